Background: an optimization exercise with open tools, aiming at small area, a short achievable clock period and few clock cycles per item. Do not read the settings as production practice. RTL that was checked went through simulation tests only; none was proved equivalent to the original. Runs are listed by start time; runs that overlapped did not see each other's results, and the first one shown may already differ from the original design. Not every run is shown, and edits may drop behaviour that the tests do not exercise. For runs 12, 13 and 19 to 22, only the layout was checked, not whether the RTL still works.

## flow/config.mk

```make
export PLATFORM = sky130hd
export DESIGN_NAME = aes128_enc
export DESIGN_NICKNAME = aes128_enc
export VERILOG_FILES = /design/flow/design.v
export SDC_FILE = /design/flow/constraint.sdc
export NUM_CORES = 8
export LEC_CHECK = 0
export CAP_MARGIN = 20
export CORE_MARGIN = 2
export CORE_UTILIZATION = 25
export SLEW_MARGIN = 20
```

## flow/constraint.sdc

```tcl
create_clock -name core_clock -period 10.0 [get_ports {clk}]
set_input_delay 2.0000 -clock core_clock [delete_from_list [all_inputs] [get_ports {clk}]]
set_output_delay 2.0000 -clock core_clock [all_outputs]
set_load 0.01 [all_outputs]
```

## flow/design.v

```verilog
module aes_sbox (
    input  wire [7:0] a,
    output reg  [7:0] y
);
    always @* begin
        case (a)
            8'h00: y = 8'h63;
            8'h01: y = 8'h7c;
            8'h02: y = 8'h77;
            8'h03: y = 8'h7b;
            8'h04: y = 8'hf2;
            8'h05: y = 8'h6b;
            8'h06: y = 8'h6f;
            8'h07: y = 8'hc5;
            8'h08: y = 8'h30;
            8'h09: y = 8'h01;
            8'h0a: y = 8'h67;
            8'h0b: y = 8'h2b;
            8'h0c: y = 8'hfe;
            8'h0d: y = 8'hd7;
            8'h0e: y = 8'hab;
            8'h0f: y = 8'h76;
            8'h10: y = 8'hca;
            8'h11: y = 8'h82;
            8'h12: y = 8'hc9;
            8'h13: y = 8'h7d;
            8'h14: y = 8'hfa;
            8'h15: y = 8'h59;
            8'h16: y = 8'h47;
            8'h17: y = 8'hf0;
            8'h18: y = 8'had;
            8'h19: y = 8'hd4;
            8'h1a: y = 8'ha2;
            8'h1b: y = 8'haf;
            8'h1c: y = 8'h9c;
            8'h1d: y = 8'ha4;
            8'h1e: y = 8'h72;
            8'h1f: y = 8'hc0;
            8'h20: y = 8'hb7;
            8'h21: y = 8'hfd;
            8'h22: y = 8'h93;
            8'h23: y = 8'h26;
            8'h24: y = 8'h36;
            8'h25: y = 8'h3f;
            8'h26: y = 8'hf7;
            8'h27: y = 8'hcc;
            8'h28: y = 8'h34;
            8'h29: y = 8'ha5;
            8'h2a: y = 8'he5;
            8'h2b: y = 8'hf1;
            8'h2c: y = 8'h71;
            8'h2d: y = 8'hd8;
            8'h2e: y = 8'h31;
            8'h2f: y = 8'h15;
            8'h30: y = 8'h04;
            8'h31: y = 8'hc7;
            8'h32: y = 8'h23;
            8'h33: y = 8'hc3;
            8'h34: y = 8'h18;
            8'h35: y = 8'h96;
            8'h36: y = 8'h05;
            8'h37: y = 8'h9a;
            8'h38: y = 8'h07;
            8'h39: y = 8'h12;
            8'h3a: y = 8'h80;
            8'h3b: y = 8'he2;
            8'h3c: y = 8'heb;
            8'h3d: y = 8'h27;
            8'h3e: y = 8'hb2;
            8'h3f: y = 8'h75;
            8'h40: y = 8'h09;
            8'h41: y = 8'h83;
            8'h42: y = 8'h2c;
            8'h43: y = 8'h1a;
            8'h44: y = 8'h1b;
            8'h45: y = 8'h6e;
            8'h46: y = 8'h5a;
            8'h47: y = 8'ha0;
            8'h48: y = 8'h52;
            8'h49: y = 8'h3b;
            8'h4a: y = 8'hd6;
            8'h4b: y = 8'hb3;
            8'h4c: y = 8'h29;
            8'h4d: y = 8'he3;
            8'h4e: y = 8'h2f;
            8'h4f: y = 8'h84;
            8'h50: y = 8'h53;
            8'h51: y = 8'hd1;
            8'h52: y = 8'h00;
            8'h53: y = 8'hed;
            8'h54: y = 8'h20;
            8'h55: y = 8'hfc;
            8'h56: y = 8'hb1;
            8'h57: y = 8'h5b;
            8'h58: y = 8'h6a;
            8'h59: y = 8'hcb;
            8'h5a: y = 8'hbe;
            8'h5b: y = 8'h39;
            8'h5c: y = 8'h4a;
            8'h5d: y = 8'h4c;
            8'h5e: y = 8'h58;
            8'h5f: y = 8'hcf;
            8'h60: y = 8'hd0;
            8'h61: y = 8'hef;
            8'h62: y = 8'haa;
            8'h63: y = 8'hfb;
            8'h64: y = 8'h43;
            8'h65: y = 8'h4d;
            8'h66: y = 8'h33;
            8'h67: y = 8'h85;
            8'h68: y = 8'h45;
            8'h69: y = 8'hf9;
            8'h6a: y = 8'h02;
            8'h6b: y = 8'h7f;
            8'h6c: y = 8'h50;
            8'h6d: y = 8'h3c;
            8'h6e: y = 8'h9f;
            8'h6f: y = 8'ha8;
            8'h70: y = 8'h51;
            8'h71: y = 8'ha3;
            8'h72: y = 8'h40;
            8'h73: y = 8'h8f;
            8'h74: y = 8'h92;
            8'h75: y = 8'h9d;
            8'h76: y = 8'h38;
            8'h77: y = 8'hf5;
            8'h78: y = 8'hbc;
            8'h79: y = 8'hb6;
            8'h7a: y = 8'hda;
            8'h7b: y = 8'h21;
            8'h7c: y = 8'h10;
            8'h7d: y = 8'hff;
            8'h7e: y = 8'hf3;
            8'h7f: y = 8'hd2;
            8'h80: y = 8'hcd;
            8'h81: y = 8'h0c;
            8'h82: y = 8'h13;
            8'h83: y = 8'hec;
            8'h84: y = 8'h5f;
            8'h85: y = 8'h97;
            8'h86: y = 8'h44;
            8'h87: y = 8'h17;
            8'h88: y = 8'hc4;
            8'h89: y = 8'ha7;
            8'h8a: y = 8'h7e;
            8'h8b: y = 8'h3d;
            8'h8c: y = 8'h64;
            8'h8d: y = 8'h5d;
            8'h8e: y = 8'h19;
            8'h8f: y = 8'h73;
            8'h90: y = 8'h60;
            8'h91: y = 8'h81;
            8'h92: y = 8'h4f;
            8'h93: y = 8'hdc;
            8'h94: y = 8'h22;
            8'h95: y = 8'h2a;
            8'h96: y = 8'h90;
            8'h97: y = 8'h88;
            8'h98: y = 8'h46;
            8'h99: y = 8'hee;
            8'h9a: y = 8'hb8;
            8'h9b: y = 8'h14;
            8'h9c: y = 8'hde;
            8'h9d: y = 8'h5e;
            8'h9e: y = 8'h0b;
            8'h9f: y = 8'hdb;
            8'ha0: y = 8'he0;
            8'ha1: y = 8'h32;
            8'ha2: y = 8'h3a;
            8'ha3: y = 8'h0a;
            8'ha4: y = 8'h49;
            8'ha5: y = 8'h06;
            8'ha6: y = 8'h24;
            8'ha7: y = 8'h5c;
            8'ha8: y = 8'hc2;
            8'ha9: y = 8'hd3;
            8'haa: y = 8'hac;
            8'hab: y = 8'h62;
            8'hac: y = 8'h91;
            8'had: y = 8'h95;
            8'hae: y = 8'he4;
            8'haf: y = 8'h79;
            8'hb0: y = 8'he7;
            8'hb1: y = 8'hc8;
            8'hb2: y = 8'h37;
            8'hb3: y = 8'h6d;
            8'hb4: y = 8'h8d;
            8'hb5: y = 8'hd5;
            8'hb6: y = 8'h4e;
            8'hb7: y = 8'ha9;
            8'hb8: y = 8'h6c;
            8'hb9: y = 8'h56;
            8'hba: y = 8'hf4;
            8'hbb: y = 8'hea;
            8'hbc: y = 8'h65;
            8'hbd: y = 8'h7a;
            8'hbe: y = 8'hae;
            8'hbf: y = 8'h08;
            8'hc0: y = 8'hba;
            8'hc1: y = 8'h78;
            8'hc2: y = 8'h25;
            8'hc3: y = 8'h2e;
            8'hc4: y = 8'h1c;
            8'hc5: y = 8'ha6;
            8'hc6: y = 8'hb4;
            8'hc7: y = 8'hc6;
            8'hc8: y = 8'he8;
            8'hc9: y = 8'hdd;
            8'hca: y = 8'h74;
            8'hcb: y = 8'h1f;
            8'hcc: y = 8'h4b;
            8'hcd: y = 8'hbd;
            8'hce: y = 8'h8b;
            8'hcf: y = 8'h8a;
            8'hd0: y = 8'h70;
            8'hd1: y = 8'h3e;
            8'hd2: y = 8'hb5;
            8'hd3: y = 8'h66;
            8'hd4: y = 8'h48;
            8'hd5: y = 8'h03;
            8'hd6: y = 8'hf6;
            8'hd7: y = 8'h0e;
            8'hd8: y = 8'h61;
            8'hd9: y = 8'h35;
            8'hda: y = 8'h57;
            8'hdb: y = 8'hb9;
            8'hdc: y = 8'h86;
            8'hdd: y = 8'hc1;
            8'hde: y = 8'h1d;
            8'hdf: y = 8'h9e;
            8'he0: y = 8'he1;
            8'he1: y = 8'hf8;
            8'he2: y = 8'h98;
            8'he3: y = 8'h11;
            8'he4: y = 8'h69;
            8'he5: y = 8'hd9;
            8'he6: y = 8'h8e;
            8'he7: y = 8'h94;
            8'he8: y = 8'h9b;
            8'he9: y = 8'h1e;
            8'hea: y = 8'h87;
            8'heb: y = 8'he9;
            8'hec: y = 8'hce;
            8'hed: y = 8'h55;
            8'hee: y = 8'h28;
            8'hef: y = 8'hdf;
            8'hf0: y = 8'h8c;
            8'hf1: y = 8'ha1;
            8'hf2: y = 8'h89;
            8'hf3: y = 8'h0d;
            8'hf4: y = 8'hbf;
            8'hf5: y = 8'he6;
            8'hf6: y = 8'h42;
            8'hf7: y = 8'h68;
            8'hf8: y = 8'h41;
            8'hf9: y = 8'h99;
            8'hfa: y = 8'h2d;
            8'hfb: y = 8'h0f;
            8'hfc: y = 8'hb0;
            8'hfd: y = 8'h54;
            8'hfe: y = 8'hbb;
            8'hff: y = 8'h16;
            default: y = 8'h00;
        endcase
    end
endmodule
module aes_xtime (
    input  wire [7:0] a,
    output wire [7:0] y
);
    assign y = {a[6:0], 1'b0} ^ (a[7] ? 8'h1b : 8'h00);
endmodule
module aes_mixcol (
    input  wire [31:0] c,
    output wire [31:0] m
);
    wire [7:0] b0 = c[31:24], b1 = c[23:16], b2 = c[15:8], b3 = c[7:0];
    wire [7:0] x0, x1, x2, x3;
    aes_xtime u0 (.a(b0), .y(x0));
    aes_xtime u1 (.a(b1), .y(x1));
    aes_xtime u2 (.a(b2), .y(x2));
    aes_xtime u3 (.a(b3), .y(x3));
    assign m[31:24] = x0 ^ (x1 ^ b1) ^ b2 ^ b3;
    assign m[23:16] = b0 ^ x1 ^ (x2 ^ b2) ^ b3;
    assign m[15:8]  = b0 ^ b1 ^ x2 ^ (x3 ^ b3);
    assign m[7:0]   = (x0 ^ b0) ^ b1 ^ b2 ^ x3;
endmodule
module aes_round (
    input  wire [127:0] s,
    input  wire         last,
    output wire [127:0] y
);
    wire [127:0] sb;
    wire [127:0] sr;
    wire [127:0] mc;
    genvar i, c, r;
    generate
        for (i = 0; i < 16; i = i + 1) begin : g_sub
            aes_sbox u_sb (.a(s[127-8*i -: 8]), .y(sb[127-8*i -: 8]));
        end
        for (c = 0; c < 4; c = c + 1) begin : g_col
            for (r = 0; r < 4; r = r + 1) begin : g_row
                assign sr[127-8*(r+4*c) -: 8] = sb[127-8*(r+4*((c+r)%4)) -: 8];
            end
            aes_mixcol u_mc (.c(sr[127-32*c -: 32]), .m(mc[127-32*c -: 32]));
        end
    endgenerate
    assign y = last ? sr : mc;
endmodule
module aes_keystep (
    input  wire [127:0] k,
    input  wire [7:0]   rcon,
    output wire [127:0] n
);
    wire [31:0] w0 = k[127:96], w1 = k[95:64], w2 = k[63:32], w3 = k[31:0];
    wire [31:0] rot = {w3[23:0], w3[31:24]};
    wire [31:0] sub;
    aes_sbox s0 (.a(rot[31:24]), .y(sub[31:24]));
    aes_sbox s1 (.a(rot[23:16]), .y(sub[23:16]));
    aes_sbox s2 (.a(rot[15:8]),  .y(sub[15:8]));
    aes_sbox s3 (.a(rot[7:0]),   .y(sub[7:0]));
    wire [31:0] n0 = w0 ^ sub ^ {rcon, 24'h0};
    wire [31:0] n1 = w1 ^ n0;
    wire [31:0] n2 = w2 ^ n1;
    wire [31:0] n3 = w3 ^ n2;
    assign n = {n0, n1, n2, n3};
endmodule
module aes128_enc (
    input  wire         clk,
    input  wire         rst,       
    input  wire         start,
    input  wire [127:0] key,
    input  wire [127:0] block,
    output reg          done,
    output reg  [127:0] result
);
    reg [127:0] state;
    reg [127:0] rkey;
    reg [3:0]   round;    
    reg         busy;
    reg [7:0]   rcon;
    wire [127:0] nkey;
    wire [127:0] rout;
    aes_keystep u_key (.k(rkey), .rcon(rcon), .n(nkey));
    aes_round   u_rnd (.s(state), .last(round == 4'd10), .y(rout));
    wire [127:0] nstate = rout ^ nkey;
    always @(posedge clk) begin
        if (rst) begin
            state  <= 128'd0;
            rkey   <= 128'd0;
            round  <= 4'd0;
            busy   <= 1'b0;
            rcon   <= 8'h01;
            done   <= 1'b0;
            result <= 128'd0;
        end else begin
            done <= 1'b0;
            if (start && !busy) begin
                state <= block ^ key;
                rkey  <= key;
                round <= 4'd1;
                rcon  <= 8'h01;
                busy  <= 1'b1;
            end else if (busy) begin
                state <= nstate;
                rkey  <= nkey;
                rcon  <= {rcon[6:0], 1'b0} ^ (rcon[7] ? 8'h1b : 8'h00);
                round <= round + 4'd1;
                if (round == 4'd10) begin
                    busy   <= 1'b0;
                    done   <= 1'b1;
                    result <= nstate;
                end
            end
        end
    end
endmodule
```

## flow/run.sh

```bash
#!/bin/bash
# synth_recipe.tcl (not shown) runs the flow's synth.tcl, then flattens the netlist and writes it again
# the make line also repeats each setting of config.mk as NAME=value (left out here)
make -C /OpenROAD-flow-scripts/flow DESIGN_CONFIG=/design/flow/config.mk WORK_HOME=/design/flow/orfs CLKGATE_MAP_FILE= SYNTH_SCRIPT=/design/flow/synth_recipe.tcl finish
```

==> results by group, run 1 <==
Run status
  – Outcome: complete, no violations

Global route
  – Global-route wire length before repair: 974400 um
  – Vias in the first global route: 119506
  – Pin count of the biggest net entering global routing: 123
  – GRT Util Overall: 33.20%
  – Overflow left after global routing: 0
  – Antenna violations before repair: 55

Floorplanning
  – Die area: 0.3997 mm2
  – Core Region: 0.3928 mm2
  – Initial core utilization: 25.12%
  – Num rows: 230
  – Die H: 632.2 um
  – Die W: 632.2 um
  – Io pins: 388

Placed design
  – Gp weighted congestion: 1.097
  – Port Buf Inserts: 387
  – Worst slack, placed: 2.657 ns
  – Dpl hpwl: 506400 um

Yosys
  – Mapped Avg Cell Area: 6.682 um2
  – Post-synth top cells: 1554 x nand2_1, 1405 x nor2_1, 1338 x a21oi_1
  – Dominant cell type by area after synthesis: dfxtp_1
  – Mapped Cells: 14766
  – Largest cells by area after synthesis: dfxtp_1 11%, a21oi_1 6.8%, o21ai_0 6.1%
  – Post-synth top flop: dfxtp_1
  – Seq cells post-synth: 558
  – Synth warn: 2
  – Fraction of synthesis flops using an asynchronous set or reset pin: 0%
  – Sequential element share of the synthesized area: 11.32%
  – Mapped Nets: 15275
  – Count leader, synth: nand2_1
  – Library cells used by synthesis: 122
  – Synth top area share: 11.32%
  – Post-synth EDFFs: 0
  – Mapped Area: 0.09866 mm2

STA
  – Setup_tns: 0 ns
  – # setup viols final: 0
  – Fin crit period: 7.011 ns
  – Final Max Slew Viols: 0
  – FMAX: 0.1426 GHz
  – Max_slew headroom: 12.77%
  – Final hold vios: 0
  – Fin Hold WS: 0.4482 ns
  – Final period util: 70.11%
  – Final setup margin: 2.989 ns
  – Worst Max-Slew Pin Slew: 1.299 ns
  – RSZ-0062 raised after global routing: false
  – Worst Skew: 0.08607 ns

Setup path
  – R2R setup slack: 2.99 ns
  – Worst Setup End Kind: register
  – Worst EP arrival: 7.73 ns
  – Worst R2R Start: busy$_SDFF_PP0_
  – Buf/Inv on CP: 7
  – CP most frequent cell: buf_4
  – Startpoint type of the worst setup path: register
  – Worst path max stage delay: 0.78 ns
  – Worst path cell trace: buf_4 > inv_8 > buf_4 > nor2_4 > buf_4 > nand3_1 > and3_1 > buf_4 > nor2_1 > inv_1 > ha_1 > buf_4 > nor2_1 > o21ai_0 > and3_1 > a211oi_1 > o21ai_0 > o221ai_1
  – Max stage delay cell, worst path: buf_4
  – Worst Reg-to-Reg Cells: 18
  – Critical Path RT: 10.72 ns
  – Kind of cell adding the most delay to the critical path: buffers and inverters
  – R2r endpoint: u_rnd.g_col[1].u_mc.u3.a[7]$_DFF_P_
  – CP max FO: 73
  – Worst Setup SP: busy$_SDFF_PP0_
  – Critical path type: register to register

Cells and area
  – Final core occ: 27.97%
  – FF+latch area: 0.01117 mm2
  – Synth-to-layout area growth: 11.36%
  – Area used by multi-input combinational logic: 0.07974 mm2
  – Share of cells above drive strength 1: 7.504%
  – # nets final: 14581
  – Filler cell count: 43714

Run
  – Maximum capacitance violations: 0

Route
  – Drt pass-1 iters: 9
  – Drt first-iter violations: 24831
  – Met1 Wirelength: 258800 um
  – Post-DR vias/cell: 6.832
  – DRT antenna net count: 0
  – Vias: 132567
  – WL per Instance: 36.28 um
  – DRC Markers: 0
  – Met3 WL: 93590 um
  – DR top layer: met5
  – Total routed wirelength: 704100 um
  – Routed length on met2: 280200 um

Hold path
  – HP Start: result[23]$_SDFFE_PP0P_
  – WHS Path Cells: 2
  – Worst Hold Class: register to register
  – WHS Endpoint: result[23]$_SDFFE_PP0P_

Clock network
  – H-tree Lvls: 3
  – Clk latency of the worst-skew pair: 0.92 ns
  – Clk buf depth: 4
  – Clk sinks: 558
  – Cts repair resizes: 0
  – Hold-fix buffers at CTS: 0
  – Clock-pin slew on the worst setup and hold paths: 0.06 ns
  – Root Driver: clkbuf_16
  – Setup repair bufs after CTS: 0
  – Total CTS buffers: 91
  – CTS tree: done
[how the worst max path moves through the flow]
stage	to	slack [ns]	depth (start not counted)
final	u_rnd.g_col[1].u_mc.u3.a[7]$_DFF_P_	2.99	18
after global routing	u_rnd.g_col[1].u_mc.u3.a[3]$_DFF_P_	2.98	17
after CTS	u_rnd.g_col[1].u_mc.u3.a[7]$_DFF_P_	3.38	18
after detailed placement	u_rnd.g_col[2].u_mc.u2.a[6]$_DFF_P_	2.66	16
after global placement	u_rnd.g_col[2].u_mc.u3.a[4]$_DFF_P_	2.50	16
after floorplan	u_rnd.g_col[1].u_mc.u3.a[2]$_DFF_P_	4.14	21
[worst min-delay path: stages (launching register included)]
cell	delay, ns
dfxtp_1	0.30
nand2_1	0.05
a21oi_1	0.05
[per-layer routing]
layer	track usage, %	up-vias
li1	-	54850
met1	41.34	63310
met2	47.09	11705
met3	10.18	2670
met4	26.34	32
met5	0	-
[placed cells by master, fill, tap and decap left out, drive strengths merged, types with 93 or more instances in the layout]
cell / n
a211o: 149
a211oi: 650
a21oi: 1341
a221oi: 163
a311oi: 167
a31oi: 350
and2: 104
and3: 109
buf: 558
clkbuf: 121
clkdlybuf4s50: 385
dfxtp: 558
ha: 250
inv: 265
mux2i: 170
nand2: 1555
nand3: 486
nand4: 93
nor2: 1409
nor2b: 100
nor3: 482
o211ai: 408
o21ai: 1239
o221ai: 150
o22ai: 160
o311ai: 196
o31ai: 120
or3: 96
xnor2: 384
xnor3: 171
xor2: 179
[cell families (layout without fill, tap and decap cells)]
group / after synthesis / after routing / share of synthesized area (%)
AOI/OAI and AO/OA: 6192 / 6192 / 42.70
xor gates and xnor gates: 782 / 782 / 10.18
buffers and inverters: 2028 / 1402 / 8.551
and+or+nand+nor: 4755 / 4755 / 21.89
adders and majority gates: 251 / 251 / 3.181
other: 0 / 44 / 0
muxes: 200 / 200 / 2.174
DFF: 558 / 558 / 11.32
[metrics by stage]
| stage | area, um2 | std cells |
|---|---|---|
| 6_report | 109900 | 19404 |
| 5_1_grt | 109800 | 19385 |
| 4_1_cts | 109700 | 19360 |
| 3_5_place_dp | 106600 | 19199 |
| 3_3_place_gp | 106600 | 19198 |
| 2_1_floorplan | 98660 | 14766 |
[state kept, by name, summed over array words and instances, names as in the netlist]
| signal | cells |
|---|---|
| u_key.s1.y | 8 |
| done | 1 |
| result | 128 |
| u_key.s2.y | 8 |
| state | 128 |
| rcon | 8 |
| u_key.s0.y | 8 |
| u_rnd.g_col.u_mc.u3.a | 32 |
| u_rnd.g_col.u_mc.u1.a | 32 |
| u_rnd.g_col.u_mc.u0.a | 32 |
| u_rnd.g_col.u_mc.u2.a | 32 |
| round | 4 |
| rkey | 128 |
| busy | 1 |
| u_key.s3.y | 8 |
[final cells by class]
cell class                 instances  area share [%]
multi-input combinational      12180           72.57
sequential                       558           10.17
timing repair buffer             943           7.388
tap                             5220           5.944
clock buffer                     121           2.322
inverter                         298           1.032
clock inverter                    40          0.4703
antenna                           44          0.1002
Testbench counts, summed over its fixed seeds: cycles 5,640, blocks 512.
Power of run 1 is left out: the tool's default activity adds up to more than one toggle a clock period on the data nets, which glitch-free logic cannot reach.
==> run 2: changes to the inputs <==
==> flow/design.v (replaced) <==
module g_xor2 (input wire a, input wire b, output wire y);
    assign y = a ^ b;
endmodule
module g_xnor2 (input wire a, input wire b, output wire y);
    assign y = ~(a ^ b);
endmodule
module g_nand2 (input wire a, input wire b, output wire y);
    assign y = ~(a & b);
endmodule
module g_nor2 (input wire a, input wire b, output wire y);
    assign y = ~(a | b);
endmodule
module g_andn2 (input wire a, input wire b, output wire y);
    assign y = a & ~b;
endmodule
module g_and2 (input wire a, input wire b, output wire y);
    assign y = a & b;
endmodule
module aes_sbox (
    input  wire [7:0] a,
    output wire [7:0] y
);
    wire U0 = a[7], U1 = a[6], U2 = a[5], U3 = a[4];
    wire U4 = a[3], U5 = a[2], U6 = a[1], U7 = a[0];
    wire T1, T2, T3, T4, T5, T6, T7, T8, T9, T10, T11, T12, T13, T14, T15, T16, T17, T18, T19, T20, T21, T22, T23, T24, T25, T26, T27, M1, M2, M3, M4, M5, M6, M7, M8, M9, M10, M11, M12, M13, M14, M15, M16, M17, M18, M19, M20, M21, M22, M23, M24, M25, M26, M27, M28, M29, M30, M31, M32, M33, M34, M35, M36, M37, M38, M39, M40, M41, M42, M43, M44, M45, M46, M47, M48, M49, M50, M51, M52, M53, M54, M55, M56, M57, M58, M59, M60, M61, M62, M63, L0, L1, L2, L3, L4, L5, L6, L7, L8, L9, L10, L11, L12, L13, L14, L15, L16, L17, L18, L19, L20, L21, L22, L23, L24, L25, L26, L27, L28, L29, S0, S1, S2, S3, S4, S5, S6, S7;
    g_xor2 g_T1 (.a(U0), .b(U3), .y(T1));
    g_xor2 g_T2 (.a(U0), .b(U5), .y(T2));
    g_xor2 g_T3 (.a(U0), .b(U6), .y(T3));
    g_xor2 g_T4 (.a(U3), .b(U5), .y(T4));
    g_xor2 g_T5 (.a(U4), .b(U6), .y(T5));
    g_xor2 g_T6 (.a(T1), .b(T5), .y(T6));
    g_xor2 g_T7 (.a(U1), .b(U2), .y(T7));
    g_xor2 g_T8 (.a(U7), .b(T6), .y(T8));
    g_xor2 g_T9 (.a(U7), .b(T7), .y(T9));
    g_xor2 g_T10 (.a(T6), .b(T7), .y(T10));
    g_xor2 g_T11 (.a(U1), .b(U5), .y(T11));
    g_xor2 g_T12 (.a(U2), .b(U5), .y(T12));
    g_xor2 g_T13 (.a(T3), .b(T4), .y(T13));
    g_xor2 g_T14 (.a(T6), .b(T11), .y(T14));
    g_xor2 g_T15 (.a(T5), .b(T11), .y(T15));
    g_xor2 g_T16 (.a(T5), .b(T12), .y(T16));
    g_xor2 g_T17 (.a(T9), .b(T16), .y(T17));
    g_xor2 g_T18 (.a(U3), .b(U7), .y(T18));
    g_xor2 g_T19 (.a(T7), .b(T18), .y(T19));
    g_xor2 g_T20 (.a(T1), .b(T19), .y(T20));
    g_xor2 g_T21 (.a(U6), .b(U7), .y(T21));
    g_xor2 g_T22 (.a(T7), .b(T21), .y(T22));
    g_xor2 g_T23 (.a(T2), .b(T22), .y(T23));
    g_xor2 g_T24 (.a(T2), .b(T10), .y(T24));
    g_xor2 g_T25 (.a(T20), .b(T17), .y(T25));
    g_xor2 g_T26 (.a(T3), .b(T16), .y(T26));
    g_xor2 g_T27 (.a(T1), .b(T12), .y(T27));
    g_nand2 g_M1 (.a(T13), .b(T6), .y(M1));
    g_nand2 g_M2 (.a(T23), .b(T8), .y(M2));
    g_xnor2 g_M3 (.a(T14), .b(M1), .y(M3));
    g_nand2 g_M4 (.a(T19), .b(U7), .y(M4));
    g_xor2 g_M5 (.a(M4), .b(M1), .y(M5));
    g_nand2 g_M6 (.a(T3), .b(T16), .y(M6));
    g_nand2 g_M7 (.a(T22), .b(T9), .y(M7));
    g_xnor2 g_M8 (.a(T26), .b(M6), .y(M8));
    g_nand2 g_M9 (.a(T20), .b(T17), .y(M9));
    g_xor2 g_M10 (.a(M9), .b(M6), .y(M10));
    g_nand2 g_M11 (.a(T1), .b(T15), .y(M11));
    g_nand2 g_M12 (.a(T4), .b(T27), .y(M12));
    g_xor2 g_M13 (.a(M12), .b(M11), .y(M13));
    g_nand2 g_M14 (.a(T2), .b(T10), .y(M14));
    g_xor2 g_M15 (.a(M14), .b(M11), .y(M15));
    g_xnor2 g_M16 (.a(M3), .b(M2), .y(M16));
    g_xor2 g_M17 (.a(M5), .b(T24), .y(M17));
    g_xnor2 g_M18 (.a(M8), .b(M7), .y(M18));
    g_xor2 g_M19 (.a(M10), .b(M15), .y(M19));
    g_xor2 g_M20 (.a(M16), .b(M13), .y(M20));
    g_xor2 g_M21 (.a(M17), .b(M15), .y(M21));
    g_xor2 g_M22 (.a(M18), .b(M13), .y(M22));
    g_xor2 g_M23 (.a(M19), .b(T25), .y(M23));
    g_xor2 g_M24 (.a(M22), .b(M23), .y(M24));
    g_nand2 g_M25 (.a(M22), .b(M20), .y(M25));
    g_xnor2 g_M26 (.a(M21), .b(M25), .y(M26));
    g_xor2 g_M27 (.a(M20), .b(M21), .y(M27));
    g_xnor2 g_M28 (.a(M23), .b(M25), .y(M28));
    g_nand2 g_M29 (.a(M28), .b(M27), .y(M29));
    g_nand2 g_M30 (.a(M26), .b(M24), .y(M30));
    g_nand2 g_M31 (.a(M20), .b(M23), .y(M31));
    g_andn2 g_M32 (.a(M27), .b(M31), .y(M32));
    g_xnor2 g_M33 (.a(M27), .b(M25), .y(M33));
    g_nand2 g_M34 (.a(M21), .b(M22), .y(M34));
    g_andn2 g_M35 (.a(M24), .b(M34), .y(M35));
    g_xnor2 g_M36 (.a(M24), .b(M25), .y(M36));
    g_xnor2 g_M37 (.a(M21), .b(M29), .y(M37));
    g_xor2 g_M38 (.a(M32), .b(M33), .y(M38));
    g_xnor2 g_M39 (.a(M23), .b(M30), .y(M39));
    g_xor2 g_M40 (.a(M35), .b(M36), .y(M40));
    g_xor2 g_M41 (.a(M38), .b(M40), .y(M41));
    g_xor2 g_M42 (.a(M37), .b(M39), .y(M42));
    g_xor2 g_M43 (.a(M37), .b(M38), .y(M43));
    g_xor2 g_M44 (.a(M39), .b(M40), .y(M44));
    g_xor2 g_M45 (.a(M42), .b(M41), .y(M45));
    g_nand2 g_M46 (.a(M44), .b(T6), .y(M46));
    g_nand2 g_M47 (.a(M40), .b(T8), .y(M47));
    g_nand2 g_M48 (.a(M39), .b(U7), .y(M48));
    g_nand2 g_M49 (.a(M43), .b(T16), .y(M49));
    g_nand2 g_M50 (.a(M38), .b(T9), .y(M50));
    g_nand2 g_M51 (.a(M37), .b(T17), .y(M51));
    g_nand2 g_M52 (.a(M42), .b(T15), .y(M52));
    g_nand2 g_M53 (.a(M45), .b(T27), .y(M53));
    g_nand2 g_M54 (.a(M41), .b(T10), .y(M54));
    g_nand2 g_M55 (.a(M44), .b(T13), .y(M55));
    g_nand2 g_M56 (.a(M40), .b(T23), .y(M56));
    g_nand2 g_M57 (.a(M39), .b(T19), .y(M57));
    g_nand2 g_M58 (.a(M43), .b(T3), .y(M58));
    g_nand2 g_M59 (.a(M38), .b(T22), .y(M59));
    g_nand2 g_M60 (.a(M37), .b(T20), .y(M60));
    g_nand2 g_M61 (.a(M42), .b(T1), .y(M61));
    g_nand2 g_M62 (.a(M45), .b(T4), .y(M62));
    g_nand2 g_M63 (.a(M41), .b(T2), .y(M63));
    g_xor2 g_L0 (.a(M61), .b(M62), .y(L0));
    g_xor2 g_L1 (.a(M50), .b(M56), .y(L1));
    g_xor2 g_L2 (.a(M46), .b(M48), .y(L2));
    g_xor2 g_L3 (.a(M47), .b(M55), .y(L3));
    g_xor2 g_L4 (.a(M54), .b(M58), .y(L4));
    g_xor2 g_L5 (.a(M49), .b(M61), .y(L5));
    g_xnor2 g_L6 (.a(M62), .b(L5), .y(L6));
    g_xnor2 g_L7 (.a(M46), .b(L3), .y(L7));
    g_xor2 g_L8 (.a(M51), .b(M59), .y(L8));
    g_xor2 g_L9 (.a(M52), .b(M53), .y(L9));
    g_xnor2 g_L10 (.a(M53), .b(L4), .y(L10));
    g_xnor2 g_L11 (.a(M60), .b(L2), .y(L11));
    g_xor2 g_L12 (.a(M48), .b(M51), .y(L12));
    g_xnor2 g_L13 (.a(M50), .b(L0), .y(L13));
    g_xor2 g_L14 (.a(M52), .b(M61), .y(L14));
    g_xnor2 g_L15 (.a(M55), .b(L1), .y(L15));
    g_xnor2 g_L16 (.a(M56), .b(L0), .y(L16));
    g_xnor2 g_L17 (.a(M57), .b(L1), .y(L17));
    g_xnor2 g_L18 (.a(M58), .b(L8), .y(L18));
    g_xnor2 g_L19 (.a(M63), .b(L4), .y(L19));
    g_xor2 g_L20 (.a(L0), .b(L1), .y(L20));
    g_xor2 g_L21 (.a(L1), .b(L7), .y(L21));
    g_xor2 g_L22 (.a(L3), .b(L12), .y(L22));
    g_xor2 g_L23 (.a(L18), .b(L2), .y(L23));
    g_xor2 g_L24 (.a(L15), .b(L9), .y(L24));
    g_xor2 g_L25 (.a(L6), .b(L10), .y(L25));
    g_xor2 g_L26 (.a(L7), .b(L9), .y(L26));
    g_xor2 g_L27 (.a(L8), .b(L10), .y(L27));
    g_xor2 g_L28 (.a(L11), .b(L14), .y(L28));
    g_xor2 g_L29 (.a(L11), .b(L17), .y(L29));
    g_xor2 g_S0 (.a(L6), .b(L24), .y(S0));
    g_xnor2 g_S1 (.a(L16), .b(L26), .y(S1));
    g_xnor2 g_S2 (.a(L19), .b(L28), .y(S2));
    g_xor2 g_S3 (.a(L6), .b(L21), .y(S3));
    g_xor2 g_S4 (.a(L20), .b(L22), .y(S4));
    g_xor2 g_S5 (.a(L25), .b(L29), .y(S5));
    g_xnor2 g_S6 (.a(L13), .b(L27), .y(S6));
    g_xnor2 g_S7 (.a(L6), .b(L23), .y(S7));
    assign y = {S0, S1, S2, S3, S4, S5, S6, S7};
endmodule
module aes_mixcol (
    input  wire [31:0] c,
    input  wire        mix,
    output wire [31:0] m
);
    wire [7:0] b0 = c[31:24], b1 = c[23:16], b2 = c[15:8], b3 = c[7:0];
    wire [7:0] t = b0 ^ b1 ^ b2 ^ b3;
    wire [7:0] p0 = b0 ^ b1, p1 = b1 ^ b2, p2 = b2 ^ b3, p3 = b3 ^ b0;
    wire [7:0] x0 = {p0[6:0], 1'b0} ^ (p0[7] ? 8'h1b : 8'h00);
    wire [7:0] x1 = {p1[6:0], 1'b0} ^ (p1[7] ? 8'h1b : 8'h00);
    wire [7:0] x2 = {p2[6:0], 1'b0} ^ (p2[7] ? 8'h1b : 8'h00);
    wire [7:0] x3 = {p3[6:0], 1'b0} ^ (p3[7] ? 8'h1b : 8'h00);
    assign m[31:24] = b0 ^ ({8{mix}} & (t ^ x0));
    assign m[23:16] = b1 ^ ({8{mix}} & (t ^ x1));
    assign m[15:8]  = b2 ^ ({8{mix}} & (t ^ x2));
    assign m[7:0]   = b3 ^ ({8{mix}} & (t ^ x3));
endmodule
module aes128_enc (
    input  wire         clk,
    input  wire         rst,       
    input  wire         start,
    input  wire [127:0] key,
    input  wire [127:0] block,
    output reg          done,
    output wire [127:0] result
);
    reg [127:0] state;
    reg [127:0] rkey;
    reg [3:0]   round;    
    reg         busy;
    assign result = state;
    reg [7:0] rcon;
    always @* begin
        case (round)
            4'd0: rcon = 8'h01;
            4'd1: rcon = 8'h02;
            4'd2: rcon = 8'h04;
            4'd3: rcon = 8'h08;
            4'd4: rcon = 8'h10;
            4'd5: rcon = 8'h20;
            4'd6: rcon = 8'h40;
            4'd7: rcon = 8'h80;
            4'd8: rcon = 8'h1b;
            default: rcon = 8'h36;
        endcase
    end
    wire [31:0] w0 = rkey[127:96], w1 = rkey[95:64], w2 = rkey[63:32], w3 = rkey[31:0];
    wire [31:0] sub;
    aes_sbox ks0 (.a(w3[23:16]), .y(sub[31:24]));
    aes_sbox ks1 (.a(w3[15:8]),  .y(sub[23:16]));
    aes_sbox ks2 (.a(w3[7:0]),   .y(sub[15:8]));
    aes_sbox ks3 (.a(w3[31:24]), .y(sub[7:0]));
    wire [31:0] n0 = w0 ^ sub ^ {rcon, 24'h0};
    wire [31:0] n1 = w1 ^ n0;
    wire [31:0] n2 = w2 ^ n1;
    wire [31:0] n3 = w3 ^ n2;
    wire [127:0] nkey = {n0, n1, n2, n3};
    wire [127:0] sb, sr, mc;
    genvar i, c, r;
    generate
        for (i = 0; i < 16; i = i + 1) begin : g_sub
            aes_sbox u_sb (.a(state[127-8*i -: 8]), .y(sb[127-8*i -: 8]));
        end
        for (c = 0; c < 4; c = c + 1) begin : g_col
            for (r = 0; r < 4; r = r + 1) begin : g_row
                assign sr[127-8*(r+4*c) -: 8] = sb[127-8*(r+4*((c+r)%4)) -: 8];
            end
            aes_mixcol u_mc (.c(sr[127-32*c -: 32]), .mix(round != 4'd9), .m(mc[127-32*c -: 32]));
        end
    endgenerate
    always @(posedge clk) begin
        if (start) begin
            state <= block ^ key;
            rkey  <= key;
        end else begin
            state <= mc ^ nkey;
            rkey  <= nkey;
        end
    end
    always @(posedge clk) begin
        if (rst) begin
            round <= 4'd0;
            busy  <= 1'b0;
            done  <= 1'b0;
        end else begin
            done <= 1'b0;
            if (start && !busy) begin
                round <= 4'd0;
                busy  <= 1'b1;
            end else if (busy) begin
                round <= round + 4'd1;
                if (round == 4'd9) begin
                    busy <= 1'b0;
                    done <= 1'b1;
                end
            end
        end
    end
endmodule
--- a/flow/config.mk
+++ b/flow/config.mk
@@ -11 +11,2 @@
 export SLEW_MARGIN = 20
+export SYNTH_HIERARCHICAL = 1
==> run 2 against run 1 <==
  * Cell area decreased by 59%
  * Global-route usage shrank 16 points
  * Sequential cell count is 288 lower
  * Critical endpoint is now state[60]$_DFF_P_
  * Largest cell class unchanged
  * Highest routed layer is now met4
==> results by group, run 2 <==
Run status
  – Outcome: complete, no violations (unchanged)

Yosys
  – Mapped Area: 0.03827 mm2 (was 0.09866 mm2)
  – Mapped Nets: 4846 (was 15275)
  – Mapped Avg Cell Area: 8.346 um2 (was 6.682 um2)
  – Dominant cell type by area after synthesis: xor2_1 (was dfxtp_1)
  – Post-synth EDFFs: 0 (unchanged)
  – Sequential element share of the synthesized area: 14.12% (was 11.32%)
  – Largest cells by area after synthesis: xor2_1 39%, xnor2_1 22%, dfxtp_1 14% (was dfxtp_1 11%, a21oi_1 6.8%, o21ai_0 6.1%)
  – Synth warn: 7 (was 2)
  – Library cells used by synthesis: 40 (was 122)
  – Fraction of synthesis flops using an asynchronous set or reset pin: 0% (unchanged)
  – Count leader, synth: xor2_1 (was nand2_1)
  – Seq cells post-synth: 270 (was 558)
  – Synth top area share: 39.48% (was 11.32%)
  – Post-synth top flop: dfxtp_1 (unchanged)
  – Post-synth top cells: 1725 x xor2_1, 966 x xnor2_1, 961 x nand2_1 (was 1554 x nand2_1, 1405 x nor2_1, 1338 x a21oi_1)
  – Mapped Cells: 4585 (was 14766)

Clock network
  – Clk sinks: 270 (was 558)
  – Setup repair bufs after CTS: 0 (unchanged)
  – H-tree Lvls: 2 (was 3)
  – Clk latency of the worst-skew pair: 0.58 ns (was 0.92 ns)
  – Cts repair resizes: 0 (unchanged)
  – Clk buf depth: 3 (was 4)
  – Total CTS buffers: 38 (was 91)
  – CTS tree: done (unchanged)
  – Root Driver: clkbuf_16 (unchanged)
  – Clock-pin slew on the worst setup and hold paths: 0.06 ns (about the same)
  – Hold-fix buffers at CTS: 0 (unchanged)

Cells and area
  – Final instance area: 0.04467 mm2 (was 0.1099 mm2)
  – Non-filler cells, final: 6853 (was 19404)
  – # nets final: 5055 (was 14581)
  – Commonest non-fill, non-tap cell in the layout: xor2_1 (was nand2_1)
  – Filler cell count: 16211 (was 43714)
  – Share of cells above drive strength 1: 3.880% (was 7.504%)
  – Most frequent cells in the layout: 1725 x xor2_1, 966 x xnor2_1, 961 x nand2_1, 386 x clkdlybuf4s50_1, 270 x dfxtp_1 (was 1550 x nand2_1, 1400 x nor2_1, 1331 x a21oi_1, 1207 x o21ai_0, 638 x a211oi_1)
  – Synth-to-layout area growth: 16.72% (was 11.36%)

Route
  – Post-DR vias/cell: 4.259 (was 6.832)
  – DRC Markers: 0 (unchanged)
  – WL per Instance: 20.70 um (was 36.28 um)
  – Total routed wirelength: 141900 um (was 704100 um)
  – DRT antenna net count: 0 (unchanged)
  – Drt first-iter violations: 2046 (was 24831)
  – Vias: 29184 (was 132567)
  – Drt pass-1 iters: 5 (was 9)

Setup path
  – CP max FO: 5 (was 73)
  – Critical Path RT: 10.44 ns (was 10.72 ns)
  – Worst EP arrival: 8.34 ns (was 7.73 ns)
  – Startpoint type of the worst setup path: register (unchanged)
  – Worst Reg-to-Reg Cells: 22 (was 18)
  – Worst Setup End Kind: register (unchanged)
  – Critical path type: register to register (unchanged)

Floorplanning
  – Io pins: 388 (unchanged)
  – Die area: 0.1562 mm2 (was 0.3997 mm2)
  – Initial core utilization: 25.19% (was 25.12%)
  – Die H: 395.2 um (was 632.2 um)
  – Die W: 395.2 um (was 632.2 um)
  – Core Region: 0.1519 mm2 (was 0.3928 mm2)
  – Num rows: 143 (was 230)

STA
  – # setup viols final: 0 (unchanged)
  – Worst Max-Slew Pin Slew: 1.016 ns (was 1.299 ns)
  – Fin crit period: 7.902 ns (was 7.011 ns)
  – Setup_tns: 0 ns (unchanged)
  – Max_slew headroom: 31.54% (was 12.77%)
  – Final period util: 79.02% (was 70.11%)
  – Final hold vios: 0 (unchanged)
  – Final Max Slew Viols: 0 (unchanged)
  – RSZ-0062 raised after global routing: false (unchanged)
  – Worst Skew: 0.02802 ns (was 0.08607 ns)
  – FMAX: 0.1266 GHz (was 0.1426 GHz)

Placed design
  – Port Buf Inserts: 387 (unchanged)
  – Dpl hpwl: 123800 um (was 506400 um)
  – Gp weighted congestion: 0.9647 (was 1.097)
  – Placed Cells: 6784 (was 19199)
  – Dpl cell area: 0.04327 mm2 (was 0.1066 mm2)

Global route
  – Global-route wire length before repair: 200900 um (was 974400 um)
  – GRT Util Overall: 17.57% (was 33.20%)
  – Antenna violations before repair: 8 (was 55)
  – Overflow left after global routing: 0 (unchanged)
  – Pin count of the biggest net entering global routing: 168 (was 123)
  – Vias in the first global route: 29341 (was 119506)

Hold path
  – WHS Path Cells: 2 (unchanged)
  – Worst Hold Class: register to register (unchanged)

Run
  – Maximum capacitance violations: 0 (unchanged)
==> run 2: cell types whose count changed in the layout (fill, tap and decap cells not counted), sizes merged, moves of 550 or more <==
cell / before / now
nor2: 1409 / 4
xnor2: 384 / 990
a21oi: 1341 / 3
o21ai: 1239 / 196
a211oi: 650 / 2
buf: 558 / 8
nand2: 1555 / 961
xor2: 179 / 1729
==> run 2: area by class of cell <==
class,count,area (um2),area share (%)
Multi-Input combinational cell,4062,31280,70.03
Clock inverter,17,322.8,0.7227
Antenna cell,4,10.01,0.02241
Clock buffer,48,1060,2.373
Timing Repair Buffer,394,3944,8.830
Inverter,28,105.1,0.2353
Sequential cell,270,5405,12.10
Tap cell,2030,2540,5.687
==> run 2: kinds of logic (layout without fill, tap and decap cells) <==
family                     count (synthesis)  in the layout  share of synthesized area (%)
AOI/OAI and AO/OA                        208            208                          2.782
xor gates and xnor gates                2767           2767                          65.89
adders and majority gates                  2              2                        0.06538
buffers and inverters                    253            487                          4.139
DFF                                      270            270                          14.12
muxes                                     66             66                          1.857
other                                      0              4                              0
and+or+nand+nor                         1019           1019                          11.14
==> run 2: Yosys stat by module (local to each module, per instance) <==
module / flip-flops and latches / copies in the design / area [um2] / cells inside
aes128_enc: 270 / 1 / 12850 / 1257
aes_mixcol: 0 / 4 / 1200 / 152
aes_sbox: 0 / 20 / 60.06 / 8
g_andn2: 0 / 40 / 13.76 / 1
g_nand2: 0 / 640 / 3.754 / 1
g_xnor2: 0 / 480 / 8.758 / 1
g_xor2: 0 / 1400 / 8.758 / 1
==> run 2: worst max-delay path, cell delays in order (launching register included) <==
cell	delay, ns
dfxtp_1	0.44
xor2_1	0.47
xor2_1	0.55
xor2_1	0.42
nand2_1	0.12
xor2_1	0.27
xor2_1	0.22
xor2_1	0.43
xor2_1	0.30
nand2_1	0.10
xnor2_1	0.45
xor2_1	0.30
nand2_1	0.18
xor2_1	0.22
xnor2_1	0.48
xor2_1	0.53
xnor2_1	0.24
xnor2_1	0.60
xnor2_1	0.20
nand2_1	0.08
xnor2_1	0.45
xnor3_1	0.39
o21ai_0	0.31
==> run 2: final timing paths <==
| check | from | endpoint | slack, ns |
|---|---|---|---|
| setup / recovery | state[20]$_DFF_P_ | state[60]$_DFF_P_ | 2.10 |
| hold / removal | round[1]$_SDFFE_PP0P_ | round[1]$_SDFFE_PP0P_ | 0.59 |
| setup reg to reg | state[20]$_DFF_P_ | state[60]$_DFF_P_ | 2.10 |
| hold reg to reg | round[1]$_SDFFE_PP0P_ | round[1]$_SDFFE_PP0P_ | 0.59 |
==> run 2: stage by stage <==
stage	hold slack (ns)	util [%]	setup slack [ns]
floorplan	0.5184	-	4.077
global placement	0.5542	28.49	2.245
detailed placement	0.5727	28.49	2.265
CTS	0.5800	29.40	2.171
global route	0.6140	29.40	1.670
finish	0.5938	29.40	2.098
==> run 2: routing by layer <==
layer / share of wire (%) / vias to the layer above / global-route usage, %
met3: 5.6 / 129 / 2.266
met2: 47 / 752 / 29.46
met4: 2.2 / 0 / 3.871
met5: 0 / - / 0
met1: 45 / 13921 / 23.85
li1: - / 14382 / -
Testbench counts for the RTL of run 2, summed over its fixed seeds: cycles 5,640, blocks 512.
Power of run 2 is left out for the same reason.
==> run 3: changes to the inputs <==
--- a/flow/design.v
+++ b/flow/design.v
@@ -9,10 +9,7 @@
 endmodule
-module g_nor2 (input wire a, input wire b, output wire y);
-    assign y = ~(a | b);
-endmodule
-module g_andn2 (input wire a, input wire b, output wire y);
-    assign y = a & ~b;
-endmodule
 module g_and2 (input wire a, input wire b, output wire y);
     assign y = a & b;
+endmodule
+module g_muxh (input wire s, input wire a, input wire b, output wire y);
+    assign y = s ? b : ~a;
 endmodule
@@ -82,12 +79,12 @@
     g_nand2 g_M30 (.a(M26), .b(M24), .y(M30));
-    g_nand2 g_M31 (.a(M20), .b(M23), .y(M31));
-    g_andn2 g_M32 (.a(M27), .b(M31), .y(M32));
+    g_and2 g_M31 (.a(M20), .b(M23), .y(M31));
+    g_nand2 g_M32 (.a(M27), .b(M31), .y(M32));
     g_xnor2 g_M33 (.a(M27), .b(M25), .y(M33));
-    g_nand2 g_M34 (.a(M21), .b(M22), .y(M34));
-    g_andn2 g_M35 (.a(M24), .b(M34), .y(M35));
+    g_and2 g_M34 (.a(M21), .b(M22), .y(M34));
+    g_nand2 g_M35 (.a(M24), .b(M34), .y(M35));
     g_xnor2 g_M36 (.a(M24), .b(M25), .y(M36));
     g_xnor2 g_M37 (.a(M21), .b(M29), .y(M37));
-    g_xor2 g_M38 (.a(M32), .b(M33), .y(M38));
+    g_xnor2 g_M38 (.a(M32), .b(M33), .y(M38));
     g_xnor2 g_M39 (.a(M23), .b(M30), .y(M39));
-    g_xor2 g_M40 (.a(M35), .b(M36), .y(M40));
+    g_xnor2 g_M40 (.a(M35), .b(M36), .y(M40));
     g_xor2 g_M41 (.a(M38), .b(M40), .y(M41));
@@ -155,18 +152,32 @@
 endmodule
-module aes_mixcol (
+module aes_mixcol_n (
     input  wire [31:0] c,
-    input  wire        mix,
-    output wire [31:0] m
+    output wire [31:0] mn
 );
-    wire [7:0] b0 = c[31:24], b1 = c[23:16], b2 = c[15:8], b3 = c[7:0];
-    wire [7:0] t = b0 ^ b1 ^ b2 ^ b3;
-    wire [7:0] p0 = b0 ^ b1, p1 = b1 ^ b2, p2 = b2 ^ b3, p3 = b3 ^ b0;
-    wire [7:0] x0 = {p0[6:0], 1'b0} ^ (p0[7] ? 8'h1b : 8'h00);
-    wire [7:0] x1 = {p1[6:0], 1'b0} ^ (p1[7] ? 8'h1b : 8'h00);
-    wire [7:0] x2 = {p2[6:0], 1'b0} ^ (p2[7] ? 8'h1b : 8'h00);
-    wire [7:0] x3 = {p3[6:0], 1'b0} ^ (p3[7] ? 8'h1b : 8'h00);
-    assign m[31:24] = b0 ^ ({8{mix}} & (t ^ x0));
-    assign m[23:16] = b1 ^ ({8{mix}} & (t ^ x1));
-    assign m[15:8]  = b2 ^ ({8{mix}} & (t ^ x2));
-    assign m[7:0]   = b3 ^ ({8{mix}} & (t ^ x3));
+    wire [7:0] b [0:3];
+    assign b[0] = c[31:24];
+    assign b[1] = c[23:16];
+    assign b[2] = c[15:8];
+    assign b[3] = c[7:0];
+    wire [7:0] p [0:3];
+    wire [7:0] x [0:3];
+    wire [7:0] q [0:3];
+    genvar i, j;
+    generate
+        for (i = 0; i < 4; i = i + 1) begin : g_b
+            for (j = 0; j < 8; j = j + 1) begin : g_p
+                g_xor2 u_p (.a(b[i][j]), .b(b[(i + 1) % 4][j]), .y(p[i][j]));
+            end
+            assign x[i][0] = p[i][7];
+            g_xor2 u_x1 (.a(p[i][0]), .b(p[i][7]), .y(x[i][1]));
+            assign x[i][2] = p[i][1];
+            g_xor2 u_x3 (.a(p[i][2]), .b(p[i][7]), .y(x[i][3]));
+            g_xor2 u_x4 (.a(p[i][3]), .b(p[i][7]), .y(x[i][4]));
+            assign x[i][7:5] = p[i][6:4];
+            for (j = 0; j < 8; j = j + 1) begin : g_q
+                g_xor2 u_q (.a(b[(i + 1) % 4][j]), .b(p[(i + 2) % 4][j]), .y(q[i][j]));
+                g_xnor2 u_m (.a(x[i][j]), .b(q[i][j]), .y(mn[31 - 8 * i - 7 + j]));
+            end
+        end
+    endgenerate
 endmodule
@@ -182,22 +193,49 @@
     reg [127:0] state;
-    reg [127:0] rkey;
-    reg [3:0]   round;    
+    reg [127:0] kregn;
+    reg [3:0]   cnt;      
     reg         busy;
-    assign result = state;
-    reg [7:0] rcon;
+    reg [7:0] rc;
     always @* begin
-        case (round)
-            4'd0: rcon = 8'h01;
-            4'd1: rcon = 8'h02;
-            4'd2: rcon = 8'h04;
-            4'd3: rcon = 8'h08;
-            4'd4: rcon = 8'h10;
-            4'd5: rcon = 8'h20;
-            4'd6: rcon = 8'h40;
-            4'd7: rcon = 8'h80;
-            4'd8: rcon = 8'h1b;
-            default: rcon = 8'h36;
-        endcase
+        if (start)
+            rc = 8'h01;
+        else
+            case (cnt)
+                4'd1: rc = 8'h02;
+                4'd2: rc = 8'h04;
+                4'd3: rc = 8'h08;
+                4'd4: rc = 8'h10;
+                4'd5: rc = 8'h20;
+                4'd6: rc = 8'h40;
+                4'd7: rc = 8'h80;
+                4'd8: rc = 8'h1b;
+                default: rc = 8'h36;
+            endcase
     end
-    wire [31:0] w0 = rkey[127:96], w1 = rkey[95:64], w2 = rkey[63:32], w3 = rkey[31:0];
+    wire [127:0] sr;
+    genvar i, c, r;
+    generate
+        for (c = 0; c < 4; c = c + 1) begin : g_col
+            for (r = 0; r < 4; r = r + 1) begin : g_row
+                assign sr[127-8*(r+4*c) -: 8] = state[127-8*(r+4*((c+r)%4)) -: 8];
+            end
+        end
+    endgenerate
+    wire [127:0] mcn;
+    generate
+        for (c = 0; c < 4; c = c + 1) begin : g_mc
+            aes_mixcol_n u_mc (.c(sr[127-32*c -: 32]), .mn(mcn[127-32*c -: 32]));
+        end
+    endgenerate
+    wire [127:0] din, kin, sbin, nstate;
+    generate
+        for (i = 0; i < 128; i = i + 1) begin : g_ark
+            g_muxh u_d (.s(start), .a(mcn[i]), .b(block[i]), .y(din[i]));
+            g_muxh u_k (.s(start), .a(kregn[i]), .b(key[i]), .y(kin[i]));
+            g_xor2 u_x (.a(din[i]), .b(kin[i]), .y(sbin[i]));
+        end
+        for (i = 0; i < 16; i = i + 1) begin : g_sub
+            aes_sbox u_sb (.a(sbin[127-8*i -: 8]), .y(nstate[127-8*i -: 8]));
+        end
+    endgenerate
+    wire [31:0] w0 = kin[127:96], w1 = kin[95:64], w2 = kin[63:32], w3 = kin[31:0];
     wire [31:0] sub;
@@ -207,18 +245,21 @@
     aes_sbox ks3 (.a(w3[31:24]), .y(sub[7:0]));
-    wire [31:0] n0 = w0 ^ sub ^ {rcon, 24'h0};
-    wire [31:0] n1 = w1 ^ n0;
-    wire [31:0] n2 = w2 ^ n1;
-    wire [31:0] n3 = w3 ^ n2;
-    wire [127:0] nkey = {n0, n1, n2, n3};
-    wire [127:0] sb, sr, mc;
-    genvar i, c, r;
-    generate
-        for (i = 0; i < 16; i = i + 1) begin : g_sub
-            aes_sbox u_sb (.a(state[127-8*i -: 8]), .y(sb[127-8*i -: 8]));
-        end
-        for (c = 0; c < 4; c = c + 1) begin : g_col
-            for (r = 0; r < 4; r = r + 1) begin : g_row
-                assign sr[127-8*(r+4*c) -: 8] = sb[127-8*(r+4*((c+r)%4)) -: 8];
-            end
-            aes_mixcol u_mc (.c(sr[127-32*c -: 32]), .mix(round != 4'd9), .m(mc[127-32*c -: 32]));
+    wire [31:0] w0r;
+    wire [31:0] a01, a23, n0n, n1n, n2n, n3n;
+    assign w0r[23:0] = w0[23:0];
+    generate
+        for (i = 0; i < 8; i = i + 1) begin : g_rc
+            g_xor2 u_rc (.a(w0[24+i]), .b(rc[i]), .y(w0r[24+i]));
+        end
+        for (i = 0; i < 32; i = i + 1) begin : g_ks
+            g_xor2  u_a01 (.a(w0r[i]), .b(w1[i]), .y(a01[i]));
+            g_xor2  u_a23 (.a(w2[i]), .b(w3[i]), .y(a23[i]));
+            g_xnor2 u_n0 (.a(w0r[i]), .b(sub[i]), .y(n0n[i]));
+            g_xnor2 u_n1 (.a(a01[i]), .b(sub[i]), .y(n1n[i]));
+            g_xor2  u_n2 (.a(w2[i]), .b(n1n[i]), .y(n2n[i]));
+            g_xor2  u_n3 (.a(a23[i]), .b(n1n[i]), .y(n3n[i]));
+        end
+    endgenerate
+    generate
+        for (i = 0; i < 128; i = i + 1) begin : g_out
+            g_xnor2 u_o (.a(sr[i]), .b(kregn[i]), .y(result[i]));
         end
@@ -226,9 +267,4 @@
     always @(posedge clk) begin
-        if (start) begin
-            state <= block ^ key;
-            rkey  <= key;
-        end else begin
-            state <= mc ^ nkey;
-            rkey  <= nkey;
-        end
+        state <= nstate;
+        kregn <= {n0n, n1n, n2n, n3n};
     end
@@ -236,16 +272,14 @@
         if (rst) begin
-            round <= 4'd0;
-            busy  <= 1'b0;
-            done  <= 1'b0;
+            cnt  <= 4'd0;
+            busy <= 1'b0;
+            done <= 1'b0;
         end else begin
-            done <= 1'b0;
-            if (start && !busy) begin
-                round <= 4'd0;
-                busy  <= 1'b1;
+            done <= busy && cnt == 4'd9;
+            if (start) begin
+                cnt  <= 4'd1;
+                busy <= 1'b1;
             end else if (busy) begin
-                round <= round + 4'd1;
-                if (round == 4'd9) begin
+                cnt <= cnt + 4'd1;
+                if (cnt == 4'd9)
                     busy <= 1'b0;
-                    done <= 1'b1;
-                end
             end
--- a/flow/config.mk
+++ b/flow/config.mk
@@ -9,3 +9,3 @@
 export CORE_MARGIN = 2
-export CORE_UTILIZATION = 25
+export CORE_UTILIZATION = 50
 export SLEW_MARGIN = 20
==> run 3 against run 2 <==
  * Non-clock buffer count is 14 higher
  * Worst hold slack improved by 0.011 ns
  * Via count down 2.1%
  * Still clean on timing, DRC and antenna
  * Critical path depth is the same
  * First-iteration DRC count grew 4.7%
  * Fmax shrank 8.3%
==> results by group, run 3 <==
STA
  – RSZ-0062 raised after global routing: false (unchanged)
  – Fin Hold WS: 0.6043 ns (was 0.5938 ns)
  – Final hold vios: 0 (unchanged)
  – Worst Skew: 0.02542 ns (was 0.02802 ns)
  – Max_slew headroom: 23.30% (was 31.54%)
  – # setup viols final: 0 (unchanged)
  – Final period util: 86.13% (was 79.02%)
  – Setup_tns: 0 ns (unchanged)
  – Final Max Slew Viols: 0 (unchanged)
  – Fin crit period: 8.613 ns (was 7.902 ns)
  – FMAX: 0.1161 GHz (was 0.1266 GHz)
  – Worst Max-Slew Pin Slew: 1.142 ns (was 1.016 ns)

Floorplanning
  – Num rows: 98 (was 143)
  – Die H: 272.0 um (was 395.2 um)
  – Core Region: 0.07124 mm2 (was 0.1519 mm2)
  – Io pins: 388 (unchanged)
  – Die area: 0.07398 mm2 (was 0.1562 mm2)
  – Die W: 272.0 um (was 395.2 um)
  – Initial core utilization: 50.41% (was 25.19%)

Hold path
  – HP Start: cnt[1]$_SDFFE_PP0P_ (was round[1]$_SDFFE_PP0P_)
  – Worst Hold Class: register to register (unchanged)
  – WHS Path Cells: 2 (unchanged)

Setup path
  – CP max FO: 63 (was 5)
  – Critical Path RT: 10.38 ns (was 10.44 ns)
  – Kind of cell adding the most delay to the critical path: XOR/XNOR gates (unchanged)
  – CP most frequent cell: xor2_1 (unchanged)
  – Worst Setup End Kind: register (unchanged)
  – WP depth: 22 (unchanged)
  – Worst R2R Start: state[39]$_DFF_P_ (was state[20]$_DFF_P_)
  – Worst path max stage delay: 0.95 ns (was 0.60 ns)
  – Worst Setup SP: start (was state[20]$_DFF_P_)
  – Critical path type: input pin to register (was register to register)
  – Max stage delay cell, worst path: xnor2_1 (unchanged)
  – Worst EP arrival: 9.00 ns (was 8.34 ns)
  – Worst Reg-to-Reg Cells: 21 (was 22)
  – Buf/Inv on CP: 2 (was 0)
  – Startpoint type of the worst setup path: input pin (was register)
  – Worst path cell trace: buf_8 > buf_4 > nand2_1 > o21ai_1 > xor2_1 > xor2_1 > xor2_1 > nand2_1 > xor2_1 > xor2_1 > xor2_1 > xor2_1 > xnor2_1 > xnor2_1 > xor2_1 > xor2_1 > nand2_1 > xor2_1 > xnor2_1 > xnor2_1 > xnor2_1 > xor2_1 (was xor2_1 > xor2_1 > xor2_1 > nand2_1 > xor2_1 > xor2_1 > xor2_1 > xor2_1 > nand2_1 > xnor2_1 > xor2_1 > nand2_1 > xor2_1 > xnor2_1 > xor2_1 > xnor2_1 > xnor2_1 > xnor2_1 > nand2_1 > xnor2_1 > xnor3_1 > o21ai_0)

Yosys
  – Mux contribution to synthesized area: 0.08711% (was 1.857%)
  – Main combinational cell family by area after synthesis: XOR/XNOR gates (unchanged)
  – Post-synth top flop: dfxtp_1 (unchanged)
  – Mapped Area: 0.03591 mm2 (was 0.03827 mm2)
  – Fraction of synthesis flops using an asynchronous set or reset pin: 0% (unchanged)
  – Mapped Cells: 4425 (was 4585)
  – Post-synth EDFFs: 0 (unchanged)
  – Synth top area share: 47.02% (was 39.48%)
  – Seq cells post-synth: 262 (was 270)
  – Mapped Avg Cell Area: 8.115 um2 (was 8.346 um2)
  – Post-synthesis compound-gate area fraction: 3.746% (was 2.782%)
  – Count leader, synth: xor2_1 (unchanged)
  – Library cells used by synthesis: 27 (was 40)
  – Sequential element share of the synthesized area: 14.61% (was 14.12%)
  – Synth warn: 8 (was 7)
  – Simple-Gate Fraction of Synth Area: 10.34% (was 11.14%)
  – Post-synth top cells: 1928 x xor2_1, 898 x nand2_1, 841 x xnor2_1 (was 1725 x xor2_1, 966 x xnor2_1, 961 x nand2_1)
  – Mapped Nets: 4690 (was 4846)
  – Post-synthesis adder-cell area fraction: 0.2091% (was 0.06539%)
  – Largest cells by area after synthesis: xor2_1 47%, xnor2_1 21%, dfxtp_1 15% (was xor2_1 39%, xnor2_1 22%, dfxtp_1 14%)
  – Dominant cell type by area after synthesis: xor2_1 (unchanged)
  – XOR/XNOR Fraction of Synth Area: 67.54% (was 65.89%)

Route
  – Drt first-iter violations: 2142 (was 2046)
  – DRT antenna net count: 0 (unchanged)
  – WL per Instance: 21.63 um (was 20.70 um)
  – Vias: 28562 (was 29184)
  – Drt pass-1 iters: 5 (unchanged)
  – Post-DR vias/cell: 5.026 (was 4.259)
  – Total routed wirelength: 122900 um (was 141900 um)
  – DRC Markers: 0 (unchanged)

Clock network
  – Hold-fix buffers at CTS: 0 (unchanged)
  – Total CTS buffers: 36 (was 38)
  – Cts repair resizes: 0 (unchanged)
  – Clk buf depth: 3 (unchanged)
  – Setup repair bufs after CTS: 0 (unchanged)
  – Clk latency of the worst-skew pair: 0.56 ns (was 0.58 ns)
  – Clk sinks: 262 (was 270)
  – Root Driver: clkbuf_16 (unchanged)
  – CTS tree: done (unchanged)
  – H-tree Lvls: 2 (unchanged)
  – Clock-pin slew on the worst setup and hold paths: 0.06 ns (about the same)

Run status
  – Outcome: complete, no violations (unchanged)

Global route
  – Vias in the first global route: 28441 (was 29341)
  – Pin count of the biggest net entering global routing: 105 (was 168)
  – Antenna violations before repair: 1 (was 8)
  – GRT Util Overall: 32.16% (was 17.57%)
  – Global-route wire length before repair: 179000 um (was 200900 um)
  – Overflow left after global routing: 0 (unchanged)

Cells and area
  – Synth-to-layout area growth: 14.67% (was 16.72%)
  – N_diodes: 0 (was 4)
  – # nets final: 4973 (was 5055)
  – Commonest non-fill, non-tap cell in the layout: xor2_1 (unchanged)
  – Most frequent cells in the layout: 1928 x xor2_1, 898 x nand2_1, 841 x xnor2_1, 386 x clkdlybuf4s50_1, 262 x dfxtp_1 (was 1725 x xor2_1, 966 x xnor2_1, 961 x nand2_1, 386 x clkdlybuf4s50_1, 270 x dfxtp_1)
  – Final core occ: 57.80% (was 29.40%)
  – Share of cells above drive strength 1: 1.775% (was 3.880%)
  – Non-filler cells, final: 5683 (was 6853)

Placed design
  – Port Buf Inserts: 387 (unchanged)
  – Dpl hpwl: 105200 um (was 123800 um)
  – Gp weighted congestion: 1.025 (was 0.9647)
  – Placed Cells: 5620 (was 6784)

Run
  – Maximum capacitance violations: 0 (unchanged)
run 3: changes by cell type after synthesis, moves of 42 or more:
cell / delta
xnor2_1: -125
clkbuf_1: -42
o21ai_1: +256
o21ai_0: -196
xor2_1: +203
nand2_1: -63
run 3: worst reg2reg max path: stages (launching register included):
cell and delay, ns:
dfxtp_1 0.56, xor2_1 0.66, xor2_1 0.17, xnor2_1 0.15
o21ai_1 0.41, xor2_1 0.45, xor2_1 0.48, xor2_1 0.58
xor2_1 0.33, nand2_1 0.11, xor2_1 0.26, xor2_1 0.22
xor2_1 0.41, xor2_1 0.29, nand2_1 0.10, xnor2_1 0.37
xor2_1 0.35, nand2_1 0.19, xor2_1 0.22, xnor2_1 0.47
xor2_1 0.22, xor2_1 0.16
run 3: worst paths after layout:
path	endpoint	slack, ns
worst min-delay path	cnt[1]$_SDFFE_PP0P_	0.60
worst min register to register	cnt[1]$_SDFFE_PP0P_	0.60
worst max-delay path	kregn[22]$_DFF_P_	1.39
worst max register to register	state[2]$_DFF_P_	2.78
run 3: layout make-up:
| cell class | count | area [um2] |
|---|---|---|
| inverter | 5 | 18.77 |
| fill | 6847 | 30060 |
| clock inverter | 20 | 276.5 |
| tap | 950 | 1189 |
| timing repair buffer | 408 | 4061 |
| clock buffer | 43 | 968.4 |
| multi-input combinational | 3995 | 29420 |
| sequential | 262 | 5245 |
run 3: kinds of logic after synthesis:
logic type | after synthesis
XOR/XNOR | 2769
buffers and inverters | 168
AO/OA/AOI/OAI | 264
flip-flops | 262
adder cells (fa/ha/maj) | 6
AND/OR/NAND/NOR | 953
multiplexers | 3
run 3: modules after synthesis (local to each module, per instance), a selection:
module,cells inside,area (um2)
g_muxh,2,8.758
g_and2,1,6.256
aes128_enc,305,5570
g_xnor2,1,8.758
g_nand2,1,3.754
aes_sbox,8,60.06
g_xor2,1,8.758
run 3: routing by layer:
metal  GRT usage, %  wire (um)
met1          44.45      56570
met2          51.58      54510
met3          3.174       6770
met4          12.17       5085
met5              0          0
run 3: metrics by stage:
step                      instance area [um2]  setup slack, ns
after CTS                               41180            1.568
after floorplan                         35910            3.162
after global routing                    41180           0.9225
after detailed placement                39930            1.030
after global placement                  39930            1.075
final                                   41180            1.387
Testbench counts for the RTL of run 3, summed over its fixed seeds: cycles 5,128, blocks 512.
Power of run 3 is left out for the same reason.
==> run 4: changes to the inputs <==
--- a/flow/design.v
+++ b/flow/design.v
@@ -195,6 +195,6 @@
     reg [3:0]   cnt;      
-    reg         busy;
+    reg         idle;
     reg [7:0] rc;
     always @* begin
-        if (start)
+        if (idle)
             rc = 8'h01;
@@ -231,4 +231,4 @@
         for (i = 0; i < 128; i = i + 1) begin : g_ark
-            g_muxh u_d (.s(start), .a(mcn[i]), .b(block[i]), .y(din[i]));
-            g_muxh u_k (.s(start), .a(kregn[i]), .b(key[i]), .y(kin[i]));
+            g_muxh u_d (.s(idle), .a(mcn[i]), .b(block[i]), .y(din[i]));
+            g_muxh u_k (.s(idle), .a(kregn[i]), .b(key[i]), .y(kin[i]));
             g_xor2 u_x (.a(din[i]), .b(kin[i]), .y(sbin[i]));
@@ -246,3 +246,3 @@
     wire [31:0] w0r;
-    wire [31:0] a01, a23, n0n, n1n, n2n, n3n;
+    wire [31:0] a01, a012, a0123, n0n, n1n, n2n, n3n;
     assign w0r[23:0] = w0[23:0];
@@ -254,7 +254,8 @@
             g_xor2  u_a01 (.a(w0r[i]), .b(w1[i]), .y(a01[i]));
-            g_xor2  u_a23 (.a(w2[i]), .b(w3[i]), .y(a23[i]));
+            g_xor2  u_a012 (.a(a01[i]), .b(w2[i]), .y(a012[i]));
+            g_xor2  u_a0123 (.a(a012[i]), .b(w3[i]), .y(a0123[i]));
             g_xnor2 u_n0 (.a(w0r[i]), .b(sub[i]), .y(n0n[i]));
             g_xnor2 u_n1 (.a(a01[i]), .b(sub[i]), .y(n1n[i]));
-            g_xor2  u_n2 (.a(w2[i]), .b(n1n[i]), .y(n2n[i]));
-            g_xor2  u_n3 (.a(a23[i]), .b(n1n[i]), .y(n3n[i]));
+            g_xnor2 u_n2 (.a(a012[i]), .b(sub[i]), .y(n2n[i]));
+            g_xnor2 u_n3 (.a(a0123[i]), .b(sub[i]), .y(n3n[i]));
         end
@@ -273,13 +274,13 @@
             cnt  <= 4'd0;
-            busy <= 1'b0;
+            idle <= 1'b1;
             done <= 1'b0;
         end else begin
-            done <= busy && cnt == 4'd9;
-            if (start) begin
+            done <= !idle && cnt == 4'd9;
+            if (start && idle) begin
                 cnt  <= 4'd1;
-                busy <= 1'b1;
-            end else if (busy) begin
+                idle <= 1'b0;
+            end else if (!idle) begin
                 cnt <= cnt + 4'd1;
                 if (cnt == 4'd9)
-                    busy <= 1'b0;
+                    idle <= 1'b1;
             end
==> run 4 against run 3 <==
  * Still clean on timing, DRC and antenna
  * Via count about the same
  * Clock-buffer cell count unchanged
  * Utilization increased by 0.13 points
  * Worst setup slack improved by 0.71 ns
  * Critical path type unchanged
  * Critical endpoint is now kregn[63]$_DFF_P_
  * Highest routed layer unchanged
==> results by group, run 4 <==
Floorplanning
  – Die area: 0.07446 mm2 (was 0.07398 mm2)
  – Num rows: 98 (unchanged)
  – Die W: 272.9 um (was 272.0 um)
  – Die H: 272.9 um (was 272.0 um)
  – Core Region: 0.07149 mm2 (was 0.07124 mm2)
  – Io pins: 388 (unchanged)
  – Initial core utilization: 50.57% (was 50.41%)

Yosys
  – Mapped Nets: 4722 (was 4690)
  – Synth top area share: 45.94% (was 47.02%)
  – Library cells used by synthesis: 25 (was 27)
  – Largest cells by area after synthesis: xor2_1 46%, xnor2_1 22%, dfxtp_1 15% (was xor2_1 47%, xnor2_1 21%, dfxtp_1 15%)
  – Post-synth top cells: 1896 x xor2_1, 904 x xnor2_1, 899 x nand2_1 (was 1928 x xor2_1, 898 x nand2_1, 841 x xnor2_1)
  – Dominant cell type by area after synthesis: xor2_1 (unchanged)
  – Mapped Cells: 4457 (was 4425)
  – Seq cells post-synth: 262 (unchanged)
  – Count leader, synth: xor2_1 (unchanged)
  – Mapped Avg Cell Area: 8.110 um2 (was 8.115 um2)
  – Synth warn: 8 (unchanged)
  – Fraction of synthesis flops using an asynchronous set or reset pin: 0% (unchanged)
  – Post-synth EDFFs: 0 (unchanged)
  – Post-synth top flop: dfxtp_1 (unchanged)
  – Sequential element share of the synthesized area: 14.51% (was 14.61%)
  – Mapped Area: 0.03615 mm2 (was 0.03591 mm2)

Placed design
  – Dpl hpwl: 104600 um (was 105200 um)
  – Port Buf Inserts: 387 (unchanged)
  – Gp weighted congestion: 0.9953 (was 1.025)

STA
  – Final period util: 79.04% (was 86.13%)
  – Worst Skew: 0.02818 ns (was 0.02542 ns)
  – Worst Max-Slew Pin Slew: 1.196 ns (was 1.142 ns)
  – # setup viols final: 0 (unchanged)
  – Max_slew headroom: 20.00% (was 23.30%)
  – RSZ-0062 raised after global routing: false (unchanged)
  – Fin crit period: 7.904 ns (was 8.613 ns)
  – Setup_tns: 0 ns (unchanged)
  – FMAX: 0.1265 GHz (was 0.1161 GHz)
  – Final hold vios: 0 (unchanged)
  – Final Max Slew Viols: 0 (unchanged)

Global route
  – Pin count of the biggest net entering global routing: 96 (was 105)
  – Vias in the first global route: 28597 (was 28441)
  – GRT Util Overall: 32.11% (was 32.16%)
  – Global-route wire length before repair: 179100 um (was 179000 um)
  – Overflow left after global routing: 0 (unchanged)
  – Antenna violations before repair: 0 (was 1)

Setup path
  – Max stage delay cell, worst path: xor2_1 (was xnor2_1)
  – CP max FO: 5 (was 63)
  – Kind of cell adding the most delay to the critical path: XOR/XNOR gates (unchanged)
  – Worst Setup End Kind: register (unchanged)
  – Startpoint type of the worst setup path: input pin (unchanged)
  – Worst EP arrival: 8.31 ns (was 9.00 ns)
  – Critical path type: input pin to register (unchanged)
  – Worst path cell trace: clkdlybuf4s50_1 > nand2_1 > o21ai_1 > xor2_1 > xor2_1 > xor2_1 > nand2_1 > xor2_1 > xor2_1 > xor2_1 > xor2_1 > nand2_1 > xnor2_1 > xor2_1 > nand2_1 > xor2_1 > xnor2_1 > xor2_1 > xnor2_1 (was buf_8 > buf_4 > nand2_1 > o21ai_1 > xor2_1 > xor2_1 > xor2_1 > nand2_1 > xor2_1 > xor2_1 > xor2_1 > xor2_1 > xnor2_1 > xnor2_1 > xor2_1 > xor2_1 > nand2_1 > xor2_1 > xnor2_1 > xnor2_1 > xnor2_1 > xor2_1)
  – Buf/Inv on CP: 1 (was 2)
  – Critical Path RT: 10.40 ns (was 10.38 ns)
  – Worst path max stage delay: 0.94 ns (was 0.95 ns)
  – CP most frequent cell: xor2_1 (unchanged)

Route
  – Post-DR vias/cell: 4.997 (was 5.026)
  – Total routed wirelength: 123200 um (was 122900 um)
  – DRT antenna net count: 0 (unchanged)
  – Drt first-iter violations: 2085 (was 2142)
  – WL per Instance: 21.56 um (was 21.63 um)
  – Drt pass-1 iters: 8 (was 5)
  – DRC Markers: 0 (unchanged)
  – Vias: 28544 (was 28562)

Clock network
  – Root Driver: clkbuf_16 (unchanged)
  – Clk buf depth: 3 (unchanged)
  – Clk latency of the worst-skew pair: 0.57 ns (was 0.56 ns)
  – Total CTS buffers: 36 (unchanged)
  – Clock-pin slew on the worst setup and hold paths: 0.06 ns (about the same)
  – Setup repair bufs after CTS: 0 (unchanged)
  – H-tree Lvls: 2 (unchanged)
  – Cts repair resizes: 0 (unchanged)
  – CTS tree: done (unchanged)
  – Clk sinks: 262 (unchanged)
  – Hold-fix buffers at CTS: 0 (unchanged)

Cells and area
  – Final core occ: 57.93% (was 57.80%)
  – Filler cell count: 6866 (was 6847)
  – Share of cells above drive strength 1: 1.764% (was 1.775%)
  – Commonest non-fill, non-tap cell in the layout: xor2_1 (unchanged)
  – # nets final: 4999 (was 4973)
  – Most frequent cells in the layout: 1895 x xor2_1, 900 x xnor2_1, 899 x nand2_1, 387 x clkdlybuf4s50_1, 261 x dfxtp_1 (was 1928 x xor2_1, 898 x nand2_1, 841 x xnor2_1, 386 x clkdlybuf4s50_1, 262 x dfxtp_1)
  – N_diodes: 0 (unchanged)
  – Synth-to-layout area growth: 14.57% (was 14.67%)

Run status
  – Outcome: complete, no violations (unchanged)

Hold path
  – Worst Hold Class: register to register (unchanged)

Run
  – Maximum capacitance violations: 0 (unchanged)
[run 4: changes by cell type in the layout (fill, tap and decap cells not counted), sizes merged, moves of 2 or more]
cell,change
nor2,+4
o21ai,+2
xnor2,+63
a221oi,-2
nor3,-3
a21oi,+3
buf,-9
clkinvlp,-3
inv,+2
clkinv,+4
xor2,-32
[run 4: logic make-up (layout without fill, tap and decap cells)]
logic type / after synthesis / after routing / share of synthesized area (%)
compound gates: 267 / 267 / 3.717
xor+xnor: 2800 / 2800 / 67.84
fa+ha+maj: 6 / 6 / 0.2077
buf+inv: 165 / 470 / 3.396
flops: 262 / 262 / 14.51
mux: 1 / 1 / 0.02769
simple gates: 956 / 956 / 10.30
[run 4: modules after synthesis (local to each module, per instance), a selection]
module | cell area [um2] | copies in the design | flip-flops and latches
aes128_enc | 5529 | 1 | 262
aes_sbox | 60.06 | 20 | 0
g_muxh | 8.758 | 256 | 0
g_xnor2 | 8.758 | 904 | 0
g_xor2 | 8.758 | 1896 | 0
g_and2 | 6.256 | 40 | 0
g_nand2 | 3.754 | 640 | 0
[run 4: final cells by class]
| class | instances | area (um2) | area share, % |
|---|---|---|---|
| clock inverter | 23 | 270.3 | 0.6526 |
| multi-input combinational | 4030 | 29710 | 71.75 |
| clock buffer | 43 | 968.4 | 2.338 |
| tap | 950 | 1189 | 2.870 |
| inverter | 4 | 15.01 | 0.03625 |
| timing repair buffer | 400 | 4009 | 9.680 |
| sequential | 262 | 5249 | 12.67 |
[run 4: final timing paths]
check / depth (start not counted) / start / end / slack [ns]
worst max-delay path: 19 / key[20] / kregn[63]$_DFF_P_ / 2.10
worst min-delay path: 2 / cnt[0]$_SDFFE_PP0P_ / cnt[3]$_SDFFE_PP0N_ / 0.55
worst max register to register: 19 / idle$_SDFF_PP1_ / kregn[63]$_DFF_P_ / 2.57
worst min register to register: 2 / cnt[0]$_SDFFE_PP0P_ / cnt[3]$_SDFFE_PP0N_ / 0.55
[run 4: per-stage QoR]
stage / area [um2] / std cells / hold slack [ns] / setup WS [ns]
after floorplan: 36150 / 4457 / 0.4866 / 1.959
after global placement: 40160 / 5646 / 0.5390 / 1.735
after detailed placement: 40170 / 5646 / 0.5285 / 1.715
after CTS: 41410 / 5712 / 0.5477 / 2.296
after global routing: 41410 / 5712 / 0.5844 / 1.716
final: 41410 / 5712 / 0.5484 / 2.096
[run 4: worst min-delay path: stages, from the launching register on]
cell     delay (ns)
dfxtp_1        0.36
nand4_1        0.09
a21oi_1        0.05
[run 4: routing by layer]
layer / vias up / global-route usage (%) / share of wire, %
met4: 0 / 10.83 / 3.7
met2: 859 / 52.02 / 45
met1: 13356 / 43.80 / 46
met5: - / 0 / 0
li1: 14173 / - / -
met3: 156 / 4.156 / 5.8
Testbench counts for the RTL of run 4, summed over its fixed seeds: cycles 5,128, blocks 512.
Power of run 4 is left out for the same reason.
==> run 5: changes to the inputs <==
==> flow/flow/run.sh (new file) <==
#!/bin/bash
# The standard layout, with the smallest buffer on the ports.
set -euo pipefail
bash standard.sh BUFFER_PORTS_ARGS="-buffer_cell sky130_fd_sc_hd__buf_1" finish > standard.log 2>&1
==> flow/standard.sh (new file) <==
#!/bin/bash
# synth_recipe.tcl (not shown) runs the flow's synth.tcl, then flattens the netlist and writes it again
# the make line also repeats each setting of config.mk as NAME=value (left out here)
make -C /OpenROAD-flow-scripts/flow DESIGN_CONFIG=/design/flow/config.mk WORK_HOME=/design/flow/orfs CLKGATE_MAP_FILE= SYNTH_SCRIPT=/design/flow/synth_recipe.tcl "${@:-finish}"
removed: flow/run.sh
==> run 5 against run 4 <==
  * Final cell count about the same
  * Non-clock buffer count increased by 6
  * Utilization decreased by 3.4 points
  * Die area unchanged
  * Register-to-register slack got worse by 0.17 ns
  * First-iteration DRC count increased by 8.4%
  * Highest routed layer unchanged
==> results by group, run 5 <==
Run
  – Maximum capacitance violations: 0 (unchanged)

Yosys
  – Post-synth top cells: 1896 x xor2_1, 904 x xnor2_1, 899 x nand2_1 (unchanged)
  – Mux contribution to synthesized area: 0.02769% (unchanged)
  – Post-synthesis compound-gate area fraction: 3.717% (unchanged)
  – Count leader, synth: xor2_1 (unchanged)
  – Dominant cell type by area after synthesis: xor2_1 (unchanged)
  – Post-synth top flop: dfxtp_1 (unchanged)
  – Fraction of synthesis flops using an asynchronous set or reset pin: 0% (unchanged)
  – Simple-Gate Fraction of Synth Area: 10.30% (unchanged)
  – Library cells used by synthesis: 25 (unchanged)
  – Post-synth EDFFs: 0 (unchanged)
  – Sequential element share of the synthesized area: 14.51% (unchanged)
  – Synth warn: 8 (unchanged)
  – Synth top area share: 45.94% (unchanged)
  – Seq cells post-synth: 262 (unchanged)
  – Mapped Cells: 4457 (unchanged)
  – XOR/XNOR Fraction of Synth Area: 67.84% (unchanged)
  – Post-synthesis adder-cell area fraction: 0.2077% (unchanged)
  – Mapped Avg Cell Area: 8.110 um2 (unchanged)
  – Mapped Nets: 4722 (unchanged)
  – Largest cells by area after synthesis: xor2_1 46%, xnor2_1 22%, dfxtp_1 15% (unchanged)
  – Mapped Area: 0.03615 mm2 (unchanged)
  – Main combinational cell family by area after synthesis: XOR/XNOR gates (unchanged)

Route
  – DRT antenna net count: 0 (unchanged)
  – WL per Instance: 21.36 um (was 21.56 um)
  – Vias: 28951 (was 28544)
  – Total routed wirelength: 122100 um (was 123200 um)
  – DRC Markers: 0 (unchanged)
  – Drt first-iter violations: 2260 (was 2085)
  – Drt pass-1 iters: 6 (was 8)
  – Post-DR vias/cell: 5.066 (was 4.997)

Cells and area
  – Most frequent cells in the layout: 1896 x xor2_1, 902 x xnor2_1, 899 x nand2_1, 387 x buf_1, 261 x dfxtp_1 (was 1895 x xor2_1, 900 x xnor2_1, 899 x nand2_1, 387 x clkdlybuf4s50_1, 261 x dfxtp_1)
  – FF+latch area: 0.005249 mm2 (unchanged)
  – Area used by multi-input combinational logic: 0.02969 mm2 (was 0.02971 mm2)
  – # nets final: 5004 (was 4999)
  – Synth-to-layout area growth: 7.774% (was 14.57%)
  – N_diodes: 0 (unchanged)
  – Final core occ: 54.50% (was 57.93%)
  – Filler cell count: 7121 (was 6866)
  – Share of cells above drive strength 1: 1.637% (was 1.764%)
  – Commonest non-fill, non-tap cell in the layout: xor2_1 (unchanged)

Setup path
  – Critical Path RT: 10.42 ns (was 10.40 ns)
  – Worst setup path end: kregn[122]$_DFF_P_ (was kregn[63]$_DFF_P_)
  – Startpoint type of the worst setup path: input pin (unchanged)
  – CP max FO: 5 (unchanged)
  – Worst R2R Start: idle$_SDFF_PP1_ (unchanged)
  – R2R setup slack: 2.40 ns (was 2.57 ns)
  – Worst EP arrival: 8.09 ns (was 8.31 ns)
  – Worst Reg-to-Reg Cells: 20 (was 19)
  – R2r endpoint: kregn[122]$_DFF_P_ (was kregn[63]$_DFF_P_)
  – Worst Setup End Kind: register (unchanged)
  – Critical path type: input pin to register (unchanged)
  – Worst Setup SP: key[23] (was key[20])

Floorplanning
  – Num rows: 98 (unchanged)
  – Initial core utilization: 50.57% (unchanged)
  – Die W: 272.9 um (unchanged)
  – Die area: 0.07446 mm2 (unchanged)
  – Core Region: 0.07149 mm2 (unchanged)
  – Die H: 272.9 um (unchanged)
  – Io pins: 388 (unchanged)

Clock network
  – Clk buf depth: 3 (unchanged)
  – Hold-fix buffers at CTS: 0 (unchanged)
  – Clk latency of the worst-skew pair: 0.59 ns (was 0.57 ns)
  – CTS tree: done (unchanged)
  – Clock-pin slew on the worst setup and hold paths: 0.06 ns (about the same)
  – Root Driver: clkbuf_16 (unchanged)
  – Cts repair resizes: 0 (unchanged)
  – Clk sinks: 262 (unchanged)
  – Total CTS buffers: 35 (was 36)
  – Setup repair bufs after CTS: 0 (unchanged)
  – H-tree Lvls: 2 (unchanged)

STA
  – Worst Max-Slew Pin Slew: 1.232 ns (was 1.196 ns)
  – Worst Skew: 0.04175 ns (was 0.02818 ns)
  – Setup_tns: 0 ns (unchanged)
  – Max_slew headroom: 17.30% (was 20.00%)
  – Final Max Slew Viols: 0 (unchanged)
  – Fin crit period: 7.671 ns (was 7.904 ns)
  – # setup viols final: 0 (unchanged)
  – Final hold vios: 0 (unchanged)
  – RSZ-0062 raised after global routing: false (unchanged)
  – FMAX: 0.1304 GHz (was 0.1265 GHz)
  – Final period util: 76.71% (was 79.04%)

Placed design
  – Port Buf Inserts: 387 (unchanged)
  – Gp weighted congestion: 0.9771 (was 0.9953)
  – Dpl hpwl: 104000 um (was 104600 um)

Global route
  – Pin count of the biggest net entering global routing: 101 (was 96)
  – Overflow left after global routing: 0 (unchanged)
  – Global-route wire length before repair: 176500 um (was 179100 um)
  – Antenna violations before repair: 0 (unchanged)
  – GRT Util Overall: 31.73% (was 32.11%)
  – Vias in the first global route: 28249 (was 28597)

Hold path
  – Worst Hold Class: register to register (unchanged)

Run status
  – Outcome: complete, no violations (unchanged)
## run 5: cells by family after synthesis
group | after synthesis
multiplexers | 1
XOR/XNOR | 2800
AO/OA/AOI/OAI | 267
adder cells (fa/ha/maj) | 6
buffers and inverters | 165
flip-flops | 262
AND/OR/NAND/NOR | 956
## run 5: layout make-up
type / instances / share of cell area [%]
clock inverter: 11 / 0.3822
inverter: 4 / 0.03854
timing repair buffer: 406 / 4.223
multi-input combinational: 4030 / 76.21
clock buffer: 52 / 2.621
sequential: 262 / 13.47
tap: 950 / 3.051
## run 5: critical path, stage by stage
cell and delay, ns:
buf_1 0.06, nand2_1 0.10, o21ai_1 0.38, xor2_1 0.52
xor2_1 0.52, xor2_1 0.33, nand2_1 0.10, xor2_1 0.24
xor2_1 0.19, xor2_1 0.39, xor2_1 0.28, xnor2_1 0.11
xnor2_1 0.40, xor2_1 0.34, xor2_1 0.22, nand2_1 0.12
xnor2_1 0.47, xor2_1 0.22, xor2_1 0.87, xnor2_1 0.19
## run 5: routing by layer
layer  up-vias  global-route usage, %  share of wire [%]
met1     13651                  43.28                 45
met4         0                  10.80                3.7
met2       961                  51.01                 44
met5         -                      0                  0
met3       159                  4.534                6.9
li1      14180                      -                  -
## run 5: how the worst min path moves through the flow
stage / startpoint / end / slack (ns) / depth (start not counted)
finish: cnt[0]$_SDFFE_PP0P_ / cnt[3]$_SDFFE_PP0N_ / 0.57 / 2
detailed placement: cnt[0]$_SDFFE_PP0P_ / cnt[3]$_SDFFE_PP0N_ / 0.55 / 2
global route: cnt[0]$_SDFFE_PP0P_ / cnt[3]$_SDFFE_PP0N_ / 0.60 / 2
global placement: cnt[0]$_SDFFE_PP0P_ / cnt[3]$_SDFFE_PP0N_ / 0.55 / 2
CTS: cnt[0]$_SDFFE_PP0P_ / cnt[3]$_SDFFE_PP0N_ / 0.56 / 2
floorplan: cnt[0]$_SDFFE_PP0P_ / cnt[3]$_SDFFE_PP0N_ / 0.49 / 2
## run 5: metrics by stage
step | cell area (um2) | setup WS (ns) | hold WS (ns) | cells
after floorplan | 36150 | 1.959 | 0.4866 | 4457
after detailed placement | 37780 | 1.903 | 0.5512 | 5651
final | 38960 | 2.329 | 0.5667 | 5715
after global routing | 38960 | 1.954 | 0.5982 | 5715
after CTS | 38950 | 2.487 | 0.5552 | 5714
after global placement | 37780 | 1.987 | 0.5494 | 5651
## run 5: Yosys stat by module (local to each module, per instance), a selection
| module | flip-flops and latches | area [um2] | copies in the design | cells |
|---|---|---|---|---|
| g_nand2 | 0 | 3.754 | 640 | 1 |
| g_xnor2 | 0 | 8.758 | 904 | 1 |
| g_and2 | 0 | 6.256 | 40 | 1 |
| g_xor2 | 0 | 8.758 | 1896 | 1 |
| aes_sbox | 0 | 60.06 | 20 | 8 |
| g_muxh | 0 | 8.758 | 256 | 2 |
| aes128_enc | 262 | 5529 | 1 | 305 |
Power of run 5 is left out for the same reason.
==> run 6: changes to the inputs <==
--- a/flow/config.mk
+++ b/flow/config.mk
@@ -10,2 +10,3 @@
 export CORE_UTILIZATION = 50
+export SETUP_SLACK_MARGIN = 1.0
 export SLEW_MARGIN = 20
==> run 6 against run 5 <==
  * Non-clock buffer count is the same
  * Critical path depth is the same
  * Critical path type unchanged
  * Register-to-register slack is essentially flat
  * Via count is the same
  * Clock-buffer cell count is the same
  * Fmax is the same
  * Global-route usage is the same
  * Highest routed layer unchanged
  * Worst setup slack is the same
  * First-iteration DRC count is the same
  * Clock skew is the same
==> results by group, run 6 <==
Placed design
  – Gp weighted congestion: 0.9771 (unchanged)
  – Port Buf Inserts: 387 (unchanged)
  – Dpl hpwl: 104000 um (unchanged)

STA
  – # setup viols final: 0 (unchanged)
  – FMAX: 0.1304 GHz (unchanged)
  – Worst Max-Slew Pin Slew: 1.232 ns (unchanged)
  – RSZ-0062 raised after global routing: false (unchanged)
  – Final period util: 76.71% (unchanged)
  – Final hold vios: 0 (unchanged)
  – Worst Skew: 0.04175 ns (unchanged)
  – Setup_tns: 0 ns (unchanged)
  – Max_slew headroom: 17.30% (unchanged)
  – Fin crit period: 7.671 ns (unchanged)
  – Final Max Slew Viols: 0 (unchanged)

Setup path
  – Worst Setup SP: key[23] (unchanged)
  – Worst Setup End Kind: register (unchanged)
  – Worst R2R Start: idle$_SDFF_PP1_ (unchanged)
  – CP most frequent cell: xor2_1 (unchanged)
  – Worst EP arrival: 8.09 ns (about the same)
  – Critical Path RT: 10.42 ns (about the same)
  – CP max FO: 5 (unchanged)
  – Buf/Inv on CP: 1 (unchanged)
  – R2R setup slack: 2.40 ns (about the same)
  – R2r endpoint: kregn[122]$_DFF_P_ (unchanged)
  – Worst Reg-to-Reg Cells: 20 (unchanged)
  – Max stage delay cell, worst path: xor2_1 (unchanged)
  – Critical path type: input pin to register (unchanged)
  – Startpoint type of the worst setup path: input pin (unchanged)
  – Kind of cell adding the most delay to the critical path: XOR/XNOR gates (unchanged)
  – Worst path max stage delay: 0.87 ns (about the same)
  – Worst path cell trace: buf_1 > nand2_1 > o21ai_1 > xor2_1 > xor2_1 > xor2_1 > nand2_1 > xor2_1 > xor2_1 > xor2_1 > xor2_1 > xnor2_1 > xnor2_1 > xor2_1 > xor2_1 > nand2_1 > xnor2_1 > xor2_1 > xor2_1 > xnor2_1 (unchanged)

Clock network
  – Total CTS buffers: 35 (unchanged)
  – Clk latency of the worst-skew pair: 0.59 ns (about the same)
  – Root Driver: clkbuf_16 (unchanged)
  – Setup repair bufs after CTS: 0 (unchanged)
  – Clk sinks: 262 (unchanged)
  – CTS tree: done (unchanged)
  – H-tree Lvls: 2 (unchanged)
  – Cts repair resizes: 0 (unchanged)
  – Clk buf depth: 3 (unchanged)
  – Clock-pin slew on the worst setup and hold paths: 0.06 ns (about the same)
  – Hold-fix buffers at CTS: 0 (unchanged)

Route
  – Drt first-iter violations: 2260 (unchanged)
  – Total routed wirelength: 122100 um (unchanged)
  – DRC Markers: 0 (unchanged)
  – DRT antenna net count: 0 (unchanged)
  – Post-DR vias/cell: 5.066 (unchanged)
  – Drt pass-1 iters: 6 (unchanged)
  – WL per Instance: 21.36 um (unchanged)
  – Vias: 28951 (unchanged)

Yosys
  – Library cells used by synthesis: 25 (unchanged)
  – Count leader, synth: xor2_1 (unchanged)
  – Synth top area share: 45.94% (unchanged)
  – Mapped Nets: 4722 (unchanged)
  – Synth warn: 8 (unchanged)
  – Dominant cell type by area after synthesis: xor2_1 (unchanged)
  – Mapped Cells: 4457 (unchanged)
  – Post-synth EDFFs: 0 (unchanged)
  – Mapped Avg Cell Area: 8.110 um2 (unchanged)
  – Fraction of synthesis flops using an asynchronous set or reset pin: 0% (unchanged)
  – Mapped Area: 0.03615 mm2 (unchanged)
  – Seq cells post-synth: 262 (unchanged)
  – Post-synth top cells: 1896 x xor2_1, 904 x xnor2_1, 899 x nand2_1 (unchanged)
  – Post-synth top flop: dfxtp_1 (unchanged)
  – Largest cells by area after synthesis: xor2_1 46%, xnor2_1 22%, dfxtp_1 15% (unchanged)
  – Sequential element share of the synthesized area: 14.51% (unchanged)

Hold path
  – WHS Endpoint: cnt[3]$_SDFFE_PP0N_ (unchanged)
  – HP Start: cnt[0]$_SDFFE_PP0P_ (unchanged)
  – Worst Hold Class: register to register (unchanged)
  – WHS Path Cells: 2 (unchanged)

Cells and area
  – Synth-to-layout area growth: 7.774% (unchanged)
  – Commonest non-fill, non-tap cell in the layout: xor2_1 (unchanged)
  – N_diodes: 0 (unchanged)
  – Share of cells above drive strength 1: 1.637% (unchanged)
  – # nets final: 5004 (unchanged)
  – Most frequent cells in the layout: 1896 x xor2_1, 902 x xnor2_1, 899 x nand2_1, 387 x buf_1, 261 x dfxtp_1 (unchanged)

Global route
  – Overflow left after global routing: 0 (unchanged)
  – GRT Util Overall: 31.73% (unchanged)
  – Met2 usage: 51.01% (unchanged)
  – Antenna violations before repair: 0 (unchanged)
  – Met3 Usage GRT: 4.534% (unchanged)
  – Global-route wire length before repair: 176500 um (unchanged)
  – Met1 Usage GRT: 43.28% (unchanged)
  – Vias in the first global route: 28249 (unchanged)
  – GR peak layer: met2 (unchanged)
  – Pin count of the biggest net entering global routing: 101 (unchanged)

Floorplanning
  – Num rows: 98 (unchanged)
  – Io pins: 388 (unchanged)
  – Die W: 272.9 um (unchanged)
  – Core Region: 0.07149 mm2 (unchanged)
  – Die H: 272.9 um (unchanged)
  – Die area: 0.07446 mm2 (unchanged)
  – Initial core utilization: 50.57% (unchanged)

Run status
  – Outcome: complete, no violations (unchanged)

Run
  – Maximum capacitance violations: 0 (unchanged)
run 6: Yosys stat by module, one instance, submodules excluded, a selection:
module | area [um2] | flip-flops and latches | times used | cells inside
g_muxh | 8.758 | 0 | 256 | 2
g_nand2 | 3.754 | 0 | 640 | 1
g_and2 | 6.256 | 0 | 40 | 1
aes128_enc | 5529 | 262 | 1 | 305
g_xor2 | 8.758 | 0 | 1896 | 1
aes_sbox | 60.06 | 0 | 20 | 8
g_xnor2 | 8.758 | 0 | 904 | 1
run 6: area by class of cell:
cell class	instances	area (um2)
inverters	4	15.01
flip-flops and latches	262	5249
clock buffers	52	1021
fillers	7121	32530
multi-input cells	4030	29690
repair buffers	406	1645
clock inverters	11	148.9
well taps	950	1189
run 6: worst max path at each step:
stage | cells after the start | end
after floorplan | 19 | state[10]$_DFF_P_
after global placement | 20 | kregn[122]$_DFF_P_
after detailed placement | 20 | kregn[122]$_DFF_P_
after CTS | 20 | kregn[122]$_DFF_P_
after global routing | 20 | kregn[122]$_DFF_P_
final | 20 | kregn[122]$_DFF_P_
run 6: cells by family (layout without fill, tap and decap cells):
group / after synthesis / after routing / synth area share (%)
simple gates: 956 / 956 / 10.30
xor+xnor: 2800 / 2800 / 67.84
fa+ha+maj: 6 / 6 / 0.2077
mux: 1 / 1 / 0.02769
flops: 262 / 262 / 14.51
compound gates: 267 / 267 / 3.717
buf+inv: 165 / 473 / 3.396
run 6: worst reg2reg max path, cell delays in order, from the launching register on:
cell and delay [ns]:
dfxtp_4 0.91, buf_12 0.39, nand2_1 0.24, o21ai_1 0.38
xor2_1 0.53, xor2_1 0.52, xor2_1 0.33, nand2_1 0.10
xor2_1 0.24, xor2_1 0.19, xor2_1 0.39, xor2_1 0.28
xnor2_1 0.11, xnor2_1 0.40, xor2_1 0.34, xor2_1 0.22
nand2_1 0.12, xnor2_1 0.47, xor2_1 0.22, xor2_1 0.87
xnor2_1 0.19
run 6: metrics by stage:
step / cells / hold slack (ns) / util [%] / worst slack, ns / area (um2)
4_1_cts: 5714 / 0.5552 / 54.49 / 2.487 / 38950
6_report: 5715 / 0.5667 / 54.50 / 2.329 / 38960
2_1_floorplan: 4457 / 0.4866 / - / 1.959 / 36150
3_5_place_dp: 5651 / 0.5512 / 52.85 / 1.903 / 37780
3_3_place_gp: 5651 / 0.5494 / 52.85 / 1.987 / 37780
5_1_grt: 5715 / 0.5982 / 54.50 / 1.954 / 38960
run 6: metal layers:
metal	up-vias	share of wire [%]	routed length, um
met5	-	0	0
met4	0	3.7	4499
met3	159	6.9	8390
met2	961	44	54310
met1	13651	45	54890
li1	14180	-	-
Power of run 6 is left out for the same reason.
==> run 7: changes to the inputs <==
--- a/flow/config.mk
+++ b/flow/config.mk
@@ -10,3 +10,3 @@
 export CORE_UTILIZATION = 50
-export SETUP_SLACK_MARGIN = 1.0
+export SETUP_SLACK_MARGIN = 2.5
 export SLEW_MARGIN = 20
==> run 7 against run 6 <==
  * Synthesized cell count stayed put
  * Sequential cell count stayed put
  * Utilization is 2.1 points higher
  * Global-route usage is 1.2 points higher
  * Clock-buffer cell count is 6 lower
  * Critical path depth is 1 lower
  * Final cell count hardly changed
  * Cell area is 3.9% higher
  * Synthesized area stayed put
  * Register-to-register slack better by 0.50 ns
  * Critical path type unchanged
  * Via count is 0.74% higher
  * Highest routed layer unchanged
  * Critical endpoint is now kregn[36]$_DFF_P_
  * Still clean on timing, DRC and antenna
  * Sequential share of layout area is 0.51 points lower
==> results by group, run 7 <==
Route
  – Drt pass-1 iters: 7 (was 6)
  – WL per Instance: 22.02 um (was 21.36 um)
  – Drt first-iter violations: 2447 (was 2260)
  – Vias: 29166 (was 28951)
  – DRC Markers: 0 (unchanged)
  – DRT antenna net count: 0 (unchanged)
  – Total routed wirelength: 125800 um (was 122100 um)
  – Post-DR vias/cell: 5.105 (was 5.066)

Floorplanning
  – Num rows: 98 (unchanged)
  – Die H: 272.9 um (unchanged)
  – Die area: 0.07446 mm2 (unchanged)
  – Die W: 272.9 um (unchanged)
  – Io pins: 388 (unchanged)
  – Core Region: 0.07149 mm2 (unchanged)
  – Initial core utilization: 50.57% (unchanged)

Clock network
  – Clk sinks: 262 (unchanged)
  – Clk buf depth: 3 (unchanged)
  – Root Driver: clkbuf_16 (unchanged)
  – Clock-pin slew on the worst setup and hold paths: 0.06 ns (about the same)
  – CTS tree: done (unchanged)
  – Total CTS buffers: 35 (unchanged)
  – H-tree Lvls: 2 (unchanged)
  – Clk latency of the worst-skew pair: 0.57 ns (was 0.59 ns)

Hold path
  – HP Start: cnt[0]$_SDFFE_PP0P_ (unchanged)
  – WHS Endpoint: cnt[3]$_SDFFE_PP0N_ (unchanged)
  – WHS Path Cells: 2 (unchanged)
  – Worst Hold Class: register to register (unchanged)

Global route
  – Antenna violations before repair: 1 (was 0)
  – Global-route wire length before repair: 181200 um (was 176500 um)
  – Met3 Usage GRT: 3.761% (was 4.534%)
  – Met1 Usage GRT: 45.56% (was 43.28%)
  – Met2 usage: 53.21% (was 51.01%)
  – Vias in the first global route: 28291 (was 28249)
  – Overflow left after global routing: 0 (unchanged)
  – GRT Util Overall: 32.91% (was 31.73%)
  – Pin count of the biggest net entering global routing: 122 (was 101)
  – GR peak layer: met2 (unchanged)

Setup path
  – Worst Setup End Kind: register (unchanged)
  – CP max FO: 5 (unchanged)
  – Worst EP arrival: 7.53 ns (was 8.09 ns)
  – Worst R2R Start: state[15]$_DFF_P_ (was idle$_SDFF_PP1_)
  – R2R setup slack: 2.90 ns (was 2.40 ns)
  – Worst Reg-to-Reg Cells: 21 (was 20)
  – Critical Path RT: 10.39 ns (was 10.42 ns)
  – R2r endpoint: state[74]$_DFF_P_ (was kregn[122]$_DFF_P_)
  – Startpoint type of the worst setup path: input pin (unchanged)
  – Critical path type: input pin to register (unchanged)

STA
  – Worst Skew: 0.03587 ns (was 0.04175 ns)
  – FMAX: 0.1401 GHz (was 0.1304 GHz)
  – Final Max Slew Viols: 0 (unchanged)
  – # setup viols final: 0 (unchanged)
  – Fin crit period: 7.139 ns (was 7.671 ns)
  – Worst Max-Slew Pin Slew: 1.161 ns (was 1.232 ns)
  – Final hold vios: 0 (unchanged)
  – Final period util: 71.39% (was 76.71%)
  – RSZ-0062 raised after global routing: false (unchanged)
  – Setup_tns: 0 ns (unchanged)
  – Max_slew headroom: 22.05% (was 17.30%)

Placed design
  – Port Buf Inserts: 387 (unchanged)
  – Dpl hpwl: 107900 um (was 104000 um)
  – Gp weighted congestion: 0.9796 (was 0.9771)

Yosys
  – Post-synth EDFFs: 0 (unchanged)
  – Post-synth top flop: dfxtp_1 (unchanged)
  – Library cells used by synthesis: 25 (unchanged)
  – Synth top area share: 45.94% (unchanged)
  – Mapped Cells: 4457 (unchanged)
  – Synth warn: 8 (unchanged)
  – Mapped Nets: 4722 (unchanged)
  – Fraction of synthesis flops using an asynchronous set or reset pin: 0% (unchanged)
  – Dominant cell type by area after synthesis: xor2_1 (unchanged)
  – Post-synth top cells: 1896 x xor2_1, 904 x xnor2_1, 899 x nand2_1 (unchanged)
  – Mapped Area: 0.03615 mm2 (unchanged)
  – Seq cells post-synth: 262 (unchanged)
  – Mapped Avg Cell Area: 8.110 um2 (unchanged)
  – Count leader, synth: xor2_1 (unchanged)
  – Largest cells by area after synthesis: xor2_1 46%, xnor2_1 22%, dfxtp_1 15% (unchanged)
  – Sequential element share of the synthesized area: 14.51% (unchanged)

Cells and area
  – Most frequent cells in the layout: 1762 x xor2_1, 888 x nand2_1, 843 x xnor2_1, 387 x buf_1, 261 x dfxtp_1 (was 1896 x xor2_1, 902 x xnor2_1, 899 x nand2_1, 387 x buf_1, 261 x dfxtp_1)
  – Commonest non-fill, non-tap cell in the layout: xor2_1 (unchanged)
  – # nets final: 5004 (unchanged)
  – N_diodes: 0 (unchanged)
  – Synth-to-layout area growth: 12.02% (was 7.774%)
  – Share of cells above drive strength 1: 5.963% (was 1.637%)

Run
  – Maximum capacitance violations: 0 (unchanged)

Run status
  – Outcome: complete, no violations (unchanged)
## run 7: cell counts after synthesis
Identical to the previous run, type by type.
## run 7: per-stage QoR
stage	setup slack, ns	hold slack, ns	cells	cell area (um2)	util [%]
floorplan	2.200	0.4866	4457	37730	-
global placement	2.446	0.5326	5650	39320	55.00
detailed placement	2.466	0.5301	5651	39330	55.01
CTS	2.853	0.5248	5712	40460	56.60
global route	2.556	0.5530	5713	40490	56.65
finish	2.861	0.5323	5713	40490	56.65
## run 7: routing by layer
layer | share of wire, % | vias to the layer above | wire (um)
met2 | 45 | 1053 | 56550
met5 | 0 | - | 0
li1 | - | 14066 | -
met4 | 3.5 | 0 | 4388
met1 | 45 | 13888 | 56200
met3 | 6.9 | 159 | 8645
## run 7: area by class of cell
class / instances / area, um2
Multi-Input combinational cell: 4030 / 31260
Fill cell: 6909 / 30990
Sequential cell: 262 / 5249
Timing Repair Buffer: 406 / 1649
Tap cell: 950 / 1189
Clock buffer: 46 / 989.7
Clock inverter: 15 / 145.1
Inverter: 4 / 15.01
## run 7: modules after synthesis, one instance, submodules excluded, a selection
module	times used	cell area [um2]	cells
g_and2	40	6.256	1
g_nand2	640	3.754	1
aes128_enc	1	5529	305
aes_sbox	20	60.06	8
g_xnor2	904	8.758	1
g_muxh	256	8.758	2
g_xor2	1896	8.758	1
## run 7: critical path: stages
cell     delay [ns]
buf_1          0.15
nand2_1        0.07
o21ai_1        0.48
xor2_2         0.38
xor2_2         0.35
xor2_1         0.34
nand2_1        0.14
xor2_2         0.21
xor2_1         0.25
xor2_2         0.32
xor2_1         0.28
nand2_1        0.14
xnor2_2        0.31
xor2_1         0.32
xor2_1         0.27
nand2_2        0.16
xnor2_4        0.29
xor2_1         0.85
xnor2_1        0.19
## run 7: repair_timing
action / CTS / global route
hold buffers: 0 / 0
setup buffers: 0 / 1
resized for setup: 0 / 2
endpoints found under the setup margin: 0 / 20
## run 7: cell families after synthesis
group / synth area share (%)
xor gates and xnor gates: 67.84
muxes: 0.02769
adders and majority gates: 0.2077
and+or+nand+nor: 10.30
buffers and inverters: 3.396
DFF: 14.51
AOI/OAI and AO/OA: 3.717
## run 7: how the worst max path moves through the flow
stage | startpoint | to | slack (ns) | cells after the start
4_1_cts | idle$_SDFF_PP1_ | state[114]$_DFF_P_ | 2.85 | 19
2_1_floorplan | idle$_SDFF_PP1_ | state[10]$_DFF_P_ | 2.20 | 19
3_5_place_dp | key[28] | kregn[98]$_DFF_P_ | 2.47 | 20
6_report | key[28] | kregn[36]$_DFF_P_ | 2.86 | 19
5_1_grt | block[76] | state[74]$_DFF_P_ | 2.56 | 20
3_3_place_gp | key[28] | kregn[98]$_DFF_P_ | 2.45 | 20
Power of run 7 is left out for the same reason.
==> run 8: changes to the inputs <==
--- a/flow/config.mk
+++ b/flow/config.mk
@@ -10,3 +10,3 @@
 export CORE_UTILIZATION = 50
-export SETUP_SLACK_MARGIN = 2.5
+export SETUP_SLACK_MARGIN = 3.5
 export SLEW_MARGIN = 20
==> run 8 against run 7 <==
  * Sequential cell count unchanged
  * Highest routed layer unchanged
  * Fmax increased by 13%
  * Largest cell class unchanged
  * Critical endpoint is now kregn[106]$_DFF_P_
  * Non-clock buffer count increased by 148
  * First-iteration DRC count decreased by 13%
  * Global-route usage decreased by 0.32 points
  * Utilization increased by 7.7 points
==> results by group, run 8 <==
Global route
  – Met1 Usage GRT: 45.21% (was 45.56%)
  – Met3 Usage GRT: 4.156% (was 3.761%)
  – Vias in the first global route: 28474 (was 28291)
  – Met2 usage: 51.36% (was 53.21%)
  – Overflow left after global routing: 0 (unchanged)
  – Antenna violations before repair: 2 (was 1)
  – Global-route wire length before repair: 180400 um (was 181200 um)
  – GR peak layer: met2 (unchanged)
  – GRT Util Overall: 32.59% (was 32.91%)
  – Pin count of the biggest net entering global routing: 141 (was 122)

Hold path
  – WHS Path Cells: 2 (unchanged)
  – Worst Hold Class: register to register (unchanged)
  – HP Start: cnt[0]$_SDFFE_PP0P_ (unchanged)
  – WHS Endpoint: cnt[3]$_SDFFE_PP0N_ (unchanged)

Cells and area
  – Filler cell count: 6271 (was 6909)
  – Synth-to-layout area growth: 27.24% (was 12.02%)
  – Final core occ: 64.34% (was 56.65%)
  – Commonest non-fill, non-tap cell in the layout: xor2_1 (unchanged)
  – Most frequent cells in the layout: 1453 x xor2_1, 882 x nand2_1, 769 x xnor2_1, 387 x buf_1, 372 x xor2_2 (was 1762 x xor2_1, 888 x nand2_1, 843 x xnor2_1, 387 x buf_1, 261 x dfxtp_1)
  – # nets final: 5153 (was 5004)
  – Share of cells above drive strength 1: 18.17% (was 5.963%)

Floorplanning
  – Die H: 272.9 um (unchanged)
  – Io pins: 388 (unchanged)
  – Core Region: 0.07149 mm2 (unchanged)
  – Initial core utilization: 50.57% (unchanged)
  – Num rows: 98 (unchanged)
  – Die area: 0.07446 mm2 (unchanged)
  – Die W: 272.9 um (unchanged)

Clock network
  – Hold-fix buffers at CTS: 0 (unchanged)
  – Clk latency of the worst-skew pair: 0.58 ns (was 0.57 ns)
  – Clock-pin slew on the worst setup and hold paths: 0.06 ns (about the same)
  – H-tree Lvls: 2 (unchanged)
  – Root Driver: clkbuf_16 (unchanged)
  – CTS tree: done (unchanged)
  – Total CTS buffers: 36 (was 35)
  – Clk sinks: 262 (unchanged)
  – Clk buf depth: 3 (unchanged)

STA
  – Final setup margin: 3.669 ns (was 2.861 ns)
  – RSZ-0062 raised after global routing: true (was false)
  – Fin crit period: 6.331 ns (was 7.139 ns)
  – Setup_tns: 0 ns (unchanged)
  – Worst Max-Slew Pin Slew: 1.027 ns (was 1.161 ns)
  – Final hold vios: 0 (unchanged)
  – FMAX: 0.1580 GHz (was 0.1401 GHz)
  – Worst Skew: 0.02992 ns (was 0.03587 ns)
  – Max_slew headroom: 31.28% (was 22.05%)
  – Final period util: 63.31% (was 71.39%)
  – Final Max Slew Viols: 0 (unchanged)
  – # setup viols final: 0 (unchanged)
  – Fin Hold WS: 0.5632 ns (was 0.5323 ns)

Yosys
  – Synth warn: 8 (unchanged)
  – Mapped Area: 0.03615 mm2 (unchanged)
  – Post-synth top cells: 1896 x xor2_1, 904 x xnor2_1, 899 x nand2_1 (unchanged)
  – Library cells used by synthesis: 25 (unchanged)
  – Largest cells by area after synthesis: xor2_1 46%, xnor2_1 22%, dfxtp_1 15% (unchanged)
  – Mapped Avg Cell Area: 8.110 um2 (unchanged)
  – Post-synth top flop: dfxtp_1 (unchanged)
  – Synth top area share: 45.94% (unchanged)
  – Count leader, synth: xor2_1 (unchanged)
  – Post-synth EDFFs: 0 (unchanged)
  – Sequential element share of the synthesized area: 14.51% (unchanged)
  – Fraction of synthesis flops using an asynchronous set or reset pin: 0% (unchanged)
  – Seq cells post-synth: 262 (unchanged)
  – Mapped Nets: 4722 (unchanged)
  – Mapped Cells: 4457 (unchanged)
  – Dominant cell type by area after synthesis: xor2_1 (unchanged)

Setup path
  – Buf/Inv on CP: 3 (was 1)
  – Worst path cell trace: buf_1 > nand2_1 > o21ai_1 > buf_4 > xor2_2 > xor2_1 > xor2_1 > nand2_1 > xor2_1 > xor2_1 > xor2_2 > xor2_1 > nand2_1 > xnor2_2 > xor2_1 > xor2_1 > nand2_2 > xnor2_4 > xor2_1 > xor2_2 > buf_4 > xnor2_1 (was buf_1 > nand2_1 > o21ai_1 > xor2_2 > xor2_2 > xor2_1 > nand2_1 > xor2_2 > xor2_1 > xor2_2 > xor2_1 > nand2_1 > xnor2_2 > xor2_1 > xor2_1 > nand2_2 > xnor2_4 > xor2_1 > xnor2_1)
  – Worst Reg-to-Reg Cells: 22 (was 21)
  – Kind of cell adding the most delay to the critical path: XOR/XNOR gates (unchanged)
  – Worst R2R Start: state[127]$_DFF_P_ (was state[15]$_DFF_P_)
  – Worst path max stage delay: 0.35 ns (was 0.85 ns)
  – Startpoint type of the worst setup path: input pin (unchanged)
  – R2r endpoint: state[114]$_DFF_P_ (was state[74]$_DFF_P_)
  – Max stage delay cell, worst path: xor2_1 (unchanged)
  – CP max FO: 4 (was 5)
  – Worst EP arrival: 6.77 ns (was 7.53 ns)
  – Critical Path RT: 10.44 ns (was 10.39 ns)
  – Worst Setup End Kind: register (unchanged)
  – CP most frequent cell: xor2_1 (unchanged)
  – Critical path type: input pin to register (unchanged)
  – R2R setup slack: 3.77 ns (was 2.90 ns)

Route
  – Drt first-iter violations: 2129 (was 2447)
  – DRC Markers: 0 (unchanged)
  – DRT antenna net count: 0 (unchanged)
  – Post-DR vias/cell: 5.005 (was 5.105)
  – Total routed wirelength: 127800 um (was 125800 um)
  – Vias: 29369 (was 29166)
  – Drt pass-1 iters: 5 (was 7)
  – WL per Instance: 21.78 um (was 22.02 um)

Run status
  – Outcome: complete, no violations (unchanged)

Placed design
  – Gp weighted congestion: 0.9918 (was 0.9796)
  – Dpl hpwl: 106400 um (was 107900 um)
  – Worst slack, placed: 2.292 ns (was 2.466 ns)
  – Port Buf Inserts: 387 (unchanged)

Run
  – Maximum capacitance violations: 0 (unchanged)
run 8: what timing repair did:
| action | CTS | global route |
|---|---|---|
| setup buffers | 7 | 144 |
| pin swaps | 4 | 111 |
| gates resized for setup | 112 | 382 |
| gates cloned | 0 | 0 |
| endpoints found under the setup margin | 201 | 255 |
run 8: logic make-up (layout without fill, tap and decap cells):
family | after synthesis | in the layout | share of synthesized area (%)
buf+inv | 165 | 624 | 3.396
xor+xnor | 2800 | 2800 | 67.84
flops | 262 | 262 | 14.51
other cells | 0 | 2 | 0
compound gates | 267 | 267 | 3.717
mux | 1 | 1 | 0.02769
simple gates | 956 | 956 | 10.30
fa+ha+maj | 6 | 6 | 0.2077
run 8: worst max path at each step:
stage	startpoint	end	slack, ns	cells after the start
global placement	key[20]	kregn[57]$_DFF_P_	2.33	20
CTS	key[27]	kregn[98]$_DFF_P_	3.36	20
floorplan	idle$_SDFF_PP1_	state[10]$_DFF_P_	2.20	19
finish	key[6]	kregn[106]$_DFF_P_	3.67	22
global route	key[13]	kregn[18]$_DFF_P_	3.38	21
detailed placement	key[20]	kregn[25]$_DFF_P_	2.29	20
run 8: metrics by stage:
step                      area [um2]  std cells
after floorplan                38210       4457
after global placement         39790       5649
after detailed placement       39790       5649
after CTS                      41850       5722
after global routing           45990       5866
final                          46000       5868
run 8: metal layers:
layer	vias to the layer above	share of wire (%)
li1	14115	-
met1	14042	44
met2	1021	45
met3	191	6.7
met4	0	4.3
met5	-	0
run 8: modules after synthesis (local to each module, per instance), a selection:
module | cells | flip-flops and latches
g_xnor2 | 1 | 0
aes128_enc | 305 | 262
g_xor2 | 1 | 0
aes_sbox | 8 | 0
g_nand2 | 1 | 0
g_and2 | 1 | 0
run 8: tightest hold or removal path: stages, from the launching register on:
cell and delay [ns]:
dfxtp_1 0.36, nand4_1 0.09, a21oi_1 0.06
run 8: final cells by class:
type                    count  area [um2]  area share [%]
clock inverters            14       160.2          0.3482
well taps                 950        1189           2.584
repair buffers            554        2858           6.213
multi-input cells        4030       35480           77.13
clock buffers              52        1041           2.263
diodes                      2       5.005         0.01088
inverters                   4       15.01         0.03264
flip-flops and latches    262        5251           11.42
Power of run 8 is left out for the same reason.
==> run 9: changes to the inputs <==
--- a/flow/config.mk
+++ b/flow/config.mk
@@ -10,3 +10,3 @@
 export CORE_UTILIZATION = 50
-export SETUP_SLACK_MARGIN = 3.5
+export SETUP_SLACK_MARGIN = 3.0
 export SLEW_MARGIN = 20
==> run 9 against run 8 <==
  * Critical path depth down 2
  * Sequential share of layout area is 1.2 points higher
  * Die area did not move
  * Non-clock buffer count down 148
  * Clock-buffer cell count is the same
  * Highest routed layer is now met5
  * Synthesized cell count stayed put
  * Fmax is 7.3% lower
  * Still clean on timing, DRC and antenna
  * Routed wire length is 2.9% lower
  * Via count down 2.6%
  * Worst hold slack got worse by 0.00069 ns
  * Worst setup slack lost 0.50 ns
  * Cell area down 9.3%
  * Critical endpoint is now kregn[18]$_DFF_P_
==> results by group, run 9 <==
STA
  – RSZ-0062 raised after global routing: true (unchanged)
  – Final period util: 68.32% (was 63.31%)
  – Final Max Slew Viols: 0 (unchanged)
  – Max_slew headroom: 30.10% (was 31.28%)
  – Fin crit period: 6.832 ns (was 6.331 ns)
  – Worst Max-Slew Pin Slew: 1.041 ns (was 1.027 ns)
  – Final hold vios: 0 (unchanged)
  – # setup viols final: 0 (unchanged)
  – FMAX: 0.1464 GHz (was 0.1580 GHz)
  – Setup_tns: 0 ns (unchanged)
  – Worst Skew: 0.03177 ns (was 0.02992 ns)

Clock network
  – CTS tree: done (unchanged)
  – Clk latency of the worst-skew pair: 0.58 ns (about the same)
  – Clk buf depth: 3 (unchanged)
  – Total CTS buffers: 36 (unchanged)
  – H-tree Lvls: 2 (unchanged)
  – Clk sinks: 262 (unchanged)
  – Root Driver: clkbuf_16 (unchanged)
  – Clock-pin slew on the worst setup and hold paths: 0.06 ns (about the same)

Setup path
  – Worst Reg-to-Reg Cells: 20 (was 22)
  – Critical path type: input pin to register (unchanged)
  – R2r endpoint: state[74]$_DFF_P_ (was state[114]$_DFF_P_)
  – Worst Setup End Kind: register (unchanged)
  – Worst EP arrival: 7.25 ns (was 6.77 ns)
  – Critical Path RT: 10.42 ns (was 10.44 ns)
  – Worst R2R Start: state[15]$_DFF_P_ (was state[127]$_DFF_P_)
  – R2R setup slack: 3.34 ns (was 3.77 ns)
  – CP max FO: 4 (unchanged)
  – Startpoint type of the worst setup path: input pin (unchanged)
  – Worst setup path end: kregn[18]$_DFF_P_ (was kregn[106]$_DFF_P_)
  – Worst Setup SP: key[11] (was key[6])

Route
  – DRT antenna net count: 0 (unchanged)
  – Drt first-iter violations: 2220 (was 2129)
  – WL per Instance: 21.70 um (was 21.78 um)
  – DRC Markers: 0 (unchanged)
  – Drt pass-1 iters: 5 (unchanged)
  – Total routed wirelength: 124100 um (was 127800 um)
  – Post-DR vias/cell: 5.005 (about the same)
  – Vias: 28620 (was 29369)

Floorplanning
  – Io pins: 388 (unchanged)
  – Initial core utilization: 50.57% (unchanged)
  – Num rows: 98 (unchanged)
  – Die area: 0.07446 mm2 (unchanged)
  – Die H: 272.9 um (unchanged)
  – Die W: 272.9 um (unchanged)
  – Core Region: 0.07149 mm2 (unchanged)

Yosys
  – Fraction of synthesis flops using an asynchronous set or reset pin: 0% (unchanged)
  – Count leader, synth: xor2_1 (unchanged)
  – Sequential element share of the synthesized area: 14.51% (unchanged)
  – Post-synth top cells: 1896 x xor2_1, 904 x xnor2_1, 899 x nand2_1 (unchanged)
  – Largest cells by area after synthesis: xor2_1 46%, xnor2_1 22%, dfxtp_1 15% (unchanged)
  – Mapped Cells: 4457 (unchanged)
  – Seq cells post-synth: 262 (unchanged)
  – Library cells used by synthesis: 25 (unchanged)
  – Dominant cell type by area after synthesis: xor2_1 (unchanged)
  – Synth top area share: 45.94% (unchanged)
  – Synth warn: 8 (unchanged)
  – Post-synth top flop: dfxtp_1 (unchanged)
  – Post-synth EDFFs: 0 (unchanged)
  – Mapped Avg Cell Area: 8.110 um2 (unchanged)
  – Mapped Area: 0.03615 mm2 (unchanged)
  – Mapped Nets: 4722 (unchanged)

Placed design
  – Dpl hpwl: 106400 um (unchanged)
  – Port Buf Inserts: 387 (unchanged)
  – Gp weighted congestion: 0.9918 (unchanged)

Global route
  – GRT Util Overall: 32.42% (was 32.59%)
  – Global-route wire length before repair: 179600 um (was 180400 um)
  – Met2 usage: 51.03% (was 51.36%)
  – GR peak layer: met2 (unchanged)
  – Antenna violations before repair: 1 (was 2)
  – Met3 Usage GRT: 3.813% (was 4.156%)
  – Met1 Usage GRT: 45.27% (was 45.21%)
  – Overflow left after global routing: 0 (unchanged)
  – Pin count of the biggest net entering global routing: 141 (unchanged)
  – Vias in the first global route: 28278 (was 28474)

Run status
  – Outcome: complete, no violations (unchanged)

Cells and area
  – Commonest non-fill, non-tap cell in the layout: xor2_1 (unchanged)
  – # nets final: 5005 (was 5153)
  – Synth-to-layout area growth: 15.37% (was 27.24%)
  – Filler cell count: 6743 (was 6271)
  – N_diodes: 0 (was 2)
  – Most frequent cells in the layout: 1671 x xor2_1, 882 x nand2_1, 801 x xnor2_1, 387 x buf_1, 261 x dfxtp_1 (was 1453 x xor2_1, 882 x nand2_1, 769 x xnor2_1, 387 x buf_1, 372 x xor2_2)
  – Share of cells above drive strength 1: 9.354% (was 18.17%)

Run
  – Maximum capacitance violations: 0 (unchanged)

Hold path
  – Worst Hold Class: register to register (unchanged)
## run 9: cell count changes in the layout (fill, tap and decap cells not counted), moves of 40 or more
cell | previous run | this run
o21ai_1 | 189 | 236
o21ai_2 | 60 | 20
xor2_2 | 372 | 223
xor2_4 | 71 | 2
xor2_1 | 1453 | 1671
buf_4 | 155 | 15
## run 9: worst min path at each step
stage,start,to,slack [ns],cells past startpoint
final,cnt[0]$_SDFFE_PP0P_,cnt[3]$_SDFFE_PP0N_,0.56,2
after global routing,cnt[0]$_SDFFE_PP0P_,cnt[3]$_SDFFE_PP0N_,0.58,2
after CTS,cnt[0]$_SDFFE_PP0P_,cnt[3]$_SDFFE_PP0N_,0.56,2
after detailed placement,cnt[0]$_SDFFE_PP0P_,cnt[3]$_SDFFE_PP0N_,0.55,2
after global placement,cnt[0]$_SDFFE_PP0P_,cnt[3]$_SDFFE_PP0N_,0.55,2
after floorplan,cnt[0]$_SDFFE_PP0P_,cnt[3]$_SDFFE_PP0N_,0.49,2
## run 9: metrics by stage
stage / utilization (%) / setup WS, ns / hold slack (ns) / instances / instance area [um2]
after detailed placement: 55.66 / 2.292 / 0.5545 / 5649 / 39790
final: 58.34 / 3.168 / 0.5625 / 5718 / 41700
after global placement: 55.66 / 2.327 / 0.5481 / 5649 / 39790
after CTS: 57.44 / 3.063 / 0.5630 / 5716 / 41060
after global routing: 58.34 / 2.849 / 0.5776 / 5718 / 41700
after floorplan: - / 2.202 / 0.4866 / 4457 / 38210
## run 9: area by class of cell
| class | count | area, um2 | area share [%] |
|---|---|---|---|
| Multi-Input combinational cell | 4030 | 32400 | 77.70 |
| Sequential cell | 262 | 5249 | 12.59 |
| Timing Repair Buffer | 406 | 1648 | 3.951 |
| Tap cell | 950 | 1189 | 2.850 |
| Clock buffer | 52 | 1041 | 2.496 |
| Clock inverter | 14 | 160.2 | 0.3840 |
| Inverter | 4 | 15.01 | 0.03600 |
## run 9: worst max-delay path, cell delays in order
cell and delay, ns:
buf_1 0.07, nand2_1 0.05, o21ai_1 0.38, xor2_1 0.45
xor2_1 0.42, xor2_1 0.32, nand2_1 0.10, xor2_1 0.17
xor2_1 0.24, xor2_2 0.31, xor2_1 0.30, nand2_1 0.14
xnor2_2 0.34, xor2_1 0.30, xor2_1 0.25, nand2_2 0.16
xnor2_4 0.35, xor2_1 0.27, xor2_2 0.48, xnor2_1 0.14
## run 9: modules after synthesis, one instance, submodules excluded, excerpt
module | flip-flops and latches | cell area, um2 | copies in the design | cells
g_nand2 | 0 | 3.754 | 640 | 1
g_xnor2 | 0 | 8.758 | 904 | 1
g_and2 | 0 | 6.256 | 40 | 1
aes128_enc | 262 | 5529 | 1 | 305
g_xor2 | 0 | 8.758 | 1896 | 1
aes_sbox | 0 | 60.06 | 20 | 8
g_muxh | 0 | 8.758 | 256 | 2
## run 9: repair_timing
action	in CTS	in global routing
gates resized for setup	7	94
cloned	0	0
pin swaps	0	4
setup buffers	1	2
hold buffers	0	0
endpoints found under the setup margin	36	170
## run 9: layer usage
layer,share of wire [%],vias to the layer above,wire [um]
met5,0.010,-,13
met4,4.1,2,5140
met3,6.4,176,7908
met2,44,965,54630
met1,45,13491,56410
li1,-,13986,-
## run 9: logic make-up (layout without fill, tap and decap cells)
kind of cell	after synthesis	in the layout	share of synthesized area (%)
compound gates	267	267	3.717
buf+inv	165	476	3.396
mux	1	1	0.02769
xor+xnor	2800	2800	67.84
simple gates	956	956	10.30
fa+ha+maj	6	6	0.2077
flops	262	262	14.51
Power of run 9 is left out for the same reason.
==> run 10: changes to the inputs <==
--- a/flow/config.mk
+++ b/flow/config.mk
@@ -10,2 +10,5 @@
 export CORE_UTILIZATION = 50
+export CTS_BUF_LIST = sky130_fd_sc_hd__clkbuf_8
+export CTS_CLUSTER_DIAMETER = 60
+export CTS_CLUSTER_SIZE = 16
 export SETUP_SLACK_MARGIN = 3.0
==> run 10 against run 9 <==
  * Utilization decreased by 0.68 points
  * Clock-buffer cell count decreased by 13
  * Largest cell class unchanged
  * Synthesized cell count unchanged
==> results by group, run 10 <==
Run status
  – Outcome: complete, no violations (unchanged)

Yosys
  – Post-synth top flop: dfxtp_1 (unchanged)
  – Dominant cell type by area after synthesis: xor2_1 (unchanged)
  – Library cells used by synthesis: 25 (unchanged)
  – Mapped Area: 0.03615 mm2 (unchanged)
  – Post-synth top cells: 1896 x xor2_1, 904 x xnor2_1, 899 x nand2_1 (unchanged)
  – Mapped Avg Cell Area: 8.110 um2 (unchanged)
  – Synth top area share: 45.94% (unchanged)
  – Sequential element share of the synthesized area: 14.51% (unchanged)
  – Synth warn: 8 (unchanged)
  – Seq cells post-synth: 262 (unchanged)
  – Mapped Nets: 4722 (unchanged)
  – Fraction of synthesis flops using an asynchronous set or reset pin: 0% (unchanged)
  – Count leader, synth: xor2_1 (unchanged)
  – Post-synth EDFFs: 0 (unchanged)
  – Largest cells by area after synthesis: xor2_1 46%, xnor2_1 22%, dfxtp_1 15% (unchanged)
  – Mapped Cells: 4457 (unchanged)

Setup path
  – Worst Setup End Kind: register (unchanged)
  – CP max FO: 5 (was 4)
  – Worst Reg-to-Reg Cells: 20 (unchanged)
  – Worst EP arrival: 7.35 ns (was 7.25 ns)
  – Critical Path RT: 10.50 ns (was 10.42 ns)
  – Startpoint type of the worst setup path: input pin (unchanged)
  – Critical path type: input pin to register (unchanged)

Global route
  – GRT Util Overall: 32.40% (was 32.42%)
  – Global-route wire length before repair: 179400 um (was 179600 um)
  – Pin count of the biggest net entering global routing: 141 (unchanged)
  – Vias in the first global route: 28312 (was 28278)
  – Antenna violations before repair: 3 (was 1)
  – Overflow left after global routing: 0 (unchanged)

STA
  – Fin crit period: 6.853 ns (was 6.832 ns)
  – RSZ-0062 raised after global routing: true (unchanged)
  – Worst Skew: 0.06434 ns (was 0.03177 ns)
  – Final setup margin: 3.147 ns (was 3.168 ns)
  – Max_slew headroom: 27.54% (was 30.10%)
  – Final hold vios: 0 (unchanged)
  – # setup viols final: 0 (unchanged)
  – Setup_tns: 0 ns (unchanged)
  – Final Max Slew Viols: 0 (unchanged)
  – FMAX: 0.1459 GHz (was 0.1464 GHz)
  – Final period util: 68.53% (was 68.32%)
  – Worst Max-Slew Pin Slew: 1.083 ns (was 1.041 ns)

Route
  – DRT antenna net count: 0 (unchanged)
  – DRC Markers: 0 (unchanged)
  – Drt pass-1 iters: 5 (unchanged)
  – Vias: 28655 (was 28620)
  – Total routed wirelength: 124100 um (about the same)
  – Drt first-iter violations: 2045 (was 2220)
  – Post-DR vias/cell: 5.005 (about the same)
  – WL per Instance: 21.67 um (was 21.70 um)

Clock network
  – Root Driver: clkbuf_8 (was clkbuf_16)
  – Clock-pin slew on the worst setup and hold paths: 0.09 ns (was 0.06 ns)
  – Clk sinks: 262 (unchanged)
  – Total CTS buffers: 38 (was 36)
  – H-tree Lvls: 2 (unchanged)
  – Hold-fix buffers at CTS: 0 (unchanged)
  – Clk latency of the worst-skew pair: 0.68 ns (was 0.58 ns)
  – Clk buf depth: 3 (unchanged)
  – CTS tree: done (unchanged)

Run
  – Maximum capacitance violations: 0 (unchanged)

Floorplanning
  – Die area: 0.07446 mm2 (unchanged)
  – Initial core utilization: 50.57% (unchanged)
  – Num rows: 98 (unchanged)
  – Core Region: 0.07149 mm2 (unchanged)
  – Die W: 272.9 um (unchanged)
  – Die H: 272.9 um (unchanged)
  – Io pins: 388 (unchanged)

Hold path
  – Worst Hold Class: register to register (unchanged)
  – WHS Path Cells: 2 (unchanged)

Cells and area
  – Area used by multi-input combinational logic: 0.03214 mm2 (was 0.03240 mm2)
  – Commonest non-fill, non-tap cell in the layout: xor2_1 (unchanged)
  – # nets final: 5008 (was 5005)
  – Filler cell count: 6787 (was 6743)
  – Share of cells above drive strength 1: 8.820% (was 9.354%)
  – Synth-to-layout area growth: 14.03% (was 15.37%)
  – FF+latch area: 0.005249 mm2 (unchanged)
  – Most frequent cells in the layout: 1698 x xor2_1, 882 x nand2_1, 803 x xnor2_1, 387 x buf_1, 261 x dfxtp_1 (was 1671 x xor2_1, 882 x nand2_1, 801 x xnor2_1, 387 x buf_1, 261 x dfxtp_1)

Placed design
  – Dpl hpwl: 106400 um (unchanged)
  – Gp weighted congestion: 0.9918 (unchanged)
  – Port Buf Inserts: 387 (unchanged)
  – Worst slack, placed: 2.292 ns (unchanged)
-- run 10: changes by cell type in the layout (fill, tap and decap cells not counted), moves of 26 or more --
cell / delta
clkbuf_16: -36
clkbuf_8: +31
xor2_1: +27
xor2_2: -26
-- run 10: layout make-up --
type | instances | area share, %
Clock inverter | 31 | 1.005
Sequential cell | 262 | 12.73
Antenna cell | 2 | 0.01214
Timing Repair Buffer | 407 | 4.043
Inverter | 4 | 0.03643
Multi-Input combinational cell | 4030 | 77.98
Tap cell | 950 | 2.884
Clock buffer | 39 | 1.302
-- run 10: kinds of logic after synthesis --
family          after synthesis  share of synthesized area [%]
mux                           1                        0.02769
flops                       262                          14.51
simple gates                956                          10.30
compound gates              267                          3.717
buf+inv                     165                          3.396
fa+ha+maj                     6                         0.2077
xor+xnor                   2800                          67.84
-- run 10: repair_timing --
action / CTS / global route
resized for setup: 3 / 61
setup buffers: 1 / 3
setup endpoints to repair: 44 / 172
pin swaps: 0 / 2
-- run 10: per-stage QoR --
| stage | area (um2) | instances | util, % | hold WS, ns |
|---|---|---|---|---|
| after floorplan | 38210 | 4457 | - | 0.4866 |
| after global placement | 39790 | 5649 | 55.66 | 0.5481 |
| after detailed placement | 39790 | 5649 | 55.66 | 0.5545 |
| after CTS | 40790 | 5720 | 57.05 | 0.5676 |
| after global routing | 41220 | 5724 | 57.66 | 0.5827 |
| final | 41220 | 5725 | 57.66 | 0.5670 |
-- run 10: final timing paths --
path | from | endpoint | slack, ns
setup / recovery | key[15] | kregn[20]$_DFF_P_ | 3.15
hold reg to reg | cnt[0]$_SDFFE_PP0P_ | cnt[3]$_SDFFE_PP0N_ | 0.57
hold / removal | cnt[0]$_SDFFE_PP0P_ | cnt[3]$_SDFFE_PP0N_ | 0.57
setup reg to reg | state[15]$_DFF_P_ | state[74]$_DFF_P_ | 3.27
-- run 10: modules after synthesis (local to each module, per instance), excerpt --
module	copies in the design	cell area, um2	flops+latches	cells inside
aes128_enc	1	5529	262	305
g_and2	40	6.256	0	1
g_nand2	640	3.754	0	1
g_xor2	1896	8.758	0	1
aes_sbox	20	60.06	0	8
g_muxh	256	8.758	0	2
g_xnor2	904	8.758	0	1
-- run 10: critical path, stage by stage --
cell     delay (ns)
buf_1          0.06
nand2_1        0.05
o21ai_1        0.48
xor2_2         0.40
xor2_2         0.32
xor2_1         0.31
nand2_1        0.14
xor2_2         0.20
xor2_1         0.24
xor2_2         0.30
xor2_1         0.29
nand2_1        0.14
xnor2_2        0.34
xor2_1         0.30
xor2_1         0.26
nand2_2        0.16
xnor2_4        0.32
xor2_1         0.85
xnor2_1        0.17
-- run 10: per-layer routing --
layer	global-route usage, %	part of all wire, %	vias to the layer above
met3	4.112	6.3	182
met2	50.79	44	923
li1	-	-	14023
met1	44.90	45	13523
met4	13.16	4.5	4
met5	0	0.022	-
Power of run 10 is left out for the same reason.
==> run 11: changes to the inputs <==
--- a/flow/config.mk
+++ b/flow/config.mk
@@ -9,6 +9,3 @@
 export CORE_MARGIN = 2
-export CORE_UTILIZATION = 50
-export CTS_BUF_LIST = sky130_fd_sc_hd__clkbuf_8
-export CTS_CLUSTER_DIAMETER = 60
-export CTS_CLUSTER_SIZE = 16
+export CORE_UTILIZATION = 65
 export SETUP_SLACK_MARGIN = 3.0
==> run 11 against run 10 <==
  * Still clean on timing, DRC and antenna
  * First-iteration DRC count grew 15%
  * Fmax grew 1.1%
  * Utilization grew 17 points
  * Global-route usage grew 8.0 points
  * Clock-buffer cell count grew 9
  * Synthesized cell count is the same
  * Worst hold slack lost 0.024 ns
==> results by group, run 11 <==
Run status
  – Outcome: complete, no violations (unchanged)

Yosys
  – Count leader, synth: xor2_1 (unchanged)
  – Synth top area share: 45.94% (unchanged)
  – Synth warn: 8 (unchanged)
  – Largest cells by area after synthesis: xor2_1 46%, xnor2_1 22%, dfxtp_1 15% (unchanged)
  – Post-synth top flop: dfxtp_1 (unchanged)
  – Seq cells post-synth: 262 (unchanged)
  – Post-synth top cells: 1896 x xor2_1, 904 x xnor2_1, 899 x nand2_1 (unchanged)
  – Post-synth EDFFs: 0 (unchanged)
  – Dominant cell type by area after synthesis: xor2_1 (unchanged)
  – Mapped Cells: 4457 (unchanged)
  – Fraction of synthesis flops using an asynchronous set or reset pin: 0% (unchanged)
  – Mapped Avg Cell Area: 8.110 um2 (unchanged)
  – Sequential element share of the synthesized area: 14.51% (unchanged)
  – Mapped Area: 0.03615 mm2 (unchanged)
  – Library cells used by synthesis: 25 (unchanged)
  – Mapped Nets: 4722 (unchanged)

Floorplanning
  – Die area: 0.05752 mm2 (was 0.07446 mm2)
  – Num rows: 86 (was 98)
  – Io pins: 388 (unchanged)
  – Initial core utilization: 65.61% (was 50.57%)
  – Core Region: 0.05509 mm2 (was 0.07149 mm2)
  – Die W: 239.8 um (was 272.9 um)
  – Die H: 239.8 um (was 272.9 um)

Setup path
  – Critical path type: input pin to register (unchanged)
  – CP max FO: 5 (unchanged)
  – Startpoint type of the worst setup path: input pin (unchanged)
  – Worst Setup End Kind: register (unchanged)
  – Critical Path RT: 10.48 ns (was 10.50 ns)
  – Worst EP arrival: 7.26 ns (was 7.35 ns)

STA
  – Max_slew headroom: 29.87% (was 27.54%)
  – Final hold vios: 0 (unchanged)
  – # setup viols final: 0 (unchanged)
  – Final period util: 67.79% (was 68.53%)
  – Setup_tns: 0 ns (unchanged)
  – RSZ-0062 raised after global routing: true (unchanged)
  – Final Max Slew Viols: 0 (unchanged)
  – Worst Max-Slew Pin Slew: 1.045 ns (was 1.083 ns)
  – Worst Skew: 0.01916 ns (was 0.06434 ns)
  – Fin crit period: 6.779 ns (was 6.853 ns)
  – FMAX: 0.1475 GHz (was 0.1459 GHz)

Route
  – DRT antenna net count: 0 (unchanged)
  – DRC Markers: 0 (unchanged)
  – WL per Instance: 21.80 um (was 21.67 um)
  – Drt first-iter violations: 2353 (was 2045)
  – Total routed wirelength: 120100 um (was 124100 um)
  – Post-DR vias/cell: 5.368 (was 5.005)
  – Drt pass-1 iters: 6 (was 5)
  – Vias: 29567 (was 28655)

Cells and area
  – # nets final: 5001 (was 5008)
  – N_diodes: 0 (was 2)
  – Synth-to-layout area growth: 14.31% (was 14.03%)
  – Share of cells above drive strength 1: 8.824% (was 8.820%)
  – Most frequent cells in the layout: 1690 x xor2_1, 882 x nand2_1, 799 x xnor2_1, 387 x buf_1, 261 x dfxtp_1 (was 1698 x xor2_1, 882 x nand2_1, 803 x xnor2_1, 387 x buf_1, 261 x dfxtp_1)
  – Commonest non-fill, non-tap cell in the layout: xor2_1 (unchanged)

Clock network
  – Root Driver: clkbuf_16 (was clkbuf_8)
  – Hold-fix buffers at CTS: 0 (unchanged)
  – Clock-pin slew on the worst setup and hold paths: 0.06 ns (was 0.09 ns)
  – Clk sinks: 262 (unchanged)
  – Total CTS buffers: 35 (was 38)
  – H-tree Lvls: 2 (unchanged)
  – Clk latency of the worst-skew pair: 0.55 ns (was 0.68 ns)
  – CTS tree: done (unchanged)
  – Clk buf depth: 3 (unchanged)

Global route
  – Vias in the first global route: 29129 (was 28312)
  – Overflow left after global routing: 0 (unchanged)
  – Pin count of the biggest net entering global routing: 179 (was 141)
  – GRT Util Overall: 40.36% (was 32.40%)
  – Antenna violations before repair: 0 (was 3)
  – Global-route wire length before repair: 173600 um (was 179400 um)

Placed design
  – Dpl hpwl: 100300 um (was 106400 um)
  – Port Buf Inserts: 387 (unchanged)
  – Gp weighted congestion: 1.043 (was 0.9918)

Hold path
  – Worst Hold Class: register to register (unchanged)

Run
  – Maximum capacitance violations: 0 (unchanged)
[run 11: routing by layer]
| metal | routed length (um) | up-vias | share of wire (%) | track usage (%) |
|---|---|---|---|---|
| li1 | - | 13985 | - | - |
| met1 | 48880 | 14052 | 41 | 50.97 |
| met2 | 53660 | 1248 | 45 | 64.92 |
| met3 | 9920 | 282 | 8.3 | 7.456 |
| met4 | 7635 | 0 | 6.4 | 22.38 |
| met5 | 0 | - | 0 | 0 |
[run 11: cell families (layout without fill, tap and decap cells)]
logic type                 count (synthesis)  in the layout  synth area share [%]
AOI/OAI and AO/OA                        267            267                 3.717
xor gates and xnor gates                2800           2800                 67.84
adders and majority gates                  6              6                0.2077
buffers and inverters                    165            468                 3.396
and+or+nand+nor                          956            956                 10.30
DFF                                      262            262                 14.51
muxes                                      1              1               0.02769
[run 11: what timing repair did]
item | in CTS | in global routing
resized for setup | 4 | 75
setup buffers | 0 | 4
gates cloned | 0 | 1
endpoints found under the setup margin | 10 | 186
pin swaps | 0 | 1
[run 11: final cells by class]
cell class | count | area (um2)
Multi-Input combinational cell | 4030 | 32260
Fill cell | 4459 | 13770
Sequential cell | 262 | 5249
Timing Repair Buffer | 403 | 1643
Clock buffer | 48 | 1017
Tap cell | 748 | 935.9
Clock inverter | 13 | 198.9
Inverter | 4 | 15.01
[run 11: critical path, cell delays in order]
cell	delay, ns
buf_1	0.19
nand2_1	0.07
o21ai_1	0.17
xor2_1	0.59
xor2_2	0.37
xor2_2	0.35
xor2_1	0.38
xor2_1	0.24
xor2_1	0.20
xor2_1	0.39
xor2_1	0.29
nand2_1	0.11
xnor2_1	0.41
xor2_1	0.29
nand2_1	0.20
xor2_1	0.24
xnor2_2	0.35
xor2_1	0.25
xor2_1	0.16
[run 11: worst paths after layout]
| path | startpoint | endpoint | slack, ns | depth (start not counted) |
|---|---|---|---|---|
| max | key[65] | state[66]$_DFF_P_ | 3.22 | 19 |
| min | cnt[0]$_SDFFE_PP0P_ | cnt[3]$_SDFFE_PP0N_ | 0.54 | 2 |
| max reg2reg | state[55]$_DFF_P_ | state[74]$_DFF_P_ | 3.31 | 21 |
| min reg2reg | cnt[0]$_SDFFE_PP0P_ | cnt[3]$_SDFFE_PP0N_ | 0.54 | 2 |
[run 11: per-module statistics from Yosys (local to each module, per instance), excerpt]
module / flops+latches / cell area (um2) / copies in the design
aes_sbox: 0 / 60.06 / 20
aes128_enc: 262 / 5529 / 1
g_and2: 0 / 6.256 / 40
g_xnor2: 0 / 8.758 / 904
g_muxh: 0 / 8.758 / 256
g_nand2: 0 / 3.754 / 640
g_xor2: 0 / 8.758 / 1896
[run 11: per-stage QoR]
| stage | hold WS [ns] | utilization (%) | cells | instance area, um2 | setup slack (ns) |
|---|---|---|---|---|---|
| after floorplan | 0.4866 | - | 4457 | 38210 | 2.202 |
| after global placement | 0.5257 | 71.68 | 5442 | 39490 | 2.509 |
| after detailed placement | 0.5296 | 71.68 | 5442 | 39490 | 2.391 |
| after CTS | 0.5408 | 73.93 | 5503 | 40730 | 3.047 |
| after global routing | 0.5555 | 75.00 | 5508 | 41320 | 2.887 |
| final | 0.5429 | 75.00 | 5508 | 41320 | 3.221 |
Power of run 11 is left out for the same reason.
==> run 12: changes to the inputs <==
--- a/flow/design.v
+++ b/flow/design.v
@@ -152,7 +152,9 @@
 endmodule
-module aes_mixcol_n (
+module aes_mixcol_ark_n (
     input  wire [31:0] c,
-    output wire [31:0] mn
+    input  wire [31:0] kn,
+    output wire [31:0] mkn
 );
     wire [7:0] b [0:3];
+    wire [7:0] k [0:3];
     assign b[0] = c[31:24];
@@ -161,5 +163,10 @@
     assign b[3] = c[7:0];
+    assign k[0] = kn[31:24];
+    assign k[1] = kn[23:16];
+    assign k[2] = kn[15:8];
+    assign k[3] = kn[7:0];
     wire [7:0] p [0:3];
     wire [7:0] x [0:3];
-    wire [7:0] q [0:3];
+    wire [7:0] e [0:3];
+    wire [7:0] f [0:3];
     genvar i, j;
@@ -177,4 +184,5 @@
             for (j = 0; j < 8; j = j + 1) begin : g_q
-                g_xor2 u_q (.a(b[(i + 1) % 4][j]), .b(p[(i + 2) % 4][j]), .y(q[i][j]));
-                g_xnor2 u_m (.a(x[i][j]), .b(q[i][j]), .y(mn[31 - 8 * i - 7 + j]));
+                g_xnor2 u_e (.a(b[(i + 1) % 4][j]), .b(k[i][j]), .y(e[i][j]));
+                g_xor2  u_f (.a(e[i][j]), .b(p[(i + 2) % 4][j]), .y(f[i][j]));
+                g_xnor2 u_m (.a(x[i][j]), .b(f[i][j]), .y(mkn[31 - 8 * i - 7 + j]));
             end
@@ -222,14 +230,15 @@
     endgenerate
-    wire [127:0] mcn;
+    wire [127:0] mkn;
     generate
         for (c = 0; c < 4; c = c + 1) begin : g_mc
-            aes_mixcol_n u_mc (.c(sr[127-32*c -: 32]), .mn(mcn[127-32*c -: 32]));
-        end
-    endgenerate
-    wire [127:0] din, kin, sbin, nstate;
+            aes_mixcol_ark_n u_mc (.c(sr[127-32*c -: 32]), .kn(kregn[127-32*c -: 32]),
+                                   .mkn(mkn[127-32*c -: 32]));
+        end
+    endgenerate
+    wire [127:0] bk, kin, sbin, nstate;
     generate
         for (i = 0; i < 128; i = i + 1) begin : g_ark
-            g_muxh u_d (.s(idle), .a(mcn[i]), .b(block[i]), .y(din[i]));
+            g_xor2 u_bk (.a(block[i]), .b(key[i]), .y(bk[i]));
+            g_muxh u_d (.s(idle), .a(mkn[i]), .b(bk[i]), .y(sbin[i]));
             g_muxh u_k (.s(idle), .a(kregn[i]), .b(key[i]), .y(kin[i]));
-            g_xor2 u_x (.a(din[i]), .b(kin[i]), .y(sbin[i]));
         end
==> run 12 against run 11 <==
  * Clock skew rose by 0.0096 ns
  * Synthesized cell count rose by 2.9%
  * Highest routed layer is now met5
  * Cell area rose by 1.3%
  * Still clean
  * First-iteration DRC count rose by 13%
  * Critical path depth rose by 1
  * Sequential share of layout area fell by 0.16 points
==> results by group, run 12 <==
Setup path
  – CP most frequent cell: xor2_1 (unchanged)
  – Worst path cell trace: buf_1 > nand2_1 > o21ai_1 > xor2_2 > xor2_2 > xor2_1 > nand2_1 > xor2_2 > xor2_1 > xor2_2 > xor2_1 > nand2_1 > xnor2_2 > xor2_1 > xor2_1 > nand2_1 > xor2_1 > xor2_1 > xor2_1 > xnor2_1 (was buf_1 > nand2_1 > o21ai_1 > xor2_1 > xor2_2 > xor2_2 > xor2_1 > xor2_1 > xor2_1 > xor2_1 > xor2_1 > nand2_1 > xnor2_1 > xor2_1 > nand2_1 > xor2_1 > xnor2_2 > xor2_1 > xor2_1)
  – Max stage delay cell, worst path: xor2_1 (unchanged)
  – Worst Setup End Kind: register (unchanged)
  – Buf/Inv on CP: 1 (unchanged)
  – Worst EP arrival: 7.25 ns (was 7.26 ns)
  – Worst path max stage delay: 0.52 ns (was 0.59 ns)
  – Startpoint type of the worst setup path: input pin (unchanged)
  – Critical Path RT: 10.47 ns (was 10.48 ns)
  – Kind of cell adding the most delay to the critical path: XOR/XNOR gates (unchanged)
  – Critical path type: input pin to register (unchanged)
  – CP max FO: 5 (unchanged)

Global route
  – Antenna violations before repair: 1 (was 0)
  – GRT Util Overall: 40.65% (was 40.36%)
  – Global-route wire length before repair: 182400 um (was 173600 um)
  – Overflow left after global routing: 0 (unchanged)
  – Vias in the first global route: 29962 (was 29129)
  – Pin count of the biggest net entering global routing: 158 (was 179)

STA
  – Max_slew headroom: 29.72% (was 29.87%)
  – RSZ-0062 raised after global routing: true (unchanged)
  – Worst Max-Slew Pin Slew: 1.047 ns (was 1.045 ns)
  – FMAX: 0.1476 GHz (was 0.1475 GHz)
  – Setup_tns: 0 ns (unchanged)
  – Final period util: 67.75% (was 67.79%)
  – Fin crit period: 6.775 ns (was 6.779 ns)
  – Fin Hold WS: 0.5538 ns (was 0.5429 ns)
  – # setup viols final: 0 (unchanged)
  – Worst Skew: 0.02881 ns (was 0.01916 ns)
  – Final Max Slew Viols: 0 (unchanged)
  – Final hold vios: 0 (unchanged)

Clock network
  – Hold-fix buffers at CTS: 0 (unchanged)
  – Clk sinks: 262 (unchanged)
  – Clk buf depth: 3 (unchanged)
  – Clk latency of the worst-skew pair: 0.62 ns (was 0.55 ns)
  – Clock-pin slew on the worst setup and hold paths: 0.06 ns (about the same)
  – Root Driver: clkbuf_16 (unchanged)
  – Total CTS buffers: 31 (was 35)
  – CTS tree: done (unchanged)
  – H-tree Lvls: 1 (was 2)

Yosys
  – Post-synth top cells: 1896 x xor2_1, 1032 x xnor2_1, 899 x nand2_1 (was 1896 x xor2_1, 904 x xnor2_1, 899 x nand2_1)
  – Count leader, synth: xor2_1 (unchanged)
  – Fraction of synthesis flops using an asynchronous set or reset pin: 0% (unchanged)
  – Post-synth EDFFs: 0 (unchanged)
  – Mapped Avg Cell Area: 8.129 um2 (was 8.110 um2)
  – Mapped Area: 0.03727 mm2 (was 0.03615 mm2)
  – Library cells used by synthesis: 25 (unchanged)
  – Synth warn: 8 (unchanged)
  – Mux contribution to synthesized area: 0.02686% (was 0.02769%)
  – Mapped Cells: 4585 (was 4457)
  – Synth top area share: 44.56% (was 45.94%)
  – Post-synth top flop: dfxtp_1 (unchanged)
  – Sequential element share of the synthesized area: 14.07% (was 14.51%)
  – XOR/XNOR Fraction of Synth Area: 68.81% (was 67.84%)
  – Post-synthesis adder-cell area fraction: 0.2014% (was 0.2077%)
  – Simple-Gate Fraction of Synth Area: 9.991% (was 10.30%)
  – Dominant cell type by area after synthesis: xor2_1 (unchanged)
  – Largest cells by area after synthesis: xor2_1 45%, xnor2_1 24%, dfxtp_1 14% (was xor2_1 46%, xnor2_1 22%, dfxtp_1 15%)
  – Mapped Nets: 4850 (was 4722)
  – Seq cells post-synth: 262 (unchanged)
  – Main combinational cell family by area after synthesis: XOR/XNOR gates (unchanged)
  – Post-synthesis compound-gate area fraction: 3.606% (was 3.717%)

Floorplanning
  – Io pins: 388 (unchanged)
  – Num rows: 87 (was 86)
  – Initial core utilization: 65.97% (was 65.61%)
  – Die W: 243.5 um (was 239.8 um)
  – Die H: 243.5 um (was 239.8 um)
  – Core Region: 0.05650 mm2 (was 0.05509 mm2)
  – Die area: 0.05927 mm2 (was 0.05752 mm2)

Cells and area
  – Most frequent cells in the layout: 1744 x xor2_1, 921 x xnor2_1, 879 x nand2_1, 387 x buf_1, 261 x dfxtp_1 (was 1690 x xor2_1, 882 x nand2_1, 799 x xnor2_1, 387 x buf_1, 261 x dfxtp_1)
  – Filler cell count: 4543 (was 4459)
  – Share of cells above drive strength 1: 7.289% (was 8.824%)
  – Commonest non-fill, non-tap cell in the layout: xor2_1 (unchanged)
  – # nets final: 5126 (was 5001)
  – Synth-to-layout area growth: 12.27% (was 14.31%)
  – N_diodes: 0 (unchanged)
  – Final core occ: 74.07% (was 75.00%)

Route
  – Drt pass-1 iters: 5 (was 6)
  – DRT antenna net count: 0 (unchanged)
  – Vias: 30570 (was 29567)
  – DRC Markers: 0 (unchanged)
  – Drt first-iter violations: 2655 (was 2353)
  – Total routed wirelength: 125300 um (was 120100 um)
  – WL per Instance: 22.22 um (was 21.80 um)
  – Post-DR vias/cell: 5.420 (was 5.368)

Placed design
  – Gp weighted congestion: 1.068 (was 1.043)
  – Dpl hpwl: 106000 um (was 100300 um)
  – Port Buf Inserts: 387 (unchanged)

Run
  – Maximum capacitance violations: 0 (unchanged)

Hold path
  – Worst Hold Class: register to register (unchanged)

Run status
  – Outcome: complete, no violations (unchanged)
[run 12: cell count changes in the layout (fill, tap and decap cells not counted), moves of 4 or more]
cell and change:
buf_4 +4, clkbuf_16 -7, o21ai_1 +14, o21ai_2 -14
xnor2_1 +122, xnor2_2 +12, xnor2_4 -6, xor2_1 +54
xor2_2 -56
[run 12: what timing repair did]
action / 4_1_cts / 5_1_grt
setup buffers: 0 / 9
setup endpoints to repair: 0 / 132
hold endpoints to repair: 0 / 0
gates resized for setup: 0 / 47
[run 12: final cells by class]
type                            instances  area, um2  area share [%]
Tap cell                              756      945.9           2.261
Clock buffer                           46      912.1           2.180
Sequential cell                       262       5249           12.54
Clock inverter                         10      170.2          0.4067
Timing Repair Buffer                  404       1618           3.866
Inverter                                4      15.01         0.03588
Multi-Input combinational cell       4158      32930           78.71
[run 12: per-layer routing]
metal / vias up / part of all wire [%] / wire length, um / GRT usage [%]
met5: - / 0.010 / 13 / 0
met4: 2 / 6.5 / 8195 / 22.56
met3: 315 / 8.3 / 10450 / 5.089
met2: 1437 / 44 / 55140 / 64.45
met1: 14399 / 41 / 51520 / 53.55
li1: 14417 / - / - / -
[run 12: kinds of logic (layout without fill, tap and decap cells)]
kind of cell / Yosys count / after routing
simple gates: 956 / 956
compound gates: 267 / 267
fa+ha+maj: 6 / 6
mux: 1 / 1
xor+xnor: 2928 / 2928
buf+inv: 165 / 464
flops: 262 / 262
[run 12: worst register-to-register path: stages, from the launching register on]
cell	delay (ns)
dfxtp_1	0.60
xor2_1	0.51
xor2_1	0.24
xnor2_1	0.15
o21ai_1	0.56
xor2_1	0.74
xor2_2	0.40
xor2_1	0.30
nand2_1	0.14
xor2_2	0.20
xor2_1	0.24
xor2_2	0.33
xor2_1	0.30
nand2_1	0.14
xnor2_2	0.28
xor2_1	0.29
nand2_1	0.21
xor2_1	0.24
xnor2_2	0.30
xor2_1	0.23
xor2_1	0.16
[run 12: metrics by stage]
stage / std cells / cell area, um2 / worst slack, ns
final: 5640 / 41840 / 3.225
after CTS: 5630 / 41390 / 3.033
after global routing: 5640 / 41840 / 2.933
after floorplan: 4585 / 39040 / 2.470
after global placement: 5574 / 40310 / 2.442
after detailed placement: 5574 / 40310 / 2.450
[run 12: final timing paths]
kind	from	endpoint	slack (ns)	depth (start not counted)
setup / recovery	key[9]	kregn[55]$_DFF_P_	3.22	20
hold / removal	cnt[0]$_SDFFE_PP0P_	cnt[3]$_SDFFE_PP0N_	0.55	2
setup reg to reg	state[103]$_DFF_P_	state[74]$_DFF_P_	3.37	20
hold reg to reg	cnt[0]$_SDFFE_PP0P_	cnt[3]$_SDFFE_PP0N_	0.55	2
[run 12: per-module statistics from Yosys (local to each module, per instance), excerpt]
module / times used / cell area (um2) / flip-flops and latches / cells inside
g_and2: 40 / 6.256 / 0 / 1
g_nand2: 640 / 3.754 / 0 / 1
aes128_enc: 1 / 5529 / 262 / 305
g_xor2: 1896 / 8.758 / 0 / 1
aes_sbox: 20 / 60.06 / 0 / 8
g_muxh: 256 / 8.758 / 0 / 2
g_xnor2: 1032 / 8.758 / 0 / 1
Power of run 12 is left out for the same reason.
==> run 13: changes to the inputs <==
--- a/flow/config.mk
+++ b/flow/config.mk
@@ -10,2 +10,5 @@
 export CORE_UTILIZATION = 65
+export CTS_BUF_LIST = sky130_fd_sc_hd__clkbuf_8
+export CTS_CLUSTER_DIAMETER = 60
+export CTS_CLUSTER_SIZE = 16
 export SETUP_SLACK_MARGIN = 3.0
==> run 13 against run 12 <==
  * Final cell count is essentially flat
  * Cell area fell by 0.79%
  * Via count up 0.69%
  * Still clean on timing, DRC and antenna
  * First-iteration DRC count rose by 4.4%
  * Global-route usage up 0.20 points
  * Critical path depth decreased by 2
  * Utilization down 0.58 points
  * Routed wire length is essentially flat
  * Worst hold slack gained 0.0046 ns
  * Clock skew grew 0.030 ns
==> results by group, run 13 <==
Setup path
  – Critical path type: input pin to register (unchanged)
  – Worst path max stage delay: 0.74 ns (was 0.52 ns)
  – Critical Path RT: 10.47 ns (about the same)
  – Max stage delay cell, worst path: xnor2_1 (was xor2_1)
  – Worst Setup End Kind: register (unchanged)
  – Worst path cell trace: buf_1 > nand2_1 > o21ai_1 > xor2_1 > xor2_2 > xor2_1 > xor2_1 > xor2_1 > xor2_1 > xor2_1 > nand2_1 > xnor2_1 > xor2_1 > nand2_1 > xor2_1 > xor2_1 > xnor2_1 > xnor2_1 (was buf_1 > nand2_1 > o21ai_1 > xor2_2 > xor2_2 > xor2_1 > nand2_1 > xor2_2 > xor2_1 > xor2_2 > xor2_1 > nand2_1 > xnor2_2 > xor2_1 > xor2_1 > nand2_1 > xor2_1 > xor2_1 > xor2_1 > xnor2_1)
  – CP max FO: 5 (unchanged)
  – CP most frequent cell: xor2_1 (unchanged)
  – Startpoint type of the worst setup path: input pin (unchanged)
  – Worst EP arrival: 7.27 ns (was 7.25 ns)

Route
  – Drt first-iter violations: 2771 (was 2655)
  – Vias: 30781 (was 30570)
  – DRC Markers: 0 (unchanged)
  – DR top layer: met5 (unchanged)
  – DRT antenna net count: 0 (unchanged)
  – WL per Instance: 22.19 um (was 22.22 um)
  – Routed length on met2: 54860 um (was 55140 um)
  – Met1 Wirelength: 51160 um (was 51520 um)
  – Met3 WL: 10910 um (was 10450 um)
  – Total routed wirelength: 125200 um (was 125300 um)
  – Drt pass-1 iters: 5 (unchanged)
  – Post-DR vias/cell: 5.454 (was 5.420)

Clock network
  – Hold-fix buffers at CTS: 0 (unchanged)
  – Total CTS buffers: 37 (was 31)
  – Clk latency of the worst-skew pair: 0.67 ns (was 0.62 ns)
  – Root Driver: clkbuf_8 (was clkbuf_16)
  – Clk buf depth: 3 (unchanged)
  – CTS tree: done (unchanged)
  – H-tree Lvls: 2 (was 1)
  – Clock-pin slew on the worst setup and hold paths: 0.09 ns (was 0.06 ns)
  – Clk sinks: 262 (unchanged)

Yosys
  – Seq cells post-synth: 262 (unchanged)
  – Mapped Area: 0.03727 mm2 (unchanged)
  – Post-synth EDFFs: 0 (unchanged)
  – Sequential element share of the synthesized area: 14.07% (unchanged)
  – Post-synth top cells: 1896 x xor2_1, 1032 x xnor2_1, 899 x nand2_1 (unchanged)
  – Fraction of synthesis flops using an asynchronous set or reset pin: 0% (unchanged)
  – Mapped Avg Cell Area: 8.129 um2 (unchanged)
  – Synth warn: 8 (unchanged)
  – Count leader, synth: xor2_1 (unchanged)
  – Mapped Cells: 4585 (unchanged)
  – Mapped Nets: 4850 (unchanged)
  – Largest cells by area after synthesis: xor2_1 45%, xnor2_1 24%, dfxtp_1 14% (unchanged)
  – Synth top area share: 44.56% (unchanged)
  – Post-synth top flop: dfxtp_1 (unchanged)
  – Library cells used by synthesis: 25 (unchanged)
  – Dominant cell type by area after synthesis: xor2_1 (unchanged)

Placed design
  – Port Buf Inserts: 387 (unchanged)
  – Gp weighted congestion: 1.068 (unchanged)
  – Dpl hpwl: 106000 um (unchanged)

Hold path
  – Worst Hold Class: register to register (unchanged)

Global route
  – Pin count of the biggest net entering global routing: 158 (unchanged)
  – GRT Util Overall: 40.85% (was 40.65%)
  – Vias in the first global route: 30026 (was 29962)
  – Overflow left after global routing: 0 (unchanged)
  – Antenna violations before repair: 2 (was 1)
  – Global-route wire length before repair: 182600 um (was 182400 um)

Cells and area
  – FF+latch area: 0.005249 mm2 (unchanged)
  – Share of cells above drive strength 1: 7.244% (was 7.289%)
  – Commonest non-fill, non-tap cell in the layout: xor2_1 (unchanged)
  – Most frequent cells in the layout: 1753 x xor2_1, 921 x xnor2_1, 879 x nand2_1, 387 x buf_1, 261 x dfxtp_1 (was 1744 x xor2_1, 921 x xnor2_1, 879 x nand2_1, 387 x buf_1, 261 x dfxtp_1)
  – Area used by multi-input combinational logic: 0.03283 mm2 (was 0.03293 mm2)
  – # nets final: 5123 (was 5126)
  – Synth-to-layout area growth: 11.39% (was 12.27%)
  – Filler cell count: 4593 (was 4543)

Floorplanning
  – Initial core utilization: 65.97% (unchanged)
  – Die W: 243.5 um (unchanged)
  – Die H: 243.5 um (unchanged)
  – Io pins: 388 (unchanged)
  – Num rows: 87 (unchanged)
  – Die area: 0.05927 mm2 (unchanged)
  – Core Region: 0.05650 mm2 (unchanged)

STA
  – Setup_tns: 0 ns (unchanged)
  – Final period util: 68.00% (was 67.75%)
  – Worst Skew: 0.05869 ns (was 0.02881 ns)
  – Fin crit period: 6.800 ns (was 6.775 ns)
  – RSZ-0062 raised after global routing: true (unchanged)
  – FMAX: 0.1471 GHz (was 0.1476 GHz)
  – Worst Max-Slew Pin Slew: 1.066 ns (was 1.047 ns)
  – Final Max Slew Viols: 0 (unchanged)
  – # setup viols final: 0 (unchanged)
  – Final hold vios: 0 (unchanged)
  – Max_slew headroom: 28.45% (was 29.72%)

Run
  – Maximum capacitance violations: 0 (unchanged)

Run status
  – Outcome: complete, no violations (unchanged)
run 13: changes by cell type in the layout (fill, tap and decap cells not counted), moves of 5 or more:
cell / previous run / this run
buf_4: 14 / 5
xor2_1: 1744 / 1753
xor2_2: 149 / 142
clkbuf_16: 31 / 0
inv_8: 0 / 5
clkinv_8: 0 / 9
clkbuf_8: 8 / 38
inv_6: 0 / 5
clkbuf_1: 7 / 0
run 13: stage by stage:
step | hold WS, ns | worst slack, ns | area [um2] | std cells | utilization, %
floorplan | 0.4866 | 2.470 | 39040 | 4585 | -
global placement | 0.5450 | 2.442 | 40310 | 5574 | 71.34
detailed placement | 0.5356 | 2.450 | 40310 | 5574 | 71.34
CTS | 0.5549 | 3.005 | 41230 | 5642 | 72.98
global route | 0.5862 | 2.950 | 41510 | 5644 | 73.48
finish | 0.5583 | 3.200 | 41510 | 5644 | 73.48
run 13: per-module statistics from Yosys (local to each module, per instance), excerpt:
module	copies in the design	cell area, um2	flip-flops and latches
g_nand2	640	3.754	0
aes128_enc	1	5529	262
aes_sbox	20	60.06	0
g_xnor2	1032	8.758	0
g_muxh	256	8.758	0
g_and2	40	6.256	0
g_xor2	1896	8.758	0
run 13: worst paths after layout:
check,start,end,slack (ns),cells after the start
min,cnt[0]$_SDFFE_PP0P_,cnt[3]$_SDFFE_PP0N_,0.56,2
max reg2reg,state[103]$_DFF_P_,state[74]$_DFF_P_,3.32,20
max,key[17],kregn[29]$_DFF_P_,3.20,18
min reg2reg,cnt[0]$_SDFFE_PP0P_,cnt[3]$_SDFFE_PP0N_,0.56,2
run 13: layout make-up:
cell class | count | share of cell area [%]
antenna | 1 | 0.006028
clock inverter | 30 | 0.9615
multi-input combinational | 4158 | 79.08
sequential | 262 | 12.64
clock buffer | 38 | 1.260
timing repair buffer | 395 | 3.734
tap | 756 | 2.279
inverter | 4 | 0.03617
run 13: cells by family (layout without fill, tap and decap cells):
family	count (synthesis)	after routing	share of synthesized area, %
and+or+nand+nor	956	956	9.991
buffers and inverters	165	467	3.293
muxes	1	1	0.02686
DFF	262	262	14.07
xor gates and xnor gates	2928	2928	68.81
other	0	1	0
AOI/OAI and AO/OA	267	267	3.606
adders and majority gates	6	6	0.2014
run 13: what timing repair did:
item / CTS / global route
endpoints found under the setup margin: 0 / 124
setup buffers: 0 / 1
gates resized for setup: 0 / 34
run 13: routing by layer:
| metal | track usage, % | up-vias |
|---|---|---|
| met1 | 53.74 | 14535 |
| met5 | 0 | - |
| met3 | 5.067 | 327 |
| met2 | 64.38 | 1498 |
| met4 | 23.80 | 2 |
| li1 | - | 14419 |
run 13: worst max-delay path, delay by kind of cell:
kind / cells / cell delay (ns)
AOI/OAI and AO/OA: 1 / 0.35
xor gates and xnor gates: 13 / 4.31
and+or+nand+nor: 3 / 0.44
buffers and inverters: 1 / 0.16
Power of run 13 is left out for the same reason.
==> run 14: changes to the inputs <==
--- a/flow/design.v
+++ b/flow/design.v
@@ -152,9 +152,7 @@
 endmodule
-module aes_mixcol_ark_n (
+module aes_mixcol_n (
     input  wire [31:0] c,
-    input  wire [31:0] kn,
-    output wire [31:0] mkn
+    output wire [31:0] mn
 );
     wire [7:0] b [0:3];
-    wire [7:0] k [0:3];
     assign b[0] = c[31:24];
@@ -163,10 +161,5 @@
     assign b[3] = c[7:0];
-    assign k[0] = kn[31:24];
-    assign k[1] = kn[23:16];
-    assign k[2] = kn[15:8];
-    assign k[3] = kn[7:0];
     wire [7:0] p [0:3];
     wire [7:0] x [0:3];
-    wire [7:0] e [0:3];
-    wire [7:0] f [0:3];
+    wire [7:0] q [0:3];
     genvar i, j;
@@ -184,5 +177,4 @@
             for (j = 0; j < 8; j = j + 1) begin : g_q
-                g_xnor2 u_e (.a(b[(i + 1) % 4][j]), .b(k[i][j]), .y(e[i][j]));
-                g_xor2  u_f (.a(e[i][j]), .b(p[(i + 2) % 4][j]), .y(f[i][j]));
-                g_xnor2 u_m (.a(x[i][j]), .b(f[i][j]), .y(mkn[31 - 8 * i - 7 + j]));
+                g_xor2 u_q (.a(b[(i + 1) % 4][j]), .b(p[(i + 2) % 4][j]), .y(q[i][j]));
+                g_xnor2 u_m (.a(x[i][j]), .b(q[i][j]), .y(mn[31 - 8 * i - 7 + j]));
             end
@@ -230,15 +222,14 @@
     endgenerate
-    wire [127:0] mkn;
+    wire [127:0] mcn;
     generate
         for (c = 0; c < 4; c = c + 1) begin : g_mc
-            aes_mixcol_ark_n u_mc (.c(sr[127-32*c -: 32]), .kn(kregn[127-32*c -: 32]),
-                                   .mkn(mkn[127-32*c -: 32]));
-        end
-    endgenerate
-    wire [127:0] bk, kin, sbin, nstate;
+            aes_mixcol_n u_mc (.c(sr[127-32*c -: 32]), .mn(mcn[127-32*c -: 32]));
+        end
+    endgenerate
+    wire [127:0] din, kin, sbin, nstate;
     generate
         for (i = 0; i < 128; i = i + 1) begin : g_ark
-            g_xor2 u_bk (.a(block[i]), .b(key[i]), .y(bk[i]));
-            g_muxh u_d (.s(idle), .a(mkn[i]), .b(bk[i]), .y(sbin[i]));
+            g_muxh u_d (.s(idle), .a(mcn[i]), .b(block[i]), .y(din[i]));
             g_muxh u_k (.s(idle), .a(kregn[i]), .b(key[i]), .y(kin[i]));
+            g_xor2 u_x (.a(din[i]), .b(kin[i]), .y(sbin[i]));
         end
--- a/flow/config.mk
+++ b/flow/config.mk
@@ -10,6 +10,3 @@
 export CORE_UTILIZATION = 65
-export CTS_BUF_LIST = sky130_fd_sc_hd__clkbuf_8
-export CTS_CLUSTER_DIAMETER = 60
-export CTS_CLUSTER_SIZE = 16
-export SETUP_SLACK_MARGIN = 3.0
+export SETUP_SLACK_MARGIN = 3.2
 export SLEW_MARGIN = 20
==> run 14 against run 13 <==
  * Highest routed layer is now met4
  * Register-to-register slack better by 0.03 ns
  * Clock skew shrank 0.043 ns
  * Non-clock buffer count increased by 29
  * Die area down 3.0%
==> results by group, run 14 <==
Yosys
  – Post-synth top cells: 1896 x xor2_1, 904 x xnor2_1, 899 x nand2_1 (was 1896 x xor2_1, 1032 x xnor2_1, 899 x nand2_1)
  – Mapped Nets: 4722 (was 4850)
  – Count leader, synth: xor2_1 (unchanged)
  – Mapped Area: 0.03615 mm2 (was 0.03727 mm2)
  – Mapped Avg Cell Area: 8.110 um2 (was 8.129 um2)
  – Synth top area share: 45.94% (was 44.56%)
  – Seq cells post-synth: 262 (unchanged)
  – Library cells used by synthesis: 25 (unchanged)
  – Mapped Cells: 4457 (was 4585)
  – Synth warn: 8 (unchanged)
  – Sequential element share of the synthesized area: 14.51% (was 14.07%)
  – Post-synth EDFFs: 0 (unchanged)
  – Largest cells by area after synthesis: xor2_1 46%, xnor2_1 22%, dfxtp_1 15% (was xor2_1 45%, xnor2_1 24%, dfxtp_1 14%)
  – Post-synth top flop: dfxtp_1 (unchanged)
  – Dominant cell type by area after synthesis: xor2_1 (unchanged)
  – Fraction of synthesis flops using an asynchronous set or reset pin: 0% (unchanged)

Hold path
  – Worst Hold Class: register to register (unchanged)

Floorplanning
  – Die H: 239.8 um (was 243.5 um)
  – Die W: 239.8 um (was 243.5 um)
  – Initial core utilization: 65.61% (was 65.97%)
  – Num rows: 86 (was 87)
  – Core Region: 0.05509 mm2 (was 0.05650 mm2)
  – Io pins: 388 (unchanged)
  – Die area: 0.05752 mm2 (was 0.05927 mm2)

STA
  – Worst Max-Slew Pin Slew: 0.9795 ns (was 1.066 ns)
  – # setup viols final: 0 (unchanged)
  – Final period util: 66.72% (was 68.00%)
  – RSZ-0062 raised after global routing: true (unchanged)
  – Setup_tns: 0 ns (unchanged)
  – Max_slew headroom: 34.23% (was 28.45%)
  – Fin crit period: 6.672 ns (was 6.800 ns)
  – Final hold vios: 0 (unchanged)
  – FMAX: 0.1499 GHz (was 0.1471 GHz)
  – Final Max Slew Viols: 0 (unchanged)
  – Worst Skew: 0.01550 ns (was 0.05869 ns)

Route
  – Vias: 29771 (was 30781)
  – DRC Markers: 0 (unchanged)
  – Post-DR vias/cell: 5.385 (was 5.454)
  – Total routed wirelength: 121500 um (was 125200 um)
  – Drt first-iter violations: 2294 (was 2771)
  – WL per Instance: 21.97 um (was 22.19 um)
  – DRT antenna net count: 0 (unchanged)
  – Drt pass-1 iters: 6 (was 5)

Setup path
  – Critical path type: input pin to register (unchanged)
  – Critical Path RT: 10.48 ns (was 10.47 ns)
  – Worst Setup End Kind: register (unchanged)
  – Worst EP arrival: 7.15 ns (was 7.27 ns)
  – Startpoint type of the worst setup path: input pin (unchanged)
  – CP max FO: 5 (unchanged)

Clock network
  – H-tree Lvls: 2 (unchanged)
  – Clk buf depth: 3 (unchanged)
  – CTS tree: done (unchanged)
  – Hold-fix buffers at CTS: 0 (unchanged)
  – Clk latency of the worst-skew pair: 0.55 ns (was 0.67 ns)
  – Total CTS buffers: 35 (was 37)
  – Clk sinks: 262 (unchanged)
  – Root Driver: clkbuf_16 (was clkbuf_8)
  – Clock-pin slew on the worst setup and hold paths: 0.06 ns (was 0.09 ns)

Global route
  – Global-route wire length before repair: 173900 um (was 182600 um)
  – Pin count of the biggest net entering global routing: 179 (was 158)
  – GRT Util Overall: 40.44% (was 40.85%)
  – Vias in the first global route: 29191 (was 30026)
  – Overflow left after global routing: 0 (unchanged)
  – Antenna violations before repair: 0 (was 2)

Placed design
  – Gp weighted congestion: 1.043 (was 1.068)
  – Dpl hpwl: 100300 um (was 106000 um)
  – Port Buf Inserts: 387 (unchanged)

Run status
  – Outcome: complete, no violations (unchanged)

Cells and area
  – Commonest non-fill, non-tap cell in the layout: xor2_1 (unchanged)
  – Most frequent cells in the layout: 1616 x xor2_1, 882 x nand2_1, 792 x xnor2_1, 387 x buf_1, 267 x xor2_2 (was 1753 x xor2_1, 921 x xnor2_1, 879 x nand2_1, 387 x buf_1, 261 x dfxtp_1)
  – Share of cells above drive strength 1: 11.32% (was 7.244%)
  – Synth-to-layout area growth: 17.03% (was 11.39%)
  – N_diodes: 0 (was 1)
  – # nets final: 5022 (was 5123)

Run
  – Maximum capacitance violations: 0 (unchanged)
run 14: repair_timing:
action,CTS,global route
setup buffers,0,25
gates cloned,0,1
setup endpoints to repair,95,240
pin swaps,0,13
gates resized for setup,24,170
run 14: final timing paths:
| kind | startpoint | end | slack, ns | cells after the start |
|---|---|---|---|---|
| setup / recovery | key[65] | state[66]$_DFF_P_ | 3.33 | 20 |
| hold / removal | cnt[0]$_SDFFE_PP0P_ | cnt[3]$_SDFFE_PP0N_ | 0.54 | 2 |
| setup reg to reg | state[111]$_DFF_P_ | state[42]$_DFF_P_ | 3.35 | 20 |
| hold reg to reg | cnt[0]$_SDFFE_PP0P_ | cnt[3]$_SDFFE_PP0N_ | 0.54 | 2 |
run 14: layer usage:
layer | up-vias | part of all wire (%) | GRT usage, %
met5 | - | 0 | 0
met4 | 0 | 6.2 | 22.44
met3 | 291 | 8.3 | 7.145
met2 | 1339 | 45 | 65.03
met1 | 14161 | 40 | 51.28
li1 | 13980 | - | -
run 14: per-module statistics from Yosys (local to each module, per instance), a selection:
module | copies in the design | area [um2]
aes128_enc | 1 | 5529
aes_sbox | 20 | 60.06
g_and2 | 40 | 6.256
g_muxh | 256 | 8.758
g_nand2 | 640 | 3.754
g_xnor2 | 904 | 8.758
run 14: critical path, cell delays in order:
cell and delay [ns]:
buf_1 0.20, nand2_1 0.08, o21ai_1 0.20, xor2_2 0.40, xor2_2 0.37, xor2_2 0.34, xor2_1 0.39, nand2_1 0.16
xor2_2 0.20, xor2_1 0.24, xor2_2 0.33, xor2_1 0.29, nand2_1 0.14, xnor2_2 0.28, xor2_1 0.32, xor2_1 0.25
nand2_2 0.13, xnor2_2 0.40, xor2_1 0.25, xor2_1 0.16
run 14: final cells by class:
type	count	area, um2
multi-input combinational	4030	33090
sequential	262	5249
clock inverter	13	198.9
timing repair buffer	424	1804
tap	748	935.9
fill	4248	12790
inverter	4	15.01
clock buffer	48	1017
run 14: cell families (layout without fill, tap and decap cells):
group / Yosys count / count (layout) / synth area share, %
AND/OR/NAND/NOR: 956 / 956 / 10.30
buffers and inverters: 165 / 489 / 3.396
adder cells (fa/ha/maj): 6 / 6 / 0.2077
XOR/XNOR: 2800 / 2800 / 67.84
AO/OA/AOI/OAI: 267 / 267 / 3.717
multiplexers: 1 / 1 / 0.02769
flip-flops: 262 / 262 / 14.51
run 14: through the flow:
step / cells / area (um2) / util [%] / hold WS, ns / setup WS [ns]
floorplan: 4457 / 38210 / - / 0.4866 / 2.202
detailed placement: 5442 / 39490 / 71.68 / 0.5296 / 2.391
finish: 5529 / 42310 / 76.79 / 0.5446 / 3.328
global placement: 5442 / 39490 / 71.68 / 0.5257 / 2.509
global route: 5529 / 42310 / 76.79 / 0.5555 / 3.152
CTS: 5503 / 40880 / 74.20 / 0.5408 / 3.203
Testbench counts for the RTL of run 14, summed over its fixed seeds: cycles 5,128, blocks 512.
Power of run 14 is left out for the same reason.
==> run 15: changes to the inputs <==
--- a/flow/config.mk
+++ b/flow/config.mk
@@ -10,3 +10,6 @@
 export CORE_UTILIZATION = 65
-export SETUP_SLACK_MARGIN = 3.2
+export CTS_BUF_LIST = sky130_fd_sc_hd__clkbuf_8
+export CTS_CLUSTER_DIAMETER = 60
+export CTS_CLUSTER_SIZE = 16
+export SETUP_SLACK_MARGIN = 3.0
 export SLEW_MARGIN = 20
==> run 15 against run 14 <==
  * Still clean
  * Non-clock buffer count decreased by 25
  * Sequential share of layout area rose by 0.49 points
  * Die area unchanged
  * Global-route usage down 0.38 points
  * Fmax fell by 2.3%
  * Sequential cell count unchanged
  * Final cell count down 0.31%
==> results by group, run 15 <==
Floorplanning
  – Core Region: 0.05509 mm2 (unchanged)
  – Die area: 0.05752 mm2 (unchanged)
  – Die H: 239.8 um (unchanged)
  – Initial core utilization: 65.61% (unchanged)
  – Num rows: 86 (unchanged)
  – Die W: 239.8 um (unchanged)
  – Io pins: 388 (unchanged)

Route
  – DRC Markers: 0 (unchanged)
  – DRT antenna net count: 0 (unchanged)
  – Post-DR vias/cell: 5.321 (was 5.385)
  – WL per Instance: 21.40 um (was 21.97 um)
  – Total routed wirelength: 118000 um (was 121500 um)
  – Vias: 29327 (was 29771)
  – Drt first-iter violations: 2384 (was 2294)
  – Drt pass-1 iters: 6 (unchanged)

Setup path
  – Worst Setup End Kind: register (unchanged)
  – CP max FO: 5 (unchanged)
  – Worst EP arrival: 7.37 ns (was 7.15 ns)
  – R2R setup slack: 3.30 ns (was 3.35 ns)
  – Startpoint type of the worst setup path: input pin (unchanged)
  – Critical path type: input pin to register (unchanged)
  – Critical Path RT: 10.54 ns (was 10.48 ns)

Global route
  – Global-route wire length before repair: 172400 um (was 173900 um)
  – Overflow left after global routing: 0 (unchanged)
  – GRT Util Overall: 40.06% (was 40.44%)
  – Pin count of the biggest net entering global routing: 179 (unchanged)
  – Antenna violations before repair: 2 (was 0)
  – Vias in the first global route: 29032 (was 29191)

STA
  – Final hold vios: 0 (unchanged)
  – # setup viols final: 0 (unchanged)
  – RSZ-0062 raised after global routing: true (unchanged)
  – Fin crit period: 6.829 ns (was 6.672 ns)
  – Final Max Slew Viols: 0 (unchanged)
  – Max_slew headroom: 31.72% (was 34.23%)
  – Setup_tns: 0 ns (unchanged)
  – Worst Max-Slew Pin Slew: 1.017 ns (was 0.9795 ns)
  – Worst Skew: 0.06184 ns (was 0.01550 ns)
  – Fin Hold WS: 0.5497 ns (was 0.5446 ns)
  – Final period util: 68.29% (was 66.72%)
  – FMAX: 0.1464 GHz (was 0.1499 GHz)

Clock network
  – Hold-fix buffers at CTS: 0 (unchanged)
  – Clock-pin slew on the worst setup and hold paths: 0.10 ns (was 0.06 ns)
  – Clk sinks: 262 (unchanged)
  – Total CTS buffers: 38 (was 35)
  – CTS tree: done (unchanged)
  – H-tree Lvls: 2 (unchanged)
  – Clk buf depth: 3 (unchanged)
  – Clk latency of the worst-skew pair: 0.65 ns (was 0.55 ns)
  – Root Driver: clkbuf_8 (was clkbuf_16)

Yosys
  – Fraction of synthesis flops using an asynchronous set or reset pin: 0% (unchanged)
  – Post-synth EDFFs: 0 (unchanged)
  – Largest cells by area after synthesis: xor2_1 46%, xnor2_1 22%, dfxtp_1 15% (unchanged)
  – Library cells used by synthesis: 25 (unchanged)
  – Mapped Area: 0.03615 mm2 (unchanged)
  – Mapped Cells: 4457 (unchanged)
  – Synth top area share: 45.94% (unchanged)
  – Dominant cell type by area after synthesis: xor2_1 (unchanged)
  – Seq cells post-synth: 262 (unchanged)
  – Post-synth top cells: 1896 x xor2_1, 904 x xnor2_1, 899 x nand2_1 (unchanged)
  – Mapped Avg Cell Area: 8.110 um2 (unchanged)
  – Mapped Nets: 4722 (unchanged)
  – Synth warn: 8 (unchanged)
  – Count leader, synth: xor2_1 (unchanged)
  – Sequential element share of the synthesized area: 14.51% (unchanged)
  – Post-synth top flop: dfxtp_1 (unchanged)

Hold path
  – Worst Hold Class: register to register (unchanged)

Cells and area
  – Filler cell count: 4585 (was 4248)
  – Share of cells above drive strength 1: 8.314% (was 11.32%)
  – Synth-to-layout area growth: 12.60% (was 17.03%)
  – Final core occ: 73.88% (was 76.79%)
  – # nets final: 5000 (was 5022)
  – Non-filler cells, final: 5512 (was 5529)
  – Most frequent cells in the layout: 1702 x xor2_1, 882 x nand2_1, 803 x xnor2_1, 387 x buf_1, 261 x dfxtp_1 (was 1616 x xor2_1, 882 x nand2_1, 792 x xnor2_1, 387 x buf_1, 267 x xor2_2)
  – Commonest non-fill, non-tap cell in the layout: xor2_1 (unchanged)

Run status
  – Outcome: complete, no violations (unchanged)

Run
  – Maximum capacitance violations: 0 (unchanged)

Placed design
  – Gp weighted congestion: 1.043 (unchanged)
  – Port Buf Inserts: 387 (unchanged)
  – Dpl hpwl: 100300 um (unchanged)
  – Placed Cells: 5442 (unchanged)
run 15: cell counts after synthesis:
No cell type changed its count.
run 15: layout make-up:
type	count	area, um2	area share, %
antenna	1	2.502	0.006148
clock buffer	38	523.0	1.285
clock inverter	30	294.0	0.7224
inverter	4	15.01	0.03689
multi-input combinational	4030	32110	78.88
sequential	262	5249	12.89
tap	748	935.9	2.299
timing repair buffer	399	1579	3.879
run 15: Yosys stat by module (local to each module, per instance), a selection:
module,cells,flops+latches,times used,cell area (um2)
g_muxh,2,0,256,8.758
g_xnor2,1,0,904,8.758
g_and2,1,0,40,6.256
g_nand2,1,0,640,3.754
aes_sbox,8,0,20,60.06
aes128_enc,305,262,1,5529
g_xor2,1,0,1896,8.758
run 15: critical path, cell delays in order:
cell     delay (ns)
buf_1          0.11
nand2_1        0.07
o21ai_1        0.45
xor2_2         0.37
xor2_2         0.33
xor2_1         0.36
nand2_1        0.15
xor2_2         0.22
xor2_1         0.24
xor2_2         0.32
xnor2_1        0.17
nand2_1        0.08
xnor2_1        0.43
xor2_1         0.30
nand2_1        0.24
xor2_2         0.24
xnor2_4        0.38
xor2_1         0.29
xor2_2         0.44
xnor2_1        0.17
run 15: repair_timing:
action / CTS / global route
setup endpoints to repair: 11 / 186
hold endpoints to repair: 0 / 0
setup buffers: 0 / 1
resized for setup: 3 / 49
run 15: logic make-up (layout without fill, tap and decap cells):
family                   Yosys count  in the layout  synth area share [%]
AO/OA/AOI/OAI                    267            267                 3.717
adder cells (fa/ha/maj)            6              6                0.2077
AND/OR/NAND/NOR                  956            956                 10.30
flip-flops                       262            262                 14.51
multiplexers                       1              1               0.02769
other                              0              1                     0
buffers and inverters            165            471                 3.396
XOR/XNOR                        2800           2800                 67.84
run 15: stage by stage:
stage	setup slack, ns	area [um2]
after detailed placement	2.391	39490
after global routing	2.864	40700
after floorplan	2.202	38210
final	3.171	40700
after global placement	2.509	39490
after CTS	2.982	40330
run 15: worst paths after layout:
kind | startpoint | to | cells after the start
setup / recovery | key[20] | kregn[26]$_DFF_P_ | 20
hold / removal | cnt[0]$_SDFFE_PP0P_ | cnt[3]$_SDFFE_PP0N_ | 2
setup reg to reg | state[111]$_DFF_P_ | state[50]$_DFF_P_ | 21
hold reg to reg | cnt[0]$_SDFFE_PP0P_ | cnt[3]$_SDFFE_PP0N_ | 2
run 15: metal layers:
layer	vias up	GRT usage, %	wire, um
li1	13995	-	-
met1	13863	51.19	48720
met2	1203	64.81	53000
met3	264	6.246	9107
met4	2	21.66	7104
met5	-	0	13
Power of run 15 is left out for the same reason.
==> run 16: changes to the inputs <==
--- a/flow/config.mk
+++ b/flow/config.mk
@@ -9,3 +9,3 @@
 export CORE_MARGIN = 2
-export CORE_UTILIZATION = 65
+export CORE_UTILIZATION = 75
 export CTS_BUF_LIST = sky130_fd_sc_hd__clkbuf_8
==> run 16 against run 15 <==
  * Critical endpoint is now state[10]$_DFF_P_
  * Utilization up 11 points
  * Largest cell class unchanged
  * Worst setup slack got worse by 0.44 ns
  * Critical path depth stayed put
  * Highest routed layer unchanged
  * Register-to-register slack worse by 0.57 ns
  * Cell area down 0.21%
==> results by group, run 16 <==
Run status
  – Outcome: complete, no violations (unchanged)

Route
  – Drt pass-1 iters: 8 (was 6)
  – Post-DR vias/cell: 6.058 (was 5.321)
  – Drt first-iter violations: 4119 (was 2384)
  – DRT antenna net count: 0 (unchanged)
  – WL per Instance: 24.36 um (was 21.40 um)
  – Total routed wirelength: 130900 um (was 118000 um)
  – Vias: 32556 (was 29327)
  – DRC Markers: 0 (unchanged)

Setup path
  – CP max FO: 5 (unchanged)
  – R2R setup slack: 2.73 ns (was 3.30 ns)
  – Worst Reg-to-Reg Cells: 20 (was 21)
  – Critical Path RT: 10.61 ns (was 10.54 ns)
  – R2r endpoint: state[10]$_DFF_P_ (was state[50]$_DFF_P_)
  – Critical path type: register to register (was input pin to register)
  – Worst EP arrival: 7.88 ns (was 7.37 ns)
  – Worst R2R Start: state[119]$_DFF_P_ (was state[111]$_DFF_P_)
  – Worst Setup End Kind: register (unchanged)
  – Startpoint type of the worst setup path: register (was input pin)

Cells and area
  – FF+latch area: 0.005251 mm2 (was 0.005249 mm2)
  – Final core occ: 85.25% (was 73.88%)
  – Synth-to-layout area growth: 12.37% (was 12.60%)
  – Filler cell count: 2711 (was 4585)
  – Share of cells above drive strength 1: 8.533% (was 8.314%)
  – # nets final: 4998 (was 5000)
  – Most frequent cells in the layout: 1694 x xor2_1, 882 x nand2_1, 806 x xnor2_1, 387 x buf_1, 259 x dfxtp_1 (was 1702 x xor2_1, 882 x nand2_1, 803 x xnor2_1, 387 x buf_1, 261 x dfxtp_1)
  – Area used by multi-input combinational logic: 0.03216 mm2 (was 0.03211 mm2)
  – Commonest non-fill, non-tap cell in the layout: xor2_1 (unchanged)

Clock network
  – Clk latency of the worst-skew pair: 0.67 ns (was 0.65 ns)
  – CTS tree: done (unchanged)
  – Clock-pin slew on the worst setup and hold paths: 0.10 ns (about the same)
  – Clk sinks: 262 (unchanged)
  – Hold-fix buffers at CTS: 0 (unchanged)
  – Total CTS buffers: 36 (was 38)
  – Root Driver: clkbuf_8 (unchanged)
  – H-tree Lvls: 2 (unchanged)
  – Clk buf depth: 3 (unchanged)

STA
  – Final setup margin: 2.730 ns (was 3.171 ns)
  – FMAX: 0.1376 GHz (was 0.1464 GHz)
  – Fin crit period: 7.270 ns (was 6.829 ns)
  – Fin Hold WS: 0.5626 ns (was 0.5497 ns)
  – Final Max Slew Viols: 0 (unchanged)
  – Worst Max-Slew Pin Slew: 0.9856 ns (was 1.017 ns)
  – Max_slew headroom: 33.82% (was 31.72%)
  – Final hold vios: 0 (unchanged)
  – Final period util: 72.70% (was 68.29%)
  – # setup viols final: 0 (unchanged)
  – RSZ-0062 raised after global routing: true (unchanged)
  – Setup_tns: 0 ns (unchanged)
  – Worst Skew: 0.06828 ns (was 0.06184 ns)

Yosys
  – Synth top area share: 45.94% (unchanged)
  – Post-synth top flop: dfxtp_1 (unchanged)
  – Largest cells by area after synthesis: xor2_1 46%, xnor2_1 22%, dfxtp_1 15% (unchanged)
  – Fraction of synthesis flops using an asynchronous set or reset pin: 0% (unchanged)
  – Count leader, synth: xor2_1 (unchanged)
  – Mapped Avg Cell Area: 8.110 um2 (unchanged)
  – Dominant cell type by area after synthesis: xor2_1 (unchanged)
  – Sequential element share of the synthesized area: 14.51% (unchanged)
  – Mapped Nets: 4722 (unchanged)
  – Seq cells post-synth: 262 (unchanged)
  – Mapped Cells: 4457 (unchanged)
  – Synth warn: 8 (unchanged)
  – Post-synth EDFFs: 0 (unchanged)
  – Post-synth top cells: 1896 x xor2_1, 904 x xnor2_1, 899 x nand2_1 (unchanged)
  – Library cells used by synthesis: 25 (unchanged)
  – Mapped Area: 0.03615 mm2 (unchanged)

Hold path
  – Worst Hold Class: register to register (unchanged)
  – HP Start: cnt[0]$_SDFFE_PP0P_ (unchanged)
  – WHS Path Cells: 2 (unchanged)
  – WHS Endpoint: cnt[3]$_SDFFE_PP0N_ (unchanged)

Global route
  – Pin count of the biggest net entering global routing: 128 (was 179)
  – Antenna violations before repair: 4 (was 2)
  – GRT Util Overall: 48.48% (was 40.06%)
  – Vias in the first global route: 31769 (was 29032)
  – Overflow left after global routing: 0 (unchanged)
  – Global-route wire length before repair: 183900 um (was 172400 um)

Floorplanning
  – Die H: 223.5 um (was 239.8 um)
  – Core Region: 0.04765 mm2 (was 0.05509 mm2)
  – Io pins: 388 (unchanged)
  – Initial core utilization: 75.87% (was 65.61%)
  – Die area: 0.04997 mm2 (was 0.05752 mm2)
  – Num rows: 80 (was 86)
  – Die W: 223.5 um (was 239.8 um)

Run
  – Maximum capacitance violations: 0 (unchanged)

Placed design
  – Port Buf Inserts: 387 (unchanged)
  – Gp weighted congestion: 1.077 (was 1.043)
  – Dpl hpwl: 103600 um (was 100300 um)
  – Worst slack, placed: 2.358 ns (was 2.391 ns)
-- run 16: cell count changes in the layout (fill, tap and decap cells not counted), moves of 4 or more --
cell and delta:
xor2_1 -8, inv_1 -7, xor2_2 +6, clkinv_8 +4
-- run 16: area by class of cell --
type                    instances  share of cell area [%]
repair buffers                399                   3.940
clock buffers                  37                   1.254
inverters                       4                 0.03696
multi-input cells            4030                   79.17
clock inverters                26                  0.7731
flip-flops and latches        262                   12.93
well taps                     615                   1.894
diodes                          1                0.006160
-- run 16: logic make-up (layout without fill, tap and decap cells) --
family | Yosys count | in the layout | share of synthesized area (%)
xor+xnor | 2800 | 2800 | 67.84
simple gates | 956 | 956 | 10.30
compound gates | 267 | 267 | 3.717
flops | 262 | 262 | 14.51
buf+inv | 165 | 466 | 3.396
fa+ha+maj | 6 | 6 | 0.2077
mux | 1 | 1 | 0.02769
other cells | 0 | 1 | 0
-- run 16: how the worst max path moves through the flow --
stage                  startpoint                end  slack (ns)  depth (start not counted)
2_1_floorplan     idle$_SDFF_PP1_  state[10]$_DFF_P_        2.20                         19
3_3_place_gp              key[17]  kregn[58]$_DFF_P_        2.52                         19
3_5_place_dp              key[15]  kregn[17]$_DFF_P_        2.36                         20
4_1_cts         state[15]$_DFF_P_  state[73]$_DFF_P_        3.01                         20
5_1_grt        state[119]$_DFF_P_  state[11]$_DFF_P_        2.69                         21
6_report       state[119]$_DFF_P_  state[10]$_DFF_P_        2.73                         20
-- run 16: metal layers --
layer / routed length (um) / part of all wire (%) / up-vias / track usage [%]
met3: 15120 / 12 / 803 / 11.39
li1: - / - / 14011 / -
met4: 12360 / 9.4 / 6 / 34.60
met2: 56290 / 43 / 2492 / 76.58
met5: 38 / 0.029 / - / 0
met1: 47120 / 36 / 15244 / 58.18
-- run 16: critical path: stages, from the launching register on --
cell and delay [ns]:
dfxtp_1 0.64, xor2_1 0.57, xor2_1 0.18, xnor2_1 0.60, o21ai_1 0.30, xor2_2 0.36, xor2_2 0.41, xor2_2 0.35
xor2_1 0.36, nand2_1 0.16, xor2_2 0.27, xor2_1 0.41, xor2_1 0.39, nand2_1 0.17, xnor2_1 0.44, xor2_1 0.40
nand2_1 0.31, xor2_2 0.27, xnor2_4 0.25, xor2_1 0.21, xor2_1 0.15
-- run 16: timing repair --
item | CTS | global route
resized for setup | 3 | 58
setup buffers | 0 | 1
cloned | 0 | 0
endpoints found under the setup margin | 12 | 169
pin swaps | 0 | 0
-- run 16: per-stage QoR --
stage / cell area, um2 / std cells
floorplan: 38210 / 4457
CTS: 40190 / 5372
global route: 40620 / 5374
finish: 40620 / 5374
global placement: 39350 / 5309
detailed placement: 39350 / 5309
-- run 16: modules after synthesis, one instance, submodules excluded, excerpt --
module / area (um2) / copies in the design
g_xor2: 8.758 / 1896
g_xnor2: 8.758 / 904
g_nand2: 3.754 / 640
aes_sbox: 60.06 / 20
aes128_enc: 5529 / 1
g_muxh: 8.758 / 256
g_and2: 6.256 / 40
Power of run 16 is left out for the same reason.
==> run 17: changes to the inputs <==
==> flow/flow/run.sh (replaced) <==
#!/bin/bash
# The standard layout, with the smallest buffer on the ports and timing
# repair by sizing only.
set -euo pipefail
bash standard.sh BUFFER_PORTS_ARGS="-buffer_cell sky130_fd_sc_hd__buf_1" SETUP_MOVE_SEQUENCE="unbuffer,sizeup,swap" finish > standard.log 2>&1
--- a/flow/config.mk
+++ b/flow/config.mk
@@ -9,3 +9,3 @@
 export CORE_MARGIN = 2
-export CORE_UTILIZATION = 75
+export CORE_UTILIZATION = 70
 export CTS_BUF_LIST = sky130_fd_sc_hd__clkbuf_8
==> run 17 against run 16 <==
  * Still clean
  * Die area increased by 7.0%
  * First-iteration DRC count fell by 40%
  * Largest cell class unchanged
  * Critical path type unchanged
  * Fmax grew 6.7%
==> results by group, run 17 <==
Yosys
  – Mapped Cells: 4457 (unchanged)
  – Fraction of synthesis flops using an asynchronous set or reset pin: 0% (unchanged)
  – Synth warn: 8 (unchanged)
  – Sequential element share of the synthesized area: 14.51% (unchanged)
  – Mapped Area: 0.03615 mm2 (unchanged)
  – Post-synth top cells: 1896 x xor2_1, 904 x xnor2_1, 899 x nand2_1 (unchanged)
  – Synth top area share: 45.94% (unchanged)
  – Mapped Avg Cell Area: 8.110 um2 (unchanged)
  – Mapped Nets: 4722 (unchanged)
  – Post-synth top flop: dfxtp_1 (unchanged)
  – Largest cells by area after synthesis: xor2_1 46%, xnor2_1 22%, dfxtp_1 15% (unchanged)
  – Dominant cell type by area after synthesis: xor2_1 (unchanged)
  – Post-synth EDFFs: 0 (unchanged)
  – Count leader, synth: xor2_1 (unchanged)
  – Library cells used by synthesis: 25 (unchanged)
  – Seq cells post-synth: 262 (unchanged)

Cells and area
  – Area used by multi-input combinational logic: 0.03239 mm2 (was 0.03216 mm2)
  – Share of cells above drive strength 1: 8.959% (was 8.533%)
  – N_diodes: 0 (was 1)
  – Commonest non-fill, non-tap cell in the layout: xor2_1 (unchanged)
  – Filler cell count: 3747 (was 2711)
  – Most frequent cells in the layout: 1675 x xor2_1, 882 x nand2_1, 805 x xnor2_1, 387 x buf_1, 261 x dfxtp_1 (was 1694 x xor2_1, 882 x nand2_1, 806 x xnor2_1, 387 x buf_1, 259 x dfxtp_1)
  – FF+latch area: 0.005249 mm2 (was 0.005251 mm2)
  – Synth-to-layout area growth: 12.87% (was 12.37%)
  – # nets final: 4995 (was 4998)

Placed design
  – Port Buf Inserts: 387 (unchanged)
  – Dpl hpwl: 98850 um (was 103600 um)
  – Gp weighted congestion: 1.052 (was 1.077)

STA
  – Final Max Slew Viols: 0 (unchanged)
  – FMAX: 0.1468 GHz (was 0.1376 GHz)
  – Fin Hold WS: 0.5376 ns (was 0.5626 ns)
  – Final period util: 68.11% (was 72.70%)
  – Final hold vios: 0 (unchanged)
  – Worst Max-Slew Pin Slew: 1.020 ns (was 0.9856 ns)
  – Max_slew headroom: 31.56% (was 33.82%)
  – Setup_tns: 0 ns (unchanged)
  – # setup viols final: 0 (unchanged)
  – Fin crit period: 6.811 ns (was 7.270 ns)
  – RSZ-0062 raised after global routing: true (unchanged)
  – Worst Skew: 0.06762 ns (was 0.06828 ns)

Setup path
  – Worst path max stage delay: 0.97 ns (was 0.64 ns)
  – Max stage delay cell, worst path: dfxtp_4 (was dfxtp_1)
  – Critical Path RT: 10.52 ns (was 10.61 ns)
  – CP most frequent cell: xor2_1 (unchanged)
  – Worst Setup End Kind: register (unchanged)
  – Kind of cell adding the most delay to the critical path: XOR/XNOR gates (unchanged)
  – Buf/Inv on CP: 1 (was 0)
  – Startpoint type of the worst setup path: register (unchanged)
  – Worst path cell trace: clkbuf_8 > nand2_1 > o21ai_1 > xor2_1 > xor2_2 > xor2_1 > xor2_1 > nand2_1 > xor2_1 > xor2_1 > xor2_2 > xor2_1 > nand2_1 > xnor2_2 > xor2_1 > nand2_1 > xor2_1 > xnor2_2 > xor2_1 > xor2_1 (was xor2_1 > xor2_1 > xnor2_1 > o21ai_1 > xor2_2 > xor2_2 > xor2_2 > xor2_1 > nand2_1 > xor2_2 > xor2_1 > xor2_1 > nand2_1 > xnor2_1 > xor2_1 > nand2_1 > xor2_2 > xnor2_4 > xor2_1 > xor2_1)
  – Worst EP arrival: 7.33 ns (was 7.88 ns)
  – Critical path type: register to register (unchanged)
  – CP max FO: 80 (was 5)

Clock network
  – Clk buf depth: 3 (unchanged)
  – Root Driver: clkbuf_8 (unchanged)
  – Clk sinks: 262 (unchanged)
  – Clk latency of the worst-skew pair: 0.66 ns (was 0.67 ns)
  – Clock-pin slew on the worst setup and hold paths: 0.09 ns (was 0.10 ns)
  – Total CTS buffers: 34 (was 36)
  – Hold-fix buffers at CTS: 0 (unchanged)
  – CTS tree: done (unchanged)
  – H-tree Lvls: 2 (unchanged)

Route
  – DRC Markers: 0 (unchanged)
  – WL per Instance: 21.64 um (was 24.36 um)
  – Post-DR vias/cell: 5.507 (was 6.058)
  – DRT antenna net count: 0 (unchanged)
  – Drt first-iter violations: 2486 (was 4119)
  – Total routed wirelength: 117600 um (was 130900 um)
  – Drt pass-1 iters: 5 (was 8)
  – Routed length on met2: 53010 um (was 56290 um)
  – Vias: 29931 (was 32556)
  – Met3 WL: 10240 um (was 15120 um)
  – DR top layer: met4 (was met5)
  – Met1 Wirelength: 46540 um (was 47120 um)

Floorplanning
  – Die W: 231.2 um (was 223.5 um)
  – Num rows: 83 (was 80)
  – Core Region: 0.05120 mm2 (was 0.04765 mm2)
  – Io pins: 388 (unchanged)
  – Initial core utilization: 70.61% (was 75.87%)
  – Die area: 0.05347 mm2 (was 0.04997 mm2)
  – Die H: 231.2 um (was 223.5 um)

Global route
  – Pin count of the biggest net entering global routing: 140 (was 128)
  – Global-route wire length before repair: 171400 um (was 183900 um)
  – Vias in the first global route: 29318 (was 31769)
  – Overflow left after global routing: 0 (unchanged)
  – GRT Util Overall: 42.41% (was 48.48%)
  – Antenna violations before repair: 1 (was 4)

Run status
  – Outcome: complete, no violations (unchanged)

Hold path
  – Worst Hold Class: register to register (unchanged)

Run
  – Maximum capacitance violations: 0 (unchanged)
## run 17: cell count changes in the layout (fill, tap and decap cells not counted), moves of 4 or more
cell	before	now
xor2_1	1694	1675
xor2_2	199	214
o21ai_1	248	239
o21ai_2	8	17
buf_12	4	0
clkbuf_8	37	41
clkinv_8	6	2
inv_1	4	8
xor2_4	3	7
## run 17: cell families after synthesis
logic type,synth area share (%)
AND/OR/NAND/NOR,10.30
AO/OA/AOI/OAI,3.717
multiplexers,0.02769
buffers and inverters,3.396
flip-flops,14.51
XOR/XNOR,67.84
adder cells (fa/ha/maj),0.2077
## run 17: path summary, 6_finish.rpt
path                            start                  end  slack [ns]  cells past startpoint
setup / recovery      idle$_SDFF_PP1_    state[50]$_DFF_P_        3.19                     20
setup reg to reg      idle$_SDFF_PP1_    state[50]$_DFF_P_        3.19                     20
hold reg to reg   cnt[0]$_SDFFE_PP0P_  cnt[3]$_SDFFE_PP0N_        0.54                      2
hold / removal    cnt[0]$_SDFFE_PP0P_  cnt[3]$_SDFFE_PP0N_        0.54                      2
## run 17: what timing repair did
item	in CTS	in global routing
pin swaps	0	5
setup buffers	0	0
endpoints found under the setup margin	4	220
gates resized for setup	1	102
## run 17: final cells by class
type / instances / share of cell area [%]
Multi-Input combinational cell: 4030 / 79.38
Sequential cell: 262 / 12.86
Timing Repair Buffer: 398 / 3.892
Tap cell: 680 / 2.085
Clock buffer: 37 / 1.248
Clock inverter: 24 / 0.4907
Inverter: 4 / 0.03680
## run 17: stage by stage
step           std cells  cell area (um2)  setup WS [ns]  util, %
2_1_floorplan       4457            38210          2.202        -
3_3_place_gp        5374            39400          2.546    76.95
3_5_place_dp        5374            39400          2.477    76.95
4_1_cts             5435            40110          3.008    78.35
5_1_grt             5435            40800          2.757    79.69
6_report            5435            40800          3.189    79.69
## run 17: routing by layer
layer / global-route usage (%) / vias to the layer above
met4: 24.58 / 0
met3: 7.037 / 345
met2: 68.13 / 1425
met5: 0 / -
li1: - / 13969
met1: 53.71 / 14192
## run 17: tightest hold or removal path, stage by stage (launching register included)
cell	delay, ns
dfxtp_1	0.36
nand4_1	0.09
a21oi_1	0.06
## run 17: per-module statistics from Yosys, one instance, submodules excluded, excerpt
module | flip-flops and latches | cells | times used
aes128_enc | 262 | 305 | 1
g_xor2 | 0 | 1 | 1896
g_nand2 | 0 | 1 | 640
g_xnor2 | 0 | 1 | 904
g_and2 | 0 | 1 | 40
aes_sbox | 0 | 8 | 20
g_muxh | 0 | 2 | 256
Power of run 17 is left out for the same reason.
==> run 18: changes to the inputs <==
==> flow/flow/run.sh (replaced) <==
#!/bin/bash
# The standard layout, with the smallest buffer on the ports.
set -euo pipefail
bash standard.sh BUFFER_PORTS_ARGS="-buffer_cell sky130_fd_sc_hd__buf_1" finish > standard.log 2>&1
==> run 18 against run 17 <==
  * Synthesized area stayed put
  * Final cell count barely moved
  * Global-route usage is 0.11 points higher
  * Clock-buffer cell count unchanged
  * Via count is essentially flat
  * Register-to-register slack better by 0.12 ns
  * Worst hold slack worse by 0.0040 ns
  * Sequential cell count did not move
==> results by group, run 18 <==
STA
  – Setup_tns: 0 ns (unchanged)
  – RSZ-0062 raised after global routing: true (unchanged)
  – FMAX: 0.1466 GHz (was 0.1468 GHz)
  – Final period util: 68.22% (was 68.11%)
  – Final Max Slew Viols: 0 (unchanged)
  – # setup viols final: 0 (unchanged)
  – Worst Skew: 0.06309 ns (was 0.06762 ns)
  – Fin Hold WS: 0.5336 ns (was 0.5376 ns)
  – Max_slew headroom: 30.22% (was 31.56%)
  – Worst Max-Slew Pin Slew: 1.039 ns (was 1.020 ns)
  – Final hold vios: 0 (unchanged)
  – Fin crit period: 6.822 ns (was 6.811 ns)

Global route
  – Antenna violations before repair: 2 (was 1)
  – Overflow left after global routing: 0 (unchanged)
  – Global-route wire length before repair: 171800 um (was 171400 um)
  – Vias in the first global route: 29347 (was 29318)
  – GRT Util Overall: 42.52% (was 42.41%)
  – Pin count of the biggest net entering global routing: 140 (unchanged)

Yosys
  – Seq cells post-synth: 262 (unchanged)
  – Synth top area share: 45.94% (unchanged)
  – Synth warn: 8 (unchanged)
  – Post-synth top flop: dfxtp_1 (unchanged)
  – Mapped Nets: 4722 (unchanged)
  – Dominant cell type by area after synthesis: xor2_1 (unchanged)
  – Post-synth EDFFs: 0 (unchanged)
  – Sequential element share of the synthesized area: 14.51% (unchanged)
  – Post-synth top cells: 1896 x xor2_1, 904 x xnor2_1, 899 x nand2_1 (unchanged)
  – Fraction of synthesis flops using an asynchronous set or reset pin: 0% (unchanged)
  – Largest cells by area after synthesis: xor2_1 46%, xnor2_1 22%, dfxtp_1 15% (unchanged)
  – Mapped Area: 0.03615 mm2 (unchanged)
  – Library cells used by synthesis: 25 (unchanged)
  – Mapped Avg Cell Area: 8.110 um2 (unchanged)
  – Count leader, synth: xor2_1 (unchanged)
  – Mapped Cells: 4457 (unchanged)

Cells and area
  – # nets final: 4999 (was 4995)
  – Commonest non-fill, non-tap cell in the layout: xor2_1 (unchanged)
  – N_diodes: 0 (unchanged)
  – Filler cell count: 3812 (was 3747)
  – Area used by multi-input combinational logic: 0.03211 mm2 (was 0.03239 mm2)
  – Most frequent cells in the layout: 1699 x xor2_1, 882 x nand2_1, 807 x xnor2_1, 387 x buf_1, 261 x dfxtp_1 (was 1675 x xor2_1, 882 x nand2_1, 805 x xnor2_1, 387 x buf_1, 261 x dfxtp_1)
  – Synth-to-layout area growth: 12.17% (was 12.87%)
  – Share of cells above drive strength 1: 8.258% (was 8.959%)
  – FF+latch area: 0.005249 mm2 (unchanged)

Clock network
  – Clk latency of the worst-skew pair: 0.66 ns (about the same)
  – Clk buf depth: 3 (unchanged)
  – Root Driver: clkbuf_8 (unchanged)
  – Clock-pin slew on the worst setup and hold paths: 0.09 ns (about the same)
  – Clk sinks: 262 (unchanged)
  – CTS tree: done (unchanged)
  – H-tree Lvls: 2 (unchanged)
  – Total CTS buffers: 34 (unchanged)

Setup path
  – Worst Setup End Kind: register (unchanged)
  – Worst EP arrival: 7.35 ns (was 7.33 ns)
  – Critical path type: input pin to register (was register to register)
  – CP max FO: 5 (was 80)
  – Startpoint type of the worst setup path: input pin (was register)
  – Critical Path RT: 10.53 ns (was 10.52 ns)

Floorplanning
  – Die area: 0.05347 mm2 (unchanged)
  – Num rows: 83 (unchanged)
  – Core Region: 0.05120 mm2 (unchanged)
  – Die H: 231.2 um (unchanged)
  – Initial core utilization: 70.61% (unchanged)
  – Io pins: 388 (unchanged)
  – Die W: 231.2 um (unchanged)

Placed design
  – Port Buf Inserts: 387 (unchanged)
  – Gp weighted congestion: 1.052 (unchanged)
  – Dpl hpwl: 98850 um (unchanged)

Route
  – DRT antenna net count: 0 (unchanged)
  – WL per Instance: 21.62 um (was 21.64 um)
  – Drt first-iter violations: 2370 (was 2486)
  – Vias: 29924 (was 29931)
  – DRC Markers: 0 (unchanged)
  – Post-DR vias/cell: 5.502 (was 5.507)
  – Drt pass-1 iters: 6 (was 5)
  – Total routed wirelength: 117600 um (about the same)

Run
  – Maximum capacitance violations: 0 (unchanged)

Hold path
  – Worst Hold Class: register to register (unchanged)

Run status
  – Outcome: complete, no violations (unchanged)
[run 18: per-module statistics from Yosys, one instance, submodules excluded, a selection]
| module | copies in the design | cell area [um2] |
|---|---|---|
| g_muxh | 256 | 8.758 |
| g_nand2 | 640 | 3.754 |
| aes128_enc | 1 | 5529 |
| aes_sbox | 20 | 60.06 |
| g_xnor2 | 904 | 8.758 |
| g_and2 | 40 | 6.256 |
| g_xor2 | 1896 | 8.758 |
[run 18: metrics by stage]
stage | setup WS [ns] | utilization (%) | area, um2 | instances
6_report | 3.178 | 79.20 | 40550 | 5439
3_5_place_dp | 2.477 | 76.95 | 39400 | 5374
2_1_floorplan | 2.202 | - | 38210 | 4457
4_1_cts | 3.153 | 78.37 | 40130 | 5436
3_3_place_gp | 2.546 | 76.95 | 39400 | 5374
5_1_grt | 2.906 | 79.20 | 40550 | 5439
[run 18: repair_timing]
| item | in CTS | in global routing |
|---|---|---|
| resized for setup | 0 | 53 |
| setup endpoints to repair | 4 | 143 |
| hold buffers | 0 | 0 |
| pin swaps | 0 | 1 |
| setup buffers | 1 | 3 |
[run 18: final cells by class]
class                   instances  area share (%)
clock buffers                  37           1.256
clock inverters                24          0.4937
inverters                       4         0.03703
multi-input cells            4030           79.18
flip-flops and latches        262           12.94
well taps                     680           2.098
repair buffers                402           3.990
[run 18: critical path, stage by stage]
cell and delay, ns:
buf_1 0.14, nand2_1 0.06, o21ai_1 0.43, xor2_2 0.41, xor2_2 0.37, xor2_1 0.37
nand2_1 0.15, xor2_2 0.20, xor2_1 0.26, xor2_2 0.32, xor2_1 0.30, nand2_1 0.16
xnor2_2 0.30, xor2_1 0.31, xor2_1 0.24, nand2_2 0.15, xnor2_4 0.33, xor2_1 0.37
xor2_4 0.34, xnor2_1 0.12
[run 18: cell families (layout without fill, tap and decap cells)]
family / Yosys count / count (layout) / synth area share, %
mux: 1 / 1 / 0.02769
fa+ha+maj: 6 / 6 / 0.2077
buf+inv: 165 / 467 / 3.396
compound gates: 267 / 267 / 3.717
simple gates: 956 / 956 / 10.30
flops: 262 / 262 / 14.51
xor+xnor: 2800 / 2800 / 67.84
[run 18: final timing paths]
path	startpoint	to	slack, ns	cells past startpoint
worst max-delay path	key[23]	kregn[58]$_DFF_P_	3.18	20
worst min-delay path	cnt[0]$_SDFFE_PP0P_	cnt[3]$_SDFFE_PP0N_	0.53	2
worst max register to register	state[63]$_DFF_P_	state[42]$_DFF_P_	3.31	20
worst min register to register	cnt[0]$_SDFFE_PP0P_	cnt[3]$_SDFFE_PP0N_	0.53	2
[run 18: metal layers]
metal,part of all wire [%],vias up,global-route usage (%)
met2,45,1434,67.91
li1,-,13988,-
met4,6.9,4,25.52
met5,0.021,-,0
met3,8.8,348,7.210
met1,40,14150,53.74
Power of run 18 is left out for the same reason.
==> run 19: changes to the inputs <==
--- a/flow/design.v
+++ b/flow/design.v
@@ -21,4 +21,6 @@
     wire U4 = a[3], U5 = a[2], U6 = a[1], U7 = a[0];
-    wire T1, T2, T3, T4, T5, T6, T7, T8, T9, T10, T11, T12, T13, T14, T15, T16, T17, T18, T19, T20, T21, T22, T23, T24, T25, T26, T27, M1, M2, M3, M4, M5, M6, M7, M8, M9, M10, M11, M12, M13, M14, M15, M16, M17, M18, M19, M20, M21, M22, M23, M24, M25, M26, M27, M28, M29, M30, M31, M32, M33, M34, M35, M36, M37, M38, M39, M40, M41, M42, M43, M44, M45, M46, M47, M48, M49, M50, M51, M52, M53, M54, M55, M56, M57, M58, M59, M60, M61, M62, M63, L0, L1, L2, L3, L4, L5, L6, L7, L8, L9, L10, L11, L12, L13, L14, L15, L16, L17, L18, L19, L20, L21, L22, L23, L24, L25, L26, L27, L28, L29, S0, S1, S2, S3, S4, S5, S6, S7;
+    wire T1, T1c3, T1c1, T2, T3, T4, T5, T6, T6c2, T7, T8, T9, T10, T11, T12, T13, T14, T15, T16, T17, T18, T19, T20, T21, T22, T23, T24, T25, T26, T27, M1, M2, M3, M4, M5, M6, M7, M8, M9, M10, M11, M12, M13, M14, M15, M16, M17, M18, M19, M20, M21, M22, M23, M23c4, M24, M25, M26, M27, M28, M29, M30, M31, M32, M33, M34, M35, M36, M37, M38, M39, M40, M40c5, M41, M42, M43, M44, M45, M46, M47, M48, M49, M50, M51, M52, M53, M54, M55, M56, M57, M58, M59, M60, M61, M62, M63, L0, L0c7, L1, L2, L3, L4, L5, L6, L6c6, L7, L8, L9, L10, L11, L12, L13, L14, L15, L16, L17, L18, L19, L20, L21, L22, L23, L24, L25, L26, L27, L28, L29, S0, S1, S2, S3, S4, S5, S6, S7;
     g_xor2 g_T1 (.a(U0), .b(U3), .y(T1));
+    g_xor2 g_T1c3 (.a(U0), .b(U3), .y(T1c3));
+    g_xor2 g_T1c1 (.a(U0), .b(U3), .y(T1c1));
     g_xor2 g_T2 (.a(U0), .b(U5), .y(T2));
@@ -28,4 +30,5 @@
     g_xor2 g_T6 (.a(T1), .b(T5), .y(T6));
+    g_xor2 g_T6c2 (.a(T1c3), .b(T5), .y(T6c2));
     g_xor2 g_T7 (.a(U1), .b(U2), .y(T7));
-    g_xor2 g_T8 (.a(U7), .b(T6), .y(T8));
+    g_xor2 g_T8 (.a(U7), .b(T6c2), .y(T8));
     g_xor2 g_T9 (.a(U7), .b(T7), .y(T9));
@@ -35,3 +38,3 @@
     g_xor2 g_T13 (.a(T3), .b(T4), .y(T13));
-    g_xor2 g_T14 (.a(T6), .b(T11), .y(T14));
+    g_xor2 g_T14 (.a(T6c2), .b(T11), .y(T14));
     g_xor2 g_T15 (.a(T5), .b(T11), .y(T15));
@@ -41,3 +44,3 @@
     g_xor2 g_T19 (.a(T7), .b(T18), .y(T19));
-    g_xor2 g_T20 (.a(T1), .b(T19), .y(T20));
+    g_xor2 g_T20 (.a(T1c3), .b(T19), .y(T20));
     g_xor2 g_T21 (.a(U6), .b(U7), .y(T21));
@@ -48,3 +51,3 @@
     g_xor2 g_T26 (.a(T3), .b(T16), .y(T26));
-    g_xor2 g_T27 (.a(T1), .b(T12), .y(T27));
+    g_xor2 g_T27 (.a(T1c1), .b(T12), .y(T27));
     g_nand2 g_M1 (.a(T13), .b(T6), .y(M1));
@@ -59,3 +62,3 @@
     g_xor2 g_M10 (.a(M9), .b(M6), .y(M10));
-    g_nand2 g_M11 (.a(T1), .b(T15), .y(M11));
+    g_nand2 g_M11 (.a(T1c1), .b(T15), .y(M11));
     g_nand2 g_M12 (.a(T4), .b(T27), .y(M12));
@@ -72,2 +75,3 @@
     g_xor2 g_M23 (.a(M19), .b(T25), .y(M23));
+    g_xor2 g_M23c4 (.a(M19), .b(T25), .y(M23c4));
     g_xor2 g_M24 (.a(M22), .b(M23), .y(M24));
@@ -76,6 +80,6 @@
     g_xor2 g_M27 (.a(M20), .b(M21), .y(M27));
-    g_xnor2 g_M28 (.a(M23), .b(M25), .y(M28));
+    g_xnor2 g_M28 (.a(M23c4), .b(M25), .y(M28));
     g_nand2 g_M29 (.a(M28), .b(M27), .y(M29));
     g_nand2 g_M30 (.a(M26), .b(M24), .y(M30));
-    g_and2 g_M31 (.a(M20), .b(M23), .y(M31));
+    g_and2 g_M31 (.a(M20), .b(M23c4), .y(M31));
     g_nand2 g_M32 (.a(M27), .b(M31), .y(M32));
@@ -89,2 +93,3 @@
     g_xnor2 g_M40 (.a(M35), .b(M36), .y(M40));
+    g_xnor2 g_M40c5 (.a(M35), .b(M36), .y(M40c5));
     g_xor2 g_M41 (.a(M38), .b(M40), .y(M41));
@@ -95,3 +100,3 @@
     g_nand2 g_M46 (.a(M44), .b(T6), .y(M46));
-    g_nand2 g_M47 (.a(M40), .b(T8), .y(M47));
+    g_nand2 g_M47 (.a(M40c5), .b(T8), .y(M47));
     g_nand2 g_M48 (.a(M39), .b(U7), .y(M48));
@@ -104,3 +109,3 @@
     g_nand2 g_M55 (.a(M44), .b(T13), .y(M55));
-    g_nand2 g_M56 (.a(M40), .b(T23), .y(M56));
+    g_nand2 g_M56 (.a(M40c5), .b(T23), .y(M56));
     g_nand2 g_M57 (.a(M39), .b(T19), .y(M57));
@@ -113,2 +118,3 @@
     g_xor2 g_L0 (.a(M61), .b(M62), .y(L0));
+    g_xor2 g_L0c7 (.a(M61), .b(M62), .y(L0c7));
     g_xor2 g_L1 (.a(M50), .b(M56), .y(L1));
@@ -119,2 +125,3 @@
     g_xnor2 g_L6 (.a(M62), .b(L5), .y(L6));
+    g_xnor2 g_L6c6 (.a(M62), .b(L5), .y(L6c6));
     g_xnor2 g_L7 (.a(M46), .b(L3), .y(L7));
@@ -132,3 +139,3 @@
     g_xnor2 g_L19 (.a(M63), .b(L4), .y(L19));
-    g_xor2 g_L20 (.a(L0), .b(L1), .y(L20));
+    g_xor2 g_L20 (.a(L0c7), .b(L1), .y(L20));
     g_xor2 g_L21 (.a(L1), .b(L7), .y(L21));
@@ -145,3 +152,3 @@
     g_xnor2 g_S2 (.a(L19), .b(L28), .y(S2));
-    g_xor2 g_S3 (.a(L6), .b(L21), .y(S3));
+    g_xor2 g_S3 (.a(L6c6), .b(L21), .y(S3));
     g_xor2 g_S4 (.a(L20), .b(L22), .y(S4));
@@ -149,3 +156,3 @@
     g_xnor2 g_S6 (.a(L13), .b(L27), .y(S6));
-    g_xnor2 g_S7 (.a(L6), .b(L23), .y(S7));
+    g_xnor2 g_S7 (.a(L6c6), .b(L23), .y(S7));
     assign y = {S0, S1, S2, S3, S4, S5, S6, S7};
==> run 19 against run 18 <==
  * Via count up 3.0%
  * Critical endpoint is now kregn[53]$_DFF_P_
  * Largest cell class unchanged
  * Utilization down 0.68 points
  * Global-route usage down 0.87 points
  * Non-clock buffer count up 1
  * Highest routed layer unchanged
  * Critical path depth unchanged
  * Fmax up 0.68%
==> results by group, run 19 <==
Run status
  – Outcome: complete, no violations (unchanged)

Clock network
  – Clk latency of the worst-skew pair: 0.71 ns (was 0.66 ns)
  – Root Driver: clkbuf_8 (unchanged)
  – Hold-fix buffers at CTS: 0 (unchanged)
  – Clk buf depth: 3 (unchanged)
  – Clock-pin slew on the worst setup and hold paths: 0.10 ns (was 0.09 ns)
  – Clk sinks: 262 (unchanged)
  – CTS tree: done (unchanged)
  – Total CTS buffers: 31 (was 34)
  – H-tree Lvls: 1 (was 2)

Floorplanning
  – Core Region: 0.05266 mm2 (was 0.05120 mm2)
  – Die H: 235.1 um (was 231.2 um)
  – Num rows: 84 (was 83)
  – Io pins: 388 (unchanged)
  – Die area: 0.05526 mm2 (was 0.05347 mm2)
  – Initial core utilization: 70.98% (was 70.61%)
  – Die W: 235.1 um (was 231.2 um)

Route
  – Drt pass-1 iters: 5 (was 6)
  – WL per Instance: 21.45 um (was 21.62 um)
  – DRC Markers: 0 (unchanged)
  – Total routed wirelength: 119800 um (was 117600 um)
  – Post-DR vias/cell: 5.519 (was 5.502)
  – Drt first-iter violations: 2834 (was 2370)
  – DRT antenna net count: 0 (unchanged)
  – Vias: 30826 (was 29924)

Run
  – Maximum capacitance violations: 0 (unchanged)

Setup path
  – Worst Setup End Kind: register (unchanged)
  – R2R setup slack: 3.28 ns (was 3.31 ns)
  – Worst path cell trace: buf_1 > nand2_1 > o21ai_1 > xor2_2 > xor2_1 > xor2_1 > nand2_1 > xor2_1 > xor2_1 > xor2_1 > xor2_1 > xnor2_1 > xnor2_1 > xor2_1 > nand2_1 > xor2_2 > xnor2_2 > xor2_1 > xnor2_1 > xnor2_1 (was buf_1 > nand2_1 > o21ai_1 > xor2_2 > xor2_2 > xor2_1 > nand2_1 > xor2_2 > xor2_1 > xor2_2 > xor2_1 > nand2_1 > xnor2_2 > xor2_1 > xor2_1 > nand2_2 > xnor2_4 > xor2_1 > xor2_4 > xnor2_1)
  – Worst EP arrival: 7.30 ns (was 7.35 ns)
  – Worst R2R Start: state[23]$_DFF_P_ (was state[63]$_DFF_P_)
  – Critical path type: input pin to register (unchanged)
  – Worst path max stage delay: 0.80 ns (was 0.43 ns)
  – Buf/Inv on CP: 1 (unchanged)
  – CP most frequent cell: xor2_1 (unchanged)
  – Startpoint type of the worst setup path: input pin (unchanged)
  – CP max FO: 5 (unchanged)
  – Critical Path RT: 10.53 ns (about the same)
  – Kind of cell adding the most delay to the critical path: XOR/XNOR gates (unchanged)
  – Max stage delay cell, worst path: xnor2_1 (was o21ai_1)
  – Worst Reg-to-Reg Cells: 21 (was 20)
  – R2r endpoint: state[46]$_DFF_P_ (was state[42]$_DFF_P_)

Yosys
  – Dominant cell type by area after synthesis: xor2_1 (unchanged)
  – Mapped Avg Cell Area: 8.130 um2 (was 8.110 um2)
  – Largest cells by area after synthesis: xor2_1 47%, xnor2_1 22%, dfxtp_1 14% (was xor2_1 46%, xnor2_1 22%, dfxtp_1 15%)
  – Mapped Area: 0.03737 mm2 (was 0.03615 mm2)
  – Post-synth top cells: 1996 x xor2_1, 944 x xnor2_1, 899 x nand2_1 (was 1896 x xor2_1, 904 x xnor2_1, 899 x nand2_1)
  – Sequential element share of the synthesized area: 14.03% (was 14.51%)
  – Fraction of synthesis flops using an asynchronous set or reset pin: 0% (unchanged)
  – Count leader, synth: xor2_1 (unchanged)
  – Library cells used by synthesis: 25 (unchanged)
  – Mapped Cells: 4597 (was 4457)
  – Synth warn: 8 (unchanged)
  – Post-synth top flop: dfxtp_1 (unchanged)
  – Post-synth EDFFs: 0 (unchanged)
  – Synth top area share: 46.77% (was 45.94%)
  – Seq cells post-synth: 262 (unchanged)
  – Mapped Nets: 4862 (was 4722)

Cells and area
  – FF+latch area: 0.005249 mm2 (unchanged)
  – Synth-to-layout area growth: 10.62% (was 12.17%)
  – Filler cell count: 3996 (was 3812)
  – Area used by multi-input combinational logic: 0.03286 mm2 (was 0.03211 mm2)
  – Commonest non-fill, non-tap cell in the layout: xor2_1 (unchanged)
  – Share of cells above drive strength 1: 7.150% (was 8.258%)
  – # nets final: 5137 (was 4999)
  – Final core occ: 78.52% (was 79.20%)
  – Final instance area: 0.04134 mm2 (was 0.04055 mm2)
  – Most frequent cells in the layout: 1849 x xor2_1, 871 x nand2_1, 851 x xnor2_1, 387 x buf_1, 261 x dfxtp_1 (was 1699 x xor2_1, 882 x nand2_1, 807 x xnor2_1, 387 x buf_1, 261 x dfxtp_1)

Placed design
  – Dpl hpwl: 101300 um (was 98850 um)
  – Port Buf Inserts: 387 (unchanged)
  – Dpl cell area: 0.04021 mm2 (was 0.03940 mm2)
  – Gp weighted congestion: 1.052 (about the same)

STA
  – FMAX: 0.1476 GHz (was 0.1466 GHz)
  – Final Max Slew Viols: 0 (unchanged)
  – Worst Max-Slew Pin Slew: 1.068 ns (was 1.039 ns)
  – Setup_tns: 0 ns (unchanged)
  – RSZ-0062 raised after global routing: true (unchanged)
  – # setup viols final: 0 (unchanged)
  – Final period util: 67.76% (was 68.22%)
  – Fin crit period: 6.776 ns (was 6.822 ns)
  – Max_slew headroom: 28.59% (was 30.22%)
  – Final hold vios: 0 (unchanged)
  – Worst Skew: 0.04325 ns (was 0.06309 ns)

Global route
  – GRT Util Overall: 41.64% (was 42.52%)
  – Antenna violations before repair: 3 (was 2)
  – Vias in the first global route: 30566 (was 29347)
  – Pin count of the biggest net entering global routing: 143 (was 140)
  – Overflow left after global routing: 0 (unchanged)
  – Global-route wire length before repair: 178300 um (was 171800 um)

Hold path
  – HP Start: cnt[0]$_SDFFE_PP0P_ (unchanged)
  – WHS Endpoint: cnt[3]$_SDFFE_PP0N_ (unchanged)
  – Worst Hold Class: register to register (unchanged)
  – WHS Path Cells: 2 (unchanged)
-- run 19: cell count changes after synthesis --
cell	before	now
xor2_1	1896	1996
xnor2_1	904	944
-- run 19: worst max-delay path by stage --
stage                            from                 to  slack (ns)  cells after the start
floorplan             idle$_SDFF_PP1_  state[15]$_DFF_P_        2.11                     19
global placement               key[9]  kregn[22]$_DFF_P_        2.53                     20
detailed placement             key[9]  kregn[22]$_DFF_P_        2.42                     20
CTS                 state[15]$_DFF_P_  state[73]$_DFF_P_        3.04                     21
global route                  key[25]   kregn[2]$_DFF_P_        2.92                     20
finish                         key[9]  kregn[53]$_DFF_P_        3.22                     20
-- run 19: final cells by class --
class | instances | area share (%)
Sequential cell | 262 | 12.70
Clock buffer | 33 | 1.099
Tap cell | 688 | 2.082
Antenna cell | 2 | 0.01211
Timing Repair Buffer | 403 | 3.895
Inverter | 4 | 0.03632
Multi-Input combinational cell | 4170 | 79.49
Clock inverter | 23 | 0.6930
-- run 19: timing repair --
item                                    4_1_cts  5_1_grt
endpoints found under the setup margin        0      149
setup buffers                                 0        1
resized for setup                             0       51
-- run 19: worst reg2reg max path, cell delays in order, from the launching register on --
cell and delay (ns):
dfxtp_1 0.56, xor2_1 0.50, xor2_1 0.16, xnor2_1 0.59, o21ai_1 0.17, xor2_1 0.49
xor2_1 0.31, xor2_1 0.39, xor2_1 0.33, nand2_1 0.14, xor2_2 0.20, xor2_1 0.26
xor2_1 0.32, xor2_1 0.28, nand2_1 0.14, xnor2_1 0.35, xor2_1 0.34, xor2_1 0.25
nand2_1 0.16, xor2_1 0.34, xor2_1 0.22, xnor2_1 0.16
-- run 19: metrics by stage --
stage          hold WS (ns)  setup WS [ns]  cells
2_1_floorplan        0.4866          2.108   4597
3_3_place_gp         0.5198          2.528   5526
3_5_place_dp         0.5353          2.422   5526
4_1_cts              0.5473          3.039   5582
5_1_grt              0.5623          2.925   5584
6_report             0.5437          3.224   5585
-- run 19: logic make-up after synthesis --
family	after synthesis	synth area share (%)
AND/OR/NAND/NOR	956	9.963
multiplexers	1	0.02678
AO/OA/AOI/OAI	267	3.595
flip-flops	262	14.03
XOR/XNOR	2940	68.90
buffers and inverters	165	3.284
adder cells (fa/ha/maj)	6	0.2009
-- run 19: per-module statistics from Yosys (local to each module, per instance), a selection --
module	copies in the design	cell area (um2)	cells
aes128_enc	1	5529	305
aes_sbox	20	60.06	8
g_nand2	640	3.754	1
g_muxh	256	8.758	2
g_xnor2	944	8.758	1
g_and2	40	6.256	1
g_xor2	1996	8.758	1
-- run 19: per-layer routing --
layer  routed length (um)  part of all wire, %  up-vias  GRT usage [%]
met2                51790                   43     1575          63.86
li1                     -                    -    14480              -
met5                   23                0.019        -              0
met4                 8105                  6.8        4          24.07
met1                48180                   40    14447          55.28
met3                11720                  9.8      320          6.884
Power of run 19 is left out for the same reason.
==> run 20: changes to the inputs <==
==> flow/design.v (replaced) <==
module g_xor2 (input wire a, input wire b, output wire y);
    assign y = a ^ b;
endmodule
module g_xnor2 (input wire a, input wire b, output wire y);
    assign y = ~(a ^ b);
endmodule
module g_nand2 (input wire a, input wire b, output wire y);
    assign y = ~(a & b);
endmodule
module g_and2 (input wire a, input wire b, output wire y);
    assign y = a & b;
endmodule
module g_muxh (input wire s, input wire a, input wire b, output wire y);
    assign y = s ? b : ~a;
endmodule
module c_a211o (input wire a1, input wire a2, input wire b1, input wire c1, output wire x);
    assign x = (a1&a2) | (b1) | (c1);
endmodule
module c_a21boi (input wire a1, input wire a2, input wire b1_n, output wire y);
    assign y = (~a1&b1_n) | (~a2&b1_n);
endmodule
module c_a21oi (input wire a1, input wire a2, input wire b1, output wire y);
    assign y = (~a1&~b1) | (~a2&~b1);
endmodule
module c_and2 (input wire a, input wire b, output wire x);
    assign x = (a&b);
endmodule
module c_and3 (input wire a, input wire b, input wire c, output wire x);
    assign x = (a&b&c);
endmodule
module c_clkinv (input wire a, output wire y);
    assign y = (~a);
endmodule
module c_nand2 (input wire a, input wire b, output wire y);
    assign y = (~a) | (~b);
endmodule
module c_nand3 (input wire a, input wire b, input wire c, output wire y);
    assign y = (~a) | (~b) | (~c);
endmodule
module c_nand4 (input wire a, input wire b, input wire c, input wire d, output wire y);
    assign y = (~a) | (~b) | (~c) | (~d);
endmodule
module c_nor2 (input wire a, input wire b, output wire y);
    assign y = (~a&~b);
endmodule
module c_o211ai (input wire a1, input wire a2, input wire b1, input wire c1, output wire y);
    assign y = (~a1&~a2) | (~b1) | (~c1);
endmodule
module c_o21ai (input wire a1, input wire a2, input wire b1, output wire y);
    assign y = (~a1&~a2) | (~b1);
endmodule
module c_o22ai (input wire a1, input wire a2, input wire b1, input wire b2, output wire y);
    assign y = (~b1&~b2) | (~a1&~a2);
endmodule
module c_or2 (input wire a, input wire b, output wire x);
    assign x = (a) | (b);
endmodule
module c_xnor2 (input wire a, input wire b, output wire y);
    assign y = (~a&~b) | (a&b);
endmodule
module c_xor2 (input wire a, input wire b, output wire x);
    assign x = (a&~b) | (~a&b);
endmodule
module c_xor3 (input wire a, input wire b, input wire c, output wire x);
    assign x = (a&~b&~c) | (~a&b&~c) | (~a&~b&c) | (a&b&c);
endmodule
module aes_sbox (a, y);
    input wire [7:0] a;
    output wire [7:0] y;
    wire _000_;
    wire _001_;
    wire _002_;
    wire _003_;
    wire _004_;
    wire _005_;
    wire _006_;
    wire _007_;
    wire _008_;
    wire _009_;
    wire _010_;
    wire _011_;
    wire _012_;
    wire _013_;
    wire _014_;
    wire _015_;
    wire _016_;
    wire _017_;
    wire _018_;
    wire _019_;
    wire _020_;
    wire _021_;
    wire _022_;
    wire _023_;
    wire _024_;
    wire _025_;
    wire _026_;
    wire _027_;
    wire _028_;
    wire _029_;
    wire _030_;
    wire _031_;
    wire _032_;
    wire _033_;
    wire _034_;
    wire _035_;
    wire _036_;
    wire _037_;
    wire _038_;
    wire _039_;
    wire _040_;
    wire _041_;
    wire _042_;
    wire _043_;
    wire _044_;
    wire _045_;
    wire _046_;
    wire _047_;
    wire _048_;
    wire _049_;
    wire _050_;
    wire _051_;
    wire _052_;
    wire _053_;
    wire _054_;
    wire _055_;
    wire _056_;
    wire _057_;
    wire _058_;
    wire _059_;
    wire _060_;
    wire _061_;
    wire _062_;
    wire _063_;
    wire _064_;
    wire _065_;
    wire _066_;
    wire _067_;
    wire _068_;
    wire _069_;
    wire _070_;
    wire _071_;
    wire _072_;
    wire _073_;
    wire _074_;
    wire _075_;
    wire _076_;
    wire _077_;
    wire _078_;
    wire _079_;
    wire _080_;
    wire _081_;
    wire _082_;
    wire _083_;
    wire _084_;
    wire _085_;
    wire _086_;
    wire _087_;
    wire _088_;
    wire _089_;
    wire _090_;
    wire _091_;
    wire _092_;
    wire _093_;
    wire _094_;
    wire _095_;
    wire _096_;
    wire _097_;
    wire _098_;
    wire _099_;
    wire _100_;
    wire _101_;
    wire _102_;
    wire _103_;
    wire _104_;
    wire _105_;
    wire _106_;
    wire _107_;
    wire _108_;
    wire _109_;
    wire _110_;
    wire _111_;
    wire _112_;
    wire _113_;
    wire _114_;
    wire _115_;
    wire _116_;
    wire _117_;
    wire _118_;
    wire _119_;
    wire _120_;
    wire _121_;
    wire _122_;
    wire _123_;
    wire _124_;
    wire _125_;
    wire _126_;
    wire _127_;
    wire _128_;
    wire _129_;
    wire _130_;
    wire _131_;
    wire _132_;
    wire _133_;
    wire _134_;
    wire _135_;
    wire _136_;
    wire _137_;
    wire _138_;
    wire _139_;
    wire _140_;
    wire _141_;
    wire _142_;
    wire _143_;
    wire _144_;
    wire _145_;
    wire _146_;
    wire _147_;
    wire _148_;
    wire _149_;
    wire _150_;
    wire _151_;
    wire _152_;
    wire _153_;
    wire _154_;
    wire _155_;
    wire _156_;
    wire _157_;
    wire _158_;
    wire _159_;
    wire _160_;
    wire _161_;
    wire _162_;
    wire _163_;
    wire _164_;
    wire _165_;
    wire _166_;
    wire _167_;
    wire _168_;
    wire U0;
    wire U1;
    wire U2;
    wire U3;
    wire U4;
    wire U5;
    wire U6;
    wire U7;
    c_clkinv u_169_ (.a(a[3]), .y(_067_));
    c_nand2 u_170_ (.a(_067_), .b(a[1]), .y(_076_));
    c_clkinv u_171_ (.a(a[1]), .y(_086_));
    c_nand2 u_172_ (.a(_086_), .b(a[3]), .y(_089_));
    c_nand2 u_173_ (.a(_076_), .b(_089_), .y(_090_));
    c_xnor2 u_174_ (.a(a[2]), .b(a[6]), .y(_091_));
    c_xnor2 u_175_ (.a(_090_), .b(_091_), .y(_092_));
    c_clkinv u_176_ (.a(a[4]), .y(_093_));
    c_clkinv u_177_ (.a(a[7]), .y(_094_));
    c_nand2 u_178_ (.a(_093_), .b(_094_), .y(_095_));
    c_nand2 u_179_ (.a(a[4]), .b(a[7]), .y(_096_));
    c_nand2 u_180_ (.a(_095_), .b(_096_), .y(_097_));
    c_clkinv u_181_ (.a(_097_), .y(_098_));
    c_nand2 u_182_ (.a(_092_), .b(_098_), .y(_099_));
    c_clkinv u_183_ (.a(a[6]), .y(_100_));
    c_nand2 u_184_ (.a(_100_), .b(a[5]), .y(_101_));
    c_clkinv u_185_ (.a(a[5]), .y(_102_));
    c_nand2 u_186_ (.a(_102_), .b(a[6]), .y(_103_));
    c_nand2 u_187_ (.a(_101_), .b(_103_), .y(_104_));
    c_nand3 u_188_ (.a(_098_), .b(_076_), .c(_089_), .y(_105_));
    c_nand2 u_189_ (.a(_090_), .b(_097_), .y(_106_));
    c_nand2 u_190_ (.a(_105_), .b(_106_), .y(_107_));
    c_xor2 u_191_ (.a(_104_), .b(_107_), .x(_108_));
    c_xnor2 u_192_ (.a(a[2]), .b(a[7]), .y(_109_));
    c_clkinv u_193_ (.a(_109_), .y(_110_));
    c_nand2 u_194_ (.a(_108_), .b(_110_), .y(_111_));
    c_xnor2 u_195_ (.a(_099_), .b(_111_), .y(_112_));
    c_xor2 u_196_ (.a(a[2]), .b(a[4]), .x(_113_));
    c_xor2 u_197_ (.a(a[7]), .b(a[1]), .x(_114_));
    c_xor2 u_198_ (.a(_113_), .b(_114_), .x(_115_));
    c_nand2 u_199_ (.a(_115_), .b(_107_), .y(_116_));
    c_clkinv u_200_ (.a(a[0]), .y(_117_));
    c_clkinv u_201_ (.a(_104_), .y(_118_));
    c_nand2 u_202_ (.a(_118_), .b(a[0]), .y(_119_));
    c_nand2 u_203_ (.a(_104_), .b(_117_), .y(_120_));
    c_nand2 u_204_ (.a(_119_), .b(_120_), .y(_121_));
    c_xor2 u_205_ (.a(_093_), .b(_121_), .x(_122_));
    c_nor2 u_206_ (.a(_117_), .b(_122_), .y(_123_));
    c_xor2 u_207_ (.a(_118_), .b(_107_), .x(_124_));
    c_nand2 u_208_ (.a(_124_), .b(_109_), .y(_125_));
    c_nand2 u_209_ (.a(_111_), .b(_125_), .y(_126_));
    c_xor3 u_210_ (.a(_116_), .b(_123_), .c(_126_), .x(_127_));
    c_xnor2 u_211_ (.a(_112_), .b(_127_), .y(_128_));
    c_xor2 u_212_ (.a(_117_), .b(_107_), .x(_129_));
    c_clkinv u_213_ (.a(_121_), .y(_130_));
    c_nand2 u_214_ (.a(_130_), .b(a[1]), .y(_131_));
    c_nand2 u_215_ (.a(_121_), .b(_086_), .y(_132_));
    c_nand2 u_216_ (.a(_131_), .b(_132_), .y(_133_));
    c_xor2 u_217_ (.a(_109_), .b(_133_), .x(_134_));
    c_nor2 u_218_ (.a(_129_), .b(_134_), .y(_135_));
    c_a21oi u_219_ (.a1(_105_), .a2(_106_), .b1(_115_), .y(_136_));
    c_xor2 u_220_ (.a(_091_), .b(_136_), .x(_137_));
    c_clkinv u_221_ (.a(a[2]), .y(_138_));
    c_nand2 u_222_ (.a(_138_), .b(_102_), .y(_139_));
    c_nand2 u_223_ (.a(a[2]), .b(a[5]), .y(_140_));
    c_nand2 u_224_ (.a(_139_), .b(_140_), .y(_141_));
    c_xor2 u_225_ (.a(_141_), .b(_097_), .x(_142_));
    c_nand2 u_226_ (.a(_142_), .b(_113_), .y(_143_));
    c_nand2 u_227_ (.a(_143_), .b(_099_), .y(_144_));
    c_o21ai u_228_ (.a1(_099_), .a2(_125_), .b1(_144_), .y(_145_));
    c_xor2 u_229_ (.a(_137_), .b(_145_), .x(_146_));
    c_or2 u_230_ (.a(_135_), .b(_146_), .x(_147_));
    c_nand2 u_231_ (.a(_146_), .b(_135_), .y(_148_));
    c_nand2 u_232_ (.a(_147_), .b(_148_), .y(_149_));
    c_xnor2 u_233_ (.a(_090_), .b(_141_), .y(_150_));
    c_xor2 u_234_ (.a(a[7]), .b(_150_), .x(_151_));
    c_xor2 u_235_ (.a(_094_), .b(_121_), .x(_152_));
    c_xnor2 u_236_ (.a(_121_), .b(_150_), .y(_153_));
    c_a211o u_237_ (.a1(_150_), .a2(_114_), .b1(_152_), .c1(_153_), .x(_154_));
    c_nand2 u_238_ (.a(_130_), .b(a[7]), .y(_155_));
    c_nand3 u_239_ (.a(_155_), .b(_150_), .c(_114_), .y(_156_));
    c_nand2 u_240_ (.a(_154_), .b(_156_), .y(_157_));
    c_xnor2 u_241_ (.a(_157_), .b(_112_), .y(_158_));
    c_or2 u_242_ (.a(_151_), .b(_158_), .x(_159_));
    c_nand2 u_243_ (.a(_158_), .b(_151_), .y(_160_));
    c_and2 u_244_ (.a(_159_), .b(_160_), .x(_161_));
    c_nor2 u_245_ (.a(_114_), .b(_150_), .y(_162_));
    c_xnor2 u_246_ (.a(_132_), .b(_162_), .y(_163_));
    c_xor2 u_247_ (.a(_163_), .b(_145_), .x(_164_));
    c_o21ai u_248_ (.a1(_149_), .a2(_161_), .b1(_164_), .y(_165_));
    c_clkinv u_249_ (.a(_164_), .y(_166_));
    c_nor2 u_250_ (.a(_128_), .b(_161_), .y(_167_));
    c_o21ai u_251_ (.a1(_149_), .a2(_166_), .b1(_167_), .y(_168_));
    c_a21boi u_252_ (.a1(_128_), .a2(_165_), .b1_n(_168_), .y(_000_));
    c_nand2 u_253_ (.a(_000_), .b(a[0]), .y(_001_));
    c_clkinv u_254_ (.a(_149_), .y(_002_));
    c_nor2 u_255_ (.a(_166_), .b(_002_), .y(_003_));
    c_xor2 u_256_ (.a(_112_), .b(_127_), .x(_004_));
    c_nand2 u_257_ (.a(_159_), .b(_160_), .y(_005_));
    c_o21ai u_258_ (.a1(_004_), .a2(_166_), .b1(_005_), .y(_006_));
    c_xor2 u_259_ (.a(_003_), .b(_006_), .x(_007_));
    c_nand2 u_260_ (.a(_165_), .b(_128_), .y(_008_));
    c_nand2 u_261_ (.a(_008_), .b(_168_), .y(_009_));
    c_xnor2 u_262_ (.a(_007_), .b(_009_), .y(_010_));
    c_nand2 u_263_ (.a(_010_), .b(_107_), .y(_011_));
    c_xor2 u_264_ (.a(_001_), .b(_011_), .x(_012_));
    c_nor2 u_265_ (.a(_164_), .b(_149_), .y(_013_));
    c_clkinv u_266_ (.a(_013_), .y(_014_));
    c_o211ai u_267_ (.a1(_149_), .a2(_004_), .b1(_161_), .c1(_014_), .y(_015_));
    c_and2 u_268_ (.a(_168_), .b(_015_), .x(_016_));
    c_nor2 u_269_ (.a(_128_), .b(_002_), .y(_017_));
    c_o22ai u_270_ (.a1(_128_), .a2(_161_), .b1(_013_), .b2(_017_), .y(_018_));
    c_a21boi u_271_ (.a1(_167_), .a2(_014_), .b1_n(_018_), .y(_019_));
    c_a21oi u_272_ (.a1(_016_), .a2(_019_), .b1(_017_), .y(_020_));
    c_nand2 u_273_ (.a(_020_), .b(_114_), .y(_021_));
    c_nand2 u_274_ (.a(_168_), .b(_015_), .y(_022_));
    c_nor2 u_275_ (.a(_153_), .b(_022_), .y(_023_));
    c_nand2 u_276_ (.a(_019_), .b(_133_), .y(_024_));
    c_xor2 u_277_ (.a(_023_), .b(_024_), .x(_025_));
    c_xnor2 u_278_ (.a(_021_), .b(_025_), .y(_026_));
    c_xnor2 u_279_ (.a(_012_), .b(_026_), .y(_027_));
    c_nand2 u_280_ (.a(_019_), .b(_007_), .y(_028_));
    c_xnor2 u_281_ (.a(_003_), .b(_006_), .y(_029_));
    c_nand2 u_282_ (.a(_167_), .b(_014_), .y(_030_));
    c_nand2 u_283_ (.a(_030_), .b(_018_), .y(_031_));
    c_nand2 u_284_ (.a(_029_), .b(_031_), .y(_032_));
    c_nand2 u_285_ (.a(_028_), .b(_032_), .y(_033_));
    c_nand2 u_286_ (.a(_000_), .b(_016_), .y(_034_));
    c_nand2 u_287_ (.a(_009_), .b(_022_), .y(_035_));
    c_nand2 u_288_ (.a(_034_), .b(_035_), .y(_036_));
    c_xor2 u_289_ (.a(_033_), .b(_036_), .x(_037_));
    c_nand2 u_290_ (.a(_037_), .b(_113_), .y(_038_));
    c_nor2 u_291_ (.a(_097_), .b(_036_), .y(_039_));
    c_clkinv u_292_ (.a(_039_), .y(_040_));
    c_nand2 u_293_ (.a(_038_), .b(_040_), .y(_041_));
    c_and2 u_294_ (.a(_034_), .b(_035_), .x(_042_));
    c_nand3 u_295_ (.a(_042_), .b(_028_), .c(_032_), .y(_043_));
    c_nand2 u_296_ (.a(_036_), .b(_033_), .y(_044_));
    c_and3 u_297_ (.a(_043_), .b(_113_), .c(_044_), .x(_045_));
    c_nand2 u_298_ (.a(_045_), .b(_039_), .y(_046_));
    c_nand2 u_299_ (.a(_041_), .b(_046_), .y(_047_));
    c_nand2 u_300_ (.a(_020_), .b(_150_), .y(_048_));
    c_nand2 u_301_ (.a(_047_), .b(_048_), .y(_049_));
    c_nand4 u_302_ (.a(_041_), .b(_046_), .c(_150_), .d(_020_), .y(_050_));
    c_nand2 u_303_ (.a(_049_), .b(_050_), .y(_051_));
    c_xor2 u_304_ (.a(_027_), .b(_051_), .x(y[0]));
    c_nor2 u_305_ (.a(_124_), .b(_033_), .y(_052_));
    c_xor2 u_306_ (.a(_021_), .b(_052_), .x(_053_));
    c_nand2 u_307_ (.a(_037_), .b(_142_), .y(_054_));
    c_xnor2 u_308_ (.a(_053_), .b(_054_), .y(_055_));
    c_nor2 u_309_ (.a(_130_), .b(_031_), .y(_056_));
    c_xor2 u_310_ (.a(_056_), .b(_025_), .x(_057_));
    c_xor2 u_311_ (.a(_057_), .b(_047_), .x(_058_));
    c_xor2 u_312_ (.a(_055_), .b(_058_), .x(y[1]));
    c_nor2 u_313_ (.a(_122_), .b(_009_), .y(_059_));
    c_nor2 u_314_ (.a(_134_), .b(_029_), .y(_060_));
    c_xor2 u_315_ (.a(_056_), .b(_060_), .x(_061_));
    c_xor2 u_316_ (.a(_059_), .b(_061_), .x(_062_));
    c_nor2 u_317_ (.a(_152_), .b(_022_), .y(_063_));
    c_xor2 u_318_ (.a(_063_), .b(_012_), .x(_064_));
    c_xor2 u_319_ (.a(_062_), .b(_064_), .x(_065_));
    c_xor2 u_320_ (.a(_055_), .b(_051_), .x(_066_));
    c_xor2 u_321_ (.a(_065_), .b(_066_), .x(y[2]));
    c_xor2 u_322_ (.a(_023_), .b(_001_), .x(_068_));
    c_nor2 u_323_ (.a(_129_), .b(_029_), .y(_069_));
    c_nand2 u_324_ (.a(_010_), .b(_115_), .y(_070_));
    c_xnor2 u_325_ (.a(_069_), .b(_070_), .y(_071_));
    c_xor2 u_326_ (.a(_068_), .b(_071_), .x(_072_));
    c_xor2 u_327_ (.a(_061_), .b(_047_), .x(_073_));
    c_xor2 u_328_ (.a(_072_), .b(_073_), .x(y[3]));
    c_xor2 u_329_ (.a(_011_), .b(_071_), .x(_074_));
    c_xor2 u_330_ (.a(_061_), .b(_074_), .x(_075_));
    c_xor2 u_331_ (.a(_051_), .b(_075_), .x(y[4]));
    c_nor2 u_332_ (.a(_126_), .b(_033_), .y(_077_));
    c_xnor2 u_333_ (.a(_021_), .b(_077_), .y(_078_));
    c_nand2 u_334_ (.a(_042_), .b(_092_), .y(_079_));
    c_nand2 u_335_ (.a(_040_), .b(_079_), .y(_080_));
    c_nand2 u_336_ (.a(_080_), .b(_099_), .y(_081_));
    c_xnor2 u_337_ (.a(_078_), .b(_081_), .y(_082_));
    c_xnor2 u_338_ (.a(_082_), .b(_064_), .y(y[5]));
    c_xnor2 u_339_ (.a(_060_), .b(_047_), .y(_083_));
    c_xor2 u_340_ (.a(_079_), .b(_054_), .x(_084_));
    c_xor2 u_341_ (.a(_084_), .b(_074_), .x(_085_));
    c_xor2 u_342_ (.a(_083_), .b(_085_), .x(y[6]));
    c_xor2 u_343_ (.a(_070_), .b(_061_), .x(_087_));
    c_xor2 u_344_ (.a(_087_), .b(_084_), .x(_088_));
    c_xor2 u_345_ (.a(_051_), .b(_088_), .x(y[7]));
    assign U7 = a[0];
    assign U6 = a[1];
    assign U5 = a[2];
    assign U4 = a[3];
    assign U3 = a[4];
    assign U2 = a[5];
    assign U1 = a[6];
    assign U0 = a[7];
endmodule
module aes_mixcol_n (
    input  wire [31:0] c,
    output wire [31:0] mn
);
    wire [7:0] b [0:3];
    assign b[0] = c[31:24];
    assign b[1] = c[23:16];
    assign b[2] = c[15:8];
    assign b[3] = c[7:0];
    wire [7:0] p [0:3];
    wire [7:0] x [0:3];
    wire [7:0] q [0:3];
    genvar i, j;
    generate
        for (i = 0; i < 4; i = i + 1) begin : g_b
            for (j = 0; j < 8; j = j + 1) begin : g_p
                g_xor2 u_p (.a(b[i][j]), .b(b[(i + 1) % 4][j]), .y(p[i][j]));
            end
            assign x[i][0] = p[i][7];
            g_xor2 u_x1 (.a(p[i][0]), .b(p[i][7]), .y(x[i][1]));
            assign x[i][2] = p[i][1];
            g_xor2 u_x3 (.a(p[i][2]), .b(p[i][7]), .y(x[i][3]));
            g_xor2 u_x4 (.a(p[i][3]), .b(p[i][7]), .y(x[i][4]));
            assign x[i][7:5] = p[i][6:4];
            for (j = 0; j < 8; j = j + 1) begin : g_q
                g_xor2 u_q (.a(b[(i + 1) % 4][j]), .b(p[(i + 2) % 4][j]), .y(q[i][j]));
                g_xnor2 u_m (.a(x[i][j]), .b(q[i][j]), .y(mn[31 - 8 * i - 7 + j]));
            end
        end
    endgenerate
endmodule
module aes128_enc (
    input  wire         clk,
    input  wire         rst,       
    input  wire         start,
    input  wire [127:0] key,
    input  wire [127:0] block,
    output reg          done,
    output wire [127:0] result
);
    reg [127:0] state;
    reg [127:0] kregn;
    reg [3:0]   cnt;      
    reg         idle;
    reg [7:0] rc;
    always @* begin
        if (idle)
            rc = 8'h01;
        else
            case (cnt)
                4'd1: rc = 8'h02;
                4'd2: rc = 8'h04;
                4'd3: rc = 8'h08;
                4'd4: rc = 8'h10;
                4'd5: rc = 8'h20;
                4'd6: rc = 8'h40;
                4'd7: rc = 8'h80;
                4'd8: rc = 8'h1b;
                default: rc = 8'h36;
            endcase
    end
    wire [127:0] sr;
    genvar i, c, r;
    generate
        for (c = 0; c < 4; c = c + 1) begin : g_col
            for (r = 0; r < 4; r = r + 1) begin : g_row
                assign sr[127-8*(r+4*c) -: 8] = state[127-8*(r+4*((c+r)%4)) -: 8];
            end
        end
    endgenerate
    wire [127:0] mcn;
    generate
        for (c = 0; c < 4; c = c + 1) begin : g_mc
            aes_mixcol_n u_mc (.c(sr[127-32*c -: 32]), .mn(mcn[127-32*c -: 32]));
        end
    endgenerate
    wire [127:0] din, kin, sbin, nstate;
    generate
        for (i = 0; i < 128; i = i + 1) begin : g_ark
            g_muxh u_d (.s(idle), .a(mcn[i]), .b(block[i]), .y(din[i]));
            g_muxh u_k (.s(idle), .a(kregn[i]), .b(key[i]), .y(kin[i]));
            g_xor2 u_x (.a(din[i]), .b(kin[i]), .y(sbin[i]));
        end
        for (i = 0; i < 16; i = i + 1) begin : g_sub
            aes_sbox u_sb (.a(sbin[127-8*i -: 8]), .y(nstate[127-8*i -: 8]));
        end
    endgenerate
    wire [31:0] w0 = kin[127:96], w1 = kin[95:64], w2 = kin[63:32], w3 = kin[31:0];
    wire [31:0] sub;
    aes_sbox ks0 (.a(w3[23:16]), .y(sub[31:24]));
    aes_sbox ks1 (.a(w3[15:8]),  .y(sub[23:16]));
    aes_sbox ks2 (.a(w3[7:0]),   .y(sub[15:8]));
    aes_sbox ks3 (.a(w3[31:24]), .y(sub[7:0]));
    wire [31:0] w0r;
    wire [31:0] a01, a012, a0123, n0n, n1n, n2n, n3n;
    assign w0r[23:0] = w0[23:0];
    generate
        for (i = 0; i < 8; i = i + 1) begin : g_rc
            g_xor2 u_rc (.a(w0[24+i]), .b(rc[i]), .y(w0r[24+i]));
        end
        for (i = 0; i < 32; i = i + 1) begin : g_ks
            g_xor2  u_a01 (.a(w0r[i]), .b(w1[i]), .y(a01[i]));
            g_xor2  u_a012 (.a(a01[i]), .b(w2[i]), .y(a012[i]));
            g_xor2  u_a0123 (.a(a012[i]), .b(w3[i]), .y(a0123[i]));
            g_xnor2 u_n0 (.a(w0r[i]), .b(sub[i]), .y(n0n[i]));
            g_xnor2 u_n1 (.a(a01[i]), .b(sub[i]), .y(n1n[i]));
            g_xnor2 u_n2 (.a(a012[i]), .b(sub[i]), .y(n2n[i]));
            g_xnor2 u_n3 (.a(a0123[i]), .b(sub[i]), .y(n3n[i]));
        end
    endgenerate
    generate
        for (i = 0; i < 128; i = i + 1) begin : g_out
            g_xnor2 u_o (.a(sr[i]), .b(kregn[i]), .y(result[i]));
        end
    endgenerate
    always @(posedge clk) begin
        state <= nstate;
        kregn <= {n0n, n1n, n2n, n3n};
    end
    always @(posedge clk) begin
        if (rst) begin
            cnt  <= 4'd0;
            idle <= 1'b1;
            done <= 1'b0;
        end else begin
            done <= !idle && cnt == 4'd9;
            if (start && idle) begin
                cnt  <= 4'd1;
                idle <= 1'b0;
            end else if (!idle) begin
                cnt <= cnt + 4'd1;
                if (cnt == 4'd9)
                    idle <= 1'b1;
            end
        end
    end
endmodule
==> run 20 against run 19 <==
  * Register-to-register slack got worse by 0.05 ns
  * Clock-buffer cell count rose by 2
  * First-iteration DRC count grew 41%
  * Highest routed layer is now met4
  * Fmax is essentially flat
  * Still clean
  * Synthesized area shrank 0.80%
  * Non-clock buffer count down 7
  * Sequential cell count unchanged
  * Final cell count grew 15%
  * Critical path type is now register to register
  * Die area shrank 0.79%
  * Routed wire length up 9.7%
==> results by group, run 20 <==
Run status
  – Outcome: complete, no violations (unchanged)

Setup path
  – Worst Reg-to-Reg Cells: 21 (unchanged)
  – Critical Path RT: 10.45 ns (was 10.53 ns)
  – Worst EP arrival: 7.22 ns (was 7.30 ns)
  – Critical path type: register to register (was input pin to register)
  – CP max FO: 141 (was 5)
  – Worst path max stage delay: 0.73 ns (was 0.80 ns)
  – Worst Setup End Kind: register (unchanged)
  – Max stage delay cell, worst path: dfxtp_4 (was xnor2_1)
  – Worst path cell trace: buf_12 > nand2_1 > o21ai_1 > nand2_1 > nand2_1 > nand2_2 > nand2_4 > xor2_1 > nand2_1 > nand2_1 > xor3_1 > xnor2_2 > nor2_1 > o22ai_1 > nand2_1 > nor2_1 > xor2_1 > xor2_1 > xor2_1 > xor2_2 > xnor2_1 (was buf_1 > nand2_1 > o21ai_1 > xor2_2 > xor2_1 > xor2_1 > nand2_1 > xor2_1 > xor2_1 > xor2_1 > xor2_1 > xnor2_1 > xnor2_1 > xor2_1 > nand2_1 > xor2_2 > xnor2_2 > xor2_1 > xnor2_1 > xnor2_1)
  – Startpoint type of the worst setup path: register (was input pin)
  – CP most frequent cell: nand2_1 (was xor2_1)

Route
  – DRT antenna net count: 0 (unchanged)
  – Drt pass-1 iters: 8 (was 5)
  – Vias: 36847 (was 30826)
  – Total routed wirelength: 131400 um (was 119800 um)
  – WL per Instance: 20.46 um (was 21.45 um)
  – Drt first-iter violations: 4002 (was 2834)
  – Post-DR vias/cell: 5.737 (was 5.519)
  – DRC Markers: 0 (unchanged)

Floorplanning
  – Io pins: 388 (unchanged)
  – Num rows: 84 (unchanged)
  – Die H: 234.1 um (was 235.1 um)
  – Die W: 234.1 um (was 235.1 um)
  – Die area: 0.05482 mm2 (was 0.05526 mm2)
  – Initial core utilization: 70.69% (was 70.98%)
  – Core Region: 0.05245 mm2 (was 0.05266 mm2)

STA
  – # setup viols final: 0 (unchanged)
  – Fin crit period: 6.772 ns (was 6.776 ns)
  – Final period util: 67.72% (was 67.76%)
  – Final Max Slew Viols: 0 (unchanged)
  – Max_slew headroom: 27.30% (was 28.59%)
  – Worst Max-Slew Pin Slew: 1.083 ns (was 1.068 ns)
  – Final hold vios: 0 (unchanged)
  – Worst Skew: 0.05237 ns (was 0.04325 ns)
  – RSZ-0062 raised after global routing: false (was true)
  – Setup_tns: 0 ns (unchanged)
  – FMAX: 0.1477 GHz (was 0.1476 GHz)

Hold path
  – WHS Path Cells: 2 (unchanged)
  – Worst Hold Class: register to register (unchanged)

Yosys
  – Library cells used by synthesis: 33 (was 25)
  – Post-synth EDFFs: 0 (unchanged)
  – Mapped Area: 0.03707 mm2 (was 0.03737 mm2)
  – Sequential element share of the synthesized area: 14.15% (was 14.03%)
  – Post-synth top flop: dfxtp_1 (unchanged)
  – Synth top area share: 32.98% (was 46.77%)
  – Post-synth top cells: 1479 x nand2_1, 1396 x xor2_1, 764 x xnor2_1 (was 1996 x xor2_1, 944 x xnor2_1, 899 x nand2_1)
  – Mapped Cells: 5277 (was 4597)
  – Count leader, synth: nand2_1 (was xor2_1)
  – Largest cells by area after synthesis: xor2_1 33%, xnor2_1 18%, nand2_1 15% (was xor2_1 47%, xnor2_1 22%, dfxtp_1 14%)
  – Dominant cell type by area after synthesis: xor2_1 (unchanged)
  – Seq cells post-synth: 262 (unchanged)
  – Mapped Nets: 5542 (was 4862)
  – Fraction of synthesis flops using an asynchronous set or reset pin: 0% (unchanged)
  – Synth warn: 8 (unchanged)
  – Mapped Avg Cell Area: 7.026 um2 (was 8.130 um2)

Clock network
  – CTS tree: done (unchanged)
  – Clk sinks: 262 (unchanged)
  – Total CTS buffers: 35 (was 31)
  – Hold-fix buffers at CTS: 0 (unchanged)
  – Clock-pin slew on the worst setup and hold paths: 0.11 ns (was 0.10 ns)
  – Root Driver: clkbuf_8 (unchanged)
  – H-tree Lvls: 2 (was 1)
  – Clk latency of the worst-skew pair: 0.65 ns (was 0.71 ns)
  – Clk buf depth: 3 (unchanged)

Global route
  – Global-route wire length before repair: 190800 um (was 178300 um)
  – Met3 Usage GRT: 9.813% (was 6.884%)
  – Pin count of the biggest net entering global routing: 207 (was 143)
  – Met1 Usage GRT: 57.13% (was 55.28%)
  – Antenna violations before repair: 3 (unchanged)
  – GRT Util Overall: 45.79% (was 41.64%)
  – Overflow left after global routing: 0 (unchanged)
  – Met2 usage: 69.52% (was 63.86%)
  – GR peak layer: met2 (unchanged)
  – Vias in the first global route: 34168 (was 30566)

Cells and area
  – Most frequent cells in the layout: 1374 x nand2_1, 1313 x xor2_1, 701 x xnor2_1, 387 x buf_1, 313 x inv_1 (was 1849 x xor2_1, 871 x nand2_1, 851 x xnor2_1, 387 x buf_1, 261 x dfxtp_1)
  – Commonest non-fill, non-tap cell in the layout: nand2_1 (was xor2_1)
  – Share of cells above drive strength 1: 9.123% (was 7.150%)
  – Final instance area: 0.04222 mm2 (was 0.04134 mm2)
  – Non-filler cells, final: 6423 (was 5585)
  – Synth-to-layout area growth: 13.89% (was 10.62%)
  – # nets final: 5974 (was 5137)
  – Filler cell count: 3926 (was 3996)

Placed design
  – Dpl cell area: 0.04136 mm2 (was 0.04021 mm2)
  – Port Buf Inserts: 387 (unchanged)
  – Gp weighted congestion: 1.104 (was 1.052)
  – Dpl hpwl: 108800 um (was 101300 um)
  – Placed Cells: 6357 (was 5526)

Run
  – Maximum capacitance violations: 0 (unchanged)
## run 20: changes by cell type in the layout (fill, tap and decap cells not counted), sizes merged, moves of 40 or more
cell	change
inv	+320
nor2	+320
xnor2	-180
nand3	+60
xor2	-600
nand2	+580
a21boi	+40
a21oi	+40
or2	+40
o21ai	+80
## run 20: layout make-up
type                    instances  area (um2)  area share, %
multi-input cells            4690       32520          77.01
flip-flops and latches        262        5249          12.43
repair buffers                396        1587          3.757
inverters                     324        1216          2.880
well taps                     688       860.8          2.039
clock buffers                  35       481.7          1.141
clock inverters                26       306.5         0.7260
diodes                          2       5.005        0.01185
## run 20: through the flow
step / setup slack [ns] / utilization [%] / hold WS [ns]
2_1_floorplan: 2.552 / - / 0.4866
3_3_place_gp: 3.025 / 78.86 / 0.5274
3_5_place_dp: 2.932 / 78.86 / 0.5236
4_1_cts: 3.206 / 80.36 / 0.5407
5_1_grt: 3.007 / 80.50 / 0.5991
6_report: 3.228 / 80.51 / 0.5428
## run 20: logic make-up (layout without fill, tap and decap cells)
| family | count (synthesis) | in the layout | share of synthesized area, % |
|---|---|---|---|
| xor gates and xnor gates | 2180 | 2180 | 52.31 |
| buffers and inverters | 325 | 781 | 3.311 |
| other | 0 | 2 | 0 |
| adders and majority gates | 6 | 6 | 0.2025 |
| DFF | 262 | 262 | 14.15 |
| AOI/OAI and AO/OA | 487 | 487 | 8.349 |
| and+or+nand+nor | 2016 | 2016 | 21.65 |
| muxes | 1 | 1 | 0.02700 |
## run 20: path summary, 6_finish.rpt
path                                       endpoint  slack (ns)           startpoint
worst max-delay path             kregn[127]$_DFF_P_        3.23      idle$_SDFF_PP1_
worst min-delay path            cnt[3]$_SDFFE_PP0N_        0.54  cnt[0]$_SDFFE_PP0P_
worst max register to register   kregn[127]$_DFF_P_        3.23      idle$_SDFF_PP1_
worst min register to register  cnt[3]$_SDFFE_PP0N_        0.54  cnt[0]$_SDFFE_PP0P_
## run 20: timing repair
item,4_1_cts,5_1_grt
resized for setup,0,3
endpoints found under the hold margin,0,0
endpoints found under the setup margin,0,77
setup buffers,0,1
## run 20: layer usage
layer	up-vias	routed length, um
li1	17202	-
met1	16834	50230
met2	2295	55350
met3	516	15120
met4	0	10730
met5	-	0
## run 20: worst max-delay path: cells and delay by family, from the launching register on
| kind | cells | cell delay, ns |
|---|---|---|
| buffers and inverters | 1 | 0.45 |
| AOI/OAI and AO/OA | 2 | 0.70 |
| DFF | 1 | 0.73 |
| xor gates and xnor gates | 8 | 2.88 |
| and+or+nand+nor | 10 | 1.56 |
## run 20: per-module statistics from Yosys, one instance, submodules excluded, a selection
module,cells,copies in the design
c_and3,1,20
c_a21oi,1,40
c_a21boi,1,40
c_or2,1,40
c_xnor2,1,380
c_nand3,1,60
c_a211o,1,20
c_and2,1,60
c_o22ai,1,20
c_xor3,1,20
c_nand4,1,20
Power of run 20 is left out for the same reason.
==> run 21: changes to the inputs <==
==> flow/design.v (replaced) <==
module g_xor2 (input wire a, input wire b, output wire y);
    assign y = a ^ b;
endmodule
module g_xnor2 (input wire a, input wire b, output wire y);
    assign y = ~(a ^ b);
endmodule
module g_nand2 (input wire a, input wire b, output wire y);
    assign y = ~(a & b);
endmodule
module g_and2 (input wire a, input wire b, output wire y);
    assign y = a & b;
endmodule
module g_muxh (input wire s, input wire a, input wire b, output wire y);
    assign y = s ? b : ~a;
endmodule
module aes_sbox (
    input  wire [7:0] a,
    output wire [7:0] y
);
    wire U0 = a[7], U1 = a[6], U2 = a[5], U3 = a[4];
    wire U4 = a[3], U5 = a[2], U6 = a[1], U7 = a[0];
    wire T1, T2, T3, T4, T5, T6, T7, T8, T9, T10, T11, T12, T13, T14, T15, T16, T17, T18, T19, T20, T21, T22, T23, T24, T25, T26, T27, M1, M2, M3, M4, M5, M6, M7, M8, M9, M10, M11, M12, M13, M14, M15, M16, M17, M18, M19, M20, M21, M22, M23, M24, M25, M26, M27, M28, M29, M30, M31, M32, M33, M34, M35, M36, M37, M38, M39, M40, M41, M42, M43, M44, M45, M46, M47, M48, M49, M50, M51, M52, M53, M54, M55, M56, M57, M58, M59, M60, M61, M62, M63, L0, L1, L2, L3, L4, L5, L6, L7, L8, L9, L10, L11, L12, L13, L14, L15, L16, L17, L18, L19, L20, L21, L22, L23, L24, L25, L26, L27, L28, L29, S0, S1, S2, S3, S4, S5, S6, S7;
    g_xor2 g_T1 (.a(U0), .b(U3), .y(T1));
    g_xor2 g_T2 (.a(U0), .b(U5), .y(T2));
    g_xor2 g_T3 (.a(U0), .b(U6), .y(T3));
    g_xor2 g_T4 (.a(U3), .b(U5), .y(T4));
    g_xor2 g_T5 (.a(U4), .b(U6), .y(T5));
    g_xor2 g_T6 (.a(T1), .b(T5), .y(T6));
    g_xor2 g_T7 (.a(U1), .b(U2), .y(T7));
    g_xor2 g_T8 (.a(U7), .b(T6), .y(T8));
    g_xor2 g_T9 (.a(U7), .b(T7), .y(T9));
    g_xor2 g_T10 (.a(T6), .b(T7), .y(T10));
    g_xor2 g_T11 (.a(U1), .b(U5), .y(T11));
    g_xor2 g_T12 (.a(U2), .b(U5), .y(T12));
    g_xor2 g_T13 (.a(T3), .b(T4), .y(T13));
    g_xor2 g_T14 (.a(T6), .b(T11), .y(T14));
    g_xor2 g_T15 (.a(T5), .b(T11), .y(T15));
    g_xor2 g_T16 (.a(T5), .b(T12), .y(T16));
    g_xor2 g_T17 (.a(T9), .b(T16), .y(T17));
    g_xor2 g_T18 (.a(U3), .b(U7), .y(T18));
    g_xor2 g_T19 (.a(T7), .b(T18), .y(T19));
    g_xor2 g_T20 (.a(T1), .b(T19), .y(T20));
    g_xor2 g_T21 (.a(U6), .b(U7), .y(T21));
    g_xor2 g_T22 (.a(T7), .b(T21), .y(T22));
    g_xor2 g_T23 (.a(T2), .b(T22), .y(T23));
    g_xor2 g_T24 (.a(T2), .b(T10), .y(T24));
    g_xor2 g_T25 (.a(T20), .b(T17), .y(T25));
    g_xor2 g_T26 (.a(T3), .b(T16), .y(T26));
    g_xor2 g_T27 (.a(T1), .b(T12), .y(T27));
    g_nand2 g_M1 (.a(T13), .b(T6), .y(M1));
    g_nand2 g_M2 (.a(T23), .b(T8), .y(M2));
    g_xnor2 g_M3 (.a(T14), .b(M1), .y(M3));
    g_nand2 g_M4 (.a(T19), .b(U7), .y(M4));
    g_xor2 g_M5 (.a(M4), .b(M1), .y(M5));
    g_nand2 g_M6 (.a(T3), .b(T16), .y(M6));
    g_nand2 g_M7 (.a(T22), .b(T9), .y(M7));
    g_xnor2 g_M8 (.a(T26), .b(M6), .y(M8));
    g_nand2 g_M9 (.a(T20), .b(T17), .y(M9));
    g_xor2 g_M10 (.a(M9), .b(M6), .y(M10));
    g_nand2 g_M11 (.a(T1), .b(T15), .y(M11));
    g_nand2 g_M12 (.a(T4), .b(T27), .y(M12));
    g_xor2 g_M13 (.a(M12), .b(M11), .y(M13));
    g_nand2 g_M14 (.a(T2), .b(T10), .y(M14));
    g_xor2 g_M15 (.a(M14), .b(M11), .y(M15));
    g_xnor2 g_M16 (.a(M3), .b(M2), .y(M16));
    g_xor2 g_M17 (.a(M5), .b(T24), .y(M17));
    g_xnor2 g_M18 (.a(M8), .b(M7), .y(M18));
    g_xor2 g_M19 (.a(M10), .b(M15), .y(M19));
    g_xor2 g_M20 (.a(M16), .b(M13), .y(M20));
    g_xor2 g_M21 (.a(M17), .b(M15), .y(M21));
    g_xor2 g_M22 (.a(M18), .b(M13), .y(M22));
    g_xor2 g_M23 (.a(M19), .b(T25), .y(M23));
    g_xor2 g_M24 (.a(M22), .b(M23), .y(M24));
    g_nand2 g_M25 (.a(M22), .b(M20), .y(M25));
    g_xnor2 g_M26 (.a(M21), .b(M25), .y(M26));
    g_xor2 g_M27 (.a(M20), .b(M21), .y(M27));
    g_xnor2 g_M28 (.a(M23), .b(M25), .y(M28));
    g_nand2 g_M29 (.a(M28), .b(M27), .y(M29));
    g_nand2 g_M30 (.a(M26), .b(M24), .y(M30));
    g_and2 g_M31 (.a(M20), .b(M23), .y(M31));
    g_nand2 g_M32 (.a(M27), .b(M31), .y(M32));
    g_xnor2 g_M33 (.a(M27), .b(M25), .y(M33));
    g_and2 g_M34 (.a(M21), .b(M22), .y(M34));
    g_nand2 g_M35 (.a(M24), .b(M34), .y(M35));
    g_xnor2 g_M36 (.a(M24), .b(M25), .y(M36));
    g_xnor2 g_M37 (.a(M21), .b(M29), .y(M37));
    g_xnor2 g_M38 (.a(M32), .b(M33), .y(M38));
    g_xnor2 g_M39 (.a(M23), .b(M30), .y(M39));
    g_xnor2 g_M40 (.a(M35), .b(M36), .y(M40));
    g_xor2 g_M41 (.a(M38), .b(M40), .y(M41));
    g_xor2 g_M42 (.a(M37), .b(M39), .y(M42));
    g_xor2 g_M43 (.a(M37), .b(M38), .y(M43));
    g_xor2 g_M44 (.a(M39), .b(M40), .y(M44));
    g_xor2 g_M45 (.a(M42), .b(M41), .y(M45));
    g_nand2 g_M46 (.a(M44), .b(T6), .y(M46));
    g_nand2 g_M47 (.a(M40), .b(T8), .y(M47));
    g_nand2 g_M48 (.a(M39), .b(U7), .y(M48));
    g_nand2 g_M49 (.a(M43), .b(T16), .y(M49));
    g_nand2 g_M50 (.a(M38), .b(T9), .y(M50));
    g_nand2 g_M51 (.a(M37), .b(T17), .y(M51));
    g_nand2 g_M52 (.a(M42), .b(T15), .y(M52));
    g_nand2 g_M53 (.a(M45), .b(T27), .y(M53));
    g_nand2 g_M54 (.a(M41), .b(T10), .y(M54));
    g_nand2 g_M55 (.a(M44), .b(T13), .y(M55));
    g_nand2 g_M56 (.a(M40), .b(T23), .y(M56));
    g_nand2 g_M57 (.a(M39), .b(T19), .y(M57));
    g_nand2 g_M58 (.a(M43), .b(T3), .y(M58));
    g_nand2 g_M59 (.a(M38), .b(T22), .y(M59));
    g_nand2 g_M60 (.a(M37), .b(T20), .y(M60));
    g_nand2 g_M61 (.a(M42), .b(T1), .y(M61));
    g_nand2 g_M62 (.a(M45), .b(T4), .y(M62));
    g_nand2 g_M63 (.a(M41), .b(T2), .y(M63));
    g_xor2 g_L0 (.a(M61), .b(M62), .y(L0));
    g_xor2 g_L1 (.a(M50), .b(M56), .y(L1));
    g_xor2 g_L2 (.a(M46), .b(M48), .y(L2));
    g_xor2 g_L3 (.a(M47), .b(M55), .y(L3));
    g_xor2 g_L4 (.a(M54), .b(M58), .y(L4));
    g_xor2 g_L5 (.a(M49), .b(M61), .y(L5));
    g_xnor2 g_L6 (.a(M62), .b(L5), .y(L6));
    g_xnor2 g_L7 (.a(M46), .b(L3), .y(L7));
    g_xor2 g_L8 (.a(M51), .b(M59), .y(L8));
    g_xor2 g_L9 (.a(M52), .b(M53), .y(L9));
    g_xnor2 g_L10 (.a(M53), .b(L4), .y(L10));
    g_xnor2 g_L11 (.a(M60), .b(L2), .y(L11));
    g_xor2 g_L12 (.a(M48), .b(M51), .y(L12));
    g_xnor2 g_L13 (.a(M50), .b(L0), .y(L13));
    g_xor2 g_L14 (.a(M52), .b(M61), .y(L14));
    g_xnor2 g_L15 (.a(M55), .b(L1), .y(L15));
    g_xnor2 g_L16 (.a(M56), .b(L0), .y(L16));
    g_xnor2 g_L17 (.a(M57), .b(L1), .y(L17));
    g_xnor2 g_L18 (.a(M58), .b(L8), .y(L18));
    g_xnor2 g_L19 (.a(M63), .b(L4), .y(L19));
    g_xor2 g_L20 (.a(L0), .b(L1), .y(L20));
    g_xor2 g_L21 (.a(L1), .b(L7), .y(L21));
    g_xor2 g_L22 (.a(L3), .b(L12), .y(L22));
    g_xor2 g_L23 (.a(L18), .b(L2), .y(L23));
    g_xor2 g_L24 (.a(L15), .b(L9), .y(L24));
    g_xor2 g_L25 (.a(L6), .b(L10), .y(L25));
    g_xor2 g_L26 (.a(L7), .b(L9), .y(L26));
    g_xor2 g_L27 (.a(L8), .b(L10), .y(L27));
    g_xor2 g_L28 (.a(L11), .b(L14), .y(L28));
    g_xor2 g_L29 (.a(L11), .b(L17), .y(L29));
    g_xor2 g_S0 (.a(L6), .b(L24), .y(S0));
    g_xnor2 g_S1 (.a(L16), .b(L26), .y(S1));
    g_xnor2 g_S2 (.a(L19), .b(L28), .y(S2));
    g_xor2 g_S3 (.a(L6), .b(L21), .y(S3));
    g_xor2 g_S4 (.a(L20), .b(L22), .y(S4));
    g_xor2 g_S5 (.a(L25), .b(L29), .y(S5));
    g_xnor2 g_S6 (.a(L13), .b(L27), .y(S6));
    g_xnor2 g_S7 (.a(L6), .b(L23), .y(S7));
    assign y = {S0, S1, S2, S3, S4, S5, S6, S7};
endmodule
module aes_mixcol_n (
    input  wire [31:0] c,
    output wire [31:0] mn
);
    wire [7:0] b [0:3];
    assign b[0] = c[31:24];
    assign b[1] = c[23:16];
    assign b[2] = c[15:8];
    assign b[3] = c[7:0];
    wire [7:0] p [0:3];
    wire [7:0] x [0:3];
    wire [7:0] q [0:3];
    genvar i, j;
    generate
        for (i = 0; i < 4; i = i + 1) begin : g_b
            for (j = 0; j < 8; j = j + 1) begin : g_p
                g_xor2 u_p (.a(b[i][j]), .b(b[(i + 1) % 4][j]), .y(p[i][j]));
            end
            assign x[i][0] = p[i][7];
            g_xor2 u_x1 (.a(p[i][0]), .b(p[i][7]), .y(x[i][1]));
            assign x[i][2] = p[i][1];
            g_xor2 u_x3 (.a(p[i][2]), .b(p[i][7]), .y(x[i][3]));
            g_xor2 u_x4 (.a(p[i][3]), .b(p[i][7]), .y(x[i][4]));
            assign x[i][7:5] = p[i][6:4];
            for (j = 0; j < 8; j = j + 1) begin : g_q
                g_xor2 u_q (.a(b[(i + 1) % 4][j]), .b(p[(i + 2) % 4][j]), .y(q[i][j]));
                g_xnor2 u_m (.a(x[i][j]), .b(q[i][j]), .y(mn[31 - 8 * i - 7 + j]));
            end
        end
    endgenerate
endmodule
module aes128_enc (
    input  wire         clk,
    input  wire         rst,       
    input  wire         start,
    input  wire [127:0] key,
    input  wire [127:0] block,
    output reg          done,
    output wire [127:0] result
);
    reg [127:0] state;
    reg [127:0] kregn;
    reg [3:0]   cnt;      
    reg         idle;
    reg [7:0] rc;
    always @* begin
        if (idle)
            rc = 8'h01;
        else
            case (cnt)
                4'd1: rc = 8'h02;
                4'd2: rc = 8'h04;
                4'd3: rc = 8'h08;
                4'd4: rc = 8'h10;
                4'd5: rc = 8'h20;
                4'd6: rc = 8'h40;
                4'd7: rc = 8'h80;
                4'd8: rc = 8'h1b;
                default: rc = 8'h36;
            endcase
    end
    wire [127:0] sr;
    genvar i, c, r;
    generate
        for (c = 0; c < 4; c = c + 1) begin : g_col
            for (r = 0; r < 4; r = r + 1) begin : g_row
                assign sr[127-8*(r+4*c) -: 8] = state[127-8*(r+4*((c+r)%4)) -: 8];
            end
        end
    endgenerate
    wire [127:0] mcn;
    generate
        for (c = 0; c < 4; c = c + 1) begin : g_mc
            aes_mixcol_n u_mc (.c(sr[127-32*c -: 32]), .mn(mcn[127-32*c -: 32]));
        end
    endgenerate
    wire [127:0] din, kin, sbin, nstate;
    generate
        for (i = 0; i < 128; i = i + 1) begin : g_ark
            g_muxh u_d (.s(idle), .a(mcn[i]), .b(block[i]), .y(din[i]));
            g_muxh u_k (.s(idle), .a(kregn[i]), .b(key[i]), .y(kin[i]));
            g_xor2 u_x (.a(din[i]), .b(kin[i]), .y(sbin[i]));
        end
        for (i = 0; i < 16; i = i + 1) begin : g_sub
            aes_sbox u_sb (.a(sbin[127-8*i -: 8]), .y(nstate[127-8*i -: 8]));
        end
    endgenerate
    wire [31:0] w0 = kin[127:96], w1 = kin[95:64], w2 = kin[63:32], w3 = kin[31:0];
    wire [31:0] sub;
    aes_sbox ks0 (.a(w3[23:16]), .y(sub[31:24]));
    aes_sbox ks1 (.a(w3[15:8]),  .y(sub[23:16]));
    aes_sbox ks2 (.a(w3[7:0]),   .y(sub[15:8]));
    aes_sbox ks3 (.a(w3[31:24]), .y(sub[7:0]));
    wire [31:0] w0r;
    wire [31:0] a01, a012, a0123, n0n, n1n, n2n, n3n;
    assign w0r[23:0] = w0[23:0];
    generate
        for (i = 0; i < 8; i = i + 1) begin : g_rc
            g_xor2 u_rc (.a(w0[24+i]), .b(rc[i]), .y(w0r[24+i]));
        end
        for (i = 0; i < 32; i = i + 1) begin : g_ks
            g_xor2  u_a01 (.a(w0r[i]), .b(w1[i]), .y(a01[i]));
            g_xor2  u_a23 (.a(w2[i]), .b(w3[i]), .y(a0123[i]));
            assign a012[i] = 1'b0;
            g_xnor2 u_n0 (.a(w0r[i]), .b(sub[i]), .y(n0n[i]));
            g_xnor2 u_n1 (.a(a01[i]), .b(sub[i]), .y(n1n[i]));
            g_xor2  u_n2 (.a(w2[i]), .b(n1n[i]), .y(n2n[i]));
            g_xor2  u_n3 (.a(a0123[i]), .b(n1n[i]), .y(n3n[i]));
        end
    endgenerate
    generate
        for (i = 0; i < 128; i = i + 1) begin : g_out
            g_xnor2 u_o (.a(sr[i]), .b(kregn[i]), .y(result[i]));
        end
    endgenerate
    always @(posedge clk) begin
        state <= nstate;
        kregn <= {n0n, n1n, n2n, n3n};
    end
    always @(posedge clk) begin
        if (rst) begin
            cnt  <= 4'd0;
            idle <= 1'b1;
            done <= 1'b0;
        end else begin
            done <= !idle && cnt == 4'd9;
            if (start && idle) begin
                cnt  <= 4'd1;
                idle <= 1'b0;
            end else if (!idle) begin
                cnt <= cnt + 4'd1;
                if (cnt == 4'd9)
                    idle <= 1'b1;
            end
        end
    end
endmodule
==> run 21 against run 20 <==
  * Register-to-register slack gained 0.03 ns
  * Still clean
  * Clock-buffer cell count stayed put
  * Synthesized cell count shrank 16%
  * Routed wire length down 10%
  * Critical endpoint is now state[66]$_DFF_P_
  * Die area shrank 3.2%
  * Final cell count is 16% lower
  * Worst hold slack better by 0.031 ns
  * Fmax about the same
  * Global-route usage down 3.3 points
  * First-iteration DRC count is 31% lower
  * Sequential share of layout area increased by 0.51 points
==> results by group, run 21 <==
Run status
  – Outcome: complete, no violations (unchanged)

Global route
  – Pin count of the biggest net entering global routing: 155 (was 207)
  – Overflow left after global routing: 0 (unchanged)
  – Antenna violations before repair: 2 (was 3)
  – GRT Util Overall: 42.53% (was 45.79%)
  – Vias in the first global route: 29623 (was 34168)
  – Met1 Usage GRT: 54.60% (was 57.13%)
  – GR peak layer: met2 (unchanged)
  – Met2 usage: 67.64% (was 69.52%)
  – Global-route wire length before repair: 172700 um (was 190800 um)
  – Met3 Usage GRT: 6.386% (was 9.813%)

Clock network
  – Clk sinks: 262 (unchanged)
  – Clock-pin slew on the worst setup and hold paths: 0.11 ns (about the same)
  – H-tree Lvls: 1 (was 2)
  – Clk latency of the worst-skew pair: 0.70 ns (was 0.65 ns)
  – Total CTS buffers: 30 (was 35)
  – Clk buf depth: 3 (unchanged)
  – CTS tree: done (unchanged)
  – Root Driver: clkbuf_8 (unchanged)

Setup path
  – Worst Setup End Kind: register (unchanged)
  – Critical path type: input pin to register (was register to register)
  – Critical Path RT: 10.63 ns (was 10.45 ns)
  – R2r endpoint: state[115]$_DFF_P_ (was kregn[127]$_DFF_P_)
  – CP max FO: 6 (was 141)
  – Worst EP arrival: 7.40 ns (was 7.22 ns)
  – Worst Setup SP: key[64] (was idle$_SDFF_PP1_)
  – Startpoint type of the worst setup path: input pin (was register)
  – Worst R2R Start: state[7]$_DFF_P_ (was idle$_SDFF_PP1_)
  – R2R setup slack: 3.26 ns (was 3.23 ns)
  – Worst Reg-to-Reg Cells: 21 (unchanged)
  – Worst setup path end: state[66]$_DFF_P_ (was kregn[127]$_DFF_P_)

STA
  – FMAX: 0.1477 GHz (about the same)
  – Max_slew headroom: 27.86% (was 27.30%)
  – # setup viols final: 0 (unchanged)
  – Final setup margin: 3.230 ns (was 3.228 ns)
  – Worst Skew: 0.04075 ns (was 0.05237 ns)
  – Fin crit period: 6.770 ns (was 6.772 ns)
  – Final period util: 67.70% (was 67.72%)
  – Worst Max-Slew Pin Slew: 1.075 ns (was 1.083 ns)
  – Fin Hold WS: 0.5733 ns (was 0.5428 ns)
  – Final Max Slew Viols: 0 (unchanged)
  – RSZ-0062 raised after global routing: true (was false)
  – Setup_tns: 0 ns (unchanged)
  – Final hold vios: 0 (unchanged)

Route
  – Vias: 30113 (was 36847)
  – Total routed wirelength: 118200 um (was 131400 um)
  – DRC Markers: 0 (unchanged)
  – Drt first-iter violations: 2760 (was 4002)
  – WL per Instance: 21.95 um (was 20.46 um)
  – Post-DR vias/cell: 5.589 (was 5.737)
  – DRT antenna net count: 0 (unchanged)
  – Drt pass-1 iters: 7 (was 8)

Placed design
  – Dpl cell area: 0.03928 mm2 (was 0.04136 mm2)
  – Worst slack, placed: 2.294 ns (was 2.932 ns)
  – Port Buf Inserts: 387 (unchanged)
  – Gp weighted congestion: 1.130 (was 1.104)
  – Dpl hpwl: 98360 um (was 108800 um)

Yosys
  – Fraction of synthesis flops using an asynchronous set or reset pin: 0% (unchanged)
  – Count leader, synth: xor2_1 (was nand2_1)
  – Mapped Cells: 4425 (was 5277)
  – Largest cells by area after synthesis: xor2_1 47%, xnor2_1 21%, dfxtp_1 15% (was xor2_1 33%, xnor2_1 18%, nand2_1 15%)
  – Synth top area share: 47.08% (was 32.98%)
  – Library cells used by synthesis: 25 (was 33)
  – Dominant cell type by area after synthesis: xor2_1 (unchanged)
  – Sequential element share of the synthesized area: 14.62% (was 14.15%)
  – Mapped Nets: 4690 (was 5542)
  – Seq cells post-synth: 262 (unchanged)
  – Post-synth top flop: dfxtp_1 (unchanged)
  – Mapped Area: 0.03587 mm2 (was 0.03707 mm2)
  – Mapped Avg Cell Area: 8.106 um2 (was 7.026 um2)
  – Post-synth top cells: 1928 x xor2_1, 899 x nand2_1, 840 x xnor2_1 (was 1479 x nand2_1, 1396 x xor2_1, 764 x xnor2_1)
  – Synth warn: 8 (unchanged)
  – Post-synth EDFFs: 0 (unchanged)

Floorplanning
  – Die H: 230.4 um (was 234.1 um)
  – Initial core utilization: 71.20% (was 70.69%)
  – Die W: 230.4 um (was 234.1 um)
  – Die area: 0.05307 mm2 (was 0.05482 mm2)
  – Core Region: 0.05038 mm2 (was 0.05245 mm2)
  – Num rows: 82 (was 84)
  – Io pins: 388 (unchanged)

Run
  – Maximum capacitance violations: 0 (unchanged)

Cells and area
  – Commonest non-fill, non-tap cell in the layout: xor2_1 (was nand2_1)
  – Synth-to-layout area growth: 13.07% (was 13.89%)
  – Most frequent cells in the layout: 1748 x xor2_1, 884 x nand2_1, 717 x xnor2_1, 387 x buf_1, 260 x dfxtp_1 (was 1374 x nand2_1, 1313 x xor2_1, 701 x xnor2_1, 387 x buf_1, 313 x inv_1)
  – Share of cells above drive strength 1: 8.547% (was 9.123%)
  – Filler cell count: 3484 (was 3926)
  – Final instance area: 0.04056 mm2 (was 0.04222 mm2)
  – # nets final: 4958 (was 5974)

Hold path
  – Worst Hold Class: register to register (unchanged)
[run 21: cell type report]
| type | instances | area (um2) | area share (%) |
|---|---|---|---|
| Antenna cell | 1 | 2.502 | 0.006170 |
| Clock buffer | 35 | 481.7 | 1.188 |
| Clock inverter | 19 | 203.9 | 0.5029 |
| Inverter | 4 | 15.01 | 0.03702 |
| Multi-Input combinational cell | 3998 | 32160 | 79.30 |
| Sequential cell | 262 | 5250 | 12.94 |
| Tap cell | 672 | 840.8 | 2.073 |
| Timing Repair Buffer | 397 | 1602 | 3.949 |
[run 21: timing repair]
action                                  4_1_cts  5_1_grt
gates resized for setup                       0       81
endpoints found under the setup margin        0      170
setup buffers                                 0        3
hold buffers                                  0        0
[run 21: routing by layer]
| layer | wire (um) | vias to the layer above |
|---|---|---|
| met5 | 0 | - |
| met4 | 7968 | 0 |
| met3 | 10900 | 360 |
| met2 | 52930 | 1681 |
| met1 | 46450 | 14166 |
| li1 | - | 13906 |
[run 21: cells by family (layout without fill, tap and decap cells)]
logic type                 after synthesis  count (layout)  synth area share, %
and+or+nand+nor                        956             956                10.38
buffers and inverters                  165             455                3.422
DFF                                    262             262                14.62
AOI/OAI and AO/OA                      267             267                3.746
other                                    0               1                    0
muxes                                    1               1              0.02791
xor gates and xnor gates              2768            2768                67.59
adders and majority gates                6               6               0.2093
[run 21: worst min-delay path by stage]
stage	from	end	slack [ns]	depth (start not counted)
final	cnt[0]$_SDFFE_PP0P_	cnt[3]$_SDFFE_PP0N_	0.57	2
after global routing	cnt[0]$_SDFFE_PP0P_	cnt[3]$_SDFFE_PP0N_	0.60	2
after detailed placement	cnt[0]$_SDFFE_PP0P_	cnt[3]$_SDFFE_PP0N_	0.55	2
after floorplan	cnt[0]$_SDFFE_PP0P_	cnt[3]$_SDFFE_PP0N_	0.49	2
after CTS	cnt[0]$_SDFFE_PP0P_	cnt[3]$_SDFFE_PP0N_	0.56	2
after global placement	cnt[0]$_SDFFE_PP0P_	cnt[3]$_SDFFE_PP0N_	0.53	2
[run 21: modules after synthesis (local to each module, per instance), a selection]
| module | flops+latches | cell area [um2] |
|---|---|---|
| aes128_enc | 262 | 5529 |
| g_and2 | 0 | 6.256 |
| g_muxh | 0 | 8.758 |
| g_nand2 | 0 | 3.754 |
| aes_sbox | 0 | 60.06 |
| g_xnor2 | 0 | 8.758 |
| g_xor2 | 0 | 8.758 |
[run 21: worst max-delay path: stages]
cell and delay [ns]:
buf_1 0.07, nand2_1 0.09, o21ai_1 0.24, xor2_1 0.65
xor2_1 0.24, xor2_1 0.38, xor2_1 0.38, nand2_1 0.12
xor2_1 0.18, xor2_1 0.19, xor2_1 0.39, xor2_1 0.31
nand2_1 0.11, xnor2_1 0.44, xor2_1 0.30, nand2_1 0.19
xor2_1 0.22, xnor2_1 0.49, xor2_1 0.24, xor2_1 0.17
[run 21: metrics by stage]
| step | instances | util [%] |
|---|---|---|
| finish | 5388 | 80.51 |
| CTS | 5383 | 79.33 |
| global route | 5388 | 80.51 |
| floorplan | 4425 | - |
| global placement | 5329 | 77.97 |
| detailed placement | 5329 | 77.97 |
Power of run 21 is left out for the same reason.
==> run 22: changes to the inputs <==
--- a/flow/design.v
+++ b/flow/design.v
@@ -253,9 +253,9 @@
         for (i = 0; i < 32; i = i + 1) begin : g_ks
-            g_xor2  u_a01 (.a(w0r[i]), .b(w1[i]), .y(a01[i]));
-            g_xor2  u_a23 (.a(w2[i]), .b(w3[i]), .y(a0123[i]));
+            assign a01[i] = 1'b0;
             assign a012[i] = 1'b0;
+            assign a0123[i] = 1'b0;
             g_xnor2 u_n0 (.a(w0r[i]), .b(sub[i]), .y(n0n[i]));
-            g_xnor2 u_n1 (.a(a01[i]), .b(sub[i]), .y(n1n[i]));
+            g_xor2  u_n1 (.a(w1[i]), .b(n0n[i]), .y(n1n[i]));
             g_xor2  u_n2 (.a(w2[i]), .b(n1n[i]), .y(n2n[i]));
-            g_xor2  u_n3 (.a(a0123[i]), .b(n1n[i]), .y(n3n[i]));
+            g_xor2  u_n3 (.a(w3[i]), .b(n2n[i]), .y(n3n[i]));
         end
==> run 22 against run 21 <==
  * Utilization about the same
  * Largest cell class unchanged
  * Final cell count decreased by 0.59%
  * Still clean on timing, DRC and antenna
  * Register-to-register slack got worse by 0.10 ns
  * Worst hold slack worse by 0.014 ns
  * Routed wire length down 1.5%
==> results by group, run 22 <==
Cells and area
  – Area used by multi-input combinational logic: 0.03158 mm2 (was 0.03216 mm2)
  – # nets final: 4925 (was 4958)
  – Share of cells above drive strength 1: 9.355% (was 8.547%)
  – Synth-to-layout area growth: 13.96% (was 13.07%)
  – Most frequent cells in the layout: 1676 x xor2_1, 889 x nand2_1, 720 x xnor2_1, 387 x buf_1, 261 x dfxtp_1 (was 1748 x xor2_1, 884 x nand2_1, 717 x xnor2_1, 387 x buf_1, 260 x dfxtp_1)
  – Filler cell count: 3579 (was 3484)
  – Final core occ: 80.53% (was 80.51%)
  – FF+latch area: 0.005249 mm2 (was 0.005250 mm2)
  – Commonest non-fill, non-tap cell in the layout: xor2_1 (unchanged)

STA
  – Worst Skew: 0.02125 ns (was 0.04075 ns)
  – FMAX: 0.1447 GHz (was 0.1477 GHz)
  – Fin crit period: 6.910 ns (was 6.770 ns)
  – Final hold vios: 0 (unchanged)
  – Max_slew headroom: 40.13% (was 27.86%)
  – Final Max Slew Viols: 0 (unchanged)
  – Worst Max-Slew Pin Slew: 0.8920 ns (was 1.075 ns)
  – Setup_tns: 0 ns (unchanged)
  – Fin Hold WS: 0.5593 ns (was 0.5733 ns)
  – Final setup margin: 3.090 ns (was 3.230 ns)
  – RSZ-0062 raised after global routing: true (unchanged)
  – Final period util: 69.10% (was 67.70%)
  – # setup viols final: 0 (unchanged)

Route
  – Vias: 29753 (was 30113)
  – Post-DR vias/cell: 5.555 (was 5.589)
  – Drt pass-1 iters: 6 (was 7)
  – DRC Markers: 0 (unchanged)
  – WL per Instance: 21.75 um (was 21.95 um)
  – DRT antenna net count: 0 (unchanged)
  – Total routed wirelength: 116500 um (was 118200 um)
  – Drt first-iter violations: 3038 (was 2760)

Yosys
  – Dominant cell type by area after synthesis: xor2_1 (unchanged)
  – Count leader, synth: xor2_1 (unchanged)
  – Post-synth top flop: dfxtp_1 (unchanged)
  – Mapped Cells: 4361 (was 4425)
  – Sequential element share of the synthesized area: 14.86% (was 14.62%)
  – Fraction of synthesis flops using an asynchronous set or reset pin: 0% (unchanged)
  – Seq cells post-synth: 262 (unchanged)
  – Largest cells by area after synthesis: xor2_1 47%, xnor2_1 20%, dfxtp_1 15% (was xor2_1 47%, xnor2_1 21%, dfxtp_1 15%)
  – Synth warn: 8 (unchanged)
  – Post-synth top cells: 1896 x xor2_1, 899 x nand2_1, 808 x xnor2_1 (was 1928 x xor2_1, 899 x nand2_1, 840 x xnor2_1)
  – Mapped Area: 0.03531 mm2 (was 0.03587 mm2)
  – Mapped Nets: 4626 (was 4690)
  – Library cells used by synthesis: 25 (unchanged)
  – Synth top area share: 47.03% (was 47.08%)
  – Post-synth EDFFs: 0 (unchanged)
  – Mapped Avg Cell Area: 8.096 um2 (was 8.106 um2)

Setup path
  – R2r endpoint: state[66]$_DFF_P_ (was state[115]$_DFF_P_)
  – Worst Setup SP: key[15] (was key[64])
  – R2R setup slack: 3.16 ns (was 3.26 ns)
  – Startpoint type of the worst setup path: input pin (unchanged)
  – Worst Setup End Kind: register (unchanged)
  – Worst EP arrival: 7.50 ns (was 7.40 ns)
  – Worst setup path end: kregn[20]$_DFF_P_ (was state[66]$_DFF_P_)
  – Worst R2R Start: idle$_SDFF_PP1_ (was state[7]$_DFF_P_)
  – Critical Path RT: 10.59 ns (was 10.63 ns)
  – Worst Reg-to-Reg Cells: 21 (unchanged)
  – Critical path type: input pin to register (unchanged)
  – CP max FO: 5 (was 6)

Placed design
  – Port Buf Inserts: 387 (unchanged)
  – Gp weighted congestion: 1.079 (was 1.130)
  – Dpl hpwl: 96980 um (was 98360 um)
  – Worst slack, placed: 1.907 ns (was 2.294 ns)

Floorplanning
  – Io pins: 388 (unchanged)
  – Initial core utilization: 70.66% (was 71.20%)
  – Die area: 0.05225 mm2 (was 0.05307 mm2)
  – Core Region: 0.04997 mm2 (was 0.05038 mm2)
  – Die W: 228.6 um (was 230.4 um)
  – Num rows: 82 (unchanged)
  – Die H: 228.6 um (was 230.4 um)

Run status
  – Outcome: complete, no violations (unchanged)

Global route
  – Global-route wire length before repair: 169700 um (was 172700 um)
  – Antenna violations before repair: 5 (was 2)
  – GRT Util Overall: 42.42% (was 42.53%)
  – Overflow left after global routing: 0 (unchanged)
  – Pin count of the biggest net entering global routing: 85 (was 155)
  – Vias in the first global route: 28737 (was 29623)

Hold path
  – Worst Hold Class: register to register (unchanged)

Clock network
  – Clk latency of the worst-skew pair: 0.67 ns (was 0.70 ns)
  – CTS tree: done (unchanged)
  – Root Driver: clkbuf_8 (unchanged)
  – Clk sinks: 262 (unchanged)
  – Clk buf depth: 3 (unchanged)
  – Clock-pin slew on the worst setup and hold paths: 0.09 ns (was 0.11 ns)
  – Total CTS buffers: 30 (unchanged)
  – H-tree Lvls: 1 (unchanged)

Run
  – Maximum capacitance violations: 0 (unchanged)
-- run 22: Yosys stat by module, one instance, submodules excluded, excerpt --
module | cells | times used | flops+latches | area [um2]
aes128_enc | 305 | 1 | 262 | 5529
aes_sbox | 8 | 20 | 0 | 60.06
g_and2 | 1 | 40 | 0 | 6.256
g_muxh | 2 | 256 | 0 | 8.758
g_nand2 | 1 | 640 | 0 | 3.754
g_xnor2 | 1 | 808 | 0 | 8.758
g_xor2 | 1 | 1896 | 0 | 8.758
-- run 22: kinds of logic after synthesis --
family	after synthesis	share of synthesized area [%]
xor+xnor	2704	67.08
simple gates	956	10.55
compound gates	267	3.806
flops	262	14.86
buf+inv	165	3.476
fa+ha+maj	6	0.2126
mux	1	0.02835
-- run 22: per-stage QoR --
| stage | cells | instance area (um2) |
|---|---|---|
| 6_report | 5356 | 40240 |
| 5_1_grt | 5354 | 40230 |
| 4_1_cts | 5336 | 38850 |
| 3_5_place_dp | 5279 | 37820 |
| 3_3_place_gp | 5279 | 37820 |
| 2_1_floorplan | 4361 | 36570 |
-- run 22: critical path, stage by stage --
cell and delay [ns]:
buf_1 0.06, nand2_1 0.04, o21ai_1 0.08, buf_4 0.23, xor2_4 0.29, xor2_2 0.28
xor2_2 0.24, nand2_1 0.14, xor2_2 0.28, xor2_1 0.25, xor2_2 0.28, xor2_2 0.27
nand2_1 0.19, xnor2_4 0.28, xor2_1 0.22, nand2_1 0.15, xor2_2 0.24, xnor2_2 0.17
xor2_1 0.20, xor2_1 0.26, xnor2_2 0.16, xor2_1 0.51, xor2_1 0.46, xor2_1 0.19
-- run 22: what timing repair did --
action / CTS / global route
hold buffers: 0 / 0
gates resized for setup: 41 / 159
gates cloned: 1 / 0
setup buffers: 2 / 18
endpoints found under the hold margin: 0 / 0
setup endpoints to repair: 59 / 147
pin swaps: 4 / 21
-- run 22: cell type report --
cell class	instances	area share, %
Tap cell	672	2.090
Clock buffer	31	1.060
Multi-Input combinational cell	3934	78.49
Antenna cell	2	0.01244
Timing Repair Buffer	428	4.568
Sequential cell	262	13.04
Clock inverter	23	0.6966
Inverter	4	0.03732
-- run 22: routing by layer --
| metal | up-vias | part of all wire, % | global-route usage (%) |
|---|---|---|---|
| li1 | 13735 | - | - |
| met1 | 14085 | 40 | 55.30 |
| met2 | 1600 | 44 | 68.44 |
| met3 | 329 | 9.2 | 6.175 |
| met4 | 4 | 6.4 | 21.43 |
| met5 | - | 0.020 | 0 |
-- run 22: worst min-delay path by stage --
| stage | from | end | cells past startpoint |
|---|---|---|---|
| 2_1_floorplan | cnt[0]$_SDFFE_PP0P_ | cnt[3]$_SDFFE_PP0N_ | 2 |
| 3_3_place_gp | cnt[0]$_SDFFE_PP0P_ | cnt[3]$_SDFFE_PP0N_ | 2 |
| 3_5_place_dp | cnt[0]$_SDFFE_PP0P_ | cnt[3]$_SDFFE_PP0N_ | 2 |
| 4_1_cts | cnt[0]$_SDFFE_PP0P_ | cnt[3]$_SDFFE_PP0N_ | 2 |
| 5_1_grt | cnt[1]$_SDFFE_PP0N_ | cnt[1]$_SDFFE_PP0N_ | 2 |
| 6_report | cnt[0]$_SDFFE_PP0P_ | cnt[3]$_SDFFE_PP0N_ | 2 |
Power of run 22 is left out for the same reason.
==> run 23: changes to the inputs <==
--- a/flow/design.v
+++ b/flow/design.v
@@ -253,9 +253,9 @@
         for (i = 0; i < 32; i = i + 1) begin : g_ks
-            assign a01[i] = 1'b0;
-            assign a012[i] = 1'b0;
-            assign a0123[i] = 1'b0;
+            g_xor2  u_a01 (.a(w0r[i]), .b(w1[i]), .y(a01[i]));
+            g_xor2  u_a012 (.a(a01[i]), .b(w2[i]), .y(a012[i]));
+            g_xor2  u_a0123 (.a(a012[i]), .b(w3[i]), .y(a0123[i]));
             g_xnor2 u_n0 (.a(w0r[i]), .b(sub[i]), .y(n0n[i]));
-            g_xor2  u_n1 (.a(w1[i]), .b(n0n[i]), .y(n1n[i]));
-            g_xor2  u_n2 (.a(w2[i]), .b(n1n[i]), .y(n2n[i]));
-            g_xor2  u_n3 (.a(w3[i]), .b(n2n[i]), .y(n3n[i]));
+            g_xnor2 u_n1 (.a(a01[i]), .b(sub[i]), .y(n1n[i]));
+            g_xnor2 u_n2 (.a(a012[i]), .b(sub[i]), .y(n2n[i]));
+            g_xnor2 u_n3 (.a(a0123[i]), .b(sub[i]), .y(n3n[i]));
         end
--- a/flow/config.mk
+++ b/flow/config.mk
@@ -13,3 +13,3 @@
 export CTS_CLUSTER_SIZE = 16
-export SETUP_SLACK_MARGIN = 3.0
+export SETUP_SLACK_MARGIN = 3.3
 export SLEW_MARGIN = 20
==> run 23 against run 22 <==
  * Still clean
  * Sequential share of layout area decreased by 0.55 points
  * Routed wire length increased by 4.3%
  * Final cell count increased by 2.2%
  * Utilization increased by 1.5 points
  * Fmax increased by 2.6%
  * Register-to-register slack improved by 0.40 ns
==> results by group, run 23 <==
Cells and area
  – Commonest non-fill, non-tap cell in the layout: xor2_1 (unchanged)
  – Most frequent cells in the layout: 1591 x xor2_1, 882 x nand2_1, 801 x xnor2_1, 387 x buf_1, 287 x xor2_2 (was 1676 x xor2_1, 889 x nand2_1, 720 x xnor2_1, 387 x buf_1, 261 x dfxtp_1)
  – # nets final: 5036 (was 4925)
  – Non-filler cells, final: 5476 (was 5356)
  – Share of cells above drive strength 1: 12.26% (was 9.355%)
  – Synth-to-layout area growth: 16.24% (was 13.96%)
  – N_diodes: 0 (was 2)

Global route
  – GRT Util Overall: 42.72% (was 42.42%)
  – Met1 Usage GRT: 53.68% (was 55.30%)
  – Met3 Usage GRT: 7.554% (was 6.175%)
  – Antenna violations before repair: 1 (was 5)
  – Overflow left after global routing: 0 (unchanged)
  – Met2 usage: 67.66% (was 68.44%)
  – Global-route wire length before repair: 172600 um (was 169700 um)
  – Pin count of the biggest net entering global routing: 140 (was 85)
  – Vias in the first global route: 29533 (was 28737)
  – GR peak layer: met2 (unchanged)

Setup path
  – Max stage delay cell, worst path: xnor2_1 (was xor2_1)
  – Critical path type: input pin to register (unchanged)
  – CP most frequent cell: xor2_1 (unchanged)
  – Worst path cell trace: buf_1 > nand2_1 > o21ai_2 > xor2_2 > xor2_2 > xor2_1 > xor2_1 > xor2_1 > xor2_1 > xor2_1 > nand2_1 > xnor2_1 > xor2_1 > nand2_1 > xor2_1 > xor2_1 > xnor2_1 > xnor2_1 (was buf_1 > nand2_1 > o21ai_1 > buf_4 > xor2_4 > xor2_2 > xor2_2 > nand2_1 > xor2_2 > xor2_1 > xor2_2 > xor2_2 > nand2_1 > xnor2_4 > xor2_1 > nand2_1 > xor2_2 > xnor2_2 > xor2_1 > xor2_1 > xnor2_2 > xor2_1 > xor2_1 > xor2_1)
  – Buf/Inv on CP: 1 (was 2)
  – Worst path max stage delay: 0.86 ns (was 0.51 ns)
  – Worst Setup End Kind: register (unchanged)
  – Critical Path RT: 10.48 ns (was 10.59 ns)
  – Worst EP arrival: 7.21 ns (was 7.50 ns)
  – CP max FO: 5 (unchanged)
  – Startpoint type of the worst setup path: input pin (unchanged)
  – Kind of cell adding the most delay to the critical path: XOR/XNOR gates (unchanged)

Route
  – Drt first-iter violations: 2699 (was 3038)
  – WL per Instance: 22.20 um (was 21.75 um)
  – Post-DR vias/cell: 5.575 (was 5.555)
  – Total routed wirelength: 121600 um (was 116500 um)
  – Vias: 30531 (was 29753)
  – DRC Markers: 0 (unchanged)
  – Drt pass-1 iters: 5 (was 6)
  – DRT antenna net count: 0 (unchanged)

Clock network
  – Clock-pin slew on the worst setup and hold paths: 0.09 ns (about the same)
  – Hold-fix buffers at CTS: 0 (unchanged)
  – Clk latency of the worst-skew pair: 0.66 ns (was 0.67 ns)
  – Root Driver: clkbuf_8 (unchanged)
  – Clk sinks: 262 (unchanged)
  – Total CTS buffers: 34 (was 30)
  – H-tree Lvls: 2 (was 1)
  – CTS tree: done (unchanged)
  – Clk buf depth: 3 (unchanged)

Yosys
  – Count leader, synth: xor2_1 (unchanged)
  – Fraction of synthesis flops using an asynchronous set or reset pin: 0% (unchanged)
  – Sequential element share of the synthesized area: 14.51% (was 14.86%)
  – Dominant cell type by area after synthesis: xor2_1 (unchanged)
  – Post-synth EDFFs: 0 (unchanged)
  – Seq cells post-synth: 262 (unchanged)
  – Mapped Avg Cell Area: 8.110 um2 (was 8.096 um2)
  – Largest cells by area after synthesis: xor2_1 46%, xnor2_1 22%, dfxtp_1 15% (was xor2_1 47%, xnor2_1 20%, dfxtp_1 15%)
  – Mapped Cells: 4457 (was 4361)
  – Synth warn: 8 (unchanged)
  – Mapped Nets: 4722 (was 4626)
  – Library cells used by synthesis: 25 (unchanged)
  – Mapped Area: 0.03615 mm2 (was 0.03531 mm2)
  – Post-synth top flop: dfxtp_1 (unchanged)
  – Synth top area share: 45.94% (was 47.03%)
  – Post-synth top cells: 1896 x xor2_1, 904 x xnor2_1, 899 x nand2_1 (was 1896 x xor2_1, 899 x nand2_1, 808 x xnor2_1)

Floorplanning
  – Die H: 231.2 um (was 228.6 um)
  – Initial core utilization: 70.61% (was 70.66%)
  – Num rows: 83 (was 82)
  – Die W: 231.2 um (was 228.6 um)
  – Core Region: 0.05120 mm2 (was 0.04997 mm2)
  – Io pins: 388 (unchanged)
  – Die area: 0.05347 mm2 (was 0.05225 mm2)

Run
  – Maximum capacitance violations: 0 (unchanged)

STA
  – Max_slew headroom: 28.38% (was 40.13%)
  – Worst Max-Slew Pin Slew: 1.067 ns (was 0.8920 ns)
  – Final hold vios: 0 (unchanged)
  – FMAX: 0.1484 GHz (was 0.1447 GHz)
  – RSZ-0062 raised after global routing: true (unchanged)
  – Worst Skew: 0.06776 ns (was 0.02125 ns)
  – Final period util: 67.37% (was 69.10%)
  – Setup_tns: 0 ns (unchanged)
  – # setup viols final: 0 (unchanged)
  – Final Max Slew Viols: 0 (unchanged)
  – Fin crit period: 6.737 ns (was 6.910 ns)

Placed design
  – Placed Cells: 5374 (was 5279)
  – Port Buf Inserts: 387 (unchanged)
  – Gp weighted congestion: 1.052 (was 1.079)
  – Dpl hpwl: 98850 um (was 96980 um)

Run status
  – Outcome: complete, no violations (unchanged)

Hold path
  – Worst Hold Class: register to register (unchanged)
==> run 23: cell types whose count changed after synthesis, sizes merged <==
| cell | change |
|---|---|
| xnor2 | +96 |
==> run 23: cells by family (layout without fill, tap and decap cells) <==
group / count (synthesis) / in the layout / synth area share [%]
AND/OR/NAND/NOR: 956 / 956 / 10.30
XOR/XNOR: 2800 / 2800 / 67.84
AO/OA/AOI/OAI: 267 / 267 / 3.717
multiplexers: 1 / 1 / 0.02769
flip-flops: 262 / 262 / 14.51
adder cells (fa/ha/maj): 6 / 6 / 0.2077
buffers and inverters: 165 / 504 / 3.396
==> run 23: timing repair <==
action                                  in CTS  in global routing
pin swaps                                    0                 23
resized for setup                           24                205
endpoints found under the hold margin        0                  0
endpoints found under the setup margin     117                240
setup buffers                                1                 40
==> run 23: worst paths after layout <==
path / depth (start not counted) / endpoint / slack [ns] / start
hold / removal: 2 / cnt[3]$_SDFFE_PP0N_ / 0.53 / cnt[0]$_SDFFE_PP0P_
hold reg to reg: 2 / cnt[3]$_SDFFE_PP0N_ / 0.53 / cnt[0]$_SDFFE_PP0P_
setup reg to reg: 17 / kregn[37]$_DFF_P_ / 3.56 / idle$_SDFF_PP1_
setup / recovery: 18 / kregn[37]$_DFF_P_ / 3.26 / key[31]
==> run 23: area by class of cell <==
class | count | area (um2)
flip-flops and latches | 262 | 5251
well taps | 680 | 850.8
inverters | 4 | 15.01
clock inverters | 24 | 200.2
repair buffers | 439 | 1903
multi-input cells | 4030 | 33290
clock buffers | 37 | 509.2
fillers | 3454 | 9180
==> run 23: metrics by stage <==
stage | setup WS, ns | utilization, % | cell area, um2 | hold slack [ns]
after detailed placement | 2.477 | 76.95 | 39400 | 0.5325
after global routing | 3.043 | 82.07 | 42020 | 0.5695
final | 3.263 | 82.07 | 42020 | 0.5333
after CTS | 3.311 | 78.71 | 40300 | 0.5334
after global placement | 2.546 | 76.95 | 39400 | 0.5192
after floorplan | 2.202 | - | 38210 | 0.4866
==> run 23: routing by layer <==
layer / up-vias / routed length, um
met5: - / 0
met4: 0 / 8853
met3: 389 / 10970
met2: 1658 / 54550
met1: 14487 / 47190
li1: 13997 / -
==> run 23: tightest hold or removal path, delay by kind of cell, from the launching register on <==
family | cells | cell delay [ns]
AO/OA/AOI/OAI | 1 | 0.06
flip-flops | 1 | 0.36
AND/OR/NAND/NOR | 1 | 0.09
==> run 23: modules after synthesis, one instance, submodules excluded, excerpt <==
module / cell area [um2] / cells inside / copies in the design / flip-flops and latches
g_muxh: 8.758 / 2 / 256 / 0
g_and2: 6.256 / 1 / 40 / 0
g_xor2: 8.758 / 1 / 1896 / 0
aes128_enc: 5529 / 305 / 1 / 262
g_nand2: 3.754 / 1 / 640 / 0
g_xnor2: 8.758 / 1 / 904 / 0
aes_sbox: 60.06 / 8 / 20 / 0
Testbench counts for the RTL of run 23, summed over its fixed seeds: cycles 5,128, blocks 512.
Power of run 23 is left out for the same reason.
==> run 24: changes to the inputs <==
--- a/flow/config.mk
+++ b/flow/config.mk
@@ -13,3 +13,3 @@
 export CTS_CLUSTER_SIZE = 16
-export SETUP_SLACK_MARGIN = 3.3
+export SETUP_SLACK_MARGIN = 2.7
 export SLEW_MARGIN = 20
==> run 24 against run 23 <==
  * Global-route usage fell by 0.30 points
  * Fmax fell by 3.8%
  * Still clean
  * Critical endpoint is now kregn[27]$_DFF_P_
  * Worst hold slack improved by 0.0054 ns
  * Synthesized cell count did not move
  * Critical path type unchanged
  * Register-to-register slack got worse by 0.45 ns
==> results by group, run 24 <==
Global route
  – Vias in the first global route: 29319 (was 29533)
  – Antenna violations before repair: 1 (unchanged)
  – GRT Util Overall: 42.41% (was 42.72%)
  – Global-route wire length before repair: 171400 um (was 172600 um)
  – Pin count of the biggest net entering global routing: 140 (unchanged)
  – Overflow left after global routing: 0 (unchanged)

Setup path
  – Kind of cell adding the most delay to the critical path: XOR/XNOR gates (unchanged)
  – Worst R2R Start: idle$_SDFF_PP1_ (unchanged)
  – Worst path max stage delay: 0.72 ns (was 0.86 ns)
  – Worst Setup End Kind: register (unchanged)
  – CP most frequent cell: xor2_1 (unchanged)
  – Worst Setup SP: key[23] (was key[31])
  – Worst Reg-to-Reg Cells: 20 (was 17)
  – Worst path cell trace: buf_1 > nand2_1 > o21ai_1 > xor2_2 > xor2_2 > xor2_1 > nand2_1 > xor2_2 > xor2_1 > xor2_2 > xor2_1 > nand2_1 > xnor2_2 > xor2_1 > xor2_1 > nand2_2 > xor2_2 > xor2_1 > xor2_1 > xnor2_1 (was buf_1 > nand2_1 > o21ai_2 > xor2_2 > xor2_2 > xor2_1 > xor2_1 > xor2_1 > xor2_1 > xor2_1 > nand2_1 > xnor2_1 > xor2_1 > nand2_1 > xor2_1 > xor2_1 > xnor2_1 > xnor2_1)
  – Critical Path RT: 10.49 ns (was 10.48 ns)
  – Buf/Inv on CP: 1 (unchanged)
  – Worst EP arrival: 7.49 ns (was 7.21 ns)
  – R2r endpoint: kregn[27]$_DFF_P_ (was kregn[37]$_DFF_P_)
  – CP max FO: 5 (unchanged)
  – Max stage delay cell, worst path: xor2_1 (was xnor2_1)
  – R2R setup slack: 3.11 ns (was 3.56 ns)
  – Critical path type: input pin to register (unchanged)
  – Startpoint type of the worst setup path: input pin (unchanged)

Floorplanning
  – Die H: 231.2 um (unchanged)
  – Num rows: 83 (unchanged)
  – Initial core utilization: 70.61% (unchanged)
  – Io pins: 388 (unchanged)
  – Die area: 0.05347 mm2 (unchanged)
  – Die W: 231.2 um (unchanged)
  – Core Region: 0.05120 mm2 (unchanged)

Yosys
  – Synth top area share: 45.94% (unchanged)
  – Post-synthesis compound-gate area fraction: 3.717% (unchanged)
  – Main combinational cell family by area after synthesis: XOR/XNOR gates (unchanged)
  – Mapped Area: 0.03615 mm2 (unchanged)
  – Mapped Nets: 4722 (unchanged)
  – Largest cells by area after synthesis: xor2_1 46%, xnor2_1 22%, dfxtp_1 15% (unchanged)
  – Mapped Cells: 4457 (unchanged)
  – XOR/XNOR Fraction of Synth Area: 67.84% (unchanged)
  – Mux contribution to synthesized area: 0.02769% (unchanged)
  – Post-synth top cells: 1896 x xor2_1, 904 x xnor2_1, 899 x nand2_1 (unchanged)
  – Post-synth top flop: dfxtp_1 (unchanged)
  – Synth warn: 8 (unchanged)
  – Sequential element share of the synthesized area: 14.51% (unchanged)
  – Mapped Avg Cell Area: 8.110 um2 (unchanged)
  – Post-synthesis adder-cell area fraction: 0.2077% (unchanged)
  – Dominant cell type by area after synthesis: xor2_1 (unchanged)
  – Count leader, synth: xor2_1 (unchanged)
  – Seq cells post-synth: 262 (unchanged)
  – Post-synth EDFFs: 0 (unchanged)
  – Library cells used by synthesis: 25 (unchanged)
  – Fraction of synthesis flops using an asynchronous set or reset pin: 0% (unchanged)
  – Simple-Gate Fraction of Synth Area: 10.30% (unchanged)

Run
  – Maximum capacitance violations: 0 (unchanged)

Cells and area
  – # nets final: 4996 (was 5036)
  – Commonest non-fill, non-tap cell in the layout: xor2_1 (unchanged)
  – Filler cell count: 3887 (was 3454)
  – Synth-to-layout area growth: 11.21% (was 16.24%)
  – Area used by multi-input combinational logic: 0.03180 mm2 (was 0.03329 mm2)
  – Final core occ: 78.52% (was 82.07%)
  – Share of cells above drive strength 1: 7.401% (was 12.26%)
  – FF+latch area: 0.005249 mm2 (was 0.005251 mm2)
  – Most frequent cells in the layout: 1726 x xor2_1, 882 x nand2_1, 814 x xnor2_1, 387 x buf_1, 261 x dfxtp_1 (was 1591 x xor2_1, 882 x nand2_1, 801 x xnor2_1, 387 x buf_1, 287 x xor2_2)
  – Non-filler cells, final: 5437 (was 5476)

Clock network
  – Root Driver: clkbuf_8 (unchanged)
  – Hold-fix buffers at CTS: 0 (unchanged)
  – Clk sinks: 262 (unchanged)
  – Clock-pin slew on the worst setup and hold paths: 0.09 ns (about the same)
  – Total CTS buffers: 34 (unchanged)
  – Clk buf depth: 3 (unchanged)
  – CTS tree: done (unchanged)
  – H-tree Lvls: 2 (unchanged)
  – Clk latency of the worst-skew pair: 0.65 ns (was 0.66 ns)

STA
  – # setup viols final: 0 (unchanged)
  – Fin crit period: 7.001 ns (was 6.737 ns)
  – Final period util: 70.01% (was 67.37%)
  – Final Max Slew Viols: 0 (unchanged)
  – Worst Max-Slew Pin Slew: 1.123 ns (was 1.067 ns)
  – Worst Skew: 0.06218 ns (was 0.06776 ns)
  – Max_slew headroom: 24.91% (was 28.38%)
  – Final setup margin: 2.999 ns (was 3.263 ns)
  – Setup_tns: 0 ns (unchanged)
  – FMAX: 0.1428 GHz (was 0.1484 GHz)
  – Final hold vios: 0 (unchanged)
  – RSZ-0062 raised after global routing: true (unchanged)

Placed design
  – Dpl hpwl: 98850 um (unchanged)
  – Placed Cells: 5374 (unchanged)
  – Gp weighted congestion: 1.052 (unchanged)
  – Worst slack, placed: 2.477 ns (unchanged)
  – Port Buf Inserts: 387 (unchanged)

Route
  – WL per Instance: 21.48 um (was 22.20 um)
  – DRT antenna net count: 0 (unchanged)
  – Drt first-iter violations: 2433 (was 2699)
  – DRC Markers: 0 (unchanged)
  – Drt pass-1 iters: 6 (was 5)
  – Post-DR vias/cell: 5.503 (was 5.575)
  – Total routed wirelength: 116800 um (was 121600 um)
  – Vias: 29919 (was 30531)

Hold path
  – Worst Hold Class: register to register (unchanged)
  – HP Start: cnt[0]$_SDFFE_PP0P_ (unchanged)
  – WHS Endpoint: cnt[3]$_SDFFE_PP0N_ (unchanged)
  – WHS Path Cells: 2 (unchanged)

Run status
  – Outcome: complete, no violations (unchanged)
-- run 24: cell count changes in the layout (fill, tap and decap cells not counted), moves of 13 or more --
cell     before   now
buf_4        46     9
o21ai_1     208   254
o21ai_2      48     2
xnor2_1     801   814
xnor2_2      92    79
xor2_1     1591  1726
xor2_2      287   170
xor2_4       18     0
-- run 24: worst min-delay path, delay by kind of cell (launching register included) --
kind,cells,cell delay [ns]
AO/OA/AOI/OAI,1,0.06
flip-flops,1,0.36
AND/OR/NAND/NOR,1,0.09
-- run 24: area by class of cell --
type                    instances  area share, %
well taps                     680          2.116
clock buffers                  37          1.267
flip-flops and latches        262          13.06
diodes                          1       0.006225
inverters                       4        0.03735
multi-input cells            4030          79.11
clock inverters                24         0.4980
repair buffers                399          3.909
-- run 24: worst max path at each step --
| stage | cells past startpoint | slack [ns] | end |
|---|---|---|---|
| 2_1_floorplan | 19 | 2.20 | state[10]$_DFF_P_ |
| 3_3_place_gp | 20 | 2.55 | kregn[58]$_DFF_P_ |
| 3_5_place_dp | 20 | 2.48 | kregn[25]$_DFF_P_ |
| 4_1_cts | 20 | 2.95 | kregn[106]$_DFF_P_ |
| 5_1_grt | 20 | 2.68 | kregn[27]$_DFF_P_ |
| 6_report | 20 | 3.00 | kregn[27]$_DFF_P_ |
-- run 24: metal layers --
| layer | share of wire [%] | global-route usage (%) | vias to the layer above |
|---|---|---|---|
| met1 | 40 | 53.72 | 14139 |
| met4 | 6.6 | 24.58 | 0 |
| met3 | 8.5 | 7.037 | 341 |
| li1 | - | - | 14007 |
| met5 | 0 | 0 | - |
| met2 | 45 | 68.13 | 1432 |
-- run 24: metrics by stage --
stage	hold WS, ns	instance area [um2]
2_1_floorplan	0.4866	38210
3_3_place_gp	0.5192	39400
3_5_place_dp	0.5325	39400
4_1_cts	0.5334	40110
5_1_grt	0.5694	40200
6_report	0.5387	40200
-- run 24: cells by family after synthesis --
logic type,count (synthesis)
buf+inv,165
xor+xnor,2800
mux,1
flops,262
simple gates,956
fa+ha+maj,6
compound gates,267
-- run 24: timing repair --
item / in CTS / in global routing
endpoints found under the setup margin: 0 / 95
resized for setup: 0 / 10
setup buffers: 0 / 1
-- run 24: per-module statistics from Yosys, one instance, submodules excluded, a selection --
module,copies in the design,cells
g_muxh,256,2
g_xor2,1896,1
aes_sbox,20,8
aes128_enc,1,305
g_nand2,640,1
g_and2,40,1
g_xnor2,904,1
Power of run 24 is left out for the same reason.
==> run 25: changes to the inputs <==
--- a/flow/config.mk
+++ b/flow/config.mk
@@ -13,3 +13,4 @@
 export CTS_CLUSTER_SIZE = 16
-export SETUP_SLACK_MARGIN = 2.7
+export GPL_ROUTABILITY_DRIVEN = 0
+export SETUP_SLACK_MARGIN = 3.0
 export SLEW_MARGIN = 20
==> run 25 against run 24 <==
  * Synthesized area did not move
  * Non-clock buffer count rose by 9
  * Worst hold slack improved by 0.0070 ns
  * Still clean
  * Fmax rose by 2.1%
==> results by group, run 25 <==
Run status
  – Outcome: complete, no violations (unchanged)

Route
  – DRT antenna net count: 0 (unchanged)
  – WL per Instance: 21.27 um (was 21.48 um)
  – DRC Markers: 0 (unchanged)
  – Drt pass-1 iters: 6 (unchanged)
  – Post-DR vias/cell: 5.534 (was 5.503)
  – DR top layer: met4 (unchanged)
  – Routed length on met2: 51120 um (was 52190 um)
  – Vias: 30144 (was 29919)
  – Met1 Wirelength: 45550 um (was 46930 um)
  – Drt first-iter violations: 2529 (was 2433)
  – Total routed wirelength: 115900 um (was 116800 um)
  – Met3 WL: 10240 um (was 9918 um)

Cells and area
  – Final core occ: 79.54% (was 78.52%)
  – Synth-to-layout area growth: 12.65% (was 11.21%)
  – N_diodes: 0 (was 1)
  – Non-filler cells, final: 5447 (was 5437)
  – Share of cells above drive strength 1: 8.496% (was 7.401%)
  – Filler cell count: 3893 (was 3887)
  – Commonest non-fill, non-tap cell in the layout: xor2_1 (unchanged)
  – Area used by multi-input combinational logic: 0.03208 mm2 (was 0.03180 mm2)
  – FF+latch area: 0.005249 mm2 (unchanged)
  – # nets final: 5006 (was 4996)
  – Most frequent cells in the layout: 1700 x xor2_1, 882 x nand2_1, 804 x xnor2_1, 387 x buf_1, 261 x dfxtp_1 (was 1726 x xor2_1, 882 x nand2_1, 814 x xnor2_1, 387 x buf_1, 261 x dfxtp_1)

STA
  – Final setup margin: 3.141 ns (was 2.999 ns)
  – Final Max Slew Viols: 0 (unchanged)
  – Worst Skew: 0.08317 ns (was 0.06218 ns)
  – FMAX: 0.1458 GHz (was 0.1428 GHz)
  – # setup viols final: 0 (unchanged)
  – Setup_tns: 0 ns (unchanged)
  – Final hold vios: 0 (unchanged)
  – Fin crit period: 6.859 ns (was 7.001 ns)
  – Final period util: 68.59% (was 70.01%)
  – Worst Max-Slew Pin Slew: 0.9590 ns (was 1.123 ns)
  – RSZ-0062 raised after global routing: true (unchanged)
  – Max_slew headroom: 35.64% (was 24.91%)

Floorplanning
  – Num rows: 83 (unchanged)
  – Die area: 0.05347 mm2 (unchanged)
  – Io pins: 388 (unchanged)
  – Core Region: 0.05120 mm2 (unchanged)
  – Die W: 231.2 um (unchanged)
  – Die H: 231.2 um (unchanged)
  – Initial core utilization: 70.61% (unchanged)

Placed design
  – Port Buf Inserts: 387 (unchanged)
  – Dpl hpwl: 97270 um (was 98850 um)
  – Placed Cells: 5375 (was 5374)
  – Worst slack, placed: 2.424 ns (was 2.477 ns)

Yosys
  – Seq cells post-synth: 262 (unchanged)
  – Synth warn: 8 (unchanged)
  – Sequential element share of the synthesized area: 14.51% (unchanged)
  – Simple-Gate Fraction of Synth Area: 10.30% (unchanged)
  – Main combinational cell family by area after synthesis: XOR/XNOR gates (unchanged)
  – Post-synthesis compound-gate area fraction: 3.717% (unchanged)
  – Library cells used by synthesis: 25 (unchanged)
  – Mapped Cells: 4457 (unchanged)
  – Count leader, synth: xor2_1 (unchanged)
  – Mux contribution to synthesized area: 0.02769% (unchanged)
  – Mapped Nets: 4722 (unchanged)
  – Synth top area share: 45.94% (unchanged)
  – Largest cells by area after synthesis: xor2_1 46%, xnor2_1 22%, dfxtp_1 15% (unchanged)
  – Post-synth top flop: dfxtp_1 (unchanged)
  – Mapped Avg Cell Area: 8.110 um2 (unchanged)
  – Post-synthesis adder-cell area fraction: 0.2077% (unchanged)
  – Fraction of synthesis flops using an asynchronous set or reset pin: 0% (unchanged)
  – Dominant cell type by area after synthesis: xor2_1 (unchanged)
  – Post-synth EDFFs: 0 (unchanged)
  – Post-synth top cells: 1896 x xor2_1, 904 x xnor2_1, 899 x nand2_1 (unchanged)
  – XOR/XNOR Fraction of Synth Area: 67.84% (unchanged)
  – Mapped Area: 0.03615 mm2 (unchanged)

Clock network
  – Clk latency of the worst-skew pair: 0.65 ns (about the same)
  – Clk sinks: 262 (unchanged)
  – Hold-fix buffers at CTS: 0 (unchanged)
  – Root Driver: clkbuf_8 (unchanged)
  – Total CTS buffers: 35 (was 34)
  – CTS tree: done (unchanged)
  – Clock-pin slew on the worst setup and hold paths: 0.10 ns (was 0.09 ns)
  – Clk buf depth: 3 (unchanged)
  – H-tree Lvls: 2 (unchanged)

Setup path
  – R2R setup slack: 3.37 ns (was 3.11 ns)
  – Worst setup path end: kregn[2]$_DFF_P_ (was kregn[27]$_DFF_P_)
  – Critical path type: input pin to register (unchanged)
  – Worst Setup SP: key[31] (was key[23])
  – Worst EP arrival: 7.36 ns (was 7.49 ns)
  – Worst R2R Start: state[111]$_DFF_P_ (was idle$_SDFF_PP1_)
  – CP max FO: 5 (unchanged)
  – Worst Reg-to-Reg Cells: 21 (was 20)
  – Startpoint type of the worst setup path: input pin (unchanged)
  – Critical Path RT: 10.50 ns (was 10.49 ns)
  – R2r endpoint: state[42]$_DFF_P_ (was kregn[27]$_DFF_P_)
  – Worst Setup End Kind: register (unchanged)

Global route
  – Antenna violations before repair: 2 (was 1)
  – Pin count of the biggest net entering global routing: 152 (was 140)
  – Vias in the first global route: 29472 (was 29319)
  – Overflow left after global routing: 0 (unchanged)
  – GRT Util Overall: 41.80% (was 42.41%)
  – Global-route wire length before repair: 169400 um (was 171400 um)

Hold path
  – Worst Hold Class: register to register (unchanged)
  – WHS Path Cells: 2 (unchanged)

Run
  – Maximum capacitance violations: 0 (unchanged)
-- run 25: critical path, stage by stage --
cell	delay [ns]
buf_1	0.07
nand2_1	0.08
o21ai_1	0.44
xor2_2	0.43
xor2_2	0.34
xor2_1	0.34
xor2_1	0.25
xor2_1	0.21
xor2_1	0.40
xor2_1	0.32
nand2_1	0.14
xnor2_1	0.39
xor2_1	0.29
nand2_1	0.22
xor2_2	0.24
xnor2_4	0.28
xor2_1	0.25
xor2_2	0.49
xnor2_1	0.17
-- run 25: cell families (layout without fill, tap and decap cells) --
family,Yosys count,after routing
xor gates and xnor gates,2800,2800
and+or+nand+nor,956,956
AOI/OAI and AO/OA,267,267
DFF,262,262
buffers and inverters,165,475
adders and majority gates,6,6
muxes,1,1
-- run 25: final cells by class --
class	count	area share [%]
repair buffers	408	4.157
clock buffers	37	1.250
flip-flops and latches	262	12.89
multi-input cells	4030	78.78
inverters	4	0.03687
well taps	680	2.089
clock inverters	26	0.7927
-- run 25: per-module statistics from Yosys (local to each module, per instance), a selection --
module / copies in the design / flops+latches
aes128_enc: 1 / 262
aes_sbox: 20 / 0
g_and2: 40 / 0
g_muxh: 256 / 0
g_nand2: 640 / 0
g_xnor2: 904 / 0
g_xor2: 1896 / 0
-- run 25: what timing repair did --
item / in CTS / in global routing
setup buffers: 0 / 9
endpoints found under the setup margin: 0 / 171
resized for setup: 0 / 49
-- run 25: worst min path at each step --
stage | slack (ns) | from | to
CTS | 0.54 | cnt[0]$_SDFFE_PP0P_ | cnt[3]$_SDFFE_PP0N_
finish | 0.55 | cnt[0]$_SDFFE_PP0P_ | cnt[3]$_SDFFE_PP0N_
floorplan | 0.49 | cnt[0]$_SDFFE_PP0P_ | cnt[3]$_SDFFE_PP0N_
global placement | 0.53 | cnt[0]$_SDFFE_PP0P_ | cnt[3]$_SDFFE_PP0N_
global route | 0.58 | cnt[0]$_SDFFE_PP0P_ | cnt[3]$_SDFFE_PP0N_
detailed placement | 0.53 | cnt[0]$_SDFFE_PP0P_ | cnt[3]$_SDFFE_PP0N_
-- run 25: stage by stage --
| step | cell area (um2) | hold slack (ns) |
|---|---|---|
| floorplan | 38210 | 0.4866 |
| global placement | 39430 | 0.5256 |
| CTS | 40260 | 0.5439 |
| global route | 40720 | 0.5836 |
| finish | 40720 | 0.5458 |
| detailed placement | 39430 | 0.5296 |
-- run 25: routing by layer --
layer,global-route usage (%),vias up
met1,52.37,14265
li1,-,14018
met4,28.10,0
met3,7.148,385
met5,0,-
met2,65.91,1476
Power of run 25 is left out for the same reason.
==> run 26: changes to the inputs <==
--- a/flow/config.mk
+++ b/flow/config.mk
@@ -13,3 +13,3 @@
 export CTS_CLUSTER_SIZE = 16
-export GPL_ROUTABILITY_DRIVEN = 0
+export PLACE_DENSITY = 0.8
 export SETUP_SLACK_MARGIN = 3.0
==> run 26 against run 25 <==
  * Clock skew decreased by 0.032 ns
  * Non-clock buffer count decreased by 1
  * Largest cell class unchanged
  * Die area unchanged
  * Still clean
  * Critical endpoint is now kregn[98]$_DFF_P_
  * Clock-buffer cell count increased by 1
==> results by group, run 26 <==
Run status
  – Outcome: complete, no violations (unchanged)

Cells and area
  – Share of cells above drive strength 1: 8.517% (was 8.496%)
  – # nets final: 5007 (was 5006)
  – Final core occ: 79.46% (was 79.54%)
  – Most frequent cells in the layout: 1700 x xor2_1, 882 x nand2_1, 801 x xnor2_1, 387 x buf_1, 261 x dfxtp_1 (was 1700 x xor2_1, 882 x nand2_1, 804 x xnor2_1, 387 x buf_1, 261 x dfxtp_1)
  – Filler cell count: 3829 (was 3893)
  – Synth-to-layout area growth: 12.55% (was 12.65%)
  – Commonest non-fill, non-tap cell in the layout: xor2_1 (unchanged)

STA
  – Worst Skew: 0.05092 ns (was 0.08317 ns)
  – Final Max Slew Viols: 0 (unchanged)
  – Fin Hold WS: 0.5544 ns (was 0.5458 ns)
  – Fin crit period: 6.800 ns (was 6.859 ns)
  – RSZ-0062 raised after global routing: true (unchanged)
  – Max_slew headroom: 25.05% (was 35.64%)
  – Final period util: 68.00% (was 68.59%)
  – Final hold vios: 0 (unchanged)
  – # setup viols final: 0 (unchanged)
  – FMAX: 0.1471 GHz (was 0.1458 GHz)
  – Setup_tns: 0 ns (unchanged)
  – Worst Max-Slew Pin Slew: 1.117 ns (was 0.9590 ns)
  – Final setup margin: 3.200 ns (was 3.141 ns)

Clock network
  – Root Driver: clkbuf_8 (unchanged)
  – CTS tree: done (unchanged)
  – Total CTS buffers: 37 (was 35)
  – Clk latency of the worst-skew pair: 0.65 ns (about the same)
  – Clock-pin slew on the worst setup and hold paths: 0.09 ns (was 0.10 ns)
  – Clk buf depth: 3 (unchanged)
  – H-tree Lvls: 2 (unchanged)
  – Hold-fix buffers at CTS: 0 (unchanged)
  – Clk sinks: 262 (unchanged)

Yosys
  – Mapped Avg Cell Area: 8.110 um2 (unchanged)
  – Fraction of synthesis flops using an asynchronous set or reset pin: 0% (unchanged)
  – Library cells used by synthesis: 25 (unchanged)
  – Mapped Area: 0.03615 mm2 (unchanged)
  – Mapped Cells: 4457 (unchanged)
  – Largest cells by area after synthesis: xor2_1 46%, xnor2_1 22%, dfxtp_1 15% (unchanged)
  – Synth warn: 8 (unchanged)
  – Post-synth top flop: dfxtp_1 (unchanged)
  – Sequential element share of the synthesized area: 14.51% (unchanged)
  – Dominant cell type by area after synthesis: xor2_1 (unchanged)
  – Mapped Nets: 4722 (unchanged)
  – Synth top area share: 45.94% (unchanged)
  – Count leader, synth: xor2_1 (unchanged)
  – Post-synth EDFFs: 0 (unchanged)
  – Post-synth top cells: 1896 x xor2_1, 904 x xnor2_1, 899 x nand2_1 (unchanged)
  – Seq cells post-synth: 262 (unchanged)

Route
  – Drt pass-1 iters: 5 (was 6)
  – Total routed wirelength: 117700 um (was 115900 um)
  – Vias: 29977 (was 30144)
  – DRC Markers: 0 (unchanged)
  – Drt first-iter violations: 2633 (was 2529)
  – Post-DR vias/cell: 5.501 (was 5.534)
  – DRT antenna net count: 0 (unchanged)
  – WL per Instance: 21.61 um (was 21.27 um)

Setup path
  – R2R setup slack: 3.30 ns (was 3.37 ns)
  – CP max FO: 4 (was 5)
  – R2r endpoint: state[74]$_DFF_P_ (was state[42]$_DFF_P_)
  – Worst path cell trace: buf_1 > nand2_1 > o21ai_1 > xor2_1 > xor2_1 > xor2_1 > nand2_1 > xor2_1 > xor2_1 > xor2_2 > xor2_1 > nand2_1 > xnor2_2 > xor2_1 > xor2_1 > nand2_2 > xnor2_4 > xor2_1 > xor2_2 > xnor2_1 (was buf_1 > nand2_1 > o21ai_1 > xor2_2 > xor2_2 > xor2_1 > xor2_1 > xor2_1 > xor2_1 > xor2_1 > nand2_1 > xnor2_1 > xor2_1 > nand2_1 > xor2_2 > xnor2_4 > xor2_1 > xor2_2 > xnor2_1)
  – CP most frequent cell: xor2_1 (unchanged)
  – Worst Setup End Kind: register (unchanged)
  – Max stage delay cell, worst path: xor2_1 (was xor2_2)
  – Worst Setup SP: key[27] (was key[31])
  – Worst EP arrival: 7.28 ns (was 7.36 ns)
  – Critical path type: input pin to register (unchanged)
  – Worst Reg-to-Reg Cells: 20 (was 21)
  – Critical Path RT: 10.48 ns (was 10.50 ns)
  – Worst setup path end: kregn[98]$_DFF_P_ (was kregn[2]$_DFF_P_)
  – Startpoint type of the worst setup path: input pin (unchanged)
  – Worst path max stage delay: 0.45 ns (was 0.49 ns)
  – Worst R2R Start: state[15]$_DFF_P_ (was state[111]$_DFF_P_)

Global route
  – Antenna violations before repair: 4 (was 2)
  – GRT Util Overall: 42.57% (was 41.80%)
  – Pin count of the biggest net entering global routing: 86 (was 152)
  – Overflow left after global routing: 0 (unchanged)
  – Global-route wire length before repair: 171500 um (was 169400 um)
  – Vias in the first global route: 29250 (was 29472)

Placed design
  – Port Buf Inserts: 387 (unchanged)
  – Worst slack, placed: 2.479 ns (was 2.424 ns)
  – Dpl hpwl: 99080 um (was 97270 um)
  – Gp weighted congestion: 1.107

Floorplanning
  – Die W: 231.2 um (unchanged)
  – Die area: 0.05347 mm2 (unchanged)
  – Initial core utilization: 70.61% (unchanged)
  – Io pins: 388 (unchanged)
  – Num rows: 83 (unchanged)
  – Core Region: 0.05120 mm2 (unchanged)
  – Die H: 231.2 um (unchanged)

Hold path
  – Worst Hold Class: register to register (unchanged)

Run
  – Maximum capacitance violations: 0 (unchanged)
run 26: cell counts after synthesis:
No cell type changed its count.
run 26: modules after synthesis (local to each module, per instance), a selection:
module | area, um2 | flops+latches
g_and2 | 6.256 | 0
g_xnor2 | 8.758 | 0
g_muxh | 8.758 | 0
g_xor2 | 8.758 | 0
aes128_enc | 5529 | 262
g_nand2 | 3.754 | 0
aes_sbox | 60.06 | 0
run 26: worst min path at each step:
stage,from,slack [ns],depth (start not counted),endpoint
3_3_place_gp,cnt[0]$_SDFFE_PP0P_,0.53,2,cnt[3]$_SDFFE_PP0N_
2_1_floorplan,cnt[0]$_SDFFE_PP0P_,0.49,2,cnt[3]$_SDFFE_PP0N_
5_1_grt,cnt[0]$_SDFFE_PP0P_,0.57,2,cnt[3]$_SDFFE_PP0N_
6_report,cnt[0]$_SDFFE_PP0P_,0.55,2,cnt[3]$_SDFFE_PP0N_
3_5_place_dp,cnt[0]$_SDFFE_PP0P_,0.54,2,cnt[3]$_SDFFE_PP0N_
4_1_cts,cnt[0]$_SDFFE_PP0P_,0.55,2,cnt[3]$_SDFFE_PP0N_
run 26: per-stage QoR:
step / instance area (um2) / cells
2_1_floorplan: 38210 / 4457
3_3_place_gp: 39430 / 5379
3_5_place_dp: 39430 / 5379
4_1_cts: 40240 / 5443
5_1_grt: 40680 / 5448
6_report: 40680 / 5449
run 26: cells by family after synthesis:
group           after synthesis  share of synthesized area, %
xor+xnor                   2800                         67.84
simple gates                956                         10.30
compound gates              267                         3.717
flops                       262                         14.51
buf+inv                     165                         3.396
fa+ha+maj                     6                        0.2077
mux                           1                       0.02769
run 26: area by class of cell:
cell class | instances | area (um2) | share of cell area (%)
inverter | 4 | 15.01 | 0.03690
sequential | 262 | 5249 | 12.90
clock buffer | 38 | 523.0 | 1.286
clock inverter | 26 | 287.8 | 0.7073
tap | 680 | 850.8 | 2.091
timing repair buffer | 407 | 1648 | 4.050
multi-input combinational | 4030 | 32110 | 78.92
antenna | 2 | 5.005 | 0.01230
run 26: worst max-delay path: cells and delay by family:
kind,cells,cell delay [ns]
xor gates and xnor gates,14,4.33
buffers and inverters,1,0.10
and+or+nand+nor,4,0.47
AOI/OAI and AO/OA,1,0.36
run 26: metal layers:
metal | track usage [%] | part of all wire (%)
met5 | 0 | 0.023
met4 | 24.38 | 6.3
met3 | 7.825 | 9.4
met2 | 66.37 | 44
met1 | 55.22 | 40
run 26: what timing repair did:
| item | 4_1_cts | 5_1_grt |
|---|---|---|
| gates resized for setup | 0 | 52 |
| setup endpoints to repair | 0 | 178 |
| endpoints found under the hold margin | 0 | 0 |
| setup buffers | 0 | 4 |
Power of run 26 is left out for the same reason.

[port drivers added, routing unchanged]
No port has a modelled driver above. Below, the same layouts with a new extraction and two added sets of constraints.
Step 1: set_driving_cell puts a clkbuf_16 on clk and a buf_2 on each other input, an assumption about the parent block.
Step 2 adds t to the input delays and takes it off the output delays; t is the mean of the earliest and latest rising clock arrival at the registers after step 1. Input paths then give back, and output paths get back, about the clock's delay inside the block.
a / b / c = ideal ports / drivers / drivers and shift; a / b = the first two.
| run | t, ns | slack for setup (ns) | hold WS [ns] | worst register clock-pin slew, ns |
|---|---|---|---|---|
| run 1 | 0.991 | 2.989 / 2.989 / 2.337 | 0.448 / 0.448 / 0.448 | 0.08 / 0.08 |
| run 2 | 0.647 | 2.098 / 2.098 / 2.098 | 0.594 / 0.594 / 0.594 | 0.07 / 0.07 |
| run 3 | 0.612 | 1.387 / 1.390 / 0.778 | 0.604 / 0.604 / 0.604 | 0.06 / 0.06 |
| run 4 | 0.621 | 2.096 / 2.138 / 1.517 | 0.548 / 0.548 / 0.548 | 0.07 / 0.07 |
| run 5 | 0.631 | 2.329 / 2.368 / 1.737 | 0.567 / 0.567 / 0.567 | 0.07 / 0.07 |
| run 6 | 0.631 | 2.329 / 2.368 / 1.737 | 0.567 / 0.567 / 0.567 | 0.07 / 0.07 |
| run 7 | 0.625 | 2.861 / 2.900 / 2.282 | 0.532 / 0.532 / 0.532 | 0.07 / 0.07 |
| run 8 | 0.635 | 3.669 / 3.715 / 3.081 | 0.563 / 0.563 / 0.563 | 0.07 / 0.07 |
| run 9 | 0.629 | 3.168 / 3.209 / 2.580 | 0.562 / 0.562 / 0.562 | 0.07 / 0.07 |
| run 10 | 0.710 | 3.147 / 3.182 / 2.473 | 0.567 / 0.567 / 0.567 | 0.11 / 0.11 |
| run 11 | 0.608 | 3.221 / 3.260 / 2.652 | 0.543 / 0.543 / 0.543 | 0.07 / 0.07 |
| run 12 | 0.667 | 3.225 / 3.262 / 2.594 | 0.554 / 0.554 / 0.554 | 0.07 / 0.07 |
| run 13 | 0.707 | 3.200 / 3.243 / 2.536 | 0.558 / 0.558 / 0.558 | 0.11 / 0.11 |
| run 14 | 0.605 | 3.328 / 3.344 / 2.740 | 0.545 / 0.545 / 0.545 | 0.07 / 0.07 |
| run 15 | 0.675 | 3.171 / 3.206 / 2.531 | 0.550 / 0.550 / 0.550 | 0.10 / 0.10 |
| run 16 | 0.696 | 2.730 / 2.730 / 2.209 | 0.563 / 0.563 / 0.563 | 0.11 / 0.11 |
| run 17 | 0.683 | 3.189 / 3.189 / 2.546 | 0.538 / 0.538 / 0.538 | 0.10 / 0.10 |
| run 18 | 0.680 | 3.178 / 3.210 / 2.530 | 0.534 / 0.534 / 0.534 | 0.10 / 0.10 |
| run 19 | 0.746 | 3.224 / 3.264 / 2.517 | 0.544 / 0.544 / 0.544 | 0.11 / 0.11 |
| run 20 | 0.680 | 3.228 / 3.228 / 2.613 | 0.543 / 0.543 / 0.543 | 0.11 / 0.11 |
| run 21 | 0.734 | 3.230 / 3.262 / 2.528 | 0.573 / 0.573 / 0.573 | 0.11 / 0.11 |
| run 22 | 0.722 | 3.090 / 3.121 / 2.399 | 0.559 / 0.559 / 0.559 | 0.11 / 0.11 |
| run 23 | 0.683 | 3.263 / 3.295 / 2.612 | 0.533 / 0.533 / 0.533 | 0.11 / 0.11 |
| run 24 | 0.677 | 2.999 / 3.030 / 2.352 | 0.539 / 0.539 / 0.539 | 0.10 / 0.10 |
| run 25 | 0.660 | 3.141 / 3.169 / 2.509 | 0.546 / 0.546 / 0.546 | 0.10 / 0.10 |
| run 26 | 0.682 | 3.200 / 3.229 / 2.547 | 0.554 / 0.554 / 0.554 | 0.10 / 0.10 |
After both steps setup and hold are still met in every run listed. The setup slack of run 19, which loses most, moves by +0.040 ns with the drivers and by -0.707 ns with both steps.
